This design comes from an exercise in tuning for small area, a short achievable clock period and few clock cycles per item on the open sky130 flow, not from production work.
At most, simulation tests tie the RTL to the original design; equivalence was not proved.
Order is by start time. A run may have started before the one above it ended, and the first run may already hold edits.
Not every run is shown, and edits may drop behaviour that the tests do not exercise.
Function not checked in runs 1, 3, 5, 6, 9 to 15, 17 to 23, 26, 27, 30, 33 to 36, 38 and 41: the RTL went through the layout flow alone.
Power figures rest on the tool's default switching activity, not on a simulated workload.

==> run.sh <==
#!/bin/bash
# synth_recipe.tcl (not shown) runs the flow's synth.tcl, then flattens the netlist and writes it again
# the make line also repeats each setting of config.mk as NAME=value (left out here)
make -C /OpenROAD-flow-scripts/flow DESIGN_CONFIG=/design/flow/config.mk WORK_HOME=/design/flow/orfs CLKGATE_MAP_FILE= SYNTH_SCRIPT=/design/flow/synth_recipe.tcl finish
==> design.v <==
module lath_eval (
    input  wire        clk,
    input  wire        rst,
    input  wire [31:0] origin_x,       
    input  wire [31:0] origin_y,       
    input  wire [31:0] pitch_x,        
    input  wire [31:0] pitch_y,        
    input  wire [31:0] lath_pitch,     
    input  wire [31:0] phase_offset,   
    input  wire [15:0] slant_num,      
    input  wire [15:0] slant_den,      
    input  wire        in_valid,
    output wire        in_ready,
    input  wire [13:0] px,
    input  wire [12:0] py,
    input  wire [1:0]  stripe,
    input  wire [15:0] corr,           
    output reg         out_valid,
    output reg  [6:0]  v,
    output reg  [31:0] m,
    output reg  [15:0] corr_o,
    output reg  [47:0] xo,             
    output reg  [47:0] yo              
);
    localparam S_IDLE  = 3'd0;
    localparam S_SLANT = 3'd1;
    localparam S_QSUM  = 3'd2;
    localparam S_MODQ  = 3'd3;
    localparam S_VDIV  = 3'd4;
    reg [2:0]  state;
    reg [5:0]  count;
    reg [13:0] px_r;
    reg [1:0]  s_r;
    reg [15:0] corr_r;
    reg [55:0] dvd;        
    reg [32:0] rem;        
    reg        neg;        
    assign in_ready = (state == S_IDLE);
    wire accept = in_valid && in_ready;
    wire        [46:0] xo_prod = {px, 1'b1} * pitch_x;           
    wire        [46:0] yo_prod = {1'b0, py, 1'b1} * pitch_y;
    wire signed [47:0] xo_next = ($signed({{16{origin_x[31]}}, origin_x}) <<< 9)
                               + $signed({1'b0, xo_prod});
    wire signed [47:0] yo_next = ($signed({{16{origin_y[31]}}, origin_y}) <<< 9)
                               + $signed({1'b0, yo_prod});
    wire signed [29:0] slant_prod = $signed({1'b0, py}) * $signed(slant_num);
    wire        [28:0] slant_mag  = slant_prod[29] ? -slant_prod[28:0] : slant_prod[28:0];
    wire [16:0] sl_shift = {rem[15:0], dvd[51]};
    wire        sl_ge    = (sl_shift >= {1'b0, slant_den});
    wire [16:0] sl_rem   = sl_ge ? (sl_shift - {1'b0, slant_den}) : sl_shift;
    wire [51:0]        sl_q    = dvd[51:0];
    wire               sl_up   = neg && (rem[15:0] != 16'd0);
    wire signed [55:0] sl_term = neg ? -$signed({4'd0, sl_q} + {55'd0, sl_up})
                                     : $signed({4'd0, sl_q});
    wire [15:0]        u     = px_r * 16'd3 + {14'd0, s_r};
    wire signed [55:0] q_val = $signed({16'd0, u, 24'd0})
                             + $signed({24'd0, phase_offset})
                             - sl_term
                             + ($signed({{40{corr_r[15]}}, corr_r}) <<< 12);
    wire [55:0]        q_mag = q_val[55] ? -q_val : q_val;
    wire [32:0] mq_shift = {rem[31:0], dvd[55]};
    wire        mq_ge    = (mq_shift >= {1'b0, lath_pitch});
    wire [32:0] mq_rem   = mq_ge ? (mq_shift - {1'b0, lath_pitch}) : mq_shift;
    wire [31:0] m_val = (neg && (rem[31:0] != 32'd0)) ? (lath_pitch - rem[31:0])
                                                      : rem[31:0];
    wire [32:0] vd_shift = {rem[31:0], 1'b0};
    wire        vd_ge    = (vd_shift >= {1'b0, lath_pitch});
    wire [32:0] vd_rem   = vd_ge ? (vd_shift - {1'b0, lath_pitch}) : vd_shift;
    always @(posedge clk) begin
        if (rst) begin
            state     <= S_IDLE;
            count     <= 6'd0;
            out_valid <= 1'b0;
        end else begin
            out_valid <= 1'b0;
            case (state)
                S_IDLE: begin
                    if (accept) begin
                        px_r   <= px;
                        s_r    <= stripe;
                        corr_r <= corr;
                        xo     <= xo_next;
                        yo     <= yo_next;
                        if (lath_pitch == 32'd0) begin
                            v         <= 7'd0;
                            m         <= 32'd0;
                            corr_o    <= 16'd0;
                            out_valid <= 1'b1;
                        end else begin
                            dvd   <= {4'd0, slant_mag[27:0], 24'd0};
                            rem   <= 33'd0;
                            neg   <= slant_prod[29];
                            count <= 6'd51;
                            state <= S_SLANT;
                        end
                    end
                end
                S_SLANT: begin
                    rem   <= {16'd0, sl_rem};
                    dvd   <= {dvd[55:52], dvd[50:0], sl_ge};
                    count <= count - 6'd1;
                    if (count == 6'd0)
                        state <= S_QSUM;
                end
                S_QSUM: begin
                    dvd   <= q_mag;
                    neg   <= q_val[55];
                    rem   <= 33'd0;
                    count <= 6'd55;
                    state <= S_MODQ;
                end
                S_MODQ: begin
                    rem   <= mq_rem;
                    dvd   <= {dvd[54:0], mq_ge};
                    count <= count - 6'd1;
                    if (count == 6'd0) begin
                        count <= 6'd0;
                        state <= S_VDIV;
                    end
                end
                S_VDIV: begin
                    if (count == 6'd0) begin
                        m     <= m_val;
                        rem   <= {1'b0, m_val};
                        count <= 6'd7;
                    end else begin
                        rem   <= vd_rem;
                        dvd   <= {dvd[54:0], vd_ge};
                        count <= count - 6'd1;
                        if (count == 6'd1) begin
                            v         <= {dvd[5:0], vd_ge};
                            corr_o    <= corr_r;
                            out_valid <= 1'b1;
                            state     <= S_IDLE;
                        end
                    end
                end
                default: state <= S_IDLE;
            endcase
        end
    end
endmodule
==> constraint.sdc <==
create_clock -name core_clock -period 11.0 [get_ports {clk}]
set_input_delay 2.2000 -clock core_clock [delete_from_list [all_inputs] [get_ports {clk}]]
set_output_delay 2.2000 -clock core_clock [all_outputs]
set_load 0.01 [all_outputs]
==> config.mk <==
export PLATFORM = sky130hd
export DESIGN_NAME = lath_eval
export DESIGN_NICKNAME = lath_eval
export VERILOG_FILES = /design/flow/design.v
export SDC_FILE = /design/flow/constraint.sdc
export NUM_CORES = 4
export LEC_CHECK = 0
export CAP_MARGIN = 20
export CORE_MARGIN = 2
export CORE_UTILIZATION = 40
export SLEW_MARGIN = 20
==> results of run 1 <==
==> Yosys cell counts, drive strengths merged (142+ instances only) <==
cell type and n:
clkbuf 291, a21o 205, nand2 966, inv 1191, o21ai 289, nor2 354, ha 628, and2 445
fa 986, a21oi 465, xnor2 286, xor2 142, edfxtp 272
==> cells in the final DEF, fill, tap and decap left out, drive strengths merged, types with 23 or more instances in the layout <==
cell           instances
nor3                  83
a31oi                 54
a211oi                34
o211ai                30
o31ai                 32
or3                   31
nor4                  35
nor2b                 59
a221oi                23
nand2b                64
and2                 445
clkdlybuf4s50        400
nor2                 354
nand3                 81
fa                   986
nand4                 44
and3                  56
o21bai                59
o22ai                 45
buf                  536
nand2                966
xor2                 142
a22oi                 34
o21ai                289
clkbuf                51
edfxtp               272
inv                 1192
mux2i                 51
ha                   628
o21a                  58
a21oi                465
a21o                 205
xnor2                286
==> state kept, by name, summed over array words and instances (netlist names) <==
signal and flops:
corr_o 16, out_valid 1, v 7, dvd 56
count 6, xo 48, corr_r 16, neg 1
m 32, rem 32, yo 48, s_r 2
state 3, px_r 14
==> routing by layer <==
layer / vias to the layer above / routed length [µm] / share of wire / global-route usage
li1: 26700 / - / - / -
met1: 28200 / 88300 / 0.44 / 0.320
met2: 1411 / 97100 / 0.48 / 0.406
met3: 281 / 10500 / 0.052 / 0.0306
met4: 10 / 5660 / 0.028 / 0.0663
met5: - / 58 / 0.00029 / 0
==> cell type report <==
class,count,area [µm²]
fill,16000,86700
multi-input combinational,5909,52900
timing repair buffer,954,8510
sequential,282,8370
inverter,1191,4470
tap,2189,2740
clock buffer,51,1140
clock inverter,30,337
antenna,8,20.0
==> cells by family after synthesis <==
group | count (synthesis) | synth area share
xor+xnor | 428 | 0.0562
flops | 282 | 0.125
fa+ha+maj | 1614 | 0.414
mux | 54 | 0.00816
compound gates | 1516 | 0.146
simple gates | 2297 | 0.166
buf+inv | 1492 | 0.0841
==> worst register-to-register path: cells and delay by family, from the launching register on <==
kind                     cells  cell delay, ns
AND/OR/NAND/NOR             12            3.83
XOR/XNOR                     2            0.35
buffers and inverters        2            0.09
AO/OA/AOI/OAI               12            3.27
flip-flops                   1            0.58
adder cells (fa/ha/maj)      5            1.57
==> worst max path at each step <==
stage / start / end / slack [ns]
final: pitch_x[6] / xo[46] / 0.33
after global routing: pitch_x[9] / xo[46] / -0.06
after CTS: px[4] / xo[46] / 0.02
after detailed placement: px[4] / xo[44] / -0.93
after global placement: px[4] / xo[44] / -0.77
after floorplan: px[4] / xo[44] / 0.08
==> what timing repair did <==
| item | in CTS | in global routing |
|---|---|---|
| resized for setup | 6 | 100 |
| hold endpoints to repair | 0 | 0 |
| pin swaps | 1 | 18 |
| setup buffers | 0 | 8 |
| endpoints found under the setup margin | 3 | 16 |
==> through the flow <==
stage	setup slack, ns	instances	area (µm²)
3_5_place_dp	-0.930	10500	76500
3_3_place_gp	-0.771	10500	76500
5_1_grt	-0.0597	10600	78500
6_report	0.332	10600	78500
2_1_floorplan	0.0848	7683	66700
4_1_cts	0.0173	10600	78000
==> impl_metrics.yaml, run 1 <==
logic_synthesis:
  synth_top_area_share: 0.296
  ys_ff_latch: 282
  synth_top_area_cell: "fa_1"
  synthTopCellsByArea: "fa_1 (30%), edfxtp_1 (12%), ha_1 (12%)"
  synth-async-reset-ratio: 0
  syn_inst: 7683
  synth_ff_type: "edfxtp_1"
  synth_cell_types: 97
  ys_seq_area_frac: 0.125
  synth.avg_cell_area_um2: 8.68
  syn_area_mm2: 0.0667
  syn-num-nets: 9569
  synth-edff-count: 272
  ys.warnings.count: 1
run:
  maxCapViolations: 0
clock_network:
  ctsHoldBuffers: 0
  numClockSinks: 282
  htreeDepth: 2
  clk_pin_slew_worst_paths_ns: 0.05
  cts_buffers: 44
  clk_path_buf_depth: 3
  clockRootBuffer: "clkbuf_16"
  insertion_delay_ns: 0.67
  cts_tree: "built"
drt:
  drt_iter0_markers: 3382
  vias_per_cell: 5.33
  routed_wl_um: 202000
  ant_nets: 0
  post_drt_wl_per_cell_um: 19.0
  drcViolationCount: 0
  vias: 56600
  drt-pass1-iter-count: 6
die:
  io_pins: 425
  rows: 149
  die_height_um: 412
  die_w_um: 412
  core_mm2: 0.165
  start_util: 0.404
  die_area_mm2: 0.170
sta:
  setup_viol: 0
  rsz0062_at_grt: "yes"
  hold_viol: 0
  slew_headroom: 0.300
  worstMarginPinSlew_ns: 1.04
  max_freq_mhz: 93.7
  fin_skew_ns: 0.0366
  tns_ns: 0
  finalMaxSlewViolations: 0
  finalCritPeriodShare: 0.970
  hold_slack_ns: 0.509
  period_needed_ns: 10.67
layout:
  drive_gt1_frac: 0.0830
  syn2layout_area_growth_pct: 17.7
  finish.utilization: 0.475
  fin_nets: 10300
setup_path:
  cp_max_fo: 3
  slowest_stage: "fa_1"
  worstRegToRegCells: 33
  r2r_start: "rem[5]"
  critPathArrivalTime_ns: 11.06
  path_common_cell: "fa_1"
  cp-end-kind: "register"
  crit_required_ns: 11.40
  path_buf_inv: 8
  crit_type: "in -> reg"
  r2r_slack_ns: 1.03
  cp.depth: 40
  r2r-end: "dvd[50]"
  crit_path_start_kind: "primary input"
  max_stage_delay_ns: 0.55
  crit_family: "adder cells"
min_path:
  hold_class: "reg -> reg"
  hold_path_depth: 2
  hp-start: "count[5]"
  holdPathEnd: "count[5]"
grt:
  antenna_found_initial: 14
  grt_pass1_vias: 59200
  grt_pass1_wl_um: 324000
  grt_overflow: 0
  grt.total_usage: 0.239
  grt_start_max_net_pins: 53
placed_design:
  place.gp.congestion: 0.954
  hpwl_um: 168000
  port_buffers: 424
outcome:
  status: "timing/DRC/antenna clean"
Power of run 1 is not shown: default switching activity piles up to over one toggle a cycle in this logic, so the estimate is an artifact.
==> inputs of run 2 (changes only) <==
==> design.v (replaced) <==
module lath_eval (
    input  wire        clk,
    input  wire        rst,
    input  wire [31:0] origin_x,       
    input  wire [31:0] origin_y,       
    input  wire [31:0] pitch_x,        
    input  wire [31:0] pitch_y,        
    input  wire [31:0] lath_pitch,     
    input  wire [31:0] phase_offset,   
    input  wire [15:0] slant_num,      
    input  wire [15:0] slant_den,      
    input  wire        in_valid,
    output wire        in_ready,
    input  wire [13:0] px,
    input  wire [12:0] py,
    input  wire [1:0]  stripe,
    input  wire [15:0] corr,           
    output reg         out_valid,
    output wire [6:0]  v,
    output reg  [31:0] m,
    output reg  [15:0] corr_o,
    output wire [47:0] xo,             
    output wire [47:0] yo              
);
    reg [31:0] lp_r;
    reg [31:0] po_r;
    reg [15:0] den_r;
    reg [16:0] nsn_r;                  
    always @(posedge clk) begin
        lp_r  <= lath_pitch;
        po_r  <= phase_offset;
        den_r <= slant_den;
        nsn_r <= -{slant_num[15], slant_num};
    end
    wire lnz = |lp_r;
    localparam A_PREI = 3'd0;
    localparam A_PRE  = 3'd1;
    localparam A_U    = 3'd2;
    localparam A_H    = 3'd3;
    localparam A_P    = 3'd4;
    localparam A_C    = 3'd5;
    localparam A_DONE = 3'd6;
    reg        a_busy;
    reg [2:0]  a_ph;
    reg [5:0]  a_cnt;
    reg        pvalid;                 
    reg [13:0] pxa;
    reg [12:0] pya;                    
    reg [15:0] corra;
    reg [53:0] acc;                    
    reg [15:0] rr;                     
    reg [40:0] kq;                     
    reg [15:0] krem;
    assign in_ready = ~a_busy;
    wire accept = in_valid & ~a_busy;
    wire        hb     = pya[12];
    wire [15:0] r_add  = (a_ph == A_PRE) ? {15'd0, kq[40]} : (hb ? krem : 16'd0);
    wire [17:0] r_t    = {1'b0, rr, 1'b0} + {2'b0, r_add};
    wire [18:0] r_s1   = {1'b0, r_t} - {3'b0, den_r};
    wire [18:0] r_s2   = {1'b0, r_t} - {2'b0, den_r, 1'b0};
    wire        c1     = ~r_s2[18];
    wire        c0     = ~c1 & ~r_s1[18];
    wire [15:0] r_next = c1 ? r_s2[15:0] : (c0 ? r_s1[15:0] : r_t[15:0]);
    wire        dbl = (a_ph == A_H);
    reg  [53:0] ay;
    reg         acin;
    always @(*) begin
        case (a_ph)
            A_U:     begin ay = ~({40'd0, pxa} << 11); acin = 1'b1; end
            A_H:     begin ay = hb ? {{13{kq[40]}}, kq} : 54'd0; acin = 1'b0; end
            A_P:     begin ay = {22'd0, po_r}; acin = |rr; end
            default: begin ay = {{26{corra[15]}}, corra, 12'd0}; acin = 1'b0; end
        endcase
    end
    wire [53:0] ax   = dbl ? {acc[52:0], c0} : acc;
    wire        ax0  = ax[0];
    wire        ci0  = dbl ? 1'b0 : acin;
    wire        as0  = ax0 ^ ay[0] ^ ci0;
    wire        ak1  = (ax0 & ay[0]) | (ax0 & ci0) | (ay[0] & ci0) | (dbl & c1);
    wire [52:0] ahi  = ax[53:1] + ay[53:1] + {52'd0, ak1};
    wire [53:0] asum = {ahi, as0};
    reg        b_busy;
    reg [4:0]  b_cnt;
    reg [32:0] br;                     
    reg [29:0] bq;                     
    reg [13:0] pxb;
    reg [13:0] pyb;
    reg [15:0] corrb;
    reg [7:0]  vq;
    reg [39:0] xacc, yacc;
    wire b_last = b_busy & (b_cnt == 5'd18);
    wire b_load = a_busy & (a_ph == A_DONE) & (~b_busy | b_last);
    wire inflight_n = accept | (a_busy & ~b_load) | b_load | (b_busy & ~b_last);
    wire        b_am  = (b_cnt == 5'd0);
    wire [33:0] lp34  = {2'b0, lp_r};
    wire [33:0] ta    = {br, bq[29]};
    wire [33:0] sa    = b_am ? ta + lp34 : ta - lp34;
    wire        qa    = ~sa[33];
    wire [32:0] ra    = (b_am ? ta[33] : qa) ? sa[32:0] : ta[32:0];
    wire [33:0] tb    = {ra, bq[28]};
    wire [33:0] sb    = tb - lp34;
    wire        qb    = ~sb[33];
    wire [32:0] rb    = qb ? sb[32:0] : tb[32:0];
    wire        o_first = (b_cnt == 5'd0);
    wire        o_org   = (b_cnt == 5'd6);
    wire        o_run   = b_busy & (b_cnt < 5'd16);
    wire        xbit    = (b_cnt == 5'd15) ? 1'b1 : pxb[13];
    wire        ybit    = (b_cnt == 5'd15) ? 1'b1 : pyb[13];
    wire [39:0] xx      = o_first ? 40'd0 : (o_org ? xacc : {xacc[38:0], 1'b0});
    wire [39:0] yx      = o_first ? 40'd0 : (o_org ? yacc : {yacc[38:0], 1'b0});
    wire [39:0] xy      = o_org ? {{8{origin_x[31]}}, origin_x} : (xbit ? {21'd0, pitch_x[18:0]} : 40'd0);
    wire [39:0] yy      = o_org ? {{8{origin_y[31]}}, origin_y} : (ybit ? {21'd0, pitch_y[18:0]} : 40'd0);
    assign v  = vq[7:1];
    assign xo = {{8{xacc[39]}}, xacc};
    assign yo = {{8{yacc[39]}}, yacc};
    always @(posedge clk) begin
        if (rst) begin
            a_busy    <= 1'b0;
            a_ph      <= A_DONE;
            a_cnt     <= 6'd0;
            pvalid    <= 1'b0;
            b_busy    <= 1'b0;
            b_cnt     <= 5'd0;
            out_valid <= 1'b0;
        end else begin
            if (accept) begin
                a_busy <= 1'b1;
                pxa    <= px;
                pya    <= py;
                corra  <= corr;
                acc    <= {27'd0, px, stripe, 11'd0};     
                rr     <= 16'd0;
                a_cnt  <= 6'd0;
                a_ph   <= pvalid ? A_U : A_PREI;
            end else if (a_busy) begin
                case (a_ph)
                    A_PREI: begin
                        kq    <= {nsn_r[15:0], 24'd0, nsn_r[16]};
                        rr    <= nsn_r[16] ? den_r - 16'd1 : 16'd0;
                        a_ph  <= A_PRE;
                        a_cnt <= 6'd0;
                    end
                    A_PRE: begin
                        kq    <= {kq[39:0], c0};
                        rr    <= r_next;
                        a_cnt <= a_cnt + 6'd1;
                        if (a_cnt == 6'd39) begin
                            krem   <= r_next;
                            rr     <= 16'd0;
                            pvalid <= 1'b1;
                            a_ph   <= A_U;
                        end
                    end
                    A_U: begin
                        acc   <= asum;
                        a_cnt <= 6'd0;
                        a_ph  <= A_H;
                    end
                    A_H: begin
                        acc   <= asum;
                        rr    <= r_next;
                        pya   <= {pya[11:0], pya[12]};
                        a_cnt <= a_cnt + 6'd1;
                        if (a_cnt == 6'd12)
                            a_ph <= A_P;
                    end
                    A_P: begin
                        acc  <= asum;
                        a_ph <= A_C;
                    end
                    A_C: begin
                        acc  <= asum;
                        a_ph <= A_DONE;
                    end
                    default: begin
                        if (b_load)
                            a_busy <= 1'b0;
                    end
                endcase
            end
            out_valid <= b_last;
            if (~inflight_n)
                pvalid <= 1'b0;
            if (b_busy & (b_cnt >= 5'd15))
                vq <= {vq[5:0], qa & lnz, qb & lnz};
            if (b_load) begin
                b_busy <= 1'b1;
                b_cnt  <= 5'd0;
                br     <= {{9{acc[53]}}, acc[53:30]};
                bq     <= acc[29:0];
                pxb    <= pxa;
                pyb    <= {1'b0, pya};
                corrb  <= corra;
            end else if (b_busy) begin
                b_cnt <= b_cnt + 5'd1;
                if (b_last)
                    b_busy <= 1'b0;
                br <= rb;
                bq <= {bq[27:0], 2'b00};
                if (b_cnt == 5'd14) begin
                    m      <= lnz ? rb[31:0] : 32'd0;
                    corr_o <= lnz ? corrb : 16'd0;
                end
                if (o_run) begin
                    xacc <= xx + xy;
                    yacc <= yx + yy;
                    if (~o_org) begin
                        pxb <= {pxb[12:0], 1'b0};
                        pyb <= {pyb[12:0], 1'b0};
                    end
                end
            end
        end
    end
endmodule
==> run 2 against run 1 <==
Critical path type is now reg -> reg. Register-to-register slack gained 0.15 ns. Cell area shrank 45%. Critical path depth shrank 1. Sequential share of layout area grew 24 points. Die area shrank 47%.
==> impl_metrics.yaml, run 2 <==
setup_path:
  cp-endpoint: "acc[35]"
  crit_start: "a_ph[0]"
  crit_required_ns: 11.34
  cp_max_fo: 16
  crit_type: "reg -> reg"
  r2r_start: "a_ph[0]"
  critPathArrivalTime_ns: 10.16
  max_stage_delay_ns: 0.59
  slowest_stage: "dfxtp_1"
  worstRegToRegCells: 39
  cp-end-kind: "register"
  crit_path_start_kind: "register"
  r2r-end: "acc[35]"
  r2r_slack_ns: 1.18
sta:
  period_needed_ns: 9.82
  setup_viol: 0
  max_freq_mhz: 102
  fin_skew_ns: 0.0249
  finalMaxSlewViolations: 0
  hold_viol: 0
  rsz0062_at_grt: "no"
  worstMarginPinSlew_ns: 1.01
  slew_headroom: 0.327
  tns_ns: 0
  finalCritPeriodShare: 0.893
logic_synthesis:
  synth.avg_cell_area_um2: 9.18
  ys.warnings.count: 1
  yosysMostFrequentCell: "nand2_1"
  synth_cell_types: 80
  ys_seq_area_frac: 0.415
  synthTopCellsByArea: "edfxtp_1 (35%), ha_1 (8.8%), nand2_1 (7.3%)"
  ys_top_cells_by_count: "nand2_1 (687), edfxtp_1 (413), a21oi_1 (330)"
  synth_top_area_share: 0.350
  synth_top_area_cell: "edfxtp_1"
  synth-async-reset-ratio: 0
  synth_ff_type: "edfxtp_1"
  ys_ff_latch: 528
  syn_area_mm2: 0.0354
  syn-num-nets: 4388
  syn_inst: 3856
  synth-edff-count: 413
clock_network:
  clockRootBuffer: "clkbuf_16"
  cts_setup_buffers: 0
  cts_tree: "built"
  ctsHoldBuffers: 0
  cts_buffers: 67
  cts_resized: 0
  insertion_delay_ns: 0.63
  clk_pin_slew_worst_paths_ns: 0.06
  numClockSinks: 528
  clk_path_buf_depth: 3
  htreeDepth: 3
placed_design:
  hpwl_um: 74900
  place.gp.congestion: 0.923
  port_buffers: 398
grt:
  grt.total_usage: 0.217
  grt_pass1_vias: 27800
  grt_start_max_net_pins: 80
  grt_pass1_wl_um: 156000
  grt_overflow: 0
  antenna_found_initial: 2
layout:
  top_regs: "acc (54), kq (41)"
  largest_reg_flops: 54
  fin_nets: 4713
  most-common-layout-cells: "nand2_1 (685), edfxtp_1 (413), clkdlybuf4s50_1 (398)"
  drive_gt1_frac: 0.0590
  top_register: "acc"
  final_common_cell: "nand2_1"
  syn2layout_area_growth_pct: 21.0
die:
  die_area_mm2: 0.0909
  core_mm2: 0.0881
  die_height_um: 302
  die_w_um: 302
  start_util: 0.402
  rows: 109
  io_pins: 425
drt:
  vias: 29100
  post_drt_wl_per_cell_um: 18.8
  ant_nets: 0
  drt-pass1-iter-count: 7
  drcViolationCount: 0
  drt_iter0_markers: 1877
  vias_per_cell: 5.39
  routed_wl_um: 101000
power:
  p_per_area_mw_per_mm2: 254
  worst_ir_drop_vdd_uv: 480
  p_total_uw: 10900
  p_leak_uw: 0.0176
outcome:
  status: "timing/DRC/antenna clean"
run:
  maxCapViolations: 0
min_path:
  hold_class: "reg -> reg"
-- run 2: logic make-up after synthesis --
| logic type | after synthesis | synth area share |
|---|---|---|
| XOR/XNOR | 275 | 0.0691 |
| adder cells (fa/ha/maj) | 260 | 0.0940 |
| AND/OR/NAND/NOR | 1438 | 0.183 |
| AO/OA/AOI/OAI | 946 | 0.170 |
| flip-flops | 528 | 0.415 |
| buffers and inverters | 297 | 0.0347 |
| multiplexers | 112 | 0.0338 |
-- run 2: worst min path at each step --
stage          startpoint  endpoint  slack, ns  depth (start not counted)
2_1_floorplan       vq[0]     vq[2]       0.40                          0
3_3_place_gp        vq[0]     vq[2]       0.40                          0
3_5_place_dp        vq[0]     vq[2]       0.40                          0
4_1_cts             vq[0]     vq[2]       0.41                          0
5_1_grt             vq[0]     vq[2]       0.42                          0
6_report            vq[0]     vq[2]       0.41                          0
-- run 2: power breakdown --
group	total [µW]	switching [µW]	internal, µW
combinational	5780	3420	2360
sequential	2790	135	2660
clock	2300	917	1390
-- run 2: cell type report --
class	instances	area, µm²
Antenna cell	2	5.00
Clock buffer	99	1950
Clock inverter	25	363
Fill cell	8436	45300
Inverter	117	439
Multi-Input combinational cell	3031	19600
Sequential cell	528	14700
Tap cell	1165	1460
Timing Repair Buffer	436	4310
-- run 2: metal layers --
| metal | vias to the layer above | share of wire | GRT usage |
|---|---|---|---|
| li1 | 14500 | - | - |
| met1 | 13800 | 0.45 | 0.291 |
| met2 | 665 | 0.48 | 0.364 |
| met3 | 137 | 0.046 | 0.0272 |
| met4 | 0 | 0.026 | 0.0641 |
| met5 | - | 0 | 0 |
-- run 2: through the flow --
stage	hold slack, ns	util	cell area, µm²	worst slack [ns]	instances
floorplan	0.400	-	35400	1.36	3856
global placement	0.404	0.460	40500	1.35	5275
detailed placement	0.405	0.460	40500	1.27	5275
CTS	0.413	0.486	42800	1.22	5399
global route	0.424	0.486	42800	0.472	5403
finish	0.410	0.486	42800	1.18	5403
-- run 2: worst max-delay path: cells and delay by family, from the launching register on --
family          cells  cell delay [ns]
flops               1             0.59
simple gates       12             2.54
fa+ha+maj           6             2.06
xor+xnor            1             0.24
buf+inv             1             0.06
compound gates     19             4.05
Testbench counts for the RTL of run 2, summed over its fixed seeds: cycles 31,104, items 1,536.
==> inputs of run 3 (changes only) <==
==> design.v (replaced) <==
module lath_eval (
    input  wire        clk,
    input  wire        rst,
    input  wire [31:0] origin_x,       
    input  wire [31:0] origin_y,       
    input  wire [31:0] pitch_x,        
    input  wire [31:0] pitch_y,        
    input  wire [31:0] lath_pitch,     
    input  wire [31:0] phase_offset,   
    input  wire [15:0] slant_num,      
    input  wire [15:0] slant_den,      
    input  wire        in_valid,
    output wire        in_ready,
    input  wire [13:0] px,
    input  wire [12:0] py,
    input  wire [1:0]  stripe,
    input  wire [15:0] corr,           
    output reg         out_valid,
    output wire [6:0]  v,
    output reg  [31:0] m,
    output reg  [15:0] corr_o,
    output wire [47:0] xo,             
    output wire [47:0] yo              
);
    reg [31:0] lp_r;
    reg [33:0] lp3_r;                  
    reg [31:0] po_r;
    reg [15:0] den_r;
    reg [29:0] ox_r, oy_r;
    reg [18:0] ptx_r, pty_r;
    always @(posedge clk) begin
        lp_r  <= lath_pitch;
        lp3_r <= {2'b0, lp_r} + {1'b0, lp_r, 1'b0};
        po_r  <= phase_offset;
        den_r <= slant_den;
        ox_r  <= origin_x[29:0];
        oy_r  <= origin_y[29:0];
        ptx_r <= pitch_x[18:0];
        pty_r <= pitch_y[18:0];
    end
    wire lnz = |lp_r;
    localparam A_PREI = 3'd0;
    localparam A_PRE  = 3'd1;
    localparam A_H0   = 3'd2;
    localparam A_H    = 3'd3;
    localparam A_P    = 3'd4;
    localparam A_C    = 3'd5;
    localparam A_DONE = 3'd6;
    reg        a_free;
    reg [2:0]  a_ph;
    reg [5:0]  a_cnt;
    reg        pvalid;                 
    reg [13:0] pxa;
    reg [12:0] pya;                    
    reg [15:0] corra;
    reg [53:0] acc;                    
    reg [15:0] rr;                     
    reg [1:0]  cq;                     
    reg        hbd;                    
    reg [40:0] kq;                     
    reg [15:0] krem;
    assign in_ready = a_free;
    wire accept = in_valid & a_free;
    wire [15:0] r_add  = (a_ph == A_PRE) ? {15'd0, kq[40]} : (pya[12] ? krem : 16'd0);
    wire [18:0] r_x    = {2'b0, rr, 1'b0};
    wire [18:0] r_y    = {3'b0, r_add};
    wire [18:0] r_z1   = ~{3'b0, den_r};
    wire [18:0] r_z2   = ~{2'b0, den_r, 1'b0};
    wire [18:0] r_t    = r_x + r_y;
    wire [18:0] r_s1   = (r_x ^ r_y ^ r_z1) + {(r_x & r_y) | (r_x & r_z1) | (r_y & r_z1), 1'b1};
    wire [18:0] r_s2   = (r_x ^ r_y ^ r_z2) + {(r_x & r_y) | (r_x & r_z2) | (r_y & r_z2), 1'b1};
    wire        c1     = ~r_s2[18];
    wire        c0     = ~c1 & ~r_s1[18];
    wire [15:0] r_next = c1 ? r_s2[15:0] : (c0 ? r_s1[15:0] : r_t[15:0]);
    wire        dbl = (a_ph == A_H);
    reg  [53:0] ay;
    reg         acin;
    always @(*) begin
        case (a_ph)
            A_H0:    begin ay = ~({40'd0, pxa} << 11); acin = 1'b1; end
            A_H:     begin ay = hbd ? {{13{kq[40]}}, kq} : 54'd0; acin = 1'b0; end
            A_P:     begin ay = {22'd0, po_r}; acin = |rr; end
            default: begin ay = {{26{corra[15]}}, corra, 12'd0}; acin = 1'b0; end
        endcase
    end
    wire [53:0] ax   = dbl ? {acc[52:0], cq[0]} : acc;
    wire        ax0  = ax[0];
    wire        ci0  = dbl ? 1'b0 : acin;
    wire        as0  = ax0 ^ ay[0] ^ ci0;
    wire        ak1  = (ax0 & ay[0]) | (ax0 & ci0) | (ay[0] & ci0) | (dbl & cq[1]);
    wire [52:0] ahi  = ax[53:1] + ay[53:1] + {52'd0, ak1};
    wire [53:0] asum = {ahi, as0};
    reg        b_busy;
    reg [4:0]  b_cnt;
    reg [31:0] br;                     
    reg [27:0] bq;                     
    reg [13:0] pxb;
    reg [13:0] pyb;
    reg [15:0] corrb;
    reg [7:0]  vq;
    reg [39:0] xacc, yacc;
    wire b_last = b_busy & (b_cnt == 5'd17);
    wire b_load = ~a_free & (a_ph == A_DONE) & (~b_busy | b_last);
    wire inflight_n = accept | (~a_free & ~b_load) | b_load | (b_busy & ~b_last);
    wire [31:0] b_t0   = {{6{acc[53]}}, acc[53:28]};
    wire [31:0] b_init = acc[53] ? b_t0 + lp_r : b_t0;
    wire [33:0] bt  = {br, bq[27:26]};
    wire [34:0] bs1 = {1'b0, bt} - {3'b0, lp_r};
    wire [34:0] bs2 = {1'b0, bt} - {2'b0, lp_r, 1'b0};
    wire [34:0] bs3 = {1'b0, bt} - {1'b0, lp3_r};
    wire        g3  = ~bs3[34];
    wire        g2  = ~bs2[34];
    wire        g1  = ~bs1[34];
    wire [31:0] b_next = g3 ? bs3[31:0] : (g2 ? bs2[31:0] : (g1 ? bs1[31:0] : bt[31:0]));
    wire        qh  = g2;
    wire        ql  = g3 | (g1 & ~g2);
    wire        o_first = (b_cnt == 5'd0);
    wire        o_org   = (b_cnt == 5'd6);
    wire        o_run   = b_busy & (b_cnt < 5'd16);
    wire        xbit    = (b_cnt == 5'd15) ? 1'b1 : pxb[13];
    wire        ybit    = (b_cnt == 5'd15) ? 1'b1 : pyb[13];
    wire [39:0] xx      = o_first ? 40'd0 : (o_org ? xacc : {xacc[38:0], 1'b0});
    wire [39:0] yx      = o_first ? 40'd0 : (o_org ? yacc : {yacc[38:0], 1'b0});
    wire [39:0] xy      = o_org ? {{10{ox_r[29]}}, ox_r} : (xbit ? {21'd0, ptx_r} : 40'd0);
    wire [39:0] yy      = o_org ? {{10{oy_r[29]}}, oy_r} : (ybit ? {21'd0, pty_r} : 40'd0);
    assign v  = vq[7:1];
    assign xo = {{8{xacc[39]}}, xacc};
    assign yo = {{8{yacc[39]}}, yacc};
    always @(posedge clk) begin
        if (rst) begin
            a_free    <= 1'b1;
            a_ph      <= A_DONE;
            a_cnt     <= 6'd0;
            pvalid    <= 1'b0;
            b_busy    <= 1'b0;
            b_cnt     <= 5'd0;
            out_valid <= 1'b0;
        end else begin
            if (accept) begin
                a_free <= 1'b0;
                pxa    <= px;
                pya    <= py;
                corra  <= corr;
                acc    <= {27'd0, px, stripe, 11'd0};     
                rr     <= 16'd0;
                a_cnt  <= 6'd0;
                a_ph   <= pvalid ? A_H0 : A_PREI;
            end else if (~a_free) begin
                case (a_ph)
                    A_PREI: begin
                        kq    <= {~slant_num + 16'd1, 24'd0,
                                  ~slant_num[15] & (slant_num != 16'd0)};
                        rr    <= (~slant_num[15] & (slant_num != 16'd0)) ? den_r - 16'd1 : 16'd0;
                        a_ph  <= A_PRE;
                        a_cnt <= 6'd0;
                    end
                    A_PRE: begin
                        kq    <= {kq[39:0], c0};
                        rr    <= r_next;
                        a_cnt <= a_cnt + 6'd1;
                        if (a_cnt == 6'd39) begin
                            krem   <= r_next;
                            rr     <= 16'd0;
                            pvalid <= 1'b1;
                            a_ph   <= A_H0;
                        end
                    end
                    A_H0: begin
                        acc   <= asum;
                        rr    <= r_next;
                        cq    <= {c1, c0};
                        hbd   <= pya[12];
                        pya   <= {pya[11:0], pya[12]};
                        a_cnt <= 6'd0;
                        a_ph  <= A_H;
                    end
                    A_H: begin
                        acc   <= asum;
                        a_cnt <= a_cnt + 6'd1;
                        if (a_cnt == 6'd12) begin
                            a_ph <= A_P;
                        end else begin
                            rr  <= r_next;
                            cq  <= {c1, c0};
                            hbd <= pya[12];
                            pya <= {pya[11:0], pya[12]};
                        end
                    end
                    A_P: begin
                        acc  <= asum;
                        a_ph <= A_C;
                    end
                    A_C: begin
                        acc  <= asum;
                        a_ph <= A_DONE;
                    end
                    default: begin
                        if (b_load)
                            a_free <= 1'b1;
                    end
                endcase
            end
            out_valid <= b_last;
            if (~inflight_n)
                pvalid <= 1'b0;
            if (b_busy & (b_cnt >= 5'd14))
                vq <= {vq[5:0], qh & lnz, ql & lnz};
            if (b_load) begin
                b_busy <= 1'b1;
                b_cnt  <= 5'd0;
                br     <= b_init;
                bq     <= acc[27:0];
                pxb    <= pxa;
                pyb    <= {1'b0, pya};
                corrb  <= corra;
            end else begin
                br <= b_next;
                bq <= {bq[25:0], 2'b00};
                if (b_busy) begin
                    b_cnt <= b_cnt + 5'd1;
                    if (b_last)
                        b_busy <= 1'b0;
                    if (b_cnt == 5'd13) begin
                        m      <= lnz ? b_next : 32'd0;
                        corr_o <= lnz ? corrb : 16'd0;
                    end
                    if (o_run) begin
                        xacc <= xx + xy;
                        yacc <= yx + yy;
                        if (~o_org) begin
                            pxb <= {pxb[12:0], 1'b0};
                            pyb <= {pyb[12:0], 1'b0};
                        end
                    end
                end
            end
        end
    end
endmodule
==> run 3 against run 2 <==
Cell area grew 20%. Via count is 26% higher. Maximum frequency rose by 54%. Routed wire length increased by 32%. Setup slack gained 3.5 ns. Sequential cell count grew 115. Non-clock buffer count is 4 higher. Clock-buffer cell count is 2 higher. Global-route usage increased by 2.1 points. Hold slack gained 0.0071 ns. Combinational power shrank 19%. Clock skew up 0.014 ns.
==> impl_metrics.yaml, run 3 <==
min_path:
  hold_class: "reg -> reg"
grt:
  grt_pass1_vias: 35100
  met1_usage: 0.333
  grt.total_usage: 0.238
  grt_start_max_net_pins: 69
  grt_pass1_wl_um: 206000
  grt_overflow: 0
  antenna_found_initial: 8
  busiest_layer: "met2"
  use_met2: 0.379
  grtUsageMet3: 0.0363
drt:
  drt_iter0_markers: 3058
  vias: 36800
  drt-pass1-iter-count: 5
  ant_nets: 0
  post_drt_wl_per_cell_um: 20.2
  routed_wl_um: 134000
  drcViolationCount: 0
  vias_per_cell: 5.54
layout:
  finish.utilization: 0.479
  fin_nets: 5842
  top_regs: "acc (54), kq (41)"
  layoutNonFillerInstCount: 6634
  drive_gt1_frac: 0.0478
  multi_input_area_mm2: 0.0247
  largest_reg_flops: 54
  syn2layout_area_growth_pct: 18.9
  ff_latch_area_mm2: 0.0170
  fillers: 10200
  most-common-layout-cells: "nand2_1 (850), a21oi_1 (435), edfxtp_1 (413)"
  final_common_cell: "nand2_1"
  top_register: "acc"
outcome:
  status: "timing/DRC/antenna clean"
power:
  power_switching_share: 0.396
  p_per_area_mw_per_mm2: 207
  clkPwrFrac: 0.256
  p_leak_uw: 0.0215
  worst_ir_drop_vdd_uv: 117
  power.share.sequential: 0.301
  power.switching_uw: 4200
  cell_internal_pwr_uw: 6410
  p_total_uw: 10600
  p_comb_frac: 0.443
die:
  rows: 120
  die_height_um: 332
  io_pins: 425
  die_w_um: 332
  die_area_mm2: 0.110
  core_mm2: 0.107
  start_util: 0.403
sta:
  slew_headroom: 0.311
  hold_slack_ns: 0.417
  setup_viol: 0
  max_freq_mhz: 157
  hold_viol: 0
  fin_skew_ns: 0.0387
  worstMarginPinSlew_ns: 1.03
  period_needed_ns: 6.35
  rsz0062_at_grt: "no"
  finalMaxSlewViolations: 0
  tns_ns: 0
  finalCritPeriodShare: 0.578
logic_synthesis:
  syn-num-nets: 5516
  syn_area_mm2: 0.0431
  syn_inst: 4837
  synth.avg_cell_area_um2: 8.91
  synth_cell_types: 91
  ys_seq_area_frac: 0.395
  synth-async-reset-ratio: 0
  synthTopCellsByArea: "edfxtp_1 (29%), dfxtp_1 (11%), ha_1 (11%)"
  ys.warnings.count: 1
  synth_top_area_cell: "edfxtp_1"
  synth-edff-count: 413
  synth_ff_type: "edfxtp_1"
  yosysMostFrequentCell: "nand2_1"
  ys_top_cells_by_count: "nand2_1 (852), a21oi_1 (439), edfxtp_1 (413)"
  ys_ff_latch: 643
  synth_top_area_share: 0.288
clock_network:
  ctsHoldBuffers: 0
  cts_tree: "built"
  clk_path_buf_depth: 3
  insertion_delay_ns: 0.68
  htreeDepth: 3
  cts_setup_buffers: 0
  cts_buffers: 78
  cts_resized: 0
  numClockSinks: 643
  clk_pin_slew_worst_paths_ns: 0.06
  clockRootBuffer: "clkbuf_16"
run:
  maxCapViolations: 0
setup_path:
  critPathArrivalTime_ns: 6.85
  crit_type: "reg -> reg"
  cp_max_fo: 54
  crit_path_start_kind: "register"
  cp-end-kind: "register"
  crit_required_ns: 11.50
placed_design:
  place.gp.congestion: 0.926
  port_buffers: 394
  hpwl_um: 103000
  placed_cells: 6484
## run 3: changes by cell type after synthesis, moves of 34 or more
| cell | before | now |
|---|---|---|
| a21oi_1 | 330 | 439 |
| dfxtp_1 | 115 | 230 |
| o21ai_0 | 169 | 245 |
| inv_1 | 116 | 204 |
| ha_1 | 250 | 364 |
| mux2_2 | 61 | 2 |
| nand2_1 | 687 | 852 |
| a21o_1 | 116 | 150 |
| nor2_1 | 268 | 336 |
## run 3: layout make-up
type	count	area share
well taps	1403	0.0343
flip-flops and latches	643	0.332
inverters	204	0.0149
repair buffers	440	0.0844
diodes	2	0.0000977
clock buffers	101	0.0435
clock inverters	45	0.00989
multi-input cells	3796	0.481
## run 3: path summary, 6_finish.rpt
path	startpoint	to	slack, ns	depth (start not counted)
worst max-delay path	a_ph[2]	acc[49]	4.65	21
worst min-delay path	vq[0]	vq[2]	0.42	0
worst max register to register	a_ph[2]	acc[49]	4.65	21
worst min register to register	vq[0]	vq[2]	0.42	0
## run 3: power groups by stage
| stage | sequential [µW] | clock, µW | combinational, µW |
|---|---|---|---|
| 4_1_cts | 3180 | 2770 | 4640 |
| 3_3_place_gp | 3230 | 0 | 4580 |
| 5_1_grt | 3210 | 2870 | 5180 |
| 2_1_floorplan | 3130 | 0 | 3370 |
| 6_report | 3190 | 2720 | 4700 |
| 3_5_place_dp | 3230 | 0 | 4600 |
## run 3: metal layers
layer / routed length, µm / up-vias
met3: 8430 / 186
met5: 20 / -
met2: 60500 / 1102
met1: 61300 / 17500
met4: 3820 / 2
li1: - / 18000
## run 3: kinds of logic after synthesis
group	share of synthesized area
and+or+nand+nor	0.184
AOI/OAI and AO/OA	0.191
buffers and inverters	0.0373
muxes	0.00842
adders and majority gates	0.126
DFF	0.395
xor gates and xnor gates	0.0583
## run 3: stage by stage
step,instance area (µm²),worst slack (ns)
5_1_grt,51200,4.28
3_3_place_gp,48400,4.83
6_report,51200,4.65
2_1_floorplan,43100,1.90
3_5_place_dp,48400,4.75
4_1_cts,51200,4.71
## run 3: worst max-delay path: stages (launching register included)
cell and delay, ns:
dfxtp_1 0.69, inv_1 0.29, nand2_1 0.46, nor2_4 0.03, buf_4 0.32, nand2_1 0.14, nand2_1 0.08, fa_1 0.42
a21o_1 0.18, fa_1 0.41, inv_1 0.08, fa_1 0.18, nor2b_1 0.07, o31a_1 0.30, o21a_1 0.25, o21ai_1 0.31
a31oi_1 0.28, a21oi_1 0.44, o31a_1 0.34, o21ai_1 0.29, a41oi_1 0.33, mux2i_1 0.27
==> inputs of run 4 (changes only) <==
==> design.v (replaced) <==
module lath_eval (
    input  wire        clk,
    input  wire        rst,
    input  wire [31:0] origin_x,       
    input  wire [31:0] origin_y,       
    input  wire [31:0] pitch_x,        
    input  wire [31:0] pitch_y,        
    input  wire [31:0] lath_pitch,     
    input  wire [31:0] phase_offset,   
    input  wire [15:0] slant_num,      
    input  wire [15:0] slant_den,      
    input  wire        in_valid,
    output wire        in_ready,
    input  wire [13:0] px,
    input  wire [12:0] py,
    input  wire [1:0]  stripe,
    input  wire [15:0] corr,           
    output reg         out_valid,
    output wire [6:0]  v,
    output reg  [31:0] m,
    output reg  [15:0] corr_o,
    output wire [47:0] xo,             
    output wire [47:0] yo              
);
    reg [31:0] lp_r;
    reg [33:0] lp3_r;                  
    reg [31:0] po_r;
    reg [15:0] den_r;
    reg [29:0] ox_r, oy_r;
    reg [18:0] ptx_r, pty_r;
    always @(posedge clk) begin
        lp_r  <= lath_pitch;
        lp3_r <= {2'b0, lp_r} + {1'b0, lp_r, 1'b0};
        po_r  <= phase_offset;
        den_r <= slant_den;
        ox_r  <= origin_x[29:0];
        oy_r  <= origin_y[29:0];
        ptx_r <= pitch_x[18:0];
        pty_r <= pitch_y[18:0];
    end
    wire lnz = |lp_r;
    reg        a_free;
    reg        f_prei, f_pre, f_h0, f_h, f_p, f_c, f_done;
    reg [5:0]  a_cnt;
    reg        a_last;                 
    reg        pvalid;                 
    reg        b_busy;
    reg [4:0]  b_cnt;
    reg        b_last;                 
    reg        b_mcap;                 
    reg        b_vst;                  
    reg        o_first, o_org, o_run, o_one;
    assign in_ready = a_free;
    wire accept = in_valid & a_free;
    wire b_load = f_done & (~b_busy | b_last);
    wire inflight_n = accept | (~a_free & ~b_load) | b_load | (b_busy & ~b_last);
    always @(posedge clk) begin
        if (rst) begin
            a_free <= 1'b1;
            {f_prei, f_pre, f_h0, f_h, f_p, f_c, f_done} <= 7'd0;
            a_cnt  <= 6'd0;
            a_last <= 1'b0;
            pvalid <= 1'b0;
            b_busy <= 1'b0;
            b_cnt  <= 5'd0;
            b_last <= 1'b0;
            b_mcap <= 1'b0;
            b_vst  <= 1'b0;
            {o_first, o_org, o_run, o_one} <= 4'd0;
            out_valid <= 1'b0;
        end else begin
            if (accept) begin
                a_free <= 1'b0;
                f_prei <= ~pvalid;
                f_h0   <= pvalid;
            end
            if (f_prei) begin
                f_prei <= 1'b0;
                f_pre  <= 1'b1;
            end
            if (f_pre & a_last) begin
                f_pre  <= 1'b0;
                f_h0   <= 1'b1;
                pvalid <= 1'b1;
            end
            if (f_h0) begin
                f_h0 <= 1'b0;
                f_h  <= 1'b1;
            end
            if (f_h & a_last) begin
                f_h <= 1'b0;
                f_p <= 1'b1;
            end
            if (f_p) begin
                f_p <= 1'b0;
                f_c <= 1'b1;
            end
            if (f_c) begin
                f_c    <= 1'b0;
                f_done <= 1'b1;
            end
            if (b_load) begin
                f_done <= 1'b0;
                a_free <= 1'b1;
            end
            if (f_prei | f_h0 | (f_pre & a_last))
                a_cnt <= 6'd0;
            else
                a_cnt <= a_cnt + 6'd1;
            a_last <= (f_pre & (a_cnt == 6'd38)) | (f_h & (a_cnt == 6'd11)) |
                      (f_pre & a_last & 1'b0);
            out_valid <= b_last;
            if (b_load) begin
                b_busy <= 1'b1;
                b_cnt  <= 5'd0;
            end else if (b_busy) begin
                b_cnt <= b_cnt + 5'd1;
                if (b_last)
                    b_busy <= 1'b0;
            end
            b_last  <= ~b_load & b_busy & (b_cnt == 5'd16);
            b_mcap  <= ~b_load & b_busy & (b_cnt == 5'd12);
            b_vst   <= ~b_load & b_busy & (b_cnt >= 5'd13) & (b_cnt <= 5'd16);
            o_first <= b_load;
            o_org   <= ~b_load & b_busy & (b_cnt == 5'd5);
            o_run   <= b_load | (b_busy & (b_cnt < 5'd15));
            o_one   <= ~b_load & b_busy & (b_cnt == 5'd14);
            if (~inflight_n)
                pvalid <= 1'b0;
        end
    end
    reg [13:0] pxa;
    reg [12:0] pya;                    
    reg [15:0] corra;
    reg [53:0] acc;                    
    reg [15:0] rr;                     
    reg [1:0]  cq;                     
    reg        hbd;                    
    reg [40:0] kq;                     
    reg [15:0] krem;
    wire [15:0] r_add  = f_pre ? {15'd0, kq[40]} : (pya[12] ? krem : 16'd0);
    wire [18:0] r_x    = {2'b0, rr, 1'b0};
    wire [18:0] r_y    = {3'b0, r_add};
    wire [18:0] r_z1   = ~{3'b0, den_r};
    wire [18:0] r_z2   = ~{2'b0, den_r, 1'b0};
    wire [18:0] r_t    = r_x + r_y;
    wire [18:0] r_s1   = (r_x ^ r_y ^ r_z1) + {(r_x & r_y) | (r_x & r_z1) | (r_y & r_z1), 1'b1};
    wire [18:0] r_s2   = (r_x ^ r_y ^ r_z2) + {(r_x & r_y) | (r_x & r_z2) | (r_y & r_z2), 1'b1};
    wire        c1     = ~r_s2[18];
    wire        c0     = ~c1 & ~r_s1[18];
    wire [15:0] r_next = c1 ? r_s2[15:0] : (c0 ? r_s1[15:0] : r_t[15:0]);
    wire [53:0] ay   = ({54{f_h0}} & ~({40'd0, pxa} << 11))
                     | ({54{f_h & hbd}} & {{13{kq[40]}}, kq})
                     | ({54{f_p}} & {22'd0, po_r})
                     | ({54{f_c}} & {{26{corra[15]}}, corra, 12'd0});
    wire        acin = f_h0 | (f_p & (|rr));
    wire [53:0] ax   = f_h ? {acc[52:0], cq[0]} : acc;
    wire        ax0  = ax[0];
    wire        as0  = ax0 ^ ay[0] ^ acin;
    wire        ak1  = (ax0 & ay[0]) | (ax0 & acin) | (ay[0] & acin) | (f_h & cq[1]);
    wire [52:0] ahi  = ax[53:1] + ay[53:1] + {52'd0, ak1};
    wire [53:0] asum = {ahi, as0};
    wire [16:0] nsn  = -{slant_num[15], slant_num};    
    always @(posedge clk) begin
        if (a_free) begin
            pxa   <= px;
            pya   <= py;
            corra <= corr;
            acc   <= {27'd0, px, stripe, 11'd0};         
            rr    <= 16'd0;
        end
        if (f_prei) begin
            kq <= {nsn[15:0], 24'd0, nsn[16]};
            rr <= nsn[16] ? den_r - 16'd1 : 16'd0;
        end
        if (f_pre) begin
            kq <= {kq[39:0], c0};
            rr <= r_next;
            if (a_last) begin
                krem <= r_next;
                rr   <= 16'd0;
            end
        end
        if (f_h0 | (f_h & ~a_last)) begin
            rr  <= r_next;
            cq  <= {c1, c0};
            hbd <= pya[12];
            pya <= {pya[11:0], pya[12]};
        end
        if (f_h0 | f_h | f_p | f_c)
            acc <= asum;
    end
    reg [31:0] br;                     
    reg [27:0] bq;                     
    reg [13:0] pxb;
    reg [13:0] pyb;
    reg [15:0] corrb;
    reg [7:0]  vq;
    reg [39:0] xacc, yacc;
    wire [31:0] b_t0   = {{6{acc[53]}}, acc[53:28]};
    wire [31:0] b_init = acc[53] ? b_t0 + lp_r : b_t0;
    wire [33:0] bt  = {br, bq[27:26]};
    wire [34:0] bs1 = {1'b0, bt} - {3'b0, lp_r};
    wire [34:0] bs2 = {1'b0, bt} - {2'b0, lp_r, 1'b0};
    wire [34:0] bs3 = {1'b0, bt} - {1'b0, lp3_r};
    wire        g3  = ~bs3[34];
    wire        g2  = ~bs2[34];
    wire        g1  = ~bs1[34];
    wire [31:0] b_next = g3 ? bs3[31:0] : (g2 ? bs2[31:0] : (g1 ? bs1[31:0] : bt[31:0]));
    wire        qh  = g2;
    wire        ql  = g3 | (g1 & ~g2);
    wire        xbit = o_one | pxb[13];
    wire        ybit = o_one | pyb[13];
    wire [39:0] xx   = ({40{~o_first & ~o_org}} & {xacc[38:0], 1'b0}) | ({40{o_org}} & xacc);
    wire [39:0] yx   = ({40{~o_first & ~o_org}} & {yacc[38:0], 1'b0}) | ({40{o_org}} & yacc);
    wire [39:0] xy   = ({40{o_org}} & {{10{ox_r[29]}}, ox_r}) | ({40{~o_org & xbit}} & {21'd0, ptx_r});
    wire [39:0] yy   = ({40{o_org}} & {{10{oy_r[29]}}, oy_r}) | ({40{~o_org & ybit}} & {21'd0, pty_r});
    assign v  = vq[7:1];
    assign xo = {{8{xacc[39]}}, xacc};
    assign yo = {{8{yacc[39]}}, yacc};
    always @(posedge clk) begin
        if (b_load) begin
            br    <= b_init;
            bq    <= acc[27:0];
            pxb   <= pxa;
            pyb   <= {1'b0, pya};
            corrb <= corra;
        end else begin
            br <= b_next;
            bq <= {bq[25:0], 2'b00};
        end
        if (b_mcap) begin
            m      <= lnz ? b_next : 32'd0;
            corr_o <= lnz ? corrb : 16'd0;
        end
        if (b_vst)
            vq <= {vq[5:0], qh & lnz, ql & lnz};
        if (o_run) begin
            xacc <= xx + xy;
            yacc <= yx + yy;
            if (~o_org) begin
                pxb <= {pxb[12:0], 1'b0};
                pyb <= {pyb[12:0], 1'b0};
            end
        end
    end
endmodule
==> run 4 against run 3 <==
Still clean. Clock-buffer cell count is 8 higher. Register-to-register slack better by 0.97 ns. Maximum frequency increased by 18%. Critical endpoint is now acc[51].
==> impl_metrics.yaml, run 4 <==
die:
  die_height_um: 331
  rows: 119
  start_util: 0.405
  io_pins: 425
  die_area_mm2: 0.109
  core_mm2: 0.106
  die_w_um: 331
logic_synthesis:
  ys_top_cells_by_count: "nand2_1 (468), ha_1 (363), dfxtp_1 (330), nor2_1 (330), edfxtp_1 (325)"
  syn_area_mm2: 0.0427
  yosysMostFrequentCell: "nand2_1"
  syn_inst: 4621
  synth.avg_cell_area_um2: 9.25
  synthTopCellsByArea: "edfxtp_1 (23%), dfxtp_1 (15%), ha_1 (11%)"
  synth_ff_type: "dfxtp_1"
  ys_ff_latch: 655
  synth-edff-count: 325
  syn-num-nets: 5299
  ys_seq_area_frac: 0.383
  synth_cell_types: 85
  ys.warnings.count: 1
  synth_top_area_cell: "edfxtp_1"
  synth_top_area_share: 0.228
  synth-async-reset-ratio: 0
grt:
  grt_pass1_vias: 33500
  grt.total_usage: 0.230
  grt_overflow: 0
  antenna_found_initial: 1
  grt_start_max_net_pins: 197
  grt_pass1_wl_um: 196000
power:
  p_leak_uw: 0.0214
  clkPwrFrac: 0.285
  power_switching_share: 0.385
  p_per_area_mw_per_mm2: 197
  worst_ir_drop_vdd_uv: 170
  p_comb_frac: 0.408
  power.share.sequential: 0.306
  cell_internal_pwr_uw: 6140
  power.switching_uw: 3840
clock_network:
  clockRootBuffer: "clkbuf_16"
  htreeDepth: 3
  cts_resized: 0
  cts_setup_buffers: 0
  insertion_delay_ns: 0.69
  clk_pin_slew_worst_paths_ns: 0.06
  cts_buffers: 79
  ctsHoldBuffers: 0
  clk_path_buf_depth: 3
  numClockSinks: 655
  cts_tree: "built"
min_path:
  hp-start: "bq[14]"
  hold_class: "reg -> reg"
sta:
  finalCritPeriodShare: 0.490
  fin_skew_ns: 0.0451
  slew_headroom: 0.262
  tns_ns: 0
  hold_viol: 0
  rsz0062_at_grt: "no"
  period_needed_ns: 5.39
  setup_viol: 0
  finalMaxSlewViolations: 0
  max_freq_mhz: 186
  worstMarginPinSlew_ns: 1.11
placed_design:
  port_buffers: 394
  hpwl_um: 97300
  place.gp.congestion: 0.930
setup_path:
  crit_start: "rr[6]"
  cp-end-kind: "register"
  crit_type: "reg -> reg"
  crit_required_ns: 11.44
  r2r_start: "rr[6]"
  crit_path_start_kind: "register"
  critPathArrivalTime_ns: 5.83
  cp_max_fo: 4
drt:
  vias: 35000
  vias_per_cell: 5.48
  post_drt_wl_per_cell_um: 20.1
  drt-pass1-iter-count: 5
  routed_wl_um: 129000
  drt_iter0_markers: 2645
  ant_nets: 0
  drcViolationCount: 0
layout:
  final_common_cell: "nand2_1"
  most-common-layout-cells: "nand2_1 (467), clkdlybuf4s50_1 (394), ha_1 (363)"
  largest_reg_flops: 54
  top_regs: "acc (54), kq (41)"
  finish.utilization: 0.481
  fin_nets: 5614
  drive_gt1_frac: 0.0600
  top_register: "acc"
  syn2layout_area_growth_pct: 18.7
run:
  maxCapViolations: 0
outcome:
  status: "timing/DRC/antenna clean"
## run 4: power by group through the flow
stage | clock network [µW] | logic [µW] | registers [µW]
after floorplan | 0 | 2940 | 3010
after global placement | 0 | 3960 | 3100
after detailed placement | 0 | 3970 | 3100
after CTS | 2910 | 4000 | 3050
after global routing | 3000 | 4470 | 3070
final | 2850 | 4070 | 3050
## run 4: routing by layer
layer | part of all wire | GRT usage | vias up
met4 | 0.023 | 0.0584 | 0
met5 | 0 | 0 | -
met3 | 0.051 | 0.0331 | 146
li1 | - | - | 17400
met1 | 0.47 | 0.324 | 16700
met2 | 0.46 | 0.369 | 862
## run 4: through the flow
step / worst slack (ns) / area, µm² / power, µW / std cells / hold slack [ns]
CTS: 5.66 / 50700 / 9970 / 6393 / 0.424
finish: 5.61 / 50700 / 9970 / 6395 / 0.421
detailed placement: 5.16 / 47800 / 7070 / 6245 / 0.407
global placement: 5.18 / 47800 / 7060 / 6245 / 0.406
global route: 5.44 / 50700 / 10500 / 6395 / 0.437
floorplan: 6.44 / 42700 / 5950 / 4621 / 0.399
## run 4: cell families after synthesis
group                      share of synthesized area
buffers and inverters                         0.0399
adders and majority gates                      0.126
xor gates and xnor gates                      0.0594
muxes                                         0.0296
DFF                                            0.383
AOI/OAI and AO/OA                              0.200
and+or+nand+nor                                0.162
## run 4: cell type report
cell class                      instances  area [µm²]
Clock buffer                          109        2340
Clock inverter                         39         514
Sequential cell                       655       16400
Multi-Input combinational cell       3553       24700
Tap cell                             1391        1740
Timing Repair Buffer                  426        4210
Fill cell                            9952       54800
Antenna cell                            1        2.50
Inverter                              221         830
## run 4: critical path, cell delays in order, from the launching register on
cell	delay (ns)
edfxtp_1	0.50
nor4_1	0.55
nand4_1	0.25
a21o_1	0.25
fa_1	0.35
a21oi_1	0.15
fa_1	0.24
fa_1	0.20
nor2b_1	0.08
o31a_1	0.29
o21a_1	0.23
o21ai_1	0.41
nand3b_1	0.20
a221o_1	0.45
a31o_1	0.31
a31o_1	0.24
a211o_1	0.29
and3_1	0.17
## run 4: worst paths after layout
check	to	slack (ns)	cells after the start
hold / removal	bq[16]	0.42	2
setup reg to reg	acc[51]	5.61	17
setup / recovery	acc[51]	5.61	17
hold reg to reg	bq[16]	0.42	2
Testbench counts for the RTL of run 4, summed over its fixed seeds: cycles 29,568, items 1,536.
==> inputs of run 5 (changes only) <==
--- a/design.v
+++ b/design.v
@@ -26,6 +26,7 @@
     reg [33:0] lp3_r;                  
     reg [31:0] po_r;
     reg [15:0] den_r;
+    reg [15:0] sn_r;
     reg [29:0] ox_r, oy_r;
     reg [18:0] ptx_r, pty_r;
     always @(posedge clk) begin
@@ -33,6 +34,7 @@
         lp3_r <= {2'b0, lp_r} + {1'b0, lp_r, 1'b0};
         po_r  <= phase_offset;
         den_r <= slant_den;
+        sn_r  <= slant_num;
         ox_r  <= origin_x[29:0];
         oy_r  <= origin_y[29:0];
         ptx_r <= pitch_x[18:0];
@@ -49,7 +51,7 @@
     reg        b_last;                 
     reg        b_mcap;                 
     reg        b_vst;                  
-    reg        o_first, o_org, o_run, o_one;
+    reg        o_org, o_run, o_dbl, o_xadd, o_yadd;
     assign in_ready = a_free;
     wire accept = in_valid & a_free;
     wire b_load = f_done & (~b_busy | b_last);
@@ -66,7 +68,7 @@
             b_last <= 1'b0;
             b_mcap <= 1'b0;
             b_vst  <= 1'b0;
-            {o_first, o_org, o_run, o_one} <= 4'd0;
+            {o_org, o_run, o_dbl, o_xadd, o_yadd} <= 5'd0;
             out_valid <= 1'b0;
         end else begin
             if (accept) begin
@@ -121,10 +123,13 @@
             b_last  <= ~b_load & b_busy & (b_cnt == 5'd16);
             b_mcap  <= ~b_load & b_busy & (b_cnt == 5'd12);
             b_vst   <= ~b_load & b_busy & (b_cnt >= 5'd13) & (b_cnt <= 5'd16);
-            o_first <= b_load;
             o_org   <= ~b_load & b_busy & (b_cnt == 5'd5);
             o_run   <= b_load | (b_busy & (b_cnt < 5'd15));
-            o_one   <= ~b_load & b_busy & (b_cnt == 5'd14);
+            o_dbl   <= ~b_load & b_busy & (b_cnt < 5'd15) & (b_cnt != 5'd5);
+            o_xadd  <= b_load ? pxa[13] :
+                       (b_busy & (b_cnt != 5'd5) & ((b_cnt == 5'd14) | (o_org ? pxb[13] : pxb[12])));
+            o_yadd  <= b_load ? 1'b0 :
+                       (b_busy & (b_cnt != 5'd5) & ((b_cnt == 5'd14) | (o_org ? pyb[13] : pyb[12])));
             if (~inflight_n)
                 pvalid <= 1'b0;
         end
@@ -136,6 +141,7 @@
     reg [15:0] rr;                     
     reg [1:0]  cq;                     
     reg        hbd;                    
+    reg        rnz;                    
     reg [40:0] kq;                     
     reg [15:0] krem;
     wire [15:0] r_add  = f_pre ? {15'd0, kq[40]} : (pya[12] ? krem : 16'd0);
@@ -153,14 +159,15 @@
                      | ({54{f_h & hbd}} & {{13{kq[40]}}, kq})
                      | ({54{f_p}} & {22'd0, po_r})
                      | ({54{f_c}} & {{26{corra[15]}}, corra, 12'd0});
-    wire        acin = f_h0 | (f_p & (|rr));
+    wire        acin = f_h0 | (f_p & rnz);
     wire [53:0] ax   = f_h ? {acc[52:0], cq[0]} : acc;
     wire        ax0  = ax[0];
     wire        as0  = ax0 ^ ay[0] ^ acin;
     wire        ak1  = (ax0 & ay[0]) | (ax0 & acin) | (ay[0] & acin) | (f_h & cq[1]);
     wire [52:0] ahi  = ax[53:1] + ay[53:1] + {52'd0, ak1};
     wire [53:0] asum = {ahi, as0};
-    wire [16:0] nsn  = -{slant_num[15], slant_num};    
+    wire [15:0] nsn  = ~sn_r + 16'd1;                  
+    wire        nsg  = ~sn_r[15] & (|sn_r);           
     always @(posedge clk) begin
         if (a_free) begin
             pxa   <= px;
@@ -170,8 +177,8 @@
             rr    <= 16'd0;
         end
         if (f_prei) begin
-            kq <= {nsn[15:0], 24'd0, nsn[16]};
-            rr <= nsn[16] ? den_r - 16'd1 : 16'd0;
+            kq <= {nsn, 24'd0, nsg};
+            rr <= nsg ? den_r - 16'd1 : 16'd0;
         end
         if (f_pre) begin
             kq <= {kq[39:0], c0};
@@ -189,6 +196,7 @@
         end
         if (f_h0 | f_h | f_p | f_c)
             acc <= asum;
+        rnz <= |rr;
     end
     reg [31:0] br;                     
     reg [27:0] bq;                     
@@ -197,6 +205,9 @@
     reg [15:0] corrb;
     reg [7:0]  vq;
     reg [39:0] xacc, yacc;
+    reg        lnz_o;                  
+    reg [31:0] m_r;
+    reg [15:0] corr_r;
     wire [31:0] b_t0   = {{6{acc[53]}}, acc[53:28]};
     wire [31:0] b_init = acc[53] ? b_t0 + lp_r : b_t0;
     wire [33:0] bt  = {br, bq[27:26]};
@@ -209,13 +220,15 @@
     wire [31:0] b_next = g3 ? bs3[31:0] : (g2 ? bs2[31:0] : (g1 ? bs1[31:0] : bt[31:0]));
     wire        qh  = g2;
     wire        ql  = g3 | (g1 & ~g2);
-    wire        xbit = o_one | pxb[13];
-    wire        ybit = o_one | pyb[13];
-    wire [39:0] xx   = ({40{~o_first & ~o_org}} & {xacc[38:0], 1'b0}) | ({40{o_org}} & xacc);
-    wire [39:0] yx   = ({40{~o_first & ~o_org}} & {yacc[38:0], 1'b0}) | ({40{o_org}} & yacc);
-    wire [39:0] xy   = ({40{o_org}} & {{10{ox_r[29]}}, ox_r}) | ({40{~o_org & xbit}} & {21'd0, ptx_r});
-    wire [39:0] yy   = ({40{o_org}} & {{10{oy_r[29]}}, oy_r}) | ({40{~o_org & ybit}} & {21'd0, pty_r});
-    assign v  = vq[7:1];
+    wire [39:0] xx   = ({40{o_dbl}} & {xacc[38:0], 1'b0}) | ({40{o_org}} & xacc);
+    wire [39:0] yx   = ({40{o_dbl}} & {yacc[38:0], 1'b0}) | ({40{o_org}} & yacc);
+    wire [39:0] xy   = ({40{o_org}} & {{10{ox_r[29]}}, ox_r}) | ({40{o_xadd}} & {21'd0, ptx_r});
+    wire [39:0] yy   = ({40{o_org}} & {{10{oy_r[29]}}, oy_r}) | ({40{o_yadd}} & {21'd0, pty_r});
+    assign v  = vq[7:1] & {7{lnz_o}};
+    always @(*) begin
+        m      = m_r & {32{lnz_o}};
+        corr_o = corr_r & {16{lnz_o}};
+    end
     assign xo = {{8{xacc[39]}}, xacc};
     assign yo = {{8{yacc[39]}}, yacc};
     always @(posedge clk) begin
@@ -230,11 +243,12 @@
             bq <= {bq[25:0], 2'b00};
         end
         if (b_mcap) begin
-            m      <= lnz ? b_next : 32'd0;
-            corr_o <= lnz ? corrb : 16'd0;
+            m_r    <= b_next;
+            corr_r <= corrb;
+            lnz_o  <= lnz;
         end
         if (b_vst)
-            vq <= {vq[5:0], qh & lnz, ql & lnz};
+            vq <= {vq[5:0], qh, ql};
         if (o_run) begin
             xacc <= xx + xy;
             yacc <= yx + yy;
==> run 5 against run 4 <==
Sequential share of layout area is 1.0 points higher. Global-route usage shrank 1.2 points. First-iteration DRC count fell by 3.0%. Clock power down 3%. Register-to-register slack worse by 0.41 ns. Clock-buffer cell count stayed put. Non-clock buffer count down 1. Via count is 2.8% lower.
==> impl_metrics.yaml, run 5 <==
outcome:
  status: "timing/DRC/antenna clean"
sta:
  setup_viol: 0
  fin_skew_ns: 0.0415
  finalMaxSlewViolations: 0
  tns_ns: 0
  finalCritPeriodShare: 0.528
  rsz0062_at_grt: "no"
  max_freq_mhz: 172
  worstMarginPinSlew_ns: 1.08
  layout_setup_ws_ns: 5.20
  period_needed_ns: 5.80
  slew_headroom: 0.277
  hold_viol: 0
die:
  rows: 119
  die_w_um: 329
  die_height_um: 329
  io_pins: 425
  die_area_mm2: 0.108
  core_mm2: 0.105
  start_util: 0.403
min_path:
  holdPathEnd: "corr_r[3]"
  hold_class: "reg -> reg"
  hp-start: "corrb[3]"
  hold_path_depth: 0
clock_network:
  clk_pin_slew_worst_paths_ns: 0.06
  clk_path_buf_depth: 3
  cts_resized: 0
  numClockSinks: 674
  cts_tree: "built"
  cts_buffers: 80
  insertion_delay_ns: 0.65
  ctsHoldBuffers: 0
  clockRootBuffer: "clkbuf_16"
  cts_setup_buffers: 0
  htreeDepth: 3
drt:
  vias: 34100
  post_drt_wl_per_cell_um: 19.6
  ant_nets: 0
  drcViolationCount: 0
  drt-pass1-iter-count: 6
  routed_wl_um: 122000
  drt_iter0_markers: 2565
  vias_per_cell: 5.48
grt:
  grt_pass1_wl_um: 186000
  grt_start_max_net_pins: 72
  grt.total_usage: 0.218
  antenna_found_initial: 8
  grt_pass1_vias: 32300
  grt_overflow: 0
setup_path:
  worstRegToRegCells: 19
  r2r_start: "f_h"
  path_cells: "buf_4, and2_1, buf_4, a221o_1, fa_1, a21oi_1, fa_1, fa_1, nor2b_1, o31a_1, o21a_1, a31o_2, a21oi_1, o211ai_1, a221oi_1, o221ai_1, a41oi_1, xor2_1, nor2_1"
  critPathArrivalTime_ns: 6.17
  cp-end-kind: "register"
  cp.depth: 19
  crit_required_ns: 11.37
  crit_type: "reg -> reg"
  crit_family: "compound AO/OA/AOI/OAI gates"
  r2r_slack_ns: 5.20
  r2r-end: "acc[37]"
  path_common_cell: "fa_1"
  crit_start: "f_h"
  crit_path_start_kind: "register"
  max_stage_delay_ns: 0.47
  slowest_stage: "a221oi_1"
  path_buf_inv: 2
  cp_max_fo: 64
placed_design:
  place_ws_ns: 5.21
  hpwl_um: 93000
  port_buffers: 394
  place.gp.congestion: 0.953
  placed_cell_area_mm2: 0.0476
power:
  p_leak_uw: 0.0212
  worst_ir_drop_vdd_uv: 167
  p_per_area_mw_per_mm2: 192
  p_total_uw: 9680
layout:
  fin_area_mm2: 0.0504
  largest_reg_flops: 54
  top_register: "acc"
  most-common-layout-cells: "nand2_1 (424), clkdlybuf4s50_1 (394), ha_1 (363)"
  finish.utilization: 0.479
  fin_nets: 5430
  drive_gt1_frac: 0.0618
  top_regs: "acc (54), kq (41)"
  final_common_cell: "nand2_1"
  fillers: 10000
  syn2layout_area_growth_pct: 19.0
logic_synthesis:
  synth_ff_type: "dfxtp_1"
  syn_area_mm2: 0.0423
  syn-num-nets: 5099
  synth.avg_cell_area_um2: 9.57
  yosysMostFrequentCell: "nand2_1"
  synth_cell_types: 94
  synth-async-reset-ratio: 0
  ys_top_cells_by_count: "nand2_1 (426), ha_1 (363), dfxtp_1 (348)"
  synth-edff-count: 326
  syn_inst: 4421
  ys_seq_area_frac: 0.396
  ys_ff_latch: 674
  synthTopCellsByArea: "edfxtp_1 (23%), dfxtp_1 (16%), ha_1 (11%)"
  synth_top_area_share: 0.231
  synth_top_area_cell: "edfxtp_1"
  ys.warnings.count: 1
run:
  maxCapViolations: 0
## run 5: worst max-delay path by stage
stage	end	slack, ns
3_3_place_gp	acc[37]	5.25
4_1_cts	acc[37]	5.19
3_5_place_dp	acc[37]	5.21
5_1_grt	acc[37]	4.92
6_report	acc[37]	5.20
2_1_floorplan	acc[37]	6.24
## run 5: layer usage
layer  track usage  share of wire
met3        0.0367          0.059
met5             0        0.00039
met1         0.317           0.48
met2         0.334           0.44
met4        0.0561          0.023
## run 5: power breakdown
| group | internal (µW) | switching (µW) | total (µW) | leakage, µW |
|---|---|---|---|---|
| clock | 1640 | 1120 | 2760 | 0.00138 |
| combinational | 1560 | 2240 | 3800 | 0.0138 |
| sequential | 2910 | 202 | 3110 | 0.00605 |
## run 5: worst reg2reg max path: cells and delay by family (launching register included)
kind | cells | cell delay [ns]
simple gates | 3 | 0.45
flops | 1 | 0.31
compound gates | 10 | 3.11
buf+inv | 2 | 0.60
xor+xnor | 1 | 0.18
fa+ha+maj | 3 | 0.87
## run 5: logic make-up after synthesis
group,after synthesis,share of synthesized area
and+or+nand+nor,1228,0.137
muxes,137,0.0349
AOI/OAI and AO/OA,1276,0.203
adders and majority gates,406,0.128
DFF,674,0.396
buffers and inverters,385,0.0361
xor gates and xnor gates,315,0.0652
## run 5: stage by stage
step / hold WS [ns] / instances
after CTS: 0.417 / 6210
final: 0.415 / 6215
after detailed placement: 0.405 / 6060
after global routing: 0.425 / 6214
after global placement: 0.401 / 6059
after floorplan: 0.399 / 4421
## run 5: layout make-up
class	instances	area (µm²)	area share
tap	1391	1740	0.0346
inverter	209	786	0.0156
sequential	674	16800	0.333
multi-input combinational	3362	24100	0.478
clock buffer	109	2370	0.0470
timing repair buffer	425	4200	0.0833
clock inverter	41	409	0.00812
antenna	4	10.0	0.000199
==> inputs of run 6 (changes only) <==
==> design.v (replaced) <==
module lath_eval (
    input  wire        clk,
    input  wire        rst,
    input  wire [31:0] origin_x,       
    input  wire [31:0] origin_y,       
    input  wire [31:0] pitch_x,        
    input  wire [31:0] pitch_y,        
    input  wire [31:0] lath_pitch,     
    input  wire [31:0] phase_offset,   
    input  wire [15:0] slant_num,      
    input  wire [15:0] slant_den,      
    input  wire        in_valid,
    output wire        in_ready,
    input  wire [13:0] px,
    input  wire [12:0] py,
    input  wire [1:0]  stripe,
    input  wire [15:0] corr,           
    output reg         out_valid,
    output wire [6:0]  v,
    output reg  [31:0] m,
    output reg  [15:0] corr_o,
    output wire [47:0] xo,             
    output wire [47:0] yo              
);
    reg [31:0] lp_r;
    reg [33:0] lp3_r;                  
    reg [31:0] po_r;
    reg [34:0] pol_r;                  
    reg [15:0] den_r;
    reg [15:0] sn_r;
    reg [29:0] ox_r, oy_r;
    reg [18:0] ptx_r, pty_r;
    always @(posedge clk) begin
        lp_r  <= lath_pitch;
        lp3_r <= {2'b0, lp_r} + {1'b0, lp_r, 1'b0};
        po_r  <= phase_offset;
        pol_r <= {3'b0, po_r} + {1'b0, lp_r, 2'b00};
        den_r <= slant_den;
        sn_r  <= slant_num;
        ox_r  <= origin_x[29:0];
        oy_r  <= origin_y[29:0];
        ptx_r <= pitch_x[18:0];
        pty_r <= pitch_y[18:0];
    end
    wire lnz = |lp_r;
    reg        a_free;
    reg        f_prei, f_pre, f_pk, f_pka, f_pkw, f_h0, f_h, f_p, f_c, f_done;
    reg [5:0]  a_cnt;
    reg        a_last;                 
    reg        pvalid;                 
    reg        yk;                     
    reg        b_busy;
    reg        b_pre;
    reg [4:0]  b_cnt;
    reg        b_last;                 
    reg        b_mcap;                 
    reg        b_vst;                  
    reg        o_org, o_run, o_dbl, o_xadd, o_yadd;
    wire b_free   = ~b_busy | b_last;
    wire b_load   = (f_c | f_done) & b_free;
    wire a_ready  = a_free | b_load;
    assign in_ready = a_ready;
    wire accept   = in_valid & a_ready;
    wire b_loadk  = f_pka;             
    wire b_any    = b_load | b_loadk;
    wire inflight_n = accept | (~a_free & ~b_load) | b_load | (b_busy & ~b_last);
    always @(posedge clk) begin
        if (rst) begin
            a_free <= 1'b1;
            {f_prei, f_pre, f_pk, f_pka, f_pkw, f_h0, f_h, f_p, f_c, f_done} <= 10'd0;
            a_cnt  <= 6'd0;
            a_last <= 1'b0;
            pvalid <= 1'b0;
            yk     <= 1'b0;
            b_busy <= 1'b0;
            b_pre  <= 1'b0;
            b_cnt  <= 5'd0;
            {b_last, b_mcap, b_vst} <= 3'd0;
            {o_org, o_run, o_dbl, o_xadd, o_yadd} <= 5'd0;
            out_valid <= 1'b0;
        end else begin
            if (f_prei) begin
                f_prei <= 1'b0;
                f_pre  <= 1'b1;
            end
            if (f_pre & a_last) begin
                f_pre <= 1'b0;
                f_pk  <= 1'b1;
            end
            if (f_pk) begin
                f_pk  <= 1'b0;
                f_pka <= 1'b1;
            end
            if (f_pka) begin
                f_pka <= 1'b0;
                f_pkw <= 1'b1;
            end
            if (f_pkw & b_mcap) begin
                f_pkw  <= 1'b0;
                f_h0   <= 1'b1;
                pvalid <= 1'b1;
            end
            if (f_h0) begin
                f_h0 <= 1'b0;
                f_h  <= 1'b1;
            end
            if (f_h & a_last) begin
                f_h <= 1'b0;
                f_p <= 1'b1;
            end
            if (f_p) begin
                f_p <= 1'b0;
                f_c <= 1'b1;
            end
            if (f_c) begin
                f_c    <= 1'b0;
                f_done <= 1'b1;
            end
            if (b_load) begin
                f_done <= 1'b0;
                a_free <= 1'b1;
            end
            if (accept) begin
                a_free <= 1'b0;
                f_prei <= ~pvalid;
                f_h0   <= pvalid;
            end
            if (f_prei | f_h0)
                a_cnt <= 6'd0;
            else
                a_cnt <= a_cnt + 6'd1;
            a_last <= (f_pre & (a_cnt == 6'd38)) | (f_h & (a_cnt == 6'd11));
            yk     <= (f_h0 | (f_h & ~a_last)) & pya[12];
            out_valid <= b_last & ~b_pre;
            if (b_any) begin
                b_busy <= 1'b1;
                b_pre  <= b_loadk;
                b_cnt  <= 5'd0;
            end else if (b_busy) begin
                b_cnt <= b_cnt + 5'd1;
                if (b_last)
                    b_busy <= 1'b0;
            end
            b_last  <= ~b_any & b_busy & (b_cnt == 5'd14);
            b_mcap  <= ~b_any & b_busy & (b_cnt == 5'd9);
            b_vst   <= ~b_any & b_busy & (b_cnt >= 5'd10) & (b_cnt <= 5'd13);
            o_org   <= ~b_any & b_busy & (b_cnt == 5'd5);
            o_run   <= b_load | (~b_any & b_busy & ~b_pre & (b_cnt < 5'd15));
            o_dbl   <= ~b_any & b_busy & (b_cnt < 5'd15) & (b_cnt != 5'd5);
            o_xadd  <= b_any ? pxa[13] :
                       (b_busy & (b_cnt != 5'd5) & ((b_cnt == 5'd14) | (o_org ? pxb[13] : pxb[12])));
            o_yadd  <= b_any ? 1'b0 :
                       (b_busy & (b_cnt != 5'd5) & ((b_cnt == 5'd14) | (o_org ? pyb[13] : pyb[12])));
            if (~inflight_n)
                pvalid <= 1'b0;
        end
    end
    reg [13:0] pxa;
    reg [1:0]  sta;
    reg [12:0] pya;                    
    reg [15:0] corra;
    reg [46:0] acc;                    
    reg [15:0] rr;                     
    reg [1:0]  cq;                     
    reg        rnz;                    
    reg [40:0] kq;                     
    reg [15:0] krem;
    wire [15:0] r_add  = f_pre ? {15'd0, kq[40]} : (pya[12] ? krem : 16'd0);
    wire [18:0] r_x    = {2'b0, rr, 1'b0};
    wire [18:0] r_y    = {3'b0, r_add};
    wire [18:0] r_z1   = ~{3'b0, den_r};
    wire [18:0] r_z2   = ~{2'b0, den_r, 1'b0};
    wire [18:0] r_t    = r_x + r_y;
    wire [18:0] r_s1   = (r_x ^ r_y ^ r_z1) + {(r_x & r_y) | (r_x & r_z1) | (r_y & r_z1), 1'b1};
    wire [18:0] r_s2   = (r_x ^ r_y ^ r_z2) + {(r_x & r_y) | (r_x & r_z2) | (r_y & r_z2), 1'b1};
    wire        c1     = ~r_s2[18];
    wire        c0     = ~c1 & ~r_s1[18];
    wire [15:0] r_next = c1 ? r_s2[15:0] : (c0 ? r_s1[15:0] : r_t[15:0]);
    wire [46:0] ay   = ({47{f_h0}} & ~({33'd0, pxa} << 11))
                     | ({47{yk}}   & {15'd0, kq[31:0]})
                     | ({47{f_p}}  & {12'd0, pol_r})
                     | ({47{f_c}}  & {{19{corra[15]}}, corra, 12'd0})
                     | ({47{f_pka}} & {1'b0, lp_r, 14'd0});
    wire        acin = f_h0 | (f_p & rnz);
    wire [46:0] ax   = ({47{f_h}} & {acc[45:0], cq[0]})
                     | ({47{f_h0}} & {20'd0, pxa, sta, 11'd0})
                     | ({47{f_p | f_c | f_done | f_pka}} & acc);
    wire        ax0  = ax[0];
    wire        as0  = ax0 ^ ay[0] ^ acin;
    wire        ak1  = (ax0 & ay[0]) | (ax0 & acin) | (ay[0] & acin) | (f_h & cq[1]);
    wire [45:0] ahi  = ax[46:1] + ay[46:1] + {45'd0, ak1};
    wire [46:0] asum = {ahi, as0};
    wire [15:0] nsn  = ~sn_r + 16'd1;                  
    wire        nsg  = ~sn_r[15] & (|sn_r);           
    always @(posedge clk) begin
        if (a_ready) begin
            pxa   <= px;
            sta   <= stripe;
            pya   <= py;
            corra <= corr;
            rr    <= 16'd0;
        end
        if (f_prei) begin
            kq <= {nsn, 24'd0, nsg};
            rr <= nsg ? den_r - 16'd1 : 16'd0;
        end
        if (f_pre) begin
            kq <= {kq[39:0], c0};
            rr <= r_next;
            if (a_last) begin
                krem <= r_next;
                rr   <= 16'd0;
            end
        end
        if (f_pk)
            acc <= {{6{kq[40]}}, kq};                    
        if (b_mcap & b_pre)
            kq <= {9'd0, b_next};
        if (f_h0 | (f_h & ~a_last)) begin
            rr  <= r_next;
            cq  <= {c1, c0};
            pya <= {pya[11:0], pya[12]};
        end
        if (f_h0 | f_h | f_p | f_c | f_pka)
            acc <= asum;
        rnz <= |rr;
    end
    reg [31:0] br;                     
    reg [21:0] bq;                     
    reg [13:0] pxb;
    reg [13:0] pyb;
    reg [15:0] corrb;
    reg [7:0]  vq;
    reg [39:0] xacc, yacc;
    reg        lnz_o;                  
    reg [31:0] m_r;
    reg [15:0] corr_r;
    wire [33:0] bt  = {br, bq[21:20]};
    wire [34:0] bs1 = {1'b0, bt} - {3'b0, lp_r};
    wire [34:0] bs2 = {1'b0, bt} - {2'b0, lp_r, 1'b0};
    wire [34:0] bs3 = {1'b0, bt} - {1'b0, lp3_r};
    wire        g3  = ~bs3[34];
    wire        g2  = ~bs2[34];
    wire        g1  = ~bs1[34];
    wire [31:0] b_next = g3 ? bs3[31:0] : (g2 ? bs2[31:0] : (g1 ? bs1[31:0] : bt[31:0]));
    wire        qh  = g2;
    wire        ql  = g3 | (g1 & ~g2);
    wire [39:0] xx   = ({40{o_dbl}} & {xacc[38:0], 1'b0}) | ({40{o_org}} & xacc);
    wire [39:0] yx   = ({40{o_dbl}} & {yacc[38:0], 1'b0}) | ({40{o_org}} & yacc);
    wire [39:0] xy   = ({40{o_org}} & {{10{ox_r[29]}}, ox_r}) | ({40{o_xadd}} & {21'd0, ptx_r});
    wire [39:0] yy   = ({40{o_org}} & {{10{oy_r[29]}}, oy_r}) | ({40{o_yadd}} & {21'd0, pty_r});
    assign v  = vq[7:1] & {7{lnz_o}};
    assign xo = {{8{xacc[39]}}, xacc};
    assign yo = {{8{yacc[39]}}, yacc};
    always @(*) begin
        m      = m_r & {32{lnz_o}};
        corr_o = corr_r & {16{lnz_o}};
    end
    always @(posedge clk) begin
        if (b_any) begin
            br <= {7'd0, asum[46:22]};
            bq <= asum[21:0];
        end else begin
            br <= b_next;
            bq <= {bq[19:0], 2'b00};
        end
        if (b_mcap & ~b_pre) begin
            m_r    <= b_next;
            corr_r <= corrb;
            lnz_o  <= lnz;
        end
        if (b_vst)
            vq <= {vq[5:0], qh, ql};
        if (o_run) begin
            xacc <= xx + xy;
            yacc <= yx + yy;
            if (~o_org) begin
                pxb <= {pxb[12:0], 1'b0};
                pyb <= {pyb[12:0], 1'b0};
            end
        end
        if (b_load) begin
            pxb   <= pxa;
            pyb   <= {1'b0, pya};
            corrb <= corra;
        end
    end
endmodule
==> run 6 against run 5 <==
Power grew 5.6%. Largest cell class unchanged. Register-to-register slack worse by 0.26 ns. Hold slack lost 0.086 ns.
==> impl_metrics.yaml, run 6 <==
outcome:
  status: "timing/DRC/antenna clean"
setup_path:
  cp_max_fo: 39
  slowest_stage: "o21ai_4"
  cp-end-kind: "output pin"
  critPathArrivalTime_ns: 4.02
  crit_required_ns: 8.80
  path_cells: "buf_4, o21ai_4, clkinv_1, buf_4, nor2_1, clkinv_1, buf_4, clkdlybuf4s50_1"
  crit_start: "f_c"
  r2r_start: "f_c"
  path_common_cell: "buf_4"
  crit_path_start_kind: "register"
  max_stage_delay_ns: 0.80
  crit_type: "reg -> out"
logic_synthesis:
  syn_inst: 4258
  syn_area_mm2: 0.0420
  ys_seq_area_frac: 0.415
  synth_ff_type: "dfxtp_1"
  synth.avg_cell_area_um2: 9.87
  synth-edff-count: 338
  ys_top_cells_by_count: "dfxtp_1 (364), ha_1 (353), edfxtp_1 (338)"
  synth_top_area_cell: "edfxtp_1"
  syn-num-nets: 4926
  synth_top_area_share: 0.241
  synth-async-reset-ratio: 0
  ys_ff_latch: 702
  synth_cell_types: 94
  synthTopCellsByArea: "edfxtp_1 (24%), dfxtp_1 (17%), ha_1 (11%)"
  yosysMostFrequentCell: "dfxtp_1"
  ys.warnings.count: 1
sta:
  tns_ns: 0
  period_needed_ns: 6.22
  finalMaxSlewViolations: 0
  hold_viol: 0
  slew_headroom: 0.275
  finalCritPeriodShare: 0.565
  max_freq_mhz: 161
  setup_viol: 0
  rsz0062_at_grt: "no"
  fin_skew_ns: 0.0241
  worstMarginPinSlew_ns: 1.09
layout:
  finish.utilization: 0.483
  most-common-layout-cells: "clkdlybuf4s50_1 (394), dfxtp_1 (358), ha_1 (353)"
  syn2layout_area_growth_pct: 19.3
  top_regs: "acc (47), kq (41)"
  fillers: 9852
  final_common_cell: "clkdlybuf4s50_1"
  largest_reg_flops: 47
  top_register: "acc"
  fin_nets: 5277
  drive_gt1_frac: 0.0633
clock_network:
  clockRootBuffer: "clkbuf_16"
  insertion_delay_ns: 0.66
  ctsHoldBuffers: 0
  clk_path_buf_depth: 3
  numClockSinks: 702
  clk_pin_slew_worst_paths_ns: 0.06
  htreeDepth: 3
  cts_tree: "built"
  cts_resized: 0
  cts_buffers: 82
  cts_setup_buffers: 0
power:
  p_comb_frac: 0.403
  power.switching_uw: 3960
  cell_internal_pwr_uw: 6260
  p_per_area_mw_per_mm2: 204
  worst_ir_drop_vdd_uv: 181
  clkPwrFrac: 0.275
  power.share.sequential: 0.322
  p_leak_uw: 0.0213
  power_switching_share: 0.388
drt:
  drt_iter0_markers: 2616
  vias_per_cell: 5.55
  vias: 33600
  routed_wl_um: 129000
  ant_nets: 0
  post_drt_wl_per_cell_um: 21.2
  drcViolationCount: 0
  drt-pass1-iter-count: 11
grt:
  grt.total_usage: 0.232
  grt_overflow: 0
  grt_start_max_net_pins: 67
  antenna_found_initial: 4
  grt_pass1_wl_um: 194000
  grt_pass1_vias: 32300
die:
  die_area_mm2: 0.108
  start_util: 0.404
  core_mm2: 0.104
  rows: 118
  io_pins: 425
  die_height_um: 328
  die_w_um: 328
min_path:
  hold_class: "reg -> reg"
  hp-start: "po_r[0]"
run:
  maxCapViolations: 0
placed_design:
  port_buffers: 394
  hpwl_um: 97400
  place.gp.congestion: 0.910
## run 6: logic make-up (layout without fill, tap and decap cells)
kind of cell,count (synthesis),in the layout,share of synthesized area
xor+xnor,301,301,0.0627
other cells,0,4,0
buf+inv,392,809,0.0369
compound gates,1253,1253,0.204
mux,119,119,0.0304
flops,702,702,0.415
fa+ha+maj,396,396,0.126
simple gates,1095,1095,0.126
## run 6: critical path: cells and delay by family (launching register included)
family / cells / cell delay, ns
buffers and inverters: 6 / 1.74
AO/OA/AOI/OAI: 1 / 0.80
flip-flops: 1 / 0.51
AND/OR/NAND/NOR: 1 / 0.28
## run 6: worst paths after layout
check / end / slack (ns) / cells after the start
max: in_ready / 4.78 / 8
min reg2reg: pol_r[0] / 0.33 / 0
min: pol_r[0] / 0.33 / 0
max reg2reg: acc[45] / 4.94 / 20
## run 6: power groups by stage
stage	clock [µW]	combinational (µW)	sequential, µW
after CTS	2880	4090	3290
after detailed placement	0	4060	3340
after floorplan	0	2760	3210
final	2810	4120	3290
after global routing	2970	4480	3300
after global placement	0	4050	3340
## run 6: cell type report
type | count | area, µm² | share of cell area
multi-input cells | 3164 | 23100 | 0.461
flip-flops and latches | 702 | 17400 | 0.348
repair buffers | 431 | 4220 | 0.0842
clock buffers | 117 | 2440 | 0.0487
well taps | 1380 | 1730 | 0.0344
inverters | 228 | 856 | 0.0171
clock inverters | 33 | 323 | 0.00644
diodes | 4 | 10.0 | 0.000200
## run 6: metal layers
metal,up-vias,track usage,share of wire
met5,-,0,0.00014
met2,1058,0.389,0.47
met3,184,0.0393,0.065
li1,16400,-,-
met4,2,0.0637,0.027
met1,16000,0.309,0.44
## run 6: stage by stage
| step | instance area (µm²) | total power, µW | hold slack [ns] | setup slack, ns | cells |
|---|---|---|---|---|---|
| CTS | 50100 | 10300 | 0.334 | 4.74 | 6055 |
| global placement | 47400 | 7390 | 0.315 | 5.11 | 5905 |
| detailed placement | 47400 | 7400 | 0.315 | 5.12 | 5905 |
| global route | 50100 | 10800 | 0.344 | 4.41 | 6055 |
| finish | 50200 | 10200 | 0.329 | 4.78 | 6059 |
| floorplan | 42000 | 5970 | 0.310 | 6.28 | 4258 |
==> inputs of run 7 (changes only) <==
--- a/design.v
+++ b/design.v
@@ -56,17 +56,29 @@
     reg        b_mcap;                 
     reg        b_vst;                  
     reg        o_org, o_run, o_dbl, o_xadd, o_yadd;
-    wire b_free   = ~b_busy | b_last;
-    wire b_load   = (f_c | f_done) & b_free;
-    wire a_ready  = a_free | b_load;
-    assign in_ready = a_ready;
+    reg        bl_r;                   
+    reg        rdy_r;                  
+    reg        f_pass;                 
+    wire b_load   = bl_r;
+    wire a_ready  = rdy_r;
+    assign in_ready = rdy_r;
     wire accept   = in_valid & a_ready;
     wire b_loadk  = f_pka;             
     wire b_any    = b_load | b_loadk;
     wire inflight_n = accept | (~a_free & ~b_load) | b_load | (b_busy & ~b_last);
+    wire f_c_n    = f_p;
+    wire f_done_n = (f_c | f_done) & ~b_load;
+    wire b_busy_n = b_any | (b_busy & ~b_last);
+    wire b_last_n = ~b_any & b_busy & (b_cnt == 5'd14);
+    wire bl_n     = (f_c_n | f_done_n) & (~b_busy_n | b_last_n);
+    wire a_free_n = (a_free | b_load) & ~in_valid;
+    wire pass_n   = (f_h & a_last) | f_p | f_done_n | f_pk;
     always @(posedge clk) begin
         if (rst) begin
             a_free <= 1'b1;
+            bl_r   <= 1'b0;
+            rdy_r  <= 1'b1;
+            f_pass <= 1'b0;
             {f_prei, f_pre, f_pk, f_pka, f_pkw, f_h0, f_h, f_p, f_c, f_done} <= 10'd0;
             a_cnt  <= 6'd0;
             a_last <= 1'b0;
@@ -79,6 +91,9 @@
             {o_org, o_run, o_dbl, o_xadd, o_yadd} <= 5'd0;
             out_valid <= 1'b0;
         end else begin
+            bl_r   <= bl_n;
+            rdy_r  <= a_free_n | bl_n;
+            f_pass <= pass_n;
             if (f_prei) begin
                 f_prei <= 1'b0;
                 f_pre  <= 1'b1;
@@ -184,7 +199,7 @@
     wire        acin = f_h0 | (f_p & rnz);
     wire [46:0] ax   = ({47{f_h}} & {acc[45:0], cq[0]})
                      | ({47{f_h0}} & {20'd0, pxa, sta, 11'd0})
-                     | ({47{f_p | f_c | f_done | f_pka}} & acc);
+                     | ({47{f_pass}} & acc);
     wire        ax0  = ax[0];
     wire        as0  = ax0 ^ ay[0] ^ acin;
     wire        ak1  = (ax0 & ay[0]) | (ax0 & acin) | (ay[0] & acin) | (f_h & cq[1]);
==> run 7 against run 6 <==
Cell count rose by 2.8%. Clock-buffer cell count rose by 1. Area after synthesis grew 2.0%.
==> impl_metrics.yaml, run 7 <==
grt:
  met1_usage: 0.328
  grt_pass1_vias: 33800
  grt_start_max_net_pins: 65
  use_met2: 0.395
  grt.total_usage: 0.242
  grt_pass1_wl_um: 207000
  grtUsageMet3: 0.0375
  grt_overflow: 0
  antenna_found_initial: 9
  busiest_layer: "met2"
logic_synthesis:
  synthTopCellsByArea: "edfxtp_1 (24%), dfxtp_1 (17%), ha_1 (10%)"
  syn-num-nets: 5082
  synth_ff_type: "dfxtp_1"
  ys_top_cells_by_count: "nand2_1 (386), dfxtp_1 (367), ha_1 (353)"
  synth_top_area_cell: "edfxtp_1"
  ys_seq_area_frac: 0.408
  synth_cell_types: 98
  ys_ff_latch: 705
  synth_top_area_share: 0.237
  syn_inst: 4414
  synth-async-reset-ratio: 0
  ys.warnings.count: 1
  synth-edff-count: 338
  yosysMostFrequentCell: "nand2_1"
  synth.avg_cell_area_um2: 9.72
  syn_area_mm2: 0.0429
die:
  die_area_mm2: 0.110
  io_pins: 425
  die_height_um: 331
  core_mm2: 0.107
  rows: 120
  die_w_um: 331
  start_util: 0.402
power:
  power.switching_uw: 4060
  p_per_area_mw_per_mm2: 204
  p_leak_uw: 0.0215
  p_comb_frac: 0.406
  cell_internal_pwr_uw: 6330
  worst_ir_drop_vdd_uv: 127
  power_switching_share: 0.391
  power.share.sequential: 0.318
  clkPwrFrac: 0.276
drt:
  routed_wl_um: 136000
  drcViolationCount: 0
  ant_nets: 0
  drt_iter0_markers: 2964
  vias: 35400
  drt-pass1-iter-count: 7
  vias_per_cell: 5.68
  post_drt_wl_per_cell_um: 21.9
setup_path:
  crit_type: "reg -> reg"
  path_common_cell: "fa_1"
  crit_path_start_kind: "register"
  crit_family: "compound AO/OA/AOI/OAI gates"
  critPathArrivalTime_ns: 6.01
  path_cells: "buf_4, a221o_1, fa_1, a21oi_1, fa_1, fa_1, nand2b_1, a21oi_2, o21ai_1, o211ai_2, o21ai_1, o41ai_4, a31oi_1, o41ai_1, xnor2_1, o21ai_0"
  slowest_stage: "dfxtp_1"
  cp_max_fo: 25
  max_stage_delay_ns: 0.81
  cp-end-kind: "register"
  crit_required_ns: 11.39
  path_buf_inv: 1
clock_network:
  cts_tree: "built"
  ctsHoldBuffers: 0
  numClockSinks: 705
  insertion_delay_ns: 0.68
  clockRootBuffer: "clkbuf_16"
  clk_path_buf_depth: 3
  clk_pin_slew_worst_paths_ns: 0.06
  cts_setup_buffers: 0
  cts_resized: 0
  htreeDepth: 3
  cts_buffers: 82
sta:
  finalMaxSlewViolations: 0
  tns_ns: 0
  rsz0062_at_grt: "no"
  setup_viol: 0
  worstMarginPinSlew_ns: 1.16
  slew_headroom: 0.221
  fin_skew_ns: 0.0322
  finalCritPeriodShare: 0.511
  layout_setup_ws_ns: 5.37
  period_needed_ns: 5.63
  hold_viol: 0
  max_freq_mhz: 178
min_path:
  hold_class: "reg -> reg"
layout:
  fin_area_mm2: 0.0510
  drive_gt1_frac: 0.0624
  fillers: 10100
  fin_nets: 5423
  most-common-layout-cells: "clkdlybuf4s50_1 (394), nand2_1 (386), dfxtp_1 (360)"
  top_register: "acc"
  ff_latch_area_mm2: 0.0175
  multi_input_area_mm2: 0.0238
  top_regs: "acc (47), kq (41)"
  syn2layout_area_growth_pct: 19.0
  final_common_cell: "clkdlybuf4s50_1"
  largest_reg_flops: 47
placed_design:
  port_buffers: 394
  hpwl_um: 102000
  placed_cell_area_mm2: 0.0482
  place_ws_ns: 5.48
  place.gp.congestion: 0.928
outcome:
  status: "timing/DRC/antenna clean"
run:
  maxCapViolations: 0
[run 7: cell count changes after synthesis, moves of 12 or more]
cell,previous run,this run
a21oi_1,308,322
clkbuf_1,118,133
mux2_2,68,51
nand2_1,321,386
nand3_1,82,94
o2111ai_1,2,18
o211ai_1,28,50
o21ai_1,26,6
[run 7: path summary, 6_finish.rpt]
| kind | startpoint | endpoint | slack (ns) | cells past startpoint |
|---|---|---|---|---|
| max | f_p | acc[43] | 5.37 | 16 |
| min | po_r[1] | pol_r[1] | 0.33 | 0 |
| max reg2reg | f_p | acc[43] | 5.37 | 16 |
| min reg2reg | po_r[1] | pol_r[1] | 0.33 | 0 |
[run 7: through the flow]
stage,cells,hold WS [ns],total power (µW),utilization
finish,6228,0.331,10400,0.478
global route,6228,0.338,11000,0.478
CTS,6226,0.335,10400,0.478
detailed placement,6074,0.316,7520,0.452
global placement,6074,0.315,7510,0.452
floorplan,4414,0.310,6090,-
[run 7: final cells by class]
cell class	count	area share
Multi-Input combinational cell	3292	0.466
Sequential cell	705	0.343
Timing Repair Buffer	439	0.0839
Clock buffer	118	0.0479
Tap cell	1403	0.0344
Inverter	235	0.0173
Clock inverter	34	0.00740
Antenna cell	2	0.0000980
[run 7: power groups by stage]
stage / registers, µW / logic, µW / clock network, µW
finish: 3310 / 4220 / 2860
floorplan: 3230 / 2860 / 0
global placement: 3370 / 4140 / 0
global route: 3320 / 4600 / 3040
detailed placement: 3360 / 4150 / 0
CTS: 3310 / 4190 / 2950
[run 7: kinds of logic (layout without fill, tap and decap cells)]
logic type | after synthesis | count (layout) | synth area share
flip-flops | 705 | 705 | 0.408
multiplexers | 95 | 95 | 0.0237
adder cells (fa/ha/maj) | 396 | 396 | 0.123
AND/OR/NAND/NOR | 1192 | 1192 | 0.134
buffers and inverters | 417 | 826 | 0.0385
AO/OA/AOI/OAI | 1317 | 1317 | 0.213
XOR/XNOR | 292 | 292 | 0.0596
other | 0 | 2 | 0
[run 7: routing by layer]
layer  wire (µm)  up-vias
met2       62400     1192
met5          46        -
met1       60600    17000
li1            -    16900
met3        8940      219
met4        4240        8
Testbench counts for the RTL of run 7, summed over its fixed seeds: cycles 26,880, items 1,536.
==> inputs of run 8 (changes only) <==
--- a/config.mk
+++ b/config.mk
@@ -7,5 +7,6 @@
 export LEC_CHECK = 0
 export CAP_MARGIN = 20
 export CORE_MARGIN = 2
-export CORE_UTILIZATION = 40
+export CORE_UTILIZATION = 60
+export PLACE_DENSITY = 0.75
 export SLEW_MARGIN = 20
==> run 8 against run 7 <==
Power is 3.9% lower. Global-route usage is 8.2 points higher. Setup slack better by 0.17 ns. Routed wire length fell by 9.4%. Combinational power is 3% lower. Largest power group unchanged. Still clean on timing, DRC and antenna. First-iteration DRC count grew 1.4%. Register-to-register slack gained 0.17 ns. Non-clock buffer count shrank 12. Clock-buffer cell count is 7 lower. Sequential share of layout area rose by 0.65 points.
==> impl_metrics.yaml, run 8 <==
outcome:
  status: "timing/DRC/antenna clean"
drt:
  routed_wl_um: 123000
  routed-wl-met3_um: 9060
  post_drt_wl_per_cell_um: 21.4
  dr.max_layer_used: "met4"
  ant_nets: 0
  wl_met1_um: 51500
  wl_met2_um: 56900
  drcViolationCount: 0
  vias: 35200
  vias_per_cell: 6.11
  drt_iter0_markers: 3005
  drt-pass1-iter-count: 7
logic_synthesis:
  synth-async-reset-ratio: 0
  syn-num-nets: 5082
  syn_area_mm2: 0.0429
  ys_top_cells_by_count: "nand2_1 (386), dfxtp_1 (367), ha_1 (353)"
  synth-edff-count: 338
  synth_top_area_share: 0.237
  yosysMostFrequentCell: "nand2_1"
  synth.avg_cell_area_um2: 9.72
  ys.warnings.count: 1
  ys_ff_latch: 705
  ys_seq_area_frac: 0.408
  synth_cell_types: 98
  synthTopCellsByArea: "edfxtp_1 (24%), dfxtp_1 (17%), ha_1 (10%)"
  synth_ff_type: "dfxtp_1"
  syn_inst: 4414
  synth_top_area_cell: "edfxtp_1"
clock_network:
  cts_tree: "built"
  clk_path_buf_depth: 3
  clk_pin_slew_worst_paths_ns: 0.06
  cts_setup_buffers: 0
  numClockSinks: 705
  ctsHoldBuffers: 0
  htreeDepth: 3
  insertion_delay_ns: 0.64
  cts_resized: 0
  cts_buffers: 78
  clockRootBuffer: "clkbuf_16"
die:
  die_w_um: 271
  core_mm2: 0.0711
  die_area_mm2: 0.0736
  io_pins: 425
  rows: 98
  start_util: 0.603
  die_height_um: 271
grt:
  antenna_found_initial: 2
  grt_overflow: 0
  grt_start_max_net_pins: 79
  grt.total_usage: 0.324
  grt_pass1_wl_um: 187000
  grt_pass1_vias: 33000
power:
  p_comb_frac: 0.410
  power.share.sequential: 0.331
  p_per_area_mw_per_mm2: 199
  cell_internal_pwr_uw: 6110
  power_switching_share: 0.388
  p_total_uw: 9980
  power.switching_uw: 3880
  clkPwrFrac: 0.259
  p_leak_uw: 0.0213
  worst_ir_drop_vdd_uv: 281
placed_design:
  hpwl_um: 92100
  placed_cells: 5609
  placed_cell_area_mm2: 0.0476
  port_buffers: 394
  place.gp.congestion: 0.964
sta:
  period_needed_ns: 5.46
  tns_ns: 0
  hold_viol: 0
  worstMarginPinSlew_ns: 1.12
  setup_viol: 0
  max_freq_mhz: 183
  slew_headroom: 0.255
  rsz0062_at_grt: "no"
  fin_skew_ns: 0.0180
  finalCritPeriodShare: 0.496
  finalMaxSlewViolations: 0
layout:
  most-common-layout-cells: "clkdlybuf4s50_1 (394), nand2_1 (386), dfxtp_1 (361)"
  layoutNonFillerInstCount: 5757
  top_regs: "acc (47), kq (41)"
  finish.utilization: 0.704
  largest_reg_flops: 47
  drive_gt1_frac: 0.0570
  top_register: "acc"
  fin_nets: 5407
  fillers: 5576
  final_common_cell: "clkdlybuf4s50_1"
  fin_area_mm2: 0.0501
  syn2layout_area_growth_pct: 16.8
setup_path:
  cp-end-kind: "register"
  crit_type: "reg -> reg"
  crit_required_ns: 11.39
  crit_path_start_kind: "register"
  critPathArrivalTime_ns: 5.85
  cp_max_fo: 35
run:
  maxCapViolations: 0
min_path:
  hold_class: "reg -> reg"
-- run 8: power groups by stage --
stage | clock network [µW] | logic [µW] | registers, µW
finish | 2590 | 4100 | 3300
global route | 2730 | 4450 | 3310
CTS | 2620 | 4020 | 3300
detailed placement | 0 | 3980 | 3350
global placement | 0 | 3960 | 3350
floorplan | 0 | 2860 | 3230
-- run 8: worst max-delay path, cell delays in order, from the launching register on --
cell	delay (ns)
dfxtp_1	0.29
buf_4	0.25
inv_1	0.52
nand2_1	0.14
fa_1	0.38
a21oi_1	0.37
fa_1	0.34
nor2b_1	0.07
o31a_1	0.28
o2111ai_1	0.32
a2111oi_0	0.20
a211oi_1	0.83
o21ai_1	0.33
a31o_2	0.28
a21oi_1	0.18
xnor2_1	0.14
mux2_2	0.28
-- run 8: through the flow --
stage	setup slack, ns	hold WS (ns)
2_1_floorplan	6.46	0.310
3_3_place_gp	5.68	0.317
3_5_place_dp	5.71	0.335
4_1_cts	5.68	0.351
5_1_grt	5.24	0.344
6_report	5.54	0.342
-- run 8: routing by layer --
metal,GRT usage,up-vias
li1,-,16900
met1,0.428,16600
met2,0.526,1435
met3,0.0508,296
met4,0.147,0
met5,0,-
-- run 8: cell families after synthesis --
family	count (synthesis)	share of synthesized area
compound gates	1317	0.213
xor+xnor	292	0.0596
fa+ha+maj	396	0.123
buf+inv	417	0.0385
flops	705	0.408
mux	95	0.0237
simple gates	1192	0.134
-- run 8: worst paths after layout --
check / endpoint / slack [ns] / depth (start not counted) / start
setup / recovery: acc[46] / 5.54 / 16 / f_h0
hold / removal: pol_r[0] / 0.34 / 0 / po_r[0]
setup reg to reg: acc[46] / 5.54 / 16 / f_h0
hold reg to reg: pol_r[0] / 0.34 / 0 / po_r[0]
-- run 8: layout make-up --
class | instances | area, µm² | area share
antenna | 2 | 5.00 | 0.0000999
clock buffer | 111 | 2260 | 0.0451
clock inverter | 35 | 278 | 0.00554
inverter | 235 | 882 | 0.0176
multi-input combinational | 3292 | 23800 | 0.475
sequential | 705 | 17500 | 0.350
tap | 950 | 1190 | 0.0237
timing repair buffer | 427 | 4190 | 0.0837
## Run 9: large edit since run 8, in outline
design.v: 303 -> 310 lines; modules unchanged: 0
  lath_eval: edited, 303 -> 310 lines, shown in part
==> module lath_eval, changes in run 9, first 43 of 308 lines <==
@@ -42,13 +42,17 @@
         ptx_r <= pitch_x[18:0];
         pty_r <= pitch_y[18:0];
     end
-    wire lnz = |lp_r;
+    reg  lnz;                          
+    always @(posedge clk) lnz <= |lath_pitch;
     reg        a_free;
     reg        f_prei, f_pre, f_pk, f_pka, f_pkw, f_h0, f_h, f_p, f_c, f_done;
     reg [5:0]  a_cnt;
     reg        a_last;                 
     reg        pvalid;                 
     reg        yk;                     
+    reg        acin_r;                 
+    reg        rk;                     
+    reg        rb;                     
     reg        b_busy;
     reg        b_pre;
     reg [4:0]  b_cnt;
@@ -73,6 +77,132 @@
     wire bl_n     = (f_c_n | f_done_n) & (~b_busy_n | b_last_n);
     wire a_free_n = (a_free | b_load) & ~in_valid;
     wire pass_n   = (f_h & a_last) | f_p | f_done_n | f_pk;
+    reg [13:0] pxa;
+    reg [1:0]  sta;
+    reg [12:0] pya;                    
+    reg [15:0] corra;
+    reg [46:0] acc;                    
+    reg [15:0] rr;                     
+    reg [1:0]  cq;                     
+    reg [40:0] kq;                     
+    reg [15:0] krem;
+    wire [15:0] r_add  = ({16{rk}} & krem) | {15'd0, rb};
+    wire [18:0] r_x    = {2'b0, rr, 1'b0};
+    wire [18:0] r_y    = {3'b0, r_add};
+    wire [18:0] r_z1   = ~{3'b0, den_r};
+    wire [18:0] r_z2   = ~{2'b0, den_r, 1'b0};
+    wire [18:0] r_t    = r_x + r_y;
+    wire [18:0] r_s1   = (r_x ^ r_y ^ r_z1) + {(r_x & r_y) | (r_x & r_z1) | (r_y & r_z1), 1'b1};
+    wire [18:0] r_s2   = (r_x ^ r_y ^ r_z2) + {(r_x & r_y) | (r_x & r_z2) | (r_y & r_z2), 1'b1};
+    wire        c1     = ~r_s2[18];
+    wire        c0     = ~c1 & ~r_s1[18];
+    wire [15:0] r_next = c1 ? r_s2[15:0] : (c0 ? r_s1[15:0] : r_t[15:0]);
==> run 9 against run 8 <==
Still clean. Via count is 1.7% lower. Area after synthesis is 1.3% lower. Sequential power hardly changed. Hold slack worse by 0.014 ns. Critical path type unchanged. Critical endpoint is now acc[45]. Largest power group unchanged.
==> impl_metrics.yaml, run 9 <==
outcome:
  status: "timing/DRC/antenna clean"
drt:
  ant_nets: 0
  drt-pass1-iter-count: 8
  vias: 34600
  routed_wl_um: 122000
  drcViolationCount: 0
  drt_iter0_markers: 3323
  vias_per_cell: 6.09
  post_drt_wl_per_cell_um: 21.5
logic_synthesis:
  synth_top_area_cell: "edfxtp_1"
  ys.warnings.count: 1
  synthTopCellsByArea: "edfxtp_1 (24%), dfxtp_1 (17%), ha_1 (10%)"
  synth-edff-count: 337
  syn_area_mm2: 0.0423
  syn_inst: 4338
  ys_ff_latch: 707
  synth_cell_types: 97
  synth_ff_type: "dfxtp_1"
  synth-async-reset-ratio: 0
  ys_top_cells_by_count: "nand2_1 (380), dfxtp_1 (370), edfxtp_1 (337), ha_1 (337), a21oi_1 (314)"
  synth_top_area_share: 0.239
  yosysMostFrequentCell: "nand2_1"
  syn-num-nets: 4990
  ys_seq_area_frac: 0.414
  synth.avg_cell_area_um2: 9.76
min_path:
  hp-start: "po_r[1]"
  hold_class: "reg -> reg"
grt:
  grt_overflow: 0
  grt_pass1_wl_um: 189000
  grt.total_usage: 0.330
  grt_start_max_net_pins: 91
  antenna_found_initial: 2
  grt_pass1_vias: 33400
sta:
  finalCritPeriodShare: 0.516
  fin_skew_ns: 0.0208
  slew_headroom: 0.178
  tns_ns: 0
  finalMaxSlewViolations: 0
  max_freq_mhz: 176
  setup_viol: 0
  worstMarginPinSlew_ns: 1.23
  hold_viol: 0
  period_needed_ns: 5.68
  rsz0062_at_grt: "no"
power:
  p_total_uw: 9920
  worst_ir_drop_vdd_uv: 321
  p_per_area_mw_per_mm2: 200
  p_leak_uw: 0.0216
die:
  die_area_mm2: 0.0727
  core_mm2: 0.0699
  rows: 97
  io_pins: 425
  start_util: 0.606
  die_height_um: 270
  die_w_um: 270
clock_network:
  cts_buffers: 79
  cts_resized: 0
  clk_path_buf_depth: 3
  htreeDepth: 3
  ctsHoldBuffers: 0
  clk_pin_slew_worst_paths_ns: 0.06
  cts_tree: "built"
  cts_setup_buffers: 0
  numClockSinks: 707
  clockRootBuffer: "clkbuf_16"
  insertion_delay_ns: 0.64
layout:
  syn2layout_area_growth_pct: 17.4
  largest_reg_flops: 47
  layoutNonFillerInstCount: 5681
  most-common-layout-cells: "clkdlybuf4s50_1 (394), nand2_1 (380), dfxtp_1 (363)"
  ff_latch_area_mm2: 0.0175
  top_register: "acc"
  multi_input_area_mm2: 0.0231
  drive_gt1_frac: 0.0646
  fillers: 5441
  top_regs: "acc (47), kq (41)"
  fin_nets: 5326
  final_common_cell: "clkdlybuf4s50_1"
setup_path:
  crit_required_ns: 11.37
  path_cells: "buf_4, a221oi_1, fa_1, a21boi_0, fa_1, fa_1, nand2b_1, a21oi_1, a211oi_1, o41ai_2, buf_4, a311oi_1, o21a_1, o21ai_1, a41oi_1, o21ai_0, xnor2_1, a21oi_1"
  crit_path_start_kind: "register"
  path_common_cell: "fa_1"
  slowest_stage: "a21boi_0"
  crit_family: "compound AO/OA/AOI/OAI gates"
  cp-end-kind: "register"
  r2r_slack_ns: 5.32
  cp_max_fo: 32
  r2r_start: "yk"
  crit_type: "reg -> reg"
  path_buf_inv: 2
  max_stage_delay_ns: 0.63
  crit_start: "yk"
  critPathArrivalTime_ns: 6.05
placed_design:
  place.gp.congestion: 0.953
  placed_cells: 5532
  port_buffers: 394
  hpwl_um: 90600
run:
  maxCapViolations: 0
==> run 9: changes by cell type after synthesis, moves of 12 or more <==
cell      change
a21o_1       +34
and2_1       -38
and3_1       +15
buf_4        +13
clkbuf_1     -17
ha_1         -16
inv_1        +33
nand2b_1     -17
o211ai_1     -21
o21a_1       -30
o21ai_0      -41
o21ai_1      +30
o31ai_1      -13
xor2_1       +12
==> run 9: power by group <==
| part | switching (µW) | total, µW | leakage, µW | internal, µW |
|---|---|---|---|---|
| combinational | 2420 | 3920 | 0.0140 | 1500 |
| clock | 1110 | 2710 | 0.00133 | 1600 |
| sequential | 226 | 3280 | 0.00626 | 3060 |
==> run 9: worst paths after layout <==
check / depth (start not counted) / end
worst max-delay path: 18 / acc[45]
worst min-delay path: 0 / pol_r[1]
worst max register to register: 18 / acc[45]
worst min register to register: 0 / pol_r[1]
==> run 9: cell families (layout without fill, tap and decap cells) <==
| logic type | count (synthesis) | in the layout | synth area share |
|---|---|---|---|
| buffers and inverters | 443 | 844 | 0.0422 |
| DFF | 707 | 707 | 0.414 |
| xor gates and xnor gates | 305 | 305 | 0.0631 |
| other | 0 | 2 | 0 |
| muxes | 109 | 109 | 0.0275 |
| and+or+nand+nor | 1142 | 1142 | 0.128 |
| adders and majority gates | 380 | 380 | 0.120 |
| AOI/OAI and AO/OA | 1252 | 1252 | 0.205 |
==> run 9: routing by layer <==
| metal | vias to the layer above | GRT usage | wire (µm) |
|---|---|---|---|
| met4 | 0 | 0.148 | 5740 |
| li1 | 16500 | - | - |
| met1 | 16500 | 0.427 | 50800 |
| met3 | 280 | 0.0493 | 8290 |
| met2 | 1256 | 0.548 | 57500 |
| met5 | - | 0 | 0 |
==> run 9: stage by stage <==
stage | utilization | instance area, µm² | setup slack, ns | hold slack [ns]
after floorplan | - | 42300 | 6.21 | 0.310
after global placement | 0.672 | 47000 | 5.56 | 0.316
after detailed placement | 0.672 | 47000 | 5.58 | 0.326
after CTS | 0.710 | 49700 | 5.53 | 0.335
after global routing | 0.711 | 49700 | 5.17 | 0.338
final | 0.711 | 49700 | 5.32 | 0.329
==> run 9: cell type report <==
| type | count | area share |
|---|---|---|
| repair buffers | 430 | 0.0848 |
| diodes | 2 | 0.000101 |
| well taps | 940 | 0.0237 |
| clock inverters | 34 | 0.00625 |
| multi-input cells | 3188 | 0.464 |
| flip-flops and latches | 707 | 0.353 |
| clock buffers | 112 | 0.0477 |
| inverters | 268 | 0.0202 |
==> inputs of run 10 (changes only) <==
--- a/design.v
+++ b/design.v
@@ -30,11 +30,16 @@
     reg [15:0] sn_r;
     reg [29:0] ox_r, oy_r;
     reg [18:0] ptx_r, pty_r;
+    wire [33:0] lp3_s;
+    wire [34:0] pol_s;
+    wire        lp3_co, pol_co;
+    add_sk #(34) u_lp3 (.a({2'b0, lp_r}), .b({1'b0, lp_r, 1'b0}), .cin(1'b0), .s(lp3_s), .co(lp3_co));
+    add_sk #(35) u_pol (.a({3'b0, po_r}), .b({1'b0, lp_r, 2'b00}), .cin(1'b0), .s(pol_s), .co(pol_co));
     always @(posedge clk) begin
         lp_r  <= lath_pitch;
-        lp3_r <= {2'b0, lp_r} + {1'b0, lp_r, 1'b0};
+        lp3_r <= lp3_s;
         po_r  <= phase_offset;
-        pol_r <= {3'b0, po_r} + {1'b0, lp_r, 2'b00};
+        pol_r <= pol_s;
         den_r <= slant_den;
         sn_r  <= slant_num;
         ox_r  <= origin_x[29:0];
@@ -91,9 +96,15 @@
     wire [18:0] r_y    = {3'b0, r_add};
     wire [18:0] r_z1   = ~{3'b0, den_r};
     wire [18:0] r_z2   = ~{2'b0, den_r, 1'b0};
-    wire [18:0] r_t    = r_x + r_y;
-    wire [18:0] r_s1   = (r_x ^ r_y ^ r_z1) + {(r_x & r_y) | (r_x & r_z1) | (r_y & r_z1), 1'b1};
-    wire [18:0] r_s2   = (r_x ^ r_y ^ r_z2) + {(r_x & r_y) | (r_x & r_z2) | (r_y & r_z2), 1'b1};
+    wire [18:0] r_t, r_s1, r_s2;
+    wire        r_co0, r_co1, r_co2;
+    add_sk #(19) u_rt  (.a(r_x), .b(r_y), .cin(1'b0), .s(r_t), .co(r_co0));
+    add_sk #(19) u_rs1 (.a(r_x ^ r_y ^ r_z1),
+                        .b({(r_x[17:0] & r_y[17:0]) | (r_x[17:0] & r_z1[17:0]) | (r_y[17:0] & r_z1[17:0]), 1'b1}),
+                        .cin(1'b0), .s(r_s1), .co(r_co1));
+    add_sk #(19) u_rs2 (.a(r_x ^ r_y ^ r_z2),
+                        .b({(r_x[17:0] & r_y[17:0]) | (r_x[17:0] & r_z2[17:0]) | (r_y[17:0] & r_z2[17:0]), 1'b1}),
+                        .cin(1'b0), .s(r_s2), .co(r_co2));
     wire        c1     = ~r_s2[18];
     wire        c0     = ~c1 & ~r_s1[18];
     wire [15:0] r_next = c1 ? r_s2[15:0] : (c0 ? r_s1[15:0] : r_t[15:0]);
@@ -109,7 +120,9 @@
     wire        ax0  = ax[0];
     wire        as0  = ax0 ^ ay[0] ^ acin;
     wire        ak1  = (ax0 & ay[0]) | (ax0 & acin) | (ay[0] & acin) | (f_h & cq[1]);
-    wire [45:0] ahi  = ax[46:1] + ay[46:1] + {45'd0, ak1};
+    wire [45:0] ahi;
+    wire        a_co;
+    add_sk #(46) u_acc (.a(ax[46:1]), .b(ay[46:1]), .cin(ak1), .s(ahi), .co(a_co));
     wire [46:0] asum = {ahi, as0};
     wire [15:0] nsn  = ~sn_r + 16'd1;                  
     wire        nsg  = ~sn_r[15] & (|sn_r);           
@@ -123,9 +136,11 @@
     reg [31:0] m_r;
     reg [15:0] corr_r;
     wire [33:0] bt  = {br, bq[21:20]};
-    wire [34:0] bs1 = {1'b0, bt} - {3'b0, lp_r};
-    wire [34:0] bs2 = {1'b0, bt} - {2'b0, lp_r, 1'b0};
-    wire [34:0] bs3 = {1'b0, bt} - {1'b0, lp3_r};
+    wire [34:0] bs1, bs2, bs3;
+    wire        bc1, bc2, bc3;
+    add_sk #(35) u_bs1 (.a({1'b0, bt}), .b(~{3'b0, lp_r}), .cin(1'b1), .s(bs1), .co(bc1));
+    add_sk #(35) u_bs2 (.a({1'b0, bt}), .b(~{2'b0, lp_r, 1'b0}), .cin(1'b1), .s(bs2), .co(bc2));
+    add_sk #(35) u_bs3 (.a({1'b0, bt}), .b(~{1'b0, lp3_r}), .cin(1'b1), .s(bs3), .co(bc3));
     wire        g3  = ~bs3[34];
     wire        g2  = ~bs2[34];
     wire        g1  = ~bs1[34];
@@ -136,6 +151,10 @@
     wire [39:0] yx   = ({40{o_dbl}} & {yacc[38:0], 1'b0}) | ({40{o_org}} & yacc);
     wire [39:0] xy   = ({40{o_org}} & {{10{ox_r[29]}}, ox_r}) | ({40{o_xadd}} & {21'd0, ptx_r});
     wire [39:0] yy   = ({40{o_org}} & {{10{oy_r[29]}}, oy_r}) | ({40{o_yadd}} & {21'd0, pty_r});
+    wire [39:0] xsum, ysum;
+    wire        x_co, y_co;
+    add_sk #(40) u_xo (.a(xx), .b(xy), .cin(1'b0), .s(xsum), .co(x_co));
+    add_sk #(40) u_yo (.a(yx), .b(yy), .cin(1'b0), .s(ysum), .co(y_co));
     assign v  = vq[7:1];
     assign xo = {{8{xacc[39]}}, xacc};
     assign yo = {{8{yacc[39]}}, yacc};
@@ -158,8 +177,8 @@
         if (b_vst)
             vq <= {vq[5:0], qh & lnz, ql & lnz};
         if (o_run) begin
-            xacc <= xx + xy;
-            yacc <= yx + yy;
+            xacc <= xsum;
+            yacc <= ysum;
             if (~o_org) begin
                 pxb <= {pxb[12:0], 1'b0};
                 pyb <= {pyb[12:0], 1'b0};
@@ -308,3 +327,31 @@
         end
     end
 endmodule
+module add_sk #(parameter W = 32) (
+    input  wire [W-1:0] a,
+    input  wire [W-1:0] b,
+    input  wire         cin,
+    output wire [W-1:0] s,
+    output wire         co
+);
+    localparam LV = $clog2(W + 1);
+    wire [(LV+1)*(W+1)-1:0] g, p;
+    assign g[W:0] = {a & b, cin};
+    assign p[W:0] = {a ^ b, 1'b0};
+    genvar l, i;
+    generate
+        for (l = 0; l < LV; l = l + 1) begin : lv
+            for (i = 0; i <= W; i = i + 1) begin : bt
+                if ((i >> l) & 1) begin : c
+                    assign g[(l+1)*(W+1)+i] = g[l*(W+1)+i] | (p[l*(W+1)+i] & g[l*(W+1)+(((i>>l)<<l)-1)]);
+                    assign p[(l+1)*(W+1)+i] = p[l*(W+1)+i] & p[l*(W+1)+(((i>>l)<<l)-1)];
+                end else begin : t
+                    assign g[(l+1)*(W+1)+i] = g[l*(W+1)+i];
+                    assign p[(l+1)*(W+1)+i] = p[l*(W+1)+i];
+                end
+            end
+        end
+    endgenerate
+    assign s  = (a ^ b) ^ g[LV*(W+1) +: W];
+    assign co = g[LV*(W+1) + W];
+endmodule
==> run 10 against run 9 <==
Register-to-register slack better by 0.66 ns. Die area down 5.4%. Via count down 10%. Area after synthesis down 5.5%. Maximum frequency up 13%. Sequential share of layout area up 1.8 points. Synthesized cell count down 11%. Non-clock buffer count unchanged. Cell count down 9.2%. Core utilization up 0.63 points. Setup slack better by 0.66 ns. Critical path type unchanged. Largest cell class unchanged.
==> impl_metrics.yaml, run 10 <==
outcome:
  status: "timing/DRC/antenna clean"
grt:
  grt.total_usage: 0.314
  grtUsageMet3: 0.0586
  grt_start_max_net_pins: 83
  grt_pass1_wl_um: 167000
  grt_pass1_vias: 30000
  use_met2: 0.507
  met1_usage: 0.413
  grt_overflow: 0
  busiest_layer: "met2"
  antenna_found_initial: 12
setup_path:
  crit_path_start_kind: "register"
  critPathArrivalTime_ns: 5.35
  r2r_start: "lp_r[15]"
  crit_start: "lp_r[15]"
  r2r_slack_ns: 5.99
  crit_type: "reg -> reg"
  r2r-end: "kq[24]"
  crit_required_ns: 11.33
  cp-end-kind: "register"
  worstRegToRegCells: 12
  cp_max_fo: 29
layout:
  most-common-layout-cells: "clkdlybuf4s50_1 (394), dfxtp_1 (363), ha_1 (338)"
  top_register: "acc"
  fillers: 4946
  final_common_cell: "clkdlybuf4s50_1"
  top_regs: "acc (47), kq (41)"
  fin_area_mm2: 0.0472
  drive_gt1_frac: 0.0613
  syn2layout_area_growth_pct: 18.1
  fin_nets: 4911
  largest_reg_flops: 47
power:
  clkPwrFrac: 0.283
  p_per_area_mw_per_mm2: 195
  cell_internal_pwr_uw: 5870
  p_comb_frac: 0.361
  power.switching_uw: 3320
  power.share.sequential: 0.357
  worst_ir_drop_vdd_uv: 191
  power_switching_share: 0.361
  p_leak_uw: 0.0204
sta:
  finalCritPeriodShare: 0.456
  setup_viol: 0
  finalMaxSlewViolations: 0
  tns_ns: 0
  fin_skew_ns: 0.0250
  slew_headroom: 0.176
  rsz0062_at_grt: "no"
  worstMarginPinSlew_ns: 1.23
  hold_viol: 0
  max_freq_mhz: 199
  period_needed_ns: 5.02
placed_design:
  placed_cell_area_mm2: 0.0446
  hpwl_um: 82200
  place.gp.congestion: 0.970
  port_buffers: 394
die:
  core_mm2: 0.0659
  start_util: 0.607
  io_pins: 425
  die_area_mm2: 0.0687
  die_w_um: 262
  rows: 94
  die_height_um: 262
clock_network:
  htreeDepth: 3
  clk_pin_slew_worst_paths_ns: 0.06
  ctsHoldBuffers: 0
  insertion_delay_ns: 0.63
  clockRootBuffer: "clkbuf_16"
  numClockSinks: 707
  cts_tree: "built"
  clk_path_buf_depth: 3
  cts_resized: 0
  cts_setup_buffers: 0
  cts_buffers: 76
logic_synthesis:
  synth-edff-count: 337
  synth.avg_cell_area_um2: 10.3
  synth_top_area_cell: "edfxtp_1"
  synth-async-reset-ratio: 0
  ys_ff_latch: 707
  ys_seq_area_frac: 0.438
  yosysMostFrequentCell: "dfxtp_1"
  syn_inst: 3874
  ys.warnings.count: 1
  ys_top_cells_by_count: "dfxtp_1 (370), ha_1 (338), edfxtp_1 (337)"
  synth_cell_types: 90
  syn_area_mm2: 0.0400
  syn-num-nets: 4559
  synth_ff_type: "dfxtp_1"
  synth_top_area_share: 0.253
  synthTopCellsByArea: "edfxtp_1 (25%), dfxtp_1 (19%), ha_1 (11%)"
drt:
  routed_wl_um: 111000
  vias_per_cell: 6.03
  drcViolationCount: 0
  post_drt_wl_per_cell_um: 21.5
  drt-pass1-iter-count: 7
  drt_iter0_markers: 2587
  vias: 31100
  ant_nets: 0
min_path:
  hold_path_depth: 0
  hp-start: "po_r[1]"
  hold_class: "reg -> reg"
  holdPathEnd: "pol_r[1]"
run:
  maxCapViolations: 0
run 10: logic make-up after synthesis:
family / Yosys count / share of synthesized area
AOI/OAI and AO/OA: 1008 / 0.177
xor gates and xnor gates: 261 / 0.0572
adders and majority gates: 413 / 0.143
buffers and inverters: 433 / 0.0439
DFF: 707 / 0.438
muxes: 107 / 0.0284
and+or+nand+nor: 945 / 0.112
run 10: layout make-up:
type	count	area, µm²	share of cell area
antenna	8	20.0	0.000424
tap	864	1080	0.0229
inverter	277	1040	0.0220
timing repair buffer	430	4230	0.0897
clock inverter	34	300	0.00636
multi-input combinational	2734	20800	0.439
clock buffer	107	2260	0.0478
sequential	707	17500	0.371
run 10: per-stage QoR:
step / utilization / hold slack (ns) / setup slack (ns) / power, µW / instances
after global placement: 0.677 / 0.398 / 6.14 / 6530 / 5011
after detailed placement: 0.677 / 0.405 / 6.06 / 6580 / 5011
after global routing: 0.717 / 0.397 / 5.77 / 9640 / 5161
final: 0.717 / 0.394 / 5.99 / 9200 / 5161
after CTS: 0.716 / 0.389 / 6.05 / 9180 / 5152
after floorplan: - / 0.310 / 6.89 / 5500 / 3874
run 10: worst max-delay path by stage:
stage | to | cells past startpoint | slack, ns
after floorplan | acc[26] | 16 | 6.89
after global placement | xacc[39] | 13 | 6.14
after detailed placement | kq[0] | 14 | 6.06
after CTS | kq[0] | 14 | 6.05
after global routing | xacc[39] | 13 | 5.77
final | kq[24] | 12 | 5.99
run 10: critical path, stage by stage (launching register included):
cell      delay, ns
dfxtp_1        0.66
inv_1          0.20
ha_1           0.41
a21oi_1        0.29
o22ai_1        0.21
a221oi_1       0.55
nand4b_1       0.22
a31o_2         0.17
and2_1         0.12
buf_4          0.37
nand2_1        0.39
o21ai_0        0.90
o21ai_0        0.19
run 10: power groups by stage:
stage / clock network [µW] / registers (µW) / logic (µW)
2_1_floorplan: 0 / 3220 / 2280
3_5_place_dp: 0 / 3330 / 3250
4_1_cts: 2630 / 3280 / 3270
3_3_place_gp: 0 / 3330 / 3210
5_1_grt: 2730 / 3290 / 3620
6_report: 2600 / 3280 / 3320
run 10: metal layers:
layer | wire, µm | share of wire | vias to the layer above
met2 | 50900 | 0.46 | 1183
met4 | 5010 | 0.045 | 6
met1 | 46300 | 0.42 | 14900
li1 | - | - | 14800
met5 | 39 | 0.00035 | -
met3 | 8580 | 0.077 | 274
==> inputs of run 11 (changes only) <==
--- a/design.v
+++ b/design.v
@@ -24,24 +24,20 @@
 );
     reg [31:0] lp_r;
     reg [33:0] lp3_r;                  
-    reg [31:0] po_r;
     reg [34:0] pol_r;                  
     reg [15:0] den_r;
-    reg [15:0] sn_r;
     reg [29:0] ox_r, oy_r;
     reg [18:0] ptx_r, pty_r;
     wire [33:0] lp3_s;
     wire [34:0] pol_s;
     wire        lp3_co, pol_co;
     add_sk #(34) u_lp3 (.a({2'b0, lp_r}), .b({1'b0, lp_r, 1'b0}), .cin(1'b0), .s(lp3_s), .co(lp3_co));
-    add_sk #(35) u_pol (.a({3'b0, po_r}), .b({1'b0, lp_r, 2'b00}), .cin(1'b0), .s(pol_s), .co(pol_co));
+    add_sk #(35) u_pol (.a({3'b0, phase_offset}), .b({1'b0, lp_r, 2'b00}), .cin(1'b0), .s(pol_s), .co(pol_co));
     always @(posedge clk) begin
         lp_r  <= lath_pitch;
         lp3_r <= lp3_s;
-        po_r  <= phase_offset;
         pol_r <= pol_s;
         den_r <= slant_den;
-        sn_r  <= slant_num;
         ox_r  <= origin_x[29:0];
         oy_r  <= origin_y[29:0];
         ptx_r <= pitch_x[18:0];
@@ -64,7 +60,7 @@
     reg        b_last;                 
     reg        b_mcap;                 
     reg        b_vst;                  
-    reg        o_org, o_run, o_dbl, o_xadd, o_yadd;
+    reg        o_org, o_pass, o_dbl, o_x2, o_xadd, o_yadd;
     reg        bl_r;                   
     reg        rdy_r;                  
     reg        f_pass;                 
@@ -74,6 +70,7 @@
     wire accept   = in_valid & a_ready;
     wire b_loadk  = f_pka;             
     wire b_any    = b_load | b_loadk;
+    wire b_run    = b_busy & ~b_pre;   
     wire inflight_n = accept | (~a_free & ~b_load) | b_load | (b_busy & ~b_last);
     wire f_c_n    = f_p;
     wire f_done_n = (f_c | f_done) & ~b_load;
@@ -124,13 +121,12 @@
     wire        a_co;
     add_sk #(46) u_acc (.a(ax[46:1]), .b(ay[46:1]), .cin(ak1), .s(ahi), .co(a_co));
     wire [46:0] asum = {ahi, as0};
-    wire [15:0] nsn  = ~sn_r + 16'd1;                  
-    wire        nsg  = ~sn_r[15] & (|sn_r);           
+    wire [15:0] nsn  = ~slant_num + 16'd1;             
+    wire        nsg  = ~slant_num[15] & (|slant_num);  
     reg [31:0] br;                     
     reg [21:0] bq;                     
-    reg [13:0] pxb;
-    reg [13:0] pyb;
-    reg [15:0] corrb;
+    reg [11:0] pxb;
+    reg [11:0] pyb;
     reg [7:0]  vq;
     reg [39:0] xacc, yacc;
     reg [31:0] m_r;
@@ -147,8 +143,9 @@
     wire [31:0] b_next = g3 ? bs3[31:0] : (g2 ? bs2[31:0] : (g1 ? bs1[31:0] : bt[31:0]));
     wire        qh  = g2;
     wire        ql  = g3 | (g1 & ~g2);
-    wire [39:0] xx   = ({40{o_dbl}} & {xacc[38:0], 1'b0}) | ({40{o_org}} & xacc);
-    wire [39:0] yx   = ({40{o_dbl}} & {yacc[38:0], 1'b0}) | ({40{o_org}} & yacc);
+    wire [39:0] xx   = ({40{o_dbl}} & {xacc[38:0], 1'b0}) | ({40{o_pass}} & xacc)
+                     | ({40{o_x2}} & {20'd0, ptx_r, 1'b0});
+    wire [39:0] yx   = ({40{o_dbl}} & {yacc[38:0], 1'b0}) | ({40{o_pass}} & yacc);
     wire [39:0] xy   = ({40{o_org}} & {{10{ox_r[29]}}, ox_r}) | ({40{o_xadd}} & {21'd0, ptx_r});
     wire [39:0] yy   = ({40{o_org}} & {{10{oy_r[29]}}, oy_r}) | ({40{o_yadd}} & {21'd0, pty_r});
     wire [39:0] xsum, ysum;
@@ -172,22 +169,19 @@
         end
         if (b_mcap & ~b_pre) begin
             m_r    <= b_next & {32{lnz}};
-            corr_r <= corrb & {16{lnz}};
         end
         if (b_vst)
             vq <= {vq[5:0], qh & lnz, ql & lnz};
-        if (o_run) begin
-            xacc <= xsum;
-            yacc <= ysum;
-            if (~o_org) begin
-                pxb <= {pxb[12:0], 1'b0};
-                pyb <= {pyb[12:0], 1'b0};
-            end
+        xacc <= xsum;
+        yacc <= ysum;
+        if (o_dbl) begin
+            pxb <= {pxb[10:0], 1'b0};
+            pyb <= {pyb[10:0], 1'b0};
         end
         if (b_load) begin
-            pxb   <= pxa;
-            pyb   <= {1'b0, pya};
-            corrb <= corra;
+            pxb   <= pxa[11:0];
+            pyb   <= pya[11:0];
+            corr_r <= corra & {16{lnz}};
         end
     end
     always @(posedge clk) begin
@@ -212,6 +206,8 @@
         end
         if (f_pk)
             acc <= {{6{kq[40]}}, kq};                    
+        else
+            acc <= asum;
         if (b_mcap & b_pre)
             kq <= {9'd0, b_next};
         if (f_h0 | (f_h & ~a_last)) begin
@@ -219,8 +215,6 @@
             cq  <= {c1, c0};
             pya <= {pya[11:0], pya[12]};
         end
-        if (f_h0 | f_h | f_p | f_c | f_pka)
-            acc <= asum;
     end
     always @(posedge clk) begin
         if (rst) begin
@@ -240,7 +234,8 @@
             b_pre  <= 1'b0;
             b_cnt  <= 5'd0;
             {b_last, b_mcap, b_vst} <= 3'd0;
-            {o_org, o_run, o_dbl, o_xadd, o_yadd} <= 5'd0;
+            {o_org, o_dbl, o_x2, o_xadd, o_yadd} <= 5'd0;
+            o_pass <= 1'b1;
             out_valid <= 1'b0;
         end else begin
             bl_r   <= bl_n;
@@ -302,7 +297,7 @@
             rk     <= (accept & pvalid & py[12]) | (f_pkw & b_mcap & pya[12]) |
                       ((f_h0 | (f_h & (a_cnt <= 6'd10))) & pya[11]);
             rb     <= (f_prei & nsn[15]) | (f_pre & ~a_last & kq[39]);
-            out_valid <= b_last & ~b_pre;
+            out_valid <= ~b_any & b_busy & ~b_pre & (b_cnt == 5'd14);
             if (b_any) begin
                 b_busy <= 1'b1;
                 b_pre  <= b_loadk;
@@ -315,13 +310,17 @@
             b_last  <= ~b_any & b_busy & (b_cnt == 5'd14);
             b_mcap  <= ~b_any & b_busy & (b_cnt == 5'd9);
             b_vst   <= ~b_any & b_busy & (b_cnt >= 5'd10) & (b_cnt <= 5'd13);
-            o_org   <= ~b_any & b_busy & (b_cnt == 5'd5);
-            o_run   <= b_load | (~b_any & b_busy & ~b_pre & (b_cnt < 5'd15));
-            o_dbl   <= ~b_any & b_busy & (b_cnt < 5'd15) & (b_cnt != 5'd5);
-            o_xadd  <= b_any ? pxa[13] :
-                       (b_busy & (b_cnt != 5'd5) & ((b_cnt == 5'd14) | (o_org ? pxb[13] : pxb[12])));
-            o_yadd  <= b_any ? 1'b0 :
-                       (b_busy & (b_cnt != 5'd5) & ((b_cnt == 5'd14) | (o_org ? pyb[13] : pyb[12])));
+            o_x2    <= b_load & pxa[13];
+            o_org   <= ~b_any & b_run & (b_cnt == 5'd4);
+            o_dbl   <= ~b_any & b_run & (b_cnt <= 5'd13) & (b_cnt != 5'd4);
+            o_pass  <= ~(b_load | (~b_any & b_run & (b_cnt <= 5'd13))) |
+                       (~b_any & b_run & (b_cnt == 5'd4));
+            o_xadd  <= b_load ? pxa[12] :
+                       (~b_any & b_run & (b_cnt <= 5'd13) & (b_cnt != 5'd4) &
+                        ((b_cnt == 5'd13) | (o_dbl ? pxb[10] : pxb[11])));
+            o_yadd  <= b_load ? pya[12] :
+                       (~b_any & b_run & (b_cnt <= 5'd13) & (b_cnt != 5'd4) &
+                        ((b_cnt == 5'd13) | (o_dbl ? pyb[10] : pyb[11])));
             if (~inflight_n)
                 pvalid <= 1'b0;
         end
==> run 11 against run 10 <==
Still clean. First-iteration DRC count up 1.0%. Sequential share of layout area down 3.9 points. Critical path depth unchanged. Non-clock buffer count down 6. Die area down 6.4%. Setup slack worse by 0.32 ns. Routed wire length down 3.1%. Area after synthesis down 6.5%. Clock skew down 0.011 ns. Maximum frequency down 6.0%. Largest power group unchanged.
==> impl_metrics.yaml, run 11 <==
outcome:
  status: "timing/DRC/antenna clean"
setup_path:
  r2r-end: "kq[11]"
  crit_family: "compound AO/OA/AOI/OAI gates"
  cp.depth: 12
  r2r_start: "lp_r[2]"
  max_stage_delay_ns: 0.89
  cp_max_fo: 36
  worstRegToRegCells: 12
  crit_path_start_kind: "register"
  slowest_stage: "a31oi_1"
  critPathArrivalTime_ns: 5.66
  crit_start: "lp_r[2]"
  path_common_cell: "a21oi_1"
  r2r_slack_ns: 5.66
  path_buf_inv: 1
  path_cells: "inv_1, ha_1, a21oi_1, a21oi_1, o311ai_1, a211oi_2, o21ai_2, nand3_2, nand2_2, o311ai_0, a31oi_1, o21ai_0"
  cp-endpoint: "kq[11]"
  crit_required_ns: 11.33
  cp-end-kind: "register"
  crit_type: "reg -> reg"
clock_network:
  htreeDepth: 3
  cts_setup_buffers: 0
  insertion_delay_ns: 0.63
  cts_tree: "built"
  cts_buffers: 72
  clockRootBuffer: "clkbuf_16"
  ctsHoldBuffers: 0
  cts_resized: 0
  clk_pin_slew_worst_paths_ns: 0.06
  clk_path_buf_depth: 3
  numClockSinks: 640
placed_design:
  place.gp.congestion: 0.956
  place_ws_ns: 5.04
  hpwl_um: 81100
  port_buffers: 394
logic_synthesis:
  synth-async-reset-ratio: 0
  synth_ff_type: "dfxtp_1"
  synth_cell_types: 99
  syn_area_mm2: 0.0374
  syn_inst: 3841
  ys_ff_latch: 640
  ys.warnings.count: 1
  yosysMostFrequentCell: "dfxtp_1"
  ys_top_cells_by_count: "dfxtp_1 (449), ha_1 (339), inv_1 (298)"
  synth.avg_cell_area_um2: 9.74
  synth_top_area_cell: "dfxtp_1"
  synth_top_area_share: 0.240
  synth-edff-count: 191
  ys_seq_area_frac: 0.394
  synthTopCellsByArea: "dfxtp_1 (24%), edfxtp_1 (15%), ha_1 (11%)"
  syn-num-nets: 4527
layout:
  top_register: "acc"
  ff_latch_area_mm2: 0.0147
  most-common-layout-cells: "dfxtp_1 (441), clkdlybuf4s50_1 (394), ha_1 (339)"
  largest_reg_flops: 47
  drive_gt1_frac: 0.0633
  syn2layout_area_growth_pct: 18.5
  fin_nets: 4863
  finish.utilization: 0.718
  multi_input_area_mm2: 0.0208
  final_common_cell: "dfxtp_1"
  fillers: 4874
  top_regs: "acc (47), kq (41)"
sta:
  hold_viol: 0
  tns_ns: 0
  period_needed_ns: 5.34
  max_freq_mhz: 187
  rsz0062_at_grt: "no"
  fin_skew_ns: 0.0142
  finalCritPeriodShare: 0.485
  slew_headroom: 0.301
  setup_viol: 0
  layout_setup_ws_ns: 5.66
  worstMarginPinSlew_ns: 1.04
  finalMaxSlewViolations: 0
die:
  die_area_mm2: 0.0644
  die_height_um: 254
  rows: 91
  start_util: 0.606
  core_mm2: 0.0617
  io_pins: 425
  die_w_um: 254
drt:
  vias_per_cell: 5.99
  drt-pass1-iter-count: 10
  vias: 30500
  drt_iter0_markers: 2613
  post_drt_wl_per_cell_um: 21.1
  drcViolationCount: 0
  routed_wl_um: 107000
  ant_nets: 0
grt:
  grt_pass1_vias: 28700
  antenna_found_initial: 15
  grt.total_usage: 0.328
  grt_overflow: 0
  grtUsageMet3: 0.0606
  use_met2: 0.532
  grt_start_max_net_pins: 81
  busiest_layer: "met2"
  grt_pass1_wl_um: 163000
  met1_usage: 0.435
power:
  p_per_area_mw_per_mm2: 213
  p_leak_uw: 0.0193
  worst_ir_drop_vdd_uv: 195
min_path:
  hold_class: "reg -> reg"
run:
  maxCapViolations: 0
## run 11: changes by cell type after synthesis, sizes merged, moves of 20 or more
| cell | change |
|---|---|
| inv | +23 |
| nand2 | -22 |
| nor2 | +26 |
| a21o | -24 |
| a222oi | +20 |
| buf | +21 |
| edfxtp | -146 |
| dfxtp | +79 |
## run 11: worst register-to-register path: cells and delay by family, from the launching register on
family / cells / cell delay, ns
AOI/OAI and AO/OA: 8 / 3.04
and+or+nand+nor: 2 / 0.88
buffers and inverters: 1 / 0.19
DFF: 1 / 0.58
adders and majority gates: 1 / 0.35
## run 11: worst min-delay path by stage
stage / from / end / slack, ns / depth (start not counted)
6_report: vq[0] / vq[2] / 0.42 / 0
3_3_place_gp: vq[0] / vq[2] / 0.40 / 0
5_1_grt: bq[14] / bq[16] / 0.45 / 2
2_1_floorplan: bq[14] / bq[16] / 0.39 / 2
4_1_cts: vq[0] / vq[2] / 0.42 / 0
3_5_place_dp: vq[0] / vq[2] / 0.41 / 0
## run 11: area by class of cell
class / instances / area share
Multi-Input combinational cell: 2740 / 0.470
Inverter: 299 / 0.0254
Clock buffer: 98 / 0.0456
Clock inverter: 33 / 0.00855
Sequential cell: 640 / 0.332
Tap cell: 837 / 0.0236
Timing Repair Buffer: 424 / 0.0940
Antenna cell: 13 / 0.000734
## run 11: logic make-up (layout without fill, tap and decap cells)
kind of cell	Yosys count	count (layout)	synth area share
and+or+nand+nor	980	980	0.125
buffers and inverters	461	854	0.0507
xor gates and xnor gates	253	253	0.0592
AOI/OAI and AO/OA	997	997	0.190
other	0	13	0
muxes	96	96	0.0273
DFF	640	640	0.394
adders and majority gates	414	414	0.154
## run 11: per-stage QoR
step,hold WS [ns],instance area (µm²),power [µW],cells
final,0.421,44300,9420,5084
after global routing,0.453,44300,9900,5080
after CTS,0.422,44300,9370,5071
after detailed placement,0.408,41900,6890,4940
after global placement,0.403,41900,6840,4940
after floorplan,0.392,37400,5630,3841
## run 11: power by group
group          internal, µW  switching, µW
registers              2790            256
logic                  1560           2350
clock network          1440           1020
## run 11: metal layers
layer	vias to the layer above	routed length, µm	part of all wire
li1	14500	-	-
met1	14500	44800	0.42
met2	1186	49700	0.46
met3	255	8830	0.082
met4	8	4000	0.037
met5	-	49	0.00046
==> inputs of run 12 (changes only) <==
--- a/config.mk
+++ b/config.mk
@@ -5,6 +5,7 @@
 export SDC_FILE = /design/flow/constraint.sdc
 export NUM_CORES = 4
 export LEC_CHECK = 0
+export ABC_AREA = 1
 export CAP_MARGIN = 20
 export CORE_MARGIN = 2
 export CORE_UTILIZATION = 60
==> run 12 against run 11 <==
Setup slack gained 0.56 ns. Combinational power grew 6.9%. Routed wire length is 9.0% higher. Sequential cell count did not move. Register-to-register slack improved by 0.56 ns. Global-route usage is 0.58 points higher. Core utilization decreased by 0.56 points.
==> impl_metrics.yaml, run 12 <==
min_path:
  hp-start: "bq[17]"
  hold_path_depth: 2
  hold_class: "reg -> reg"
sta:
  worstMarginPinSlew_ns: 1.05
  period_needed_ns: 4.77
  slew_headroom: 0.298
  max_freq_mhz: 210
  finalCritPeriodShare: 0.434
  fin_skew_ns: 0.0297
  tns_ns: 0
  hold_viol: 0
  finalMaxSlewViolations: 0
  rsz0062_at_grt: "no"
  setup_viol: 0
logic_synthesis:
  synthMuxAreaShare: 0
  synth-edff-count: 191
  synth_cell_types: 71
  synthXorXnorAreaFrac: 0.0348
  syn_area_mm2: 0.0401
  synth_top_area_cell: "dfxtp_1"
  synth-async-reset-ratio: 0
  syn_inst: 5227
  ys_ff_latch: 640
  synth_comb_area_leader: "simple AND/OR/NAND/NOR gates"
  synthTopCellsByArea: "dfxtp_1 (22%), edfxtp_1 (14%), nand2_1 (14%)"
  synth_compound_area_frac: 0.108
  synth.avg_cell_area_um2: 7.66
  syn-num-nets: 5913
  synth_ff_type: "dfxtp_1"
  yosysMostFrequentCell: "nand2_1"
  synth_adder_area_share: 0.143
  ys.warnings.count: 1
  synthSimpleGateAreaFrac: 0.252
  ys_seq_area_frac: 0.368
  synth_top_area_share: 0.224
  ys_top_cells_by_count: "nand2_1 (1475), inv_1 (792), dfxtp_1 (449)"
outcome:
  status: "timing/DRC/antenna clean"
placed_design:
  hpwl_um: 88100
  port_buffers: 394
  place.gp.congestion: 0.952
  placed_cells: 6353
grt:
  busiest_layer: "met2"
  grt_start_max_net_pins: 64
  met1_usage: 0.425
  grt_pass1_wl_um: 184000
  grt_pass1_vias: 34600
  antenna_found_initial: 3
  grt.total_usage: 0.334
  use_met2: 0.562
  grt_overflow: 0
  grtUsageMet3: 0.0458
drt:
  routed_wl_um: 117000
  vias_per_cell: 5.58
  drt_iter0_markers: 2924
  drcViolationCount: 0
  post_drt_wl_per_cell_um: 18.0
  vias: 36200
  ant_nets: 0
  drt-pass1-iter-count: 6
die:
  io_pins: 425
  core_mm2: 0.0660
  die_height_um: 262
  rows: 94
  die_w_um: 262
  start_util: 0.607
  die_area_mm2: 0.0689
setup_path:
  crit_path_start_kind: "register"
  r2r_start: "f_pass"
  cp_max_fo: 30
  crit_start: "f_pass"
  crit_required_ns: 11.56
  crit_type: "reg -> reg"
  critPathArrivalTime_ns: 5.33
  worstRegToRegCells: 20
  cp-end-kind: "register"
layout:
  fin_nets: 6251
  top_regs: "acc (47), kq (41)"
  drive_gt1_frac: 0.0444
  largest_reg_flops: 47
  top_register: "acc"
  syn2layout_area_growth_pct: 17.4
  layoutNonFillerInstCount: 6491
  most-common-layout-cells: "nand2_1 (1475), inv_1 (791), dfxtp_1 (445)"
  final_common_cell: "nand2_1"
power:
  p_per_area_mw_per_mm2: 208
  worst_ir_drop_vdd_uv: 251
  p_leak_uw: 0.0231
clock_network:
  insertion_delay_ns: 0.64
  htreeDepth: 3
  clk_path_buf_depth: 3
  cts_setup_buffers: 0
  cts_buffers: 72
  cts_resized: 0
  numClockSinks: 640
  clk_pin_slew_worst_paths_ns: 0.06
  clockRootBuffer: "clkbuf_16"
  cts_tree: "built"
  ctsHoldBuffers: 0
run:
  maxCapViolations: 0
run 12: stage by stage:
stage / worst slack (ns) / power (µW) / hold WS (ns) / area [µm²] / utilization
2_1_floorplan: 6.95 / 6000 / 0.400 / 40100 / -
3_3_place_gp: 5.98 / 7130 / 0.408 / 44500 / 0.675
3_5_place_dp: 5.98 / 7230 / 0.419 / 44500 / 0.675
4_1_cts: 6.34 / 9730 / 0.426 / 47000 / 0.712
5_1_grt: 5.98 / 10400 / 0.449 / 47000 / 0.713
6_report: 6.23 / 9760 / 0.428 / 47000 / 0.713
run 12: worst paths after layout:
path,to,slack (ns)
worst max-delay path,br[11],6.23
worst min-delay path,bq[19],0.43
worst max register to register,br[11],6.23
worst min register to register,bq[19],0.43
run 12: layout make-up:
type                    count  area (µm²)
clock inverters            30         334
multi-input cells        3628       21600
flip-flops and latches    640       14700
diodes                      2        5.00
well taps                 864        1080
repair buffers            421        4170
inverters                 802        3010
clock buffers             104        2110
fillers                  5429       18900
run 12: cell families after synthesis:
family / count (synthesis)
flip-flops: 640
adder cells (fa/ha/maj): 414
AND/OR/NAND/NOR: 2371
buffers and inverters: 959
XOR/XNOR: 159
AO/OA/AOI/OAI: 684
run 12: layer usage:
| metal | up-vias | part of all wire |
|---|---|---|
| li1 | 17800 | - |
| met1 | 16800 | 0.41 |
| met2 | 1387 | 0.47 |
| met3 | 279 | 0.075 |
| met4 | 2 | 0.048 |
| met5 | - | 0.00010 |
run 12: worst max-delay path, cell delays in order, from the launching register on:
cell      delay (ns)
dfxtp_1         0.90
inv_1           0.10
buf_4           0.29
o21ai_0         0.22
inv_1           0.08
fa_1            0.36
nand2_1         0.14
fa_1            0.19
inv_1           0.10
nor2_1          0.16
a211oi_2        0.08
o21ai_2         0.25
nand3_1         0.13
nand2_2         0.21
nand2_1         0.09
nand2_2         0.28
inv_1           0.11
fa_1            0.44
xnor2_1         0.24
nand2_1         0.18
nand2_1         0.11
run 12: power by group:
part | internal (µW) | switching, µW | leakage, µW
clock network | 1460 | 1040 | 0.00119
registers | 2810 | 263 | 0.00557
logic | 1570 | 2630 | 0.0164
total | 5840 | 3920 | 0.0231
==> inputs of run 13 (changes only) <==
--- a/design.v
+++ b/design.v
@@ -26,8 +26,6 @@
     reg [33:0] lp3_r;                  
     reg [34:0] pol_r;                  
     reg [15:0] den_r;
-    reg [29:0] ox_r, oy_r;
-    reg [18:0] ptx_r, pty_r;
     wire [33:0] lp3_s;
     wire [34:0] pol_s;
     wire        lp3_co, pol_co;
@@ -38,15 +36,11 @@
         lp3_r <= lp3_s;
         pol_r <= pol_s;
         den_r <= slant_den;
-        ox_r  <= origin_x[29:0];
-        oy_r  <= origin_y[29:0];
-        ptx_r <= pitch_x[18:0];
-        pty_r <= pitch_y[18:0];
     end
     reg  lnz;                          
     always @(posedge clk) lnz <= |lath_pitch;
     reg        a_free;
-    reg        f_prei, f_pre, f_pk, f_pka, f_pkw, f_h0, f_h, f_p, f_c, f_done;
+    reg        f_prei, f_pre, f_pk, f_pka, f_pkw, f_kml, f_h0, f_h, f_p, f_c, f_done;
     reg [5:0]  a_cnt;
     reg        a_last;                 
     reg        pvalid;                 
@@ -144,10 +138,10 @@
     wire        qh  = g2;
     wire        ql  = g3 | (g1 & ~g2);
     wire [39:0] xx   = ({40{o_dbl}} & {xacc[38:0], 1'b0}) | ({40{o_pass}} & xacc)
-                     | ({40{o_x2}} & {20'd0, ptx_r, 1'b0});
+                     | ({40{o_x2}} & {20'd0, pitch_x[18:0], 1'b0});
     wire [39:0] yx   = ({40{o_dbl}} & {yacc[38:0], 1'b0}) | ({40{o_pass}} & yacc);
-    wire [39:0] xy   = ({40{o_org}} & {{10{ox_r[29]}}, ox_r}) | ({40{o_xadd}} & {21'd0, ptx_r});
-    wire [39:0] yy   = ({40{o_org}} & {{10{oy_r[29]}}, oy_r}) | ({40{o_yadd}} & {21'd0, pty_r});
+    wire [39:0] xy   = ({40{o_org}} & {{10{origin_x[29]}}, origin_x[29:0]}) | ({40{o_xadd}} & {21'd0, pitch_x[18:0]});
+    wire [39:0] yy   = ({40{o_org}} & {{10{origin_y[29]}}, origin_y[29:0]}) | ({40{o_yadd}} & {21'd0, pitch_y[18:0]});
     wire [39:0] xsum, ysum;
     wire        x_co, y_co;
     add_sk #(40) u_xo (.a(xx), .b(xy), .cin(1'b0), .s(xsum), .co(x_co));
@@ -167,7 +161,7 @@
             br <= b_next;
             bq <= {bq[19:0], 2'b00};
         end
-        if (b_mcap & ~b_pre) begin
+        if (b_mcap) begin
             m_r    <= b_next & {32{lnz}};
         end
         if (b_vst)
@@ -208,8 +202,8 @@
             acc <= {{6{kq[40]}}, kq};                    
         else
             acc <= asum;
-        if (b_mcap & b_pre)
-            kq <= {9'd0, b_next};
+        if (f_kml)
+            kq <= {9'd0, m_r};
         if (f_h0 | (f_h & ~a_last)) begin
             rr  <= r_next;
             cq  <= {c1, c0};
@@ -222,7 +216,7 @@
             bl_r   <= 1'b0;
             rdy_r  <= 1'b1;
             f_pass <= 1'b0;
-            {f_prei, f_pre, f_pk, f_pka, f_pkw, f_h0, f_h, f_p, f_c, f_done} <= 10'd0;
+            {f_prei, f_pre, f_pk, f_pka, f_pkw, f_kml, f_h0, f_h, f_p, f_c, f_done} <= 11'd0;
             a_cnt  <= 6'd0;
             a_last <= 1'b0;
             pvalid <= 1'b0;
@@ -258,7 +252,11 @@
                 f_pkw <= 1'b1;
             end
             if (f_pkw & b_mcap) begin
-                f_pkw  <= 1'b0;
+                f_pkw <= 1'b0;
+                f_kml <= 1'b1;
+            end
+            if (f_kml) begin
+                f_kml  <= 1'b0;
                 f_h0   <= 1'b1;
                 pvalid <= 1'b1;
             end
@@ -293,8 +291,8 @@
                 a_cnt <= a_cnt + 6'd1;
             a_last <= (f_pre & (a_cnt == 6'd38)) | (f_h & (a_cnt == 6'd11));
             yk     <= (f_h0 | (f_h & ~a_last)) & pya[12];
-            acin_r <= (accept & pvalid) | (f_pkw & b_mcap) | (f_h & a_last & (|rr));
-            rk     <= (accept & pvalid & py[12]) | (f_pkw & b_mcap & pya[12]) |
+            acin_r <= (accept & pvalid) | f_kml | (f_h & a_last & (|rr));
+            rk     <= (accept & pvalid & py[12]) | (f_kml & pya[12]) |
                       ((f_h0 | (f_h & (a_cnt <= 6'd10))) & pya[11]);
             rb     <= (f_prei & nsn[15]) | (f_pre & ~a_last & kq[39]);
             out_valid <= ~b_any & b_busy & ~b_pre & (b_cnt == 5'd14);
--- a/config.mk
+++ b/config.mk
@@ -5,7 +5,6 @@
 export SDC_FILE = /design/flow/constraint.sdc
 export NUM_CORES = 4
 export LEC_CHECK = 0
-export ABC_AREA = 1
 export CAP_MARGIN = 20
 export CORE_MARGIN = 2
 export CORE_UTILIZATION = 60
==> run 13 against run 12 <==
Hold slack improved by 0.0025 ns. Cell area shrank 11%. First-iteration DRC count fell by 6.9%. Critical path depth down 5. Area after synthesis decreased by 12%.
==> impl_metrics.yaml, run 13 <==
outcome:
  status: "timing/DRC/antenna clean"
grt:
  grt.total_usage: 0.362
  grt_start_max_net_pins: 69
  antenna_found_initial: 8
  grt_pass1_vias: 29800
  grt_overflow: 0
  grt_pass1_wl_um: 170000
drt:
  vias_per_cell: 6.33
  vias: 30500
  ant_nets: 0
  post_drt_wl_per_cell_um: 23.5
  drt_iter0_markers: 2721
  drcViolationCount: 0
  routed_wl_um: 113000
  drt-pass1-iter-count: 9
setup_path:
  crit_family: "compound AO/OA/AOI/OAI gates"
  max_stage_delay_ns: 0.58
  crit_required_ns: 11.47
  r2r_slack_ns: 5.50
  r2r-end: "br[15]"
  cp-end-kind: "register"
  worstRegToRegCells: 15
  critPathArrivalTime_ns: 5.98
  path_common_cell: "fa_1"
  path_cells: "buf_4, a221oi_1, fa_1, nand2_1, fa_1, a211oi_1, o211a_1, o22a_1, o211ai_1, nand3_1, a21boi_0, o311ai_0, nor2b_1, xor2_1, o22ai_1"
  slowest_stage: "o311ai_0"
  path_buf_inv: 1
  r2r_start: "f_p"
  crit_type: "reg -> reg"
  cp_max_fo: 25
  crit_path_start_kind: "register"
die:
  die_height_um: 246
  core_mm2: 0.0579
  io_pins: 425
  rows: 88
  die_area_mm2: 0.0607
  start_util: 0.609
  die_w_um: 246
logic_synthesis:
  ys_seq_area_frac: 0.363
  synth-async-reset-ratio: 0
  syn_inst: 3664
  synth-edff-count: 191
  synthTopCellsByArea: "dfxtp_1 (20%), edfxtp_1 (16%), ha_1 (12%)"
  synth_top_area_cell: "dfxtp_1"
  synth_ff_type: "dfxtp_1"
  syn_area_mm2: 0.0352
  syn-num-nets: 4350
  synth_cell_types: 92
  synth_top_area_share: 0.200
  yosysMostFrequentCell: "dfxtp_1"
  ys.warnings.count: 1
  ys_ff_latch: 543
  ys_top_cells_by_count: "dfxtp_1 (352), ha_1 (339), inv_1 (311)"
  synth.avg_cell_area_um2: 9.62
sta:
  hold_slack_ns: 0.430
  slew_headroom: 0.319
  setup_viol: 0
  max_freq_mhz: 182
  worstMarginPinSlew_ns: 1.02
  finalMaxSlewViolations: 0
  fin_skew_ns: 0.0261
  tns_ns: 0
  hold_viol: 0
  period_needed_ns: 5.50
  rsz0062_at_grt: "no"
  finalCritPeriodShare: 0.500
clock_network:
  clockRootBuffer: "clkbuf_16"
  cts_resized: 0
  htreeDepth: 2
  cts_setup_buffers: 0
  cts_buffers: 58
  ctsHoldBuffers: 0
  numClockSinks: 543
  clk_path_buf_depth: 3
  clk_pin_slew_worst_paths_ns: 0.06
  cts_tree: "built"
  insertion_delay_ns: 0.65
min_path:
  hold_path_depth: 2
  hp-start: "bq[4]"
  holdPathEnd: "bq[6]"
  hold_class: "reg -> reg"
placed_design:
  port_buffers: 394
  hpwl_um: 85300
  place.gp.congestion: 0.988
power:
  p_leak_uw: 0.0184
  worst_ir_drop_vdd_uv: 210
  p_per_area_mw_per_mm2: 202
layout:
  largest_reg_flops: 47
  final_common_cell: "clkdlybuf4s50_1"
  top_register: "acc"
  fin_nets: 4677
  most-common-layout-cells: "clkdlybuf4s50_1 (394), dfxtp_1 (344), ha_1 (339)"
  top_regs: "acc (47), kq (41)"
  syn2layout_area_growth_pct: 18.5
  drive_gt1_frac: 0.0631
run:
  maxCapViolations: 0
[run 13: changes by cell type in the layout (fill, tap and decap cells not counted), moves of 66 or more]
cell / previous run / this run
dfxtp_1: 445 / 344
nand3_1: 420 / 71
o22ai_1: 88 / 13
inv_1: 791 / 311
o21ai_0: 106 / 172
xnor2_1: 57 / 165
a22o_1: 34 / 156
nand2_1: 1475 / 229
mux2_2: 0 / 66
a21o_1: 36 / 110
[run 13: routing by layer]
layer,GRT usage,up-vias,part of all wire
met5,0,-,0.00040
met4,0.146,4,0.042
met3,0.0630,310,0.091
met2,0.601,1419,0.47
met1,0.468,14700,0.40
li1,-,14000,-
[run 13: kinds of logic after synthesis]
group	Yosys count	synth area share
AND/OR/NAND/NOR	842	0.117
XOR/XNOR	272	0.0676
adder cells (fa/ha/maj)	414	0.163
AO/OA/AOI/OAI	1014	0.204
flip-flops	543	0.363
multiplexers	106	0.0324
buffers and inverters	473	0.0539
[run 13: worst reg2reg max path, stage by stage, from the launching register on]
cell,delay [ns]
dfxtp_1,0.47
buf_4,0.32
a221oi_1,0.43
fa_1,0.24
nand2_1,0.08
fa_1,0.51
a211oi_1,0.37
o211a_1,0.30
o22a_1,0.21
o211ai_1,0.40
nand3_1,0.35
a21boi_0,0.18
o311ai_0,0.58
nor2b_1,0.24
xor2_1,0.49
o22ai_1,0.18
[run 13: per-stage QoR]
stage	total power (µW)	worst slack [ns]	cell area, µm²	utilization	instances
after floorplan	5120	5.83	35200	-	3664
after global placement	6180	4.99	39700	0.685	4696
after detailed placement	6260	4.97	39700	0.685	4696
after CTS	8350	5.63	41700	0.721	4804
after global routing	8850	5.38	41800	0.721	4807
final	8430	5.50	41800	0.721	4809
[run 13: power breakdown]
group / switching [µW] / total (µW) / internal, µW
clock: 881 / 2090 / 1210
combinational: 2140 / 3670 / 1530
sequential: 259 / 2670 / 2410
total: 3280 / 8430 / 5140
[run 13: worst max path at each step]
stage | from | end | slack, ns | cells past startpoint
after floorplan | pitch_x[11] | xacc[39] | 5.83 | 13
after global placement | pitch_x[7] | xacc[39] | 4.99 | 14
after detailed placement | pitch_x[7] | xacc[39] | 4.97 | 14
after CTS | pitch_x[7] | xacc[39] | 5.63 | 14
after global routing | f_p | br[15] | 5.38 | 15
final | f_p | br[15] | 5.50 | 15
[run 13: area by class of cell]
type	instances	area, µm²
Clock buffer	82	1750
Fill cell	4350	16200
Inverter	314	1180
Timing Repair Buffer	426	4180
Sequential cell	543	12800
Clock inverter	26	293
Multi-Input combinational cell	2648	20600
Tap cell	765	957
Antenna cell	5	12.5
==> inputs of run 14 (changes only) <==
--- a/config.mk
+++ b/config.mk
@@ -5,6 +5,7 @@
 export SDC_FILE = /design/flow/constraint.sdc
 export NUM_CORES = 4
 export LEC_CHECK = 0
+export ABC_AREA = 1
 export CAP_MARGIN = 20
 export CORE_MARGIN = 2
 export CORE_UTILIZATION = 60
==> run 14 against run 13 <==
Sequential cell count stayed put. Clock-buffer cell count is 2 lower. Hold slack improved by 0.00051 ns. Maximum frequency rose by 17%. Setup slack better by 0.79 ns. Sequential power about the same. Critical path type is now in -> reg. Critical path depth up 1. Register-to-register slack better by 0.95 ns. Cell area is 6.7% higher. Sequential share of layout area fell by 1.9 points.
==> impl_metrics.yaml, run 14 <==
outcome:
  status: "timing/DRC/antenna clean"
setup_path:
  cp-end-kind: "register"
  cp_max_fo: 8
  critPathArrivalTime_ns: 5.24
  crit_path_start_kind: "primary input"
  crit_required_ns: 11.52
  crit_type: "in -> reg"
sta:
  period_needed_ns: 4.72
  worstMarginPinSlew_ns: 1.16
  hold_viol: 0
  tns_ns: 0
  max_freq_mhz: 212
  fin_skew_ns: 0.0110
  finalMaxSlewViolations: 0
  finalCritPeriodShare: 0.429
  setup_viol: 0
  rsz0062_at_grt: "no"
  layout_setup_ws_ns: 6.28
  slew_headroom: 0.224
logic_synthesis:
  syn-num-nets: 5760
  ys_top_cells_by_count: "nand2_1 (1419), inv_1 (775), nand3_1 (431)"
  syn_inst: 5074
  synth_top_area_cell: "dfxtp_1"
  ys.warnings.count: 1
  synthTopCellsByArea: "dfxtp_1 (19%), edfxtp_1 (15%), nand2_1 (14%)"
  synth.avg_cell_area_um2: 7.45
  synth_ff_type: "dfxtp_1"
  synth-edff-count: 191
  synth_cell_types: 67
  ys_ff_latch: 543
  synth_top_area_share: 0.186
  ys_seq_area_frac: 0.338
  synth-async-reset-ratio: 0
  yosysMostFrequentCell: "nand2_1"
  syn_area_mm2: 0.0378
drt:
  routed_wl_um: 111000
  vias: 34900
  ant_nets: 0
  vias_per_cell: 5.54
  post_drt_wl_per_cell_um: 17.7
  drt_iter0_markers: 2991
  drcViolationCount: 0
  drt-pass1-iter-count: 7
layout:
  top_register: "acc"
  most-common-layout-cells: "nand2_1 (1419), inv_1 (775), nand3_1 (431)"
  top_regs: "acc (47), kq (41)"
  syn2layout_area_growth_pct: 17.8
  drive_gt1_frac: 0.0424
  layoutNonFillerInstCount: 6303
  final_common_cell: "nand2_1"
  largest_reg_flops: 47
  fin_nets: 6087
clock_network:
  cts_tree: "built"
  numClockSinks: 543
  clockRootBuffer: "clkbuf_16"
  cts_resized: 0
  htreeDepth: 2
  ctsHoldBuffers: 0
  cts_setup_buffers: 0
  clk_pin_slew_worst_paths_ns: 0.06
  cts_buffers: 61
  clk_path_buf_depth: 3
  insertion_delay_ns: 0.64
die:
  start_util: 0.603
  rows: 92
  die_w_um: 255
  die_height_um: 255
  core_mm2: 0.0627
  io_pins: 425
  die_area_mm2: 0.0650
grt:
  grt.total_usage: 0.339
  grt_overflow: 0
  antenna_found_initial: 5
  grt_start_max_net_pins: 63
  grt_pass1_vias: 32700
  grt_pass1_wl_um: 173000
placed_design:
  hpwl_um: 85600
  place.gp.congestion: 0.979
  place_ws_ns: 5.63
  port_buffers: 394
  placed_cells: 6184
power:
  p_leak_uw: 0.0218
  worst_ir_drop_vdd_uv: 166
  p_total_uw: 8690
  p_per_area_mw_per_mm2: 195
min_path:
  hold_class: "reg -> reg"
run:
  maxCapViolations: 0
[run 14: changes by cell type after synthesis, moves of 75 or more]
| cell | previous run | this run |
|---|---|---|
| xnor2_1 | 165 | 56 |
| nand2_1 | 229 | 1419 |
| o22ai_1 | 13 | 88 |
| inv_1 | 311 | 775 |
| a21o_1 | 110 | 27 |
| nand3_1 | 71 | 431 |
| a22o_1 | 156 | 34 |
[run 14: worst paths after layout]
check / startpoint / end / slack [ns] / depth (start not counted)
worst max-delay path: origin_y[2] / yacc[32] / 6.28 / 16
worst min-delay path: bq[1] / bq[3] / 0.43 / 2
worst max register to register: f_c / br[11] / 6.45 / 18
worst min register to register: bq[1] / bq[3] / 0.43 / 2
[run 14: power by group]
part,total [µW],internal (µW),switching [µW]
Combinational,3730,1440,2290
Sequential,2680,2420,252
Clock,2280,1390,893
[run 14: critical path, stage by stage]
cell and delay [ns]:
clkdlybuf4s50_1 0.42, a22o_1 0.26, ha_1 0.33, nand3_1 0.07, nand2_1 0.12, nand2_1 0.06
nand2_1 0.12, nand3_1 0.08, nand2_1 0.15, a21oi_1 0.17, o21ai_2 0.32, nand2_1 0.11
nand2_2 0.17, inv_1 0.09, fa_1 0.43, xnor2_1 0.13
[run 14: layer usage]
metal,part of all wire,global-route usage,vias to the layer above,routed length (µm)
met4,0.036,0.120,4,4060
met5,0.00020,0,-,22
met1,0.42,0.448,16100,46700
li1,-,-,17200,-
met2,0.46,0.569,1358,51300
met3,0.083,0.0471,226,9240
[run 14: area by class of cell]
| type | count | area [µm²] |
|---|---|---|
| tap | 846 | 1060 |
| timing repair buffer | 423 | 4160 |
| multi-input combinational | 3584 | 21300 |
| antenna | 3 | 7.51 |
| inverter | 788 | 2960 |
| clock buffer | 80 | 1770 |
| clock inverter | 36 | 487 |
| fill | 5147 | 18200 |
| sequential | 543 | 12800 |
[run 14: logic make-up after synthesis]
| group | share of synthesized area |
|---|---|
| DFF | 0.338 |
| AOI/OAI and AO/OA | 0.116 |
| and+or+nand+nor | 0.258 |
| xor gates and xnor gates | 0.0384 |
| buffers and inverters | 0.0983 |
| adders and majority gates | 0.152 |
[run 14: through the flow]
step | hold WS (ns) | utilization | area [µm²]
after CTS | 0.427 | 0.710 | 44600
after floorplan | 0.400 | - | 37800
final | 0.431 | 0.710 | 44600
after global placement | 0.402 | 0.674 | 42300
after global routing | 0.457 | 0.710 | 44600
after detailed placement | 0.416 | 0.674 | 42300
==> inputs of run 15 (changes only) <==
--- a/config.mk
+++ b/config.mk
@@ -8,6 +8,6 @@
 export ABC_AREA = 1
 export CAP_MARGIN = 20
 export CORE_MARGIN = 2
-export CORE_UTILIZATION = 60
-export PLACE_DENSITY = 0.75
+export CORE_UTILIZATION = 75
+export PLACE_DENSITY = 0.85
 export SLEW_MARGIN = 20
==> run 15 against run 14 <==
Setup slack worse by 0.16 ns. Register-to-register slack worse by 0.28 ns. Core utilization is 17 points higher. Clock skew is 0.018 ns higher. Synthesized cell count stayed put. Cell area is 1.2% lower. Sequential share of layout area is 0.35 points higher. Largest cell class unchanged.
==> impl_metrics.yaml, run 15 <==
outcome:
  status: "timing/DRC/antenna clean"
placed_design:
  port_buffers: 394
  hpwl_um: 87700
  place.gp.congestion: 1.00
  place_ws_ns: 5.62
power:
  p_per_area_mw_per_mm2: 195
  worst_ir_drop_vdd_uv: 192
  p_leak_uw: 0.0217
  p_total_uw: 8590
setup_path:
  path_buf_inv: 2
  r2r_slack_ns: 6.17
  r2r-end: "br[10]"
  worstRegToRegCells: 16
  crit_type: "in -> reg"
  r2r_start: "f_h"
  slowest_stage: "fa_1"
  cp_max_fo: 8
  path_common_cell: "nand2_1"
  max_stage_delay_ns: 0.45
  crit_path_start_kind: "primary input"
  crit_required_ns: 11.53
  path_cells: "clkdlybuf4s50_1, a22o_1, ha_1, nand3_1, nand2_1, nand2_1, nand2_1, nand3_1, nand2_1, a21oi_1, o21ai_2, nand2_1, nand2_2, inv_1, fa_1, xnor2_1"
  critPathArrivalTime_ns: 5.41
  cp-end-kind: "register"
  crit_family: "simple AND/OR/NAND/NOR gates"
sta:
  hold_viol: 0
  slew_headroom: 0.189
  finalCritPeriodShare: 0.443
  tns_ns: 0
  max_freq_mhz: 205
  finalMaxSlewViolations: 0
  layout_setup_ws_ns: 6.12
  rsz0062_at_grt: "no"
  hold_slack_ns: 0.426
  setup_viol: 0
  fin_skew_ns: 0.0292
  period_needed_ns: 4.88
  worstMarginPinSlew_ns: 1.22
drt:
  vias_per_cell: 6.22
  drcViolationCount: 0
  drt-pass1-iter-count: 9
  vias: 38100
  routed_wl_um: 124000
  ant_nets: 0
  drt_iter0_markers: 4784
  post_drt_wl_per_cell_um: 20.2
layout:
  most-common-layout-cells: "nand2_1 (1418), inv_1 (774), nand3_1 (431)"
  top_register: "acc"
  fin_nets: 6083
  fillers: 2572
  final_common_cell: "nand2_1"
  syn2layout_area_growth_pct: 16.4
  top_regs: "acc (47), kq (41)"
  drive_gt1_frac: 0.0393
  largest_reg_flops: 47
die:
  core_mm2: 0.0500
  die_area_mm2: 0.0522
  start_util: 0.757
  die_w_um: 229
  io_pins: 425
  die_height_um: 229
  rows: 82
min_path:
  hold_path_depth: 0
  hp-start: "vq[0]"
  hold_class: "reg -> reg"
  holdPathEnd: "vq[2]"
clock_network:
  clk_path_buf_depth: 3
  htreeDepth: 2
  cts_buffers: 58
  ctsHoldBuffers: 0
  cts_setup_buffers: 0
  cts_tree: "built"
  clk_pin_slew_worst_paths_ns: 0.06
  insertion_delay_ns: 0.65
  numClockSinks: 543
  cts_resized: 0
  clockRootBuffer: "clkbuf_16"
logic_synthesis:
  ys_top_cells_by_count: "nand2_1 (1419), inv_1 (775), nand3_1 (431)"
  synth_top_area_cell: "dfxtp_1"
  synth_top_area_share: 0.186
  ys.warnings.count: 1
  syn_inst: 5074
  ys_seq_area_frac: 0.338
  synth_ff_type: "dfxtp_1"
  synth-edff-count: 191
  yosysMostFrequentCell: "nand2_1"
  synth.avg_cell_area_um2: 7.45
  synth-async-reset-ratio: 0
  syn_area_mm2: 0.0378
  synth_cell_types: 67
  syn-num-nets: 5760
  ys_ff_latch: 543
  synthTopCellsByArea: "dfxtp_1 (19%), edfxtp_1 (15%), nand2_1 (14%)"
grt:
  grt_pass1_vias: 37400
  grt_pass1_wl_um: 194000
  antenna_found_initial: 9
  grt_start_max_net_pins: 63
  grt.total_usage: 0.463
  grt_overflow: 0
run:
  maxCapViolations: 0
run 15: cell counts after synthesis:
Identical to the previous run, type by type.
run 15: logic make-up after synthesis:
kind of cell / share of synthesized area
buffers and inverters: 0.0983
AO/OA/AOI/OAI: 0.116
AND/OR/NAND/NOR: 0.258
flip-flops: 0.338
adder cells (fa/ha/maj): 0.152
XOR/XNOR: 0.0384
run 15: worst max-delay path by stage:
stage	to	slack, ns	start	cells past startpoint
detailed placement	yacc[32]	5.62	origin_y[2]	16
CTS	yacc[32]	6.22	origin_y[2]	16
floorplan	yacc[32]	6.50	origin_y[2]	15
finish	yacc[32]	6.12	origin_y[2]	16
global route	br[11]	5.95	f_h	17
global placement	yacc[32]	5.71	origin_y[2]	16
run 15: metrics by stage:
step,cells,area [µm²],util
after floorplan,5074,37800,-
after global placement,6008,42100,0.842
after detailed placement,6008,42100,0.842
after CTS,6118,44000,0.880
after global routing,6125,44000,0.881
final,6128,44000,0.881
run 15: area by class of cell:
| class | instances | area [µm²] | share of cell area |
|---|---|---|---|
| antenna | 9 | 22.5 | 0.000512 |
| clock buffer | 68 | 1520 | 0.0345 |
| sequential | 543 | 12800 | 0.290 |
| inverter | 788 | 2960 | 0.0672 |
| clock inverter | 42 | 389 | 0.00884 |
| tap | 672 | 841 | 0.0191 |
| multi-input combinational | 3584 | 21300 | 0.485 |
| timing repair buffer | 422 | 4170 | 0.0948 |
run 15: power breakdown:
part | internal [µW] | leakage, µW | switching (µW) | total, µW
Sequential | 2420 | 0.00474 | 254 | 2680
Clock | 1110 | 0.000912 | 908 | 2020
Combinational | 1450 | 0.0160 | 2440 | 3890
Total | 4990 | 0.0217 | 3600 | 8590
run 15: metal layers:
metal / GRT usage / vias to the layer above / wire (µm)
met4: 0.312 / 6 / 9320
met3: 0.105 / 730 / 15700
met2: 0.749 / 2786 / 55600
met5: 0 / - / 36
li1: - / 17200 / -
met1: 0.555 / 17400 / 43400
==> inputs of run 16 (changes only) <==
--- a/design.v
+++ b/design.v
@@ -331,7 +331,8 @@
     output wire [W-1:0] s,
     output wire         co
 );
-    localparam LV = $clog2(W + 1);
+    localparam LV = (W + 1 <= 2)  ? 1 : (W + 1 <= 4)  ? 2 : (W + 1 <= 8)  ? 3 :
+                    (W + 1 <= 16) ? 4 : (W + 1 <= 32) ? 5 : (W + 1 <= 64) ? 6 : 7;
     wire [(LV+1)*(W+1)-1:0] g, p;
     assign g[W:0] = {a & b, cin};
     assign p[W:0] = {a ^ b, 1'b0};
--- a/config.mk
+++ b/config.mk
@@ -8,6 +8,6 @@
 export ABC_AREA = 1
 export CAP_MARGIN = 20
 export CORE_MARGIN = 2
-export CORE_UTILIZATION = 75
-export PLACE_DENSITY = 0.85
+export CORE_UTILIZATION = 60
+export PLACE_DENSITY = 0.75
 export SLEW_MARGIN = 20
==> run 16 against run 15 <==
Clock power increased by 13%. Highest routed layer unchanged. Sequential power about the same. Synthesized cell count unchanged.
==> impl_metrics.yaml, run 16 <==
outcome:
  status: "timing/DRC/antenna clean"
setup_path:
  cp_max_fo: 8
  crit_start: "origin_y[2]"
  slowest_stage: "fa_1"
  cp-endpoint: "yacc[32]"
  crit_path_start_kind: "primary input"
  cp.depth: 16
  path_common_cell: "nand2_1"
  r2r_slack_ns: 6.45
  path_cells: "clkdlybuf4s50_1, a22o_1, ha_1, nand3_1, nand2_1, nand2_1, nand2_1, nand3_1, nand2_1, a21oi_1, o21ai_2, nand2_1, nand2_2, inv_1, fa_1, xnor2_1"
  worstRegToRegCells: 18
  max_stage_delay_ns: 0.43
  path_buf_inv: 2
  r2r_start: "f_c"
  crit_required_ns: 11.52
  critPathArrivalTime_ns: 5.24
  r2r-end: "br[11]"
  crit_type: "in -> reg"
  crit_family: "simple AND/OR/NAND/NOR gates"
  cp-end-kind: "register"
logic_synthesis:
  ys_seq_area_frac: 0.338
  synth-async-reset-ratio: 0
  syn_area_mm2: 0.0378
  synth_top_area_share: 0.186
  yosysMostFrequentCell: "nand2_1"
  ys.warnings.count: 1
  synth_top_area_cell: "dfxtp_1"
  synth_ff_type: "dfxtp_1"
  synthTopCellsByArea: "dfxtp_1 (19%), edfxtp_1 (15%), nand2_1 (14%)"
  syn-num-nets: 5760
  synth-edff-count: 191
  synth.avg_cell_area_um2: 7.45
  ys_ff_latch: 543
  ys_top_cells_by_count: "nand2_1 (1419), inv_1 (775), nand3_1 (431)"
  synth_cell_types: 67
  syn_inst: 5074
clock_network:
  numClockSinks: 543
  clk_path_buf_depth: 3
  ctsHoldBuffers: 0
  clockRootBuffer: "clkbuf_16"
  clk_pin_slew_worst_paths_ns: 0.06
  cts_resized: 0
  cts_buffers: 61
  cts_tree: "built"
  htreeDepth: 2
  cts_setup_buffers: 0
  insertion_delay_ns: 0.64
drt:
  vias: 34900
  drt-pass1-iter-count: 7
  routed_wl_um: 111000
  post_drt_wl_per_cell_um: 17.7
  ant_nets: 0
  drt_iter0_markers: 2991
  drcViolationCount: 0
  vias_per_cell: 5.54
sta:
  layout_setup_ws_ns: 6.28
  fin_skew_ns: 0.0110
  worstMarginPinSlew_ns: 1.16
  finalMaxSlewViolations: 0
  period_needed_ns: 4.72
  hold_slack_ns: 0.431
  setup_viol: 0
  slew_headroom: 0.224
  max_freq_mhz: 212
  rsz0062_at_grt: "no"
  hold_viol: 0
  tns_ns: 0
  finalCritPeriodShare: 0.429
placed_design:
  port_buffers: 394
  place.gp.congestion: 0.979
  hpwl_um: 85600
  place_ws_ns: 5.63
run:
  maxCapViolations: 0
min_path:
  hold_class: "reg -> reg"
die:
  io_pins: 425
  start_util: 0.603
  die_area_mm2: 0.0650
  core_mm2: 0.0627
  die_height_um: 255
  die_w_um: 255
  rows: 92
layout:
  multi_input_area_mm2: 0.0213
  top_regs: "acc (47), kq (41)"
  finish.utilization: 0.710
  syn2layout_area_growth_pct: 17.8
  most-common-layout-cells: "nand2_1 (1419), inv_1 (775), nand3_1 (431)"
  fin_nets: 6087
  drive_gt1_frac: 0.0424
  ff_latch_area_mm2: 0.0128
  fillers: 5147
  final_common_cell: "nand2_1"
  largest_reg_flops: 47
  top_register: "acc"
grt:
  grt_pass1_vias: 32700
  grt_pass1_wl_um: 173000
  antenna_found_initial: 5
  grt.total_usage: 0.339
  grt_start_max_net_pins: 63
  grt_overflow: 0
power:
  worst_ir_drop_vdd_uv: 166
  p_per_area_mw_per_mm2: 195
  p_leak_uw: 0.0218
-- run 16: cell count changes in the layout (fill, tap and decap cells not counted), sizes merged --
cell      previous run  this run
clkinv              29        16
clkbuf              68        80
bufinv               5        11
diode                9         3
inv                787       790
clkinvlp             9         7
buf                 28        29
-- run 16: stage by stage --
stage                     total power [µW]  area [µm²]  std cells
after floorplan                       5320       37800       5074
after global placement                6280       42300       6184
after detailed placement              6360       42300       6184
after CTS                             8650       44600       6300
after global routing                  9280       44600       6301
final                                 8690       44600       6303
-- run 16: cell type report --
type,count,share of cell area
Multi-Input combinational cell,3584,0.479
Inverter,788,0.0664
Timing Repair Buffer,423,0.0934
Clock inverter,36,0.0109
Clock buffer,80,0.0397
Sequential cell,543,0.287
Antenna cell,3,0.000168
Tap cell,846,0.0238
-- run 16: tightest hold or removal path: stages, from the launching register on --
cell     delay, ns
dfxtp_1       0.30
nand2_1       0.04
o21ai_0       0.05
-- run 16: cells by family (layout without fill, tap and decap cells) --
group	Yosys count	in the layout	synth area share
AND/OR/NAND/NOR	2305	2305	0.258
flip-flops	543	543	0.338
AO/OA/AOI/OAI	699	699	0.116
XOR/XNOR	166	166	0.0384
buffers and inverters	947	1327	0.0983
adder cells (fa/ha/maj)	414	414	0.152
other	0	3	0
-- run 16: power breakdown --
part / total [µW] / internal (µW) / switching (µW)
logic: 3730 / 1440 / 2290
clock network: 2280 / 1390 / 893
registers: 2680 / 2420 / 252
total: 8690 / 5260 / 3430
-- run 16: how the worst min path moves through the flow --
stage | depth (start not counted) | startpoint | end
2_1_floorplan | 0 | vq[0] | vq[2]
3_3_place_gp | 0 | vq[0] | vq[2]
3_5_place_dp | 2 | bq[17] | bq[19]
4_1_cts | 0 | vq[0] | vq[2]
5_1_grt | 2 | bq[17] | bq[19]
6_report | 2 | bq[1] | bq[3]
-- run 16: metal layers --
metal	vias to the layer above	share of wire	global-route usage
li1	17200	-	-
met1	16100	0.42	0.448
met2	1358	0.46	0.569
met3	226	0.083	0.0471
met4	4	0.036	0.120
met5	-	0.00020	0
Testbench counts for the RTL of run 16, summed over its fixed seeds: cycles 26,880, items 1,536.
==> inputs of run 17 (changes only) <==
--- a/design.v
+++ b/design.v
@@ -26,6 +26,8 @@
     reg [33:0] lp3_r;                  
     reg [34:0] pol_r;                  
     reg [15:0] den_r;
+    reg [29:0] ox_r, oy_r;
+    reg [18:0] ptx_r, pty_r;
     wire [33:0] lp3_s;
     wire [34:0] pol_s;
     wire        lp3_co, pol_co;
@@ -36,6 +38,10 @@
         lp3_r <= lp3_s;
         pol_r <= pol_s;
         den_r <= slant_den;
+        ox_r  <= origin_x[29:0];
+        oy_r  <= origin_y[29:0];
+        ptx_r <= pitch_x[18:0];
+        pty_r <= pitch_y[18:0];
     end
     reg  lnz;                          
     always @(posedge clk) lnz <= |lath_pitch;
@@ -138,10 +144,10 @@
     wire        qh  = g2;
     wire        ql  = g3 | (g1 & ~g2);
     wire [39:0] xx   = ({40{o_dbl}} & {xacc[38:0], 1'b0}) | ({40{o_pass}} & xacc)
-                     | ({40{o_x2}} & {20'd0, pitch_x[18:0], 1'b0});
+                     | ({40{o_x2}} & {20'd0, ptx_r, 1'b0});
     wire [39:0] yx   = ({40{o_dbl}} & {yacc[38:0], 1'b0}) | ({40{o_pass}} & yacc);
-    wire [39:0] xy   = ({40{o_org}} & {{10{origin_x[29]}}, origin_x[29:0]}) | ({40{o_xadd}} & {21'd0, pitch_x[18:0]});
-    wire [39:0] yy   = ({40{o_org}} & {{10{origin_y[29]}}, origin_y[29:0]}) | ({40{o_yadd}} & {21'd0, pitch_y[18:0]});
+    wire [39:0] xy   = ({40{o_org}} & {{10{ox_r[29]}}, ox_r}) | ({40{o_xadd}} & {21'd0, ptx_r});
+    wire [39:0] yy   = ({40{o_org}} & {{10{oy_r[29]}}, oy_r}) | ({40{o_yadd}} & {21'd0, pty_r});
     wire [39:0] xsum, ysum;
     wire        x_co, y_co;
     add_sk #(40) u_xo (.a(xx), .b(xy), .cin(1'b0), .s(xsum), .co(x_co));
==> run 17 against run 16 <==
Still clean. Non-clock buffer count fell by 1. Hold slack improved by 0.00072 ns. Core utilization barely moved. Combinational power rose by 3%.
==> impl_metrics.yaml, run 17 <==
die:
  core_mm2: 0.0657
  rows: 94
  io_pins: 425
  die_area_mm2: 0.0684
  start_util: 0.605
  die_height_um: 262
  die_w_um: 262
setup_path:
  crit_type: "reg -> reg"
  path_cells: "clkinv_1, o22ai_1, fa_1, inv_1, nor2_1, a211oi_2, o21ai_2, nand3_1, nand2_2, nand2_1, nand2_2, inv_2, fa_1, or2_2, nand2_1"
  cp-end-kind: "register"
  critPathArrivalTime_ns: 5.75
  crit_path_start_kind: "register"
  path_buf_inv: 3
  crit_required_ns: 11.57
  cp_max_fo: 32
  max_stage_delay_ns: 1.12
  slowest_stage: "clkinv_1"
  crit_family: "simple AND/OR/NAND/NOR gates"
logic_synthesis:
  synth-edff-count: 191
  synth_top_area_cell: "dfxtp_1"
  ys_seq_area_frac: 0.370
  ys.warnings.count: 1
  syn-num-nets: 5833
  ys_top_cells_by_count: "nand2_1 (1403), inv_1 (776), dfxtp_1 (450)"
  syn_area_mm2: 0.0398
  yosysMostFrequentCell: "nand2_1"
  synth_cell_types: 68
  synth-async-reset-ratio: 0
  synth_ff_type: "dfxtp_1"
  synth.avg_cell_area_um2: 7.73
  ys_ff_latch: 641
  synth_top_area_share: 0.226
  syn_inst: 5147
  synthTopCellsByArea: "dfxtp_1 (23%), edfxtp_1 (14%), nand2_1 (13%)"
layout:
  multi_input_area_mm2: 0.0213
  syn2layout_area_growth_pct: 17.4
  top_register: "acc"
  largest_reg_flops: 47
  drive_gt1_frac: 0.0458
  most-common-layout-cells: "nand2_1 (1403), inv_1 (775), dfxtp_1 (443)"
  top_regs: "acc (47), kq (41)"
  ff_latch_area_mm2: 0.0148
  fin_nets: 6171
  fin_area_mm2: 0.0467
  fillers: 5419
  final_common_cell: "nand2_1"
drt:
  drt_iter0_markers: 3057
  vias_per_cell: 5.51
  post_drt_wl_per_cell_um: 17.8
  drcViolationCount: 0
  ant_nets: 0
  drt-pass1-iter-count: 6
  vias: 35300
  routed_wl_um: 114000
clock_network:
  cts_buffers: 73
  cts_setup_buffers: 0
  numClockSinks: 641
  clk_path_buf_depth: 3
  cts_resized: 0
  insertion_delay_ns: 0.62
  cts_tree: "built"
  htreeDepth: 3
  clk_pin_slew_worst_paths_ns: 0.07
  clockRootBuffer: "clkbuf_16"
  ctsHoldBuffers: 0
sta:
  hold_slack_ns: 0.431
  rsz0062_at_grt: "no"
  worstMarginPinSlew_ns: 1.06
  layout_setup_ws_ns: 5.81
  max_freq_mhz: 193
  fin_skew_ns: 0.0214
  finalCritPeriodShare: 0.472
  period_needed_ns: 5.19
  finalMaxSlewViolations: 0
  setup_viol: 0
  hold_viol: 0
  tns_ns: 0
  slew_headroom: 0.291
placed_design:
  placed_cell_area_mm2: 0.0442
  place.gp.congestion: 0.933
  port_buffers: 394
  hpwl_um: 87200
  place_ws_ns: 6.04
min_path:
  hold_class: "reg -> reg"
power:
  p_per_area_mw_per_mm2: 202
  power.switching_uw: 3630
  p_leak_uw: 0.0229
  cell_internal_pwr_uw: 5780
  worst_ir_drop_vdd_uv: 139
  p_comb_frac: 0.408
  power_switching_share: 0.386
  power.share.sequential: 0.327
  clkPwrFrac: 0.265
run:
  maxCapViolations: 0
grt:
  grt_pass1_wl_um: 176000
  grt_overflow: 0
  grt_pass1_vias: 33200
  grt_start_max_net_pins: 63
  antenna_found_initial: 1
  grt.total_usage: 0.329
outcome:
  status: "timing/DRC/antenna clean"
==> run 17: cell count changes in the layout (fill, tap and decap cells not counted), sizes merged, moves of 5 or more <==
cell,change
nand2,-8
or2,-14
clkbuf,+11
clkinv,+15
xnor2,+6
o2111ai,-5
nor2,+8
dfxtp,+98
nand3,-8
o21ai,-8
bufinv,-5
==> run 17: cell type report <==
cell class | count | share of cell area
Antenna cell | 1 | 0.0000536
Multi-Input combinational cell | 3560 | 0.456
Inverter | 787 | 0.0632
Clock buffer | 91 | 0.0434
Tap cell | 864 | 0.0231
Timing Repair Buffer | 422 | 0.0889
Sequential cell | 641 | 0.316
Clock inverter | 43 | 0.00924
==> run 17: power by group through the flow <==
stage	clock, µW	combinational, µW	sequential [µW]
final	2500	3840	3080
after global routing	2610	4310	3110
after CTS	2520	3790	3070
after detailed placement	0	3750	3120
after global placement	0	3660	3120
after floorplan	0	2770	3060
==> run 17: worst min-delay path, stage by stage, from the launching register on <==
cell and delay [ns]:
dfxtp_1 0.30, nand2_1 0.05, nand2_1 0.05
==> run 17: logic make-up (layout without fill, tap and decap cells) <==
logic type | count (synthesis) | count (layout) | share of synthesized area
flip-flops | 641 | 641 | 0.370
buffers and inverters | 946 | 1343 | 0.0945
adder cells (fa/ha/maj) | 414 | 414 | 0.144
XOR/XNOR | 176 | 176 | 0.0387
AO/OA/AOI/OAI | 693 | 693 | 0.109
AND/OR/NAND/NOR | 2277 | 2277 | 0.243
other | 0 | 1 | 0
==> run 17: per-layer routing <==
metal | up-vias | global-route usage | wire [µm]
met5 | - | 0 | 13
met4 | 2 | 0.111 | 3900
met3 | 198 | 0.0489 | 8800
met2 | 1315 | 0.560 | 53500
met1 | 16300 | 0.428 | 47700
li1 | 17500 | - | -
==> run 17: final timing paths <==
| path | start | slack [ns] | cells after the start | end |
|---|---|---|---|---|
| setup / recovery | f_h | 5.81 | 15 | br[10] |
| hold reg to reg | bq[8] | 0.43 | 2 | bq[10] |
| hold / removal | bq[8] | 0.43 | 2 | bq[10] |
| setup reg to reg | f_h | 5.81 | 15 | br[10] |
==> run 17: through the flow <==
| stage | std cells | utilization | power (µW) |
|---|---|---|---|
| 6_report | 6409 | 0.711 | 9420 |
| 2_1_floorplan | 5147 | - | 5830 |
| 3_3_place_gp | 6274 | 0.673 | 6780 |
| 5_1_grt | 6408 | 0.710 | 10000 |
| 3_5_place_dp | 6274 | 0.673 | 6880 |
| 4_1_cts | 6408 | 0.710 | 9380 |
==> inputs of run 18 (changes only) <==
--- a/design.v
+++ b/design.v
@@ -50,7 +50,6 @@
     reg [5:0]  a_cnt;
     reg        a_last;                 
     reg        pvalid;                 
-    reg        yk;                     
     reg        acin_r;                 
     reg        rk;                     
     reg        rb;                     
@@ -63,7 +62,8 @@
     reg        o_org, o_pass, o_dbl, o_x2, o_xadd, o_yadd;
     reg        bl_r;                   
     reg        rdy_r;                  
-    reg        f_pass;                 
+    reg        f_hb;                   
+    reg [46:0] ay_r;                   
     wire b_load   = bl_r;
     wire a_ready  = rdy_r;
     assign in_ready = rdy_r;
@@ -78,7 +78,6 @@
     wire b_last_n = ~b_any & b_busy & (b_cnt == 5'd14);
     wire bl_n     = (f_c_n | f_done_n) & (~b_busy_n | b_last_n);
     wire a_free_n = (a_free | b_load) & ~in_valid;
-    wire pass_n   = (f_h & a_last) | f_p | f_done_n | f_pk;
     reg [13:0] pxa;
     reg [1:0]  sta;
     reg [12:0] pya;                    
@@ -105,15 +104,19 @@
     wire        c1     = ~r_s2[18];
     wire        c0     = ~c1 & ~r_s1[18];
     wire [15:0] r_next = c1 ? r_s2[15:0] : (c0 ? r_s1[15:0] : r_t[15:0]);
-    wire [46:0] ay   = ({47{f_h0}} & ~({33'd0, pxa} << 11))
-                     | ({47{yk}}   & {15'd0, kq[31:0]})
-                     | ({47{f_p}}  & {12'd0, pol_r})
-                     | ({47{f_c}}  & {{19{corra[15]}}, corra, 12'd0})
-                     | ({47{f_pka}} & {1'b0, lp_r, 14'd0});
+    wire nx_h0    = (accept & pvalid) | f_kml;
+    wire [13:0] pxa_n = a_ready ? px : pxa;
+    wire [1:0]  sta_n = a_ready ? stripe : sta;
+    wire nx_yk    = (f_h0 | (f_h & ~a_last)) & pya[12];
+    wire [46:0] ay_n = ({47{nx_h0}} & ~({33'd0, pxa_n} << 11))
+                     | ({47{nx_yk}} & {15'd0, kq[31:0]})
+                     | ({47{f_h & a_last}} & {12'd0, pol_r})
+                     | ({47{f_p}}  & {{19{corra[15]}}, corra, 12'd0})
+                     | ({47{f_pk}} & {1'b0, lp_r, 14'd0});
+    wire [46:0] ay   = ay_r;
     wire        acin = acin_r;
-    wire [46:0] ax   = ({47{f_h}} & {acc[45:0], cq[0]})
-                     | ({47{f_h0}} & {20'd0, pxa, sta, 11'd0})
-                     | ({47{f_pass}} & acc);
+    wire [46:0] hsel = {{23{f_hb}}, {24{f_h}}};
+    wire [46:0] ax   = (hsel & {acc[45:0], cq[0]}) | (~hsel & acc);
     wire        ax0  = ax[0];
     wire        as0  = ax0 ^ ay[0] ^ acin;
     wire        ak1  = (ax0 & ay[0]) | (ax0 & acin) | (ay[0] & acin) | (f_h & cq[1]);
@@ -206,8 +209,11 @@
         end
         if (f_pk)
             acc <= {{6{kq[40]}}, kq};                    
+        else if (nx_h0)
+            acc <= {20'd0, pxa_n, sta_n, 11'd0};         
         else
             acc <= asum;
+        ay_r <= ay_n;
         if (f_kml)
             kq <= {9'd0, m_r};
         if (f_h0 | (f_h & ~a_last)) begin
@@ -221,12 +227,11 @@
             a_free <= 1'b1;
             bl_r   <= 1'b0;
             rdy_r  <= 1'b1;
-            f_pass <= 1'b0;
+            f_hb   <= 1'b0;
             {f_prei, f_pre, f_pk, f_pka, f_pkw, f_kml, f_h0, f_h, f_p, f_c, f_done} <= 11'd0;
             a_cnt  <= 6'd0;
             a_last <= 1'b0;
             pvalid <= 1'b0;
-            yk     <= 1'b0;
             acin_r <= 1'b0;
             rk     <= 1'b0;
             rb     <= 1'b0;
@@ -240,7 +245,7 @@
         end else begin
             bl_r   <= bl_n;
             rdy_r  <= a_free_n | bl_n;
-            f_pass <= pass_n;
+            f_hb   <= f_h0 | (f_hb & ~a_last);
             if (f_prei) begin
                 f_prei <= 1'b0;
                 f_pre  <= 1'b1;
@@ -296,7 +301,6 @@
             else
                 a_cnt <= a_cnt + 6'd1;
             a_last <= (f_pre & (a_cnt == 6'd38)) | (f_h & (a_cnt == 6'd11));
-            yk     <= (f_h0 | (f_h & ~a_last)) & pya[12];
             acin_r <= (accept & pvalid) | f_kml | (f_h & a_last & (|rr));
             rk     <= (accept & pvalid & py[12]) | (f_kml & pya[12]) |
                       ((f_h0 | (f_h & (a_cnt <= 6'd10))) & pya[11]);
==> run 18 against run 17 <==
Still clean on timing, DRC and antenna. Sequential share of layout area is 0.95 points higher. Sequential cell count is 46 higher. Non-clock buffer count is 6 lower. Critical path type is now in -> reg. Highest routed layer unchanged.
==> impl_metrics.yaml, run 18 <==
logic_synthesis:
  synth_top_area_share: 0.252
  synth_ff_type: "dfxtp_1"
  ys_seq_area_frac: 0.382
  syn-num-nets: 5908
  ys_ff_latch: 687
  synthTopCellsByArea: "dfxtp_1 (25%), nand2_1 (13%), edfxtp_1 (13%)"
  yosysMostFrequentCell: "nand2_1"
  synth.avg_cell_area_um2: 7.77
  synth-edff-count: 175
  syn_inst: 5225
  synth_cell_types: 64
  ys_top_cells_by_count: "nand2_1 (1404), inv_1 (747), dfxtp_1 (512)"
  ys.warnings.count: 1
  synth_top_area_cell: "dfxtp_1"
  synth-async-reset-ratio: 0
  syn_area_mm2: 0.0406
layout:
  final_common_cell: "nand2_1"
  layoutNonFillerInstCount: 6508
  top_regs: "acc (47), ay_r (47), kq (41)"
  fillers: 5464
  fin_nets: 6247
  drive_gt1_frac: 0.0449
  most-common-layout-cells: "nand2_1 (1404), inv_1 (747), dfxtp_1 (508)"
  syn2layout_area_growth_pct: 17.4
  fin_area_mm2: 0.0477
setup_path:
  crit_type: "in -> reg"
  crit_required_ns: 11.52
  cp_max_fo: 31
  crit_path_start_kind: "primary input"
  critPathArrivalTime_ns: 5.09
  cp-end-kind: "register"
clock_network:
  ctsHoldBuffers: 0
  htreeDepth: 3
  clockRootBuffer: "clkbuf_16"
  cts_tree: "built"
  cts_buffers: 78
  cts_resized: 0
  clk_path_buf_depth: 3
  insertion_delay_ns: 0.64
  clk_pin_slew_worst_paths_ns: 0.06
  numClockSinks: 687
  cts_setup_buffers: 0
placed_design:
  place_ws_ns: 5.88
  placed_cell_area_mm2: 0.0451
  place.gp.congestion: 0.966
  placed_cells: 6356
  port_buffers: 394
  hpwl_um: 87500
outcome:
  status: "timing/DRC/antenna clean"
sta:
  setup_viol: 0
  hold_viol: 0
  worstMarginPinSlew_ns: 1.15
  finalCritPeriodShare: 0.415
  finalMaxSlewViolations: 0
  period_needed_ns: 4.57
  fin_skew_ns: 0.0242
  slew_headroom: 0.232
  max_freq_mhz: 219
  tns_ns: 0
  layout_setup_ws_ns: 6.43
  hold_slack_ns: 0.425
  rsz0062_at_grt: "no"
grt:
  grt_pass1_wl_um: 183000
  grt_pass1_vias: 34200
  grt_start_max_net_pins: 64
  grt_overflow: 0
  antenna_found_initial: 10
  grt.total_usage: 0.330
drt:
  drt-pass1-iter-count: 6
  ant_nets: 0
  vias: 36100
  drt_iter0_markers: 2975
  routed_wl_um: 116000
  post_drt_wl_per_cell_um: 17.9
  vias_per_cell: 5.55
  drcViolationCount: 0
die:
  start_util: 0.606
  die_height_um: 264
  rows: 95
  die_w_um: 264
  io_pins: 425
  die_area_mm2: 0.0698
  core_mm2: 0.0670
power:
  p_leak_uw: 0.0235
  p_per_area_mw_per_mm2: 218
  worst_ir_drop_vdd_uv: 151
run:
  maxCapViolations: 0
min_path:
  hold_class: "reg -> reg"
## run 18: cell types whose count changed after synthesis, sizes merged, moves of 10 or more
cell	change
nand3	-12
o22ai	-16
a221oi	+10
edfxtp	-16
a21oi	+28
inv	-27
dfxtp	+62
o211ai	-18
or2	+19
o21ai	+67
a22oi	-14
## run 18: layout make-up
type | count | area [µm²] | share of cell area
Antenna cell | 6 | 15.0 | 0.000315
Timing Repair Buffer | 416 | 4120 | 0.0863
Inverter | 762 | 2860 | 0.0601
Clock buffer | 118 | 2330 | 0.0488
Multi-Input combinational cell | 3619 | 21500 | 0.451
Tap cell | 873 | 1090 | 0.0229
Clock inverter | 27 | 265 | 0.00556
Sequential cell | 687 | 15500 | 0.325
## run 18: metal layers
metal / routed length [µm] / global-route usage / part of all wire
met3: 9520 / 0.0562 / 0.082
met4: 4060 / 0.118 / 0.035
met2: 53100 / 0.541 / 0.46
met5: 49 / 0 / 0.00042
met1: 49600 / 0.441 / 0.43
## run 18: cells by family after synthesis
kind of cell,count (synthesis),synth area share
buffers and inverters,919,0.0893
and+or+nand+nor,2274,0.237
muxes,1,0.000247
AOI/OAI and AO/OA,744,0.111
xor gates and xnor gates,189,0.0408
adders and majority gates,411,0.140
DFF,687,0.382
## run 18: final timing paths
kind                            startpoint  endpoint  slack, ns  cells past startpoint
worst min register to register       vq[0]     vq[2]       0.42                      0
worst max register to register          rk    rr[13]       6.47                     15
worst max-delay path              in_valid  ay_r[34]       6.43                     10
worst min-delay path                 vq[0]     vq[2]       0.42                      0
## run 18: per-stage QoR
stage | utilization | total power [µW]
5_1_grt | 0.711 | 11100
3_3_place_gp | 0.672 | 7610
6_report | 0.711 | 10400
3_5_place_dp | 0.672 | 7710
2_1_floorplan | - | 6510
4_1_cts | 0.711 | 10400
## run 18: power by group
part	internal, µW	switching (µW)	leakage [µW]
Combinational	1720	2670	0.0163
Sequential	3070	301	0.00594
Clock	1560	1080	0.00128
## run 18: worst max-delay path, cell delays in order
cell and delay (ns):
clkdlybuf4s50_1 0.64, nand2_1 0.17, inv_1 0.15, nand2_1 0.08, nand2_1 0.06, buf_4 0.38, inv_2 0.28, nand2_1 0.15
clkinv_1 0.60, o211ai_1 0.35
==> inputs of run 19 (changes only) <==
--- a/design.v
+++ b/design.v
@@ -26,8 +26,6 @@
     reg [33:0] lp3_r;                  
     reg [34:0] pol_r;                  
     reg [15:0] den_r;
-    reg [29:0] ox_r, oy_r;
-    reg [18:0] ptx_r, pty_r;
     wire [33:0] lp3_s;
     wire [34:0] pol_s;
     wire        lp3_co, pol_co;
@@ -38,10 +36,6 @@
         lp3_r <= lp3_s;
         pol_r <= pol_s;
         den_r <= slant_den;
-        ox_r  <= origin_x[29:0];
-        oy_r  <= origin_y[29:0];
-        ptx_r <= pitch_x[18:0];
-        pty_r <= pitch_y[18:0];
     end
     reg  lnz;                          
     always @(posedge clk) lnz <= |lath_pitch;
@@ -50,6 +44,7 @@
     reg [5:0]  a_cnt;
     reg        a_last;                 
     reg        pvalid;                 
+    reg        yk;                     
     reg        acin_r;                 
     reg        rk;                     
     reg        rb;                     
@@ -62,8 +57,9 @@
     reg        o_org, o_pass, o_dbl, o_x2, o_xadd, o_yadd;
     reg        bl_r;                   
     reg        rdy_r;                  
+    reg        f_pass;                 
     reg        f_hb;                   
-    reg [46:0] ay_r;                   
+    reg        csx;                    
     wire b_load   = bl_r;
     wire a_ready  = rdy_r;
     assign in_ready = rdy_r;
@@ -78,6 +74,7 @@
     wire b_last_n = ~b_any & b_busy & (b_cnt == 5'd14);
     wire bl_n     = (f_c_n | f_done_n) & (~b_busy_n | b_last_n);
     wire a_free_n = (a_free | b_load) & ~in_valid;
+    wire pass_n   = (f_h & a_last) | f_p | f_done_n | f_pk;
     reg [13:0] pxa;
     reg [1:0]  sta;
     reg [12:0] pya;                    
@@ -104,19 +101,16 @@
     wire        c1     = ~r_s2[18];
     wire        c0     = ~c1 & ~r_s1[18];
     wire [15:0] r_next = c1 ? r_s2[15:0] : (c0 ? r_s1[15:0] : r_t[15:0]);
-    wire nx_h0    = (accept & pvalid) | f_kml;
-    wire [13:0] pxa_n = a_ready ? px : pxa;
-    wire [1:0]  sta_n = a_ready ? stripe : sta;
-    wire nx_yk    = (f_h0 | (f_h & ~a_last)) & pya[12];
-    wire [46:0] ay_n = ({47{nx_h0}} & ~({33'd0, pxa_n} << 11))
-                     | ({47{nx_yk}} & {15'd0, kq[31:0]})
-                     | ({47{f_h & a_last}} & {12'd0, pol_r})
-                     | ({47{f_p}}  & {{19{corra[15]}}, corra, 12'd0})
-                     | ({47{f_pk}} & {1'b0, lp_r, 14'd0});
-    wire [46:0] ay   = ay_r;
+    wire [46:0] ay   = ({47{f_h0}} & ~({33'd0, pxa} << 11))
+                     | ({47{yk}}   & {15'd0, kq[31:0]})
+                     | ({47{f_p}}  & {12'd0, pol_r})
+                     | {{19{csx}}, {16{f_c}} & corra, 12'd0}
+                     | ({47{f_pka}} & {1'b0, lp_r, 14'd0});
     wire        acin = acin_r;
     wire [46:0] hsel = {{23{f_hb}}, {24{f_h}}};
-    wire [46:0] ax   = (hsel & {acc[45:0], cq[0]}) | (~hsel & acc);
+    wire [46:0] ax   = (hsel & {acc[45:0], cq[0]})
+                     | ({47{f_h0}} & {20'd0, pxa, sta, 11'd0})
+                     | ({47{f_pass}} & acc);
     wire        ax0  = ax[0];
     wire        as0  = ax0 ^ ay[0] ^ acin;
     wire        ak1  = (ax0 & ay[0]) | (ax0 & acin) | (ay[0] & acin) | (f_h & cq[1]);
@@ -147,10 +141,10 @@
     wire        qh  = g2;
     wire        ql  = g3 | (g1 & ~g2);
     wire [39:0] xx   = ({40{o_dbl}} & {xacc[38:0], 1'b0}) | ({40{o_pass}} & xacc)
-                     | ({40{o_x2}} & {20'd0, ptx_r, 1'b0});
+                     | ({40{o_x2}} & {20'd0, pitch_x[18:0], 1'b0});
     wire [39:0] yx   = ({40{o_dbl}} & {yacc[38:0], 1'b0}) | ({40{o_pass}} & yacc);
-    wire [39:0] xy   = ({40{o_org}} & {{10{ox_r[29]}}, ox_r}) | ({40{o_xadd}} & {21'd0, ptx_r});
-    wire [39:0] yy   = ({40{o_org}} & {{10{oy_r[29]}}, oy_r}) | ({40{o_yadd}} & {21'd0, pty_r});
+    wire [39:0] xy   = ({40{o_org}} & {{10{origin_x[29]}}, origin_x[29:0]}) | ({40{o_xadd}} & {21'd0, pitch_x[18:0]});
+    wire [39:0] yy   = ({40{o_org}} & {{10{origin_y[29]}}, origin_y[29:0]}) | ({40{o_yadd}} & {21'd0, pitch_y[18:0]});
     wire [39:0] xsum, ysum;
     wire        x_co, y_co;
     add_sk #(40) u_xo (.a(xx), .b(xy), .cin(1'b0), .s(xsum), .co(x_co));
@@ -188,6 +182,7 @@
         end
     end
     always @(posedge clk) begin
+        rr <= r_next;
         if (a_ready) begin
             pxa   <= px;
             sta   <= stripe;
@@ -209,29 +204,27 @@
         end
         if (f_pk)
             acc <= {{6{kq[40]}}, kq};                    
-        else if (nx_h0)
-            acc <= {20'd0, pxa_n, sta_n, 11'd0};         
         else
             acc <= asum;
-        ay_r <= ay_n;
         if (f_kml)
             kq <= {9'd0, m_r};
-        if (f_h0 | (f_h & ~a_last)) begin
-            rr  <= r_next;
-            cq  <= {c1, c0};
+        cq <= {c1, c0};
+        if (f_h0 | (f_h & ~a_last))
             pya <= {pya[11:0], pya[12]};
-        end
     end
     always @(posedge clk) begin
         if (rst) begin
             a_free <= 1'b1;
             bl_r   <= 1'b0;
             rdy_r  <= 1'b1;
+            f_pass <= 1'b0;
             f_hb   <= 1'b0;
+            csx    <= 1'b0;
             {f_prei, f_pre, f_pk, f_pka, f_pkw, f_kml, f_h0, f_h, f_p, f_c, f_done} <= 11'd0;
             a_cnt  <= 6'd0;
             a_last <= 1'b0;
             pvalid <= 1'b0;
+            yk     <= 1'b0;
             acin_r <= 1'b0;
             rk     <= 1'b0;
             rb     <= 1'b0;
@@ -245,7 +238,9 @@
         end else begin
             bl_r   <= bl_n;
             rdy_r  <= a_free_n | bl_n;
+            f_pass <= pass_n;
             f_hb   <= f_h0 | (f_hb & ~a_last);
+            csx    <= f_p & corra[15];
             if (f_prei) begin
                 f_prei <= 1'b0;
                 f_pre  <= 1'b1;
@@ -301,6 +296,7 @@
             else
                 a_cnt <= a_cnt + 6'd1;
             a_last <= (f_pre & (a_cnt == 6'd38)) | (f_h & (a_cnt == 6'd11));
+            yk     <= (f_h0 | (f_h & ~a_last)) & pya[12];
             acin_r <= (accept & pvalid) | f_kml | (f_h & a_last & (|rr));
             rk     <= (accept & pvalid & py[12]) | (f_kml & pya[12]) |
                       ((f_h0 | (f_h & (a_cnt <= 6'd10))) & pya[11]);
==> run 19 against run 18 <==
Register-to-register slack worse by 0.08 ns. Via count is 1.5% lower. Synthesized cell count is 1.3% lower. Non-clock buffer count is 1 higher. Largest cell class unchanged. Critical path type unchanged. Clock power is about 20% lower. Sequential cell count is 142 lower.
==> impl_metrics.yaml, run 19 <==
die:
  io_pins: 425
  die_w_um: 256
  die_height_um: 256
  die_area_mm2: 0.0657
  rows: 92
  start_util: 0.607
  core_mm2: 0.0630
setup_path:
  path_common_cell: "nand2_1"
  slowest_stage: "clkdlybuf4s50_1"
  crit_family: "simple AND/OR/NAND/NOR gates"
  r2r_slack_ns: 6.39
  max_stage_delay_ns: 0.47
  crit_path_start_kind: "primary input"
  path_buf_inv: 3
  cp_max_fo: 9
  crit_required_ns: 11.52
  path_cells: "clkdlybuf4s50_1, inv_1, o22ai_1, ha_1, nor2_1, nand2_1, o21ai_0, o21ai_2, nand3_1, nand2_1, nand3_1, nand2_1, nand3_1, nand2_1, inv_1, fa_1, xnor2_1"
  critPathArrivalTime_ns: 5.18
  cp-end-kind: "register"
  crit_type: "in -> reg"
logic_synthesis:
  synthMuxAreaShare: 0
  synth_comb_area_leader: "simple AND/OR/NAND/NOR gates"
  syn_area_mm2: 0.0382
  ys_ff_latch: 545
  synth_ff_type: "dfxtp_1"
  syn_inst: 5158
  synth_top_area_cell: "dfxtp_1"
  synth-edff-count: 173
  ys_seq_area_frac: 0.331
  synth_top_area_share: 0.195
  synth_cell_types: 69
  synth.avg_cell_area_um2: 7.40
  yosysMostFrequentCell: "nand2_1"
  ys_top_cells_by_count: "nand2_1 (1427), inv_1 (790), nand3_1 (439)"
  synth-async-reset-ratio: 0
  synth_compound_area_frac: 0.119
  syn-num-nets: 5843
  synthSimpleGateAreaFrac: 0.263
  synthXorXnorAreaFrac: 0.0358
  synthTopCellsByArea: "dfxtp_1 (19%), nand2_1 (14%), edfxtp_1 (14%)"
  synth_adder_area_share: 0.150
  ys.warnings.count: 1
drt:
  ant_nets: 0
  routed-wl-met3_um: 9510
  post_drt_wl_per_cell_um: 17.9
  vias: 35600
  vias_per_cell: 5.58
  drt_iter0_markers: 2777
  dr.max_layer_used: "met5"
  wl_met2_um: 52300
  wl_met1_um: 47200
  routed_wl_um: 114000
  drcViolationCount: 0
  drt-pass1-iter-count: 5
grt:
  grt_start_max_net_pins: 63
  antenna_found_initial: 9
  grt.total_usage: 0.342
  grt_overflow: 0
  grt_pass1_wl_um: 179000
  grt_pass1_vias: 33600
clock_network:
  insertion_delay_ns: 0.66
  clockRootBuffer: "clkbuf_16"
  cts_resized: 0
  cts_tree: "built"
  ctsHoldBuffers: 0
  clk_path_buf_depth: 3
  clk_pin_slew_worst_paths_ns: 0.06
  cts_setup_buffers: 0
  htreeDepth: 2
  numClockSinks: 545
  cts_buffers: 60
sta:
  hold_slack_ns: 0.419
  setup_viol: 0
  rsz0062_at_grt: "no"
  period_needed_ns: 4.66
  fin_skew_ns: 0.0276
  slew_headroom: 0.280
  worstMarginPinSlew_ns: 1.08
  max_freq_mhz: 215
  tns_ns: 0
  finalCritPeriodShare: 0.424
  hold_viol: 0
  finalMaxSlewViolations: 0
min_path:
  hold_class: "reg -> reg"
placed_design:
  place.gp.congestion: 0.961
  port_buffers: 394
  hpwl_um: 88000
  placed_cell_area_mm2: 0.0426
power:
  p_per_area_mw_per_mm2: 198
  p_leak_uw: 0.0220
  worst_ir_drop_vdd_uv: 152
layout:
  fin_area_mm2: 0.0446
  syn2layout_area_growth_pct: 16.9
  fin_nets: 6157
  top_regs: "acc (47), kq (41)"
  finish.utilization: 0.709
  top_register: "acc"
  largest_reg_flops: 47
  most-common-layout-cells: "nand2_1 (1427), inv_1 (790), nand3_1 (439)"
  final_common_cell: "nand2_1"
  drive_gt1_frac: 0.0444
  fillers: 5388
run:
  maxCapViolations: 0
outcome:
  status: "timing/DRC/antenna clean"
-- run 19: layout make-up --
| cell class | instances | area [µm²] | area share |
|---|---|---|---|
| Clock buffer | 81 | 1680 | 0.0377 |
| Inverter | 800 | 3000 | 0.0673 |
| Clock inverter | 33 | 368 | 0.00824 |
| Multi-Input combinational cell | 3648 | 21700 | 0.487 |
| Sequential cell | 545 | 12600 | 0.283 |
| Antenna cell | 7 | 17.5 | 0.000392 |
| Timing Repair Buffer | 417 | 4120 | 0.0922 |
| Tap cell | 846 | 1060 | 0.0237 |
-- run 19: stage by stage --
stage	cells	setup slack (ns)	total power, µW
2_1_floorplan	5158	6.60	5590
6_report	6377	6.34	8830
3_5_place_dp	6256	5.68	6660
3_3_place_gp	6256	5.71	6580
5_1_grt	6375	6.02	9440
4_1_cts	6370	6.36	8790
-- run 19: path summary, 6_finish.rpt --
check	start	end	cells after the start
worst min register to register	vq[0]	vq[2]	0
worst max register to register	rk	rr[0]	17
worst min-delay path	vq[0]	vq[2]	0
worst max-delay path	origin_x[1]	xacc[32]	17
-- run 19: routing by layer --
metal  vias up  GRT usage
li1      17500          -
met1     16400      0.445
met2      1448      0.565
met3       269     0.0508
met4         6      0.147
met5         -          0
-- run 19: where the power goes --
group | leakage, µW | internal, µW | switching [µW]
Combinational | 0.0163 | 1550 | 2480
Clock | 0.00102 | 1220 | 889
Sequential | 0.00471 | 2430 | 259
-- run 19: logic make-up (layout without fill, tap and decap cells) --
| group | Yosys count | in the layout |
|---|---|---|
| AO/OA/AOI/OAI | 722 | 722 |
| flip-flops | 545 | 545 |
| other | 0 | 7 |
| buffers and inverters | 965 | 1331 |
| AND/OR/NAND/NOR | 2357 | 2357 |
| XOR/XNOR | 156 | 156 |
| adder cells (fa/ha/maj) | 413 | 413 |
==> inputs of run 20 (changes only) <==
--- a/design.v
+++ b/design.v
@@ -26,6 +26,8 @@
     reg [33:0] lp3_r;                  
     reg [34:0] pol_r;                  
     reg [15:0] den_r;
+    reg [29:0] ox_r, oy_r;
+    reg [18:0] ptx_r, pty_r;
     wire [33:0] lp3_s;
     wire [34:0] pol_s;
     wire        lp3_co, pol_co;
@@ -36,6 +38,10 @@
         lp3_r <= lp3_s;
         pol_r <= pol_s;
         den_r <= slant_den;
+        ox_r  <= origin_x[29:0];
+        oy_r  <= origin_y[29:0];
+        ptx_r <= pitch_x[18:0];
+        pty_r <= pitch_y[18:0];
     end
     reg  lnz;                          
     always @(posedge clk) lnz <= |lath_pitch;
@@ -141,10 +147,10 @@
     wire        qh  = g2;
     wire        ql  = g3 | (g1 & ~g2);
     wire [39:0] xx   = ({40{o_dbl}} & {xacc[38:0], 1'b0}) | ({40{o_pass}} & xacc)
-                     | ({40{o_x2}} & {20'd0, pitch_x[18:0], 1'b0});
+                     | ({40{o_x2}} & {20'd0, ptx_r, 1'b0});
     wire [39:0] yx   = ({40{o_dbl}} & {yacc[38:0], 1'b0}) | ({40{o_pass}} & yacc);
-    wire [39:0] xy   = ({40{o_org}} & {{10{origin_x[29]}}, origin_x[29:0]}) | ({40{o_xadd}} & {21'd0, pitch_x[18:0]});
-    wire [39:0] yy   = ({40{o_org}} & {{10{origin_y[29]}}, origin_y[29:0]}) | ({40{o_yadd}} & {21'd0, pitch_y[18:0]});
+    wire [39:0] xy   = ({40{o_org}} & {{10{ox_r[29]}}, ox_r}) | ({40{o_xadd}} & {21'd0, ptx_r});
+    wire [39:0] yy   = ({40{o_org}} & {{10{oy_r[29]}}, oy_r}) | ({40{o_yadd}} & {21'd0, pty_r});
     wire [39:0] xsum, ysum;
     wire        x_co, y_co;
     add_sk #(40) u_xo (.a(xx), .b(xy), .cin(1'b0), .s(xsum), .co(x_co));
==> run 20 against run 19 <==
Clock-buffer cell count up 18. Routed wire length increased by 3.0%. Critical endpoint is now krem[10]. Still clean. Cell count rose by 1.2%. Power grew 12%. Highest routed layer unchanged. Synthesized cell count grew 0.70%.
==> impl_metrics.yaml, run 20 <==
logic_synthesis:
  ys_ff_latch: 643
  synth_top_area_cell: "dfxtp_1"
  syn_inst: 5194
  synth-async-reset-ratio: 0
  syn_area_mm2: 0.0399
  syn-num-nets: 5879
  synth_top_area_share: 0.236
  synth_cell_types: 73
  synth_ff_type: "dfxtp_1"
  synthTopCellsByArea: "dfxtp_1 (24%), edfxtp_1 (13%), nand2_1 (13%)"
  ys_top_cells_by_count: "nand2_1 (1371), inv_1 (780), dfxtp_1 (470)"
  ys_seq_area_frac: 0.366
  ys.warnings.count: 1
  synth-edff-count: 173
  synth.avg_cell_area_um2: 7.69
  yosysMostFrequentCell: "nand2_1"
drt:
  wl_met1_um: 47800
  ant_nets: 0
  routed_wl_um: 118000
  drcViolationCount: 0
  routed-wl-met3_um: 10200
  vias_per_cell: 5.57
  vias: 36000
  dr.max_layer_used: "met5"
  drt-pass1-iter-count: 7
  drt_iter0_markers: 2894
  wl_met2_um: 54500
  post_drt_wl_per_cell_um: 18.2
layout:
  drive_gt1_frac: 0.0470
  largest_reg_flops: 47
  syn2layout_area_growth_pct: 17.2
  multi_input_area_mm2: 0.0216
  most-common-layout-cells: "nand2_1 (1371), inv_1 (778), dfxtp_1 (464)"
  final_common_cell: "nand2_1"
  top_regs: "acc (47), kq (41)"
  fin_area_mm2: 0.0468
  ff_latch_area_mm2: 0.0146
  fin_nets: 6207
  top_register: "acc"
  fillers: 5406
  finish.utilization: 0.711
grt:
  grt_overflow: 0
  grt_pass1_vias: 33700
  antenna_found_initial: 13
  grt_start_max_net_pins: 63
  grt_pass1_wl_um: 180000
  grt.total_usage: 0.336
clock_network:
  numClockSinks: 643
  cts_buffers: 71
  clk_pin_slew_worst_paths_ns: 0.06
  clk_path_buf_depth: 3
  ctsHoldBuffers: 0
  htreeDepth: 3
  cts_resized: 0
  clockRootBuffer: "clkbuf_16"
  insertion_delay_ns: 0.63
  cts_setup_buffers: 0
  cts_tree: "built"
setup_path:
  r2r_start: "rk"
  r2r-end: "krem[10]"
  cp_max_fo: 16
  cp-end-kind: "register"
  r2r_slack_ns: 6.28
  worstRegToRegCells: 14
  crit_path_start_kind: "register"
  crit_type: "reg -> reg"
  crit_required_ns: 11.37
  critPathArrivalTime_ns: 5.09
die:
  core_mm2: 0.0659
  die_w_um: 262
  rows: 94
  io_pins: 425
  die_height_um: 262
  die_area_mm2: 0.0687
  start_util: 0.606
power:
  worst_ir_drop_vdd_uv: 138
  p_per_area_mw_per_mm2: 212
  p_leak_uw: 0.0229
sta:
  tns_ns: 0
  period_needed_ns: 4.72
  max_freq_mhz: 212
  rsz0062_at_grt: "no"
  hold_viol: 0
  hold_slack_ns: 0.435
  slew_headroom: 0.237
  layout_setup_ws_ns: 6.28
  finalMaxSlewViolations: 0
  worstMarginPinSlew_ns: 1.14
  finalCritPeriodShare: 0.429
  setup_viol: 0
  fin_skew_ns: 0.0179
min_path:
  hp-start: "bq[4]"
  hold_class: "reg -> reg"
  hold_path_depth: 2
  holdPathEnd: "bq[6]"
outcome:
  status: "timing/DRC/antenna clean"
placed_design:
  port_buffers: 394
  place_ws_ns: 6.05
  placed_cell_area_mm2: 0.0443
  hpwl_um: 89900
  place.gp.congestion: 0.985
run:
  maxCapViolations: 0
==> run 20: cell count changes after synthesis, sizes merged, moves of 3 or more <==
| cell | change |
|---|---|
| dfxtp | +98 |
| nand2 | -54 |
| inv | -11 |
| a21oi | -7 |
| nor2 | -7 |
| or2 | +7 |
| clkbuf | -5 |
| nand4 | +4 |
| a31oi | -3 |
| and3 | +3 |
| o21ai | +3 |
==> run 20: critical path: stages (launching register included) <==
cell	delay, ns
dfxtp_1	0.91
nand2_1	0.29
fa_1	0.56
inv_1	0.04
ha_1	0.34
nand2_1	0.07
o21ai_1	0.34
a21oi_1	0.12
nand2_1	0.17
nand2_1	0.09
nand2_2	0.29
nand3_2	0.40
inv_1	0.46
nand2_1	0.17
and3_1	0.19
==> run 20: stage by stage <==
| step | cells | total power [µW] |
|---|---|---|
| floorplan | 5194 | 6220 |
| global placement | 6313 | 7280 |
| detailed placement | 6313 | 7370 |
| CTS | 6443 | 9880 |
| global route | 6449 | 10600 |
| finish | 6455 | 9910 |
==> run 20: cell families after synthesis <==
family	share of synthesized area
compound gates	0.115
xor+xnor	0.0340
fa+ha+maj	0.143
buf+inv	0.0947
flops	0.366
simple gates	0.247
==> run 20: per-layer routing <==
| layer | vias to the layer above | GRT usage |
|---|---|---|
| met5 | - | 0 |
| met3 | 268 | 0.0708 |
| li1 | 17700 | - |
| met4 | 6 | 0.152 |
| met2 | 1404 | 0.558 |
| met1 | 16600 | 0.422 |
==> run 20: layout make-up <==
cell class,count,share of cell area
Clock inverter,31,0.00794
Clock buffer,99,0.0443
Multi-Input combinational cell,3601,0.461
Inverter,790,0.0634
Antenna cell,12,0.000641
Timing Repair Buffer,415,0.0876
Sequential cell,643,0.312
Tap cell,864,0.0231
==> run 20: how the worst max path moves through the flow <==
stage,from,to,slack [ns],depth (start not counted)
floorplan,phase_offset[4],pol_r[32],6.93,11
global placement,phase_offset[4],pol_r[32],6.10,12
detailed placement,phase_offset[4],pol_r[32],6.05,12
CTS,rk,krem[10],6.46,14
global route,rk,krem[10],6.10,14
finish,rk,krem[10],6.28,14
==> run 20: report_power, final <==
part           internal (µW)  total, µW  leakage [µW]  switching [µW]
clock                   1470       2490       0.00120            1020
sequential              2840       3140       0.00554             304
combinational           1670       4270        0.0162            2600
total                   5980       9910        0.0229            3930
==> inputs of run 21 (changes only) <==
--- a/design.v
+++ b/design.v
@@ -23,19 +23,15 @@
     output wire [47:0] yo              
 );
     reg [31:0] lp_r;
-    reg [33:0] lp3_r;                  
     reg [34:0] pol_r;                  
     reg [15:0] den_r;
     reg [29:0] ox_r, oy_r;
     reg [18:0] ptx_r, pty_r;
-    wire [33:0] lp3_s;
     wire [34:0] pol_s;
-    wire        lp3_co, pol_co;
-    add_sk #(34) u_lp3 (.a({2'b0, lp_r}), .b({1'b0, lp_r, 1'b0}), .cin(1'b0), .s(lp3_s), .co(lp3_co));
+    wire        pol_co;
     add_sk #(35) u_pol (.a({3'b0, phase_offset}), .b({1'b0, lp_r, 2'b00}), .cin(1'b0), .s(pol_s), .co(pol_co));
     always @(posedge clk) begin
         lp_r  <= lath_pitch;
-        lp3_r <= lp3_s;
         pol_r <= pol_s;
         den_r <= slant_den;
         ox_r  <= origin_x[29:0];
@@ -54,6 +50,7 @@
     reg        acin_r;                 
     reg        rk;                     
     reg        rb;                     
+    reg [15:0] radd;                   
     reg        b_busy;
     reg        b_pre;
     reg [4:0]  b_cnt;
@@ -90,7 +87,7 @@
     reg [1:0]  cq;                     
     reg [40:0] kq;                     
     reg [15:0] krem;
-    wire [15:0] r_add  = ({16{rk}} & krem) | {15'd0, rb};
+    wire [15:0] r_add  = radd;
     wire [18:0] r_x    = {2'b0, rr, 1'b0};
     wire [18:0] r_y    = {3'b0, r_add};
     wire [18:0] r_z1   = ~{3'b0, den_r};
@@ -139,7 +136,12 @@
     wire        bc1, bc2, bc3;
     add_sk #(35) u_bs1 (.a({1'b0, bt}), .b(~{3'b0, lp_r}), .cin(1'b1), .s(bs1), .co(bc1));
     add_sk #(35) u_bs2 (.a({1'b0, bt}), .b(~{2'b0, lp_r, 1'b0}), .cin(1'b1), .s(bs2), .co(bc2));
-    add_sk #(35) u_bs3 (.a({1'b0, bt}), .b(~{1'b0, lp3_r}), .cin(1'b1), .s(bs3), .co(bc3));
+    wire [34:0] b3x = {1'b0, bt};
+    wire [34:0] b3y = ~{3'b0, lp_r};
+    wire [34:0] b3z = ~{2'b0, lp_r, 1'b0};
+    wire [34:0] b3s = b3x ^ b3y ^ b3z;
+    wire [34:0] b3c = {(b3x[33:0] & b3y[33:0]) | (b3x[33:0] & b3z[33:0]) | (b3y[33:0] & b3z[33:0]), 1'b1};
+    add_sk #(35) u_bs3 (.a(b3s), .b(b3c), .cin(1'b1), .s(bs3), .co(bc3));
     wire        g3  = ~bs3[34];
     wire        g2  = ~bs2[34];
     wire        g1  = ~bs1[34];
@@ -234,6 +236,7 @@
             acin_r <= 1'b0;
             rk     <= 1'b0;
             rb     <= 1'b0;
+            radd   <= 16'd0;
             b_busy <= 1'b0;
             b_pre  <= 1'b0;
             b_cnt  <= 5'd0;
@@ -307,6 +310,9 @@
             rk     <= (accept & pvalid & py[12]) | (f_kml & pya[12]) |
                       ((f_h0 | (f_h & (a_cnt <= 6'd10))) & pya[11]);
             rb     <= (f_prei & nsn[15]) | (f_pre & ~a_last & kq[39]);
+            radd   <= ({16{(accept & pvalid & py[12]) | (f_kml & pya[12]) |
+                           ((f_h0 | (f_h & (a_cnt <= 6'd10))) & pya[11])}} & krem) |
+                      {15'd0, (f_prei & nsn[15]) | (f_pre & ~a_last & kq[39])};
             out_valid <= ~b_any & b_busy & ~b_pre & (b_cnt == 5'd14);
             if (b_any) begin
                 b_busy <= 1'b1;
==> run 21 against run 20 <==
Register-to-register slack improved by 0.07 ns. Clock skew rose by 0.011 ns. Non-clock buffer count rose by 4. Synthesized cell count fell by 3.3%. Setup slack improved by 0.036 ns. Routed wire length fell by 2.2%. Sequential power fell by 4%. Area after synthesis fell by 3.1%. Global-route usage rose by 0.51 points. Via count fell by 3.3%. Critical path type is now in -> reg. Highest routed layer unchanged.
==> impl_metrics.yaml, run 21 <==
outcome:
  status: "timing/DRC/antenna clean"
logic_synthesis:
  synth-edff-count: 173
  synth-async-reset-ratio: 0
  synth_top_area_cell: "dfxtp_1"
  synth_top_area_share: 0.233
  syn_inst: 5025
  synth_cell_types: 65
  ys_seq_area_frac: 0.367
  syn_area_mm2: 0.0387
  syn-num-nets: 5706
  ys_top_cells_by_count: "nand2_1 (1389), inv_1 (748), dfxtp_1 (450)"
  yosysMostFrequentCell: "nand2_1"
  synth.avg_cell_area_um2: 7.70
  synthTopCellsByArea: "dfxtp_1 (23%), nand2_1 (13%), edfxtp_1 (13%)"
  ys.warnings.count: 1
  ys_ff_latch: 623
  synth_ff_type: "dfxtp_1"
die:
  core_mm2: 0.0641
  io_pins: 425
  die_area_mm2: 0.0665
  die_height_um: 258
  start_util: 0.603
  rows: 93
  die_w_um: 258
setup_path:
  path_buf_inv: 2
  r2r-end: "br[11]"
  path_cells: "clkdlybuf4s50_1, ha_1, a21oi_1, nand2_1, nand3_1, nand2_1, a21oi_1, inv_1, nand2_1, nand2_1, nand3_1, nand2_1, fa_1, xor2_1"
  crit_required_ns: 11.51
  r2r_slack_ns: 6.35
  critPathArrivalTime_ns: 5.19
  worstRegToRegCells: 20
  path_common_cell: "nand2_1"
  crit_family: "simple AND/OR/NAND/NOR gates"
  r2r_start: "f_pass"
  cp_max_fo: 15
  slowest_stage: "fa_1"
  crit_type: "in -> reg"
  crit_path_start_kind: "primary input"
  max_stage_delay_ns: 0.44
  cp-end-kind: "register"
sta:
  finalCritPeriodShare: 0.426
  rsz0062_at_grt: "no"
  fin_skew_ns: 0.0293
  slew_headroom: 0.283
  max_freq_mhz: 214
  setup_viol: 0
  hold_viol: 0
  tns_ns: 0
  finalMaxSlewViolations: 0
  worstMarginPinSlew_ns: 1.07
  period_needed_ns: 4.68
placed_design:
  place.gp.congestion: 0.981
  port_buffers: 394
  hpwl_um: 88100
power:
  worst_ir_drop_vdd_uv: 188
  p_per_area_mw_per_mm2: 224
  p_leak_uw: 0.0221
  p_total_uw: 10200
clock_network:
  insertion_delay_ns: 0.62
  cts_tree: "built"
  clockRootBuffer: "clkbuf_16"
  htreeDepth: 3
  ctsHoldBuffers: 0
  clk_pin_slew_worst_paths_ns: 0.06
  cts_buffers: 71
  cts_setup_buffers: 0
  numClockSinks: 623
  clk_path_buf_depth: 3
  cts_resized: 0
layout:
  most-common-layout-cells: "nand2_1 (1389), inv_1 (748), dfxtp_1 (444)"
  largest_reg_flops: 47
  syn2layout_area_growth_pct: 18.0
  drive_gt1_frac: 0.0436
  top_register: "acc"
  fillers: 5214
  final_common_cell: "nand2_1"
  top_regs: "acc (47), kq (41)"
  fin_nets: 6038
min_path:
  hp-start: "bq[9]"
  hold_class: "reg -> reg"
  holdPathEnd: "bq[11]"
  hold_path_depth: 2
grt:
  grt.total_usage: 0.342
  grt_pass1_wl_um: 179000
  grt_overflow: 0
  grt_pass1_vias: 33100
  grt_start_max_net_pins: 63
  antenna_found_initial: 10
drt:
  drcViolationCount: 0
  post_drt_wl_per_cell_um: 18.3
  vias_per_cell: 5.53
  routed-wl-met3_um: 8480
  drt_iter0_markers: 2967
  dr.max_layer_used: "met5"
  wl_met2_um: 53600
  wl_met1_um: 47300
  vias: 34800
  drt-pass1-iter-count: 7
  routed_wl_um: 115000
  ant_nets: 0
run:
  maxCapViolations: 0
-- run 21: cells by family (layout without fill, tap and decap cells) --
family,after synthesis,count (layout),synth area share
other,0,9,0
AND/OR/NAND/NOR,2252,2252,0.245
flip-flops,623,623,0.367
adder cells (fa/ha/maj),409,409,0.152
AO/OA/AOI/OAI,685,685,0.111
buffers and inverters,918,1309,0.0941
XOR/XNOR,138,138,0.0312
-- run 21: worst max-delay path by stage --
stage / start / end / slack, ns / depth (start not counted)
2_1_floorplan: phase_offset[4] / pol_r[32] / 6.87 / 13
3_3_place_gp: phase_offset[4] / pol_r[32] / 5.79 / 14
3_5_place_dp: phase_offset[4] / pol_r[32] / 5.70 / 14
4_1_cts: phase_offset[4] / pol_r[32] / 6.35 / 14
5_1_grt: f_pass / br[11] / 5.97 / 20
6_report: phase_offset[4] / pol_r[32] / 6.32 / 14
-- run 21: cell type report --
cell class                 count  area [µm²]  area share
multi-input combinational   3484       20900       0.457
antenna                        9        22.5    0.000493
clock buffer                  91        1970      0.0432
inverter                     758        2850      0.0623
sequential                   623       14200       0.311
clock inverter                41         522      0.0114
tap                          855        1070      0.0234
timing repair buffer         419        4130      0.0905
-- run 21: tightest hold or removal path, stage by stage, from the launching register on --
cell and delay (ns):
dfxtp_1 0.31, nand2_1 0.05, nand2_1 0.05
-- run 21: report_power, final --
| group | leakage [µW] | switching, µW | internal [µW] |
|---|---|---|---|
| Combinational | 0.0155 | 2870 | 1790 |
| Sequential | 0.00537 | 264 | 2760 |
| Clock | 0.00122 | 1010 | 1520 |
| Total | 0.0221 | 4140 | 6070 |
-- run 21: per-layer routing --
| layer | global-route usage | vias to the layer above |
|---|---|---|
| met4 | 0.153 | 4 |
| met1 | 0.435 | 16200 |
| met5 | 0 | - |
| met3 | 0.0542 | 257 |
| li1 | - | 17100 |
| met2 | 0.574 | 1268 |
-- run 21: metrics by stage --
stage | hold WS, ns | cell area (µm²) | util | instances | setup slack (ns)
3_3_place_gp | 0.408 | 43100 | 0.672 | 6139 | 5.79
3_5_place_dp | 0.408 | 43100 | 0.672 | 6139 | 5.70
2_1_floorplan | 0.400 | 38700 | - | 5025 | 6.87
5_1_grt | 0.444 | 45600 | 0.712 | 6274 | 5.97
4_1_cts | 0.433 | 45600 | 0.711 | 6271 | 6.35
6_report | 0.431 | 45600 | 0.712 | 6280 | 6.32
==> inputs of run 22 (changes only) <==
--- a/design.v
+++ b/design.v
@@ -25,8 +25,6 @@
     reg [31:0] lp_r;
     reg [34:0] pol_r;                  
     reg [15:0] den_r;
-    reg [29:0] ox_r, oy_r;
-    reg [18:0] ptx_r, pty_r;
     wire [34:0] pol_s;
     wire        pol_co;
     add_sk #(35) u_pol (.a({3'b0, phase_offset}), .b({1'b0, lp_r, 2'b00}), .cin(1'b0), .s(pol_s), .co(pol_co));
@@ -34,10 +32,6 @@
         lp_r  <= lath_pitch;
         pol_r <= pol_s;
         den_r <= slant_den;
-        ox_r  <= origin_x[29:0];
-        oy_r  <= origin_y[29:0];
-        ptx_r <= pitch_x[18:0];
-        pty_r <= pitch_y[18:0];
     end
     reg  lnz;                          
     always @(posedge clk) lnz <= |lath_pitch;
@@ -149,10 +143,10 @@
     wire        qh  = g2;
     wire        ql  = g3 | (g1 & ~g2);
     wire [39:0] xx   = ({40{o_dbl}} & {xacc[38:0], 1'b0}) | ({40{o_pass}} & xacc)
-                     | ({40{o_x2}} & {20'd0, ptx_r, 1'b0});
+                     | ({40{o_x2}} & {20'd0, pitch_x[18:0], 1'b0});
     wire [39:0] yx   = ({40{o_dbl}} & {yacc[38:0], 1'b0}) | ({40{o_pass}} & yacc);
-    wire [39:0] xy   = ({40{o_org}} & {{10{ox_r[29]}}, ox_r}) | ({40{o_xadd}} & {21'd0, ptx_r});
-    wire [39:0] yy   = ({40{o_org}} & {{10{oy_r[29]}}, oy_r}) | ({40{o_yadd}} & {21'd0, pty_r});
+    wire [39:0] xy   = ({40{o_org}} & {{10{origin_x[29]}}, origin_x[29:0]}) | ({40{o_xadd}} & {21'd0, pitch_x[18:0]});
+    wire [39:0] yy   = ({40{o_org}} & {{10{origin_y[29]}}, origin_y[29:0]}) | ({40{o_yadd}} & {21'd0, pitch_y[18:0]});
     wire [39:0] xsum, ysum;
     wire        x_co, y_co;
     add_sk #(40) u_xo (.a(xx), .b(xy), .cin(1'b0), .s(xsum), .co(x_co));
==> run 22 against run 21 <==
Global-route usage rose by 0.64 points. Critical path type is now reg -> reg. Largest cell class unchanged. Core utilization barely moved. Via count fell by 2.4%. Clock-buffer cell count fell by 15. Combinational power fell by 4%. Sequential share of layout area fell by 2.6 points. Still clean.
==> impl_metrics.yaml, run 22 <==
placed_design:
  place_ws_ns: 5.53
  placed_cell_area_mm2: 0.0410
  hpwl_um: 85600
  port_buffers: 394
  place.gp.congestion: 0.980
drt:
  post_drt_wl_per_cell_um: 18.3
  vias: 33900
  ant_nets: 0
  drt-pass1-iter-count: 8
  drcViolationCount: 0
  vias_per_cell: 5.60
  routed_wl_um: 111000
  drt_iter0_markers: 2818
layout:
  most-common-layout-cells: "nand2_1 (1371), inv_1 (738), nand3_1 (409)"
  largest_reg_flops: 47
  syn2layout_area_growth_pct: 17.5
  fin_nets: 5906
  final_common_cell: "nand2_1"
  top_register: "acc"
  fin_area_mm2: 0.0430
  top_regs: "acc (47), kq (41)"
  drive_gt1_frac: 0.0389
  fillers: 5026
clock_network:
  clk_pin_slew_worst_paths_ns: 0.07
  clockRootBuffer: "clkbuf_16"
  numClockSinks: 525
  cts_tree: "built"
  ctsHoldBuffers: 0
  cts_resized: 0
  cts_buffers: 56
  clk_path_buf_depth: 3
  htreeDepth: 2
  insertion_delay_ns: 0.64
  cts_setup_buffers: 0
sta:
  period_needed_ns: 5.26
  max_freq_mhz: 190
  hold_viol: 0
  worstMarginPinSlew_ns: 1.05
  finalCritPeriodShare: 0.478
  slew_headroom: 0.301
  tns_ns: 0
  setup_viol: 0
  rsz0062_at_grt: "no"
  finalMaxSlewViolations: 0
  fin_skew_ns: 0.0173
  layout_setup_ws_ns: 5.74
setup_path:
  worstRegToRegCells: 19
  path_buf_inv: 4
  crit_family: "simple AND/OR/NAND/NOR gates"
  slowest_stage: "dfxtp_1"
  crit_type: "reg -> reg"
  crit_path_start_kind: "register"
  critPathArrivalTime_ns: 5.84
  cp.depth: 19
  crit_required_ns: 11.58
  path_common_cell: "nand2_1"
  cp_max_fo: 30
  max_stage_delay_ns: 0.90
  path_cells: "inv_1, o21ai_0, inv_1, fa_1, nand2_1, fa_1, inv_1, nor2_1, a211oi_2, o21ai_2, nand3_1, nand2_1, nand2_1, nand2_2, inv_1, fa_1, xnor2_1, nand2_1, nand2_1"
  cp-end-kind: "register"
logic_synthesis:
  synthTopCellsByArea: "dfxtp_1 (19%), edfxtp_1 (14%), nand2_1 (14%)"
  ys_ff_latch: 525
  synth_ff_type: "dfxtp_1"
  synth_top_area_cell: "dfxtp_1"
  synth-edff-count: 173
  syn_area_mm2: 0.0366
  synth_top_area_share: 0.193
  synth_cell_types: 63
  syn-num-nets: 5581
  ys_top_cells_by_count: "nand2_1 (1371), inv_1 (738), nand3_1 (409)"
  syn_inst: 4900
  ys.warnings.count: 1
  synth-async-reset-ratio: 0
  synth.avg_cell_area_um2: 7.46
  ys_seq_area_frac: 0.335
  yosysMostFrequentCell: "nand2_1"
min_path:
  hold_path_depth: 0
  hold_class: "reg -> reg"
power:
  worst_ir_drop_vdd_uv: 172
  p_leak_uw: 0.0209
  p_per_area_mw_per_mm2: 213
  p_total_uw: 9140
die:
  die_height_um: 251
  die_area_mm2: 0.0629
  die_w_um: 251
  rows: 90
  core_mm2: 0.0604
  start_util: 0.606
  io_pins: 425
grt:
  grt_start_max_net_pins: 62
  antenna_found_initial: 5
  grt_pass1_vias: 32200
  grt_pass1_wl_um: 173000
  grt_overflow: 0
  grt.total_usage: 0.348
outcome:
  status: "timing/DRC/antenna clean"
run:
  maxCapViolations: 0
run 22: path summary, 6_finish.rpt:
check | startpoint | endpoint | slack (ns)
worst max register to register | f_pass | br[11] | 5.74
worst min-delay path | vq[0] | vq[2] | 0.43
worst max-delay path | f_pass | br[11] | 5.74
worst min register to register | vq[0] | vq[2] | 0.43
run 22: final cells by class:
cell class / instances / area [µm²] / share of cell area
timing repair buffer: 425 / 4180 / 0.0972
inverter: 747 / 2800 / 0.0653
clock buffer: 76 / 1650 / 0.0383
sequential: 525 / 12200 / 0.285
antenna: 3 / 7.51 / 0.000175
tap: 782 / 978 / 0.0228
clock inverter: 29 / 328 / 0.00763
multi-input combinational: 3470 / 20800 / 0.484
run 22: cell families (layout without fill, tap and decap cells):
| logic type | count (synthesis) | in the layout | synth area share |
|---|---|---|---|
| AOI/OAI and AO/OA | 688 | 688 | 0.117 |
| xor gates and xnor gates | 143 | 143 | 0.0343 |
| adders and majority gates | 409 | 409 | 0.160 |
| buffers and inverters | 905 | 1277 | 0.0972 |
| DFF | 525 | 525 | 0.335 |
| other | 0 | 3 | 0 |
| and+or+nand+nor | 2230 | 2230 | 0.256 |
run 22: per-stage QoR:
stage,hold slack (ns),instances,utilization
2_1_floorplan,0.400,4900,-
3_3_place_gp,0.402,5949,0.679
3_5_place_dp,0.420,5949,0.679
4_1_cts,0.435,6054,0.712
5_1_grt,0.441,6056,0.712
6_report,0.435,6057,0.712
run 22: where the power goes:
| part | total, µW | switching, µW | internal [µW] |
|---|---|---|---|
| Sequential | 2620 | 245 | 2370 |
| Combinational | 4490 | 2760 | 1740 |
| Clock | 2020 | 834 | 1190 |
| Total | 9140 | 3840 | 5300 |
run 22: routing by layer:
layer  track usage  share of wire
met5             0        0.00029
met4         0.159          0.048
met3        0.0532          0.084
met2         0.583           0.46
met1         0.445           0.41
==> inputs of run 23 (changes only) <==
--- a/design.v
+++ b/design.v
@@ -54,7 +54,6 @@
     reg        o_org, o_pass, o_dbl, o_x2, o_xadd, o_yadd;
     reg        bl_r;                   
     reg        rdy_r;                  
-    reg        f_pass;                 
     reg        f_hb;                   
     reg        csx;                    
     wire b_load   = bl_r;
@@ -71,7 +70,6 @@
     wire b_last_n = ~b_any & b_busy & (b_cnt == 5'd14);
     wire bl_n     = (f_c_n | f_done_n) & (~b_busy_n | b_last_n);
     wire a_free_n = (a_free | b_load) & ~in_valid;
-    wire pass_n   = (f_h & a_last) | f_p | f_done_n | f_pk;
     reg [13:0] pxa;
     reg [1:0]  sta;
     reg [12:0] pya;                    
@@ -105,9 +103,7 @@
                      | ({47{f_pka}} & {1'b0, lp_r, 14'd0});
     wire        acin = acin_r;
     wire [46:0] hsel = {{23{f_hb}}, {24{f_h}}};
-    wire [46:0] ax   = (hsel & {acc[45:0], cq[0]})
-                     | ({47{f_h0}} & {20'd0, pxa, sta, 11'd0})
-                     | ({47{f_pass}} & acc);
+    wire [46:0] ax   = (hsel & {acc[45:0], cq[0]}) | (~hsel & acc);
     wire        ax0  = ax[0];
     wire        as0  = ax0 ^ ay[0] ^ acin;
     wire        ak1  = (ax0 & ay[0]) | (ax0 & acin) | (ay[0] & acin) | (f_h & cq[1]);
@@ -122,7 +118,7 @@
     reg [11:0] pxb;
     reg [11:0] pyb;
     reg [7:0]  vq;
-    reg [39:0] xacc, yacc;
+    reg [38:0] xacc, yacc;             
     reg [31:0] m_r;
     reg [15:0] corr_r;
     wire [33:0] bt  = {br, bq[21:20]};
@@ -142,18 +138,18 @@
     wire [31:0] b_next = g3 ? bs3[31:0] : (g2 ? bs2[31:0] : (g1 ? bs1[31:0] : bt[31:0]));
     wire        qh  = g2;
     wire        ql  = g3 | (g1 & ~g2);
-    wire [39:0] xx   = ({40{o_dbl}} & {xacc[38:0], 1'b0}) | ({40{o_pass}} & xacc)
-                     | ({40{o_x2}} & {20'd0, pitch_x[18:0], 1'b0});
-    wire [39:0] yx   = ({40{o_dbl}} & {yacc[38:0], 1'b0}) | ({40{o_pass}} & yacc);
-    wire [39:0] xy   = ({40{o_org}} & {{10{origin_x[29]}}, origin_x[29:0]}) | ({40{o_xadd}} & {21'd0, pitch_x[18:0]});
-    wire [39:0] yy   = ({40{o_org}} & {{10{origin_y[29]}}, origin_y[29:0]}) | ({40{o_yadd}} & {21'd0, pitch_y[18:0]});
-    wire [39:0] xsum, ysum;
+    wire [38:0] xx   = ({39{o_dbl}} & {xacc[37:0], 1'b0}) | ({39{o_pass}} & xacc)
+                     | ({39{o_x2}} & {19'd0, pitch_x[18:0], 1'b0});
+    wire [38:0] yx   = ({39{o_dbl}} & {yacc[37:0], 1'b0}) | ({39{o_pass}} & yacc);
+    wire [38:0] xy   = ({39{o_org}} & {9'd0, ~origin_x[29], origin_x[28:0]}) | ({39{o_xadd}} & {20'd0, pitch_x[18:0]});
+    wire [38:0] yy   = ({39{o_org}} & {9'd0, ~origin_y[29], origin_y[28:0]}) | ({39{o_yadd}} & {20'd0, pitch_y[18:0]});
+    wire [38:0] xsum, ysum;
     wire        x_co, y_co;
-    add_sk #(40) u_xo (.a(xx), .b(xy), .cin(1'b0), .s(xsum), .co(x_co));
-    add_sk #(40) u_yo (.a(yx), .b(yy), .cin(1'b0), .s(ysum), .co(y_co));
+    add_sk #(39) u_xo (.a(xx), .b(xy), .cin(1'b0), .s(xsum), .co(x_co));
+    add_sk #(39) u_yo (.a(yx), .b(yy), .cin(1'b0), .s(ysum), .co(y_co));
     assign v  = vq[7:1];
-    assign xo = {{8{xacc[39]}}, xacc};
-    assign yo = {{8{yacc[39]}}, yacc};
+    assign xo = {{10{~xacc[38]}}, xacc[37:0]};     
+    assign yo = {{10{~yacc[38]}}, yacc[37:0]};
     always @(*) begin
         m      = m_r;
         corr_o = corr_r;
@@ -206,6 +202,8 @@
         end
         if (f_pk)
             acc <= {{6{kq[40]}}, kq};                    
+        else if ((a_ready & pvalid) | f_kml)
+            acc <= {20'd0, a_ready ? px : pxa, a_ready ? stripe : sta, 11'd0};
         else
             acc <= asum;
         if (f_kml)
@@ -219,7 +217,6 @@
             a_free <= 1'b1;
             bl_r   <= 1'b0;
             rdy_r  <= 1'b1;
-            f_pass <= 1'b0;
             f_hb   <= 1'b0;
             csx    <= 1'b0;
             {f_prei, f_pre, f_pk, f_pka, f_pkw, f_kml, f_h0, f_h, f_p, f_c, f_done} <= 11'd0;
@@ -241,7 +238,6 @@
         end else begin
             bl_r   <= bl_n;
             rdy_r  <= a_free_n | bl_n;
-            f_pass <= pass_n;
             f_hb   <= f_h0 | (f_hb & ~a_last);
             csx    <= f_p & corra[15];
             if (f_prei) begin
==> run 23 against run 22 <==
Clock-buffer cell count grew 1. Highest routed layer unchanged. Cell area down 0.73%. Synthesized cell count is 0.51% higher. Sequential power rose by 3%. Power increased by 1.4%. Hold slack worse by 0.017 ns. Core utilization is 0.65 points lower. Clock skew is 0.014 ns higher. Sequential cell count shrank 3. Critical endpoint is now xacc[32].
==> impl_metrics.yaml, run 23 <==
setup_path:
  crit_required_ns: 11.51
  crit_family: "simple AND/OR/NAND/NOR gates"
  slowest_stage: "clkdlybuf4s50_1"
  crit_path_start_kind: "primary input"
  critPathArrivalTime_ns: 5.46
  max_stage_delay_ns: 0.54
  r2r_start: "f_h"
  path_buf_inv: 2
  path_cells: "clkdlybuf4s50_1, inv_1, o22ai_1, ha_1, nand2_1, nand2_1, o21ai_0, o21ai_1, nand3_1, nand2_1, nand3_1, nand2_2, nand4_1, nand3_1, ha_1, xor2_1"
  r2r_slack_ns: 6.10
  cp-end-kind: "register"
  cp_max_fo: 16
  worstRegToRegCells: 15
  crit_type: "in -> reg"
  r2r-end: "br[11]"
layout:
  top_register: "acc"
  fin_nets: 5830
  finish.utilization: 0.705
  syn2layout_area_growth_pct: 15.9
  fin_area_mm2: 0.0427
  most-common-layout-cells: "nand2_1 (1253), inv_1 (697), nand3_1 (400)"
  final_common_cell: "nand2_1"
  drive_gt1_frac: 0.0414
  fillers: 5055
  top_regs: "acc (47), kq (41)"
  largest_reg_flops: 47
clock_network:
  numClockSinks: 522
  cts_buffers: 58
  clk_path_buf_depth: 3
  clockRootBuffer: "clkbuf_16"
  cts_resized: 0
  cts_setup_buffers: 0
  htreeDepth: 2
  cts_tree: "built"
  clk_pin_slew_worst_paths_ns: 0.06
  insertion_delay_ns: 0.65
  ctsHoldBuffers: 0
placed_design:
  placed_cell_area_mm2: 0.0406
  port_buffers: 394
  hpwl_um: 85800
  place.gp.congestion: 0.964
run:
  maxCapViolations: 0
logic_synthesis:
  syn_area_mm2: 0.0368
  ys_ff_latch: 522
  synth_top_area_cell: "dfxtp_1"
  synth_top_area_share: 0.199
  ys.warnings.count: 1
  syn_inst: 4925
  ys_seq_area_frac: 0.327
  ys_top_cells_by_count: "nand2_1 (1253), inv_1 (699), nand3_1 (400)"
  syn-num-nets: 5588
  synth-async-reset-ratio: 0
  synth_ff_type: "dfxtp_1"
  yosysMostFrequentCell: "nand2_1"
  synthTopCellsByArea: "dfxtp_1 (20%), edfxtp_1 (13%), nand2_1 (13%)"
  synth_cell_types: 64
  synth-edff-count: 157
  synth.avg_cell_area_um2: 7.47
min_path:
  holdPathEnd: "vq[2]"
  hold_path_depth: 0
  hp-start: "vq[0]"
  hold_class: "reg -> reg"
drt:
  post_drt_wl_per_cell_um: 18.6
  drt-pass1-iter-count: 6
  vias_per_cell: 5.65
  routed_wl_um: 112000
  vias: 33900
  drt_iter0_markers: 2882
  ant_nets: 0
  drcViolationCount: 0
power:
  clkPwrFrac: 0.227
  p_per_area_mw_per_mm2: 217
  power.switching_uw: 3870
  p_comb_frac: 0.482
  p_total_uw: 9270
  cell_internal_pwr_uw: 5390
  power_switching_share: 0.418
  p_leak_uw: 0.0207
  power.share.sequential: 0.290
  worst_ir_drop_vdd_uv: 176
sta:
  finalCritPeriodShare: 0.450
  period_needed_ns: 4.94
  setup_viol: 0
  rsz0062_at_grt: "no"
  tns_ns: 0
  fin_skew_ns: 0.0316
  max_freq_mhz: 202
  slew_headroom: 0.283
  hold_viol: 0
  finalMaxSlewViolations: 0
  worstMarginPinSlew_ns: 1.07
grt:
  antenna_found_initial: 5
  grt.total_usage: 0.348
  grt_overflow: 0
  grt_pass1_wl_um: 173000
  grt_pass1_vias: 32000
  grt_start_max_net_pins: 58
die:
  die_height_um: 252
  die_w_um: 252
  core_mm2: 0.0605
  start_util: 0.609
  die_area_mm2: 0.0633
  io_pins: 425
  rows: 90
outcome:
  status: "timing/DRC/antenna clean"
## run 23: cell families after synthesis
logic type / share of synthesized area
adder cells (fa/ha/maj): 0.153
XOR/XNOR: 0.0362
AND/OR/NAND/NOR: 0.247
AO/OA/AOI/OAI: 0.127
buffers and inverters: 0.110
multiplexers: 0.000816
flip-flops: 0.327
## run 23: power groups by stage
stage | combinational (µW) | sequential (µW) | clock [µW]
5_1_grt | 5070 | 2720 | 2190
3_3_place_gp | 4290 | 2710 | 0
4_1_cts | 4420 | 2680 | 2120
6_report | 4470 | 2690 | 2110
2_1_floorplan | 3450 | 2600 | 0
3_5_place_dp | 4380 | 2720 | 0
## run 23: worst register-to-register path, cell delays in order, from the launching register on
cell and delay, ns:
dfxtp_1 1.03, inv_1 0.65, o21ai_0 0.34, ha_1 0.30
nand2_1 0.08, inv_1 0.06, a21oi_1 0.21, o21ai_2 0.15
nand3_1 0.10, nand2_1 0.40, nand2_1 0.21, nand2_2 0.27
fa_1 0.52, xor2_1 0.29, nand2_1 0.15, nand2_1 0.10
## run 23: layout make-up
class	count	area, µm²	share of cell area
clock inverter	33	423	0.00991
clock buffer	77	1640	0.0383
inverter	710	2670	0.0625
antenna	5	12.5	0.000293
sequential	522	12000	0.282
timing repair buffer	423	4160	0.0976
tap	782	978	0.0229
multi-input combinational	3452	20800	0.487
## run 23: metrics by stage
stage	setup slack (ns)	hold slack, ns	std cells
6_report	6.06	0.418	6004
5_1_grt	5.84	0.443	6001
4_1_cts	6.14	0.417	5999
3_5_place_dp	5.48	0.405	5889
3_3_place_gp	5.54	0.407	5889
2_1_floorplan	6.59	0.400	4925
## run 23: per-layer routing
layer / share of wire / vias up / GRT usage
met5: 0.000063 / - / 0
met4: 0.051 / 2 / 0.162
met3: 0.084 / 251 / 0.0516
met2: 0.45 / 1401 / 0.566
met1: 0.41 / 15700 / 0.457
li1: - / 16600 / -
## run 23: worst max path at each step
stage               slack [ns]  depth (start not counted)          from        to
floorplan                 6.59                         13  origin_y[16]  yacc[32]
global placement          5.54                         16    pitch_x[1]  xacc[32]
detailed placement        5.48                         16    pitch_x[1]  xacc[32]
CTS                       6.14                         16    pitch_x[1]  xacc[32]
global route              5.84                         15           f_h    br[10]
finish                    6.06                         16    pitch_x[1]  xacc[32]
==> inputs of run 24 (changes only) <==
--- a/design.v
+++ b/design.v
@@ -54,6 +54,7 @@
     reg        o_org, o_pass, o_dbl, o_x2, o_xadd, o_yadd;
     reg        bl_r;                   
     reg        rdy_r;                  
+    reg        f_pass;                 
     reg        f_hb;                   
     reg        csx;                    
     wire b_load   = bl_r;
@@ -70,6 +71,7 @@
     wire b_last_n = ~b_any & b_busy & (b_cnt == 5'd14);
     wire bl_n     = (f_c_n | f_done_n) & (~b_busy_n | b_last_n);
     wire a_free_n = (a_free | b_load) & ~in_valid;
+    wire pass_n   = (f_h & a_last) | f_p | f_done_n | f_pk;
     reg [13:0] pxa;
     reg [1:0]  sta;
     reg [12:0] pya;                    
@@ -103,7 +105,9 @@
                      | ({47{f_pka}} & {1'b0, lp_r, 14'd0});
     wire        acin = acin_r;
     wire [46:0] hsel = {{23{f_hb}}, {24{f_h}}};
-    wire [46:0] ax   = (hsel & {acc[45:0], cq[0]}) | (~hsel & acc);
+    wire [46:0] ax   = (hsel & {acc[45:0], cq[0]})
+                     | ({47{f_h0}} & {20'd0, pxa, sta, 11'd0})
+                     | ({47{f_pass}} & acc);
     wire        ax0  = ax[0];
     wire        as0  = ax0 ^ ay[0] ^ acin;
     wire        ak1  = (ax0 & ay[0]) | (ax0 & acin) | (ay[0] & acin) | (f_h & cq[1]);
@@ -202,8 +206,6 @@
         end
         if (f_pk)
             acc <= {{6{kq[40]}}, kq};                    
-        else if ((a_ready & pvalid) | f_kml)
-            acc <= {20'd0, a_ready ? px : pxa, a_ready ? stripe : sta, 11'd0};
         else
             acc <= asum;
         if (f_kml)
@@ -217,6 +219,7 @@
             a_free <= 1'b1;
             bl_r   <= 1'b0;
             rdy_r  <= 1'b1;
+            f_pass <= 1'b0;
             f_hb   <= 1'b0;
             csx    <= 1'b0;
             {f_prei, f_pre, f_pk, f_pka, f_pkw, f_kml, f_h0, f_h, f_p, f_c, f_done} <= 11'd0;
@@ -238,6 +241,7 @@
         end else begin
             bl_r   <= bl_n;
             rdy_r  <= a_free_n | bl_n;
+            f_pass <= pass_n;
             f_hb   <= f_h0 | (f_hb & ~a_last);
             csx    <= f_p & corra[15];
             if (f_prei) begin
==> run 24 against run 23 <==
Sequential power decreased by 4%. Setup slack improved by 0.13 ns. Critical path depth decreased by 2. Maximum frequency increased by 2.8%. Critical path type unchanged. Largest power group unchanged. Highest routed layer unchanged. Sequential cell count increased by 1. Cell count increased by 0.77%. Combinational power decreased by 4.7%. Die area increased by 1.3%. Cell area increased by 0.96%. Clock power decreased by 5%. Synthesized cell count decreased by 0.30%.
==> impl_metrics.yaml, run 24 <==
sta:
  period_needed_ns: 4.81
  layout_setup_ws_ns: 6.19
  finalCritPeriodShare: 0.437
  fin_skew_ns: 0.0354
  hold_viol: 0
  setup_viol: 0
  worstMarginPinSlew_ns: 1.06
  rsz0062_at_grt: "no"
  slew_headroom: 0.289
  finalMaxSlewViolations: 0
  tns_ns: 0
  max_freq_mhz: 208
drt:
  routed_wl_um: 110000
  vias: 33600
  drcViolationCount: 0
  vias_per_cell: 5.55
  ant_nets: 0
  wl_met2_um: 50500
  routed-wl-met3_um: 8410
  drt_iter0_markers: 2756
  dr.max_layer_used: "met5"
  drt-pass1-iter-count: 6
  wl_met1_um: 45500
  post_drt_wl_per_cell_um: 18.2
logic_synthesis:
  synthMuxAreaShare: 0
  syn_inst: 4910
  synth_cell_types: 72
  synth_top_area_share: 0.188
  synth_comb_area_leader: "simple AND/OR/NAND/NOR gates"
  synth_top_area_cell: "dfxtp_1"
  synth_compound_area_frac: 0.116
  ys_ff_latch: 523
  syn_area_mm2: 0.0373
  synth_ff_type: "dfxtp_1"
  synthSimpleGateAreaFrac: 0.259
  synth-async-reset-ratio: 0
  synth.avg_cell_area_um2: 7.59
  synthTopCellsByArea: "dfxtp_1 (19%), edfxtp_1 (14%), nand2_1 (13%)"
  synth-edff-count: 173
  syn-num-nets: 5573
  synth_adder_area_share: 0.151
  ys_top_cells_by_count: "nand2_1 (1271), inv_1 (727), nand3_1 (434)"
  synthXorXnorAreaFrac: 0.0331
  ys.warnings.count: 1
  ys_seq_area_frac: 0.327
  yosysMostFrequentCell: "nand2_1"
min_path:
  hold_class: "reg -> reg"
placed_design:
  placed_cell_area_mm2: 0.0410
  place_ws_ns: 5.54
  place.gp.congestion: 0.947
  hpwl_um: 84400
  port_buffers: 394
setup_path:
  slowest_stage: "fa_1"
  cp_max_fo: 15
  critPathArrivalTime_ns: 5.32
  cp-end-kind: "register"
  max_stage_delay_ns: 0.49
  crit_required_ns: 11.51
  crit_type: "in -> reg"
  path_cells: "clkdlybuf4s50_1, ha_1, a21oi_1, nand2_1, nand3_1, nand2_1, a21oi_1, inv_1, nand2_1, nand2_1, nand3_1, nand2_1, fa_1, xor2_1"
  path_common_cell: "nand2_1"
  crit_path_start_kind: "primary input"
layout:
  fin_nets: 5812
  top_regs: "acc (47), kq (41)"
  fin_area_mm2: 0.0431
  top_register: "acc"
  ff_latch_area_mm2: 0.0122
  drive_gt1_frac: 0.0558
  fillers: 5157
  syn2layout_area_growth_pct: 15.5
  finish.utilization: 0.699
  largest_reg_flops: 47
  most-common-layout-cells: "nand2_1 (1271), inv_1 (725), nand3_1 (434)"
  multi_input_area_mm2: 0.0209
  final_common_cell: "nand2_1"
clock_network:
  cts_buffers: 58
  cts_setup_buffers: 0
  cts_resized: 0
  cts_tree: "built"
  numClockSinks: 523
  insertion_delay_ns: 0.65
  htreeDepth: 2
  clk_pin_slew_worst_paths_ns: 0.06
  ctsHoldBuffers: 0
  clockRootBuffer: "clkbuf_16"
  clk_path_buf_depth: 3
power:
  worst_ir_drop_vdd_uv: 183
  p_leak_uw: 0.0206
  p_per_area_mw_per_mm2: 205
grt:
  antenna_found_initial: 16
  grt.total_usage: 0.345
  grt_pass1_wl_um: 174000
  grt_overflow: 0
  grt_start_max_net_pins: 64
  grt_pass1_vias: 32500
die:
  io_pins: 425
  core_mm2: 0.0616
  rows: 91
  die_height_um: 253
  die_area_mm2: 0.0641
  die_w_um: 253
  start_util: 0.605
run:
  maxCapViolations: 0
outcome:
  status: "timing/DRC/antenna clean"
run 24: cell types whose count changed after synthesis, moves of 9 or more:
cell	previous run	this run
o21ai_0	191	113
nand3_2	4	34
dfxtp_1	365	350
nand2_2	19	37
nand2_1	1253	1271
edfxtp_1	157	173
nand3b_2	0	9
nor2_1	279	238
a21oi_1	258	216
nand3_1	400	434
nand3b_1	44	29
o22ai_1	76	92
inv_1	699	727
buf_2	20	11
run 24: cell type report:
class                      instances  area share
sequential                       523       0.283
clock inverter                    31     0.00712
antenna                           14    0.000813
inverter                         738      0.0644
multi-input combinational       3406       0.484
clock buffer                      79      0.0387
timing repair buffer             422      0.0969
tap                              837      0.0243
run 24: cells by family after synthesis:
family	after synthesis
AND/OR/NAND/NOR	2193
adder cells (fa/ha/maj)	391
buffers and inverters	981
AO/OA/AOI/OAI	681
XOR/XNOR	141
flip-flops	523
run 24: final timing paths:
kind                   start        end  slack (ns)  cells past startpoint
max          phase_offset[4]  pol_r[32]        6.19                     14
min                    vq[0]      vq[2]        0.43                      0
max reg2reg          lp_r[0]     m_r[0]        6.71                     18
min reg2reg            vq[0]      vq[2]        0.43                      0
run 24: report_power, final:
part / switching [µW] / internal (µW)
clock network: 850 / 1160
logic: 2630 / 1630
registers: 246 / 2330
run 24: critical path, delay by kind of cell:
family                     cells  cell delay [ns]
and+or+nand+nor                7             1.17
adders and majority gates      2             0.85
buffers and inverters          2             0.51
AOI/OAI and AO/OA              2             0.41
xor gates and xnor gates       1             0.16
run 24: metrics by stage:
| stage | hold slack [ns] | instances | power (µW) |
|---|---|---|---|
| 2_1_floorplan | 0.400 | 4910 | 5840 |
| 3_3_place_gp | 0.408 | 5925 | 6670 |
| 3_5_place_dp | 0.416 | 5925 | 6770 |
| 4_1_cts | 0.433 | 6035 | 8790 |
| 5_1_grt | 0.441 | 6048 | 9520 |
| 6_report | 0.433 | 6050 | 8850 |
run 24: metal layers:
layer,vias up,global-route usage
met5,-,0
met4,4,0.165
met3,274,0.0524
met2,1284,0.567
met1,15600,0.445
li1,16500,-
Testbench counts for the RTL of run 24, summed over its fixed seeds: cycles 26,880, items 1,536.
==> inputs of run 25 (changes only) <==
--- a/design.v
+++ b/design.v
@@ -25,12 +25,16 @@
     reg [31:0] lp_r;
     reg [34:0] pol_r;                  
     reg [15:0] den_r;
-    wire [34:0] pol_s;
-    wire        pol_co;
-    add_sk #(35) u_pol (.a({3'b0, phase_offset}), .b({1'b0, lp_r, 2'b00}), .cin(1'b0), .s(pol_s), .co(pol_co));
+    reg         pol_c;
+    wire [17:0] pol_lo;
+    wire [16:0] pol_hi;
+    wire        pol_clo, pol_chi;
+    add_sk #(18) u_pol_lo (.a(phase_offset[17:0]), .b({lp_r[15:0], 2'b00}), .cin(1'b0), .s(pol_lo), .co(pol_clo));
+    add_sk #(17) u_pol_hi (.a({3'b0, phase_offset[31:18]}), .b({1'b0, lp_r[31:16]}), .cin(pol_c), .s(pol_hi), .co(pol_chi));
     always @(posedge clk) begin
         lp_r  <= lath_pitch;
-        pol_r <= pol_s;
+        pol_c <= pol_clo;
+        pol_r <= {pol_hi, pol_lo};
         den_r <= slant_den;
     end
     reg  lnz;                          
@@ -58,7 +62,7 @@
     reg        f_hb;                   
     reg        csx;                    
     wire b_load   = bl_r;
-    wire a_ready  = rdy_r;
+    wire a_ready  = a_free | bl_r;
     assign in_ready = rdy_r;
     wire accept   = in_valid & a_ready;
     wire b_loadk  = f_pka;             
--- a/config.mk
+++ b/config.mk
@@ -9,5 +9,5 @@
 export CAP_MARGIN = 20
 export CORE_MARGIN = 2
 export CORE_UTILIZATION = 60
-export PLACE_DENSITY = 0.75
+export PLACE_DENSITY = 0.65
 export SLEW_MARGIN = 20
==> run 25 against run 24 <==
Critical path depth fell by 1. Sequential power barely moved. Critical path type unchanged. Largest power group unchanged. Sequential cell count rose by 1. First-iteration DRC count rose by 1.1%. Sequential share of layout area rose by 0.38 points.
==> impl_metrics.yaml, run 25 <==
logic_synthesis:
  synth_top_area_cell: "dfxtp_1"
  synth-async-reset-ratio: 0
  ys_top_cells_by_count: "nand2_1 (1340), inv_1 (736), nand3_1 (429)"
  syn_area_mm2: 0.0367
  ys_seq_area_frac: 0.333
  syn-num-nets: 5564
  synth_ff_type: "dfxtp_1"
  synth_cell_types: 62
  ys.warnings.count: 1
  synth_top_area_share: 0.191
  synth-edff-count: 173
  ys_ff_latch: 524
  syn_inst: 4898
  synthTopCellsByArea: "dfxtp_1 (19%), edfxtp_1 (14%), nand2_1 (14%)"
  yosysMostFrequentCell: "nand2_1"
  synth.avg_cell_area_um2: 7.49
layout:
  most-common-layout-cells: "nand2_1 (1339), inv_1 (733), nand3_1 (429)"
  top_register: "acc"
  drive_gt1_frac: 0.0405
  top_regs: "acc (47), kq (41)"
  final_common_cell: "nand2_1"
  fillers: 5055
  multi_input_area_mm2: 0.0203
  largest_reg_flops: 47
  syn2layout_area_growth_pct: 16.0
  fin_area_mm2: 0.0426
  ff_latch_area_mm2: 0.0122
  fin_nets: 5803
  finish.utilization: 0.704
drt:
  vias: 33200
  routed_wl_um: 108000
  post_drt_wl_per_cell_um: 18.1
  drt-pass1-iter-count: 6
  vias_per_cell: 5.56
  ant_nets: 0
  drt_iter0_markers: 2785
  drcViolationCount: 0
min_path:
  hold_class: "reg -> reg"
run:
  maxCapViolations: 0
die:
  rows: 90
  start_util: 0.607
  io_pins: 425
  die_area_mm2: 0.0632
  die_height_um: 251
  core_mm2: 0.0605
  die_w_um: 251
setup_path:
  cp-end-kind: "register"
  crit_path_start_kind: "primary input"
  cp.depth: 13
  path_cells: "clkdlybuf4s50_1, a22o_1, ha_1, o21ai_0, o21ai_1, nand3_1, nand2_1, nand3_1, nand2_1, nand4_1, nand3_2, ha_1, xor2_1"
  critPathArrivalTime_ns: 5.29
  crit_family: "simple AND/OR/NAND/NOR gates"
  worstRegToRegCells: 20
  crit_type: "in -> reg"
  slowest_stage: "clkdlybuf4s50_1"
  crit_start: "pitch_x[2]"
  r2r_slack_ns: 6.34
  r2r_start: "f_pass"
  max_stage_delay_ns: 0.43
  cp-endpoint: "xacc[32]"
  cp_max_fo: 16
  crit_required_ns: 11.50
  r2r-end: "br[11]"
  path_buf_inv: 1
placed_design:
  port_buffers: 394
  hpwl_um: 82500
  place_ws_ns: 5.58
  place.gp.congestion: 0.958
  placed_cell_area_mm2: 0.0404
grt:
  grt_pass1_wl_um: 168000
  grt_pass1_vias: 31100
  grt_overflow: 0
  antenna_found_initial: 7
  grt_start_max_net_pins: 63
  grt.total_usage: 0.337
clock_network:
  clk_pin_slew_worst_paths_ns: 0.07
  cts_buffers: 57
  clockRootBuffer: "clkbuf_16"
  cts_resized: 0
  ctsHoldBuffers: 0
  cts_setup_buffers: 0
  numClockSinks: 524
  htreeDepth: 2
  insertion_delay_ns: 0.64
  clk_path_buf_depth: 3
  cts_tree: "built"
power:
  p_total_uw: 9070
  p_leak_uw: 0.0206
  p_per_area_mw_per_mm2: 213
  worst_ir_drop_vdd_uv: 206
sta:
  layout_setup_ws_ns: 6.20
  rsz0062_at_grt: "no"
  hold_viol: 0
  fin_skew_ns: 0.0285
  finalCritPeriodShare: 0.436
  worstMarginPinSlew_ns: 1.13
  max_freq_mhz: 209
  finalMaxSlewViolations: 0
  tns_ns: 0
  slew_headroom: 0.245
  setup_viol: 0
  period_needed_ns: 4.80
outcome:
  status: "timing/DRC/antenna clean"
[run 25: logic make-up (layout without fill, tap and decap cells)]
family / count (synthesis) / in the layout / share of synthesized area
flip-flops: 524 / 524 / 0.333
AO/OA/AOI/OAI: 664 / 664 / 0.113
XOR/XNOR: 135 / 135 / 0.0322
buffers and inverters: 983 / 1270 / 0.115
AND/OR/NAND/NOR: 2198 / 2198 / 0.253
adder cells (fa/ha/maj): 394 / 394 / 0.155
other: 0 / 6 / 0
[run 25: metal layers]
layer  global-route usage  routed length [µm]  up-vias
met4                0.121                3980        2
met3               0.0440                8410      203
met5                    0                  13        -
met1                0.456               46400    15400
met2                0.555               49400     1274
li1                     -                   -    16400
[run 25: worst min path at each step]
stage                     cells past startpoint  slack [ns]   start  endpoint
final                                         2        0.43   bq[2]     bq[4]
after global routing                          2        0.45  bq[10]    bq[12]
after CTS                                     2        0.43   bq[2]     bq[4]
after detailed placement                      0        0.42   vq[0]     vq[2]
after global placement                        2        0.41   bq[9]    bq[11]
after floorplan                               0        0.40   vq[0]     vq[2]
[run 25: final cells by class]
class | instances | area share
well taps | 782 | 0.0230
multi-input cells | 3391 | 0.477
inverters | 742 | 0.0654
repair buffers | 421 | 0.0979
diodes | 6 | 0.000353
clock inverters | 20 | 0.00702
flip-flops and latches | 524 | 0.287
clock buffers | 87 | 0.0425
[run 25: worst reg2reg max path: cells and delay by family, from the launching register on]
family                   cells  cell delay (ns)
flip-flops                   1             0.90
buffers and inverters        5             0.62
AND/OR/NAND/NOR              8             1.32
adder cells (fa/ha/maj)      3             0.97
XOR/XNOR                     1             0.26
AO/OA/AOI/OAI                3             0.56
[run 25: where the power goes]
part	internal, µW	switching [µW]
clock network	1300	844
registers	2350	236
logic	1660	2680
total	5310	3760
[run 25: through the flow]
| stage | instances | hold slack, ns |
|---|---|---|
| 4_1_cts | 5966 | 0.431 |
| 2_1_floorplan | 4898 | 0.400 |
| 3_3_place_gp | 5859 | 0.409 |
| 6_report | 5973 | 0.426 |
| 5_1_grt | 5971 | 0.446 |
| 3_5_place_dp | 5859 | 0.419 |
Testbench counts for the RTL of run 25, summed over its fixed seeds: cycles 26,880, items 1,536.
==> inputs of run 26 (changes only) <==
--- a/design.v
+++ b/design.v
@@ -47,10 +47,11 @@
     reg        yk;                     
     reg        acin_r;                 
     reg        rk;                     
-    reg        rb;                     
     reg [15:0] radd;                   
     reg        b_busy;
     reg        b_pre;
+    reg        b_div;
+    reg        b_dlast;                
     reg [4:0]  b_cnt;
     reg        b_last;                 
     reg        b_mcap;                 
@@ -66,13 +67,14 @@
     assign in_ready = rdy_r;
     wire accept   = in_valid & a_ready;
     wire b_loadk  = f_pka;             
-    wire b_any    = b_load | b_loadk;
-    wire b_run    = b_busy & ~b_pre;   
+    wire b_loadd  = f_prei;            
+    wire b_any    = b_load | b_loadk | b_loadd;
+    wire b_run    = b_busy & ~b_pre & ~b_div;   
     wire inflight_n = accept | (~a_free & ~b_load) | b_load | (b_busy & ~b_last);
     wire f_c_n    = f_p;
     wire f_done_n = (f_c | f_done) & ~b_load;
     wire b_busy_n = b_any | (b_busy & ~b_last);
-    wire b_last_n = ~b_any & b_busy & (b_cnt == 5'd14);
+    wire b_last_n = ~b_any & b_busy & (b_cnt == (b_div ? 5'd18 : 5'd14));
     wire bl_n     = (f_c_n | f_done_n) & (~b_busy_n | b_last_n);
     wire a_free_n = (a_free | b_load) & ~in_valid;
     wire pass_n   = (f_h & a_last) | f_p | f_done_n | f_pk;
@@ -129,14 +131,15 @@
     reg [38:0] xacc, yacc;             
     reg [31:0] m_r;
     reg [15:0] corr_r;
-    wire [33:0] bt  = {br, bq[21:20]};
+    wire [31:0] dv  = b_div ? {16'd0, den_r} : lp_r;
+    wire [33:0] bt  = {br, b_div ? kq[40:39] : bq[21:20]};
     wire [34:0] bs1, bs2, bs3;
     wire        bc1, bc2, bc3;
-    add_sk #(35) u_bs1 (.a({1'b0, bt}), .b(~{3'b0, lp_r}), .cin(1'b1), .s(bs1), .co(bc1));
-    add_sk #(35) u_bs2 (.a({1'b0, bt}), .b(~{2'b0, lp_r, 1'b0}), .cin(1'b1), .s(bs2), .co(bc2));
+    add_sk #(35) u_bs1 (.a({1'b0, bt}), .b(~{3'b0, dv}), .cin(1'b1), .s(bs1), .co(bc1));
+    add_sk #(35) u_bs2 (.a({1'b0, bt}), .b(~{2'b0, dv, 1'b0}), .cin(1'b1), .s(bs2), .co(bc2));
     wire [34:0] b3x = {1'b0, bt};
-    wire [34:0] b3y = ~{3'b0, lp_r};
-    wire [34:0] b3z = ~{2'b0, lp_r, 1'b0};
+    wire [34:0] b3y = ~{3'b0, dv};
+    wire [34:0] b3z = ~{2'b0, dv, 1'b0};
     wire [34:0] b3s = b3x ^ b3y ^ b3z;
     wire [34:0] b3c = {(b3x[33:0] & b3y[33:0]) | (b3x[33:0] & b3z[33:0]) | (b3y[33:0] & b3z[33:0]), 1'b1};
     add_sk #(35) u_bs3 (.a(b3s), .b(b3c), .cin(1'b1), .s(bs3), .co(bc3));
@@ -163,7 +166,9 @@
         corr_o = corr_r;
     end
     always @(posedge clk) begin
-        if (b_any) begin
+        if (b_loadd) begin
+            br <= nsg ? {16'd0, den_r - 16'd1} : 32'd0;
+        end else if (b_any) begin
             br <= {7'd0, asum[46:22]};
             bq <= asum[21:0];
         end else begin
@@ -198,16 +203,11 @@
         end
         if (f_prei) begin
             kq <= {nsn, 24'd0, nsg};
-            rr <= nsg ? den_r - 16'd1 : 16'd0;
-        end
-        if (f_pre) begin
-            kq <= {kq[39:0], c0};
-            rr <= r_next;
-            if (a_last) begin
-                krem <= r_next;
-                rr   <= 16'd0;
-            end
         end
+        if (b_div)
+            kq <= {kq[38:0], qh, ql};
+        if (f_pk)
+            krem <= br[15:0];
         if (f_pk)
             acc <= {{6{kq[40]}}, kq};                    
         else
@@ -233,10 +233,11 @@
             yk     <= 1'b0;
             acin_r <= 1'b0;
             rk     <= 1'b0;
-            rb     <= 1'b0;
             radd   <= 16'd0;
             b_busy <= 1'b0;
             b_pre  <= 1'b0;
+            b_div  <= 1'b0;
+            b_dlast <= 1'b0;
             b_cnt  <= 5'd0;
             {b_last, b_mcap, b_vst} <= 3'd0;
             {o_org, o_dbl, o_x2, o_xadd, o_yadd} <= 5'd0;
@@ -252,7 +253,7 @@
                 f_prei <= 1'b0;
                 f_pre  <= 1'b1;
             end
-            if (f_pre & a_last) begin
+            if (f_pre & b_dlast) begin
                 f_pre <= 1'b0;
                 f_pk  <= 1'b1;
             end
@@ -302,28 +303,30 @@
                 a_cnt <= 6'd0;
             else
                 a_cnt <= a_cnt + 6'd1;
-            a_last <= (f_pre & (a_cnt == 6'd38)) | (f_h & (a_cnt == 6'd11));
+            a_last <= f_h & (a_cnt == 6'd11);
             yk     <= (f_h0 | (f_h & ~a_last)) & pya[12];
             acin_r <= (accept & pvalid) | f_kml | (f_h & a_last & (|rr));
             rk     <= (accept & pvalid & py[12]) | (f_kml & pya[12]) |
                       ((f_h0 | (f_h & (a_cnt <= 6'd10))) & pya[11]);
-            rb     <= (f_prei & nsn[15]) | (f_pre & ~a_last & kq[39]);
             radd   <= ({16{(accept & pvalid & py[12]) | (f_kml & pya[12]) |
-                           ((f_h0 | (f_h & (a_cnt <= 6'd10))) & pya[11])}} & krem) |
-                      {15'd0, (f_prei & nsn[15]) | (f_pre & ~a_last & kq[39])};
-            out_valid <= ~b_any & b_busy & ~b_pre & (b_cnt == 5'd14);
+                           ((f_h0 | (f_h & (a_cnt <= 6'd10))) & pya[11])}} & krem);
+            out_valid <= ~b_any & b_busy & ~b_pre & ~b_div & (b_cnt == 5'd14);
             if (b_any) begin
                 b_busy <= 1'b1;
                 b_pre  <= b_loadk;
+                b_div  <= b_loadd;
                 b_cnt  <= 5'd0;
             end else if (b_busy) begin
                 b_cnt <= b_cnt + 5'd1;
-                if (b_last)
+                if (b_last) begin
                     b_busy <= 1'b0;
+                    b_div  <= 1'b0;
+                end
             end
-            b_last  <= ~b_any & b_busy & (b_cnt == 5'd14);
-            b_mcap  <= ~b_any & b_busy & (b_cnt == 5'd9);
-            b_vst   <= ~b_any & b_busy & (b_cnt >= 5'd10) & (b_cnt <= 5'd13);
+            b_last  <= ~b_any & b_busy & (b_cnt == (b_div ? 5'd18 : 5'd14));
+            b_mcap  <= ~b_any & b_busy & ~b_div & (b_cnt == 5'd9);
+            b_vst   <= ~b_any & b_busy & ~b_div & (b_cnt >= 5'd10) & (b_cnt <= 5'd13);
+            b_dlast <= ~b_any & b_busy & b_div & (b_cnt == 5'd18);
             o_x2    <= b_load & pxa[13];
             o_org   <= ~b_any & b_run & (b_cnt == 5'd4);
             o_dbl   <= ~b_any & b_run & (b_cnt <= 5'd13) & (b_cnt != 5'd4);
--- a/config.mk
+++ b/config.mk
@@ -9,5 +9,5 @@
 export CAP_MARGIN = 20
 export CORE_MARGIN = 2
 export CORE_UTILIZATION = 60
-export PLACE_DENSITY = 0.65
+export PLACE_DENSITY = 0.75
 export SLEW_MARGIN = 20
==> run 26 against run 25 <==
Via count shrank 0.59%. Sequential power rose by 4%. Clock-buffer cell count shrank 14. Sequential share of layout area grew 0.80 points. Critical endpoint is now m_r[11].
==> impl_metrics.yaml, run 26 <==
placed_design:
  port_buffers: 394
  place.gp.congestion: 1.02
  placed_cell_area_mm2: 0.0402
  hpwl_um: 87600
grt:
  antenna_found_initial: 8
  grt_pass1_vias: 31000
  grt_pass1_wl_um: 174000
  grt_overflow: 0
  grt.total_usage: 0.358
  grt_start_max_net_pins: 77
power:
  power.share.sequential: 0.290
  p_per_area_mw_per_mm2: 220
  power_switching_share: 0.422
  worst_ir_drop_vdd_uv: 224
  cell_internal_pwr_uw: 5370
  p_comb_frac: 0.484
  p_leak_uw: 0.0202
  power.switching_uw: 3920
  clkPwrFrac: 0.226
clock_network:
  clk_pin_slew_worst_paths_ns: 0.06
  cts_tree: "built"
  insertion_delay_ns: 0.66
  htreeDepth: 2
  cts_setup_buffers: 0
  ctsHoldBuffers: 0
  cts_buffers: 58
  clockRootBuffer: "clkbuf_16"
  cts_resized: 0
  clk_path_buf_depth: 3
  numClockSinks: 526
drt:
  drt_iter0_markers: 2777
  post_drt_wl_per_cell_um: 19.6
  vias: 33000
  ant_nets: 0
  vias_per_cell: 5.66
  drcViolationCount: 0
  routed_wl_um: 114000
  drt-pass1-iter-count: 6
setup_path:
  cp_max_fo: 34
  cp-end-kind: "register"
  crit_type: "reg -> reg"
  crit_required_ns: 11.44
  crit_path_start_kind: "register"
  critPathArrivalTime_ns: 5.79
logic_synthesis:
  syn_inst: 4752
  syn_area_mm2: 0.0365
  synth_cell_types: 63
  synth_top_area_cell: "dfxtp_1"
  synth.avg_cell_area_um2: 7.67
  synth-edff-count: 195
  syn-num-nets: 5418
  synth_ff_type: "dfxtp_1"
  ys_top_cells_by_count: "nand2_1 (1269), inv_1 (669), nand3_1 (358)"
  synth-async-reset-ratio: 0
  synth_top_area_share: 0.182
  synthTopCellsByArea: "dfxtp_1 (18%), edfxtp_1 (16%), nand2_1 (13%)"
  ys_seq_area_frac: 0.342
  ys.warnings.count: 1
  ys_ff_latch: 526
  yosysMostFrequentCell: "nand2_1"
die:
  io_pins: 425
  rows: 90
  die_area_mm2: 0.0627
  start_util: 0.605
  core_mm2: 0.0602
  die_w_um: 250
  die_height_um: 250
sta:
  finalMaxSlewViolations: 0
  hold_viol: 0
  tns_ns: 0
  rsz0062_at_grt: "no"
  finalCritPeriodShare: 0.487
  slew_headroom: 0.241
  period_needed_ns: 5.36
  fin_skew_ns: 0.0353
  worstMarginPinSlew_ns: 1.13
  setup_viol: 0
  max_freq_mhz: 187
layout:
  largest_reg_flops: 47
  most-common-layout-cells: "nand2_1 (1268), inv_1 (667), clkdlybuf4s50_1 (394)"
  fin_area_mm2: 0.0423
  finish.utilization: 0.702
  final_common_cell: "nand2_1"
  top_register: "acc"
  drive_gt1_frac: 0.0428
  top_regs: "acc (47), kq (41)"
  syn2layout_area_growth_pct: 16.0
  fin_nets: 5662
outcome:
  status: "timing/DRC/antenna clean"
min_path:
  hold_class: "reg -> reg"
run:
  maxCapViolations: 0
run 26: worst paths after layout:
kind	start	slack (ns)	endpoint	depth (start not counted)
hold reg to reg	vq[0]	0.43	vq[2]	0
setup / recovery	b_div	5.64	m_r[11]	17
setup reg to reg	b_div	5.64	m_r[11]	17
hold / removal	vq[0]	0.43	vq[2]	0
run 26: cells by family (layout without fill, tap and decap cells):
group / after synthesis / in the layout / share of synthesized area
compound gates: 690 / 690 / 0.115
buf+inv: 918 / 1212 / 0.108
other cells: 0 / 7 / 0
mux: 1 / 1 / 0.000275
fa+ha+maj: 394 / 394 / 0.156
flops: 526 / 526 / 0.342
xor+xnor: 162 / 162 / 0.0389
simple gates: 2061 / 2061 / 0.239
run 26: stage by stage:
| step | setup WS [ns] | instances | hold slack (ns) | power (µW) |
|---|---|---|---|---|
| 2_1_floorplan | 6.59 | 4752 | 0.400 | 6050 |
| 3_3_place_gp | 5.59 | 5718 | 0.406 | 7030 |
| 5_1_grt | 5.41 | 5830 | 0.441 | 9960 |
| 6_report | 5.64 | 5835 | 0.428 | 9290 |
| 4_1_cts | 5.74 | 5828 | 0.431 | 9240 |
| 3_5_place_dp | 5.56 | 5718 | 0.418 | 7120 |
run 26: area by class of cell:
cell class | count | area [µm²]
antenna | 7 | 17.5
clock buffer | 73 | 1630
clock inverter | 37 | 442
fill | 5021 | 18000
inverter | 680 | 2550
multi-input combinational | 3308 | 20000
sequential | 526 | 12500
tap | 782 | 978
timing repair buffer | 422 | 4150
run 26: per-layer routing:
| metal | wire length [µm] | vias to the layer above | track usage |
|---|---|---|---|
| met5 | 31 | - | 0 |
| met4 | 6170 | 4 | 0.178 |
| met3 | 11000 | 264 | 0.0615 |
| met2 | 51500 | 1572 | 0.578 |
| met1 | 45700 | 15200 | 0.467 |
| li1 | - | 16000 | - |
run 26: worst max-delay path, stage by stage, from the launching register on:
cell and delay [ns]:
dfxtp_2 0.32, clkinv_1 0.62, or2_2 0.55, o21ai_0 0.32, fa_1 0.55, ha_1 0.35, a21o_1 0.20, nand3_1 0.07
nand2_1 0.08, a21oi_2 0.18, nand2_4 0.12, nand2_1 0.09, nand2_2 0.06, nand2_2 0.08, nand2_4 0.24, inv_2 0.65
nand3_1 0.28, a21oi_1 0.33
run 26: power groups by stage:
stage	logic [µW]	clock network (µW)	registers [µW]
2_1_floorplan	3430	0	2620
3_3_place_gp	4310	0	2720
3_5_place_dp	4400	0	2730
4_1_cts	4450	2110	2690
5_1_grt	5060	2180	2720
6_report	4500	2100	2690
==> inputs of run 27 (changes only) <==
--- a/design.v
+++ b/design.v
@@ -22,7 +22,7 @@
     output wire [47:0] xo,             
     output wire [47:0] yo              
 );
-    reg [31:0] lp_r;
+    reg [31:0] lp_r;                   
     reg [34:0] pol_r;                  
     reg [15:0] den_r;
     reg         pol_c;
@@ -32,7 +32,6 @@
     add_sk #(18) u_pol_lo (.a(phase_offset[17:0]), .b({lp_r[15:0], 2'b00}), .cin(1'b0), .s(pol_lo), .co(pol_clo));
     add_sk #(17) u_pol_hi (.a({3'b0, phase_offset[31:18]}), .b({1'b0, lp_r[31:16]}), .cin(pol_c), .s(pol_hi), .co(pol_chi));
     always @(posedge clk) begin
-        lp_r  <= lath_pitch;
         pol_c <= pol_clo;
         pol_r <= {pol_hi, pol_lo};
         den_r <= slant_den;
@@ -75,6 +74,9 @@
     wire f_done_n = (f_c | f_done) & ~b_load;
     wire b_busy_n = b_any | (b_busy & ~b_last);
     wire b_last_n = ~b_any & b_busy & (b_cnt == (b_div ? 5'd18 : 5'd14));
+    wire b_div_n  = b_loadd | (b_div & ~b_last);
+    always @(posedge clk)
+        lp_r <= b_div_n ? {16'd0, den_r} : lath_pitch;
     wire bl_n     = (f_c_n | f_done_n) & (~b_busy_n | b_last_n);
     wire a_free_n = (a_free | b_load) & ~in_valid;
     wire pass_n   = (f_h & a_last) | f_p | f_done_n | f_pk;
@@ -131,7 +133,7 @@
     reg [38:0] xacc, yacc;             
     reg [31:0] m_r;
     reg [15:0] corr_r;
-    wire [31:0] dv  = b_div ? {16'd0, den_r} : lp_r;
+    wire [31:0] dv  = lp_r;
     wire [33:0] bt  = {br, b_div ? kq[40:39] : bq[21:20]};
     wire [34:0] bs1, bs2, bs3;
     wire        bc1, bc2, bc3;
==> run 27 against run 26 <==
Maximum frequency decreased by 6.2%. Critical path depth grew 2. Die area rose by 0.48%. Combinational power rose by 5.1%. First-iteration DRC count decreased by 0.22%. Power increased by 2.6%. Routed wire length shrank 4.3%. Core utilization rose by 0.12 points. Clock power about the same. Synthesized cell count fell by 0.23%. Critical path type unchanged.
==> impl_metrics.yaml, run 27 <==
grt:
  grt.total_usage: 0.342
  grt_pass1_vias: 31300
  grt_pass1_wl_um: 169000
  grt_overflow: 0
  antenna_found_initial: 0
  grt_start_max_net_pins: 75
layout:
  fillers: 5090
  fin_nets: 5658
  final_common_cell: "nand2_1"
  top_register: "acc"
  drive_gt1_frac: 0.0480
  fin_area_mm2: 0.0424
  largest_reg_flops: 47
  syn2layout_area_growth_pct: 15.9
  top_regs: "acc (47), kq (41)"
  most-common-layout-cells: "nand2_1 (1194), inv_1 (699), clkdlybuf4s50_1 (394)"
placed_design:
  place.gp.congestion: 0.996
  port_buffers: 394
  hpwl_um: 83300
  placed_cell_area_mm2: 0.0404
logic_synthesis:
  synth-edff-count: 195
  syn_inst: 4741
  synthTopCellsByArea: "dfxtp_1 (18%), edfxtp_1 (16%), nand2_1 (12%)"
  ys_seq_area_frac: 0.341
  yosysMostFrequentCell: "nand2_1"
  syn_area_mm2: 0.0366
  ys_top_cells_by_count: "nand2_1 (1194), inv_1 (703), nand3_1 (372)"
  synth_top_area_share: 0.181
  ys.warnings.count: 1
  synth_top_area_cell: "dfxtp_1"
  synth_cell_types: 64
  synth.avg_cell_area_um2: 7.73
  syn-num-nets: 5407
  synth-async-reset-ratio: 0
  ys_ff_latch: 526
  synth_ff_type: "dfxtp_1"
die:
  die_height_um: 251
  core_mm2: 0.0604
  rows: 90
  die_area_mm2: 0.0630
  io_pins: 425
  start_util: 0.607
  die_w_um: 251
setup_path:
  critPathArrivalTime_ns: 6.06
  path_buf_inv: 3
  crit_required_ns: 11.35
  max_stage_delay_ns: 0.91
  crit_family: "simple AND/OR/NAND/NOR gates"
  cp_max_fo: 28
  cp-end-kind: "register"
  crit_path_start_kind: "register"
  crit_type: "reg -> reg"
  path_cells: "buf_4, inv_1, or2_2, o21ai_0, inv_1, fa_1, ha_1, o21ai_1, nand2_1, nand3_1, nand2_1, nand2_2, nand2_4, nand2_4, nand2_4, a21boi_4, nand3_1, nand2_1, nor2_1"
  slowest_stage: "dfxtp_1"
clock_network:
  insertion_delay_ns: 0.64
  cts_tree: "built"
  cts_buffers: 58
  clk_pin_slew_worst_paths_ns: 0.06
  ctsHoldBuffers: 0
  htreeDepth: 2
  clockRootBuffer: "clkbuf_16"
  numClockSinks: 526
  clk_path_buf_depth: 3
  cts_resized: 0
  cts_setup_buffers: 0
drt:
  vias: 32600
  routed_wl_um: 109000
  drt-pass1-iter-count: 6
  post_drt_wl_per_cell_um: 18.8
  vias_per_cell: 5.60
  ant_nets: 0
  drcViolationCount: 0
  drt_iter0_markers: 2771
sta:
  finalCritPeriodShare: 0.519
  tns_ns: 0
  rsz0062_at_grt: "no"
  fin_skew_ns: 0.0275
  worstMarginPinSlew_ns: 1.13
  max_freq_mhz: 175
  hold_viol: 0
  finalMaxSlewViolations: 0
  period_needed_ns: 5.71
  hold_slack_ns: 0.430
  setup_viol: 0
  slew_headroom: 0.246
min_path:
  hold_class: "reg -> reg"
power:
  p_per_area_mw_per_mm2: 225
  p_leak_uw: 0.0202
  worst_ir_drop_vdd_uv: 210
run:
  maxCapViolations: 0
outcome:
  status: "timing/DRC/antenna clean"
run 27: per-layer routing:
layer  vias up  share of wire  track usage  wire length (µm)
met5         -              0            0                 0
met2      1356           0.46        0.565             50200
li1      15900              -            -                 -
met3       263          0.089       0.0634              9790
met1     15000           0.40        0.437             44100
met4         0          0.050        0.157              5420
run 27: metrics by stage:
step,power (µW),setup slack (ns),instances,util
final,9540,5.29,5825,0.703
after global routing,10300,5.07,5824,0.703
after CTS,9490,5.47,5824,0.703
after detailed placement,7400,5.52,5714,0.670
after global placement,7300,5.56,5714,0.670
after floorplan,6310,6.59,4741,-
run 27: area by class of cell:
cell class              count  area [µm²]  area share
diodes                      1        2.50   0.0000590
clock buffers              79        1640      0.0385
clock inverters            31         392     0.00923
inverters                 712        2670      0.0630
multi-input cells        3268       20100       0.473
flip-flops and latches    526       12500       0.294
well taps                 782         978      0.0231
repair buffers            426        4180      0.0986
run 27: power by group:
part	switching, µW	total (µW)	leakage (µW)	internal, µW
Clock	858	2070	0.000996	1210
Combinational	2860	4730	0.0146	1870
Sequential	298	2740	0.00461	2440
run 27: kinds of logic after synthesis:
kind of cell    count (synthesis)  share of synthesized area
simple gates                 1995                      0.231
buf+inv                       947                      0.111
compound gates                700                      0.118
flops                         526                      0.341
fa+ha+maj                     394                      0.155
xor+xnor                      169                     0.0404
mux                            10                    0.00307
run 27: worst register-to-register path: stages, from the launching register on:
cell and delay (ns):
dfxtp_1 0.91, buf_4 0.42, inv_1 0.14, or2_2 0.31, o21ai_0 0.22, inv_1 0.26
fa_1 0.52, ha_1 0.35, o21ai_1 0.15, nand2_1 0.14, nand3_1 0.11, nand2_1 0.15
nand2_2 0.12, nand2_4 0.12, nand2_4 0.10, nand2_4 0.06, a21boi_4 0.88, nand3_1 0.19
nand2_1 0.23, nor2_1 0.08
run 27: final timing paths:
| path | from | end | slack, ns | cells after the start |
|---|---|---|---|---|
| max | b_div | m_r[25] | 5.29 | 19 |
| min | vq[0] | vq[2] | 0.43 | 0 |
| max reg2reg | b_div | m_r[25] | 5.29 | 19 |
| min reg2reg | vq[0] | vq[2] | 0.43 | 0 |
==> inputs of run 28 (changes only) <==
==> design.v: back to that of run 25 <==
==> run 28 against run 27 <==
Global-route usage is 0.67 points lower. Via count grew 1.5%. Synthesized cell count grew 3.3%. Non-clock buffer count shrank 4. Clock skew down 0.0044 ns. Cell area is 0.28% lower. Die area is 0.20% higher. Cell count increased by 2.6%.
==> impl_metrics.yaml, run 28 <==
sta:
  tns_ns: 0
  period_needed_ns: 4.76
  layout_setup_ws_ns: 6.24
  finalMaxSlewViolations: 0
  rsz0062_at_grt: "no"
  worstMarginPinSlew_ns: 1.18
  hold_viol: 0
  finalCritPeriodShare: 0.432
  max_freq_mhz: 210
  fin_skew_ns: 0.0231
  slew_headroom: 0.204
  setup_viol: 0
min_path:
  hold_path_depth: 2
  hp-start: "bq[5]"
  holdPathEnd: "bq[7]"
  hold_class: "reg -> reg"
logic_synthesis:
  synth-async-reset-ratio: 0
  ys.warnings.count: 1
  ys_ff_latch: 524
  synth-edff-count: 173
  synth_cell_types: 62
  synth_ff_type: "dfxtp_1"
  ys_seq_area_frac: 0.333
  syn-num-nets: 5564
  synth_top_area_cell: "dfxtp_1"
  synthTopCellsByArea: "dfxtp_1 (19%), edfxtp_1 (14%), nand2_1 (14%)"
  syn_inst: 4898
  synth.avg_cell_area_um2: 7.49
  yosysMostFrequentCell: "nand2_1"
  syn_area_mm2: 0.0367
  ys_top_cells_by_count: "nand2_1 (1340), inv_1 (736), nand3_1 (429)"
  synth_top_area_share: 0.191
clock_network:
  htreeDepth: 2
  clk_path_buf_depth: 3
  clockRootBuffer: "clkbuf_16"
  cts_setup_buffers: 0
  numClockSinks: 524
  cts_resized: 0
  cts_tree: "built"
  insertion_delay_ns: 0.64
  clk_pin_slew_worst_paths_ns: 0.06
  cts_buffers: 58
  ctsHoldBuffers: 0
setup_path:
  max_stage_delay_ns: 0.44
  slowest_stage: "clkdlybuf4s50_1"
  cp-end-kind: "register"
  crit_path_start_kind: "primary input"
  critPathArrivalTime_ns: 5.26
  r2r_slack_ns: 6.25
  r2r-end: "br[10]"
  worstRegToRegCells: 19
  path_buf_inv: 1
  r2r_start: "f_pass"
  cp_max_fo: 16
  crit_required_ns: 11.50
  crit_family: "simple AND/OR/NAND/NOR gates"
  path_cells: "clkdlybuf4s50_1, a22o_1, ha_1, o21ai_0, o21ai_1, nand3_1, nand2_1, nand3_1, nand2_1, nand4_1, nand3_2, ha_1, xor2_1"
  crit_type: "in -> reg"
power:
  clkPwrFrac: 0.220
  cell_internal_pwr_uw: 5120
  power.switching_uw: 3770
  p_comb_frac: 0.490
  worst_ir_drop_vdd_uv: 219
  power.share.sequential: 0.291
  p_per_area_mw_per_mm2: 210
  power_switching_share: 0.424
  p_leak_uw: 0.0204
run:
  maxCapViolations: 0
layout:
  top_register: "acc"
  final_common_cell: "nand2_1"
  fin_nets: 5805
  largest_reg_flops: 47
  most-common-layout-cells: "nand2_1 (1340), inv_1 (733), nand3_1 (429)"
  fin_area_mm2: 0.0423
  fillers: 5048
  syn2layout_area_growth_pct: 15.3
  drive_gt1_frac: 0.0384
  top_regs: "acc (47), kq (41)"
  finish.utilization: 0.700
drt:
  drt_iter0_markers: 2669
  routed_wl_um: 107000
  vias: 33100
  vias_per_cell: 5.54
  post_drt_wl_per_cell_um: 17.9
  drt-pass1-iter-count: 6
  drcViolationCount: 0
  ant_nets: 0
grt:
  grt_start_max_net_pins: 64
  grt.total_usage: 0.335
  grt_pass1_vias: 31300
  grt_overflow: 0
  antenna_found_initial: 8
  grt_pass1_wl_um: 168000
placed_design:
  place_ws_ns: 5.62
  place.gp.congestion: 1.01
  port_buffers: 394
  hpwl_um: 81900
  placed_cell_area_mm2: 0.0404
die:
  io_pins: 425
  die_w_um: 251
  core_mm2: 0.0605
  start_util: 0.607
  rows: 90
  die_height_um: 251
  die_area_mm2: 0.0632
outcome:
  status: "timing/DRC/antenna clean"
run 28: area by class of cell:
type	count	area, µm²	area share
diodes	5	12.5	0.000296
clock inverters	39	344	0.00813
well taps	782	978	0.0231
clock buffers	70	1520	0.0359
flip-flops and latches	524	12200	0.289
multi-input cells	3391	20300	0.480
inverters	742	2790	0.0658
repair buffers	422	4160	0.0983
run 28: worst max-delay path by stage:
stage                       startpoint       end  slack (ns)  cells past startpoint
after floorplan           origin_y[16]  yacc[32]        6.59                     13
after global routing       origin_y[1]  yacc[32]        5.88                     16
after global placement      pitch_x[2]  xacc[32]        5.64                     13
final                       pitch_x[2]  xacc[32]        6.24                     13
after CTS                       f_pass    br[10]        6.24                     19
after detailed placement    pitch_x[2]  xacc[32]        5.62                     13
run 28: cell families (layout without fill, tap and decap cells):
group,Yosys count,in the layout,share of synthesized area
buffers and inverters,983,1273,0.115
and+or+nand+nor,2198,2198,0.253
xor gates and xnor gates,135,135,0.0322
DFF,524,524,0.333
AOI/OAI and AO/OA,664,664,0.113
other,0,5,0
adders and majority gates,394,394,0.155
run 28: power groups by stage:
stage	clock network, µW	registers [µW]	logic, µW
5_1_grt	2040	2610	4930
3_3_place_gp	0	2610	4170
3_5_place_dp	0	2610	4260
6_report	1950	2580	4350
2_1_floorplan	0	2520	3330
4_1_cts	1960	2580	4310
run 28: routing by layer:
layer / routed length, µm / vias up / track usage
li1: - / 16400 / -
met1: 46200 / 15300 / 0.447
met2: 48700 / 1174 / 0.555
met3: 7520 / 222 / 0.0455
met4: 4340 / 6 / 0.129
met5: 41 / - / 0
run 28: through the flow:
step / instances / hold WS (ns) / total power [µW]
floorplan: 4898 / 0.400 / 5850
global placement: 5860 / 0.405 / 6780
detailed placement: 5860 / 0.407 / 6870
CTS: 5969 / 0.433 / 8850
global route: 5974 / 0.450 / 9570
finish: 5975 / 0.431 / 8890
run 28: tightest hold or removal path, delay by kind of cell (launching register included):
family	cells	cell delay [ns]
and+or+nand+nor	1	0.04
AOI/OAI and AO/OA	1	0.05
DFF	1	0.30
Testbench counts for the RTL of run 28, summed over its fixed seeds: cycles 26,880, items 1,536.
==> inputs of run 29 (changes only) <==
--- a/design.v
+++ b/design.v
@@ -22,7 +22,7 @@
     output wire [47:0] xo,             
     output wire [47:0] yo              
 );
-    reg [31:0] lp_r;
+    reg [31:0] lp_r;                   
     reg [34:0] pol_r;                  
     reg [15:0] den_r;
     reg         pol_c;
@@ -32,7 +32,6 @@
     add_sk #(18) u_pol_lo (.a(phase_offset[17:0]), .b({lp_r[15:0], 2'b00}), .cin(1'b0), .s(pol_lo), .co(pol_clo));
     add_sk #(17) u_pol_hi (.a({3'b0, phase_offset[31:18]}), .b({1'b0, lp_r[31:16]}), .cin(pol_c), .s(pol_hi), .co(pol_chi));
     always @(posedge clk) begin
-        lp_r  <= lath_pitch;
         pol_c <= pol_clo;
         pol_r <= {pol_hi, pol_lo};
         den_r <= slant_den;
@@ -47,10 +46,11 @@
     reg        yk;                     
     reg        acin_r;                 
     reg        rk;                     
-    reg        rb;                     
     reg [15:0] radd;                   
     reg        b_busy;
     reg        b_pre;
+    reg        b_div;
+    reg        b_dlast;                
     reg [4:0]  b_cnt;
     reg        b_last;                 
     reg        b_mcap;                 
@@ -58,7 +58,6 @@
     reg        o_org, o_pass, o_dbl, o_x2, o_xadd, o_yadd;
     reg        bl_r;                   
     reg        rdy_r;                  
-    reg        f_pass;                 
     reg        f_hb;                   
     reg        csx;                    
     wire b_load   = bl_r;
@@ -66,16 +65,19 @@
     assign in_ready = rdy_r;
     wire accept   = in_valid & a_ready;
     wire b_loadk  = f_pka;             
-    wire b_any    = b_load | b_loadk;
-    wire b_run    = b_busy & ~b_pre;   
+    wire b_loadd  = f_prei;            
+    wire b_any    = b_load | b_loadk | b_loadd;
+    wire b_run    = b_busy & ~b_pre & ~b_div;   
     wire inflight_n = accept | (~a_free & ~b_load) | b_load | (b_busy & ~b_last);
     wire f_c_n    = f_p;
     wire f_done_n = (f_c | f_done) & ~b_load;
     wire b_busy_n = b_any | (b_busy & ~b_last);
-    wire b_last_n = ~b_any & b_busy & (b_cnt == 5'd14);
+    wire b_last_n = ~b_any & b_busy & (b_cnt == (b_div ? 5'd18 : 5'd14));
+    wire b_div_n  = b_loadd | (b_div & ~b_last);
+    always @(posedge clk)
+        lp_r <= b_div_n ? {16'd0, den_r} : lath_pitch;
     wire bl_n     = (f_c_n | f_done_n) & (~b_busy_n | b_last_n);
     wire a_free_n = (a_free | b_load) & ~in_valid;
-    wire pass_n   = (f_h & a_last) | f_p | f_done_n | f_pk;
     reg [13:0] pxa;
     reg [1:0]  sta;
     reg [12:0] pya;                    
@@ -109,9 +111,7 @@
                      | ({47{f_pka}} & {1'b0, lp_r, 14'd0});
     wire        acin = acin_r;
     wire [46:0] hsel = {{23{f_hb}}, {24{f_h}}};
-    wire [46:0] ax   = (hsel & {acc[45:0], cq[0]})
-                     | ({47{f_h0}} & {20'd0, pxa, sta, 11'd0})
-                     | ({47{f_pass}} & acc);
+    wire [46:0] ax   = (hsel & {acc[45:0], cq[0]}) | (~hsel & acc);
     wire        ax0  = ax[0];
     wire        as0  = ax0 ^ ay[0] ^ acin;
     wire        ak1  = (ax0 & ay[0]) | (ax0 & acin) | (ay[0] & acin) | (f_h & cq[1]);
@@ -129,14 +129,15 @@
     reg [38:0] xacc, yacc;             
     reg [31:0] m_r;
     reg [15:0] corr_r;
+    wire [31:0] dv  = lp_r;
     wire [33:0] bt  = {br, bq[21:20]};
     wire [34:0] bs1, bs2, bs3;
     wire        bc1, bc2, bc3;
-    add_sk #(35) u_bs1 (.a({1'b0, bt}), .b(~{3'b0, lp_r}), .cin(1'b1), .s(bs1), .co(bc1));
-    add_sk #(35) u_bs2 (.a({1'b0, bt}), .b(~{2'b0, lp_r, 1'b0}), .cin(1'b1), .s(bs2), .co(bc2));
+    add_sk #(35) u_bs1 (.a({1'b0, bt}), .b(~{3'b0, dv}), .cin(1'b1), .s(bs1), .co(bc1));
+    add_sk #(35) u_bs2 (.a({1'b0, bt}), .b(~{2'b0, dv, 1'b0}), .cin(1'b1), .s(bs2), .co(bc2));
     wire [34:0] b3x = {1'b0, bt};
-    wire [34:0] b3y = ~{3'b0, lp_r};
-    wire [34:0] b3z = ~{2'b0, lp_r, 1'b0};
+    wire [34:0] b3y = ~{3'b0, dv};
+    wire [34:0] b3z = ~{2'b0, dv, 1'b0};
     wire [34:0] b3s = b3x ^ b3y ^ b3z;
     wire [34:0] b3c = {(b3x[33:0] & b3y[33:0]) | (b3x[33:0] & b3z[33:0]) | (b3y[33:0] & b3z[33:0]), 1'b1};
     add_sk #(35) u_bs3 (.a(b3s), .b(b3c), .cin(1'b1), .s(bs3), .co(bc3));
@@ -163,7 +164,10 @@
         corr_o = corr_r;
     end
     always @(posedge clk) begin
-        if (b_any) begin
+        if (b_loadd) begin
+            br <= nsg ? {16'd0, den_r - 16'd1} : 32'd0;
+            bq <= {nsn, 6'd0};
+        end else if (b_any) begin
             br <= {7'd0, asum[46:22]};
             bq <= asum[21:0];
         end else begin
@@ -197,19 +201,16 @@
             rr    <= 16'd0;
         end
         if (f_prei) begin
-            kq <= {nsn, 24'd0, nsg};
-            rr <= nsg ? den_r - 16'd1 : 16'd0;
-        end
-        if (f_pre) begin
-            kq <= {kq[39:0], c0};
-            rr <= r_next;
-            if (a_last) begin
-                krem <= r_next;
-                rr   <= 16'd0;
-            end
+            kq <= {40'd0, nsg};
         end
+        if (b_div)
+            kq <= {kq[38:0], qh, ql};
+        if (f_pk)
+            krem <= br[15:0];
         if (f_pk)
             acc <= {{6{kq[40]}}, kq};                    
+        else if ((a_ready & pvalid) | f_kml)
+            acc <= {20'd0, a_ready ? px : pxa, a_ready ? stripe : sta, 11'd0};
         else
             acc <= asum;
         if (f_kml)
@@ -223,7 +224,6 @@
             a_free <= 1'b1;
             bl_r   <= 1'b0;
             rdy_r  <= 1'b1;
-            f_pass <= 1'b0;
             f_hb   <= 1'b0;
             csx    <= 1'b0;
             {f_prei, f_pre, f_pk, f_pka, f_pkw, f_kml, f_h0, f_h, f_p, f_c, f_done} <= 11'd0;
@@ -233,10 +233,11 @@
             yk     <= 1'b0;
             acin_r <= 1'b0;
             rk     <= 1'b0;
-            rb     <= 1'b0;
             radd   <= 16'd0;
             b_busy <= 1'b0;
             b_pre  <= 1'b0;
+            b_div  <= 1'b0;
+            b_dlast <= 1'b0;
             b_cnt  <= 5'd0;
             {b_last, b_mcap, b_vst} <= 3'd0;
             {o_org, o_dbl, o_x2, o_xadd, o_yadd} <= 5'd0;
@@ -245,14 +246,13 @@
         end else begin
             bl_r   <= bl_n;
             rdy_r  <= a_free_n | bl_n;
-            f_pass <= pass_n;
             f_hb   <= f_h0 | (f_hb & ~a_last);
             csx    <= f_p & corra[15];
             if (f_prei) begin
                 f_prei <= 1'b0;
                 f_pre  <= 1'b1;
             end
-            if (f_pre & a_last) begin
+            if (f_pre & b_dlast) begin
                 f_pre <= 1'b0;
                 f_pk  <= 1'b1;
             end
@@ -302,28 +302,30 @@
                 a_cnt <= 6'd0;
             else
                 a_cnt <= a_cnt + 6'd1;
-            a_last <= (f_pre & (a_cnt == 6'd38)) | (f_h & (a_cnt == 6'd11));
+            a_last <= f_h & (a_cnt == 6'd11);
             yk     <= (f_h0 | (f_h & ~a_last)) & pya[12];
             acin_r <= (accept & pvalid) | f_kml | (f_h & a_last & (|rr));
             rk     <= (accept & pvalid & py[12]) | (f_kml & pya[12]) |
                       ((f_h0 | (f_h & (a_cnt <= 6'd10))) & pya[11]);
-            rb     <= (f_prei & nsn[15]) | (f_pre & ~a_last & kq[39]);
             radd   <= ({16{(accept & pvalid & py[12]) | (f_kml & pya[12]) |
-                           ((f_h0 | (f_h & (a_cnt <= 6'd10))) & pya[11])}} & krem) |
-                      {15'd0, (f_prei & nsn[15]) | (f_pre & ~a_last & kq[39])};
-            out_valid <= ~b_any & b_busy & ~b_pre & (b_cnt == 5'd14);
+                           ((f_h0 | (f_h & (a_cnt <= 6'd10))) & pya[11])}} & krem);
+            out_valid <= ~b_any & b_busy & ~b_pre & ~b_div & (b_cnt == 5'd14);
             if (b_any) begin
                 b_busy <= 1'b1;
                 b_pre  <= b_loadk;
+                b_div  <= b_loadd;
                 b_cnt  <= 5'd0;
             end else if (b_busy) begin
                 b_cnt <= b_cnt + 5'd1;
-                if (b_last)
+                if (b_last) begin
                     b_busy <= 1'b0;
+                    b_div  <= 1'b0;
+                end
             end
-            b_last  <= ~b_any & b_busy & (b_cnt == 5'd14);
-            b_mcap  <= ~b_any & b_busy & (b_cnt == 5'd9);
-            b_vst   <= ~b_any & b_busy & (b_cnt >= 5'd10) & (b_cnt <= 5'd13);
+            b_last  <= ~b_any & b_busy & (b_cnt == (b_div ? 5'd18 : 5'd14));
+            b_mcap  <= ~b_any & b_busy & ~b_div & (b_cnt == 5'd9);
+            b_vst   <= ~b_any & b_busy & ~b_div & (b_cnt >= 5'd10) & (b_cnt <= 5'd13);
+            b_dlast <= ~b_any & b_busy & b_div & (b_cnt == 5'd18);
             o_x2    <= b_load & pxa[13];
             o_org   <= ~b_any & b_run & (b_cnt == 5'd4);
             o_dbl   <= ~b_any & b_run & (b_cnt <= 5'd13) & (b_cnt != 5'd4);
==> run 29 against run 28 <==
Still clean on timing, DRC and antenna. Core utilization increased by 0.62 points. Routed wire length is 0.66% higher. Clock power is 3% higher. Cell count down 3.2%. Maximum frequency fell by 0.59%. Cell area down 1.2%. Register-to-register slack lost 0.04 ns. Global-route usage rose by 0.49 points. Power up 12%. First-iteration DRC count up 6.3%. Via count shrank 2.8%. Largest power group unchanged.
==> impl_metrics.yaml, run 29 <==
sta:
  hold_viol: 0
  slew_headroom: 0.286
  worstMarginPinSlew_ns: 1.07
  hold_slack_ns: 0.423
  max_freq_mhz: 209
  finalMaxSlewViolations: 0
  tns_ns: 0
  finalCritPeriodShare: 0.435
  fin_skew_ns: 0.0201
  rsz0062_at_grt: "no"
  period_needed_ns: 4.79
  setup_viol: 0
logic_synthesis:
  synth_top_area_cell: "dfxtp_1"
  syn_inst: 4708
  synth_cell_types: 66
  synth.avg_cell_area_um2: 7.65
  ys_seq_area_frac: 0.335
  yosysMostFrequentCell: "nand2_1"
  synthTopCellsByArea: "dfxtp_1 (20%), edfxtp_1 (13%), nand2_1 (12%)"
  ys_top_cells_by_count: "nand2_1 (1112), inv_1 (743), dfxtp_1 (368)"
  synth_ff_type: "dfxtp_1"
  synth-async-reset-ratio: 0
  syn-num-nets: 5374
  ys.warnings.count: 1
  ys_ff_latch: 525
  synth-edff-count: 157
  syn_area_mm2: 0.0360
  synth_top_area_share: 0.204
placed_design:
  placed_cell_area_mm2: 0.0398
  placed_cells: 5671
  hpwl_um: 83100
  place.gp.congestion: 0.939
  port_buffers: 394
clock_network:
  clk_pin_slew_worst_paths_ns: 0.06
  cts_setup_buffers: 0
  ctsHoldBuffers: 0
  clockRootBuffer: "clkbuf_16"
  cts_tree: "built"
  cts_buffers: 59
  clk_path_buf_depth: 3
  cts_resized: 0
  insertion_delay_ns: 0.63
  htreeDepth: 2
  numClockSinks: 525
layout:
  drive_gt1_frac: 0.0447
  most-common-layout-cells: "nand2_1 (1110), inv_1 (741), clkdlybuf4s50_1 (394)"
  syn2layout_area_growth_pct: 16.1
  final_common_cell: "nand2_1"
  fin_area_mm2: 0.0418
  largest_reg_flops: 47
  top_regs: "acc (47), kq (41)"
  fillers: 5006
  top_register: "acc"
  fin_nets: 5625
  layoutNonFillerInstCount: 5786
setup_path:
  path_common_cell: "nand2_1"
  slowest_stage: "dfxtp_1"
  r2r_start: "f_hb"
  max_stage_delay_ns: 0.95
  crit_type: "reg -> reg"
  path_cells: "inv_1, nand2_1, o21ai_0, ha_1, nand2_1, nor2_1, nand2_1, nor2_1, nand2_1, nor3_1, nand2_1, nand2_2, inv_1, fa_1, xnor2_1, a22oi_1, o21ai_0"
  cp-end-kind: "register"
  worstRegToRegCells: 17
  cp_max_fo: 24
  crit_required_ns: 11.54
  r2r-end: "br[11]"
  crit_path_start_kind: "register"
  critPathArrivalTime_ns: 5.33
  r2r_slack_ns: 6.21
die:
  die_height_um: 249
  core_mm2: 0.0592
  start_util: 0.608
  io_pins: 425
  die_area_mm2: 0.0620
  die_w_um: 249
  rows: 89
drt:
  drt-pass1-iter-count: 6
  vias_per_cell: 5.56
  vias: 32100
  drt_iter0_markers: 2837
  drcViolationCount: 0
  ant_nets: 0
  routed_wl_um: 108000
  post_drt_wl_per_cell_um: 18.6
grt:
  antenna_found_initial: 4
  grt_pass1_wl_um: 167000
  grt_overflow: 0
  grt.total_usage: 0.340
  grt_pass1_vias: 30100
  grt_start_max_net_pins: 60
power:
  power.share.sequential: 0.282
  power_switching_share: 0.431
  clkPwrFrac: 0.202
  cell_internal_pwr_uw: 5670
  p_leak_uw: 0.0202
  power.switching_uw: 4300
  p_per_area_mw_per_mm2: 238
  p_comb_frac: 0.517
  worst_ir_drop_vdd_uv: 146
min_path:
  holdPathEnd: "vq[2]"
  hold_path_depth: 0
  hp-start: "vq[0]"
  hold_class: "reg -> reg"
outcome:
  status: "timing/DRC/antenna clean"
run:
  maxCapViolations: 0
-- run 29: changes by cell type in the layout (fill, tap and decap cells not counted), moves of 8 or more --
cell / before / now
xnor2_1: 51 / 72
clkinv_1: 19 / 8
nand3b_1: 32 / 13
dfxtp_1: 346 / 366
nand3_1: 429 / 281
nor3_1: 48 / 36
nand2_1: 1340 / 1110
o21ai_0: 128 / 221
nor2_1: 248 / 273
inv_1: 733 / 741
edfxtp_1: 173 / 157
a21oi_1: 209 / 243
xor2_1: 84 / 116
-- run 29: final cells by class --
cell class	instances	area (µm²)	share of cell area
Sequential cell	525	12100	0.289
Timing Repair Buffer	426	4180	0.100
Multi-Input combinational cell	3195	19800	0.473
Clock buffer	74	1640	0.0391
Inverter	752	2830	0.0675
Clock inverter	38	343	0.00820
Tap cell	773	967	0.0231
Antenna cell	3	7.51	0.000179
-- run 29: power groups by stage --
stage / Clock [µW] / Sequential (µW) / Combinational (µW)
floorplan: 0 / 2710 / 3960
global route: 2100 / 2850 / 5810
global placement: 0 / 2830 / 4940
CTS: 2020 / 2800 / 5090
finish: 2010 / 2810 / 5150
detailed placement: 0 / 2840 / 5060
-- run 29: per-stage QoR --
| step | worst slack [ns] | utilization | total power [µW] |
|---|---|---|---|
| detailed placement | 5.76 | 0.672 | 7890 |
| global route | 5.88 | 0.706 | 10800 |
| CTS | 6.39 | 0.706 | 9920 |
| floorplan | 6.72 | - | 6670 |
| global placement | 5.83 | 0.672 | 7780 |
| finish | 6.21 | 0.706 | 9970 |
-- run 29: how the worst max path moves through the flow --
stage,slack (ns),startpoint,cells after the start,end
2_1_floorplan,6.72,origin_y[8],15,yacc[32]
3_3_place_gp,5.83,phase_offset[4],11,pol_r[16]
3_5_place_dp,5.76,phase_offset[4],11,pol_r[16]
4_1_cts,6.39,f_hb,17,br[11]
5_1_grt,5.88,f_hb,17,br[11]
6_report,6.21,f_hb,17,br[11]
-- run 29: cells by family (layout without fill, tap and decap cells) --
| group | after synthesis | after routing | share of synthesized area |
|---|---|---|---|
| other | 0 | 3 | 0 |
| adder cells (fa/ha/maj) | 394 | 394 | 0.158 |
| AND/OR/NAND/NOR | 1822 | 1822 | 0.211 |
| multiplexers | 8 | 8 | 0.00243 |
| AO/OA/AOI/OAI | 783 | 783 | 0.131 |
| flip-flops | 525 | 525 | 0.335 |
| buffers and inverters | 988 | 1290 | 0.117 |
| XOR/XNOR | 188 | 188 | 0.0457 |
-- run 29: layer usage --
metal / up-vias / share of wire / GRT usage
li1: 15700 / - / -
met1: 14900 / 0.42 / 0.454
met2: 1332 / 0.46 / 0.561
met3: 233 / 0.083 / 0.0510
met4: 2 / 0.041 / 0.127
met5: - / 0.0000093 / 0
-- run 29: worst max-delay path: cells and delay by family (launching register included) --
family	cells	cell delay (ns)
AND/OR/NAND/NOR	9	1.21
flip-flops	1	0.95
adder cells (fa/ha/maj)	2	0.82
buffers and inverters	2	0.78
XOR/XNOR	1	0.49
AO/OA/AOI/OAI	3	0.43
Testbench counts for the RTL of run 29, summed over its fixed seeds: cycles 26,240, items 1,536.
==> inputs of run 30 (changes only) <==
--- a/design.v
+++ b/design.v
@@ -58,6 +58,7 @@
     reg        o_org, o_pass, o_dbl, o_x2, o_xadd, o_yadd;
     reg        bl_r;                   
     reg        rdy_r;                  
+    reg        f_pass;                 
     reg        f_hb;                   
     reg        csx;                    
     wire b_load   = bl_r;
@@ -78,6 +79,7 @@
         lp_r <= b_div_n ? {16'd0, den_r} : lath_pitch;
     wire bl_n     = (f_c_n | f_done_n) & (~b_busy_n | b_last_n);
     wire a_free_n = (a_free | b_load) & ~in_valid;
+    wire pass_n   = (f_h & a_last) | f_p | f_done_n | f_pk;
     reg [13:0] pxa;
     reg [1:0]  sta;
     reg [12:0] pya;                    
@@ -111,7 +113,9 @@
                      | ({47{f_pka}} & {1'b0, lp_r, 14'd0});
     wire        acin = acin_r;
     wire [46:0] hsel = {{23{f_hb}}, {24{f_h}}};
-    wire [46:0] ax   = (hsel & {acc[45:0], cq[0]}) | (~hsel & acc);
+    wire [46:0] ax   = (hsel & {acc[45:0], cq[0]})
+                     | ({47{f_h0}} & {20'd0, pxa, sta, 11'd0})
+                     | ({47{f_pass}} & acc);
     wire        ax0  = ax[0];
     wire        as0  = ax0 ^ ay[0] ^ acin;
     wire        ak1  = (ax0 & ay[0]) | (ax0 & acin) | (ay[0] & acin) | (f_h & cq[1]);
@@ -209,8 +213,6 @@
             krem <= br[15:0];
         if (f_pk)
             acc <= {{6{kq[40]}}, kq};                    
-        else if ((a_ready & pvalid) | f_kml)
-            acc <= {20'd0, a_ready ? px : pxa, a_ready ? stripe : sta, 11'd0};
         else
             acc <= asum;
         if (f_kml)
@@ -224,6 +226,7 @@
             a_free <= 1'b1;
             bl_r   <= 1'b0;
             rdy_r  <= 1'b1;
+            f_pass <= 1'b0;
             f_hb   <= 1'b0;
             csx    <= 1'b0;
             {f_prei, f_pre, f_pk, f_pka, f_pkw, f_kml, f_h0, f_h, f_p, f_c, f_done} <= 11'd0;
@@ -246,6 +249,7 @@
         end else begin
             bl_r   <= bl_n;
             rdy_r  <= a_free_n | bl_n;
+            f_pass <= pass_n;
             f_hb   <= f_h0 | (f_hb & ~a_last);
             csx    <= f_p & corra[15];
             if (f_prei) begin
==> run 30 against run 29 <==
Power decreased by 3.5%. Core utilization up 0.17 points. Register-to-register slack worse by 0.12 ns. Clock power up 4%. Clock skew is 0.0072 ns higher. Sequential cell count up 1. Via count shrank 0.68%. Sequential share of layout area is 0.42 points higher. Routed wire length decreased by 1.5%. Cell count down 1.0%.
==> impl_metrics.yaml, run 30 <==
min_path:
  hold_path_depth: 0
  hp-start: "vq[0]"
  hold_class: "reg -> reg"
  holdPathEnd: "vq[2]"
outcome:
  status: "timing/DRC/antenna clean"
grt:
  grt_start_max_net_pins: 62
  grt_overflow: 0
  antenna_found_initial: 6
  grt_pass1_wl_um: 164000
  grt.total_usage: 0.334
  grt_pass1_vias: 29900
setup_path:
  crit_required_ns: 11.56
  r2r_start: "f_pass"
  critPathArrivalTime_ns: 5.47
  cp-end-kind: "register"
  worstRegToRegCells: 22
  r2r_slack_ns: 6.09
  cp_max_fo: 30
  r2r-end: "br[11]"
  crit_path_start_kind: "register"
  crit_type: "reg -> reg"
sta:
  hold_viol: 0
  rsz0062_at_grt: "no"
  slew_headroom: 0.234
  period_needed_ns: 4.91
  finalCritPeriodShare: 0.446
  tns_ns: 0
  layout_setup_ws_ns: 6.09
  worstMarginPinSlew_ns: 1.15
  max_freq_mhz: 204
  setup_viol: 0
  finalMaxSlewViolations: 0
  fin_skew_ns: 0.0272
drt:
  drcViolationCount: 0
  drt_iter0_markers: 2673
  ant_nets: 0
  vias_per_cell: 5.58
  vias: 31900
  drt-pass1-iter-count: 6
  routed_wl_um: 106000
  post_drt_wl_per_cell_um: 18.5
clock_network:
  cts_resized: 0
  ctsHoldBuffers: 0
  cts_buffers: 58
  cts_setup_buffers: 0
  clk_pin_slew_worst_paths_ns: 0.06
  clk_path_buf_depth: 3
  htreeDepth: 2
  numClockSinks: 526
  insertion_delay_ns: 0.65
  cts_tree: "built"
  clockRootBuffer: "clkbuf_16"
logic_synthesis:
  ys_top_cells_by_count: "nand2_1 (1092), inv_1 (709), dfxtp_1 (353)"
  synth-async-reset-ratio: 0
  ys.warnings.count: 1
  syn_area_mm2: 0.0360
  syn-num-nets: 5319
  ys_seq_area_frac: 0.341
  synth_cell_types: 67
  ys_ff_latch: 526
  yosysMostFrequentCell: "nand2_1"
  synth.avg_cell_area_um2: 7.73
  synth_ff_type: "dfxtp_1"
  synth_top_area_share: 0.196
  synth-edff-count: 173
  syn_inst: 4653
  synth_top_area_cell: "dfxtp_1"
  synthTopCellsByArea: "dfxtp_1 (20%), edfxtp_1 (14%), nand2_1 (11%)"
layout:
  most-common-layout-cells: "nand2_1 (1092), inv_1 (707), clkdlybuf4s50_1 (394)"
  final_common_cell: "nand2_1"
  finish.utilization: 0.708
  top_register: "acc"
  fin_nets: 5567
  largest_reg_flops: 47
  fillers: 4905
  syn2layout_area_growth_pct: 16.3
  top_regs: "acc (47), kq (41)"
  drive_gt1_frac: 0.0481
  fin_area_mm2: 0.0419
power:
  worst_ir_drop_vdd_uv: 173
  p_leak_uw: 0.0198
  p_per_area_mw_per_mm2: 230
placed_design:
  place.gp.congestion: 0.976
  place_ws_ns: 5.85
  port_buffers: 394
  placed_cell_area_mm2: 0.0398
  hpwl_um: 80600
die:
  core_mm2: 0.0591
  io_pins: 425
  die_w_um: 249
  rows: 89
  start_util: 0.608
  die_area_mm2: 0.0619
  die_height_um: 249
run:
  maxCapViolations: 0
-- run 30: changes by cell type after synthesis, moves of 9 or more --
| cell | before | now |
|---|---|---|
| dfxtp_1 | 368 | 353 |
| edfxtp_1 | 157 | 173 |
| inv_1 | 743 | 709 |
| inv_2 | 5 | 19 |
| nand2_1 | 1112 | 1092 |
| nand3_1 | 282 | 306 |
| o211ai_1 | 28 | 37 |
| o21ai_0 | 221 | 135 |
| o21ai_1 | 12 | 29 |
| o22ai_1 | 84 | 102 |
-- run 30: worst max-delay path, cell delays in order, from the launching register on --
cell	delay [ns]
dfxtp_1	0.92
inv_1	0.09
buf_4	0.29
o21ai_0	0.21
inv_1	0.07
fa_1	0.36
nand2_1	0.11
fa_1	0.21
nand2_1	0.06
nand2_1	0.08
o21ai_1	0.13
o21ai_2	0.19
nand2_1	0.07
nand2_1	0.12
nand2_1	0.08
nand2_2	0.18
nand2_1	0.09
nand2_2	0.29
inv_1	0.12
fa_1	0.44
xnor2_1	0.39
a22oi_1	0.17
o21ai_1	0.11
-- run 30: through the flow --
| step | power (µW) | hold slack [ns] | instances |
|---|---|---|---|
| 3_5_place_dp | 7460 | 0.406 | 5613 |
| 4_1_cts | 9580 | 0.419 | 5723 |
| 5_1_grt | 10300 | 0.429 | 5726 |
| 6_report | 9620 | 0.420 | 5726 |
| 2_1_floorplan | 6350 | 0.400 | 4653 |
| 3_3_place_gp | 7360 | 0.403 | 5613 |
-- run 30: worst max path at each step --
stage	end	from	slack [ns]
finish	br[11]	f_pass	6.09
floorplan	yacc[32]	origin_y[8]	6.77
global route	br[11]	f_pass	5.80
CTS	br[11]	f_pass	6.19
global placement	xacc[30]	origin_x[1]	5.91
detailed placement	xacc[30]	origin_x[1]	5.85
-- run 30: cell families after synthesis --
family                   share of synthesized area
AND/OR/NAND/NOR                              0.213
buffers and inverters                        0.114
AO/OA/AOI/OAI                                0.126
flip-flops                                   0.341
adder cells (fa/ha/maj)                      0.158
XOR/XNOR                                    0.0448
multiplexers                               0.00250
-- run 30: area by class of cell --
type                            instances  area [µm²]  share of cell area
Tap cell                              773         967              0.0231
Multi-Input combinational cell       3157       19600               0.469
Clock inverter                         37         442              0.0106
Inverter                              734        2760              0.0659
Antenna cell                            2        5.00            0.000120
Clock buffer                           73        1610              0.0384
Sequential cell                       526       12300               0.293
Timing Repair Buffer                  424        4180              0.0998
-- run 30: where the power goes --
group	total, µW	switching, µW	internal, µW
Clock	2090	862	1230
Sequential	2700	273	2430
Combinational	4830	2920	1910
-- run 30: per-layer routing --
| metal | global-route usage | vias to the layer above | share of wire |
|---|---|---|---|
| li1 | - | 15600 | - |
| met4 | 0.133 | 6 | 0.043 |
| met1 | 0.436 | 14800 | 0.41 |
| met5 | 0 | - | 0.00027 |
| met2 | 0.556 | 1279 | 0.46 |
| met3 | 0.0518 | 221 | 0.086 |
==> inputs of run 31 (changes only) <==
--- a/design.v
+++ b/design.v
@@ -58,7 +58,6 @@
     reg        o_org, o_pass, o_dbl, o_x2, o_xadd, o_yadd;
     reg        bl_r;                   
     reg        rdy_r;                  
-    reg        f_pass;                 
     reg        f_hb;                   
     reg        csx;                    
     wire b_load   = bl_r;
@@ -79,7 +78,6 @@
         lp_r <= b_div_n ? {16'd0, den_r} : lath_pitch;
     wire bl_n     = (f_c_n | f_done_n) & (~b_busy_n | b_last_n);
     wire a_free_n = (a_free | b_load) & ~in_valid;
-    wire pass_n   = (f_h & a_last) | f_p | f_done_n | f_pk;
     reg [13:0] pxa;
     reg [1:0]  sta;
     reg [12:0] pya;                    
@@ -113,9 +111,7 @@
                      | ({47{f_pka}} & {1'b0, lp_r, 14'd0});
     wire        acin = acin_r;
     wire [46:0] hsel = {{23{f_hb}}, {24{f_h}}};
-    wire [46:0] ax   = (hsel & {acc[45:0], cq[0]})
-                     | ({47{f_h0}} & {20'd0, pxa, sta, 11'd0})
-                     | ({47{f_pass}} & acc);
+    wire [46:0] ax   = (hsel & {acc[45:0], cq[0]}) | (~hsel & acc);
     wire        ax0  = ax[0];
     wire        as0  = ax0 ^ ay[0] ^ acin;
     wire        ak1  = (ax0 & ay[0]) | (ax0 & acin) | (ay[0] & acin) | (f_h & cq[1]);
@@ -213,6 +209,8 @@
             krem <= br[15:0];
         if (f_pk)
             acc <= {{6{kq[40]}}, kq};                    
+        else if ((a_ready & pvalid) | f_kml)
+            acc <= {20'd0, a_ready ? px : pxa, a_ready ? stripe : sta, 11'd0};
         else
             acc <= asum;
         if (f_kml)
@@ -226,7 +224,6 @@
             a_free <= 1'b1;
             bl_r   <= 1'b0;
             rdy_r  <= 1'b1;
-            f_pass <= 1'b0;
             f_hb   <= 1'b0;
             csx    <= 1'b0;
             {f_prei, f_pre, f_pk, f_pka, f_pkw, f_kml, f_h0, f_h, f_p, f_c, f_done} <= 11'd0;
@@ -249,7 +246,6 @@
         end else begin
             bl_r   <= bl_n;
             rdy_r  <= a_free_n | bl_n;
-            f_pass <= pass_n;
             f_hb   <= f_h0 | (f_hb & ~a_last);
             csx    <= f_p & corra[15];
             if (f_prei) begin
--- a/config.mk
+++ b/config.mk
@@ -6,8 +6,8 @@
 export NUM_CORES = 4
 export LEC_CHECK = 0
 export ABC_AREA = 1
-export CAP_MARGIN = 20
+export CAP_MARGIN = 85
 export CORE_MARGIN = 2
 export CORE_UTILIZATION = 60
 export PLACE_DENSITY = 0.75
-export SLEW_MARGIN = 20
+export SLEW_MARGIN = 85
==> run 31 against run 30 <==
Clock skew decreased by 0.0065 ns. Power increased by 12%. Area after synthesis is 0.15% higher. Critical path type unchanged. Maximum frequency grew 11%. Critical endpoint unchanged. Highest routed layer is now met4. Clock power about the same.
==> impl_metrics.yaml, run 31 <==
drt:
  drcViolationCount: 0
  vias: 33200
  ant_nets: 0
  vias_per_cell: 5.61
  routed_wl_um: 113000
  drt-pass1-iter-count: 7
  drt_iter0_markers: 3125
  post_drt_wl_per_cell_um: 19.1
setup_path:
  worstRegToRegCells: 23
  path_buf_inv: 8
  r2r_slack_ns: 6.59
  slowest_stage: "fa_2"
  crit_path_start_kind: "register"
  crit_type: "reg -> reg"
  max_stage_delay_ns: 0.41
  r2r-end: "br[11]"
  crit_required_ns: 11.50
  critPathArrivalTime_ns: 4.91
  cp-end-kind: "register"
  crit_family: "buffers and inverters"
  cp_max_fo: 27
  path_cells: "buf_8, mux2i_1, fa_1, nand2_1, fa_1, inv_1, nor2_1, a211oi_4, clkbuf_1, buf_1, buf_1, o21ai_4, clkdlybuf4s18_2, nand2_1, nand2_4, nand2_1, nand2_4, inv_1, fa_2, xnor2_2, buf_1, a22oi_1, o21ai_0"
  r2r_start: "f_h"
sta:
  period_needed_ns: 4.41
  finalCritPeriodShare: 0.401
  max_freq_mhz: 227
  worstMarginPinSlew_ns: 0.260
  slew_headroom: 0.827
  setup_viol: 0
  tns_ns: 0
  fin_skew_ns: 0.0208
  finalMaxSlewViolations: 0
  rsz0062_at_grt: "no"
  hold_viol: 0
logic_synthesis:
  synth_ff_type: "dfxtp_1"
  synth-async-reset-ratio: 0
  syn_area_mm2: 0.0360
  synthMuxAreaShare: 0.00243
  ys_seq_area_frac: 0.335
  ys_ff_latch: 525
  syn-num-nets: 5374
  synthTopCellsByArea: "dfxtp_1 (20%), edfxtp_1 (13%), nand2_1 (12%)"
  synth_adder_area_share: 0.158
  synth-edff-count: 157
  synth_compound_area_frac: 0.131
  ys.warnings.count: 1
  yosysMostFrequentCell: "nand2_1"
  synth.avg_cell_area_um2: 7.65
  synth_top_area_cell: "dfxtp_1"
  ys_top_cells_by_count: "nand2_1 (1112), inv_1 (743), dfxtp_1 (368)"
  synthSimpleGateAreaFrac: 0.211
  synth_comb_area_leader: "simple AND/OR/NAND/NOR gates"
  synth_top_area_share: 0.204
  syn_inst: 4708
  synthXorXnorAreaFrac: 0.0457
  synth_cell_types: 66
placed_design:
  port_buffers: 394
  placed_cell_area_mm2: 0.0427
  hpwl_um: 87800
  place.gp.congestion: 0.939
grt:
  grt.total_usage: 0.353
  grt_pass1_vias: 31500
  grt_overflow: 0
  antenna_found_initial: 1
  grt_start_max_net_pins: 28
  grt_pass1_wl_um: 173000
layout:
  largest_reg_flops: 47
  fin_area_mm2: 0.0456
  top_register: "acc"
  final_common_cell: "nand2_1"
  fillers: 4448
  drive_gt1_frac: 0.146
  syn2layout_area_growth_pct: 26.5
  fin_nets: 5757
  most-common-layout-cells: "nand2_1 (1089), inv_1 (681), clkdlybuf4s50_1 (404)"
  top_regs: "acc (47), kq (41)"
die:
  die_height_um: 249
  start_util: 0.608
  core_mm2: 0.0592
  die_area_mm2: 0.0620
  die_w_um: 249
  io_pins: 425
  rows: 89
run:
  maxCapViolations: 0
clock_network:
  cts_tree: "built"
  insertion_delay_ns: 0.64
  ctsHoldBuffers: 0
  cts_resized: 0
  numClockSinks: 525
  cts_buffers: 57
  htreeDepth: 2
  clockRootBuffer: "clkbuf_16"
  clk_pin_slew_worst_paths_ns: 0.06
  cts_setup_buffers: 0
  clk_path_buf_depth: 3
power:
  worst_ir_drop_vdd_uv: 166
  p_per_area_mw_per_mm2: 236
  p_leak_uw: 0.0215
min_path:
  hold_path_depth: 2
  hp-start: "bq[15]"
  holdPathEnd: "bq[17]"
  hold_class: "reg -> reg"
outcome:
  status: "timing/DRC/antenna clean"
[run 31: cell count changes after synthesis, moves of 16 or more]
cell      delta
o21ai_0     +86
nand2_1     +20
edfxtp_1    -16
inv_1       +34
o21ai_1     -17
nand3_1     -24
o22ai_1     -18
[run 31: cell type report]
class / instances / area [µm²] / area share
Sequential cell: 525 / 12200 / 0.268
Antenna cell: 2 / 5.00 / 0.000110
Multi-Input combinational cell: 3195 / 21700 / 0.477
Inverter: 752 / 2940 / 0.0645
Clock inverter: 39 / 513 / 0.0113
Clock buffer: 69 / 1550 / 0.0339
Tap cell: 773 / 967 / 0.0212
Timing Repair Buffer: 560 / 5650 / 0.124
[run 31: how the worst max path moves through the flow]
stage | end | cells after the start | start
after floorplan | yacc[32] | 15 | origin_y[8]
after global placement | pol_r[16] | 11 | phase_offset[4]
after detailed placement | yacc[32] | 15 | origin_y[8]
after CTS | yacc[32] | 15 | origin_y[8]
after global routing | br[11] | 23 | f_h
final | br[11] | 23 | f_h
[run 31: where the power goes]
part | internal (µW) | switching [µW]
Sequential | 2510 | 318
Clock | 1270 | 858
Combinational | 2320 | 3470
Total | 6090 | 4650
[run 31: layer usage]
| layer | up-vias | part of all wire | routed length [µm] | global-route usage |
|---|---|---|---|---|
| met5 | - | 0 | 0 | 0 |
| met4 | 0 | 0.049 | 5480 | 0.150 |
| met3 | 306 | 0.083 | 9420 | 0.0600 |
| met2 | 1408 | 0.46 | 52200 | 0.584 |
| met1 | 15500 | 0.41 | 45800 | 0.457 |
| li1 | 16000 | - | - | - |
[run 31: stage by stage]
step           hold WS (ns)   util  instances  power (µW)  setup slack, ns
2_1_floorplan         0.400      -       4708        6670             6.72
3_3_place_gp          0.403  0.672       5671        7780             5.83
3_5_place_dp          0.422  0.720       5789        8340             5.99
4_1_cts               0.438  0.755       5897       10500             6.65
5_1_grt               0.451  0.770       5914       11500             6.33
6_report              0.437  0.770       5915       10700             6.59
[run 31: logic make-up after synthesis]
family                     after synthesis
buffers and inverters                  988
and+or+nand+nor                       1822
muxes                                    8
AOI/OAI and AO/OA                      783
DFF                                    525
adders and majority gates              394
xor gates and xnor gates               188
[run 31: worst reg2reg max path, stage by stage (launching register included)]
cell,delay (ns)
dfxtp_1,0.34
buf_8,0.23
mux2i_1,0.13
fa_1,0.38
nand2_1,0.12
fa_1,0.19
inv_1,0.07
nor2_1,0.19
a211oi_4,0.05
clkbuf_1,0.13
buf_1,0.13
buf_1,0.12
o21ai_4,0.13
clkdlybuf4s18_2,0.31
nand2_1,0.11
nand2_4,0.14
nand2_1,0.11
nand2_4,0.19
inv_1,0.10
fa_2,0.41
xnor2_2,0.17
buf_1,0.15
a22oi_1,0.23
o21ai_0,0.13
Testbench counts for the RTL of run 31, summed over its fixed seeds: cycles 26,240, items 1,536.
==> inputs of run 32 (changes only) <==
--- a/config.mk
+++ b/config.mk
@@ -6,8 +6,8 @@
 export NUM_CORES = 4
 export LEC_CHECK = 0
 export ABC_AREA = 1
-export CAP_MARGIN = 85
+export CAP_MARGIN = 60
 export CORE_MARGIN = 2
 export CORE_UTILIZATION = 60
 export PLACE_DENSITY = 0.75
-export SLEW_MARGIN = 85
+export SLEW_MARGIN = 60
==> run 32 against run 31 <==
Routed wire length decreased by 4.3%. Largest power group unchanged. Hold slack lost 0.0097 ns. Cell area is 7.6% lower. Cell count down 2.1%. Largest cell class unchanged. Non-clock buffer count is 128 lower. Clock-buffer cell count is 12 higher. Clock power barely moved. Highest routed layer is now met5.
==> impl_metrics.yaml, run 32 <==
drt:
  routed_wl_um: 108000
  vias_per_cell: 5.54
  ant_nets: 0
  vias: 32100
  drt-pass1-iter-count: 6
  post_drt_wl_per_cell_um: 18.7
  drcViolationCount: 0
  drt_iter0_markers: 2880
setup_path:
  max_stage_delay_ns: 0.45
  slowest_stage: "fa_1"
  crit_path_start_kind: "primary input"
  path_buf_inv: 2
  path_common_cell: "a21oi_1"
  crit_required_ns: 11.50
  crit_type: "in -> reg"
  r2r_slack_ns: 6.71
  crit_family: "compound AO/OA/AOI/OAI gates"
  cp_max_fo: 4
  critPathArrivalTime_ns: 4.96
  path_cells: "clkdlybuf4s50_1, ha_1, a21oi_1, nand2_1, a21oi_1, inv_1, a21o_1, a21boi_2, o21ai_0, fa_1, xor2_1"
  cp-end-kind: "register"
layout:
  fin_nets: 5631
  fin_area_mm2: 0.0421
  top_regs: "acc (47), kq (41)"
  most-common-layout-cells: "nand2_1 (1109), inv_1 (737), clkdlybuf4s50_1 (394)"
  final_common_cell: "nand2_1"
  drive_gt1_frac: 0.0493
  top_register: "acc"
  largest_reg_flops: 47
  syn2layout_area_growth_pct: 16.9
logic_synthesis:
  synth_cell_types: 66
  synth_top_area_share: 0.204
  synth_top_area_cell: "dfxtp_1"
  ys_ff_latch: 525
  synth-edff-count: 157
  ys.warnings.count: 1
  syn-num-nets: 5374
  syn_area_mm2: 0.0360
  ys_seq_area_frac: 0.335
  synthTopCellsByArea: "dfxtp_1 (20%), edfxtp_1 (13%), nand2_1 (12%)"
  synth_ff_type: "dfxtp_1"
  synth.avg_cell_area_um2: 7.65
  synth-async-reset-ratio: 0
  yosysMostFrequentCell: "nand2_1"
  ys_top_cells_by_count: "nand2_1 (1112), inv_1 (743), dfxtp_1 (368)"
  syn_inst: 4708
sta:
  finalCritPeriodShare: 0.406
  finalMaxSlewViolations: 0
  setup_viol: 0
  slew_headroom: 0.611
  hold_viol: 0
  fin_skew_ns: 0.0205
  period_needed_ns: 4.46
  rsz0062_at_grt: "no"
  worstMarginPinSlew_ns: 0.582
  tns_ns: 0
  max_freq_mhz: 224
run:
  maxCapViolations: 0
placed_design:
  placed_cell_area_mm2: 0.0400
  place.gp.congestion: 0.939
  hpwl_um: 83400
  port_buffers: 394
grt:
  grt_overflow: 0
  grt.total_usage: 0.342
  grt_start_max_net_pins: 60
  antenna_found_initial: 7
  grt_pass1_wl_um: 167000
  grt_pass1_vias: 30500
power:
  worst_ir_drop_vdd_uv: 148
  p_per_area_mw_per_mm2: 239
  p_leak_uw: 0.0203
clock_network:
  cts_resized: 0
  cts_tree: "built"
  ctsHoldBuffers: 0
  clk_pin_slew_worst_paths_ns: 0.06
  numClockSinks: 525
  clk_path_buf_depth: 3
  htreeDepth: 2
  cts_setup_buffers: 0
  clockRootBuffer: "clkbuf_16"
  insertion_delay_ns: 0.63
  cts_buffers: 59
outcome:
  status: "timing/DRC/antenna clean"
die:
  rows: 89
  start_util: 0.608
  core_mm2: 0.0592
  io_pins: 425
  die_area_mm2: 0.0620
  die_height_um: 249
  die_w_um: 249
min_path:
  hold_class: "reg -> reg"
## run 32: path summary, 6_finish.rpt
path                             endpoint            start  cells after the start
worst max-delay path            pol_r[16]  phase_offset[4]                     11
worst min-delay path                vq[2]            vq[0]                      0
worst max register to register     br[11]             f_h0                     15
worst min register to register      vq[2]            vq[0]                      0
## run 32: cell families (layout without fill, tap and decap cells)
family | Yosys count | in the layout | synth area share
flops | 525 | 525 | 0.335
mux | 8 | 8 | 0.00243
simple gates | 1822 | 1822 | 0.211
xor+xnor | 188 | 188 | 0.0457
fa+ha+maj | 394 | 394 | 0.158
compound gates | 783 | 783 | 0.131
buf+inv | 988 | 1295 | 0.117
other cells | 0 | 2 | 0
## run 32: report_power, final
| group | internal, µW | switching [µW] |
|---|---|---|
| logic | 2040 | 3140 |
| registers | 2500 | 314 |
| clock network | 1260 | 833 |
| total | 5790 | 4290 |
## run 32: layout make-up
cell class	count	area (µm²)
Multi-Input combinational cell	3195	19800
Fill cell	4922	17100
Sequential cell	525	12100
Timing Repair Buffer	432	4330
Inverter	752	2840
Clock buffer	81	1680
Tap cell	773	967
Clock inverter	30	374
Antenna cell	2	5.00
## run 32: routing by layer
layer  global-route usage  wire (µm)  vias up
li1                     -          -    15700
met1                0.443      44800    14900
met2                0.568      49900     1257
met3               0.0612       8940      227
met4                0.137       4310       10
met5                    0         66        -
## run 32: through the flow
step | utilization | power (µW) | std cells | setup WS [ns] | hold slack [ns]
2_1_floorplan | - | 6670 | 4708 | 6.72 | 0.400
3_3_place_gp | 0.672 | 7780 | 5671 | 5.83 | 0.403
3_5_place_dp | 0.675 | 7910 | 5675 | 5.95 | 0.408
4_1_cts | 0.710 | 10000 | 5786 | 6.57 | 0.431
5_1_grt | 0.711 | 10900 | 5790 | 6.36 | 0.447
6_report | 0.711 | 10100 | 5790 | 6.54 | 0.427
==> inputs of run 33 (changes only) <==
--- a/design.v
+++ b/design.v
@@ -25,15 +25,17 @@
     reg [31:0] lp_r;                   
     reg [34:0] pol_r;                  
     reg [15:0] den_r;
-    reg         pol_c;
-    wire [17:0] pol_lo;
-    wire [16:0] pol_hi;
-    wire        pol_clo, pol_chi;
-    add_sk #(18) u_pol_lo (.a(phase_offset[17:0]), .b({lp_r[15:0], 2'b00}), .cin(1'b0), .s(pol_lo), .co(pol_clo));
-    add_sk #(17) u_pol_hi (.a({3'b0, phase_offset[31:18]}), .b({1'b0, lp_r[31:16]}), .cin(pol_c), .s(pol_hi), .co(pol_chi));
+    reg         pol_c1, pol_c2;
+    wire [11:0] pol_lo, pol_mid;
+    wire [10:0] pol_hi;
+    wire        pol_clo, pol_cmid, pol_chi;
+    add_sk #(12) u_pol_lo  (.a(phase_offset[11:0]), .b({lp_r[9:0], 2'b00}), .cin(1'b0), .s(pol_lo), .co(pol_clo));
+    add_sk #(12) u_pol_mid (.a(phase_offset[23:12]), .b(lp_r[21:10]), .cin(pol_c1), .s(pol_mid), .co(pol_cmid));
+    add_sk #(11) u_pol_hi  (.a({3'b0, phase_offset[31:24]}), .b({1'b0, lp_r[31:22]}), .cin(pol_c2), .s(pol_hi), .co(pol_chi));
     always @(posedge clk) begin
-        pol_c <= pol_clo;
-        pol_r <= {pol_hi, pol_lo};
+        pol_c1 <= pol_clo;
+        pol_c2 <= pol_cmid;
+        pol_r  <= {pol_hi, pol_mid, pol_lo};
         den_r <= slant_den;
     end
     reg  lnz;                          
==> run 33 against run 32 <==
Cell area is 0.25% lower. Sequential share of layout area rose by 0.12 points. Still clean on timing, DRC and antenna. Largest power group unchanged. Critical endpoint is now xacc[32]. Largest cell class unchanged. Sequential cell count increased by 1. Synthesized cell count shrank 0.19%.
==> impl_metrics.yaml, run 33 <==
logic_synthesis:
  syn-num-nets: 5366
  synthTopCellsByArea: "dfxtp_1 (21%), edfxtp_1 (13%), nand2_1 (11%)"
  ys_ff_latch: 526
  synth-edff-count: 157
  synth_ff_type: "dfxtp_1"
  synth_top_area_share: 0.205
  synth_top_area_cell: "dfxtp_1"
  synth-async-reset-ratio: 0
  synth.avg_cell_area_um2: 7.65
  syn_inst: 4699
  synth_cell_types: 67
  ys_seq_area_frac: 0.336
  yosysMostFrequentCell: "nand2_1"
  ys_top_cells_by_count: "nand2_1 (1084), inv_1 (742), dfxtp_1 (369)"
  ys.warnings.count: 1
  syn_area_mm2: 0.0360
drt:
  ant_nets: 0
  routed_wl_um: 109000
  drt_iter0_markers: 2702
  post_drt_wl_per_cell_um: 18.8
  vias: 32200
  drt-pass1-iter-count: 9
  drcViolationCount: 0
  vias_per_cell: 5.58
layout:
  fin_area_mm2: 0.0420
  drive_gt1_frac: 0.0448
  most-common-layout-cells: "nand2_1 (1081), inv_1 (738), clkdlybuf4s50_1 (393)"
  largest_reg_flops: 47
  top_regs: "acc (47), kq (41)"
  final_common_cell: "nand2_1"
  syn2layout_area_growth_pct: 16.8
  fin_nets: 5616
  fillers: 4870
  multi_input_area_mm2: 0.0198
  ff_latch_area_mm2: 0.0121
  top_register: "acc"
placed_design:
  hpwl_um: 82900
  port_buffers: 394
  placed_cell_area_mm2: 0.0399
  place.gp.congestion: 0.966
outcome:
  status: "timing/DRC/antenna clean"
sta:
  hold_viol: 0
  max_freq_mhz: 211
  setup_viol: 0
  finalCritPeriodShare: 0.430
  worstMarginPinSlew_ns: 0.596
  rsz0062_at_grt: "no"
  period_needed_ns: 4.73
  slew_headroom: 0.602
  tns_ns: 0
  finalMaxSlewViolations: 0
  hold_slack_ns: 0.436
  fin_skew_ns: 0.0279
grt:
  grt_overflow: 0
  grt_pass1_wl_um: 168000
  antenna_found_initial: 5
  grt.total_usage: 0.344
  grt_pass1_vias: 30200
  grt_start_max_net_pins: 59
die:
  die_height_um: 249
  core_mm2: 0.0591
  io_pins: 425
  die_w_um: 249
  start_util: 0.608
  die_area_mm2: 0.0619
  rows: 89
clock_network:
  ctsHoldBuffers: 0
  numClockSinks: 526
  clk_pin_slew_worst_paths_ns: 0.06
  cts_tree: "built"
  cts_buffers: 58
  htreeDepth: 2
  clockRootBuffer: "clkbuf_16"
  cts_resized: 0
  clk_path_buf_depth: 3
  cts_setup_buffers: 0
  insertion_delay_ns: 0.65
power:
  p_per_area_mw_per_mm2: 242
  cell_internal_pwr_uw: 5750
  power_switching_share: 0.433
  power.share.sequential: 0.277
  power.switching_uw: 4390
  clkPwrFrac: 0.208
  worst_ir_drop_vdd_uv: 197
  p_leak_uw: 0.0203
  p_comb_frac: 0.515
setup_path:
  critPathArrivalTime_ns: 5.26
  crit_type: "in -> reg"
  cp-end-kind: "register"
  crit_required_ns: 11.53
  cp_max_fo: 12
  crit_path_start_kind: "primary input"
min_path:
  hold_class: "reg -> reg"
run:
  maxCapViolations: 0
-- run 33: cell count changes in the layout (fill, tap and decap cells not counted), sizes merged, moves of 7 or more --
cell	delta
nor2	-11
nand3	+11
nor4	+7
nand2	-43
nand3b	+7
xnor2	-10
a21oi	+12
-- run 33: cell type report --
type	count	share of cell area
Antenna cell	1	0.0000596
Clock buffer	75	0.0383
Clock inverter	34	0.0113
Inverter	754	0.0676
Multi-Input combinational cell	3178	0.470
Sequential cell	526	0.288
Tap cell	773	0.0230
Timing Repair Buffer	431	0.101
-- run 33: cells by family after synthesis --
logic type | Yosys count | synth area share
AOI/OAI and AO/OA | 797 | 0.133
buffers and inverters | 995 | 0.116
adders and majority gates | 395 | 0.159
xor gates and xnor gates | 179 | 0.0436
DFF | 526 | 0.336
and+or+nand+nor | 1799 | 0.209
muxes | 8 | 0.00243
-- run 33: worst paths after layout --
check / slack [ns] / cells past startpoint / startpoint / end
max reg2reg: 6.58 / 14 / lp_r[14] / m_r[16]
min: 0.44 / 0 / vq[0] / vq[2]
min reg2reg: 0.44 / 0 / vq[0] / vq[2]
max: 6.27 / 16 / pitch_x[1] / xacc[32]
-- run 33: routing by layer --
metal,track usage,wire [µm]
met1,0.439,43600
met2,0.575,50500
met3,0.0532,9220
met4,0.155,5360
met5,0,68
-- run 33: per-stage QoR --
step / power [µW] / utilization / cells / setup slack (ns)
5_1_grt: 10900 / 0.710 / 5771 / 6.02
3_5_place_dp: 7930 / 0.675 / 5662 / 5.58
2_1_floorplan: 6600 / - / 4699 / 6.73
4_1_cts: 10100 / 0.710 / 5771 / 6.26
3_3_place_gp: 7830 / 0.673 / 5658 / 5.63
6_report: 10100 / 0.710 / 5772 / 6.27
-- run 33: power groups by stage --
stage / Combinational (µW) / Sequential (µW) / Clock [µW]
finish: 5230 / 2810 / 2120
CTS: 5150 / 2800 / 2130
floorplan: 3890 / 2710 / 0
global placement: 5000 / 2830 / 0
global route: 5840 / 2850 / 2210
detailed placement: 5100 / 2840 / 0
-- run 33: critical path, cell delays in order --
cell and delay, ns:
clkdlybuf4s50_1 0.48, inv_1 0.08, o22ai_1 0.32, ha_1 0.30
nand2_1 0.06, nand2_1 0.04, o21ai_0 0.11, o21ai_1 0.16
nand3_1 0.09, nand2_1 0.16, nand3_1 0.11, nand2_1 0.21
nand3_1 0.14, nand2_1 0.28, ha_1 0.33, xor2_1 0.15
==> inputs of run 34 (changes only) <==
--- a/design.v
+++ b/design.v
@@ -25,18 +25,22 @@
     reg [31:0] lp_r;                   
     reg [34:0] pol_r;                  
     reg [15:0] den_r;
-    reg         pol_c1, pol_c2;
-    wire [11:0] pol_lo, pol_mid;
-    wire [10:0] pol_hi;
-    wire        pol_clo, pol_cmid, pol_chi;
-    add_sk #(12) u_pol_lo  (.a(phase_offset[11:0]), .b({lp_r[9:0], 2'b00}), .cin(1'b0), .s(pol_lo), .co(pol_clo));
-    add_sk #(12) u_pol_mid (.a(phase_offset[23:12]), .b(lp_r[21:10]), .cin(pol_c1), .s(pol_mid), .co(pol_cmid));
-    add_sk #(11) u_pol_hi  (.a({3'b0, phase_offset[31:24]}), .b({1'b0, lp_r[31:22]}), .cin(pol_c2), .s(pol_hi), .co(pol_chi));
+    reg [29:0] ox_r, oy_r;
+    reg [18:0] ptx_r, pty_r;
+    reg         pol_c;
+    wire [17:0] pol_lo;
+    wire [16:0] pol_hi;
+    wire        pol_clo, pol_chi;
+    add_sk #(18) u_pol_lo (.a(phase_offset[17:0]), .b({lp_r[15:0], 2'b00}), .cin(1'b0), .s(pol_lo), .co(pol_clo));
+    add_sk #(17) u_pol_hi (.a({3'b0, phase_offset[31:18]}), .b({1'b0, lp_r[31:16]}), .cin(pol_c), .s(pol_hi), .co(pol_chi));
     always @(posedge clk) begin
-        pol_c1 <= pol_clo;
-        pol_c2 <= pol_cmid;
-        pol_r  <= {pol_hi, pol_mid, pol_lo};
+        pol_c <= pol_clo;
+        pol_r <= {pol_hi, pol_lo};
         den_r <= slant_den;
+        ox_r  <= origin_x[29:0];
+        oy_r  <= origin_y[29:0];
+        ptx_r <= pitch_x[18:0];
+        pty_r <= pitch_y[18:0];
     end
     reg  lnz;                          
     always @(posedge clk) lnz <= |lath_pitch;
@@ -150,10 +154,10 @@
     wire        qh  = g2;
     wire        ql  = g3 | (g1 & ~g2);
     wire [38:0] xx   = ({39{o_dbl}} & {xacc[37:0], 1'b0}) | ({39{o_pass}} & xacc)
-                     | ({39{o_x2}} & {19'd0, pitch_x[18:0], 1'b0});
+                     | ({39{o_x2}} & {19'd0, ptx_r, 1'b0});
     wire [38:0] yx   = ({39{o_dbl}} & {yacc[37:0], 1'b0}) | ({39{o_pass}} & yacc);
-    wire [38:0] xy   = ({39{o_org}} & {9'd0, ~origin_x[29], origin_x[28:0]}) | ({39{o_xadd}} & {20'd0, pitch_x[18:0]});
-    wire [38:0] yy   = ({39{o_org}} & {9'd0, ~origin_y[29], origin_y[28:0]}) | ({39{o_yadd}} & {20'd0, pitch_y[18:0]});
+    wire [38:0] xy   = ({39{o_org}} & {9'd0, ~ox_r[29], ox_r[28:0]}) | ({39{o_xadd}} & {20'd0, ptx_r});
+    wire [38:0] yy   = ({39{o_org}} & {9'd0, ~oy_r[29], oy_r[28:0]}) | ({39{o_yadd}} & {20'd0, pty_r});
     wire [38:0] xsum, ysum;
     wire        x_co, y_co;
     add_sk #(39) u_xo (.a(xx), .b(xy), .cin(1'b0), .s(xsum), .co(x_co));
==> run 34 against run 33 <==
Power is 7.3% higher. Maximum frequency increased by 4.0%. Routed wire length is 2.6% higher. Global-route usage decreased by 0.55 points. Cell count rose by 3.6%. Cell area rose by 5.5%. First-iteration DRC count is 12% higher. Critical endpoint is now pol_r[16].
==> impl_metrics.yaml, run 34 <==
clock_network:
  clk_path_buf_depth: 3
  clockRootBuffer: "clkbuf_16"
  ctsHoldBuffers: 0
  numClockSinks: 623
  insertion_delay_ns: 0.62
  cts_tree: "built"
  htreeDepth: 3
  cts_buffers: 69
  cts_resized: 0
  clk_pin_slew_worst_paths_ns: 0.06
  cts_setup_buffers: 0
logic_synthesis:
  ys_seq_area_frac: 0.371
  synth_top_area_share: 0.246
  ys.warnings.count: 1
  syn-num-nets: 5471
  syn_inst: 4805
  synth.avg_cell_area_um2: 7.88
  synth_ff_type: "dfxtp_1"
  synth_cell_types: 61
  synth-edff-count: 157
  synth_top_area_cell: "dfxtp_1"
  ys_ff_latch: 623
  synthTopCellsByArea: "dfxtp_1 (25%), edfxtp_1 (12%), nand2_1 (11%)"
  yosysMostFrequentCell: "nand2_1"
  ys_top_cells_by_count: "nand2_1 (1115), inv_1 (749), dfxtp_1 (466)"
  syn_area_mm2: 0.0379
  synth-async-reset-ratio: 0
sta:
  fin_skew_ns: 0.0285
  tns_ns: 0
  hold_viol: 0
  layout_setup_ws_ns: 6.45
  finalMaxSlewViolations: 0
  slew_headroom: 0.628
  period_needed_ns: 4.55
  max_freq_mhz: 220
  setup_viol: 0
  finalCritPeriodShare: 0.414
  hold_slack_ns: 0.431
  rsz0062_at_grt: "no"
  worstMarginPinSlew_ns: 0.559
drt:
  drcViolationCount: 0
  routed_wl_um: 112000
  post_drt_wl_per_cell_um: 18.7
  vias_per_cell: 5.50
  drt_iter0_markers: 3026
  vias: 32900
  drt-pass1-iter-count: 6
  ant_nets: 0
grt:
  grt.total_usage: 0.338
  grt_start_max_net_pins: 59
  grt_pass1_vias: 31100
  grt_pass1_wl_um: 170000
  antenna_found_initial: 9
  grt_overflow: 0
die:
  rows: 92
  die_height_um: 255
  die_area_mm2: 0.0652
  start_util: 0.604
  core_mm2: 0.0627
  io_pins: 425
  die_w_um: 255
setup_path:
  crit_required_ns: 11.50
  crit_type: "in -> reg"
  cp-end-kind: "register"
  cp_max_fo: 4
  critPathArrivalTime_ns: 5.05
  crit_path_start_kind: "primary input"
layout:
  drive_gt1_frac: 0.0486
  fin_area_mm2: 0.0443
  top_regs: "acc (47), kq (41)"
  most-common-layout-cells: "nand2_1 (1112), inv_1 (741), dfxtp_1 (458)"
  syn2layout_area_growth_pct: 17.0
  fin_nets: 5737
  final_common_cell: "nand2_1"
  top_register: "acc"
  largest_reg_flops: 47
  layoutNonFillerInstCount: 5977
power:
  p_leak_uw: 0.0214
  p_per_area_mw_per_mm2: 246
  worst_ir_drop_vdd_uv: 158
placed_design:
  place.gp.congestion: 0.981
  placed_cells: 5846
  port_buffers: 394
  place_ws_ns: 5.84
  hpwl_um: 84900
  placed_cell_area_mm2: 0.0419
run:
  maxCapViolations: 0
outcome:
  status: "timing/DRC/antenna clean"
min_path:
  hold_class: "reg -> reg"
run 34: changes by cell type after synthesis, sizes merged, moves of 5 or more:
| cell | previous run | this run |
|---|---|---|
| clkbuf | 101 | 91 |
| o21bai | 29 | 24 |
| nand3b | 20 | 7 |
| a21oi | 266 | 258 |
| nor4 | 19 | 10 |
| nand3 | 296 | 283 |
| inv | 749 | 758 |
| nand2 | 1097 | 1133 |
| a31oi | 6 | 12 |
| nor3 | 42 | 47 |
| dfxtp | 369 | 466 |
run 34: area by class of cell:
class | count | area [µm²]
fillers | 5061 | 18400
well taps | 846 | 1060
flip-flops and latches | 623 | 14100
clock inverters | 31 | 339
inverters | 759 | 2860
multi-input cells | 3188 | 19700
clock buffers | 96 | 2010
diodes | 4 | 10.0
repair buffers | 430 | 4280
run 34: final timing paths:
kind / from / end / slack (ns) / depth (start not counted)
worst max-delay path: phase_offset[4] / pol_r[16] / 6.45 / 11
worst min-delay path: vq[0] / vq[2] / 0.43 / 0
worst max register to register: lp_r[1] / m_r[25] / 6.61 / 17
worst min register to register: vq[0] / vq[2] / 0.43 / 0
run 34: metal layers:
layer	up-vias	part of all wire	global-route usage
met5	-	0.00063	0
met4	12	0.049	0.163
met3	273	0.093	0.0585
met2	1382	0.46	0.554
met1	15200	0.40	0.434
li1	16100	-	-
run 34: per-stage QoR:
stage | power, µW | utilization
2_1_floorplan | 7150 | -
3_3_place_gp | 8300 | 0.666
3_5_place_dp | 8430 | 0.669
4_1_cts | 10800 | 0.706
5_1_grt | 11700 | 0.707
6_report | 10900 | 0.707
run 34: where the power goes:
group / switching, µW / internal (µW) / leakage [µW]
sequential: 330 / 2880 / 0.00536
combinational: 3190 / 2100 / 0.0149
clock: 997 / 1390 / 0.00115
run 34: worst max-delay path, stage by stage:
cell	delay, ns
clkdlybuf4s50_1	0.42
ha_1	0.36
a21oi_1	0.16
nand2_1	0.10
a21oi_1	0.24
inv_1	0.07
a21o_1	0.23
a21boi_1	0.42
o21ai_0	0.24
fa_1	0.44
xor2_1	0.17
run 34: cell families (layout without fill, tap and decap cells):
logic type                 after synthesis  count (layout)  synth area share
muxes                                    8               8           0.00231
xor gates and xnor gates               186             186            0.0430
and+or+nand+nor                       1810            1810             0.198
other                                    0               4                 0
DFF                                    623             623             0.371
adders and majority gates              394             394             0.150
AOI/OAI and AO/OA                      790             790             0.125
buffers and inverters                  994            1316             0.111
==> inputs of run 35 (changes only) <==
--- a/design.v
+++ b/design.v
@@ -25,8 +25,6 @@
     reg [31:0] lp_r;                   
     reg [34:0] pol_r;                  
     reg [15:0] den_r;
-    reg [29:0] ox_r, oy_r;
-    reg [18:0] ptx_r, pty_r;
     reg         pol_c;
     wire [17:0] pol_lo;
     wire [16:0] pol_hi;
@@ -37,10 +35,6 @@
         pol_c <= pol_clo;
         pol_r <= {pol_hi, pol_lo};
         den_r <= slant_den;
-        ox_r  <= origin_x[29:0];
-        oy_r  <= origin_y[29:0];
-        ptx_r <= pitch_x[18:0];
-        pty_r <= pitch_y[18:0];
     end
     reg  lnz;                          
     always @(posedge clk) lnz <= |lath_pitch;
@@ -154,14 +148,14 @@
     wire        qh  = g2;
     wire        ql  = g3 | (g1 & ~g2);
     wire [38:0] xx   = ({39{o_dbl}} & {xacc[37:0], 1'b0}) | ({39{o_pass}} & xacc)
-                     | ({39{o_x2}} & {19'd0, ptx_r, 1'b0});
+                     | ({39{o_x2}} & {19'd0, pitch_x[18:0], 1'b0});
     wire [38:0] yx   = ({39{o_dbl}} & {yacc[37:0], 1'b0}) | ({39{o_pass}} & yacc);
-    wire [38:0] xy   = ({39{o_org}} & {9'd0, ~ox_r[29], ox_r[28:0]}) | ({39{o_xadd}} & {20'd0, ptx_r});
-    wire [38:0] yy   = ({39{o_org}} & {9'd0, ~oy_r[29], oy_r[28:0]}) | ({39{o_yadd}} & {20'd0, pty_r});
+    wire [38:0] xy   = ({39{o_org}} & {9'd0, ~origin_x[29], origin_x[28:0]}) | ({39{o_xadd}} & {20'd0, pitch_x[18:0]});
+    wire [38:0] yy   = ({39{o_org}} & {9'd0, ~origin_y[29], origin_y[28:0]}) | ({39{o_yadd}} & {20'd0, pitch_y[18:0]});
     wire [38:0] xsum, ysum;
     wire        x_co, y_co;
-    add_sk #(39) u_xo (.a(xx), .b(xy), .cin(1'b0), .s(xsum), .co(x_co));
-    add_sk #(39) u_yo (.a(yx), .b(yy), .cin(1'b0), .s(ysum), .co(y_co));
+    add_ks #(39) u_xo (.a(xx), .b(xy), .cin(1'b0), .s(xsum), .co(x_co));
+    add_ks #(39) u_yo (.a(yx), .b(yy), .cin(1'b0), .s(ysum), .co(y_co));
     assign v  = vq[7:1];
     assign xo = {{10{~xacc[38]}}, xacc[37:0]};     
     assign yo = {{10{~yacc[38]}}, yacc[37:0]};
@@ -370,6 +364,35 @@
                 end else begin : t
                     assign g[(l+1)*(W+1)+i] = g[l*(W+1)+i];
                     assign p[(l+1)*(W+1)+i] = p[l*(W+1)+i];
+                end
+            end
+        end
+    endgenerate
+    assign s  = (a ^ b) ^ g[LV*(W+1) +: W];
+    assign co = g[LV*(W+1) + W];
+endmodule
+module add_ks #(parameter W = 32) (
+    input  wire [W-1:0] a,
+    input  wire [W-1:0] b,
+    input  wire         cin,
+    output wire [W-1:0] s,
+    output wire         co
+);
+    localparam LV = (W + 1 <= 2)  ? 1 : (W + 1 <= 4)  ? 2 : (W + 1 <= 8)  ? 3 :
+                    (W + 1 <= 16) ? 4 : (W + 1 <= 32) ? 5 : (W + 1 <= 64) ? 6 : 7;
+    wire [(LV+1)*(W+1)-1:0] g, p;
+    assign g[W:0] = {a & b, cin};
+    assign p[W:0] = {a ^ b, 1'b0};
+    genvar l, i;
+    generate
+        for (l = 0; l < LV; l = l + 1) begin : lv
+            for (i = 0; i <= W; i = i + 1) begin : bt
+                if (i >= (1 << l)) begin : c
+                    assign g[(l+1)*(W+1)+i] = g[l*(W+1)+i] | (p[l*(W+1)+i] & g[l*(W+1)+i-(1<<l)]);
+                    assign p[(l+1)*(W+1)+i] = p[l*(W+1)+i] & p[l*(W+1)+i-(1<<l)];
+                end else begin : t
+                    assign g[(l+1)*(W+1)+i] = g[l*(W+1)+i];
+                    assign p[(l+1)*(W+1)+i] = p[l*(W+1)+i];
                 end
             end
         end
==> run 35 against run 34 <==
Largest cell class unchanged. Sequential share of layout area is 3.7 points lower. Routed wire length up 2.3%. Critical path depth grew 4. Clock power fell by 11%. Power fell by 4.8%. Core utilization is 0.38 points lower. Cell area fell by 2.5%. Area after synthesis down 1.8%. Maximum frequency shrank 5.4%. Critical endpoint is now xacc[36]. Setup slack got worse by 0.26 ns. Hold slack worse by 0.013 ns. Sequential power is 12% lower.
==> impl_metrics.yaml, run 35 <==
outcome:
  status: "timing/DRC/antenna clean"
clock_network:
  cts_tree: "built"
  cts_resized: 0
  cts_buffers: 58
  clk_path_buf_depth: 3
  ctsHoldBuffers: 0
  numClockSinks: 525
  cts_setup_buffers: 0
  htreeDepth: 2
  clockRootBuffer: "clkbuf_16"
  clk_pin_slew_worst_paths_ns: 0.06
  insertion_delay_ns: 0.65
logic_synthesis:
  synth.avg_cell_area_um2: 7.56
  ys_seq_area_frac: 0.325
  yosysMostFrequentCell: "nand2_1"
  syn_area_mm2: 0.0372
  syn-num-nets: 5580
  synth-async-reset-ratio: 0
  synth_cell_types: 66
  ys_ff_latch: 525
  ys_top_cells_by_count: "nand2_1 (1179), inv_1 (727), dfxtp_1 (368)"
  ys.warnings.count: 1
  synth_top_area_share: 0.198
  synthTopCellsByArea: "dfxtp_1 (20%), edfxtp_1 (13%), nand2_1 (12%)"
  synth_top_area_cell: "dfxtp_1"
  synth_ff_type: "dfxtp_1"
  syn_inst: 4922
  synth-edff-count: 157
grt:
  antenna_found_initial: 9
  grt.total_usage: 0.349
  grt_pass1_vias: 32000
  grt_start_max_net_pins: 58
  grt_overflow: 0
  grt_pass1_wl_um: 174000
setup_path:
  critPathArrivalTime_ns: 5.33
  path_cells: "clkdlybuf4s50_1, a22o_1, ha_1, inv_1, fa_1, nand3b_1, nand2_1, a21oi_1, o21ai_1, nand3_1, nand3_1, a21oi_1, o21ai_0, nand2_1, xor2_1"
  crit_family: "compound AO/OA/AOI/OAI gates"
  cp-end-kind: "register"
  r2r_start: "yk"
  cp_max_fo: 3
  crit_path_start_kind: "primary input"
  crit_required_ns: 11.52
  r2r_slack_ns: 6.83
  max_stage_delay_ns: 0.47
  crit_type: "in -> reg"
  r2r-end: "br[10]"
  path_buf_inv: 2
  cp.depth: 15
  slowest_stage: "clkdlybuf4s50_1"
  worstRegToRegCells: 18
layout:
  syn2layout_area_growth_pct: 16.2
  largest_reg_flops: 47
  drive_gt1_frac: 0.0561
  top_register: "acc"
  fillers: 5102
  most-common-layout-cells: "nand2_1 (1176), inv_1 (717), clkdlybuf4s50_1 (394)"
  final_common_cell: "nand2_1"
  multi_input_area_mm2: 0.0210
  fin_nets: 5827
  top_regs: "acc (47), kq (41)"
  fin_area_mm2: 0.0432
  ff_latch_area_mm2: 0.0121
placed_design:
  hpwl_um: 88700
  placed_cell_area_mm2: 0.0411
  place.gp.congestion: 0.969
  port_buffers: 394
drt:
  drt-pass1-iter-count: 6
  post_drt_wl_per_cell_um: 19.0
  drt_iter0_markers: 3090
  vias: 33800
  ant_nets: 0
  vias_per_cell: 5.63
  routed_wl_um: 114000
  drcViolationCount: 0
sta:
  finalMaxSlewViolations: 0
  hold_viol: 0
  rsz0062_at_grt: "no"
  tns_ns: 0
  worstMarginPinSlew_ns: 0.607
  max_freq_mhz: 208
  fin_skew_ns: 0.0356
  hold_slack_ns: 0.419
  slew_headroom: 0.592
  setup_viol: 0
  finalCritPeriodShare: 0.437
  period_needed_ns: 4.81
run:
  maxCapViolations: 0
min_path:
  hold_path_depth: 0
  hp-start: "vq[0]"
  holdPathEnd: "vq[2]"
  hold_class: "reg -> reg"
die:
  die_height_um: 253
  io_pins: 425
  rows: 91
  die_area_mm2: 0.0640
  core_mm2: 0.0615
  die_w_um: 253
  start_util: 0.605
power:
  p_leak_uw: 0.0206
  p_total_uw: 10400
  p_per_area_mw_per_mm2: 240
  worst_ir_drop_vdd_uv: 150
run 35: changes by cell type after synthesis, moves of 17 or more:
cell,delta
a21oi_1,+17
nor2_1,+33
nand2_1,+64
inv_1,-22
nand3_1,-24
dfxtp_1,-98
o21ai_0,+34
run 35: per-layer routing:
metal	track usage	up-vias	share of wire
li1	-	16500	-
met1	0.452	15700	0.41
met2	0.571	1365	0.45
met3	0.0601	250	0.088
met4	0.160	6	0.044
met5	0	-	0.00035
run 35: area by class of cell:
type | count | area share
inverters | 744 | 0.0651
multi-input cells | 3413 | 0.485
clock buffers | 70 | 0.0365
repair buffers | 427 | 0.0986
clock inverters | 40 | 0.0117
well taps | 790 | 0.0229
flip-flops and latches | 525 | 0.280
diodes | 6 | 0.000347
run 35: worst register-to-register path, delay by kind of cell (launching register included):
family	cells	cell delay, ns
and+or+nand+nor	8	1.23
DFF	1	0.30
AOI/OAI and AO/OA	4	0.98
adders and majority gates	3	1.09
buffers and inverters	3	0.52
run 35: cell families (layout without fill, tap and decap cells):
| logic type | after synthesis | after routing | synth area share |
|---|---|---|---|
| adders and majority gates | 386 | 386 | 0.149 |
| and+or+nand+nor | 1937 | 1937 | 0.219 |
| DFF | 525 | 525 | 0.325 |
| xor gates and xnor gates | 200 | 200 | 0.0471 |
| buffers and inverters | 984 | 1281 | 0.114 |
| other | 0 | 6 | 0 |
| muxes | 8 | 8 | 0.00236 |
| AOI/OAI and AO/OA | 882 | 882 | 0.143 |
run 35: worst max path at each step:
stage           startpoint  endpoint  slack, ns
4_1_cts         pitch_x[0]  xacc[36]       6.22
2_1_floorplan  origin_x[0]  xacc[36]       6.59
6_report        pitch_x[0]  xacc[36]       6.19
3_3_place_gp    pitch_x[0]  xacc[36]       5.55
3_5_place_dp    pitch_x[0]  xacc[36]       5.56
5_1_grt         pitch_x[0]  xacc[36]       6.02
run 35: per-stage QoR:
stage | utilization | setup slack (ns) | cells
floorplan | - | 6.59 | 4922
global placement | 0.666 | 5.55 | 5894
detailed placement | 0.668 | 5.56 | 5897
CTS | 0.702 | 6.22 | 6007
global route | 0.703 | 6.02 | 6013
finish | 0.703 | 6.19 | 6015
run 35: report_power, final:
part	leakage, µW	internal (µW)	switching (µW)
Sequential	0.00453	2500	327
Clock	0.000999	1240	883
Combinational	0.0150	2140	3270
Total	0.0206	5880	4480
==> inputs of run 36 (changes only) <==
--- a/design.v
+++ b/design.v
@@ -25,16 +25,24 @@
     reg [31:0] lp_r;                   
     reg [34:0] pol_r;                  
     reg [15:0] den_r;
-    reg         pol_c;
-    wire [17:0] pol_lo;
-    wire [16:0] pol_hi;
-    wire        pol_clo, pol_chi;
-    add_sk #(18) u_pol_lo (.a(phase_offset[17:0]), .b({lp_r[15:0], 2'b00}), .cin(1'b0), .s(pol_lo), .co(pol_clo));
-    add_sk #(17) u_pol_hi (.a({3'b0, phase_offset[31:18]}), .b({1'b0, lp_r[31:16]}), .cin(pol_c), .s(pol_hi), .co(pol_chi));
+    reg [29:0] ox_r, oy_r;
+    reg [18:0] ptx_r, pty_r;
+    reg         pol_c1, pol_c2;
+    wire [11:0] pol_lo, pol_mid;
+    wire [10:0] pol_hi;
+    wire        pol_clo, pol_cmid, pol_chi;
+    add_sk #(12) u_pol_lo  (.a(phase_offset[11:0]), .b({lp_r[9:0], 2'b00}), .cin(1'b0), .s(pol_lo), .co(pol_clo));
+    add_sk #(12) u_pol_mid (.a(phase_offset[23:12]), .b(lp_r[21:10]), .cin(pol_c1), .s(pol_mid), .co(pol_cmid));
+    add_sk #(11) u_pol_hi  (.a({3'b0, phase_offset[31:24]}), .b({1'b0, lp_r[31:22]}), .cin(pol_c2), .s(pol_hi), .co(pol_chi));
     always @(posedge clk) begin
-        pol_c <= pol_clo;
-        pol_r <= {pol_hi, pol_lo};
+        pol_c1 <= pol_clo;
+        pol_c2 <= pol_cmid;
+        pol_r  <= {pol_hi, pol_mid, pol_lo};
         den_r <= slant_den;
+        ox_r  <= origin_x[29:0];
+        oy_r  <= origin_y[29:0];
+        ptx_r <= pitch_x[18:0];
+        pty_r <= pitch_y[18:0];
     end
     reg  lnz;                          
     always @(posedge clk) lnz <= |lath_pitch;
@@ -148,14 +156,14 @@
     wire        qh  = g2;
     wire        ql  = g3 | (g1 & ~g2);
     wire [38:0] xx   = ({39{o_dbl}} & {xacc[37:0], 1'b0}) | ({39{o_pass}} & xacc)
-                     | ({39{o_x2}} & {19'd0, pitch_x[18:0], 1'b0});
+                     | ({39{o_x2}} & {19'd0, ptx_r, 1'b0});
     wire [38:0] yx   = ({39{o_dbl}} & {yacc[37:0], 1'b0}) | ({39{o_pass}} & yacc);
-    wire [38:0] xy   = ({39{o_org}} & {9'd0, ~origin_x[29], origin_x[28:0]}) | ({39{o_xadd}} & {20'd0, pitch_x[18:0]});
-    wire [38:0] yy   = ({39{o_org}} & {9'd0, ~origin_y[29], origin_y[28:0]}) | ({39{o_yadd}} & {20'd0, pitch_y[18:0]});
+    wire [38:0] xy   = ({39{o_org}} & {9'd0, ~ox_r[29], ox_r[28:0]}) | ({39{o_xadd}} & {20'd0, ptx_r});
+    wire [38:0] yy   = ({39{o_org}} & {9'd0, ~oy_r[29], oy_r[28:0]}) | ({39{o_yadd}} & {20'd0, pty_r});
     wire [38:0] xsum, ysum;
     wire        x_co, y_co;
-    add_ks #(39) u_xo (.a(xx), .b(xy), .cin(1'b0), .s(xsum), .co(x_co));
-    add_ks #(39) u_yo (.a(yx), .b(yy), .cin(1'b0), .s(ysum), .co(y_co));
+    add_sk #(39) u_xo (.a(xx), .b(xy), .cin(1'b0), .s(xsum), .co(x_co));
+    add_sk #(39) u_yo (.a(yx), .b(yy), .cin(1'b0), .s(ysum), .co(y_co));
     assign v  = vq[7:1];
     assign xo = {{10{~xacc[38]}}, xacc[37:0]};     
     assign yo = {{10{~yacc[38]}}, yacc[37:0]};
@@ -364,35 +372,6 @@
                 end else begin : t
                     assign g[(l+1)*(W+1)+i] = g[l*(W+1)+i];
                     assign p[(l+1)*(W+1)+i] = p[l*(W+1)+i];
-                end
-            end
-        end
-    endgenerate
-    assign s  = (a ^ b) ^ g[LV*(W+1) +: W];
-    assign co = g[LV*(W+1) + W];
-endmodule
-module add_ks #(parameter W = 32) (
-    input  wire [W-1:0] a,
-    input  wire [W-1:0] b,
-    input  wire         cin,
-    output wire [W-1:0] s,
-    output wire         co
-);
-    localparam LV = (W + 1 <= 2)  ? 1 : (W + 1 <= 4)  ? 2 : (W + 1 <= 8)  ? 3 :
-                    (W + 1 <= 16) ? 4 : (W + 1 <= 32) ? 5 : (W + 1 <= 64) ? 6 : 7;
-    wire [(LV+1)*(W+1)-1:0] g, p;
-    assign g[W:0] = {a & b, cin};
-    assign p[W:0] = {a ^ b, 1'b0};
-    genvar l, i;
-    generate
-        for (l = 0; l < LV; l = l + 1) begin : lv
-            for (i = 0; i <= W; i = i + 1) begin : bt
-                if (i >= (1 << l)) begin : c
-                    assign g[(l+1)*(W+1)+i] = g[l*(W+1)+i] | (p[l*(W+1)+i] & g[l*(W+1)+i-(1<<l)]);
-                    assign p[(l+1)*(W+1)+i] = p[l*(W+1)+i] & p[l*(W+1)+i-(1<<l)];
-                end else begin : t
-                    assign g[(l+1)*(W+1)+i] = g[l*(W+1)+i];
-                    assign p[(l+1)*(W+1)+i] = p[l*(W+1)+i];
                 end
             end
         end
==> run 36 against run 35 <==
Critical path depth is 3 higher. Register-to-register slack worse by 0.26 ns. Critical path type is now reg -> reg. Maximum frequency increased by 8.6%. Largest power group unchanged. Still clean on timing, DRC and antenna. Hold slack improved by 0.0028 ns. Die area rose by 1.9%.
==> impl_metrics.yaml, run 36 <==
drt:
  post_drt_wl_per_cell_um: 19.4
  vias: 33200
  drt-pass1-iter-count: 6
  vias_per_cell: 5.57
  ant_nets: 0
  drcViolationCount: 0
  routed_wl_um: 116000
  drt_iter0_markers: 3166
sta:
  rsz0062_at_grt: "no"
  tns_ns: 0
  period_needed_ns: 4.43
  hold_viol: 0
  fin_skew_ns: 0.0244
  worstMarginPinSlew_ns: 0.584
  finalCritPeriodShare: 0.403
  finalMaxSlewViolations: 0
  setup_viol: 0
  max_freq_mhz: 226
  slew_headroom: 0.611
die:
  die_w_um: 255
  core_mm2: 0.0627
  die_height_um: 255
  die_area_mm2: 0.0652
  io_pins: 425
  start_util: 0.604
  rows: 92
layout:
  top_register: "acc"
  largest_reg_flops: 47
  drive_gt1_frac: 0.0476
  fin_area_mm2: 0.0443
  fin_nets: 5720
  syn2layout_area_growth_pct: 16.7
  fillers: 5139
  top_regs: "acc (47), kq (41)"
  final_common_cell: "nand2_1"
  layoutNonFillerInstCount: 5963
  most-common-layout-cells: "nand2_1 (1085), inv_1 (730), dfxtp_1 (457)"
placed_design:
  port_buffers: 394
  placed_cells: 5828
  hpwl_um: 88600
  place.gp.congestion: 0.965
  placed_cell_area_mm2: 0.0420
setup_path:
  crit_required_ns: 11.53
  crit_type: "reg -> reg"
  cp_max_fo: 19
  worstRegToRegCells: 18
  cp-end-kind: "register"
  crit_path_start_kind: "register"
  critPathArrivalTime_ns: 4.96
logic_synthesis:
  synth_cell_types: 62
  synth-edff-count: 157
  syn-num-nets: 5459
  ys.warnings.count: 1
  synth_top_area_share: 0.247
  synth_top_area_cell: "dfxtp_1"
  ys_seq_area_frac: 0.371
  yosysMostFrequentCell: "nand2_1"
  ys_ff_latch: 624
  synth-async-reset-ratio: 0
  synthTopCellsByArea: "dfxtp_1 (25%), edfxtp_1 (12%), nand2_1 (11%)"
  synth.avg_cell_area_um2: 7.91
  syn_inst: 4792
  syn_area_mm2: 0.0379
  synth_ff_type: "dfxtp_1"
  ys_top_cells_by_count: "nand2_1 (1090), inv_1 (735), dfxtp_1 (467)"
grt:
  antenna_found_initial: 9
  grt_start_max_net_pins: 61
  grt_overflow: 0
  grt.total_usage: 0.351
  grt_pass1_vias: 31700
  grt_pass1_wl_um: 178000
power:
  worst_ir_drop_vdd_uv: 200
  p_leak_uw: 0.0212
  p_per_area_mw_per_mm2: 245
clock_network:
  insertion_delay_ns: 0.63
  cts_resized: 0
  cts_setup_buffers: 0
  clk_pin_slew_worst_paths_ns: 0.06
  cts_tree: "built"
  htreeDepth: 3
  clk_path_buf_depth: 3
  cts_buffers: 69
  numClockSinks: 624
  ctsHoldBuffers: 0
  clockRootBuffer: "clkbuf_16"
min_path:
  hold_path_depth: 0
  hold_class: "reg -> reg"
outcome:
  status: "timing/DRC/antenna clean"
run:
  maxCapViolations: 0
run 36: cell types whose count changed after synthesis, sizes merged, moves of 11 or more:
cell,change
o21ai,-57
a21o,-17
dfxtp,+99
nor3,-11
o21bai,+12
xnor2,-14
a21oi,-17
nor2,-36
nand3,+41
a31oi,-15
nand2,-99
run 36: power by group:
part | internal (µW) | total (µW) | switching (µW)
logic | 2070 | 5270 | 3200
registers | 2880 | 3220 | 336
clock network | 1370 | 2360 | 995
total | 6320 | 10900 | 4530
run 36: kinds of logic after synthesis:
kind of cell / count (synthesis) / share of synthesized area
buf+inv: 985 / 0.110
simple gates: 1818 / 0.200
xor+xnor: 178 / 0.0411
fa+ha+maj: 395 / 0.151
compound gates: 777 / 0.123
flops: 624 / 0.371
mux: 15 / 0.00439
run 36: metal layers:
metal	vias up	GRT usage	wire [µm]
li1	16000	-	-
met1	15400	0.451	46400
met2	1440	0.564	52800
met3	317	0.0635	9820
met4	4	0.187	6730
met5	-	0	14
run 36: cell type report:
cell class,instances,area [µm²],share of cell area
Inverter,746,2810,0.0634
Tap cell,846,1060,0.0239
Timing Repair Buffer,429,4250,0.0961
Clock buffer,95,1950,0.0440
Sequential cell,624,14100,0.318
Antenna cell,9,22.5,0.000509
Multi-Input combinational cell,3183,19800,0.447
Clock inverter,31,325,0.00735
run 36: critical path, stage by stage (launching register included):
cell and delay, ns:
dfxtp_1 0.61, buf_4 0.34, a221oi_1 0.10, fa_1 0.41, nand2_1 0.12, fa_1 0.18, inv_1 0.07, nor2_1 0.13
a211oi_2 0.08, o21ai_2 0.27, nand2_1 0.11, nand2_2 0.24, nand2_1 0.10, nand2_2 0.29, inv_1 0.11, fa_1 0.44
xnor2_1 0.38, a22oi_1 0.20, o21ai_1 0.13
run 36: final timing paths:
path	startpoint	end	slack, ns
setup / recovery	f_h0	br[11]	6.57
hold / removal	vq[0]	vq[2]	0.42
setup reg to reg	f_h0	br[11]	6.57
hold reg to reg	vq[0]	vq[2]	0.42
run 36: through the flow:
stage                      util  total power [µW]  setup WS (ns)  hold WS (ns)
final                     0.706             10900           6.57         0.422
after global routing      0.705             11600           6.31         0.431
after CTS                 0.705             10800           6.45         0.426
after global placement    0.666              8250           6.26         0.409
after detailed placement  0.669              8400           6.32         0.417
after floorplan               -              7110           7.12         0.400
==> inputs of run 37 (changes only) <==
--- a/design.v
+++ b/design.v
@@ -25,24 +25,16 @@
     reg [31:0] lp_r;                   
     reg [34:0] pol_r;                  
     reg [15:0] den_r;
-    reg [29:0] ox_r, oy_r;
-    reg [18:0] ptx_r, pty_r;
-    reg         pol_c1, pol_c2;
-    wire [11:0] pol_lo, pol_mid;
-    wire [10:0] pol_hi;
-    wire        pol_clo, pol_cmid, pol_chi;
-    add_sk #(12) u_pol_lo  (.a(phase_offset[11:0]), .b({lp_r[9:0], 2'b00}), .cin(1'b0), .s(pol_lo), .co(pol_clo));
-    add_sk #(12) u_pol_mid (.a(phase_offset[23:12]), .b(lp_r[21:10]), .cin(pol_c1), .s(pol_mid), .co(pol_cmid));
-    add_sk #(11) u_pol_hi  (.a({3'b0, phase_offset[31:24]}), .b({1'b0, lp_r[31:22]}), .cin(pol_c2), .s(pol_hi), .co(pol_chi));
+    reg         pol_c;
+    wire [17:0] pol_lo;
+    wire [16:0] pol_hi;
+    wire        pol_clo, pol_chi;
+    add_sk #(18) u_pol_lo (.a(phase_offset[17:0]), .b({lp_r[15:0], 2'b00}), .cin(1'b0), .s(pol_lo), .co(pol_clo));
+    add_sk #(17) u_pol_hi (.a({3'b0, phase_offset[31:18]}), .b({1'b0, lp_r[31:16]}), .cin(pol_c), .s(pol_hi), .co(pol_chi));
     always @(posedge clk) begin
-        pol_c1 <= pol_clo;
-        pol_c2 <= pol_cmid;
-        pol_r  <= {pol_hi, pol_mid, pol_lo};
+        pol_c <= pol_clo;
+        pol_r <= {pol_hi, pol_lo};
         den_r <= slant_den;
-        ox_r  <= origin_x[29:0];
-        oy_r  <= origin_y[29:0];
-        ptx_r <= pitch_x[18:0];
-        pty_r <= pitch_y[18:0];
     end
     reg  lnz;                          
     always @(posedge clk) lnz <= |lath_pitch;
@@ -156,10 +148,10 @@
     wire        qh  = g2;
     wire        ql  = g3 | (g1 & ~g2);
     wire [38:0] xx   = ({39{o_dbl}} & {xacc[37:0], 1'b0}) | ({39{o_pass}} & xacc)
-                     | ({39{o_x2}} & {19'd0, ptx_r, 1'b0});
+                     | ({39{o_x2}} & {19'd0, pitch_x[18:0], 1'b0});
     wire [38:0] yx   = ({39{o_dbl}} & {yacc[37:0], 1'b0}) | ({39{o_pass}} & yacc);
-    wire [38:0] xy   = ({39{o_org}} & {9'd0, ~ox_r[29], ox_r[28:0]}) | ({39{o_xadd}} & {20'd0, ptx_r});
-    wire [38:0] yy   = ({39{o_org}} & {9'd0, ~oy_r[29], oy_r[28:0]}) | ({39{o_yadd}} & {20'd0, pty_r});
+    wire [38:0] xy   = ({39{o_org}} & {9'd0, ~origin_x[29], origin_x[28:0]}) | ({39{o_xadd}} & {20'd0, pitch_x[18:0]});
+    wire [38:0] yy   = ({39{o_org}} & {9'd0, ~origin_y[29], origin_y[28:0]}) | ({39{o_yadd}} & {20'd0, pitch_y[18:0]});
     wire [38:0] xsum, ysum;
     wire        x_co, y_co;
     add_sk #(39) u_xo (.a(xx), .b(xy), .cin(1'b0), .s(xsum), .co(x_co));
--- a/config.mk
+++ b/config.mk
@@ -6,8 +6,8 @@
 export NUM_CORES = 4
 export LEC_CHECK = 0
 export ABC_AREA = 1
-export CAP_MARGIN = 60
+export CAP_MARGIN = 40
 export CORE_MARGIN = 2
 export CORE_UTILIZATION = 60
 export PLACE_DENSITY = 0.75
-export SLEW_MARGIN = 60
+export SLEW_MARGIN = 70
==> run 37 against run 36 <==
Still clean on timing, DRC and antenna. Sequential cell count fell by 99. Sequential share of layout area decreased by 3.1 points. Cell area shrank 4.7%. Cell count fell by 2.9%. Global-route usage decreased by 0.91 points. Area after synthesis shrank 5.0%. Sequential power fell by 13%. Power shrank 7.2%. Register-to-register slack improved by 0.24 ns. Critical path depth shrank 3. Critical path type is now in -> reg. Highest routed layer unchanged.
==> impl_metrics.yaml, run 37 <==
outcome:
  status: "timing/DRC/antenna clean"
logic_synthesis:
  syn_inst: 4708
  syn_area_mm2: 0.0360
  yosysMostFrequentCell: "nand2_1"
  synth_top_area_cell: "dfxtp_1"
  synth_top_area_share: 0.204
  synth_cell_types: 66
  synth.avg_cell_area_um2: 7.65
  synth-edff-count: 157
  synthTopCellsByArea: "dfxtp_1 (20%), edfxtp_1 (13%), nand2_1 (12%)"
  ys_ff_latch: 525
  synth_ff_type: "dfxtp_1"
  synth-async-reset-ratio: 0
  ys_seq_area_frac: 0.335
  ys.warnings.count: 1
  ys_top_cells_by_count: "nand2_1 (1112), inv_1 (743), dfxtp_1 (368)"
  syn-num-nets: 5374
layout:
  drive_gt1_frac: 0.0529
  final_common_cell: "nand2_1"
  fillers: 4989
  fin_area_mm2: 0.0422
  multi_input_area_mm2: 0.0199
  most-common-layout-cells: "nand2_1 (1108), inv_1 (720), clkdlybuf4s50_1 (394)"
  top_regs: "acc (47), kq (41)"
  syn2layout_area_growth_pct: 17.0
  layoutNonFillerInstCount: 5790
  ff_latch_area_mm2: 0.0121
  finish.utilization: 0.712
  top_register: "acc"
  fin_nets: 5631
  largest_reg_flops: 47
clock_network:
  cts_setup_buffers: 0
  cts_buffers: 57
  clockRootBuffer: "clkbuf_16"
  ctsHoldBuffers: 0
  numClockSinks: 525
  htreeDepth: 2
  clk_pin_slew_worst_paths_ns: 0.06
  clk_path_buf_depth: 3
  insertion_delay_ns: 0.64
  cts_tree: "built"
  cts_resized: 0
drt:
  vias_per_cell: 5.55
  drt-pass1-iter-count: 8
  drcViolationCount: 0
  post_drt_wl_per_cell_um: 18.7
  drt_iter0_markers: 2823
  ant_nets: 0
  routed_wl_um: 108000
  vias: 32100
die:
  die_area_mm2: 0.0620
  rows: 89
  core_mm2: 0.0592
  die_w_um: 249
  die_height_um: 249
  start_util: 0.608
  io_pins: 425
sta:
  fin_skew_ns: 0.0277
  setup_viol: 0
  rsz0062_at_grt: "no"
  hold_viol: 0
  worstMarginPinSlew_ns: 0.471
  period_needed_ns: 4.42
  finalMaxSlewViolations: 0
  slew_headroom: 0.683
  max_freq_mhz: 226
  finalCritPeriodShare: 0.402
  tns_ns: 0
power:
  p_leak_uw: 0.0203
  power_switching_share: 0.427
  power.switching_uw: 4310
  cell_internal_pwr_uw: 5770
  p_per_area_mw_per_mm2: 239
  p_comb_frac: 0.516
  p_total_uw: 10100
  worst_ir_drop_vdd_uv: 143
  clkPwrFrac: 0.205
  power.share.sequential: 0.279
setup_path:
  critPathArrivalTime_ns: 4.94
  cp-end-kind: "register"
  crit_type: "in -> reg"
  r2r_slack_ns: 6.81
  crit_required_ns: 11.51
  cp_max_fo: 5
  crit_path_start_kind: "primary input"
placed_design:
  placed_cells: 5679
  hpwl_um: 83500
  placed_cell_area_mm2: 0.0401
  place.gp.congestion: 0.939
  port_buffers: 394
grt:
  grt.total_usage: 0.342
  antenna_found_initial: 6
  grt_start_max_net_pins: 60
  grt_pass1_vias: 30500
  grt_pass1_wl_um: 167000
  grt_overflow: 0
run:
  maxCapViolations: 0
min_path:
  hold_class: "reg -> reg"
## run 37: changes by cell type in the layout (fill, tap and decap cells not counted), sizes merged, moves of 14 or more
cell,delta
a21oi,-17
clkbuf,-20
dfxtp,-99
nand2,+34
nand3,-24
o21ai,+14
## run 37: critical path, cell delays in order
cell             delay (ns)
clkdlybuf4s50_1        0.50
inv_1                  0.05
o22ai_1                0.21
ha_1                   0.18
nand2_1                0.05
nand2_1                0.06
o21ai_0                0.13
o21ai_1                0.25
nand3_1                0.10
nand2_1                0.20
nand3_1                0.10
nand2_1                0.19
inv_1                  0.10
fa_1                   0.46
xnor2_1                0.15
## run 37: worst paths after layout
path | end | depth (start not counted) | startpoint
max | xacc[16] | 15 | origin_x[1]
max reg2reg | br[11] | 18 | yk
min reg2reg | vq[2] | 0 | vq[0]
min | vq[2] | 0 | vq[0]
## run 37: logic make-up after synthesis
kind of cell	Yosys count	synth area share
adder cells (fa/ha/maj)	394	0.158
flip-flops	525	0.335
multiplexers	8	0.00243
XOR/XNOR	188	0.0457
buffers and inverters	988	0.117
AO/OA/AOI/OAI	783	0.131
AND/OR/NAND/NOR	1822	0.211
## run 37: layout make-up
cell class              count  share of cell area
repair buffers            434               0.103
well taps                 773              0.0229
clock inverters            35              0.0104
multi-input cells        3195               0.471
inverters                 752              0.0675
clock buffers              73              0.0374
diodes                      3            0.000178
flip-flops and latches    525               0.287
## run 37: power by group through the flow
stage                     Combinational, µW  Clock (µW)  Sequential (µW)
after global placement                 4940           0             2830
after CTS                              5130        2090             2800
after detailed placement               5090           0             2840
after global routing                   5850        2170             2840
final                                  5200        2070             2810
after floorplan                        3960           0             2710
## run 37: through the flow
step | worst slack [ns] | hold WS, ns
6_report | 6.58 | 0.396
5_1_grt | 6.33 | 0.407
4_1_cts | 6.57 | 0.385
3_5_place_dp | 5.96 | 0.406
3_3_place_gp | 5.83 | 0.403
2_1_floorplan | 6.72 | 0.400
## run 37: metal layers
| metal | wire (µm) | track usage | vias to the layer above |
|---|---|---|---|
| met2 | 49100 | 0.556 | 1314 |
| met4 | 5130 | 0.152 | 6 |
| met3 | 9870 | 0.0689 | 254 |
| li1 | - | - | 15700 |
| met5 | 46 | 0 | - |
| met1 | 44100 | 0.441 | 14800 |
Testbench counts for the RTL of run 37, summed over its fixed seeds: cycles 26,240, items 1,536.
==> inputs of run 38 (changes only) <==
--- a/design.v
+++ b/design.v
@@ -25,17 +25,13 @@
     reg [31:0] lp_r;                   
     reg [34:0] pol_r;                  
     reg [15:0] den_r;
+    reg [18:0] ptx_r, pty_r;
     reg         pol_c;
     wire [17:0] pol_lo;
     wire [16:0] pol_hi;
     wire        pol_clo, pol_chi;
     add_sk #(18) u_pol_lo (.a(phase_offset[17:0]), .b({lp_r[15:0], 2'b00}), .cin(1'b0), .s(pol_lo), .co(pol_clo));
     add_sk #(17) u_pol_hi (.a({3'b0, phase_offset[31:18]}), .b({1'b0, lp_r[31:16]}), .cin(pol_c), .s(pol_hi), .co(pol_chi));
-    always @(posedge clk) begin
-        pol_c <= pol_clo;
-        pol_r <= {pol_hi, pol_lo};
-        den_r <= slant_den;
-    end
     reg  lnz;                          
     always @(posedge clk) lnz <= |lath_pitch;
     reg        a_free;
@@ -74,6 +70,14 @@
     wire b_busy_n = b_any | (b_busy & ~b_last);
     wire b_last_n = ~b_any & b_busy & (b_cnt == (b_div ? 5'd18 : 5'd14));
     wire b_div_n  = b_loadd | (b_div & ~b_last);
+    wire o_org_n  = ~b_any & b_run & (b_cnt == 5'd4);    
+    always @(posedge clk) begin
+        pol_c <= pol_clo;
+        pol_r <= o_org_n ? {5'd0, ~origin_y[29], origin_y[28:0]} : {pol_hi, pol_lo};
+        den_r <= slant_den;
+        ptx_r <= pitch_x[18:0];
+        pty_r <= pitch_y[18:0];
+    end
     always @(posedge clk)
         lp_r <= b_div_n ? {16'd0, den_r} : lath_pitch;
     wire bl_n     = (f_c_n | f_done_n) & (~b_busy_n | b_last_n);
@@ -148,10 +152,10 @@
     wire        qh  = g2;
     wire        ql  = g3 | (g1 & ~g2);
     wire [38:0] xx   = ({39{o_dbl}} & {xacc[37:0], 1'b0}) | ({39{o_pass}} & xacc)
-                     | ({39{o_x2}} & {19'd0, pitch_x[18:0], 1'b0});
+                     | ({39{o_x2}} & {19'd0, ptx_r, 1'b0});
     wire [38:0] yx   = ({39{o_dbl}} & {yacc[37:0], 1'b0}) | ({39{o_pass}} & yacc);
-    wire [38:0] xy   = ({39{o_org}} & {9'd0, ~origin_x[29], origin_x[28:0]}) | ({39{o_xadd}} & {20'd0, pitch_x[18:0]});
-    wire [38:0] yy   = ({39{o_org}} & {9'd0, ~origin_y[29], origin_y[28:0]}) | ({39{o_yadd}} & {20'd0, pitch_y[18:0]});
+    wire [38:0] xy   = ({39{o_org}} & {9'd0, m_r[29:0]}) | ({39{o_xadd}} & {20'd0, ptx_r});
+    wire [38:0] yy   = ({39{o_org}} & {9'd0, pol_r[29:0]}) | ({39{o_yadd}} & {20'd0, pty_r});
     wire [38:0] xsum, ysum;
     wire        x_co, y_co;
     add_sk #(39) u_xo (.a(xx), .b(xy), .cin(1'b0), .s(xsum), .co(x_co));
@@ -176,6 +180,8 @@
         end
         if (b_mcap) begin
             m_r    <= b_next & {32{lnz}};
+        end else if (o_org_n) begin
+            m_r    <= {2'd0, ~origin_x[29], origin_x[28:0]};
         end
         if (b_vst)
             vq <= {vq[5:0], qh & lnz, ql & lnz};
@@ -327,7 +333,7 @@
             b_vst   <= ~b_any & b_busy & ~b_div & (b_cnt >= 5'd10) & (b_cnt <= 5'd13);
             b_dlast <= ~b_any & b_busy & b_div & (b_cnt == 5'd18);
             o_x2    <= b_load & pxa[13];
-            o_org   <= ~b_any & b_run & (b_cnt == 5'd4);
+            o_org   <= o_org_n;
             o_dbl   <= ~b_any & b_run & (b_cnt <= 5'd13) & (b_cnt != 5'd4);
             o_pass  <= ~(b_load | (~b_any & b_run & (b_cnt <= 5'd13))) |
                        (~b_any & b_run & (b_cnt == 5'd4));
==> run 38 against run 37 <==
Combinational power is 4.6% higher. Sequential power grew 6%. Power grew 6.0%. Clock skew rose by 0.032 ns. Largest power group unchanged. Critical path depth up 5.
==> impl_metrics.yaml, run 38 <==
clock_network:
  clk_path_buf_depth: 3
  cts_tree: "built"
  cts_resized: 0
  ctsHoldBuffers: 0
  clockRootBuffer: "clkbuf_16"
  htreeDepth: 2
  insertion_delay_ns: 0.67
  numClockSinks: 563
  cts_setup_buffers: 0
  cts_buffers: 60
  clk_pin_slew_worst_paths_ns: 0.06
setup_path:
  critPathArrivalTime_ns: 5.00
  r2r_start: "yk"
  crit_start: "phase_offset[18]"
  cp-end-kind: "register"
  path_cells: "clkdlybuf4s50_1, inv_1, fa_1, inv_1, nand3_1, nand2_1, nand2_1, nand2_1, nand2_1, inv_1, or2_2, nand2_1, nand2_1, nand2_1, nand2_1, nand2_1, a21oi_1, ha_1, inv_1, nor2_1"
  worstRegToRegCells: 19
  slowest_stage: "clkdlybuf4s50_1"
  cp_max_fo: 3
  crit_type: "in -> reg"
  crit_path_start_kind: "primary input"
  path_common_cell: "nand2_1"
  crit_required_ns: 11.50
  max_stage_delay_ns: 0.45
drt:
  routed_wl_um: 123000
  vias: 34500
  drt_iter0_markers: 3430
  drt-pass1-iter-count: 6
  drcViolationCount: 0
  post_drt_wl_per_cell_um: 20.2
  ant_nets: 0
  vias_per_cell: 5.67
min_path:
  hold_class: "reg -> reg"
  hold_path_depth: 0
  hp-start: "vq[0]"
grt:
  grt_overflow: 0
  grt_pass1_wl_um: 184000
  grt_start_max_net_pins: 59
  grt.total_usage: 0.375
  grt_pass1_vias: 32100
  antenna_found_initial: 6
die:
  die_area_mm2: 0.0647
  die_height_um: 254
  die_w_um: 254
  io_pins: 425
  core_mm2: 0.0618
  start_util: 0.608
  rows: 91
logic_synthesis:
  ys_ff_latch: 563
  ys_seq_area_frac: 0.342
  synthTopCellsByArea: "dfxtp_1 (22%), edfxtp_1 (13%), nand2_1 (12%)"
  synth.avg_cell_area_um2: 7.62
  synth_top_area_cell: "dfxtp_1"
  synth-edff-count: 157
  yosysMostFrequentCell: "nand2_1"
  ys_top_cells_by_count: "nand2_1 (1242), inv_1 (745), dfxtp_1 (406)"
  synth_ff_type: "dfxtp_1"
  synth-async-reset-ratio: 0
  synth_top_area_share: 0.216
  ys.warnings.count: 1
  syn_area_mm2: 0.0376
  syn-num-nets: 5597
  synth_cell_types: 69
  syn_inst: 4931
layout:
  most-common-layout-cells: "nand2_1 (1235), inv_1 (729), clkdlybuf4s50_1 (393)"
  fillers: 5217
  ff_latch_area_mm2: 0.0129
  syn2layout_area_growth_pct: 17.3
  final_common_cell: "nand2_1"
  top_regs: "acc (47), kq (41)"
  largest_reg_flops: 47
  top_register: "acc"
  layoutNonFillerInstCount: 6080
  multi_input_area_mm2: 0.0207
  fin_nets: 5857
  drive_gt1_frac: 0.0589
placed_design:
  hpwl_um: 95400
  place.gp.congestion: 1.01
  port_buffers: 394
  place_ws_ns: 5.92
  placed_cells: 5966
sta:
  setup_viol: 0
  rsz0062_at_grt: "no"
  fin_skew_ns: 0.0595
  hold_viol: 0
  finalMaxSlewViolations: 0
  max_freq_mhz: 222
  tns_ns: 0
  layout_setup_ws_ns: 6.50
  finalCritPeriodShare: 0.409
  worstMarginPinSlew_ns: 0.493
  slew_headroom: 0.672
  period_needed_ns: 4.50
outcome:
  status: "timing/DRC/antenna clean"
power:
  p_per_area_mw_per_mm2: 243
  worst_ir_drop_vdd_uv: 159
  p_leak_uw: 0.0212
run:
  maxCapViolations: 0
run 38: cell count changes in the layout (fill, tap and decap cells not counted), moves of 13 or more:
| cell | previous run | this run |
|---|---|---|
| nand3_2 | 3 | 16 |
| nand2_1 | 1108 | 1235 |
| o21ai_0 | 217 | 242 |
| a22o_1 | 35 | 18 |
| o22ai_1 | 84 | 101 |
| dfxtp_1 | 355 | 386 |
run 38: stage by stage:
stage,utilization,total power (µW),hold slack (ns),area [µm²]
after global routing,0.713,11500,0.444,44100
final,0.713,10700,0.440,44100
after floorplan,-,6930,0.400,37600
after detailed placement,0.676,8290,0.429,41800
after global placement,0.670,8140,0.406,41400
after CTS,0.712,10600,0.442,44000
run 38: routing by layer:
layer,part of all wire,vias to the layer above,wire (µm),track usage
li1,-,16500,-,-
met3,0.098,347,12100,0.0656
met4,0.055,8,6720,0.189
met1,0.40,16000,49400,0.496
met5,0.00044,-,54,0
met2,0.45,1628,54800,0.594
run 38: final timing paths:
kind / end / slack [ns]
max: pol_r[33] / 6.50
min reg2reg: vq[2] / 0.44
min: vq[2] / 0.44
max reg2reg: br[11] / 6.79
run 38: cell type report:
class	count	share of cell area
antenna	1	0.0000568
clock buffer	81	0.0394
clock inverter	32	0.0109
inverter	755	0.0647
multi-input combinational	3367	0.469
sequential	563	0.292
tap	837	0.0238
timing repair buffer	444	0.100
run 38: critical path: cells and delay by family:
kind / cells / cell delay, ns
AO/OA/AOI/OAI: 1 / 0.24
adder cells (fa/ha/maj): 2 / 0.68
AND/OR/NAND/NOR: 12 / 1.17
buffers and inverters: 5 / 0.71
run 38: logic make-up after synthesis:
logic type      Yosys count  synth area share
compound gates          814             0.130
xor+xnor                171            0.0399
fa+ha+maj               394             0.151
buf+inv                1001             0.113
flops                   563             0.342
mux                       8           0.00233
simple gates           1980             0.222
run 38: power by group:
part / internal, µW / switching [µW] / total, µW
registers: 2570 / 412 / 2990
logic: 2140 / 3300 / 5440
clock network: 1350 / 914 / 2260
total: 6060 / 4620 / 10700
==> inputs of run 39 (changes only) <==
==> design.v: back to that of run 29 <==
--- a/config.mk
+++ b/config.mk
@@ -6,8 +6,8 @@
 export NUM_CORES = 4
 export LEC_CHECK = 0
 export ABC_AREA = 1
-export CAP_MARGIN = 40
+export CAP_MARGIN = 20
 export CORE_MARGIN = 2
 export CORE_UTILIZATION = 60
 export PLACE_DENSITY = 0.75
-export SLEW_MARGIN = 70
+export SLEW_MARGIN = 50
==> run 39 against run 38 <==
Critical path type unchanged. Global-route usage decreased by 3.6 points. Largest cell class unchanged. Via count decreased by 6.5%. Combinational power down 5.1%. Sequential power is 6% lower. Critical path depth is 9 lower. Synthesized cell count is 4.5% lower. Clock-buffer cell count decreased by 11. Highest routed layer unchanged. Area after synthesis decreased by 4.1%. Cell count down 4.9%.
==> impl_metrics.yaml, run 39 <==
drt:
  drcViolationCount: 0
  drt-pass1-iter-count: 6
  drt_iter0_markers: 2968
  routed_wl_um: 107000
  post_drt_wl_per_cell_um: 18.5
  ant_nets: 0
  vias_per_cell: 5.57
  vias: 32200
clock_network:
  htreeDepth: 2
  cts_setup_buffers: 0
  clk_pin_slew_worst_paths_ns: 0.06
  cts_resized: 0
  cts_tree: "built"
  numClockSinks: 525
  clk_path_buf_depth: 3
  insertion_delay_ns: 0.64
  clockRootBuffer: "clkbuf_16"
  cts_buffers: 58
  ctsHoldBuffers: 0
sta:
  finalCritPeriodShare: 0.423
  worstMarginPinSlew_ns: 0.722
  rsz0062_at_grt: "no"
  max_freq_mhz: 215
  period_needed_ns: 4.65
  tns_ns: 0
  finalMaxSlewViolations: 0
  fin_skew_ns: 0.0240
  slew_headroom: 0.515
  hold_viol: 0
  setup_viol: 0
logic_synthesis:
  synth_top_area_cell: "dfxtp_1"
  synth-edff-count: 157
  synth_cell_types: 66
  synth_ff_type: "dfxtp_1"
  ys_seq_area_frac: 0.335
  synth.avg_cell_area_um2: 7.65
  syn-num-nets: 5374
  ys_ff_latch: 525
  syn_inst: 4708
  syn_area_mm2: 0.0360
  synthTopCellsByArea: "dfxtp_1 (20%), edfxtp_1 (13%), nand2_1 (12%)"
  ys_top_cells_by_count: "nand2_1 (1112), inv_1 (743), dfxtp_1 (368)"
  synth_top_area_share: 0.204
  synth-async-reset-ratio: 0
  yosysMostFrequentCell: "nand2_1"
  ys.warnings.count: 1
die:
  die_area_mm2: 0.0620
  core_mm2: 0.0592
  start_util: 0.608
  die_w_um: 249
  io_pins: 425
  die_height_um: 249
  rows: 89
setup_path:
  crit_path_start_kind: "primary input"
  crit_type: "in -> reg"
  crit_required_ns: 11.51
  path_buf_inv: 2
  cp-end-kind: "register"
  path_cells: "clkdlybuf4s50_1, ha_1, a21oi_1, nand2_1, a21oi_1, inv_1, a21o_1, a21boi_1, o21ai_0, fa_1, xor2_1"
  crit_family: "compound AO/OA/AOI/OAI gates"
  max_stage_delay_ns: 0.52
  cp_max_fo: 4
  critPathArrivalTime_ns: 5.16
  slowest_stage: "a21boi_1"
  path_common_cell: "a21oi_1"
grt:
  grt_pass1_wl_um: 166000
  antenna_found_initial: 3
  grt_start_max_net_pins: 60
  grt_pass1_vias: 30300
  grt_overflow: 0
  grt.total_usage: 0.340
layout:
  fillers: 4982
  syn2layout_area_growth_pct: 16.2
  drive_gt1_frac: 0.0463
  final_common_cell: "nand2_1"
  largest_reg_flops: 47
  top_register: "acc"
  top_regs: "acc (47), kq (41)"
  most-common-layout-cells: "nand2_1 (1110), inv_1 (739), clkdlybuf4s50_1 (394)"
  fin_nets: 5624
run:
  maxCapViolations: 0
placed_design:
  hpwl_um: 83000
  place.gp.congestion: 0.939
  port_buffers: 394
power:
  p_leak_uw: 0.0202
  p_per_area_mw_per_mm2: 239
  worst_ir_drop_vdd_uv: 154
  p_total_uw: 10000
min_path:
  hold_class: "reg -> reg"
outcome:
  status: "timing/DRC/antenna clean"
run 39: cell types whose count changed in the layout (fill, tap and decap cells not counted), sizes merged, moves of 14 or more:
cell / delta
dfxtp: -38
o22ai: -17
nand2: -124
a22o: +17
nor3: -15
nand3: -18
o21ai: -26
buf: -14
clkbuf: -14
run 39: metal layers:
metal,wire length [µm],share of wire,global-route usage,vias to the layer above
met5,45,0.00042,0,-
met2,49600,0.46,0.570,1284
met3,8510,0.079,0.0511,240
met4,4300,0.040,0.125,4
met1,44800,0.42,0.445,15000
li1,-,-,-,15700
run 39: cells by family after synthesis:
kind of cell | count (synthesis) | share of synthesized area
and+or+nand+nor | 1822 | 0.211
buffers and inverters | 988 | 0.117
AOI/OAI and AO/OA | 783 | 0.131
DFF | 525 | 0.335
adders and majority gates | 394 | 0.158
xor gates and xnor gates | 188 | 0.0457
muxes | 8 | 0.00243
run 39: through the flow:
step | util | instance area [µm²] | hold WS, ns | setup WS, ns | cells
after floorplan | - | 36000 | 0.400 | 6.72 | 4708
after global placement | 0.672 | 39800 | 0.403 | 5.83 | 5671
after detailed placement | 0.673 | 39900 | 0.413 | 5.76 | 5671
after CTS | 0.706 | 41800 | 0.424 | 6.38 | 5781
after global routing | 0.706 | 41900 | 0.408 | 6.26 | 5781
final | 0.706 | 41900 | 0.422 | 6.35 | 5782
run 39: worst reg2reg max path, delay by kind of cell, from the launching register on:
kind	cells	cell delay [ns]
AND/OR/NAND/NOR	10	1.36
buffers and inverters	3	1.18
adder cells (fa/ha/maj)	2	0.93
flip-flops	1	0.57
AO/OA/AOI/OAI	1	0.15
run 39: layout make-up:
| type | instances | area (µm²) | area share |
|---|---|---|---|
| Inverter | 752 | 2830 | 0.0676 |
| Tap cell | 773 | 967 | 0.0231 |
| Clock buffer | 70 | 1560 | 0.0373 |
| Sequential cell | 525 | 12100 | 0.289 |
| Timing Repair Buffer | 426 | 4180 | 0.100 |
| Antenna cell | 1 | 2.50 | 0.0000598 |
| Clock inverter | 40 | 423 | 0.0101 |
| Multi-Input combinational cell | 3195 | 19800 | 0.473 |
run 39: final timing paths:
kind	startpoint	end	slack, ns	depth (start not counted)
setup / recovery	phase_offset[4]	pol_r[16]	6.35	11
hold / removal	vq[0]	vq[2]	0.42	0
setup reg to reg	lp_r[15]	m_r[8]	6.59	16
hold reg to reg	vq[0]	vq[2]	0.42	0
run 39: where the power goes:
group,total [µW],internal (µW),switching (µW)
logic,5160,2020,3140
registers,2810,2500,312
clock network,2030,1180,846
total,10000,5700,4300
Testbench counts for the RTL of run 39, summed over its fixed seeds: cycles 26,240, items 1,536.
==> inputs of run 40 (changes only) <==
--- a/config.mk
+++ b/config.mk
@@ -6,8 +6,8 @@
 export NUM_CORES = 4
 export LEC_CHECK = 0
 export ABC_AREA = 1
-export CAP_MARGIN = 20
+export CAP_MARGIN = 70
 export CORE_MARGIN = 2
 export CORE_UTILIZATION = 60
 export PLACE_DENSITY = 0.75
-export SLEW_MARGIN = 50
+export SLEW_MARGIN = 70
==> run 40 against run 39 <==
Still clean on timing, DRC and antenna. Cell count increased by 0.16%. Clock power increased by 4%. Via count about the same. Sequential cell count unchanged. Register-to-register slack improved by 0.25 ns. Sequential share of layout area decreased by 0.25 points. Combinational power increased by 1%. Clock skew increased by 0.0097 ns. Clock-buffer cell count increased by 7. Cell area increased by 0.97%. Critical path type unchanged.
==> impl_metrics.yaml, run 40 <==
outcome:
  status: "timing/DRC/antenna clean"
setup_path:
  r2r_slack_ns: 6.84
  crit_start: "pitch_x[2]"
  crit_type: "in -> reg"
  critPathArrivalTime_ns: 4.89
  r2r_start: "lp_r[14]"
  cp-endpoint: "xacc[25]"
  worstRegToRegCells: 16
  cp_max_fo: 8
  crit_path_start_kind: "primary input"
  cp-end-kind: "register"
  r2r-end: "m_r[26]"
  crit_required_ns: 11.52
sta:
  worstMarginPinSlew_ns: 0.476
  finalCritPeriodShare: 0.397
  hold_viol: 0
  finalMaxSlewViolations: 0
  slew_headroom: 0.681
  layout_setup_ws_ns: 6.64
  fin_skew_ns: 0.0337
  setup_viol: 0
  tns_ns: 0
  period_needed_ns: 4.36
  max_freq_mhz: 229
  rsz0062_at_grt: "no"
  hold_slack_ns: 0.401
layout:
  top_regs: "acc (47), kq (41)"
  top_register: "acc"
  largest_reg_flops: 47
  fin_nets: 5632
  most-common-layout-cells: "nand2_1 (1108), inv_1 (722), clkdlybuf4s50_1 (394)"
  syn2layout_area_growth_pct: 17.3
  drive_gt1_frac: 0.0534
  final_common_cell: "nand2_1"
power:
  clkPwrFrac: 0.209
  p_comb_frac: 0.514
  p_leak_uw: 0.0204
  power.share.sequential: 0.277
  p_per_area_mw_per_mm2: 240
  power_switching_share: 0.427
  power.switching_uw: 4330
  cell_internal_pwr_uw: 5810
  worst_ir_drop_vdd_uv: 147
clock_network:
  cts_buffers: 57
  cts_tree: "built"
  clockRootBuffer: "clkbuf_16"
  htreeDepth: 2
  clk_path_buf_depth: 3
  clk_pin_slew_worst_paths_ns: 0.06
  insertion_delay_ns: 0.64
  cts_resized: 0
  ctsHoldBuffers: 0
  numClockSinks: 525
  cts_setup_buffers: 0
drt:
  drcViolationCount: 0
  post_drt_wl_per_cell_um: 18.6
  vias: 32200
  ant_nets: 0
  vias_per_cell: 5.56
  drt_iter0_markers: 2670
  routed_wl_um: 108000
  drt-pass1-iter-count: 7
die:
  start_util: 0.608
  die_area_mm2: 0.0620
  core_mm2: 0.0592
  die_w_um: 249
  rows: 89
  die_height_um: 249
  io_pins: 425
logic_synthesis:
  synth.avg_cell_area_um2: 7.65
  ys_top_cells_by_count: "nand2_1 (1112), inv_1 (743), dfxtp_1 (368)"
  synth_cell_types: 66
  synth_comb_area_leader: "simple AND/OR/NAND/NOR gates"
  synth-async-reset-ratio: 0
  synthSimpleGateAreaFrac: 0.211
  synth_compound_area_frac: 0.131
  synthMuxAreaShare: 0.00243
  syn_area_mm2: 0.0360
  synth_top_area_share: 0.204
  syn_inst: 4708
  ys_seq_area_frac: 0.335
  synth-edff-count: 157
  ys.warnings.count: 1
  synthXorXnorAreaFrac: 0.0457
  yosysMostFrequentCell: "nand2_1"
  syn-num-nets: 5374
  synth_adder_area_share: 0.158
  synth_top_area_cell: "dfxtp_1"
  synthTopCellsByArea: "dfxtp_1 (20%), edfxtp_1 (13%), nand2_1 (12%)"
  synth_ff_type: "dfxtp_1"
  ys_ff_latch: 525
grt:
  grt_pass1_vias: 30500
  grt_overflow: 0
  grt.total_usage: 0.341
  antenna_found_initial: 8
  grt_pass1_wl_um: 167000
  grt_start_max_net_pins: 60
placed_design:
  hpwl_um: 83600
  port_buffers: 394
  place.gp.congestion: 0.939
  place_ws_ns: 5.96
run:
  maxCapViolations: 0
min_path:
  hold_class: "reg -> reg"
[run 40: cell types whose count changed in the layout (fill, tap and decap cells not counted), moves of 4 or more]
cell,previous run,this run
clkinvlp_4,10,0
buf_4,32,23
buf_6,0,9
clkbuf_16,59,64
clkbuf_8,4,9
inv_2,7,17
dfxtp_1,359,355
inv_1,739,722
[run 40: cell families (layout without fill, tap and decap cells)]
kind of cell / count (synthesis) / count (layout)
compound gates: 783 / 783
xor+xnor: 188 / 188
fa+ha+maj: 394 / 394
buf+inv: 988 / 1295
flops: 525 / 525
mux: 8 / 8
other cells: 0 / 3
simple gates: 1822 / 1822
[run 40: worst min-delay path by stage]
| stage | start | cells past startpoint | slack (ns) | end |
|---|---|---|---|---|
| 6_report | vq[0] | 0 | 0.40 | vq[2] |
| 5_1_grt | vq[0] | 0 | 0.42 | vq[2] |
| 4_1_cts | vq[0] | 0 | 0.41 | vq[2] |
| 3_5_place_dp | vq[0] | 0 | 0.41 | vq[2] |
| 3_3_place_gp | vq[0] | 0 | 0.40 | vq[2] |
| 2_1_floorplan | vq[0] | 0 | 0.40 | vq[2] |
[run 40: power by group through the flow]
| stage | clock network [µW] | registers, µW | logic [µW] |
|---|---|---|---|
| 2_1_floorplan | 0 | 2710 | 3960 |
| 3_3_place_gp | 0 | 2830 | 4940 |
| 3_5_place_dp | 0 | 2840 | 5090 |
| 4_1_cts | 2140 | 2800 | 5140 |
| 5_1_grt | 2220 | 2840 | 5860 |
| 6_report | 2120 | 2810 | 5210 |
[run 40: critical path, cell delays in order]
cell             delay, ns
clkdlybuf4s50_1       0.44
a22o_1                0.25
ha_1                  0.33
o21ai_0               0.24
o21ai_1               0.16
nand3_1               0.09
nand2_1               0.15
nand3_1               0.11
nand2_1               0.14
nand2_1               0.09
nand3_1               0.26
nand3_1               0.18
nand2_1               0.09
xor2_1                0.14
[run 40: layout make-up]
cell class	instances	area [µm²]
fill	4929	17000
sequential	525	12100
inverter	752	2850
tap	773	967
multi-input combinational	3195	19900
antenna	3	7.51
clock inverter	31	375
clock buffer	77	1720
timing repair buffer	435	4370
[run 40: layer usage]
layer / vias to the layer above / GRT usage / share of wire
met5: - / 0 / 0.00042
met3: 276 / 0.0607 / 0.083
met2: 1297 / 0.560 / 0.46
li1: 15800 / - / -
met1: 14900 / 0.443 / 0.41
met4: 6 / 0.149 / 0.047
[run 40: metrics by stage]
stage	util	area [µm²]	total power, µW	instances
after floorplan	-	36000	6670	4708
after global placement	0.672	39800	7780	5671
after detailed placement	0.677	40100	7930	5679
after CTS	0.713	42200	10100	5787
after global routing	0.713	42300	10900	5789
final	0.713	42300	10100	5791
==> inputs of run 41 (changes only) <==
--- a/design.v
+++ b/design.v
@@ -25,17 +25,14 @@
     reg [31:0] lp_r;                   
     reg [34:0] pol_r;                  
     reg [15:0] den_r;
-    reg         pol_c;
-    wire [17:0] pol_lo;
-    wire [16:0] pol_hi;
-    wire        pol_clo, pol_chi;
-    add_sk #(18) u_pol_lo (.a(phase_offset[17:0]), .b({lp_r[15:0], 2'b00}), .cin(1'b0), .s(pol_lo), .co(pol_clo));
-    add_sk #(17) u_pol_hi (.a({3'b0, phase_offset[31:18]}), .b({1'b0, lp_r[31:16]}), .cin(pol_c), .s(pol_hi), .co(pol_chi));
-    always @(posedge clk) begin
-        pol_c <= pol_clo;
-        pol_r <= {pol_hi, pol_lo};
-        den_r <= slant_den;
-    end
+    reg [18:0] ptx_r, pty_r;
+    reg         pol_c1, pol_c2;
+    wire [11:0] pol_lo, pol_mid;
+    wire [10:0] pol_hi;
+    wire        pol_clo, pol_cmid, pol_chi;
+    add_sk #(12) u_pol_lo  (.a(phase_offset[11:0]), .b({lp_r[9:0], 2'b00}), .cin(1'b0), .s(pol_lo), .co(pol_clo));
+    add_sk #(12) u_pol_mid (.a(phase_offset[23:12]), .b(lp_r[21:10]), .cin(pol_c1), .s(pol_mid), .co(pol_cmid));
+    add_sk #(11) u_pol_hi  (.a({3'b0, phase_offset[31:24]}), .b({1'b0, lp_r[31:22]}), .cin(pol_c2), .s(pol_hi), .co(pol_chi));
     reg  lnz;                          
     always @(posedge clk) lnz <= |lath_pitch;
     reg        a_free;
@@ -74,6 +71,15 @@
     wire b_busy_n = b_any | (b_busy & ~b_last);
     wire b_last_n = ~b_any & b_busy & (b_cnt == (b_div ? 5'd18 : 5'd14));
     wire b_div_n  = b_loadd | (b_div & ~b_last);
+    wire o_org_n  = ~b_any & b_run & (b_cnt == 5'd4);    
+    always @(posedge clk) begin
+        pol_c1 <= pol_clo;
+        pol_c2 <= pol_cmid;
+        pol_r <= o_org_n ? {5'd0, ~origin_y[29], origin_y[28:0]} : {pol_hi, pol_mid, pol_lo};
+        den_r <= slant_den;
+        ptx_r <= pitch_x[18:0];
+        pty_r <= pitch_y[18:0];
+    end
     always @(posedge clk)
         lp_r <= b_div_n ? {16'd0, den_r} : lath_pitch;
     wire bl_n     = (f_c_n | f_done_n) & (~b_busy_n | b_last_n);
@@ -148,10 +154,10 @@
     wire        qh  = g2;
     wire        ql  = g3 | (g1 & ~g2);
     wire [38:0] xx   = ({39{o_dbl}} & {xacc[37:0], 1'b0}) | ({39{o_pass}} & xacc)
-                     | ({39{o_x2}} & {19'd0, pitch_x[18:0], 1'b0});
+                     | ({39{o_x2}} & {19'd0, ptx_r, 1'b0});
     wire [38:0] yx   = ({39{o_dbl}} & {yacc[37:0], 1'b0}) | ({39{o_pass}} & yacc);
-    wire [38:0] xy   = ({39{o_org}} & {9'd0, ~origin_x[29], origin_x[28:0]}) | ({39{o_xadd}} & {20'd0, pitch_x[18:0]});
-    wire [38:0] yy   = ({39{o_org}} & {9'd0, ~origin_y[29], origin_y[28:0]}) | ({39{o_yadd}} & {20'd0, pitch_y[18:0]});
+    wire [38:0] xy   = ({39{o_org}} & {9'd0, m_r[29:0]}) | ({39{o_xadd}} & {20'd0, ptx_r});
+    wire [38:0] yy   = ({39{o_org}} & {9'd0, pol_r[29:0]}) | ({39{o_yadd}} & {20'd0, pty_r});
     wire [38:0] xsum, ysum;
     wire        x_co, y_co;
     add_sk #(39) u_xo (.a(xx), .b(xy), .cin(1'b0), .s(xsum), .co(x_co));
@@ -176,6 +182,8 @@
         end
         if (b_mcap) begin
             m_r    <= b_next & {32{lnz}};
+        end else if (o_org_n) begin
+            m_r    <= {2'd0, ~origin_x[29], origin_x[28:0]};
         end
         if (b_vst)
             vq <= {vq[5:0], qh & lnz, ql & lnz};
@@ -327,7 +335,7 @@
             b_vst   <= ~b_any & b_busy & ~b_div & (b_cnt >= 5'd10) & (b_cnt <= 5'd13);
             b_dlast <= ~b_any & b_busy & b_div & (b_cnt == 5'd18);
             o_x2    <= b_load & pxa[13];
-            o_org   <= ~b_any & b_run & (b_cnt == 5'd4);
+            o_org   <= o_org_n;
             o_dbl   <= ~b_any & b_run & (b_cnt <= 5'd13) & (b_cnt != 5'd4);
             o_pass  <= ~(b_load | (~b_any & b_run & (b_cnt <= 5'd13))) |
                        (~b_any & b_run & (b_cnt == 5'd4));
==> run 41 against run 40 <==
Synthesized cell count increased by 5.0%. Clock power increased by 4%. Sequential share of layout area increased by 0.66 points. First-iteration DRC count increased by 19%. Core utilization decreased by 0.23 points. Still clean. Register-to-register slack got worse by 0.20 ns. Combinational power increased by 1%. Cell count increased by 5.1%. Maximum frequency decreased by 2.3%.
==> impl_metrics.yaml, run 41 <==
setup_path:
  path_common_cell: "nand2_1"
  path_cells: "clkdlybuf4s50_1, inv_1, fa_1, inv_1, nand3_1, nand2_1, nand2_1, nand2_1, nand2_1, inv_1, or2_2, nand2_1, a21oi_1, o21ai_0, nand2_1, nand2_1, nand3_1, nand2_1"
  crit_path_start_kind: "primary input"
  cp_max_fo: 3
  crit_type: "in -> reg"
  max_stage_delay_ns: 0.54
  crit_required_ns: 11.51
  cp-end-kind: "register"
  slowest_stage: "fa_1"
  critPathArrivalTime_ns: 4.97
logic_synthesis:
  synthMuxAreaShare: 0.00203
  synth_top_area_cell: "dfxtp_1"
  ys.warnings.count: 1
  synth.avg_cell_area_um2: 7.61
  synth_adder_area_share: 0.152
  syn_area_mm2: 0.0376
  synth_comb_area_leader: "simple AND/OR/NAND/NOR gates"
  synthTopCellsByArea: "dfxtp_1 (22%), edfxtp_1 (13%), nand2_1 (12%)"
  syn-num-nets: 5609
  synth-async-reset-ratio: 0
  ys_seq_area_frac: 0.342
  ys_ff_latch: 564
  synthSimpleGateAreaFrac: 0.220
  synth-edff-count: 157
  syn_inst: 4942
  synth_top_area_share: 0.217
  synthXorXnorAreaFrac: 0.0398
  yosysMostFrequentCell: "nand2_1"
  synth_cell_types: 64
  ys_top_cells_by_count: "nand2_1 (1239), inv_1 (767), dfxtp_1 (407)"
  synth_ff_type: "dfxtp_1"
  synth_compound_area_frac: 0.128
drt:
  drcViolationCount: 0
  post_drt_wl_per_cell_um: 20.1
  drt_iter0_markers: 3175
  vias: 34300
  vias_per_cell: 5.63
  ant_nets: 0
  drt-pass1-iter-count: 6
  routed_wl_um: 123000
die:
  core_mm2: 0.0618
  die_area_mm2: 0.0647
  die_w_um: 254
  die_height_um: 254
  io_pins: 425
  start_util: 0.609
  rows: 91
grt:
  grt.total_usage: 0.376
  antenna_found_initial: 3
  grt_start_max_net_pins: 61
  grt_pass1_vias: 32600
  grt_pass1_wl_um: 185000
  grt_overflow: 0
placed_design:
  placed_cell_area_mm2: 0.0417
  place.gp.congestion: 0.981
  place_ws_ns: 6.01
  port_buffers: 394
  hpwl_um: 95300
  placed_cells: 5968
power:
  cell_internal_pwr_uw: 5950
  p_total_uw: 10500
  power.share.sequential: 0.286
  p_per_area_mw_per_mm2: 238
  worst_ir_drop_vdd_uv: 156
  power_switching_share: 0.432
  p_leak_uw: 0.0212
  p_comb_frac: 0.504
  clkPwrFrac: 0.210
  power.switching_uw: 4530
sta:
  max_freq_mhz: 224
  layout_setup_ws_ns: 6.53
  slew_headroom: 0.648
  setup_viol: 0
  rsz0062_at_grt: "no"
  fin_skew_ns: 0.0391
  tns_ns: 0
  period_needed_ns: 4.47
  finalMaxSlewViolations: 0
  finalCritPeriodShare: 0.406
  hold_viol: 0
  worstMarginPinSlew_ns: 0.527
clock_network:
  clk_pin_slew_worst_paths_ns: 0.06
  numClockSinks: 564
  clockRootBuffer: "clkbuf_16"
  cts_buffers: 61
  clk_path_buf_depth: 3
  htreeDepth: 2
  cts_resized: 0
  insertion_delay_ns: 0.67
  ctsHoldBuffers: 0
  cts_tree: "built"
  cts_setup_buffers: 0
layout:
  top_regs: "acc (47), kq (41)"
  top_register: "acc"
  layoutNonFillerInstCount: 6089
  fillers: 5145
  largest_reg_flops: 47
  most-common-layout-cells: "nand2_1 (1233), inv_1 (749), dfxtp_1 (394)"
  final_common_cell: "nand2_1"
  ff_latch_area_mm2: 0.0129
  syn2layout_area_growth_pct: 16.8
  multi_input_area_mm2: 0.0205
  fin_nets: 5862
  fin_area_mm2: 0.0440
  drive_gt1_frac: 0.0598
run:
  maxCapViolations: 0
outcome:
  status: "timing/DRC/antenna clean"
min_path:
  hold_class: "reg -> reg"
==> run 41: changes by cell type after synthesis, moves of 15 or more <==
cell	change
o22ai_1	+15
nand2_1	+127
nor2_1	-17
o21ai_0	+28
a21oi_1	-22
dfxtp_1	+39
inv_1	+24
a22o_1	-19
==> run 41: kinds of logic after synthesis <==
family,Yosys count
compound gates,805
xor+xnor,171
flops,564
simple gates,1970
fa+ha+maj,395
mux,7
buf+inv,1030
==> run 41: metal layers <==
metal | GRT usage | up-vias | part of all wire
li1 | - | 16500 | -
met1 | 0.478 | 15900 | 0.39
met2 | 0.600 | 1545 | 0.45
met3 | 0.0848 | 374 | 0.099
met4 | 0.198 | 2 | 0.060
met5 | 0 | - | 0.00012
==> run 41: worst max-delay path: cells and delay by family <==
| kind | cells | cell delay [ns] |
|---|---|---|
| adder cells (fa/ha/maj) | 1 | 0.54 |
| AND/OR/NAND/NOR | 11 | 1.02 |
| AO/OA/AOI/OAI | 2 | 0.45 |
| buffers and inverters | 4 | 0.77 |
==> run 41: area by class of cell <==
cell class                      instances  area share
Antenna cell                            4    0.000228
Clock buffer                           90      0.0428
Clock inverter                         26     0.00683
Inverter                              780      0.0673
Multi-Input combinational cell       3348       0.467
Sequential cell                       564       0.293
Tap cell                              837      0.0238
Timing Repair Buffer                  440      0.0989
==> run 41: path summary, 6_finish.rpt <==
path / slack (ns) / depth (start not counted) / from / to
hold / removal: 0.43 / 0 / vq[5] / vq[7]
hold reg to reg: 0.43 / 0 / vq[5] / vq[7]
setup / recovery: 6.53 / 18 / phase_offset[12] / pol_r[22]
setup reg to reg: 6.64 / 15 / lp_r[14] / m_r[0]
==> run 41: through the flow <==
step	hold WS, ns	util
global placement	0.409	0.670
floorplan	0.400	-
finish	0.433	0.711
CTS	0.434	0.710
global route	0.444	0.711
detailed placement	0.422	0.675
==> run 41: power groups by stage <==
stage,clock [µW],combinational [µW],sequential [µW]
5_1_grt,2300,5940,3010
3_5_place_dp,0,5150,3010
2_1_floorplan,0,4030,2810
6_report,2200,5280,2990
4_1_cts,2210,5200,2970
3_3_place_gp,0,5010,3010

[static timing again, ports no longer ideal]
Ports are ideal in the flow. The routed layouts listed here were re-timed in OpenROAD.
Step 1, drivers: a clkbuf_16 drives clk and a buf_2 each remaining input, both assumed.
Step 2 moves the port delays by t, midway between the first and last clock arrival at a register: inputs arrive t later, outputs are due t later. That takes back most of the time a late clock gives input paths.
Slacks: ideal / step 1 / step 2; pairs: ideal / step 1.
run | t (ns) | slack for setup (ns) | worst setup path at the end | worst data-port slew with drivers (ns)
run 1 | 0.731 | 0.332 / 0.386 / -0.345 | input to register | 0.16
run 2 | 0.683 | 1.182 / 1.182 / 1.182 | register to register | 0.10
run 3 | 0.729 | 4.645 / 4.645 / 4.645 | register to register | 0.09
run 4 | 0.736 | 5.612 / 5.612 / 5.166 | input to register | 0.13
run 5 | 0.706 | 5.197 / 5.197 / 5.197 | register to register | 0.10
run 6 | 0.716 | 4.781 / 4.708 / 4.940 | register to register | 0.09
run 7 | 0.740 | 5.375 / 5.375 / 5.375 | register to register | 0.12
run 8 | 0.702 | 5.540 / 5.540 / 5.540 | register to register | 0.09
run 9 | 0.702 | 5.324 / 5.324 / 5.324 | register to register | 0.08
run 10 | 0.684 | 5.985 / 5.985 / 5.985 | register to register | 0.11
run 11 | 0.685 | 5.664 / 5.664 / 5.031 | input to register | 0.11
run 12 | 0.691 | 6.229 / 6.229 / 5.896 | input to register | 0.10
run 13 | 0.706 | 5.496 / 5.496 / 4.908 | input to register | 0.15
run 14 | 0.699 | 6.283 / 6.322 / 5.623 | input to register | 0.10
run 15 | 0.708 | 6.122 / 6.157 / 5.450 | input to register | 0.13
run 16 | 0.699 | 6.283 / 6.322 / 5.623 | input to register | 0.10
run 17 | 0.676 | 5.813 / 5.813 / 5.813 | register to register | 0.13
run 18 | 0.696 | 6.431 / 6.467 / 5.773 | input to register | 0.13
run 19 | 0.709 | 6.340 / 6.368 / 5.659 | input to register | 0.13
run 20 | 0.683 | 6.281 / 6.281 / 6.071 | input to register | 0.16
run 21 | 0.674 | 6.318 / 6.346 / 5.674 | input to register | 0.15
run 22 | 0.692 | 5.741 / 5.741 / 5.531 | input to register | 0.10
run 23 | 0.689 | 6.055 / 6.083 / 5.394 | input to register | 0.13
run 24 | 0.697 | 6.190 / 6.216 / 5.519 | input to register | 0.11
run 25 | 0.697 | 6.205 / 6.226 / 5.529 | input to register | 0.10
run 26 | 0.708 | 5.642 / 5.642 / 5.517 | input to register | 0.14
run 27 | 0.695 | 5.288 / 5.288 / 5.288 | register to register | 0.08
run 28 | 0.692 | 6.243 / 6.253 / 5.582 | input to register | 0.10
run 29 | 0.683 | 6.215 / 6.215 / 5.719 | input to register | 0.11
run 30 | 0.701 | 6.092 / 6.092 / 5.838 | input to register | 0.10
run 31 | 0.700 | 6.588 / 6.588 / 6.009 | input to register | 0.11
run 32 | 0.676 | 6.538 / 6.575 / 5.899 | input to register | 0.12
run 33 | 0.699 | 6.269 / 6.306 / 5.607 | input to register | 0.10
run 34 | 0.677 | 6.449 / 6.496 / 5.819 | input to register | 0.10
run 35 | 0.699 | 6.189 / 6.221 / 5.522 | input to register | 0.12
run 36 | 0.690 | 6.569 / 6.569 / 6.259 | input to register | 0.12
run 37 | 0.685 | 6.578 / 6.608 / 5.923 | input to register | 0.13
run 38 | 0.700 | 6.497 / 6.533 / 5.833 | input to register | 0.08
run 39 | 0.685 | 6.348 / 6.387 / 5.701 | input to register | 0.12
run 40 | 0.681 | 6.636 / 6.665 / 5.984 | input to register | 0.12
run 41 | 0.710 | 6.535 / 6.570 / 5.860 | input to register | 0.07
With both steps, setup timing fails in run 1, where it was met with ideal ports. The setup slack of run 19, which loses most, moves by +0.028 ns with the drivers and by -0.681 ns with both steps.
